What follows belongs to an exercise in optimizing a design on an open flow for small area, a short achievable clock period and few clock cycles; a production flow would make more cautious choices. At most, simulation tests tie the RTL to the original design; equivalence was not proved. Runs are listed by start time; runs that overlapped did not see each other's results, and the first one shown may already differ from the original design. The series may have gaps, and a smaller design here may also do less where the tests do not look. No functional check of the RTL was part of runs 2 to 4, 8, 11, 23 and 24. Power is estimated from default activity; no workload was simulated.

<file path="flow/design.v">
module pvc_field (
    input  wire [19:0] x,
    input  wire [19:0] last,
    input  wire [19:0] desc,
    input  wire        force_,
    output reg  [23:0] field,
    output reg  [4:0]  width,
    output reg  [19:0] r
);
    wire [2:0]  mode = desc[19:17];
    wire        sg   = desc[16];
    wire [3:0]  q    = desc[15:12];
    wire [11:0] dband = desc[11:0];
    wire signed [20:0] xv    = sg ? {x[19], x}       : {1'b0, x};
    wire signed [20:0] lastv = sg ? {last[19], last} : {1'b0, last};
    wire [19:0] dlt  = x - last;
    wire [19:0] dmag = dlt[19] ? ~dlt : dlt;
    reg  [4:0]  n;
    integer i;
    always @* begin
        n = 5'd1;
        for (i = 0; i < 19; i = i + 1)
            if (dmag[i]) n = i[4:0] + 5'd2;
    end
    wire signed [21:0] dd     = xv - lastv;
    wire        [21:0] dd_abs = dd[21] ? -dd : dd;
    wire               db_out = force_ || (dd_abs > {10'd0, dband});
    wire signed [20:0] fl    = xv >>> q;
    wire        [20:0] qmask = (21'd1 << q) - 21'd1;
    wire        [20:0] rem   = xv & qmask;
    wire        [20:0] half  = 21'd1 << (q - 4'd1);
    wire               up    = (rem > half) || ((rem == half) && fl[0]);
    wire signed [21:0] craw  = fl + $signed({1'b0, up});
    wire signed [21:0] chi   = sg ? ((22'sd1 <<< (5'd19 - q)) - 22'sd1)
                                  : ((22'sd1 <<< (5'd20 - q)) - 22'sd1);
    wire signed [21:0] c     = (craw > chi) ? chi : craw;
    wire        [19:0] cmask = (20'd1 << (5'd20 - q)) - 20'd1;
    wire        [19:0] code  = c[19:0] & cmask;
    wire signed [21:0] vp    = c <<< q;             
    wire signed [22:0] bd    = vp - lastv;
    wire        [22:0] bd_abs = bd[22] ? -bd : bd;
    wire               bdb_out = force_ || (bd_abs > {11'd0, dband});
    always @* begin
        field = 24'd0;
        width = 5'd0;
        r     = x;
        case (mode)
            3'd0: begin                                
                field = {4'd0, x};
                width = 5'd20;
                r     = x;
            end
            3'd1: begin                                
                r = x;
                if (n <= 5'd15) begin
                    field = {(dlt & ((20'd1 << n) - 20'd1)), n[3:0]};
                    width = n + 5'd4;
                end else begin
                    field = {x, 4'd0};
                    width = 5'd24;
                end
            end
            3'd2: begin                                
                field = {4'd0, code};
                width = 5'd20 - {1'b0, q};
                r     = vp[19:0];
            end
            3'd3: begin                                
                if (db_out) begin
                    field = {3'd0, x, 1'b1};
                    width = 5'd21;
                    r     = x;
                end else begin
                    field = 24'd0;
                    width = 5'd1;
                    r     = last;
                end
            end
            default: begin                             
                if (bdb_out) begin
                    field = {3'd0, code, 1'b1};
                    width = 5'd21 - {1'b0, q};
                    r     = vp[19:0];
                end else begin
                    field = 24'd0;
                    width = 5'd1;
                    r     = last;
                end
            end
        endcase
    end
endmodule
module pvc_encoder (
    input  wire        clk,
    input  wire        rst,
    input  wire        in_valid,
    output wire        in_ready,
    input  wire [19:0] in_x,
    input  wire [19:0] in_last,
    input  wire [19:0] in_desc,
    input  wire        in_force,
    input  wire        in_eob,
    output reg         r_valid,
    output reg  [19:0] r_value,
    output wire        w_valid,
    input  wire        w_ready,
    output wire [19:0] w_data,
    output wire        w_last,
    output wire [13:0] w_bits
);
    wire [23:0] field;
    wire [4:0]  width;
    wire [19:0] r;
    pvc_field u_field (
        .x(in_x), .last(in_last), .desc(in_desc), .force_(in_force),
        .field(field), .width(width), .r(r)
    );
    reg [63:0] buffer;
    reg [6:0]  cnt;
    reg        flush;           
    reg [13:0] bits_acc;        
    wire accept = in_valid && in_ready;
    wire emit   = w_valid && w_ready;
    assign in_ready = !flush && (cnt <= 7'd40);
    assign w_valid  = (cnt >= 7'd20) || (flush && (cnt != 7'd0));
    assign w_data   = buffer[19:0];
    assign w_last   = flush && (cnt <= 7'd20);
    assign w_bits   = bits_acc;
    wire [63:0] buf_shift = emit ? (buffer >> 20) : buffer;
    wire [6:0]  cnt_shift = emit ? ((cnt > 7'd20) ? cnt - 7'd20 : 7'd0) : cnt;
    always @(posedge clk) begin
        if (rst) begin
            buffer   <= 64'd0;
            cnt      <= 7'd0;
            flush    <= 1'b0;
            bits_acc <= 14'd0;
            r_valid  <= 1'b0;
            r_value  <= 20'd0;
        end else begin
            r_valid <= accept;
            if (accept)
                r_value <= r;
            if (accept) begin
                buffer <= buf_shift | ({40'd0, field} << cnt_shift);
                cnt    <= cnt_shift + {2'd0, width};
            end else begin
                buffer <= buf_shift;
                cnt    <= cnt_shift;
            end
            if (emit && w_last) begin
                flush    <= 1'b0;
                bits_acc <= 14'd0;
            end else begin
                if (accept) begin
                    bits_acc <= bits_acc + {9'd0, width};
                    if (in_eob)
                        flush <= 1'b1;
                end
            end
        end
    end
endmodule
</file>
<file path="flow/run.sh">
#!/bin/bash
# synth_recipe.tcl (not shown) runs the flow's synth.tcl, then flattens the netlist and writes it again
# the make line also repeats each setting of config.mk as NAME=value (left out here)
make -C /OpenROAD-flow-scripts/flow DESIGN_CONFIG=/design/flow/config.mk WORK_HOME=/design/flow/orfs CLKGATE_MAP_FILE= SYNTH_SCRIPT=/design/flow/synth_recipe.tcl finish
</file>
<file path="flow/config.mk">
export PLATFORM = sky130hd
export DESIGN_NAME = pvc_encoder
export DESIGN_NICKNAME = pvc_encoder
export VERILOG_FILES = /design/flow/design.v
export SDC_FILE = /design/flow/constraint.sdc
export NUM_CORES = 4
export LEC_CHECK = 0
export CAP_MARGIN = 20
export CORE_MARGIN = 2
export CORE_UTILIZATION = 40
export SLEW_MARGIN = 20
</file>
<file path="flow/constraint.sdc">
create_clock -name core_clock -period 18.0 [get_ports {clk}]
set_input_delay 3.6000 -clock core_clock [delete_from_list [all_inputs] [get_ports {clk}]]
set_output_delay 3.6000 -clock core_clock [all_outputs]
set_load 0.01 [all_outputs]
</file>
==> summary.txt, run 1 <==
part of the cycle the worst path needs: 95.80%
number of global-route vias before repair: 22480
GRT met2 Usage: 54.02%
global-route layer with the greatest usage: met2
cell chosen for the clock root: sky130_fd_sc_hd__clkbuf_16
path type of the worst min-delay path: flip-flop to flip-flop
maximum buffer depth of the clock tree: 2
area taken by multi-input logic gates: 16870 um2
count of filler cells inserted in the layout: 5184
synthesized net count: 3136
post-detailed-route wirelength per cell: 25.80 um
cell count after synthesis: 2923
utilization of the core after routing: 45.40%
Final Max Tran Viols: 0
flop and latch count out of synthesis: 107
endpoint class of the critical path: flip-flop
worst-case reg-to-reg path depth: 16
power density over the cells: 111.5 nW/um2
vias per cell: 6.698
detailed-routing iteration count for the pre-antenna-repair pass: 6
clock sink total: 107
xor and xnor fraction of the mapped netlist area: 4.111%
pin count of the biggest net entering global routing: 75
Non-Filler Instances: 3644
dominant combinational cell family by area after synthesis: compound AO/OA/AOI/OAI gates
overall via count from detail_route: 24410
CTS tree: built
Post-synth top flop: sky130_fd_sc_hd__dfxtp_1
half-perimeter wire length after detailed placement: 73430 um
number of buffers added by the clock tree synthesis step: 9
width of the die: 228.4 um
Worst Hold Endpoint: buffer[58]
Setup Crit Path Kind: input pin to flip-flop
status: complete, no violations
Worst VDD drop: 0.06410 mV
area added between synthesis and finish: 12.58%
area fraction in and, or, nand and nor cells after synthesis: 24.51%
H-tree level count: 3
Worst Min Path Start: buffer[58]
fraction of layout instances using a drive strength above 1: 10.34%
placed cell count: 3622
adder and majority cell fraction of the synthesized area: 9.277%
proportion of synthesized flip-flops having asynchronous set or reset: 0%
final instance area: 22690 um2
first-pass GRT wire length: 140300 um
Fin Hold WS: 453.2 ps
highest cell delay on the worst timing path: 500 ps
Reg2Reg Setup Slack: 12080 ps
number of synthesized flops with an enable pin: 0
RD Place Congestion: 0.9964
clk_skew: 19.31 ps
GR Util All Layers: 34.31%
antenna violations before repair: 4
Final Routed Wirelength: 94030 um
CTS Hold Buffers Added: 0
Highest Clock Rate: 0.05799 GHz
max-capacitance violation count: 0
sum of overflow across all layers after global routing: 0
post-synthesis compound-gate area fraction: 36.75%
detailed-route DRC error count: 0
Setup violations, final: 0
number of nets still failing antenna checks after routing: 0
leakage power summed over all cells: 8.837 nW
Core Region: 49970 um2
Most common cell on crit path: sky130_fd_sc_hd__ha_1
area taken by flip-flops and latches: 2142 um2
met3 routing resource usage after global routing: 4.628%
Placement Cell Area: 22220 um2
capture point of the worst reg-to-reg path: buffer[29]
clock-pin slew on the worst setup and hold paths: 80 ps
Cell Area, Synth: 20150 um2
synthesized area per cell: 6.894 um2
Chip Height: 228.4 um
final count of hold timing violations: 0
floorplan die area: 52190 um2
Worst R2R Start: cnt[1]
later-pin clock latency in the skew report: 390 ps
effective utilization at floorplan: 40.33%
DRC violation total after the first TritonRoute iteration: 3436
# IOs: 124
hold-critical path depth: 2
Tmin final: 17240 ps
number of nets in the final layout: 3179
Worst slew margin: 23.77%
placement row count: 82
launching element type of the critical path: input pin
Yosys warning count: 2
sequential fraction of the synthesis area: 10.63%
met1 layer usage reported by global route: 46.68%
crit-path max FO: 16
count of cell types in the netlist: 112
Port Buf Inserts: 123
Max stage delay cell, worst path: sky130_fd_sc_hd__a21oi_1
share of synthesized area spent on multiplexers: 8.209%
CP required: 18270 ps
Critical Path AT: 17520 ps
final-layout setup total negative slack: 0 ps
slew at the pin closest to its max-slew limit: 1139 ps
==> kinds of logic after synthesis <==
kind of cell,Yosys count
AO/OA/AOI/OAI,1066
AND/OR/NAND/NOR,1055
buffers and inverters,315
adder cells (fa/ha/maj),147
multiplexers,139
flip-flops,107
XOR/XNOR,93
other,1
==> cell usage after synthesis (all sizes together) (31+ instances only) <==
library cell / count / area (um2)
and2: 37 / 231.5
o21a: 36 / 270.3
mux2: 37 / 416.7
o211ai: 57 / 437.9
a21o: 35 / 262.8
dfxtp: 107 / 2142
a221oi: 42 / 386.6
a211oi: 60 / 483.0
ha: 143 / 1789
nand2: 326 / 1224
a31oi: 50 / 325.3
or3: 32 / 210.2
xor2: 32 / 280.3
nor2: 307 / 1155
o22ai: 32 / 219.0
mux2i: 85 / 854.6
clkbuf: 154 / 578.1
nand3: 80 / 400.4
xnor2: 60 / 525.5
nand4: 31 / 193.9
inv: 88 / 330.3
o21ai: 215 / 1084
buf: 65 / 371.6
a21oi: 239 / 1226
nor3: 70 / 355.3
==> cells in the final DEF (no fill, tap or decap), drive strengths merged, types with 50 or more instances in the layout <==
cell,count
clkdlybuf4s50,116
o21ai,215
nand2,326
dfxtp,107
ha,143
xnor2,60
o211ai,57
buf,134
a211oi,60
nor3,70
mux2i,85
nor2,307
a31oi,50
inv,90
a21oi,239
nand3,80
==> per-stage QoR <==
step | setup slack, ps | total power [mW]
after floorplan | 4.603 | 1.633
after global placement | 42.38 | 2.237
after detailed placement | -73.90 | 2.242
after CTS | 277.0 | 2.459
after global routing | -135.5 | 2.685
final | 755.5 | 2.529
==> sequential cells by signal, indices dropped and copies added (netlist names) <==
| name | flops |
|---|---|
| buffer | 64 |
| r_value | 20 |
| cnt | 7 |
| bits_acc | 14 |
| flush | 1 |
| r_valid | 1 |
==> how the worst max path moves through the flow <==
| stage | start | to | slack (ps) | cells after the start |
|---|---|---|---|---|
| 6_report | in_desc[12] | buffer[29] | 760 | 69 |
| 4_1_cts | in_desc[13] | bits_acc[11] | 280 | 70 |
| 3_3_place_gp | in_desc[13] | bits_acc[11] | 40 | 70 |
| 5_1_grt | in_desc[12] | bits_acc[13] | -140 | 75 |
| 2_1_floorplan | in_desc[12] | bits_acc[13] | 5 | 82 |
| 3_5_place_dp | in_desc[13] | bits_acc[13] | -70 | 70 |
==> routing by layer <==
layer  wire (um)  vias to the layer above
met2       40920                     1328
met3        7796                      246
li1            -                    11100
met5          15                        -
met4        4698                        2
met1       40610                    11730
==> worst max-delay path: cells and delay by family <==
family / cells / cell delay [ps]
AO/OA/AOI/OAI: 33 / 6950
buffers and inverters: 6 / 1060
AND/OR/NAND/NOR: 16 / 2230
adder cells (fa/ha/maj): 9 / 2440
multiplexers: 4 / 990
XOR/XNOR: 1 / 150
==> layout make-up <==
type,instances,area share (%)
diodes,2,0.02206
clock buffers,9,0.9928
clock inverters,6,0.2592
inverters,96,1.588
multi-input cells,2501,74.35
flip-flops and latches,107,9.442
well taps,672,3.706
repair buffers,251,9.641
==> power by group <==
part           leakage, nW  internal (mW)  switching, mW  total (mW)
registers            0.874          0.306         0.0507       0.356
logic                 7.83          0.702           1.27        1.97
clock network        0.136         0.0966          0.109       0.205
==> what timing repair did <==
item	4_1_cts	5_1_grt
setup endpoints to repair	0	81
resized for setup	0	35
setup buffers	0	4
Testbench counts, summed over its fixed seeds: cycles 35,519.
==> run 2: changes to the inputs <==
==> flow/design.v (replaced) <==
module pvc_encoder (
    input  wire        clk,
    input  wire        rst,
    input  wire        in_valid,
    output reg         in_ready,
    input  wire [19:0] in_x,
    input  wire [19:0] in_last,
    input  wire [19:0] in_desc,
    input  wire        in_force,
    input  wire        in_eob,
    output reg         r_valid,
    output reg  [19:0] r_value,
    output reg         w_valid,
    input  wire        w_ready,
    output wire [19:0] w_data,
    output reg         w_last,
    output reg  [13:0] w_bits
);
    localparam integer T = 47;           
    localparam integer N = T + 24;       
    integer i;
    reg        v0, f0, e0;
    reg [19:0] x0, l0, d0;
    reg        v1, e1;
    reg [23:0] g1;                        
    reg [3:0]  s1;                        
    reg [4:0]  w1;                        
    reg [N-1:0] buffer;
    reg [6:0]   cnt;                      
    reg [2:0]   lastpos;                  
    reg         ok;                       
    wire en1 = !v1 || ok;                 
    wire en0 = in_ready;                  
    wire ins = v1 && ok;
    always @(posedge clk) begin
        if (en0) begin
            x0 <= in_x;
            l0 <= in_last;
            d0 <= in_desc;
            f0 <= in_force;
            e0 <= in_eob;
        end
    end
    wire [2:0]  mode  = d0[19:17];
    wire        sg    = d0[16];
    wire [3:0]  q     = d0[15:12];
    wire [11:0] dband = d0[11:0];
    wire m_ex = (mode == 3'd0);
    wire m_dl = (mode == 3'd1);
    wire m_bd = (mode == 3'd2);
    wire m_db = (mode == 3'd3);
    wire m_bb = !(m_ex | m_dl | m_bd | m_db);
    reg [11:0] qmask, half;
    always @* begin
        for (i = 0; i < 12; i = i + 1) begin
            qmask[i] = (i < q);
            half[i]  = (i + 1 == q);
        end
    end
    wire [19:0] xo   = x0 | {8'd0, qmask};
    wire        rb   = |(x0[11:0] & half);
    wire        stk  = |(x0[11:0] & {1'b0, qmask[11:1]} & ~half);
    wire        lsb  = |(x0[12:1] & half);
    wire        up   = rb & (stk | lsb);
    wire        all1 = &xo[18:0];
    wire        clampblk = all1 & (sg ? ~x0[19] : x0[19]);
    wire        up2  = up & ~clampblk;
    wire [19:0] inc  = xo + 20'd1;
    wire [19:0] vp   = up2 ? inc : (x0 & ~{8'd0, qmask});
    wire [19:0] a   = m_bb ? vp : x0;
    wire [20:0] s   = {sg & a[19], a} - {sg & l0[19], l0};
    wire [19:0] dlt = s[19:0];
    wire        sneg   = s[20];
    wire        hi_nz  = |(s[19:12] ^ {8{sneg}});
    wire [11:0] tlo    = s[11:0] ^ {12{sneg}};
    wire [12:0] cmpsum = {1'b0, tlo} + {1'b0, ~dband} + {12'd0, sneg};
    wire        pass   = f0 | hi_nz | cmpsum[12];
    wire [19:0] dmag = dlt ^ {20{dlt[19]}};
    reg  [4:0]  n;
    always @* begin
        n = 5'd1;
        for (i = 0; i < 19; i = i + 1)
            if (dmag[i]) n = i[4:0] + 5'd2;
    end
    wire        dsmall = (dmag[18:14] == 5'd0);
    reg  [14:0] dmask;
    always @* begin
        dmask[0] = 1'b1;
        for (i = 1; i < 15; i = i + 1)
            dmask[i] = |(dmag[13:0] >> (i - 1));
    end
    reg [23:0] g;
    reg [3:0]  sr;                        
    reg [4:0]  w;
    always @* begin
        g = {4'd0, x0}; sr = 4'd0; w = 5'd20;
        if (m_dl) begin
            if (dsmall) begin
                g = {4'd0, dlt & {5'd0, dmask}, n[3:0]};
                w = n + 5'd4;
            end else begin
                g = {x0, 4'd0};
                w = 5'd24;
            end
        end else if (m_bd) begin
            g = {4'd0, vp}; sr = q; w = 5'd20 - {1'b0, q};
        end else if (m_db) begin
            g = pass ? {3'd0, x0, 1'b1} : 24'd0;
            w = pass ? 5'd21 : 5'd1;
        end else if (m_bb) begin
            g = pass ? {4'd0, vp | {8'd0, half}} : 24'd0;
            sr = q - 4'd1;
            w = pass ? (5'd21 - {1'b0, q}) : 5'd1;
        end
    end
    wire [19:0] r = ((m_db | m_bb) & !pass) ? l0 : ((m_bd | m_bb) ? vp : x0);
    always @(posedge clk) begin
        r_value <= r;
        if (en1) begin
            g1 <= g;
            s1 <= 4'd12 - sr;
            w1 <= w;
            e1 <= e0;
        end
    end
    wire [6:0]    sh    = cnt + {3'd0, s1};
    wire [N+35:0] big   = {{N{1'b0}}, g1, 12'd0} << sh;
    wire [N-1:0]  insv  = big[N+23:24] & {N{ins}};
    wire          emit  = w_valid && w_ready;
    wire [N-1:0]  b1    = buffer | insv;
    wire [N-1:0]  bnext = emit ? {20'd0, b1[N-1:20]} : b1;
    wire [6:0]    csum  = cnt + {2'd0, w1};
    wire [2:0]    cw    = (csum > 7'd60) ? 3'd4 : (csum > 7'd40) ? 3'd3 :
                          (csum > 7'd20) ? 3'd2 : 3'd1;
    wire [6:0]    cround = (csum > 7'd60) ? 7'd80 : (csum > 7'd40) ? 7'd60 :
                           (csum > 7'd20) ? 7'd40 : 7'd20;
    wire [4:0]    lb    = csum - cround + 7'd20;         
    wire          eins  = ins && e1;
    wire [6:0]    c1    = ins ? (e1 ? cround : csum) : cnt;
    wire [2:0]    lp1   = eins ? cw : lastpos;
    wire [6:0]    cnext = emit ? c1 - 7'd20 : c1;
    wire [2:0]    lpnext = (emit && lp1 != 3'd0) ? lp1 - 3'd1 : lp1;
    wire          v1next = en1 ? v0 : v1;
    wire          e1next = en1 ? e0 : e1;
    wire          oknext = (cnext <= T) && !(e1next && (lpnext != 3'd0));
    wire          v0next = en0 ? in_valid : v0;
    assign w_data = buffer[19:0];
    always @(posedge clk) begin
        if (rst) begin
            v0       <= 1'b0;
            v1       <= 1'b0;
            in_ready <= 1'b1;
            ok       <= 1'b1;
            buffer   <= {N{1'b0}};
            cnt      <= 7'd0;
            lastpos  <= 3'd0;
            w_valid  <= 1'b0;
            w_last   <= 1'b0;
            w_bits   <= 14'd0;
            r_valid  <= 1'b0;
        end else begin
            v0       <= v0next;
            v1       <= v1next;
            ok       <= oknext;
            in_ready <= !v0next || !v1next || oknext;
            r_valid  <= v0 && en1;
            buffer   <= bnext;
            cnt      <= cnext;
            lastpos  <= lpnext;
            w_valid  <= (cnext >= 7'd20);
            w_last   <= (lpnext == 3'd1);
            w_bits   <= (emit && w_last) ? 14'd0 :
                        w_bits + (emit ? 14'd20 : 14'd0) + (eins ? {9'd0, lb} : 14'd0);
        end
    end
endmodule
--- a/flow/config.mk
+++ b/flow/config.mk
@@ -6,4 +6,5 @@
 export NUM_CORES = 4
 export LEC_CHECK = 0
+export ABC_AREA = 1
 export CAP_MARGIN = 20
 export CORE_MARGIN = 2
==> run 2 against run 1 <==
  * Largest cell class unchanged
  * Worst hold slack better by 13 ps
  * Routed wire length down 48%
  * Non-clock buffer count down 112
  * Still clean on timing, DRC and antenna
  * Register-to-register slack worse by 2600 ps
  * Maximum frequency up 100%
==> summary.txt, run 2 <==
cell chosen for the clock root: sky130_fd_sc_hd__clkbuf_16
commonest non-fill, non-tap cell in the layout: sky130_fd_sc_hd__nand2_1
half-perimeter wire length after detailed placement: 36780 um (-50%)
maximum buffer depth of the clock tree: 3 (+1)
overall via count from detail_route: 14560 (-40%)
setup bufs post-CTS: 0 (unchanged)
endpoint class of the critical path: flip-flop
RD Place Congestion: 0.9568 (-4.0%)
Worst Min Path Start: buffer[69]
vias per cell: 5.372 (-20%)
CP Launch Point: d0[13]
power density over the cells: 147.1 nW/um2 (+32%)
clock sink total: 218 (+100%)
post-detailed-route wirelength per cell: 18.09 um (-30%)
Final Max Tran Viols: 0 (unchanged)
Reg2Reg Setup Slack: 9480 ps (-2600 ps)
area added between synthesis and finish: 15.63%
width of the die: 199.2 um (-13%)
library cell with the largest summed area after synthesis: sky130_fd_sc_hd__edfxtp_1
status: complete, no violations
number of global-route vias before repair: 13820 (-39%)
cell types occupying the most area after synthesis: sky130_fd_sc_hd__edfxtp_1 19%, sky130_fd_sc_hd__dfxtp_1 16%, sky130_fd_sc_hd__nand2_1 12%
sum of overflow across all layers after global routing: 0 (unchanged)
Tmin final: 8515 ps (-8729 ps)
H-tree level count: 1 (-2)
largest registers: buffer (71), g1 (24)
crit-path max FO: 40 (+24)
Placement Cell Area: 16710 um2 (-25%)
later-pin clock latency in the skew report: 580 ps (+190 ps)
number of buffers added by the clock tree synthesis step: 28 (+19)
leakage power summed over all cells: 7.913 nW (-10%)
total power consumption of the routed design: 2.594 mW (+2.6%)
DRC violation total after the first TritonRoute iteration: 1048 (-69%)
hold-critical path depth: 2 (unchanged)
effective utilization at floorplan: 40.58% (+0.25 points)
Critical Path AT: 8820 ps (-8700 ps)
unrepaired setup endpoints after global routing: false
number of synthesized flops with an enable pin: 95 (+95)
Post-synth top flop: sky130_fd_sc_hd__dfxtp_1
Chip Height: 199.2 um (-13%)
final-layout setup total negative slack: 0 ps (unchanged)
detailed-route DRC error count: 0 (unchanged)
synthesized net count: 2258 (-28%)
Port Buf Inserts: 123 (unchanged)
placement row count: 71 (-13%)
final count of hold timing violations: 0 (unchanged)
antenna violations before repair: 0 (-4)
cell count after synthesis: 2117 (-28%)
first-pass GRT wire length: 76710 um (-45%)
Yosys top cell area share: 18.71% (+8.1 points)
path type of the worst min-delay path: flip-flop to flip-flop
Largest register FFs: 71 (+11%)
Non-Filler Instances: 2710 (-26%)
Final Routed Wirelength: 49020 um (-48%)
CTS Hold Buffers Added: 0 (unchanged)
highest cell delay on the worst timing path: 680 ps (+180 ps)
Worst R2R Start: d0[13]
synthesized area per cell: 7.202 um2 (+4.5%)
number of nets in the final layout: 2319 (-27%)
number of nets still failing antenna checks after routing: 0 (unchanged)
fraction of layout instances using a drive strength above 1: 6.367% (-4.0 points)
sequential fraction of the synthesis area: 34.86% (+24 points)
launching element type of the critical path: flip-flop
CTS tree: built
Fin Hold WS: 466.7 ps (+13.48 ps)
floorplan die area: 39690 um2 (-24%)
top post-synthesis cells by count: 505 x sky130_fd_sc_hd__nand2_1, 240 x sky130_fd_sc_hd__inv_1, 199 x sky130_fd_sc_hd__nor2_1
final instance area: 17630 um2 (-22%)
utilization of the core after routing: 46.92% (+1.5 points)
count of cell types in the netlist: 62 (-45%)
Setup WS pre-CTS: 9614 ps (+9688 ps)
Cell Area, Synth: 15250 um2 (-24%)
placed cell count: 2659 (-27%)
proportion of synthesized flip-flops having asynchronous set or reset: 0% (unchanged)
Core Region: 37580 um2 (-25%)
clk_skew: 19.59 ps (+0.2799 ps)
detailed-routing iteration count for the pre-antenna-repair pass: 5 (-1)
CP required: 18300 ps (+30 ps)
Highest Clock Rate: 0.1174 GHz (+100%)
CTS-repair resized insts: 0 (unchanged)
Worst slew margin: 31.01% (+7.2 points)
clock-pin slew on the worst setup and hold paths: 50 ps (-30 ps)
Yosys warning count: 1 (-1)
flop and latch count out of synthesis: 218 (+100%)
Antenna diodes: 0 (-2)
Largest Register: buffer
max-capacitance violation count: 0 (unchanged)
Setup violations, final: 0 (unchanged)
pin count of the biggest net entering global routing: 57 (-24%)
Setup Crit Path Kind: flip-flop to flip-flop
final worst slack: 9485 ps (+8729 ps)
# IOs: 124 (unchanged)
Worst VDD drop: 0.09180 mV (+43%)
Max stage delay cell, worst path: sky130_fd_sc_hd__nand3_2
GR Util All Layers: 24.75% (-9.6 points)
slew at the pin closest to its max-slew limit: 1032 ps (-106.9 ps)
part of the cycle the worst path needs: 47.31% (-48 points)
most instantiated library cell after synthesis: sky130_fd_sc_hd__nand2_1
commonest cells after routing, fill and taps aside: 505 x sky130_fd_sc_hd__nand2_1, 240 x sky130_fd_sc_hd__inv_1, 198 x sky130_fd_sc_hd__nor2_1
worst-case reg-to-reg path depth: 37 (+21)
## run 2: power by group
part / leakage, nW / switching, mW / internal [mW]
clock network: 0.436 / 0.230 / 0.320
registers: 2.02 / 0.0585 / 0.606
logic: 5.46 / 0.923 / 0.457
## run 2: worst max-delay path: cells and delay by family, from the launching register on
family	cells	cell delay, ps
simple gates	17	3680
compound gates	10	1540
fa+ha+maj	3	1180
buf+inv	5	690
xor+xnor	2	580
flops	1	510
## run 2: cell families (layout without fill, tap and decap cells)
group,Yosys count,count (layout),synth area share [%]
AND/OR/NAND/NOR,910,910,25.50
XOR/XNOR,71,71,4.177
multiplexers,22,22,1.444
buffers and inverters,358,440,9.913
AO/OA/AOI/OAI,463,463,17.65
flip-flops,218,218,34.86
adder cells (fa/ha/maj),75,75,6.450
## run 2: per-layer routing
metal	part of all wire, %	track usage (%)
met4	4.4	10.78
met1	44	32.66
met3	5.8	2.751
met5	0	0
met2	46	40.92
## run 2: path summary, 6_finish.rpt
| kind | to |
|---|---|
| hold reg to reg | buffer[69] |
| hold / removal | buffer[69] |
| setup reg to reg | w1[2] |
| setup / recovery | w1[2] |
## run 2: cell type report
cell class	count	area, um2
fill	3837	19950
multi-input combinational	1541	8476
sequential	218	5319
timing repair buffer	139	1351
inverter	250	940.9
clock buffer	41	789.5
tap	511	639.4
clock inverter	10	115.1
==> run 3: changes to the inputs <==
--- a/flow/design.v
+++ b/flow/design.v
@@ -17,9 +17,10 @@
     output reg  [13:0] w_bits
 );
-    localparam integer T = 47;           
+    localparam integer T = 43;           
     localparam integer N = T + 24;       
     integer i;
     reg        v0, f0, e0;
     reg [19:0] x0, l0, d0;
+    reg [20:0] sx0;                       
     reg        v1, e1;
     reg [23:0] g1;                        
@@ -40,4 +41,5 @@
             f0 <= in_force;
             e0 <= in_eob;
+            sx0 <= {in_desc[16] & in_x[19], in_x} - {in_desc[16] & in_last[19], in_last};
         end
     end
@@ -51,24 +53,30 @@
     wire m_db = (mode == 3'd3);
     wire m_bb = !(m_ex | m_dl | m_bd | m_db);
-    reg [11:0] qmask, half;
+    wire [11:0] qmask = ~(12'hfff << q);
+    wire [11:0] half  = qmask & ~{1'b0, qmask[11:1]};
+    reg [15:0] rbv, lsbv, stkv, all1v;
     always @* begin
-        for (i = 0; i < 12; i = i + 1) begin
-            qmask[i] = (i < q);
-            half[i]  = (i + 1 == q);
+        for (i = 0; i < 16; i = i + 1) begin
+            rbv[i]   = (i >= 1 && i <= 12) ? x0[(i >= 1) ? i - 1 : 0] : 1'b0;
+            lsbv[i]  = (i <= 12) ? x0[i] : 1'b0;
+            stkv[i]  = (i >= 2 && i <= 12) ? |(x0[11:0] & ((12'd1 << ((i >= 1) ? i - 1 : 0)) - 12'd1)) : 1'b0;
+            all1v[i] = (i <= 12) ? &(x0[18:0] | ((19'd1 << i) - 19'd1)) : 1'b0;
         end
     end
     wire [19:0] xo   = x0 | {8'd0, qmask};
-    wire        rb   = |(x0[11:0] & half);
-    wire        stk  = |(x0[11:0] & {1'b0, qmask[11:1]} & ~half);
-    wire        lsb  = |(x0[12:1] & half);
+    wire        rb   = rbv[q];
+    wire        lsb  = lsbv[q];
+    wire        stk  = stkv[q];
     wire        up   = rb & (stk | lsb);
-    wire        all1 = &xo[18:0];
-    wire        clampblk = all1 & (sg ? ~x0[19] : x0[19]);
+    wire        clampblk = all1v[q] & (sg ? ~x0[19] : x0[19]);
     wire        up2  = up & ~clampblk;
     wire [19:0] inc  = xo + 20'd1;
     wire [19:0] vp   = up2 ? inc : (x0 & ~{8'd0, qmask});
-    wire [19:0] a   = m_bb ? vp : x0;
-    wire [20:0] s   = {sg & a[19], a} - {sg & l0[19], l0};
-    wire [19:0] dlt = s[19:0];
+    wire [11:0] xnl  = ~x0[11:0];
+    wire [20:0] ev   = up2 ? {9'd0, qmask & xnl} : {9'h1ff, xnl | ~qmask};
+    wire [21:0] svc  = {sx0, 1'b1} + {ev, 1'b1};
+    wire [20:0] sv   = svc[21:1];
+    wire [20:0] s    = m_bb ? sv : sx0;
+    wire [19:0] dlt  = sx0[19:0];
     wire        sneg   = s[20];
     wire        hi_nz  = |(s[19:12] ^ {8{sneg}});
@@ -143,7 +151,13 @@
     wire          v1next = en1 ? v0 : v1;
     wire          e1next = en1 ? e0 : e1;
-    wire          oknext = (cnext <= T) && !(e1next && (lpnext != 3'd0));
+    wire [6:0]    c1e   = c1 - 7'd20;
+    wire [2:0]    lp1e  = (lp1 != 3'd0) ? lp1 - 3'd1 : 3'd0;
+    wire          ok_n  = (c1 <= T) && !(e1next && (lp1 != 3'd0));
+    wire          ok_e  = (c1e <= T) && !(e1next && (lp1e != 3'd0));
+    wire          oknext = emit ? ok_e : ok_n;
     wire          v0next = en0 ? in_valid : v0;
     assign w_data = buffer[19:0];
+    wire [13:0]   wb_n  = w_bits + (eins ? {9'd0, lb} : 14'd0);
+    wire [13:0]   wb_e  = wb_n + 14'd20;
     always @(posedge clk) begin
         if (rst) begin
@@ -168,8 +182,7 @@
             cnt      <= cnext;
             lastpos  <= lpnext;
-            w_valid  <= (cnext >= 7'd20);
-            w_last   <= (lpnext == 3'd1);
-            w_bits   <= (emit && w_last) ? 14'd0 :
-                        w_bits + (emit ? 14'd20 : 14'd0) + (eins ? {9'd0, lb} : 14'd0);
+            w_valid  <= emit ? (c1e >= 7'd20) : (c1 >= 7'd20);
+            w_last   <= emit ? (lp1e == 3'd1) : (lp1 == 3'd1);
+            w_bits   <= emit ? (w_last ? 14'd0 : wb_e) : wb_n;
         end
     end
==> flow/flow/run.sh (new file) <==
#!/bin/bash
# Standard ORFS layout, with setup repair aiming well below the clock period
# (the constraints are unchanged; only the repair target is tighter).
set -euo pipefail
cd "$(dirname "$0")/.."
MARGIN=$(cat flow/margin.txt)
bash standard.sh synth > synth.log 2>&1
bash standard.sh SETUP_SLACK_MARGIN=$MARGIN finish > layout.log 2>&1
==> flow/flow/margin.txt (new file) <==
12.5
==> flow/standard.sh (new file) <==
#!/bin/bash
# synth_recipe.tcl (not shown) runs the flow's synth.tcl, then flattens the netlist and writes it again
# the make line also repeats each setting of config.mk as NAME=value (left out here)
make -C /OpenROAD-flow-scripts/flow DESIGN_CONFIG=/design/flow/config.mk WORK_HOME=/design/flow/orfs CLKGATE_MAP_FILE= SYNTH_SCRIPT=/design/flow/synth_recipe.tcl "${@:-finish}"
removed: flow/run.sh
==> run 3 against run 2 <==
  * Still clean on timing, DRC and antenna
  * Register-to-register slack better by 2700 ps
  * Cell count rose by 23%
  * Via count grew 25%
  * Sequential share of layout area decreased by 4.2 points
  * Maximum frequency grew 45%
  * Worst hold slack worse by 4.4 ps
  * Non-clock buffer count up 186
  * Global-route usage rose by 1.4 points
  * Critical endpoint is now g1[0]
==> summary.txt, run 3 <==
sum of overflow across all layers after global routing: 0 (unchanged)
crit-path max FO: 5 (-88%)
worst-case reg-to-reg path depth: 47 (+27%)
clock sink total: 235 (+7.8%)
cell types occupying the most area after synthesis: sky130_fd_sc_hd__edfxtp_1 20%, sky130_fd_sc_hd__nand2_1 14%, sky130_fd_sc_hd__dfxtp_1 14%
first-pass GRT wire length: 93270 um (+22%)
top post-synthesis cells by count: 642 x sky130_fd_sc_hd__nand2_1, 302 x sky130_fd_sc_hd__inv_1, 250 x sky130_fd_sc_hd__o21ai_0
Largest Register: buffer
area taken by multi-input logic gates: 10960 um2 (+29%)
Final Max Tran Viols: 0 (unchanged)
power density over the cells: 135.6 nW/um2 (-7.9%)
Highest Clock Rate: 0.1708 GHz (+45%)
number of synthesized flops with an enable pin: 116 (+22%)
RD Place Congestion: 1.038 (+8.5%)
# IOs: 124 (unchanged)
number of global-route vias before repair: 17180 (+24%)
Max stage delay cell, worst path: sky130_fd_sc_hd__edfxtp_1
status: complete, no violations
Setup Crit Path Kind: flip-flop to flip-flop
clk_skew: 20.07 ps (+0.4861 ps)
synthesized area per cell: 6.943 um2 (-3.6%)
number of nets in the final layout: 2900 (+25%)
highest cell delay on the worst timing path: 520 ps (-160 ps)
number of buffer and inverter stages on the critical path: 28 (+23)
Core Region: 42980 um2 (+14%)
Yosys warning count: 1 (unchanged)
slew at the pin closest to its max-slew limit: 1087 ps (+54.90 ps)
Yosys top cell area share: 20.04% (+1.3 points)
most instantiated library cell after synthesis: sky130_fd_sc_hd__nand2_1
Worst VDD drop: 0.09189 mV (+0.10%)
overall via count from detail_route: 18160 (+25%)
number of buffers added by the clock tree synthesis step: 29 (+3.6%)
leakage power summed over all cells: 9.880 nW (+25%)
cell count after synthesis: 2503 (+18%)
width of the die: 212.4 um (+6.6%)
detailed-routing iteration count for the pre-antenna-repair pass: 5 (unchanged)
placement row count: 76 (+7.0%)
fraction of layout instances using a drive strength above 1: 18.80% (+12 points)
Final Routed Wirelength: 61190 um (+25%)
count of filler cells inserted in the layout: 4127 (+7.6%)
Most common cell on crit path: sky130_fd_sc_hd__buf_4
max-capacitance violation count: 0 (unchanged)
count of cell types in the netlist: 50 (-19%)
utilization of the core after routing: 52.61% (+5.7 points)
area taken by flip-flops and latches: 5872 um2 (+10%)
sequential fraction of the synthesis area: 33.75% (-1.1 points)
pin count of the biggest net entering global routing: 69 (+21%)
Critical Path AT: 6290 ps (-2530 ps)
part of the cycle the worst path needs: 32.52% (-15 points)
final-layout setup total negative slack: 0 ps (unchanged)
Post-synth top flop: sky130_fd_sc_hd__dfxtp_1
Port Buf Inserts: 123 (unchanged)
vias per cell: 5.426 (+1.0%)
launching element type of the critical path: flip-flop
critical path depth: 47 (+27%)
flop and latch count out of synthesis: 235 (+7.8%)
endpoint class of the critical path: flip-flop
CTS Hold Buffers Added: 0 (unchanged)
commonest cells after routing, fill and taps aside: 600 x sky130_fd_sc_hd__nand2_1, 286 x sky130_fd_sc_hd__inv_1, 222 x sky130_fd_sc_hd__o21ai_0
Cell Area, Synth: 17380 um2 (+14%)
later-pin clock latency in the skew report: 590 ps (about the same)
commonest non-fill, non-tap cell in the layout: sky130_fd_sc_hd__nand2_1
Tmin final: 5854 ps (-2661 ps)
synthesized net count: 2665 (+18%)
maximum buffer depth of the clock tree: 3 (unchanged)
post-detailed-route wirelength per cell: 18.29 um (+1.1%)
largest registers: buffer (67), g1 (24), sx0 (21)
cell chosen for the clock root: sky130_fd_sc_hd__clkbuf_16
area added between synthesis and finish: 30.12%
clock-pin slew on the worst setup and hold paths: 60 ps (about the same)
CTS tree: built
hold-critical path depth: 2 (unchanged)
floorplan die area: 45130 um2 (+14%)
Worst slew margin: 27.34% (-3.7 points)
effective utilization at floorplan: 40.43% (-0.14 points)
number of nets still failing antenna checks after routing: 0 (unchanged)
GR Util All Layers: 26.16% (+1.4 points)
Antenna diodes: 0 (unchanged)
Setup violations, final: 0 (unchanged)
detailed-route DRC error count: 0 (unchanged)
half-perimeter wire length after detailed placement: 41000 um (+11%)
Chip Height: 212.4 um (+6.6%)
CP required: 18430 ps (+130 ps)
kind of cell adding the most delay to the critical path: buffers and inverters
library cell with the largest summed area after synthesis: sky130_fd_sc_hd__edfxtp_1
H-tree level count: 1 (unchanged)
path type of the worst min-delay path: flip-flop to flip-flop
proportion of synthesized flip-flops having asynchronous set or reset: 0% (unchanged)
unrepaired setup endpoints after global routing: true
Largest register FFs: 67 (-5.6%)
final count of hold timing violations: 0 (unchanged)
DRC violation total after the first TritonRoute iteration: 1792 (+71%)
antenna violations before repair: 0 (unchanged)
## run 3: final timing paths
kind	from	endpoint	slack (ps)
worst max-delay path	d0[13]	g1[0]	12150
worst min-delay path	buffer[60]	buffer[60]	460
worst max register to register	d0[13]	g1[0]	12150
worst min register to register	buffer[60]	buffer[60]	460
## run 3: timing repair
action,in CTS,in global routing
cloned,12,3
setup buffers,145,36
endpoints found under the setup margin,121,84
gates resized for setup,146,184
pin swaps,67,88
## run 3: logic make-up (layout without fill, tap and decap cells)
logic type               after synthesis  count (layout)  share of synthesized area [%]
AND/OR/NAND/NOR                     1072            1085                          25.41
AO/OA/AOI/OAI                        550             550                          17.64
buffers and inverters                445             690                          10.68
flip-flops                           235             235                          33.75
adder cells (fa/ha/maj)               96              96                          7.127
XOR/XNOR                              90              90                          4.536
multiplexers                          15              15                         0.8639
## run 3: worst register-to-register path, delay by kind of cell, from the launching register on
kind            cells  cell delay, ps
compound gates      4             480
buf+inv            28            3550
flops               1             520
simple gates       15            1150
## run 3: area by class of cell
| type | instances | area share [%] |
|---|---|---|
| Multi-Input combinational cell | 1836 | 48.45 |
| Tap cell | 585 | 3.237 |
| Sequential cell | 235 | 25.97 |
| Clock inverter | 18 | 0.7193 |
| Clock buffer | 36 | 3.414 |
| Inverter | 311 | 5.339 |
| Timing Repair Buffer | 325 | 12.87 |
## run 3: through the flow
step                cells  setup slack, ps  power, mW  hold slack (ps)  area (um2)
floorplan            2503            12150      1.721            424.0       17420
CTS                  3307            12430      2.854            458.9       21560
finish               3346            12150      3.066            462.3       22610
detailed placement   3096            10750      2.097            444.4       18870
global route         3346            11950      3.280            494.8       22610
global placement     3096            10860      2.077            435.0       18870
## run 3: power by group
part / internal, mW / total (mW) / switching [mW]
Sequential: 0.659 / 0.739 / 0.0798
Combinational: 0.687 / 1.75 / 1.07
Clock: 0.334 / 0.572 / 0.239
Total: 1.68 / 3.07 / 1.39
## run 3: layer usage
metal	vias up	wire length, um	global-route usage [%]
met2	828	27980	43.01
met4	0	3663	14.28
li1	8752	-	-
met3	199	4300	3.530
met1	8378	25250	33.23
met5	-	0	0
==> run 4: changes to the inputs <==
==> flow/run.sh (new file) <==
#!/bin/bash
# synth_recipe.tcl (not shown) runs the flow's synth.tcl, then flattens the netlist and writes it again
# the make line also repeats each setting of config.mk as NAME=value (left out here)
make -C /OpenROAD-flow-scripts/flow DESIGN_CONFIG=/design/flow/config.mk WORK_HOME=/design/flow/orfs CLKGATE_MAP_FILE= SYNTH_SCRIPT=/design/flow/synth_recipe.tcl finish
removed: flow/flow/run.sh
removed: flow/flow/margin.txt
removed: flow/standard.sh
==> run 4 against run 3 <==
  * Still clean on timing, DRC and antenna
  * Setup slack lost 1700 ps
  * Clock-buffer cell count shrank 1
  * Routed wire length shrank 12%
  * Clock skew grew 6.8 ps
  * Area after synthesis is the same
  * Critical path type unchanged
  * Largest power group unchanged
==> summary.txt, run 4 <==
status: complete, no violations
top post-synthesis cells by count: 642 x sky130_fd_sc_hd__nand2_1, 302 x sky130_fd_sc_hd__inv_1, 250 x sky130_fd_sc_hd__o21ai_0
Setup Crit Path Kind: flip-flop to flip-flop
setup bufs post-CTS: 0 (-100%)
half-perimeter wire length after detailed placement: 40630 um (-0.91%)
Antenna diodes: 0 (unchanged)
GR Util All Layers: 23.86% (-2.3 points)
Tmin final: 7547 ps (+1693 ps)
Cell Area, Synth: 17380 um2 (unchanged)
highest metal layer with signal wires: met4
Most common cell on crit path: sky130_fd_sc_hd__nand2_1
Setup violations, final: 0 (unchanged)
# IOs: 124 (unchanged)
Met1 Wirelength: 23980 um (-5.0%)
endpoint class of the critical path: flip-flop
Critical Path AT: 7840 ps (+1550 ps)
CP required: 18290 ps (-140 ps)
proportion of synthesized flip-flops having asynchronous set or reset: 0% (unchanged)
Worst Min Path Start: buffer[60]
Worst VDD drop: 0.07690 mV (-16%)
effective utilization at floorplan: 40.43% (unchanged)
Max stage delay cell, worst path: sky130_fd_sc_hd__edfxtp_1
Highest Clock Rate: 0.1325 GHz (-22%)
placement row count: 76 (unchanged)
number of buffer and inverter stages on the critical path: 5 (-82%)
width of the die: 212.4 um (unchanged)
cell count after synthesis: 2503 (unchanged)
clk_skew: 26.89 ps (+6.819 ps)
cell types occupying the most area after synthesis: sky130_fd_sc_hd__edfxtp_1 20%, sky130_fd_sc_hd__nand2_1 14%, sky130_fd_sc_hd__dfxtp_1 14%
final count of hold timing violations: 0 (unchanged)
number of synthesized flops with an enable pin: 116 (unchanged)
most instantiated library cell after synthesis: sky130_fd_sc_hd__nand2_1
max-capacitance violation count: 0 (unchanged)
Largest register FFs: 67 (unchanged)
Post-synth top flop: sky130_fd_sc_hd__dfxtp_1
final-layout setup total negative slack: 0 ps (unchanged)
Port Buf Inserts: 123 (unchanged)
synthesized area per cell: 6.943 um2 (unchanged)
part of the cycle the worst path needs: 41.93% (+9.4 points)
clock-pin slew on the worst setup and hold paths: 60 ps (about the same)
CTS tree: built
capture point of the worst reg-to-reg path: w1[2]
Reg2Reg Setup Slack: 10450 ps (-1690 ps)
launching element type of the critical path: flip-flop
commonest non-fill, non-tap cell in the layout: sky130_fd_sc_hd__nand2_1
overall via count from detail_route: 16590 (-8.6%)
Final Routed Wirelength: 53790 um (-12%)
Yosys top cell area share: 20.04% (unchanged)
antenna violations before repair: 0 (unchanged)
slew at the pin closest to its max-slew limit: 1016 ps (-70.79 ps)
Worst R2R Start: d0[14]
crit-path max FO: 43 (+38)
number of buffers added by the clock tree synthesis step: 29 (unchanged)
leakage power summed over all cells: 8.761 nW (-11%)
number of nets in the final layout: 2704 (-6.8%)
later-pin clock latency in the skew report: 580 ps (about the same)
unrepaired setup endpoints after global routing: false
number of global-route vias before repair: 15810 (-7.9%)
H-tree level count: 1 (unchanged)
highest cell delay on the worst timing path: 740 ps (+220 ps)
Routed met2 length: 24570 um (-12%)
CTS-repair resized insts: 0 (-100%)
Worst slew margin: 31.98% (+4.6 points)
flop and latch count out of synthesis: 235 (unchanged)
DRC violation total after the first TritonRoute iteration: 1366 (-24%)
count of cell types in the netlist: 50 (unchanged)
synthesized net count: 2665 (unchanged)
clock sink total: 235 (unchanged)
maximum buffer depth of the clock tree: 3 (unchanged)
hold-critical path depth: 2 (unchanged)
sequential fraction of the synthesis area: 33.75% (unchanged)
CTS Hold Buffers Added: 0 (unchanged)
detailed-routing iteration count for the pre-antenna-repair pass: 6 (+1)
kind of cell adding the most delay to the critical path: simple AND/OR/NAND/NOR gates
Largest Register: buffer
utilization of the core after routing: 45.95% (-6.7 points)
Yosys warning count: 1 (unchanged)
floorplan die area: 45130 um2 (unchanged)
Core Region: 42980 um2 (unchanged)
vias per cell: 5.266 (-3.0%)
worst-case reg-to-reg path depth: 40 (-15%)
power density over the cells: 135.5 nW/um2 (about the same)
pin count of the biggest net entering global routing: 70 (+1.4%)
commonest cells after routing, fill and taps aside: 642 x sky130_fd_sc_hd__nand2_1, 302 x sky130_fd_sc_hd__inv_1, 250 x sky130_fd_sc_hd__o21ai_0
largest registers: buffer (67), g1 (24), sx0 (21)
wire length on met3: 3062 um (-29%)
number of nets still failing antenna checks after routing: 0 (unchanged)
fraction of layout instances using a drive strength above 1: 4.094% (-15 points)
library cell with the largest summed area after synthesis: sky130_fd_sc_hd__edfxtp_1
first-pass GRT wire length: 85390 um (-8.4%)
path type of the worst min-delay path: flip-flop to flip-flop
Worst Hold Endpoint: buffer[60]
RD Place Congestion: 0.9923 (-4.4%)
area added between synthesis and finish: 13.64%
Chip Height: 212.4 um (unchanged)
cell chosen for the clock root: sky130_fd_sc_hd__clkbuf_16
post-detailed-route wirelength per cell: 17.08 um (-6.6%)
detailed-route DRC error count: 0 (unchanged)
sum of overflow across all layers after global routing: 0 (unchanged)
Final Max Tran Viols: 0 (unchanged)
run 4: metrics by stage:
step / setup WS (ps) / total power, mW / cells / area [um2] / hold slack [ps]
final: 10450 / 2.675 / 3150 / 19750 / 454.8
after global routing: 9752 / 2.911 / 3150 / 19750 / 481.5
after CTS: 10490 / 2.681 / 3150 / 19750 / 457.1
after detailed placement: 10500 / 2.094 / 3096 / 18820 / 443.6
after global placement: 10700 / 2.079 / 3096 / 18820 / 434.5
after floorplan: 11770 / 1.720 / 2503 / 17380 / 424.0
run 4: tightest hold or removal path, delay by kind of cell, from the launching register on:
| kind | cells | cell delay [ps] |
|---|---|---|
| compound gates | 1 | 50 |
| simple gates | 1 | 70 |
| flops | 1 | 300 |
run 4: where the power goes:
| group | total, mW | switching (mW) | internal (mW) |
|---|---|---|---|
| Clock | 0.572 | 0.233 | 0.338 |
| Combinational | 1.36 | 0.889 | 0.475 |
| Sequential | 0.740 | 0.0816 | 0.659 |
run 4: how the worst max path moves through the flow:
stage	start	to	slack, ps	cells past startpoint
after floorplan	in_x[0]	sx0[20]	11770	18
after detailed placement	d0[14]	w1[2]	10500	42
after CTS	d0[14]	w1[2]	10490	42
after global placement	d0[14]	w1[2]	10700	40
final	d0[14]	w1[2]	10450	40
after global routing	d0[14]	w1[2]	9750	43
run 4: final cells by class:
class	count	area (um2)
fill	4428	23230
multi-input combinational	1823	9682
sequential	235	5869
timing repair buffer	142	1374
inverter	311	1167
clock buffer	35	748.2
tap	585	732.0
clock inverter	19	177.7
run 4: per-layer routing:
| layer | vias to the layer above | GRT usage, % |
|---|---|---|
| li1 | 8350 | - |
| met1 | 7578 | 31.52 |
| met2 | 553 | 39.55 |
| met3 | 106 | 2.600 |
| met4 | 0 | 10.06 |
| met5 | - | 0.5562 |
run 4: cells by family after synthesis:
group	Yosys count	synth area share, %
simple gates	1072	25.41
buf+inv	445	10.68
mux	15	0.8639
compound gates	550	17.64
fa+ha+maj	96	7.127
xor+xnor	90	4.536
flops	235	33.75
==> run 5: changes to the inputs <==
--- a/flow/design.v
+++ b/flow/design.v
@@ -24,6 +24,6 @@
     reg [20:0] sx0;                       
     reg        v1, e1;
-    reg [23:0] g1;                        
-    reg [3:0]  s1;                        
+    reg [20:0] g1;                        
+    reg [4:0]  s1;                        
     reg [4:0]  w1;                        
     reg [N-1:0] buffer;
@@ -31,6 +31,7 @@
     reg [2:0]   lastpos;                  
     reg         ok;                       
+    reg [13:0]  bacc;                     
+    reg         en0;                      
     wire en1 = !v1 || ok;                 
-    wire en0 = in_ready;                  
     wire ins = v1 && ok;
     always @(posedge clk) begin
@@ -74,14 +75,15 @@
     wire [19:0] vp   = up2 ? inc : (x0 & ~{8'd0, qmask});
     wire [11:0] xnl  = ~x0[11:0];
-    wire [20:0] ev   = up2 ? {9'd0, qmask & xnl} : {9'h1ff, xnl | ~qmask};
-    wire [21:0] svc  = {sx0, 1'b1} + {ev, 1'b1};
-    wire [20:0] sv   = svc[21:1];
+    wire [21:0] svu  = {sx0, 1'b1} + {9'd0, qmask & xnl, 1'b1};
+    wire [21:0] svd  = {sx0, 1'b1} + {9'h1ff, xnl | ~qmask, 1'b1};
+    wire [20:0] sv   = up2 ? svu[21:1] : svd[21:1];
     wire [20:0] s    = m_bb ? sv : sx0;
     wire [19:0] dlt  = sx0[19:0];
     wire        sneg   = s[20];
-    wire        hi_nz  = |(s[19:12] ^ {8{sneg}});
-    wire [11:0] tlo    = s[11:0] ^ {12{sneg}};
-    wire [12:0] cmpsum = {1'b0, tlo} + {1'b0, ~dband} + {12'd0, sneg};
-    wire        pass   = f0 | hi_nz | cmpsum[12];
+    wire        gt_pos = (s[11:0] > dband);
+    wire        ge_neg = (~s[11:0] >= dband);
+    wire        p_pos  = (|s[19:12]) | gt_pos;
+    wire        p_neg  = ~(&s[19:12]) | ge_neg;
+    wire        pass   = f0 | (sneg ? p_neg : p_pos);
     wire [19:0] dmag = dlt ^ {20{dlt[19]}};
     reg  [4:0]  n;
@@ -98,25 +100,25 @@
             dmask[i] = |(dmag[13:0] >> (i - 1));
     end
-    reg [23:0] g;
-    reg [3:0]  sr;                        
+    reg [20:0] g;
+    reg [4:0]  sa;
     reg [4:0]  w;
     always @* begin
-        g = {4'd0, x0}; sr = 4'd0; w = 5'd20;
+        g = {1'b0, x0}; sa = 5'd12; w = 5'd20;
         if (m_dl) begin
             if (dsmall) begin
-                g = {4'd0, dlt & {5'd0, dmask}, n[3:0]};
+                g = {1'b0, dlt & {5'd0, dmask}, n[3:0]};
                 w = n + 5'd4;
             end else begin
-                g = {x0, 4'd0};
+                sa = 5'd16;                   
                 w = 5'd24;
             end
         end else if (m_bd) begin
-            g = {4'd0, vp}; sr = q; w = 5'd20 - {1'b0, q};
+            g = {1'b0, vp}; sa = 5'd12 - {1'b0, q}; w = 5'd20 - {1'b0, q};
         end else if (m_db) begin
-            g = pass ? {3'd0, x0, 1'b1} : 24'd0;
+            g = pass ? {x0, 1'b1} : 21'd0;
             w = pass ? 5'd21 : 5'd1;
         end else if (m_bb) begin
-            g = pass ? {4'd0, vp | {8'd0, half}} : 24'd0;
-            sr = q - 4'd1;
+            g = pass ? {1'b0, vp | {8'd0, half}} : 21'd0;
+            sa = 5'd13 - {1'b0, q};
             w = pass ? (5'd21 - {1'b0, q}) : 5'd1;
         end
@@ -127,12 +129,13 @@
         if (en1) begin
             g1 <= g;
-            s1 <= 4'd12 - sr;
+            s1 <= sa;
             w1 <= w;
             e1 <= e0;
         end
     end
-    wire [6:0]    sh    = cnt + {3'd0, s1};
-    wire [N+35:0] big   = {{N{1'b0}}, g1, 12'd0} << sh;
-    wire [N-1:0]  insv  = big[N+23:24] & {N{ins}};
+    wire [6:0]    sh    = cnt + {2'd0, s1};
+    wire [20:0]   g1g   = g1 & {21{ins}};
+    wire [N+32:0] big   = {{N{1'b0}}, g1g, 12'd0} << sh;
+    wire [N-1:0]  insv  = big[N+23:24];
     wire          emit  = w_valid && w_ready;
     wire [N-1:0]  b1    = buffer | insv;
@@ -143,5 +146,4 @@
     wire [6:0]    cround = (csum > 7'd60) ? 7'd80 : (csum > 7'd40) ? 7'd60 :
                            (csum > 7'd20) ? 7'd40 : 7'd20;
-    wire [4:0]    lb    = csum - cround + 7'd20;         
     wire          eins  = ins && e1;
     wire [6:0]    c1    = ins ? (e1 ? cround : csum) : cnt;
@@ -156,13 +158,17 @@
     wire          ok_e  = (c1e <= T) && !(e1next && (lp1e != 3'd0));
     wire          oknext = emit ? ok_e : ok_n;
-    wire          v0next = en0 ? in_valid : v0;
+    wire          v0next = in_ready ? in_valid : v0;
     assign w_data = buffer[19:0];
-    wire [13:0]   wb_n  = w_bits + (eins ? {9'd0, lb} : 14'd0);
-    wire [13:0]   wb_e  = wb_n + 14'd20;
+    wire [13:0]   bsum  = bacc + {9'd0, w1};
+    always @(posedge clk) begin
+        if (eins)
+            w_bits <= bsum;
+    end
     always @(posedge clk) begin
         if (rst) begin
             v0       <= 1'b0;
             v1       <= 1'b0;
-            in_ready <= 1'b1;
+            in_ready <= 1'b0;
+            en0      <= 1'b1;
             ok       <= 1'b1;
             buffer   <= {N{1'b0}};
@@ -171,5 +177,5 @@
             w_valid  <= 1'b0;
             w_last   <= 1'b0;
-            w_bits   <= 14'd0;
+            bacc     <= 14'd0;
             r_valid  <= 1'b0;
         end else begin
@@ -178,4 +184,5 @@
             ok       <= oknext;
             in_ready <= !v0next || !v1next || oknext;
+            en0      <= !(v0next && v1next && !oknext);
             r_valid  <= v0 && en1;
             buffer   <= bnext;
@@ -184,5 +191,6 @@
             w_valid  <= emit ? (c1e >= 7'd20) : (c1 >= 7'd20);
             w_last   <= emit ? (lp1e == 3'd1) : (lp1 == 3'd1);
-            w_bits   <= emit ? (w_last ? 14'd0 : wb_e) : wb_n;
+            if (ins)
+                bacc <= e1 ? 14'd0 : bsum;
         end
     end
==> flow/flow/run.sh (new file) <==
#!/bin/bash
# Standard ORFS layout, with setup repair aiming well below the clock period
# (the constraints are unchanged; only the repair target is tighter).
set -euo pipefail
cd "$(dirname "$0")/.."
MARGIN=$(cat flow/margin.txt)
bash standard.sh synth > synth.log 2>&1
bash standard.sh SETUP_SLACK_MARGIN=$MARGIN finish > layout.log 2>&1
==> flow/flow/margin.txt (new file) <==
13.2
==> flow/standard.sh (new file) <==
#!/bin/bash
# synth_recipe.tcl (not shown) runs the flow's synth.tcl, then flattens the netlist and writes it again
# the make line also repeats each setting of config.mk as NAME=value (left out here)
make -C /OpenROAD-flow-scripts/flow DESIGN_CONFIG=/design/flow/config.mk WORK_HOME=/design/flow/orfs CLKGATE_MAP_FILE= SYNTH_SCRIPT=/design/flow/synth_recipe.tcl "${@:-finish}"
removed: flow/run.sh
==> run 5 against run 4 <==
  * Still clean on timing, DRC and antenna
  * Clock-buffer cell count up 8
  * Non-clock buffer count up 149
  * Die area up 6.3%
  * Area after synthesis up 6.4%
  * Register-to-register slack better by 2400 ps
  * Combinational power down about 20%
  * Critical endpoint is now sx0[20]
==> summary.txt, run 5 <==
Port Buf Inserts: 123 (unchanged)
part of the cycle the worst path needs: 30.19% (-12 points)
number of nets still failing antenna checks after routing: 0 (unchanged)
global-route layer with the greatest usage: met2
clock-pin slew on the worst setup and hold paths: 60 ps (about the same)
proportion of synthesized flip-flops having asynchronous set or reset: 0% (unchanged)
Cell Area, Synth: 18500 um2 (+6.4%)
Worst slew margin: 19.38% (-13 points)
Highest Clock Rate: 0.1840 GHz (+39%)
final-layout setup total negative slack: 0 ps (unchanged)
crit-path max FO: 2 (-95%)
DRC violation total after the first TritonRoute iteration: 1666 (+22%)
slew at the pin closest to its max-slew limit: 1208 ps (+191.5 ps)
count of cell types in the netlist: 56 (+12%)
Setup violations, final: 0 (unchanged)
final instance area: 23760 um2 (+20%)
GRT met2 Usage: 45.20% (+5.6 points)
RD Place Congestion: 1.015 (+2.3%)
number of buffers added by the clock tree synthesis step: 30 (+3.4%)
Yosys warning count: 1 (unchanged)
met3 routing resource usage after global routing: 3.825% (+1.2 points)
vias per cell: 5.375 (+2.1%)
detailed-route DRC error count: 0 (unchanged)
top post-synthesis cells by count: 717 x sky130_fd_sc_hd__nand2_1, 322 x sky130_fd_sc_hd__inv_1, 272 x sky130_fd_sc_hd__nor2_1
cell chosen for the clock root: sky130_fd_sc_hd__clkbuf_16
Worst R2R Start: d0[12]
sum of overflow across all layers after global routing: 0 (unchanged)
H-tree level count: 1 (unchanged)
library cell with the largest summed area after synthesis: sky130_fd_sc_hd__edfxtp_1
post-detailed-route wirelength per cell: 19.00 um (+11%)
Worst VDD drop: 0.07170 mV (-6.8%)
final count of hold timing violations: 0 (unchanged)
Yosys top cell area share: 20.78% (+0.74 points)
met1 layer usage reported by global route: 34.80% (+3.3 points)
hold-critical path depth: 2 (unchanged)
fraction of layout instances using a drive strength above 1: 18.82% (+15 points)
count of filler cells inserted in the layout: 4477 (+1.1%)
flop and latch count out of synthesis: 248 (+5.5%)
Setup Crit Path Kind: input pin to flip-flop
path type of the worst min-delay path: flip-flop to flip-flop
later-pin clock latency in the skew report: 600 ps (+20 ps)
effective utilization at floorplan: 40.67% (+0.24 points)
overall via count from detail_route: 18820 (+13%)
unrepaired setup endpoints after global routing: true
area taken by flip-flops and latches: 6260 um2 (+6.7%)
area added between synthesis and finish: 28.44%
commonest cells after routing, fill and taps aside: 671 x sky130_fd_sc_hd__nand2_1, 291 x sky130_fd_sc_hd__inv_1, 249 x sky130_fd_sc_hd__nor2_1
area taken by multi-input logic gates: 11730 um2 (+21%)
number of global-route vias before repair: 18100 (+14%)
largest registers: buffer (67), g1 (21), sx0 (21)
number of nets in the final layout: 3055 (+13%)
cell types occupying the most area after synthesis: sky130_fd_sc_hd__edfxtp_1 21%, sky130_fd_sc_hd__nand2_1 15%, sky130_fd_sc_hd__dfxtp_1 13%
final worst slack: 12570 ps (+2112 ps)
power density over the cells: 104.7 nW/um2 (-23%)
CTS tree: built
number of synthesized flops with an enable pin: 128 (+10%)
Placement Cell Area: 19960 um2 (+6.0%)
total power consumption of the routed design: 2.487 mW (-7.0%)
maximum buffer depth of the clock tree: 3 (unchanged)
leakage power summed over all cells: 10.63 nW (+21%)
Tmin final: 5434 ps (-2112 ps)
most instantiated library cell after synthesis: sky130_fd_sc_hd__nand2_1
Setup WS pre-CTS: 11070 ps (+577.5 ps)
# IOs: 124 (unchanged)
Worst Hold Endpoint: r_value[5]
clock sink total: 248 (+5.5%)
max-capacitance violation count: 0 (unchanged)
width of the die: 219.0 um (+3.1%)
commonest non-fill, non-tap cell in the layout: sky130_fd_sc_hd__nand2_1
status: complete, no violations
CTS Hold Buffers Added: 0 (unchanged)
Critical Path AT: 5770 ps (-2070 ps)
clk_skew: 20.50 ps (-6.396 ps)
Largest Register: buffer
Worst Min Path Start: l0[5]
antenna violations before repair: 0 (unchanged)
Reg2Reg Setup Slack: 12840 ps (+2390 ps)
synthesized net count: 2859 (+7.3%)
synthesized area per cell: 6.899 um2 (-0.64%)
Antenna diodes: 0 (unchanged)
first-pass GRT wire length: 102100 um (+20%)
pin count of the biggest net entering global routing: 63 (-10%)
Core Region: 45480 um2 (+5.8%)
detailed-routing iteration count for the pre-antenna-repair pass: 6 (unchanged)
Chip Height: 219.0 um (+3.1%)
endpoint class of the critical path: flip-flop
placement row count: 78 (+2.6%)
Largest register FFs: 67 (unchanged)
capture point of the worst reg-to-reg path: g1[5]
worst-case reg-to-reg path depth: 38 (-5.0%)
launching element type of the critical path: input pin
half-perimeter wire length after detailed placement: 45910 um (+13%)
Final Routed Wirelength: 66520 um (+24%)
Post-synth top flop: sky130_fd_sc_hd__edfxtp_1
CP required: 18340 ps (+50 ps)
sequential fraction of the synthesis area: 33.77% (about the same)
Final Max Tran Viols: 0 (unchanged)
cell count after synthesis: 2681 (+7.1%)
GR Util All Layers: 27.26% (+3.4 points)
floorplan die area: 47980 um2 (+6.3%)
==> run 5: critical path, cell delays in order <==
cell,delay [ps]
sky130_fd_sc_hd__buf_8,90
sky130_fd_sc_hd__inv_8,30
sky130_fd_sc_hd__ha_4,150
sky130_fd_sc_hd__fa_2,380
sky130_fd_sc_hd__nand3b_1,180
sky130_fd_sc_hd__nand2_2,100
sky130_fd_sc_hd__nand2_2,50
sky130_fd_sc_hd__nand2_2,80
sky130_fd_sc_hd__a21oi_4,70
sky130_fd_sc_hd__o21ai_4,160
sky130_fd_sc_hd__a21oi_2,100
sky130_fd_sc_hd__o21ai_2,160
sky130_fd_sc_hd__a31oi_2,120
sky130_fd_sc_hd__o21ai_2,150
sky130_fd_sc_hd__a21oi_1,80
sky130_fd_sc_hd__nor2_1,90
sky130_fd_sc_hd__nor2_1,50
sky130_fd_sc_hd__xnor2_1,120
==> run 5: cells by family (layout without fill, tap and decap cells) <==
group                      Yosys count  count (layout)  share of synthesized area (%)
and+or+nand+nor                   1216            1225                          26.92
DFF                                248             248                          33.77
muxes                                7               7                         0.3788
buffers and inverters              476             687                          10.66
adders and majority gates          112             112                          7.820
xor gates and xnor gates            93              93                          4.404
AOI/OAI and AO/OA                  529             529                          16.05
==> run 5: worst max-delay path by stage <==
stage                        from  endpoint  slack, ps  depth (start not counted)
after floorplan           in_x[0]   sx0[20]      12070                         17
after global placement    in_x[0]   sx0[20]      11080                         18
after detailed placement  in_x[0]   sx0[20]      11070                         18
after CTS                 in_x[0]   sx0[20]      12530                         18
after global routing      in_x[0]   sx0[20]      12430                         18
final                     in_x[0]   sx0[20]      12570                         18
==> run 5: repair_timing <==
item,in CTS,in global routing
pin swaps,88,70
setup endpoints to repair,190,105
setup buffers,106,44
gates resized for setup,418,139
gates cloned,13,1
==> run 5: cell type report <==
| cell class | count | area share [%] |
|---|---|---|
| clock buffers | 43 | 3.845 |
| clock inverters | 13 | 0.4793 |
| inverters | 337 | 5.562 |
| multi-input cells | 1966 | 49.37 |
| flip-flops and latches | 248 | 26.35 |
| well taps | 600 | 3.160 |
| repair buffers | 291 | 11.07 |
| repair inverters | 3 | 0.1685 |
==> run 5: power breakdown <==
group	leakage [nW]	switching, mW	internal, mW	total [mW]
clock network	0.505	0.264	0.357	0.622
logic	7.79	0.670	0.423	1.09
registers	2.33	0.0851	0.688	0.773
total	10.6	1.02	1.47	2.49
==> run 5: through the flow <==
stage / cells / hold WS (ps) / utilization (%)
final: 3501 / 441.8 / 52.24
after detailed placement: 3281 / 434.6 / 43.89
after global routing: 3501 / 472.2 / 52.24
after global placement: 3281 / 435.6 / 43.88
after CTS: 3456 / 449.9 / 50.53
after floorplan: 2681 / 419.7 / -
==> run 5: metal layers <==
layer | vias to the layer above | wire, um
met5 | - | 0
met4 | 0 | 3635
met3 | 173 | 4330
met2 | 695 | 30630
met1 | 8742 | 27930
li1 | 9208 | -
Testbench counts for the RTL of run 5, summed over its fixed seeds: cycles 33,907.
==> run 6: changes to the inputs <==
==> flow/flow/margin.txt (replaced) <==
12.5
==> run 6 against run 5 <==
  * Critical path depth is the same
  * Design area fell by 5.9%
  * Clock-buffer cell count is 6 higher
  * Highest routed layer unchanged
  * Maximum frequency decreased by 1.8%
  * Sequential power down 0.9%
  * Non-clock buffer count down 67
==> summary.txt, run 6 <==
critical path depth: 18 (unchanged)
Cell Area, Synth: 18500 um2 (unchanged)
Final Max Tran Viols: 0 (unchanged)
number of buffers added by the clock tree synthesis step: 31 (+3.3%)
share of synthesized area spent on multiplexers: 0.3788% (unchanged)
Chip Height: 219.0 um (unchanged)
Yosys top cell area share: 20.78% (unchanged)
CTS Hold Buffers Added: 0 (unchanged)
fraction of layout instances using a drive strength above 1: 11.00% (-7.8 points)
unrepaired setup endpoints after global routing: true
Final Routed Wirelength: 62680 um (-5.8%)
total power consumption of the routed design: 2.378 mW (-4.4%)
number of global-route vias before repair: 17500 (-3.3%)
synthesized area per cell: 6.899 um2 (unchanged)
part of the cycle the worst path needs: 30.75% (+0.56 points)
# IOs: 124 (unchanged)
Tmin final: 5534 ps (+100.3 ps)
overall via count from detail_route: 18200 (-3.3%)
area fraction in and, or, nand and nor cells after synthesis: 26.92% (unchanged)
DRC violation total after the first TritonRoute iteration: 1400 (-16%)
xor and xnor fraction of the mapped netlist area: 4.404% (unchanged)
commonest cells after routing, fill and taps aside: 704 x sky130_fd_sc_hd__nand2_1, 307 x sky130_fd_sc_hd__inv_1, 256 x sky130_fd_sc_hd__nor2_1
cell chain of the critical path: buf_8, inv_8, ha_4, fa_2, nand3b_1, nand2_2, nand2_2, nand2_2, a21oi_2, o21ai_2, a21oi_2, o21ai_2, a31oi_2, o21ai_2, a21oi_2, nor2_1, nor2_1, xnor2_1
top post-synthesis cells by count: 717 x sky130_fd_sc_hd__nand2_1, 322 x sky130_fd_sc_hd__inv_1, 272 x sky130_fd_sc_hd__nor2_1
worst-case reg-to-reg path depth: 37 (-2.6%)
Setup violations, final: 0 (unchanged)
Largest register FFs: 67 (unchanged)
launching element type of the critical path: input pin
dominant combinational cell family by area after synthesis: simple AND/OR/NAND/NOR gates
clk_skew: 29.58 ps (+9.087 ps)
first-pass GRT wire length: 95820 um (-6.1%)
adder and majority cell fraction of the synthesized area: 7.820% (unchanged)
max-capacitance violation count: 0 (unchanged)
proportion of synthesized flip-flops having asynchronous set or reset: 0% (unchanged)
H-tree level count: 1 (unchanged)
CTS tree: built
flop and latch count out of synthesis: 248 (unchanged)
kind of cell adding the most delay to the critical path: compound AO/OA/AOI/OAI gates
Fin Hold WS: 432.8 ps (-9.001 ps)
power density over the cells: 106.4 nW/um2 (+1.6%)
slew at the pin closest to its max-slew limit: 1049 ps (-158.7 ps)
highest cell delay on the worst timing path: 330 ps (-50 ps)
cell chosen for the clock root: sky130_fd_sc_hd__clkbuf_16
Post-synth top flop: sky130_fd_sc_hd__edfxtp_1
library cell with the largest summed area after synthesis: sky130_fd_sc_hd__edfxtp_1
commonest non-fill, non-tap cell in the layout: sky130_fd_sc_hd__nand2_1
detailed-route DRC error count: 0 (unchanged)
maximum buffer depth of the clock tree: 3 (unchanged)
sequential fraction of the synthesis area: 33.77% (unchanged)
half-perimeter wire length after detailed placement: 45940 um (about the same)
final-layout setup total negative slack: 0 ps (unchanged)
clock-pin slew on the worst setup and hold paths: 60 ps (about the same)
later-pin clock latency in the skew report: 600 ps (about the same)
leakage power summed over all cells: 10.06 nW (-5.4%)
count of cell types in the netlist: 56 (unchanged)
pin count of the biggest net entering global routing: 62 (-1.6%)
Port Buf Inserts: 123 (unchanged)
placement row count: 78 (unchanged)
sum of overflow across all layers after global routing: 0 (unchanged)
final count of hold timing violations: 0 (unchanged)
Largest Register: buffer
synthesized net count: 2859 (unchanged)
hold-critical path depth: 2 (unchanged)
endpoint class of the critical path: flip-flop
post-detailed-route wirelength per cell: 18.29 um (-3.7%)
RD Place Congestion: 1.021 (+0.63%)
floorplan die area: 47980 um2 (unchanged)
vias per cell: 5.311 (-1.2%)
Max stage delay cell, worst path: sky130_fd_sc_hd__fa_2
width of the die: 219.0 um (unchanged)
number of synthesized flops with an enable pin: 128 (unchanged)
status: complete, no violations
antenna violations before repair: 0 (unchanged)
number of nets still failing antenna checks after routing: 0 (unchanged)
number of nets in the final layout: 2979 (-2.5%)
cell types occupying the most area after synthesis: sky130_fd_sc_hd__edfxtp_1 21%, sky130_fd_sc_hd__nand2_1 15%, sky130_fd_sc_hd__dfxtp_1 13%
clock sink total: 248 (unchanged)
post-synthesis compound-gate area fraction: 16.05% (unchanged)
Highest Clock Rate: 0.1807 GHz (-1.8%)
largest registers: buffer (67), g1 (21), sx0 (21)
Yosys warning count: 1 (unchanged)
crit-path max FO: 2 (unchanged)
effective utilization at floorplan: 40.67% (unchanged)
Core Region: 45480 um2 (unchanged)
GR Util All Layers: 25.34% (-1.9 points)
Worst slew margin: 29.79% (+10 points)
path type of the worst min-delay path: flip-flop to flip-flop
most instantiated library cell after synthesis: sky130_fd_sc_hd__nand2_1
cell count after synthesis: 2681 (unchanged)
area added between synthesis and finish: 20.85%
Critical Path AT: 5890 ps (+120 ps)
Worst VDD drop: 0.07800 mV (+8.8%)
number of buffer and inverter stages on the critical path: 2 (unchanged)
Setup Crit Path Kind: input pin to flip-flop
CP required: 18350 ps (about the same)
Antenna diodes: 0 (unchanged)
utilization of the core after routing: 49.15% (-3.1 points)
detailed-routing iteration count for the pre-antenna-repair pass: 7 (+1)
run 6: final timing paths:
kind            from    endpoint  slack, ps
max          in_x[0]     sx0[20]      12470
min            l0[8]  r_value[8]        430
max reg2reg   d0[12]       g1[6]      12790
min reg2reg    l0[8]  r_value[8]        430
run 6: cell families after synthesis:
| family | after synthesis |
|---|---|
| simple gates | 1216 |
| flops | 248 |
| mux | 7 |
| compound gates | 529 |
| buf+inv | 476 |
| fa+ha+maj | 112 |
| xor+xnor | 93 |
run 6: worst register-to-register path: cells and delay by family (launching register included):
kind | cells | cell delay, ps
flip-flops | 1 | 370
AO/OA/AOI/OAI | 8 | 1210
buffers and inverters | 8 | 1040
adder cells (fa/ha/maj) | 3 | 870
AND/OR/NAND/NOR | 18 | 1490
run 6: through the flow:
step / cells / instance area [um2] / setup slack [ps]
after detailed placement: 3284 / 19980 / 11040
after floorplan: 2681 / 18530 / 12070
after global placement: 3284 / 19970 / 11080
final: 3426 / 22350 / 12470
after global routing: 3426 / 22350 / 12340
after CTS: 3375 / 21380 / 12500
run 6: report_power, final:
part	total (mW)	leakage, nW	switching, mW	internal [mW]
combinational	0.988	7.23	0.617	0.371
clock	0.624	0.497	0.256	0.368
sequential	0.766	2.33	0.0795	0.686
total	2.38	10.1	0.953	1.43
run 6: cell type report:
cell class	count	area, um2
multi-input combinational	1959	10930
inverter	337	1311
clock buffer	49	925.9
fill	4660	23130
tap	600	750.7
timing repair buffer	224	2090
clock inverter	9	96.34
sequential	248	6250
run 6: metal layers:
metal | up-vias | track usage, % | share of wire (%)
met5 | - | 0 | 0
met4 | 0 | 8.986 | 3.6
met3 | 122 | 2.620 | 5.4
met2 | 596 | 43.20 | 47
met1 | 8454 | 33.29 | 44
li1 | 9023 | - | -
run 6: timing repair:
action / CTS / global route
gates resized for setup: 47 / 140
pin swaps: 22 / 36
cloned: 0 / 7
setup buffers: 33 / 44
hold endpoints to repair: 0 / 0
endpoints found under the setup margin: 97 / 77
==> run 7: changes to the inputs <==
==> flow/flow/run.sh (replaced) <==
#!/bin/bash
# Standard ORFS layout; setup repair aims below the clock period (the SDC is
# unchanged, only repair_timing's margin). Extra make settings: flow/knobs.txt.
set -euo pipefail
cd "$(dirname "$0")/.."
KNOBS=$(cat flow/knobs.txt)
bash standard.sh synth > synth.log 2>&1
bash standard.sh $KNOBS finish > layout.log 2>&1
==> flow/flow/knobs.txt (new file) <==
SETUP_SLACK_MARGIN=12.5 TNS_END_PERCENT=5
removed: flow/flow/margin.txt
==> run 7 against run 6 <==
  * Still clean on timing, DRC and antenna
  * Maximum frequency is 1.4% lower
  * Power is 0.92% higher
  * Routed wire length is 0.44% higher
  * Design area is 0.26% lower
  * Highest routed layer unchanged
==> summary.txt, run 7 <==
status: complete, no violations
first-pass GRT wire length: 95430 um (-0.41%)
Chip Height: 219.0 um (unchanged)
total power consumption of the routed design: 2.400 mW (+0.92%)
launching element type of the critical path: input pin
Largest register FFs: 67 (unchanged)
CTS Hold Buffers Added: 0 (unchanged)
sum of overflow across all layers after global routing: 0 (unchanged)
detailed-route DRC error count: 0 (unchanged)
Critical Path AT: 5950 ps (+60 ps)
H-tree level count: 1 (unchanged)
top post-synthesis cells by count: 717 x sky130_fd_sc_hd__nand2_1, 322 x sky130_fd_sc_hd__inv_1, 272 x sky130_fd_sc_hd__nor2_1
number of nets still failing antenna checks after routing: 0 (unchanged)
clock sink total: 248 (unchanged)
RD Place Congestion: 1.029 (+0.80%)
number of global-route vias before repair: 17020 (-2.7%)
Port Buf Inserts: 123 (unchanged)
area added between synthesis and finish: 20.53%
Antenna diodes: 0 (unchanged)
clk_skew: 25.52 ps (-4.064 ps)
Worst VDD drop: 0.08636 mV (+11%)
proportion of synthesized flip-flops having asynchronous set or reset: 0% (unchanged)
pin count of the biggest net entering global routing: 61 (-1.6%)
leakage power summed over all cells: 10.10 nW (+0.43%)
slew at the pin closest to its max-slew limit: 1014 ps (-35.58 ps)
Tmin final: 5615 ps (+80.60 ps)
detailed-routing iteration count for the pre-antenna-repair pass: 5 (-2)
floorplan die area: 47980 um2 (unchanged)
synthesized net count: 2859 (unchanged)
unrepaired setup endpoints after global routing: true
Post-synth top flop: sky130_fd_sc_hd__edfxtp_1
fraction of layout instances using a drive strength above 1: 10.18% (-0.82 points)
library cell with the largest summed area after synthesis: sky130_fd_sc_hd__edfxtp_1
Worst slew margin: 32.31% (+2.5 points)
sequential fraction of the synthesis area: 33.77% (unchanged)
number of buffer and inverter stages on the critical path: 1 (-1)
DRC violation total after the first TritonRoute iteration: 1775 (+27%)
synthesized area per cell: 6.899 um2 (unchanged)
endpoint class of the critical path: flip-flop
utilization of the core after routing: 49.02% (-0.13 points)
Core Region: 45480 um2 (unchanged)
final-layout setup total negative slack: 0 ps (unchanged)
width of the die: 219.0 um (unchanged)
part of the cycle the worst path needs: 31.19% (+0.45 points)
commonest cells after routing, fill and taps aside: 709 x sky130_fd_sc_hd__nand2_1, 310 x sky130_fd_sc_hd__inv_1, 260 x sky130_fd_sc_hd__nor2_1
Setup violations, final: 0 (unchanged)
Yosys top cell area share: 20.78% (unchanged)
power density over the cells: 107.6 nW/um2 (+1.2%)
cell count after synthesis: 2681 (unchanged)
later-pin clock latency in the skew report: 600 ps (about the same)
cell types occupying the most area after synthesis: sky130_fd_sc_hd__edfxtp_1 21%, sky130_fd_sc_hd__nand2_1 15%, sky130_fd_sc_hd__dfxtp_1 13%
Largest Register: buffer
Highest Clock Rate: 0.1781 GHz (-1.4%)
Final Max Tran Viols: 0 (unchanged)
post-detailed-route wirelength per cell: 18.36 um (+0.38%)
path type of the worst min-delay path: flip-flop to flip-flop
Setup Crit Path Kind: input pin to flip-flop
Final Routed Wirelength: 62950 um (+0.44%)
count of cell types in the netlist: 56 (unchanged)
vias per cell: 5.307 (about the same)
effective utilization at floorplan: 40.67% (unchanged)
Cell Area, Synth: 18500 um2 (unchanged)
placed cell count: 3285 (+0.030%)
Fin Hold WS: 442.0 ps (+9.202 ps)
GR Util All Layers: 25.30% (-0.039 points)
most instantiated library cell after synthesis: sky130_fd_sc_hd__nand2_1
clock-pin slew on the worst setup and hold paths: 60 ps (about the same)
max-capacitance violation count: 0 (unchanged)
number of nets in the final layout: 2982 (+0.10%)
CTS tree: built
flop and latch count out of synthesis: 248 (unchanged)
commonest non-fill, non-tap cell in the layout: sky130_fd_sc_hd__nand2_1
number of buffers added by the clock tree synthesis step: 30 (-3.2%)
CP required: 18340 ps (about the same)
Non-Filler Instances: 3428 (+0.058%)
Yosys warning count: 1 (unchanged)
final count of hold timing violations: 0 (unchanged)
# IOs: 124 (unchanged)
number of synthesized flops with an enable pin: 128 (unchanged)
kind of cell adding the most delay to the critical path: compound AO/OA/AOI/OAI gates
largest registers: buffer (67), g1 (21), sx0 (21)
maximum buffer depth of the clock tree: 3 (unchanged)
placement row count: 78 (unchanged)
crit-path max FO: 2 (unchanged)
cell chosen for the clock root: sky130_fd_sc_hd__clkbuf_16
cell chain of the critical path: clkbuf_2, ha_4, fa_2, nand3b_1, nand2_2, nand2_1, nand2_2, a21oi_2, o21ai_2, a21oi_2, o21ai_2, a31oi_2, o21ai_2, a21oi_2, nor2_1, nor2_1, xnor2_1
antenna violations before repair: 0 (unchanged)
count of filler cells inserted in the layout: 4656 (-0.086%)
highest cell delay on the worst timing path: 380 ps (+50 ps)
overall via count from detail_route: 18190 (-0.022%)
Max stage delay cell, worst path: sky130_fd_sc_hd__fa_2
half-perimeter wire length after detailed placement: 46580 um (+1.4%)
-- run 7: cell types whose count changed in the layout (fill, tap and decap cells not counted), moves of 5 or more --
| cell | previous run | this run |
|---|---|---|
| sky130_fd_sc_hd__ha_1 | 86 | 92 |
| sky130_fd_sc_hd__nand2_1 | 704 | 709 |
| sky130_fd_sc_hd__a21oi_1 | 124 | 131 |
| sky130_fd_sc_hd__clkbuf_1 | 12 | 2 |
| sky130_fd_sc_hd__nor2_2 | 16 | 11 |
| sky130_fd_sc_hd__buf_4 | 90 | 96 |
| sky130_fd_sc_hd__nand2_2 | 17 | 12 |
| sky130_fd_sc_hd__a21oi_2 | 16 | 11 |
-- run 7: worst min-delay path, stage by stage (launching register included) --
cell,delay [ps]
sky130_fd_sc_hd__edfxtp_1,320
sky130_fd_sc_hd__nand2_1,50
sky130_fd_sc_hd__nand2_1,50
-- run 7: repair_timing --
| item | CTS | global route |
|---|---|---|
| setup buffers | 18 | 64 |
| gates resized for setup | 35 | 107 |
| endpoints found under the setup margin | 55 | 96 |
| pin swaps | 14 | 37 |
| gates cloned | 0 | 5 |
-- run 7: cells by family (layout without fill, tap and decap cells) --
| group | count (synthesis) | in the layout | synth area share, % |
|---|---|---|---|
| simple gates | 1216 | 1217 | 26.92 |
| compound gates | 529 | 529 | 16.05 |
| buf+inv | 476 | 622 | 10.66 |
| flops | 248 | 248 | 33.77 |
| fa+ha+maj | 112 | 112 | 7.820 |
| xor+xnor | 93 | 93 | 4.404 |
| mux | 7 | 7 | 0.3788 |
-- run 7: layout make-up --
class	instances	area (um2)	share of cell area, %
Tap cell	600	750.7	3.367
Clock inverter	23	284.0	1.274
Sequential cell	248	6250	28.03
Multi-Input combinational cell	1958	10770	48.33
Timing Repair Buffer	229	2155	9.664
Clock buffer	33	772.0	3.463
Inverter	337	1309	5.870
-- run 7: metal layers --
layer  share of wire [%]  global-route usage [%]
met5                   0                       0
met4                 3.6                   8.536
met3                 5.5                   2.841
met1                  44                   33.76
met2                  47                   42.52
-- run 7: worst paths after layout --
check | slack [ps] | start | cells after the start | endpoint
worst min register to register | 440 | l0[1] | 2 | r_value[1]
worst max-delay path | 12390 | in_last[0] | 17 | sx0[20]
worst min-delay path | 440 | l0[1] | 2 | r_value[1]
worst max register to register | 12740 | d0[12] | 33 | g1[1]
-- run 7: through the flow --
stage	cell area [um2]	setup WS (ps)
final	22290	12390
after global routing	22290	12240
after CTS	21270	12310
after detailed placement	19980	11060
after global placement	19980	11120
after floorplan	18530	12070
-- run 7: where the power goes --
| group | internal, mW | total, mW | switching, mW |
|---|---|---|---|
| Sequential | 0.686 | 0.767 | 0.0813 |
| Clock | 0.384 | 0.650 | 0.266 |
| Combinational | 0.366 | 0.983 | 0.616 |
| Total | 1.44 | 2.40 | 0.964 |
==> run 8: changes to the inputs <==
--- a/flow/design.v
+++ b/flow/design.v
@@ -22,5 +22,6 @@
     reg        v0, f0, e0;
     reg [19:0] x0, l0, d0;
-    reg [20:0] sx0;                       
+    reg [11:0] sxl0;                      
+    reg        sxc0;                      
     reg        v1, e1;
     reg [20:0] g1;                        
@@ -42,5 +43,5 @@
             f0 <= in_force;
             e0 <= in_eob;
-            sx0 <= {in_desc[16] & in_x[19], in_x} - {in_desc[16] & in_last[19], in_last};
+            {sxc0, sxl0} <= {1'b0, in_x[11:0]} + {1'b0, ~in_last[11:0]} + 13'd1;
         end
     end
@@ -74,8 +75,14 @@
     wire [19:0] inc  = xo + 20'd1;
     wire [19:0] vp   = up2 ? inc : (x0 & ~{8'd0, qmask});
+    wire [8:0]  shi  = {sg & x0[19], x0[19:12]} + ~{sg & l0[19], l0[19:12]} + {8'd0, sxc0};
+    wire [8:0]  ship = shi + 9'd1;
+    wire [8:0]  shim = shi - 9'd1;
+    wire [20:0] sx0  = {shi, sxl0};
     wire [11:0] xnl  = ~x0[11:0];
-    wire [21:0] svu  = {sx0, 1'b1} + {9'd0, qmask & xnl, 1'b1};
-    wire [21:0] svd  = {sx0, 1'b1} + {9'h1ff, xnl | ~qmask, 1'b1};
-    wire [20:0] sv   = up2 ? svu[21:1] : svd[21:1];
+    wire [12:0] svul = {1'b0, sxl0} + {1'b0, qmask & xnl} + 13'd1;
+    wire [12:0] svdl = {1'b0, sxl0} + {1'b0, xnl | ~qmask} + 13'd1;
+    wire [20:0] svu  = {svul[12] ? ship : shi, svul[11:0]};
+    wire [20:0] svd  = {svdl[12] ? shi : shim, svdl[11:0]};
+    wire [20:0] sv   = up2 ? svu : svd;
     wire [20:0] s    = m_bb ? sv : sx0;
     wire [19:0] dlt  = sx0[19:0];
==> flow/flow/knobs.txt (replaced) <==
SETUP_SLACK_MARGIN=12.5
==> run 8 against run 7 <==
  * Still clean on timing, DRC and antenna
  * Routed wire length decreased by 1.1%
  * Critical path depth increased by 19
  * Via count decreased by 0.46%
  * Maximum frequency decreased by 5.7%
  * Sequential cell count decreased by 8
  * Clock power decreased by 6.0%
  * Critical endpoint is now g1[1]
==> summary.txt, run 8 <==
leakage power summed over all cells: 10.04 nW (-0.59%)
clock sink total: 240 (-3.2%)
met1 layer usage reported by global route: 32.60% (-1.2 points)
vias per cell: 5.354 (+0.89%)
Yosys top cell area share: 19.94% (-0.84 points)
first-pass GRT wire length: 96590 um (+1.2%)
Antenna diodes: 0 (unchanged)
kind of cell adding the most delay to the critical path: buffers and inverters
Tmin final: 5954 ps (+339.0 ps)
highest cell delay on the worst timing path: 760 ps (+380 ps)
later-pin clock latency in the skew report: 580 ps (-20 ps)
cell count after synthesis: 2616 (-2.4%)
placed cell count: 3213 (-2.2%)
Non-Filler Instances: 3382 (-1.3%)
commonest cells after routing, fill and taps aside: 679 x sky130_fd_sc_hd__nand2_1, 309 x sky130_fd_sc_hd__inv_1, 240 x sky130_fd_sc_hd__nor2_1
GRT met2 Usage: 44.35% (+1.8 points)
launching element type of the critical path: flip-flop
commonest non-fill, non-tap cell in the layout: sky130_fd_sc_hd__nand2_1
slew at the pin closest to its max-slew limit: 1036 ps (+22.76 ps)
part of the cycle the worst path needs: 33.08% (+1.9 points)
area taken by flip-flops and latches: 6010 um2 (-3.8%)
GR Util All Layers: 25.86% (+0.56 points)
count of cell types in the netlist: 53 (-5.4%)
proportion of synthesized flip-flops having asynchronous set or reset: 0% (unchanged)
Yosys warning count: 1 (unchanged)
number of nets still failing antenna checks after routing: 0 (unchanged)
clk_skew: 14.10 ps (-11.42 ps)
path type of the worst min-delay path: flip-flop to flip-flop
# IOs: 124 (unchanged)
final count of hold timing violations: 0 (unchanged)
library cell with the largest summed area after synthesis: sky130_fd_sc_hd__edfxtp_1
CP required: 18330 ps (about the same)
number of synthesized flops with an enable pin: 120 (-6.3%)
synthesized area per cell: 6.908 um2 (+0.13%)
unrepaired setup endpoints after global routing: true
Final Max Tran Viols: 0 (unchanged)
Max stage delay cell, worst path: sky130_fd_sc_hd__o21ai_0
clock-pin slew on the worst setup and hold paths: 60 ps (about the same)
detailed-route DRC error count: 0 (unchanged)
Largest Register: buffer
floorplan die area: 46890 um2 (-2.3%)
top post-synthesis cells by count: 694 x sky130_fd_sc_hd__nand2_1, 329 x sky130_fd_sc_hd__inv_1, 248 x sky130_fd_sc_hd__nor2_1
fraction of layout instances using a drive strength above 1: 11.51% (+1.3 points)
crit-path max FO: 4 (+2)
count of filler cells inserted in the layout: 4464 (-4.1%)
hold-critical path depth: 2 (unchanged)
post-detailed-route wirelength per cell: 18.41 um (+0.26%)
Most common cell on crit path: sky130_fd_sc_hd__buf_4
number of nets in the final layout: 2948 (-1.1%)
DRC violation total after the first TritonRoute iteration: 1624 (-8.5%)
cell chosen for the clock root: sky130_fd_sc_hd__clkbuf_16
cell types occupying the most area after synthesis: sky130_fd_sc_hd__edfxtp_1 20%, sky130_fd_sc_hd__nand2_1 14%, sky130_fd_sc_hd__dfxtp_1 13%
max-capacitance violation count: 0 (unchanged)
number of buffers added by the clock tree synthesis step: 30 (unchanged)
detailed-routing iteration count for the pre-antenna-repair pass: 6 (+1)
Worst VDD drop: 0.06223 mV (-28%)
Fin Hold WS: 457.8 ps (+15.79 ps)
CTS tree: built
synthesized net count: 2798 (-2.1%)
number of buffer and inverter stages on the critical path: 22 (+21)
RD Place Congestion: 1.010 (-1.9%)
H-tree level count: 1 (unchanged)
area taken by multi-input logic gates: 10800 um2 (+0.27%)
overall via count from detail_route: 18110 (-0.46%)
final-layout setup total negative slack: 0 ps (unchanged)
half-perimeter wire length after detailed placement: 43810 um (-5.9%)
Setup Crit Path Kind: flip-flop to flip-flop
Chip Height: 216.6 um (-1.1%)
endpoint class of the critical path: flip-flop
area added between synthesis and finish: 21.98%
width of the die: 216.6 um (-1.1%)
met3 routing resource usage after global routing: 3.256% (+0.41 points)
worst-case reg-to-reg path depth: 36 (+9.1%)
Cell Area, Synth: 18070 um2 (-2.3%)
pin count of the biggest net entering global routing: 65 (+6.6%)
effective utilization at floorplan: 40.69% (about the same)
Critical Path AT: 6280 ps (+330 ps)
power density over the cells: 109.6 nW/um2 (+1.8%)
placement row count: 77 (-1.3%)
Worst slew margin: 30.73% (-1.6 points)
status: complete, no violations
flop and latch count out of synthesis: 240 (-3.2%)
Highest Clock Rate: 0.1680 GHz (-5.7%)
Final Routed Wirelength: 62270 um (-1.1%)
largest registers: buffer (67), g1 (21)
Largest register FFs: 67 (unchanged)
Post-synth top flop: sky130_fd_sc_hd__edfxtp_1
sequential fraction of the synthesis area: 33.23% (-0.53 points)
most instantiated library cell after synthesis: sky130_fd_sc_hd__nand2_1
CTS Hold Buffers Added: 0 (unchanged)
global-route layer with the greatest usage: met2
maximum buffer depth of the clock tree: 3 (unchanged)
critical path depth: 36 (+19)
Port Buf Inserts: 123 (unchanged)
Core Region: 44410 um2 (-2.3%)
sum of overflow across all layers after global routing: 0 (unchanged)
Setup violations, final: 0 (unchanged)
antenna violations before repair: 0 (unchanged)
number of global-route vias before repair: 17690 (+3.9%)
-- run 8: layout make-up --
| type | instances | area share, % |
|---|---|---|
| Multi-Input combinational cell | 1914 | 49.01 |
| Inverter | 338 | 5.914 |
| Tap cell | 592 | 3.360 |
| Clock buffer | 44 | 4.070 |
| Timing Repair Buffer | 242 | 9.927 |
| Clock inverter | 12 | 0.4598 |
| Sequential cell | 240 | 27.26 |
-- run 8: per-layer routing --
metal	wire length (um)	vias to the layer above	share of wire, %
met4	3112	0	5.0
met5	0	-	0
li1	-	8905	-
met3	4040	175	6.5
met2	29030	712	47
met1	26080	8315	42
-- run 8: tightest hold or removal path, delay by kind of cell (launching register included) --
family	cells	cell delay [ps]
buffers and inverters	1	60
flip-flops	1	310
AND/OR/NAND/NOR	1	50
-- run 8: stage by stage --
| step | power (mW) | util (%) | instance area (um2) | worst slack, ps |
|---|---|---|---|---|
| 4_1_cts | 2.394 | 49.08 | 21800 | 12340 |
| 2_1_floorplan | 1.408 | - | 18070 | 12500 |
| 6_report | 2.416 | 49.63 | 22040 | 12050 |
| 3_5_place_dp | 1.698 | 43.98 | 19530 | 10480 |
| 5_1_grt | 2.578 | 49.63 | 22040 | 11950 |
| 3_3_place_gp | 1.685 | 43.98 | 19530 | 10770 |
-- run 8: logic make-up after synthesis --
kind of cell,share of synthesized area [%]
compound gates,16.15
xor+xnor,4.016
fa+ha+maj,8.364
buf+inv,10.77
flops,33.23
mux,0.3877
simple gates,27.09
-- run 8: path summary, 6_finish.rpt --
check                             from       to  slack, ps
worst min register to register      v0  r_valid        460
worst max register to register  d0[13]    g1[1]      12050
worst min-delay path                v0  r_valid        460
worst max-delay path            d0[13]    g1[1]      12050
-- run 8: where the power goes --
part / switching [mW] / internal [mW] / total [mW]
clock: 0.251 / 0.360 / 0.611
sequential: 0.0685 / 0.668 / 0.737
combinational: 0.681 / 0.388 / 1.07
-- run 8: timing repair --
action / 4_1_cts / 5_1_grt
resized for setup: 109 / 45
setup buffers: 97 / 2
pin swaps: 39 / 34
endpoints found under the setup margin: 52 / 50
cloned: 9 / 5
==> run 9: changes to the inputs <==
--- a/flow/design.v
+++ b/flow/design.v
@@ -22,6 +22,5 @@
     reg        v0, f0, e0;
     reg [19:0] x0, l0, d0;
-    reg [11:0] sxl0;                      
-    reg        sxc0;                      
+    reg [20:0] sx0;                       
     reg        v1, e1;
     reg [20:0] g1;                        
@@ -43,5 +42,5 @@
             f0 <= in_force;
             e0 <= in_eob;
-            {sxc0, sxl0} <= {1'b0, in_x[11:0]} + {1'b0, ~in_last[11:0]} + 13'd1;
+            sx0 <= {in_desc[16] & in_x[19], in_x} - {in_desc[16] & in_last[19], in_last};
         end
     end
@@ -75,14 +74,8 @@
     wire [19:0] inc  = xo + 20'd1;
     wire [19:0] vp   = up2 ? inc : (x0 & ~{8'd0, qmask});
-    wire [8:0]  shi  = {sg & x0[19], x0[19:12]} + ~{sg & l0[19], l0[19:12]} + {8'd0, sxc0};
-    wire [8:0]  ship = shi + 9'd1;
-    wire [8:0]  shim = shi - 9'd1;
-    wire [20:0] sx0  = {shi, sxl0};
     wire [11:0] xnl  = ~x0[11:0];
-    wire [12:0] svul = {1'b0, sxl0} + {1'b0, qmask & xnl} + 13'd1;
-    wire [12:0] svdl = {1'b0, sxl0} + {1'b0, xnl | ~qmask} + 13'd1;
-    wire [20:0] svu  = {svul[12] ? ship : shi, svul[11:0]};
-    wire [20:0] svd  = {svdl[12] ? shi : shim, svdl[11:0]};
-    wire [20:0] sv   = up2 ? svu : svd;
+    wire [21:0] svu  = {sx0, 1'b1} + {9'd0, qmask & xnl, 1'b1};
+    wire [21:0] svd  = {sx0, 1'b1} + {9'h1ff, xnl | ~qmask, 1'b1};
+    wire [20:0] sv   = up2 ? svu[21:1] : svd[21:1];
     wire [20:0] s    = m_bb ? sv : sx0;
     wire [19:0] dlt  = sx0[19:0];
==> flow/flow/run.sh (replaced) <==
#!/bin/bash
# Standard ORFS layout; setup repair aims below the clock period (the SDC is
# unchanged, only repair_timing's margin). Extra make settings, one per line,
# come from flow/knobs.txt.
set -euo pipefail
cd "$(dirname "$0")/.."
mapfile -t KNOBS < flow/knobs.txt
bash standard.sh synth > synth.log 2>&1
bash standard.sh "${KNOBS[@]}" finish > layout.log 2>&1
==> flow/flow/knobs.txt (replaced) <==
SETUP_SLACK_MARGIN=12.5
BUFFER_PORTS_ARGS=-buffer_cell sky130_fd_sc_hd__buf_2
==> run 9 against run 8 <==
  * Routed wire length rose by 5.3%
  * Setup slack improved by 340 ps
  * Combinational power fell by 9.5%
  * Worst hold slack got worse by 18 ps
  * Via count up 1.9%
  * Largest power group unchanged
==> summary.txt, run 9 <==
status: complete, no violations
area added between synthesis and finish: 18.47%
Fin Hold WS: 439.6 ps (-18.21 ps)
synthesized net count: 2859 (+2.2%)
final-layout setup total negative slack: 0 ps (unchanged)
Post-synth top flop: sky130_fd_sc_hd__edfxtp_1
part of the cycle the worst path needs: 31.18% (-1.9 points)
cell chain of the critical path: buf_8, inv_8, ha_4, fa_2, nand3b_1, nand2_2, nand2_2, nand2_4, a21oi_4, o21ai_4, a21oi_4, o21ai_2, a31oi_2, o21ai_2, a21oi_2, nor2_1, nor2_1, xnor2_1
top post-synthesis cells by count: 717 x sky130_fd_sc_hd__nand2_1, 322 x sky130_fd_sc_hd__inv_1, 272 x sky130_fd_sc_hd__nor2_1
# IOs: 124 (unchanged)
commonest cells after routing, fill and taps aside: 701 x sky130_fd_sc_hd__nand2_1, 312 x sky130_fd_sc_hd__inv_1, 260 x sky130_fd_sc_hd__nor2_1
Port Buf Inserts: 123 (unchanged)
antenna violations before repair: 0 (unchanged)
Highest Clock Rate: 0.1782 GHz (+6.1%)
number of nets still failing antenna checks after routing: 0 (unchanged)
post-detailed-route wirelength per cell: 19.09 um (+3.7%)
first-pass GRT wire length: 99060 um (+2.6%)
proportion of synthesized flip-flops having asynchronous set or reset: 0% (unchanged)
fraction of layout instances using a drive strength above 1: 14.93% (+3.4 points)
Placement Cell Area: 19360 um2 (-0.88%)
clk_skew: 16.98 ps (+2.876 ps)
number of buffer and inverter stages on the critical path: 2 (-91%)
leakage power summed over all cells: 10.20 nW (+1.6%)
power density over the cells: 110.7 nW/um2 (+1.0%)
Core Region: 45480 um2 (+2.4%)
cell types occupying the most area after synthesis: sky130_fd_sc_hd__edfxtp_1 21%, sky130_fd_sc_hd__nand2_1 15%, sky130_fd_sc_hd__dfxtp_1 13%
clock-pin slew on the worst setup and hold paths: 50 ps (about the same)
number of synthesized flops with an enable pin: 128 (+6.7%)
DRC violation total after the first TritonRoute iteration: 1430 (-12%)
endpoint class of the critical path: flip-flop
Final Routed Wirelength: 65560 um (+5.3%)
half-perimeter wire length after detailed placement: 47970 um (+9.5%)
Yosys top cell area share: 20.78% (+0.84 points)
kind of cell adding the most delay to the critical path: compound AO/OA/AOI/OAI gates
sequential fraction of the synthesis area: 33.77% (+0.53 points)
Max stage delay cell, worst path: sky130_fd_sc_hd__fa_2
overall via count from detail_route: 18460 (+1.9%)
GR Util All Layers: 26.64% (+0.78 points)
final count of hold timing violations: 0 (unchanged)
Final Max Tran Viols: 0 (unchanged)
library cell with the largest summed area after synthesis: sky130_fd_sc_hd__edfxtp_1
number of buffers added by the clock tree synthesis step: 34 (+13%)
largest registers: buffer (67), g1 (21), sx0 (21)
detailed-routing iteration count for the pre-antenna-repair pass: 6 (unchanged)
Critical Path AT: 5900 ps (-380 ps)
detailed-route DRC error count: 0 (unchanged)
Yosys warning count: 1 (unchanged)
Worst R2R Start: d0[12]
crit-path max FO: 2 (-2)
Antenna diodes: 0 (unchanged)
pin count of the biggest net entering global routing: 61 (-6.2%)
maximum buffer depth of the clock tree: 3 (unchanged)
floorplan die area: 47980 um2 (+2.3%)
count of cell types in the netlist: 56 (+5.7%)
sum of overflow across all layers after global routing: 0 (unchanged)
vias per cell: 5.376 (+0.41%)
Tmin final: 5613 ps (-341.1 ps)
path type of the worst min-delay path: flip-flop to flip-flop
Worst VDD drop: 0.07787 mV (+25%)
flop and latch count out of synthesis: 248 (+3.3%)
Setup violations, final: 0 (unchanged)
RD Place Congestion: 0.9763 (-3.3%)
Chip Height: 219.0 um (+1.1%)
cell count after synthesis: 2681 (+2.5%)
CTS Hold Buffers Added: 0 (unchanged)
placement row count: 78 (+1.3%)
width of the die: 219.0 um (+1.1%)
Cell Area, Synth: 18500 um2 (+2.4%)
final instance area: 21910 um2 (-0.60%)
H-tree level count: 2 (+1)
later-pin clock latency in the skew report: 550 ps (-30 ps)
clock sink total: 248 (+3.3%)
CP required: 18290 ps (-40 ps)
slew at the pin closest to its max-slew limit: 1060 ps (+23.94 ps)
commonest non-fill, non-tap cell in the layout: sky130_fd_sc_hd__nand2_1
Worst slew margin: 29.23% (-1.5 points)
Worst Min Path Start: l0[15]
CTS tree: built
Largest Register: buffer
number of nets in the final layout: 2987 (+1.3%)
unrepaired setup endpoints after global routing: true
synthesized area per cell: 6.899 um2 (-0.13%)
highest cell delay on the worst timing path: 350 ps (-410 ps)
Largest register FFs: 67 (unchanged)
cell chosen for the clock root: sky130_fd_sc_hd__clkbuf_16
launching element type of the critical path: input pin
number of global-route vias before repair: 17570 (-0.66%)
max-capacitance violation count: 0 (unchanged)
CP Launch Point: in_x[0]
effective utilization at floorplan: 40.67% (about the same)
Setup Crit Path Kind: input pin to flip-flop
most instantiated library cell after synthesis: sky130_fd_sc_hd__nand2_1
## run 9: kinds of logic after synthesis
logic type                 synth area share (%)
xor gates and xnor gates                  4.404
AOI/OAI and AO/OA                         16.05
buffers and inverters                     10.66
muxes                                    0.3788
adders and majority gates                 7.820
DFF                                       33.77
and+or+nand+nor                           26.92
## run 9: per-layer routing
layer | global-route usage, % | routed length (um) | vias up
li1 | - | - | 9037
met1 | 34.71 | 28740 | 8661
met2 | 45.46 | 30860 | 623
met3 | 3.812 | 3715 | 139
met4 | 8.356 | 2234 | 0
met5 | 0 | 0 | -
## run 9: final timing paths
check                           slack, ps           to  cells past startpoint
worst min-delay path                  440  r_value[15]                      2
worst min register to register        440  r_value[15]                      2
worst max-delay path                12390      sx0[20]                     18
worst max register to register      12710        g1[0]                     33
## run 9: power by group
group / switching (mW) / total, mW / internal, mW
Combinational: 0.629 / 0.968 / 0.339
Clock: 0.273 / 0.690 / 0.417
Sequential: 0.0819 / 0.768 / 0.686
Total: 0.984 / 2.43 / 1.44
## run 9: per-stage QoR
stage	utilization [%]	setup WS, ps	total power [mW]	cells
detailed placement	42.57	11510	1.639	3284
finish	48.18	12390	2.426	3434
global placement	42.57	11580	1.635	3284
floorplan	-	12070	1.386	2681
CTS	45.85	12500	2.356	3378
global route	48.18	12280	2.580	3434
## run 9: tightest hold or removal path, stage by stage, from the launching register on
cell and delay, ps:
sky130_fd_sc_hd__edfxtp_1 310, sky130_fd_sc_hd__nand2_1 50, sky130_fd_sc_hd__nand2_1 50
## run 9: what timing repair did
item,4_1_cts,5_1_grt
setup buffers,33,50
gates cloned,0,6
setup endpoints to repair,51,50
gates resized for setup,24,128
pin swaps,14,52
## run 9: final cells by class
cell class,instances,area [um2]
Clock buffer,48,987.2
Clock inverter,13,152.6
Fill cell,4577,23570
Inverter,337,1316
Multi-Input combinational cell,1958,10910
Sequential cell,248,6250
Tap cell,600,750.7
Timing Repair Buffer,230,1548
Testbench counts for the RTL of run 9, summed over its fixed seeds: cycles 33,907.
==> run 10: changes to the inputs <==
--- a/flow/config.mk
+++ b/flow/config.mk
@@ -10,3 +10,5 @@
 export CORE_MARGIN = 2
 export CORE_UTILIZATION = 40
+export CTS_BUF_LIST = sky130_fd_sc_hd__clkbuf_8
+export CTS_CLUSTER_SIZE = 30
 export SLEW_MARGIN = 20
==> run 10 against run 9 <==
  * Clock power fell by 14%
  * Routed wire length rose by 0.28%
  * Largest cell class unchanged
  * Global-route usage hardly changed
  * Highest routed layer unchanged
==> summary.txt, run 10 <==
number of nets still failing antenna checks after routing: 0 (unchanged)
highest cell delay on the worst timing path: 340 ps (about the same)
met1 layer usage reported by global route: 34.30% (-0.41 points)
sequential fraction of the synthesis area: 33.77% (unchanged)
later-pin clock latency in the skew report: 650 ps (+100 ps)
clock sink total: 248 (unchanged)
synthesized net count: 2859 (unchanged)
leakage power summed over all cells: 10.21 nW (about the same)
Setup Crit Path Kind: input pin to flip-flop
Yosys top cell area share: 20.78% (unchanged)
sum of overflow across all layers after global routing: 0 (unchanged)
half-perimeter wire length after detailed placement: 47970 um (unchanged)
final instance area: 21780 um2 (-0.58%)
Highest Clock Rate: 0.1814 GHz (+1.8%)
Worst VDD drop: 0.06546 mV (-16%)
power density over the cells: 107.1 nW/um2 (-3.3%)
GRT met2 Usage: 45.35% (-0.12 points)
detailed-routing iteration count for the pre-antenna-repair pass: 6 (unchanged)
endpoint class of the critical path: flip-flop
Reg2Reg Setup Slack: 12710 ps (about the same)
total power consumption of the routed design: 2.332 mW (-3.9%)
cell count after synthesis: 2681 (unchanged)
library cell with the largest summed area after synthesis: sky130_fd_sc_hd__edfxtp_1
met3 routing resource usage after global routing: 4.103% (+0.29 points)
global-route layer with the greatest usage: met2
proportion of synthesized flip-flops having asynchronous set or reset: 0% (unchanged)
RD Place Congestion: 0.9763 (unchanged)
kind of cell adding the most delay to the critical path: compound AO/OA/AOI/OAI gates
Worst setup endpoint: sx0[20]
CP Launch Point: in_x[0]
Worst R2R Start: d0[12]
Final Routed Wirelength: 65740 um (+0.28%)
worst-case reg-to-reg path depth: 35 (+6.1%)
number of nets in the final layout: 2997 (+0.33%)
clock-pin slew on the worst setup and hold paths: 50 ps (about the same)
cell chain of the critical path: buf_8, inv_8, ha_4, fa_2, nand3b_1, nand2_1, nand2_1, nand2_2, a21oi_4, o21ai_4, a21oi_4, o21ai_2, a31oi_4, o21ai_2, a21oi_2, nor2_1, nor2_1, xnor2_1
width of the die: 219.0 um (unchanged)
DRC violation total after the first TritonRoute iteration: 1323 (-7.5%)
first-pass GRT wire length: 98890 um (-0.17%)
number of synthesized flops with an enable pin: 128 (unchanged)
launching element type of the critical path: input pin
maximum buffer depth of the clock tree: 3 (unchanged)
commonest cells after routing, fill and taps aside: 705 x sky130_fd_sc_hd__nand2_1, 328 x sky130_fd_sc_hd__inv_1, 261 x sky130_fd_sc_hd__nor2_1
largest registers: buffer (67), g1 (21), sx0 (21)
Final Max Tran Viols: 0 (unchanged)
capture point of the worst reg-to-reg path: g1[3]
effective utilization at floorplan: 40.67% (unchanged)
critical path depth: 18 (unchanged)
commonest non-fill, non-tap cell in the layout: sky130_fd_sc_hd__nand2_1
top post-synthesis cells by count: 717 x sky130_fd_sc_hd__nand2_1, 322 x sky130_fd_sc_hd__inv_1, 272 x sky130_fd_sc_hd__nor2_1
H-tree level count: 2 (unchanged)
Critical Path AT: 5890 ps (about the same)
Post-synth top flop: sky130_fd_sc_hd__edfxtp_1
Largest register FFs: 67 (unchanged)
cell chosen for the clock root: sky130_fd_sc_hd__clkbuf_8
final count of hold timing violations: 0 (unchanged)
Max stage delay cell, worst path: sky130_fd_sc_hd__fa_2
Core Region: 45480 um2 (unchanged)
Tmin final: 5512 ps (-100.9 ps)
fraction of layout instances using a drive strength above 1: 15.26% (+0.33 points)
GR Util All Layers: 26.60% (-0.037 points)
Yosys warning count: 1 (unchanged)
Chip Height: 219.0 um (unchanged)
overall via count from detail_route: 18450 (-0.054%)
Setup violations, final: 0 (unchanged)
part of the cycle the worst path needs: 30.62% (-0.56 points)
Non-Filler Instances: 3457 (+0.67%)
Cell Area, Synth: 18500 um2 (unchanged)
Antenna diodes: 0 (unchanged)
# IOs: 124 (unchanged)
antenna violations before repair: 0 (unchanged)
clk_skew: 35.68 ps (+18.71 ps)
placed cell count: 3284 (unchanged)
Worst slew margin: 30.21% (+0.98 points)
vias per cell: 5.337 (-0.72%)
CP required: 18380 ps (+90 ps)
floorplan die area: 47980 um2 (unchanged)
area added between synthesis and finish: 17.78%
max-capacitance violation count: 0 (unchanged)
placement row count: 78 (unchanged)
synthesized area per cell: 6.899 um2 (unchanged)
crit-path max FO: 2 (unchanged)
unrepaired setup endpoints after global routing: true
flop and latch count out of synthesis: 248 (unchanged)
number of buffers added by the clock tree synthesis step: 46 (+35%)
most instantiated library cell after synthesis: sky130_fd_sc_hd__nand2_1
CTS tree: built
count of cell types in the netlist: 56 (unchanged)
status: complete, no violations
cell types occupying the most area after synthesis: sky130_fd_sc_hd__edfxtp_1 21%, sky130_fd_sc_hd__nand2_1 15%, sky130_fd_sc_hd__dfxtp_1 13%
number of global-route vias before repair: 17630 (+0.33%)
Port Buf Inserts: 123 (unchanged)
final-layout setup total negative slack: 0 ps (unchanged)
Largest Register: buffer
Placement Cell Area: 19360 um2 (unchanged)
detailed-route DRC error count: 0 (unchanged)
path type of the worst min-delay path: flip-flop to flip-flop
number of buffer and inverter stages on the critical path: 2 (unchanged)
post-detailed-route wirelength per cell: 19.02 um (-0.39%)
pin count of the biggest net entering global routing: 61 (unchanged)
slew at the pin closest to its max-slew limit: 1043 ps (-17.44 ps)
run 10: cell counts after synthesis:
No cell type changed its count.
run 10: how the worst min path moves through the flow:
stage | startpoint | to | slack (ps) | cells after the start
finish | l0[15] | r_value[15] | 440 | 2
global route | l0[18] | r_value[18] | 470 | 2
CTS | l0[15] | r_value[15] | 440 | 2
detailed placement | l0[15] | r_value[15] | 430 | 2
global placement | l0[15] | r_value[15] | 420 | 2
floorplan | l0[0] | r_value[0] | 420 | 2
run 10: routing by layer:
metal / up-vias / share of wire (%)
met4: 0 / 3.9
met1: 8634 / 43
met2: 595 / 47
met5: - / 0
met3: 159 / 5.9
li1: 9062 / -
run 10: worst min-delay path: cells and delay by family (launching register included):
kind,cells,cell delay [ps]
and+or+nand+nor,2,100
DFF,1,310
run 10: kinds of logic (layout without fill, tap and decap cells):
group	after synthesis	in the layout	synth area share, %
compound gates	529	529	16.05
xor+xnor	93	93	4.404
fa+ha+maj	112	112	7.820
buf+inv	476	651	10.66
flops	248	248	33.77
mux	7	7	0.3788
simple gates	1216	1217	26.92
run 10: layout make-up:
| class | count | area [um2] |
|---|---|---|
| clock buffer | 61 | 839.6 |
| fill | 4609 | 23690 |
| sequential | 248 | 6250 |
| timing repair buffer | 228 | 1533 |
| inverter | 337 | 1319 |
| tap | 600 | 750.7 |
| multi-input combinational | 1958 | 10920 |
| clock inverter | 25 | 175.2 |
run 10: where the power goes:
| group | leakage (nW) | switching, mW | internal (mW) | total [mW] |
|---|---|---|---|---|
| registers | 2.33 | 0.0821 | 0.686 | 0.768 |
| clock network | 0.576 | 0.261 | 0.334 | 0.595 |
| logic | 7.30 | 0.629 | 0.340 | 0.969 |
| total | 10.2 | 0.972 | 1.36 | 2.33 |
run 10: what timing repair did:
item | 4_1_cts | 5_1_grt
hold buffers | 0 | 0
endpoints found under the setup margin | 50 | 50
endpoints found under the hold margin | 0 | 0
gates cloned | 0 | 6
resized for setup | 19 | 130
pin swaps | 6 | 52
setup buffers | 29 | 52
run 10: through the flow:
step	hold slack, ps	setup WS [ps]	util [%]
2_1_floorplan	419.7	12070	-
3_3_place_gp	423.2	11580	42.57
3_5_place_dp	430.6	11510	42.57
4_1_cts	440.6	12500	45.47
5_1_grt	466.0	12360	47.90
6_report	439.1	12490	47.90
==> run 11: changes to the inputs <==
--- a/flow/design.v
+++ b/flow/design.v
@@ -22,5 +22,6 @@
     reg        v0, f0, e0;
     reg [19:0] x0, l0, d0;
-    reg [20:0] sx0;                       
+    reg [11:0] sxl0;                      
+    reg        sxc0;                      
     reg        v1, e1;
     reg [20:0] g1;                        
@@ -42,5 +43,5 @@
             f0 <= in_force;
             e0 <= in_eob;
-            sx0 <= {in_desc[16] & in_x[19], in_x} - {in_desc[16] & in_last[19], in_last};
+            {sxc0, sxl0} <= {1'b0, in_x[11:0]} + {1'b0, ~in_last[11:0]} + 13'd1;
         end
     end
@@ -74,8 +75,14 @@
     wire [19:0] inc  = xo + 20'd1;
     wire [19:0] vp   = up2 ? inc : (x0 & ~{8'd0, qmask});
+    wire [8:0]  shi  = {sg & x0[19], x0[19:12]} + ~{sg & l0[19], l0[19:12]} + {8'd0, sxc0};
+    wire [8:0]  ship = shi + 9'd1;
+    wire [8:0]  shim = shi - 9'd1;
+    wire [20:0] sx0  = {shi, sxl0};
     wire [11:0] xnl  = ~x0[11:0];
-    wire [21:0] svu  = {sx0, 1'b1} + {9'd0, qmask & xnl, 1'b1};
-    wire [21:0] svd  = {sx0, 1'b1} + {9'h1ff, xnl | ~qmask, 1'b1};
-    wire [20:0] sv   = up2 ? svu[21:1] : svd[21:1];
+    wire [12:0] svul = {1'b0, sxl0} + {1'b0, qmask & xnl} + 13'd1;
+    wire [12:0] svdl = {1'b0, sxl0} + {1'b0, xnl | ~qmask} + 13'd1;
+    wire [20:0] svu  = {svul[12] ? ship : shi, svul[11:0]};
+    wire [20:0] svd  = {svdl[12] ? shi : shim, svdl[11:0]};
+    wire [20:0] sv   = up2 ? svu : svd;
     wire [20:0] s    = m_bb ? sv : sx0;
     wire [19:0] dlt  = sx0[19:0];
==> run 11 against run 10 <==
  * Largest power group unchanged
  * Global-route usage fell by 0.92 points
  * Core utilization rose by 0.54 points
  * Setup slack got worse by 180 ps
  * Design area fell by 1.2%
  * Worst hold slack improved by 18 ps
  * Highest routed layer unchanged
  * Clock-buffer cell count fell by 6
  * Maximum frequency fell by 3.1%
  * Die area fell by 2.3%
  * Routed wire length fell by 6.8%
==> summary.txt, run 11 <==
status: complete, no violations
pin count of the biggest net entering global routing: 61 (unchanged)
top post-synthesis cells by count: 694 x sky130_fd_sc_hd__nand2_1, 329 x sky130_fd_sc_hd__inv_1, 248 x sky130_fd_sc_hd__nor2_1
commonest non-fill, non-tap cell in the layout: sky130_fd_sc_hd__nand2_1
sequential fraction of the synthesis area: 33.23% (-0.53 points)
DRC violation total after the first TritonRoute iteration: 1710 (+29%)
overall via count from detail_route: 18150 (-1.6%)
width of the die: 216.6 um (-1.1%)
number of nets in the final layout: 2960 (-1.2%)
final count of hold timing violations: 0 (unchanged)
Yosys top cell area share: 19.94% (-0.84 points)
library cell with the largest summed area after synthesis: sky130_fd_sc_hd__edfxtp_1
floorplan die area: 46890 um2 (-2.3%)
Largest Register: buffer
clock sink total: 240 (-3.2%)
count of cell types in the netlist: 53 (-5.4%)
highest cell delay on the worst timing path: 530 ps (+190 ps)
Most common cell on crit path: sky130_fd_sc_hd__nand2_1
first-pass GRT wire length: 95630 um (-3.3%)
half-perimeter wire length after detailed placement: 42920 um (-11%)
antenna violations before repair: 0 (unchanged)
CTS Hold Buffers Added: 0 (unchanged)
synthesized area per cell: 6.908 um2 (+0.13%)
largest registers: buffer (67), g1 (21)
Setup Crit Path Kind: flip-flop to flip-flop
CP required: 18370 ps (about the same)
Core Region: 44410 um2 (-2.3%)
final-layout setup total negative slack: 0 ps (unchanged)
RD Place Congestion: 0.9927 (+1.7%)
clock-pin slew on the worst setup and hold paths: 60 ps (about the same)
Yosys warning count: 1 (unchanged)
number of nets still failing antenna checks after routing: 0 (unchanged)
Post-synth top flop: sky130_fd_sc_hd__edfxtp_1
area taken by flip-flops and latches: 6010 um2 (-3.8%)
power density over the cells: 112.6 nW/um2 (+5.2%)
Setup violations, final: 0 (unchanged)
Placement Cell Area: 18920 um2 (-2.3%)
area taken by multi-input logic gates: 10810 um2 (-0.97%)
sum of overflow across all layers after global routing: 0 (unchanged)
# IOs: 124 (unchanged)
max-capacitance violation count: 0 (unchanged)
cell chosen for the clock root: sky130_fd_sc_hd__clkbuf_8
Tmin final: 5687 ps (+175.3 ps)
area added between synthesis and finish: 19.05%
proportion of synthesized flip-flops having asynchronous set or reset: 0% (unchanged)
launching element type of the critical path: flip-flop
count of filler cells inserted in the layout: 4480 (-2.8%)
cell count after synthesis: 2616 (-2.4%)
path type of the worst min-delay path: flip-flop to flip-flop
clk_skew: 34.71 ps (-0.9750 ps)
GR Util All Layers: 25.69% (-0.92 points)
Worst slew margin: 32.36% (+2.2 points)
cell types occupying the most area after synthesis: sky130_fd_sc_hd__edfxtp_1 20%, sky130_fd_sc_hd__nand2_1 14%, sky130_fd_sc_hd__dfxtp_1 13%
H-tree level count: 2 (unchanged)
unrepaired setup endpoints after global routing: true
CTS tree: built
vias per cell: 5.327 (-0.19%)
final instance area: 21510 um2 (-1.2%)
post-detailed-route wirelength per cell: 17.99 um (-5.4%)
Antenna diodes: 0 (unchanged)
number of buffers added by the clock tree synthesis step: 47 (+2.2%)
Highest Clock Rate: 0.1758 GHz (-3.1%)
placement row count: 77 (-1.3%)
Chip Height: 216.6 um (-1.1%)
Largest register FFs: 67 (unchanged)
part of the cycle the worst path needs: 31.60% (+0.97 points)
detailed-routing iteration count for the pre-antenna-repair pass: 8 (+2)
utilization of the core after routing: 48.44% (+0.54 points)
Port Buf Inserts: 123 (unchanged)
detailed-route DRC error count: 0 (unchanged)
Final Max Tran Viols: 0 (unchanged)
effective utilization at floorplan: 40.69% (about the same)
endpoint class of the critical path: flip-flop
later-pin clock latency in the skew report: 650 ps (about the same)
Cell Area, Synth: 18070 um2 (-2.3%)
Worst VDD drop: 0.06279 mV (-4.1%)
fraction of layout instances using a drive strength above 1: 16.23% (+0.97 points)
leakage power summed over all cells: 10.17 nW (-0.41%)
most instantiated library cell after synthesis: sky130_fd_sc_hd__nand2_1
maximum buffer depth of the clock tree: 3 (unchanged)
number of synthesized flops with an enable pin: 120 (-6.3%)
slew at the pin closest to its max-slew limit: 1012 ps (-30.91 ps)
Final Routed Wirelength: 61280 um (-6.8%)
number of global-route vias before repair: 17440 (-1.1%)
commonest cells after routing, fill and taps aside: 674 x sky130_fd_sc_hd__nand2_1, 327 x sky130_fd_sc_hd__inv_1, 240 x sky130_fd_sc_hd__nor2_1
flop and latch count out of synthesis: 240 (-3.2%)
crit-path max FO: 6 (+4)
synthesized net count: 2798 (-2.1%)
Max stage delay cell, worst path: sky130_fd_sc_hd__edfxtp_1
Critical Path AT: 6050 ps (+160 ps)
[run 11: where the power goes]
part	leakage (nW)	switching [mW]	internal (mW)
registers	2.24	0.0697	0.668
clock network	0.587	0.261	0.366
logic	7.34	0.688	0.370
[run 11: per-layer routing]
layer	part of all wire (%)	GRT usage, %	vias up
met5	0	0	-
met4	4.4	10.62	0
met3	6.7	4.014	153
met2	46	42.38	684
met1	43	33.49	8384
li1	-	-	8928
[run 11: path summary, 6_finish.rpt]
kind | start | slack (ps) | cells past startpoint | to
worst max register to register | d0[14] | 12310 | 40 | g1[3]
worst min register to register | buffer[56] | 460 | 2 | buffer[56]
worst max-delay path | d0[14] | 12310 | 40 | g1[3]
worst min-delay path | buffer[56] | 460 | 2 | buffer[56]
[run 11: repair_timing]
action                     4_1_cts  5_1_grt
setup endpoints to repair       46       48
gates resized for setup         79       74
pin swaps                       35       51
setup buffers                   71       24
gates cloned                     8        4
[run 11: kinds of logic after synthesis]
family	after synthesis	synth area share (%)
simple gates	1180	27.09
xor+xnor	82	4.016
flops	240	33.23
compound gates	516	16.15
fa+ha+maj	116	8.364
mux	7	0.3877
buf+inv	475	10.77
[run 11: area by class of cell]
class                           count  area share (%)
Multi-Input combinational cell   1913           50.25
Sequential cell                   240           27.93
Timing Repair Buffer              238           7.415
Inverter                          338           6.054
Clock buffer                       55           3.518
Tap cell                          592           3.443
Clock inverter                     31           1.384
[run 11: metrics by stage]
| stage | hold slack (ps) | power [mW] | std cells | setup slack (ps) |
|---|---|---|---|---|
| 2_1_floorplan | 426.7 | 1.408 | 2616 | 12500 |
| 3_3_place_gp | 434.0 | 1.646 | 3214 | 10720 |
| 3_5_place_dp | 448.5 | 1.657 | 3214 | 10420 |
| 4_1_cts | 461.8 | 2.372 | 3379 | 12270 |
| 5_1_grt | 481.0 | 2.590 | 3407 | 11970 |
| 6_report | 456.8 | 2.422 | 3407 | 12310 |
[run 11: worst max-delay path: cells and delay by family (launching register included)]
kind,cells,cell delay (ps)
AND/OR/NAND/NOR,24,2450
buffers and inverters,4,420
adder cells (fa/ha/maj),3,730
AO/OA/AOI/OAI,9,1280
flip-flops,1,530
==> run 12: changes to the inputs <==
--- a/flow/design.v
+++ b/flow/design.v
@@ -28,4 +28,5 @@
     reg [4:0]  s1;                        
     reg [4:0]  w1;                        
+    reg        k1;                        
     reg [N-1:0] buffer;
     reg [6:0]   cnt;                      
@@ -85,12 +86,14 @@
     wire [20:0] svd  = {svdl[12] ? shi : shim, svdl[11:0]};
     wire [20:0] sv   = up2 ? svu : svd;
-    wire [20:0] s    = m_bb ? sv : sx0;
     wire [19:0] dlt  = sx0[19:0];
-    wire        sneg   = s[20];
-    wire        gt_pos = (s[11:0] > dband);
-    wire        ge_neg = (~s[11:0] >= dband);
-    wire        p_pos  = (|s[19:12]) | gt_pos;
-    wire        p_neg  = ~(&s[19:12]) | ge_neg;
-    wire        pass   = f0 | (sneg ? p_neg : p_pos);
+    function automatic absgt(input [20:0] v, input [11:0] d);
+        absgt = v[20] ? (~(&v[19:12]) | (~v[11:0] >= d))
+                      : ((|v[19:12]) | (v[11:0] > d));
+    endfunction
+    wire        pass_x = absgt(sx0, dband);
+    wire        pass_u = absgt(svu, dband);
+    wire        pass_d = absgt(svd, dband);
+    wire        pass   = f0 | (m_bb ? (up2 ? pass_u : pass_d) : pass_x);
+    wire        keep   = !(m_db | m_bb) | pass;
     wire [19:0] dmag = dlt ^ {20{dlt[19]}};
     reg  [4:0]  n;
@@ -123,13 +126,13 @@
             g = {1'b0, vp}; sa = 5'd12 - {1'b0, q}; w = 5'd20 - {1'b0, q};
         end else if (m_db) begin
-            g = pass ? {x0, 1'b1} : 21'd0;
-            w = pass ? 5'd21 : 5'd1;
+            g = {x0, 1'b1};
+            w = 5'd21;
         end else if (m_bb) begin
-            g = pass ? {1'b0, vp | {8'd0, half}} : 21'd0;
+            g = {1'b0, vp | {8'd0, half}};
             sa = 5'd13 - {1'b0, q};
-            w = pass ? (5'd21 - {1'b0, q}) : 5'd1;
-        end
-    end
-    wire [19:0] r = ((m_db | m_bb) & !pass) ? l0 : ((m_bd | m_bb) ? vp : x0);
+            w = 5'd21 - {1'b0, q};
+        end
+    end
+    wire [19:0] r = keep ? ((m_bd | m_bb) ? vp : x0) : l0;
     always @(posedge clk) begin
         r_value <= r;
@@ -138,9 +141,11 @@
             s1 <= sa;
             w1 <= w;
+            k1 <= keep;
             e1 <= e0;
         end
     end
     wire [6:0]    sh    = cnt + {2'd0, s1};
-    wire [20:0]   g1g   = g1 & {21{ins}};
+    wire [20:0]   g1g   = g1 & {21{ins & k1}};
+    wire [4:0]    wk    = k1 ? w1 : 5'd1;
     wire [N+32:0] big   = {{N{1'b0}}, g1g, 12'd0} << sh;
     wire [N-1:0]  insv  = big[N+23:24];
@@ -148,5 +153,5 @@
     wire [N-1:0]  b1    = buffer | insv;
     wire [N-1:0]  bnext = emit ? {20'd0, b1[N-1:20]} : b1;
-    wire [6:0]    csum  = cnt + {2'd0, w1};
+    wire [6:0]    csum  = cnt + {2'd0, wk};
     wire [2:0]    cw    = (csum > 7'd60) ? 3'd4 : (csum > 7'd40) ? 3'd3 :
                           (csum > 7'd20) ? 3'd2 : 3'd1;
@@ -167,5 +172,5 @@
     wire          v0next = in_ready ? in_valid : v0;
     assign w_data = buffer[19:0];
-    wire [13:0]   bsum  = bacc + {9'd0, w1};
+    wire [13:0]   bsum  = bacc + {9'd0, wk};
     always @(posedge clk) begin
         if (eins)
==> run 12 against run 11 <==
  * Non-clock buffer count shrank 75
  * Area after synthesis grew 4.4%
  * Via count shrank 0.17%
  * Highest routed layer unchanged
  * Clock power shrank 6.1%
  * Global-route usage shrank 0.77 points
  * Power grew 0.71%
  * Routed wire length grew 1.7%
  * Clock skew grew 2.7 ps
  * Combinational power grew 6%
  * Critical path depth shrank 26
  * Setup slack gained 400 ps
  * Design area shrank 1.7%
==> summary.txt, run 12 <==
Yosys top cell area share: 19.26% (-0.68 points)
Critical Path AT: 5780 ps (-270 ps)
Worst slew margin: 29.51% (-2.9 points)
Max stage delay cell, worst path: sky130_fd_sc_hd__fa_2
cell count after synthesis: 2597 (-0.73%)
Cell Area, Synth: 18860 um2 (+4.4%)
effective utilization at floorplan: 40.52% (-0.17 points)
Largest register FFs: 67 (unchanged)
number of buffers added by the clock tree synthesis step: 47 (unchanged)
commonest cells after routing, fill and taps aside: 574 x sky130_fd_sc_hd__nand2_1, 338 x sky130_fd_sc_hd__inv_1, 209 x sky130_fd_sc_hd__nor2_1
clock-pin slew on the worst setup and hold paths: 60 ps (about the same)
critical path depth: 14 (-65%)
clk_skew: 37.42 ps (+2.717 ps)
final count of hold timing violations: 0 (unchanged)
largest registers: buffer (67), g1 (21)
detailed-route DRC error count: 0 (unchanged)
CTS tree: built
first-pass GRT wire length: 96950 um (+1.4%)
flop and latch count out of synthesis: 241 (+0.42%)
number of nets still failing antenna checks after routing: 0 (unchanged)
commonest non-fill, non-tap cell in the layout: sky130_fd_sc_hd__nand2_1
Core Region: 46560 um2 (+4.8%)
cell types occupying the most area after synthesis: sky130_fd_sc_hd__edfxtp_1 19%, sky130_fd_sc_hd__dfxtp_1 13%, sky130_fd_sc_hd__nand2_1 11%
top post-synthesis cells by count: 574 x sky130_fd_sc_hd__nand2_1, 326 x sky130_fd_sc_hd__inv_1, 213 x sky130_fd_sc_hd__nor2_1
crit-path max FO: 2 (-4)
cell chain of the critical path: buf_2, inv_8, ha_4, fa_2, nand3b_1, and2_4, o21ai_1, a21o_1, a21oi_1, o21bai_1, a21oi_1, o21bai_1, a21oi_1, o21bai_1
number of synthesized flops with an enable pin: 121 (+0.83%)
later-pin clock latency in the skew report: 650 ps (about the same)
H-tree level count: 2 (unchanged)
hold-critical path depth: 2 (unchanged)
count of cell types in the netlist: 70 (+32%)
leakage power summed over all cells: 9.869 nW (-2.9%)
part of the cycle the worst path needs: 29.37% (-2.2 points)
Antenna diodes: 0 (unchanged)
Setup Crit Path Kind: input pin to flip-flop
half-perimeter wire length after detailed placement: 47560 um (+11%)
number of nets in the final layout: 2924 (-1.2%)
Highest Clock Rate: 0.1891 GHz (+7.6%)
library cell with the largest summed area after synthesis: sky130_fd_sc_hd__edfxtp_1
highest cell delay on the worst timing path: 370 ps (-160 ps)
overall via count from detail_route: 18120 (-0.17%)
Tmin final: 5288 ps (-399.8 ps)
fraction of layout instances using a drive strength above 1: 13.64% (-2.6 points)
CP required: 18490 ps (+120 ps)
synthesized area per cell: 7.264 um2 (+5.2%)
Worst VDD drop: 0.08490 mV (+35%)
sequential fraction of the synthesis area: 32.00% (-1.2 points)
Largest Register: buffer
CTS Hold Buffers Added: 0 (unchanged)
pin count of the biggest net entering global routing: 62 (+1.6%)
DRC violation total after the first TritonRoute iteration: 1463 (-14%)
endpoint class of the critical path: flip-flop
floorplan die area: 48910 um2 (+4.3%)
number of global-route vias before repair: 17380 (-0.36%)
Post-synth top flop: sky130_fd_sc_hd__edfxtp_1
number of buffer and inverter stages on the critical path: 2 (-2)
synthesized net count: 2823 (+0.89%)
antenna violations before repair: 0 (unchanged)
power density over the cells: 115.4 nW/um2 (+2.5%)
most instantiated library cell after synthesis: sky130_fd_sc_hd__nand2_1
slew at the pin closest to its max-slew limit: 1056 ps (+44.37 ps)
launching element type of the critical path: input pin
Setup violations, final: 0 (unchanged)
clock sink total: 241 (+0.42%)
kind of cell adding the most delay to the critical path: compound AO/OA/AOI/OAI gates
vias per cell: 5.423 (+1.8%)
total power consumption of the routed design: 2.440 mW (+0.71%)
RD Place Congestion: 0.9855 (-0.73%)
placement row count: 79 (+2.6%)
post-detailed-route wirelength per cell: 18.65 um (+3.7%)
Final Routed Wirelength: 62320 um (+1.7%)
cell chosen for the clock root: sky130_fd_sc_hd__clkbuf_8
sum of overflow across all layers after global routing: 0 (unchanged)
GR Util All Layers: 24.91% (-0.77 points)
proportion of synthesized flip-flops having asynchronous set or reset: 0% (unchanged)
final-layout setup total negative slack: 0 ps (unchanged)
Final Max Tran Viols: 0 (unchanged)
Yosys warning count: 1 (unchanged)
Chip Height: 221.2 um (+2.1%)
maximum buffer depth of the clock tree: 3 (unchanged)
width of the die: 221.2 um (+2.1%)
worst-case reg-to-reg path depth: 30 (-25%)
unrepaired setup endpoints after global routing: false
max-capacitance violation count: 0 (unchanged)
area added between synthesis and finish: 12.07%
status: complete, no violations
Port Buf Inserts: 123 (unchanged)
path type of the worst min-delay path: flip-flop to flip-flop
detailed-routing iteration count for the pre-antenna-repair pass: 8 (unchanged)
utilization of the core after routing: 45.41% (-3.0 points)
# IOs: 124 (unchanged)
run 12: cell types whose count changed in the layout (fill, tap and decap cells not counted), sizes merged, moves of 19 or more:
cell	change
nand2	-108
buf	-75
ha	+46
a21oi	+24
nor2	-23
inv	+19
run 12: cell type report:
cell class	count	area, um2
inverters	354	1344
flip-flops and latches	241	6040
clock buffers	55	757.0
multi-input cells	1891	11090
well taps	607	759.5
fillers	4795	25410
repair buffers	163	915.9
clock inverters	30	236.5
run 12: cell families (layout without fill, tap and decap cells):
| group | count (synthesis) | count (layout) | share of synthesized area (%) |
|---|---|---|---|
| DFF | 241 | 241 | 32.00 |
| and+or+nand+nor | 1078 | 1080 | 24.82 |
| adders and majority gates | 160 | 160 | 10.85 |
| xor gates and xnor gates | 88 | 88 | 4.444 |
| muxes | 4 | 4 | 0.2123 |
| buffers and inverters | 467 | 602 | 10.13 |
| AOI/OAI and AO/OA | 559 | 559 | 17.54 |
run 12: worst min-delay path: stages, from the launching register on:
cell                      delay (ps)
sky130_fd_sc_hd__dfxtp_1         310
sky130_fd_sc_hd__a21oi_1          40
sky130_fd_sc_hd__nor2_1           70
run 12: path summary, 6_finish.rpt:
kind              start         end  slack [ps]
min reg2reg  buffer[47]  buffer[47]         460
max reg2reg      d0[15]          k1       12810
max             in_x[0]        sxc0       12710
min          buffer[47]  buffer[47]         460
run 12: layer usage:
layer	vias up	GRT usage (%)	wire length, um	share of wire (%)
met5	-	0	0	0
met1	8384	32.48	27000	43
met2	730	40.98	28260	45
met4	0	10.50	2699	4.3
li1	8863	-	-	-
met3	141	3.930	4359	7.0
run 12: through the flow:
stage,std cells,instance area (um2),hold slack (ps),worst slack [ps]
finish,3341,21140,457.7,12710
global route,3341,21140,483.5,12470
CTS,3326,20910,463.0,12540
detailed placement,3232,19820,450.2,11830
global placement,3232,19820,434.3,12030
floorplan,2597,18890,421.1,12470
run 12: what timing repair did:
item	CTS	global route
setup endpoints to repair	21	21
cloned	0	2
pin swaps	0	6
setup buffers	9	13
gates resized for setup	8	27
run 12: power by group:
part / switching [mW] / internal, mW / leakage, nW / total (mW)
clock: 0.264 / 0.325 / 0.548 / 0.589
combinational: 0.754 / 0.364 / 7.07 / 1.12
sequential: 0.0641 / 0.670 / 2.25 / 0.734
total: 1.08 / 1.36 / 9.87 / 2.44
Testbench counts for the RTL of run 12, summed over its fixed seeds: cycles 33,907.
==> run 13: changes to the inputs <==
--- a/flow/design.v
+++ b/flow/design.v
@@ -22,6 +22,6 @@
     reg        v0, f0, e0;
     reg [19:0] x0, l0, d0;
-    reg [11:0] sxl0;                      
-    reg        sxc0;                      
+    reg [6:0]  sxa0;                      
+    reg [6:0]  sxb0;                      
     reg        v1, e1;
     reg [20:0] g1;                        
@@ -44,5 +44,6 @@
             f0 <= in_force;
             e0 <= in_eob;
-            {sxc0, sxl0} <= {1'b0, in_x[11:0]} + {1'b0, ~in_last[11:0]} + 13'd1;
+            sxa0 <= {1'b0, in_x[5:0]} + {1'b0, ~in_last[5:0]} + 7'd1;
+            sxb0 <= {1'b0, in_x[11:6]} + {1'b0, ~in_last[11:6]};
         end
     end
@@ -76,4 +77,7 @@
     wire [19:0] inc  = xo + 20'd1;
     wire [19:0] vp   = up2 ? inc : (x0 & ~{8'd0, qmask});
+    wire [6:0]  sxm  = sxb0 + {6'd0, sxa0[6]};
+    wire [11:0] sxl0 = {sxm[5:0], sxa0[5:0]};
+    wire        sxc0 = sxm[6];
     wire [8:0]  shi  = {sg & x0[19], x0[19:12]} + ~{sg & l0[19], l0[19:12]} + {8'd0, sxc0};
     wire [8:0]  ship = shi + 9'd1;
@@ -150,7 +154,7 @@
     wire [N+32:0] big   = {{N{1'b0}}, g1g, 12'd0} << sh;
     wire [N-1:0]  insv  = big[N+23:24];
-    wire          emit  = w_valid && w_ready;
     wire [N-1:0]  b1    = buffer | insv;
-    wire [N-1:0]  bnext = emit ? {20'd0, b1[N-1:20]} : b1;
+    wire [N-1:0]  bsh   = w_valid ? {20'd0, b1[N-1:20]} : b1;
+    wire [N-1:0]  bnext = w_ready ? bsh : b1;
     wire [6:0]    csum  = cnt + {2'd0, wk};
     wire [2:0]    cw    = (csum > 7'd60) ? 3'd4 : (csum > 7'd40) ? 3'd3 :
@@ -161,6 +165,4 @@
     wire [6:0]    c1    = ins ? (e1 ? cround : csum) : cnt;
     wire [2:0]    lp1   = eins ? cw : lastpos;
-    wire [6:0]    cnext = emit ? c1 - 7'd20 : c1;
-    wire [2:0]    lpnext = (emit && lp1 != 3'd0) ? lp1 - 3'd1 : lp1;
     wire          v1next = en1 ? v0 : v1;
     wire          e1next = en1 ? e0 : e1;
@@ -169,5 +171,11 @@
     wire          ok_n  = (c1 <= T) && !(e1next && (lp1 != 3'd0));
     wire          ok_e  = (c1e <= T) && !(e1next && (lp1e != 3'd0));
-    wire          oknext = emit ? ok_e : ok_n;
+    wire [6:0]    cnext = w_ready ? (w_valid ? c1e : c1) : c1;
+    wire [2:0]    lpnext = w_ready ? (w_valid ? lp1e : lp1) : lp1;
+    wire          oknext = w_ready ? (w_valid ? ok_e : ok_n) : ok_n;
+    wire          wv_n  = (c1 >= 7'd20);
+    wire          wv_e  = w_valid ? (c1e >= 7'd20) : wv_n;
+    wire          wl_n  = (lp1 == 3'd1);
+    wire          wl_e  = w_valid ? (lp1e == 3'd1) : wl_n;
     wire          v0next = in_ready ? in_valid : v0;
     assign w_data = buffer[19:0];
@@ -201,6 +209,6 @@
             cnt      <= cnext;
             lastpos  <= lpnext;
-            w_valid  <= emit ? (c1e >= 7'd20) : (c1 >= 7'd20);
-            w_last   <= emit ? (lp1e == 3'd1) : (lp1 == 3'd1);
+            w_valid  <= w_ready ? wv_e : wv_n;
+            w_last   <= w_ready ? wl_e : wl_n;
             if (ins)
                 bacc <= e1 ? 14'd0 : bsum;
==> flow/flow/knobs.txt (replaced) <==
SETUP_SLACK_MARGIN=13.0
BUFFER_PORTS_ARGS=-buffer_cell sky130_fd_sc_hd__buf_2
==> run 13 against run 12 <==
  * Still clean
  * Die area fell by 0.21%
  * Register-to-register slack better by 160 ps
  * Design area is 2.8% higher
  * Non-clock buffer count rose by 24
  * Sequential power down 2%
  * Core utilization is 1.4 points higher
  * Critical endpoint is now k1
  * Largest cell class unchanged
  * Highest routed layer unchanged
==> summary.txt, run 13 <==
synthesized net count: 2837 (+0.50%)
endpoint class of the critical path: flip-flop
Post-synth top flop: sky130_fd_sc_hd__edfxtp_1
final worst slack: 12970 ps (+254.2 ps)
number of global-route vias before repair: 17820 (+2.5%)
Most common cell on crit path: sky130_fd_sc_hd__nand2_1
commonest non-fill, non-tap cell in the layout: sky130_fd_sc_hd__nand2_1
CP Launch Point: d0[12]
area added between synthesis and finish: 15.41%
most instantiated library cell after synthesis: sky130_fd_sc_hd__nand2_1
# IOs: 124 (unchanged)
status: complete, no violations
slew at the pin closest to its max-slew limit: 1151 ps (+94.40 ps)
effective utilization at floorplan: 40.52% (about the same)
CTS tree: built
total power consumption of the routed design: 2.465 mW (+1.0%)
detailed-routing iteration count for the pre-antenna-repair pass: 6 (-2)
later-pin clock latency in the skew report: 650 ps (about the same)
width of the die: 220.9 um (-0.10%)
number of nets in the final layout: 2966 (+1.4%)
worst-case reg-to-reg path depth: 34 (+13%)
cell types occupying the most area after synthesis: sky130_fd_sc_hd__edfxtp_1 19%, sky130_fd_sc_hd__dfxtp_1 13%, sky130_fd_sc_hd__nand2_1 12%
synthesized area per cell: 7.215 um2 (-0.67%)
count of cell types in the netlist: 70 (unchanged)
Port Buf Inserts: 123 (unchanged)
Reg2Reg Setup Slack: 12970 ps (+160 ps)
utilization of the core after routing: 46.76% (+1.4 points)
commonest cells after routing, fill and taps aside: 571 x sky130_fd_sc_hd__nand2_1, 343 x sky130_fd_sc_hd__inv_1, 208 x sky130_fd_sc_hd__nor2_1
Setup Crit Path Kind: flip-flop to flip-flop
DRC violation total after the first TritonRoute iteration: 1372 (-6.2%)
count of filler cells inserted in the layout: 4822 (+0.56%)
Yosys top cell area share: 19.46% (+0.20 points)
top post-synthesis cells by count: 592 x sky130_fd_sc_hd__nand2_1, 332 x sky130_fd_sc_hd__inv_1, 217 x sky130_fd_sc_hd__nor2_1
Worst setup endpoint: k1
clock-pin slew on the worst setup and hold paths: 60 ps (about the same)
crit-path max FO: 6 (+4)
Antenna diodes: 0 (unchanged)
area taken by flip-flops and latches: 6070 um2 (+0.50%)
H-tree level count: 2 (unchanged)
sequential fraction of the synthesis area: 32.22% (+0.23 points)
launching element type of the critical path: flip-flop
library cell with the largest summed area after synthesis: sky130_fd_sc_hd__edfxtp_1
final instance area: 21720 um2 (+2.8%)
antenna violations before repair: 0 (unchanged)
flop and latch count out of synthesis: 242 (+0.41%)
Largest Register: buffer
power density over the cells: 113.5 nW/um2 (-1.7%)
max-capacitance violation count: 0 (unchanged)
GR Util All Layers: 25.49% (+0.58 points)
final count of hold timing violations: 0 (unchanged)
Max stage delay cell, worst path: sky130_fd_sc_hd__edfxtp_1
sum of overflow across all layers after global routing: 0 (unchanged)
leakage power summed over all cells: 10.19 nW (+3.3%)
Worst VDD drop: 0.06865 mV (-19%)
Highest Clock Rate: 0.1987 GHz (+5.0%)
CTS Hold Buffers Added: 0 (unchanged)
number of nets still failing antenna checks after routing: 0 (unchanged)
area taken by multi-input logic gates: 11330 um2 (+2.2%)
vias per cell: 5.388 (-0.64%)
Critical Path AT: 5340 ps (-440 ps)
cell chosen for the clock root: sky130_fd_sc_hd__clkbuf_8
Yosys warning count: 1 (unchanged)
clk_skew: 49.30 ps (+11.88 ps)
Worst R2R Start: d0[12]
detailed-route DRC error count: 0 (unchanged)
maximum buffer depth of the clock tree: 3 (unchanged)
largest registers: buffer (67), g1 (21)
fraction of layout instances using a drive strength above 1: 15.56% (+1.9 points)
highest cell delay on the worst timing path: 470 ps (+100 ps)
Setup WS pre-CTS: 11560 ps (-274.1 ps)
Largest register FFs: 67 (unchanged)
CP required: 18300 ps (-190 ps)
capture point of the worst reg-to-reg path: k1
Final Max Tran Viols: 0 (unchanged)
Core Region: 46460 um2 (-0.21%)
hold-critical path depth: 2 (unchanged)
floorplan die area: 48810 um2 (-0.21%)
final-layout setup total negative slack: 0 ps (unchanged)
cell count after synthesis: 2609 (+0.46%)
placement row count: 79 (unchanged)
part of the cycle the worst path needs: 27.96% (-1.4 points)
Tmin final: 5033 ps (-254.2 ps)
clock sink total: 242 (+0.41%)
proportion of synthesized flip-flops having asynchronous set or reset: 0% (unchanged)
overall via count from detail_route: 18230 (+0.61%)
pin count of the biggest net entering global routing: 76 (+23%)
number of synthesized flops with an enable pin: 122 (+0.83%)
Worst slew margin: 22.99% (-6.5 points)
Chip Height: 220.9 um (-0.10%)
half-perimeter wire length after detailed placement: 47330 um (-0.46%)
first-pass GRT wire length: 99000 um (+2.1%)
Placement Cell Area: 19790 um2 (-0.16%)
Final Routed Wirelength: 63790 um (+2.4%)
unrepaired setup endpoints after global routing: true
post-detailed-route wirelength per cell: 18.85 um (+1.1%)
RD Place Congestion: 0.9891 (+0.37%)
path type of the worst min-delay path: flip-flop to flip-flop
number of buffers added by the clock tree synthesis step: 47 (unchanged)
Cell Area, Synth: 18820 um2 (-0.21%)
Setup violations, final: 0 (unchanged)
==> run 13: changes by cell type in the layout (fill, tap and decap cells not counted), moves of 8 or more <==
cell / before / now
sky130_fd_sc_hd__o21ai_1: 22 / 58
sky130_fd_sc_hd__nand3_2: 3 / 11
sky130_fd_sc_hd__buf_4: 40 / 55
sky130_fd_sc_hd__xor2_1: 68 / 78
sky130_fd_sc_hd__nand3_1: 144 / 126
sky130_fd_sc_hd__o21ai_0: 192 / 176
sky130_fd_sc_hd__nand2_2: 18 / 29
sky130_fd_sc_hd__inv_2: 22 / 38
sky130_fd_sc_hd__a211oi_1: 19 / 10
sky130_fd_sc_hd__ha_4: 2 / 10
sky130_fd_sc_hd__ha_1: 148 / 140
sky130_fd_sc_hd__o211ai_1: 27 / 17
==> run 13: how the worst min path moves through the flow <==
stage                      end  slack (ps)        from
finish              r_value[7]         450       l0[7]
global route        r_value[7]         460       l0[7]
CTS                 r_value[7]         440       l0[7]
detailed placement  buffer[47]         440  buffer[47]
global placement    buffer[47]         430  buffer[47]
floorplan           buffer[47]         420  buffer[47]
==> run 13: per-layer routing <==
layer | global-route usage, % | vias to the layer above | part of all wire (%)
met5 | 0 | - | 0
met2 | 41.46 | 711 | 45
met1 | 32.50 | 8453 | 43
li1 | - | 8912 | -
met4 | 13.44 | 0 | 5.4
met3 | 4.169 | 153 | 7.1
==> run 13: timing repair <==
action,in CTS,in global routing
gates resized for setup,58,73
endpoints found under the hold margin,0,0
setup buffers,24,18
cloned,4,0
setup endpoints to repair,63,33
pin swaps,27,42
==> run 13: logic make-up after synthesis <==
group | count (synthesis) | share of synthesized area [%]
AOI/OAI and AO/OA | 557 | 16.98
xor gates and xnor gates | 98 | 4.899
adders and majority gates | 162 | 11.13
buffers and inverters | 479 | 10.41
DFF | 242 | 32.22
muxes | 3 | 0.1595
and+or+nand+nor | 1068 | 24.20
==> run 13: layout make-up <==
cell class                 count  share of cell area [%]
clock buffer                  54                   3.421
timing repair buffer         187                   5.414
clock inverter                33                   1.089
timing repair inverter         1                 0.02304
sequential                   242                   27.94
tap                          607                   3.496
multi-input combinational   1891                   52.16
inverter                     368                   6.462
==> run 13: per-stage QoR <==
step | hold WS [ps] | cells
detailed placement | 444.0 | 3249
CTS | 440.0 | 3364
global route | 462.6 | 3383
global placement | 433.3 | 3249
floorplan | 421.0 | 2609
finish | 453.5 | 3383
==> run 13: critical path, delay by kind of cell, from the launching register on <==
kind	cells	cell delay, ps
buf+inv	5	410
fa+ha+maj	3	740
xor+xnor	1	160
simple gates	17	1640
flops	1	470
compound gates	8	1240
==> run 13: where the power goes <==
| part | switching (mW) | internal, mW | total [mW] |
|---|---|---|---|
| clock network | 0.254 | 0.320 | 0.574 |
| logic | 0.773 | 0.397 | 1.17 |
| registers | 0.0531 | 0.668 | 0.721 |
Testbench counts for the RTL of run 13, summed over its fixed seeds: cycles 33,907.
==> run 14: changes to the inputs <==
==> flow/flow/knobs.txt (replaced) <==
SETUP_SLACK_MARGIN=12.5
BUFFER_PORTS_ARGS=-buffer_cell sky130_fd_sc_hd__buf_2
==> run 14 against run 13 <==
  * Cell count fell by 0.53%
  * Register-to-register slack got worse by 160 ps
  * Maximum frequency is 4.1% lower
  * Critical path depth fell by 25
  * Clock power decreased by 8.2%
  * Setup slack lost 220 ps
  * Area after synthesis unchanged
  * Highest routed layer unchanged
  * Global-route usage decreased by 0.36 points
  * Sequential share of layout area increased by 0.64 points
==> summary.txt, run 14 <==
count of filler cells inserted in the layout: 4813 (-0.19%)
Worst Min Path Start: buffer[66]
first-pass GRT wire length: 97500 um (-1.5%)
dominant combinational cell family by area after synthesis: simple AND/OR/NAND/NOR gates
Yosys top cell area share: 19.46% (unchanged)
proportion of synthesized flip-flops having asynchronous set or reset: 0% (unchanged)
antenna violations before repair: 0 (unchanged)
Final Max Tran Viols: 0 (unchanged)
Final Routed Wirelength: 63290 um (-0.78%)
utilization of the core after routing: 45.71% (-1.1 points)
Port Buf Inserts: 123 (unchanged)
global-route layer with the greatest usage: met2
Highest Clock Rate: 0.1905 GHz (-4.1%)
number of global-route vias before repair: 17480 (-1.9%)
later-pin clock latency in the skew report: 640 ps (about the same)
endpoint class of the critical path: flip-flop
Antenna diodes: 0 (unchanged)
leakage power summed over all cells: 10.01 nW (-1.8%)
sum of overflow across all layers after global routing: 0 (unchanged)
detailed-routing iteration count for the pre-antenna-repair pass: 6 (unchanged)
fraction of layout instances using a drive strength above 1: 13.60% (-2.0 points)
Largest register FFs: 67 (unchanged)
commonest cells after routing, fill and taps aside: 584 x sky130_fd_sc_hd__nand2_1, 343 x sky130_fd_sc_hd__inv_1, 211 x sky130_fd_sc_hd__nor2_1
Core Region: 46460 um2 (unchanged)
cell types occupying the most area after synthesis: sky130_fd_sc_hd__edfxtp_1 19%, sky130_fd_sc_hd__dfxtp_1 13%, sky130_fd_sc_hd__nand2_1 12%
H-tree level count: 2 (unchanged)
largest registers: buffer (67), g1 (21)
detailed-route DRC error count: 0 (unchanged)
area taken by flip-flops and latches: 6070 um2 (unchanged)
unrepaired setup endpoints after global routing: false
count of cell types in the netlist: 70 (unchanged)
max-capacitance violation count: 0 (unchanged)
half-perimeter wire length after detailed placement: 47690 um (+0.76%)
part of the cycle the worst path needs: 29.16% (+1.2 points)
clk_skew: 43.82 ps (-5.476 ps)
Setup Crit Path Kind: input pin to flip-flop
cell count after synthesis: 2609 (unchanged)
area added between synthesis and finish: 12.81%
final worst slack: 12750 ps (-216.2 ps)
hold-critical path depth: 2 (unchanged)
launching element type of the critical path: input pin
Largest Register: buffer
cell chosen for the clock root: sky130_fd_sc_hd__clkbuf_8
effective utilization at floorplan: 40.52% (unchanged)
overall via count from detail_route: 18170 (-0.35%)
commonest non-fill, non-tap cell in the layout: sky130_fd_sc_hd__nand2_1
Worst slew margin: 30.48% (+7.5 points)
number of synthesized flops with an enable pin: 122 (unchanged)
crit-path max FO: 28 (+22)
synthesized net count: 2837 (unchanged)
number of nets in the final layout: 2949 (-0.57%)
area fraction in and, or, nand and nor cells after synthesis: 24.20% (unchanged)
Cell Area, Synth: 18820 um2 (unchanged)
total power consumption of the routed design: 2.384 mW (-3.3%)
met3 routing resource usage after global routing: 4.900% (+0.73 points)
final count of hold timing violations: 0 (unchanged)
pin count of the biggest net entering global routing: 49 (-36%)
share of synthesized area spent on multiplexers: 0.1595% (unchanged)
post-synthesis compound-gate area fraction: 16.98% (unchanged)
adder and majority cell fraction of the synthesized area: 11.13% (unchanged)
CP required: 18590 ps (+290 ps)
number of nets still failing antenna checks after routing: 0 (unchanged)
CTS tree: built
power density over the cells: 112.3 nW/um2 (-1.0%)
sequential fraction of the synthesis area: 32.22% (unchanged)
Tmin final: 5249 ps (+216.2 ps)
CP Launch Point: w_ready
clock sink total: 242 (unchanged)
RD Place Congestion: 1.024 (+3.6%)
post-detailed-route wirelength per cell: 18.81 um (-0.25%)
Worst VDD drop: 0.07972 mV (+16%)
CTS Hold Buffers Added: 0 (unchanged)
synthesized area per cell: 7.215 um2 (unchanged)
DRC violation total after the first TritonRoute iteration: 1407 (+2.6%)
worst-case reg-to-reg path depth: 39 (+15%)
xor and xnor fraction of the mapped netlist area: 4.899% (unchanged)
vias per cell: 5.398 (+0.18%)
Setup violations, final: 0 (unchanged)
area taken by multi-input logic gates: 11100 um2 (-2.0%)
met1 layer usage reported by global route: 32.11% (-0.39 points)
floorplan die area: 48810 um2 (unchanged)
placement row count: 79 (unchanged)
most instantiated library cell after synthesis: sky130_fd_sc_hd__nand2_1
maximum buffer depth of the clock tree: 3 (unchanged)
GRT met2 Usage: 41.16% (-0.30 points)
path type of the worst min-delay path: flip-flop to flip-flop
clock-pin slew on the worst setup and hold paths: 60 ps (about the same)
Chip Height: 220.9 um (unchanged)
number of buffers added by the clock tree synthesis step: 46 (-2.1%)
Setup WS pre-CTS: 11570 ps (+14.60 ps)
top post-synthesis cells by count: 592 x sky130_fd_sc_hd__nand2_1, 332 x sky130_fd_sc_hd__inv_1, 217 x sky130_fd_sc_hd__nor2_1
Worst R2R Start: d0[13]
library cell with the largest summed area after synthesis: sky130_fd_sc_hd__edfxtp_1
status: complete, no violations
Critical Path AT: 5840 ps (+500 ps)
Post-synth top flop: sky130_fd_sc_hd__edfxtp_1
final-layout setup total negative slack: 0 ps (unchanged)
slew at the pin closest to its max-slew limit: 1042 ps (-109.3 ps)
# IOs: 124 (unchanged)
width of the die: 220.9 um (unchanged)
Yosys warning count: 1 (unchanged)
flop and latch count out of synthesis: 242 (unchanged)
GR Util All Layers: 25.13% (-0.36 points)
[run 14: metal layers]
metal	wire, um	up-vias
li1	-	8877
met1	27020	8374
met2	28490	755
met3	4619	159
met4	3160	0
met5	0	-
[run 14: metrics by stage]
stage | instances | cell area [um2] | hold WS, ps
finish | 3365 | 21240 | 464.4
global placement | 3248 | 19780 | 433.2
floorplan | 2609 | 18820 | 421.0
detailed placement | 3248 | 19780 | 446.6
CTS | 3346 | 20870 | 462.1
global route | 3365 | 21240 | 489.0
[run 14: area by class of cell]
class	instances	share of cell area (%)
inverter	368	6.581
timing repair buffer	171	4.749
multi-input combinational	1891	52.28
sequential	242	28.58
clock inverter	31	0.7129
tap	607	3.576
timing repair inverter	1	0.02357
clock buffer	54	3.500
[run 14: where the power goes]
group          internal, mW  switching, mW  total [mW]  leakage, nW
Clock                 0.275          0.252       0.527        0.527
Sequential            0.668         0.0533       0.722         2.26
Combinational         0.381          0.755        1.14         7.22
[run 14: cell families (layout without fill, tap and decap cells)]
group / after synthesis / count (layout)
xor gates and xnor gates: 98 / 98
AOI/OAI and AO/OA: 557 / 557
muxes: 3 / 3
and+or+nand+nor: 1068 / 1071
DFF: 242 / 242
buffers and inverters: 479 / 625
adders and majority gates: 162 / 162
[run 14: timing repair]
action / 4_1_cts / 5_1_grt
resized for setup: 21 / 48
pin swaps: 4 / 20
gates cloned: 1 / 3
setup buffers: 12 / 15
setup endpoints to repair: 21 / 42
[run 14: path summary, 6_finish.rpt]
path                     end  slack, ps
setup reg to reg  r_value[3]      12810
hold reg to reg   buffer[66]        460
hold / removal    buffer[66]        460
setup / recovery  buffer[60]      12750
[run 14: worst max-delay path, cell delays in order]
cell	delay, ps
sky130_fd_sc_hd__buf_2	90
sky130_fd_sc_hd__nand2_1	370
sky130_fd_sc_hd__clkinvlp_4	310
sky130_fd_sc_hd__nor2_1	140
sky130_fd_sc_hd__buf_4	250
sky130_fd_sc_hd__clkinvlp_4	330
sky130_fd_sc_hd__buf_4	350
sky130_fd_sc_hd__or2_2	320
sky130_fd_sc_hd__inv_1	50
==> run 15: changes to the inputs <==
==> flow/flow/run.sh (replaced) <==
#!/bin/bash
# ORFS layout through standard.sh. The synthesis keeps the standard
# register inference and only maps the logic differently (settings in
# flow/synth_knobs.txt, one per line); setup repair then aims below the clock
# period (flow/knobs.txt). The SDC is unchanged.
set -euo pipefail
cd "$(dirname "$0")/.."
mapfile -t SKNOBS < flow/synth_knobs.txt
mapfile -t KNOBS < flow/knobs.txt
bash standard.sh "${SKNOBS[@]}" synth > synth.log 2>&1
bash standard.sh "${KNOBS[@]}" finish > layout.log 2>&1
==> flow/flow/knobs.txt (replaced) <==
SETUP_SLACK_MARGIN=13.0
BUFFER_PORTS_ARGS=-buffer_cell sky130_fd_sc_hd__buf_2
CTS_ARGS=-sink_clustering_enable -repair_clock_nets -sink_clustering_size 20 -sink_clustering_max_diameter 80 -buf_list sky130_fd_sc_hd__clkbuf_16 -dont_use_dummy_load
==> flow/flow/synth_knobs.txt (new file) <==
ADDER_MAP_FILE=
SYNTH_OPERATIONS_ARGS=-noshare
--- a/flow/config.mk
+++ b/flow/config.mk
@@ -10,5 +10,3 @@
 export CORE_MARGIN = 2
 export CORE_UTILIZATION = 40
-export CTS_BUF_LIST = sky130_fd_sc_hd__clkbuf_8
-export CTS_CLUSTER_SIZE = 30
 export SLEW_MARGIN = 20
==> run 15 against run 14 <==
  * Register-to-register slack improved by 600 ps
  * Area after synthesis down 7.3%
  * Core utilization is 1.8 points lower
  * Synthesized cell count is 0.15% higher
  * Die area fell by 7.2%
  * Largest cell class unchanged
==> summary.txt, run 15 <==
overall via count from detail_route: 17530 (-3.5%)
Worst Min Path Start: buffer[56]
leakage power summed over all cells: 8.695 nW (-13%)
Worst slew margin: 29.02% (-1.5 points)
clk_skew: 44.67 ps (+0.8429 ps)
RD Place Congestion: 0.9674 (-5.6%)
area added between synthesis and finish: 8.446%
synthesized net count: 2679 (-5.6%)
width of the die: 212.9 um (-3.7%)
Antenna diodes: 0 (unchanged)
max-capacitance violation count: 0 (unchanged)
Max stage delay cell, worst path: sky130_fd_sc_hd__buf_2
launching element type of the critical path: input pin
total power consumption of the routed design: 1.896 mW (-20%)
Cell Area, Synth: 17450 um2 (-7.3%)
cell types occupying the most area after synthesis: sky130_fd_sc_hd__edfxtp_1 21%, sky130_fd_sc_hd__nand2_1 15%, sky130_fd_sc_hd__dfxtp_1 14%
met3 routing resource usage after global routing: 2.618% (-2.3 points)
Worst R2R Start: x0[12]
Post-synth top flop: sky130_fd_sc_hd__edfxtp_1
detailed-routing iteration count for the pre-antenna-repair pass: 6 (unchanged)
cell count after synthesis: 2613 (+0.15%)
Critical Path AT: 5170 ps (-670 ps)
post-detailed-route wirelength per cell: 17.08 um (-9.2%)
global-route layer with the greatest usage: met2
most instantiated library cell after synthesis: sky130_fd_sc_hd__nand2_1
cell chain of the critical path: buf_2, inv_1, nand2_1, buf_4, o22ai_1
number of global-route vias before repair: 16460 (-5.8%)
number of synthesized flops with an enable pin: 122 (unchanged)
proportion of synthesized flip-flops having asynchronous set or reset: 0% (unchanged)
sequential fraction of the synthesis area: 34.76% (+2.5 points)
library cell with the largest summed area after synthesis: sky130_fd_sc_hd__edfxtp_1
met1 layer usage reported by global route: 31.28% (-0.82 points)
GR Util All Layers: 24.55% (-0.59 points)
final-layout setup total negative slack: 0 ps (unchanged)
Worst Hold Endpoint: buffer[36]
final count of hold timing violations: 0 (unchanged)
flop and latch count out of synthesis: 242 (unchanged)
H-tree level count: 1 (-1)
Yosys top cell area share: 20.99% (+1.5 points)
Tmin final: 4798 ps (-451.5 ps)
Setup WS pre-CTS: 12190 ps (+618.0 ps)
first-pass GRT wire length: 88180 um (-9.6%)
# IOs: 124 (unchanged)
Worst VDD drop: 0.07621 mV (-4.4%)
hold-critical path depth: 2 (unchanged)
number of nets in the final layout: 2729 (-7.5%)
detailed-route DRC error count: 0 (unchanged)
Port Buf Inserts: 123 (unchanged)
largest registers: buffer (67), g1 (21)
count of filler cells inserted in the layout: 4508 (-6.3%)
Core Region: 43080 um2 (-7.3%)
Final Max Tran Viols: 0 (unchanged)
power density over the cells: 100.2 nW/um2 (-11%)
crit-path max FO: 37 (+32%)
GRT met2 Usage: 44.30% (+3.1 points)
fraction of layout instances using a drive strength above 1: 10.79% (-2.8 points)
Yosys warning count: 1 (unchanged)
placement row count: 76 (-3.8%)
Setup violations, final: 0 (unchanged)
commonest non-fill, non-tap cell in the layout: sky130_fd_sc_hd__nand2_1
clock sink total: 242 (unchanged)
Largest Register: buffer
part of the cycle the worst path needs: 26.66% (-2.5 points)
commonest cells after routing, fill and taps aside: 694 x sky130_fd_sc_hd__nand2_1, 311 x sky130_fd_sc_hd__inv_1, 261 x sky130_fd_sc_hd__nor2_1
cell chosen for the clock root: sky130_fd_sc_hd__clkbuf_16
Reg2Reg Setup Slack: 13410 ps (+600 ps)
pin count of the biggest net entering global routing: 53 (+8.2%)
slew at the pin closest to its max-slew limit: 1064 ps (+21.94 ps)
top post-synthesis cells by count: 695 x sky130_fd_sc_hd__nand2_1, 312 x sky130_fd_sc_hd__inv_1, 263 x sky130_fd_sc_hd__nor2_1
number of nets still failing antenna checks after routing: 0 (unchanged)
final worst slack: 13200 ps (+451.5 ps)
worst-case reg-to-reg path depth: 19 (-51%)
floorplan die area: 45310 um2 (-7.2%)
antenna violations before repair: 1 (+1)
Highest Clock Rate: 0.2084 GHz (+9.4%)
capture point of the worst reg-to-reg path: w1[3]
CTS tree: built
Chip Height: 212.9 um (-3.7%)
effective utilization at floorplan: 40.51% (about the same)
Final Routed Wirelength: 55460 um (-12%)
unrepaired setup endpoints after global routing: false
DRC violation total after the first TritonRoute iteration: 1386 (-1.5%)
highest cell delay on the worst timing path: 450 ps (+80 ps)
synthesized area per cell: 6.678 um2 (-7.4%)
half-perimeter wire length after detailed placement: 42740 um (-10%)
later-pin clock latency in the skew report: 550 ps (-90 ps)
clock-pin slew on the worst setup and hold paths: 60 ps (about the same)
maximum buffer depth of the clock tree: 3 (unchanged)
vias per cell: 5.400 (about the same)
Setup Crit Path Kind: input pin to flip-flop
sum of overflow across all layers after global routing: 0 (unchanged)
count of cell types in the netlist: 72 (+2.9%)
endpoint class of the critical path: flip-flop
status: complete, no violations
CP required: 18370 ps (-220 ps)
number of buffers added by the clock tree synthesis step: 20 (-57%)
Largest register FFs: 67 (unchanged)
path type of the worst min-delay path: flip-flop to flip-flop
## run 15: cell types whose count changed in the layout (fill, tap and decap cells not counted), moves of 43 or more
cell / delta
sky130_fd_sc_hd__nor2_1: +50
sky130_fd_sc_hd__nand2_1: +110
sky130_fd_sc_hd__clkbuf_8: -54
sky130_fd_sc_hd__o21ai_0: +66
sky130_fd_sc_hd__o21ai_1: -47
sky130_fd_sc_hd__a21oi_1: -69
sky130_fd_sc_hd__ha_1: -146
sky130_fd_sc_hd__nand3_1: +43
## run 15: logic make-up (layout without fill, tap and decap cells)
group	after synthesis	in the layout	share of synthesized area (%)
buffers and inverters	458	506	10.69
and+or+nand+nor	1295	1295	31.63
AOI/OAI and AO/OA	531	531	18.23
muxes	12	12	0.6883
xor gates and xnor gates	72	72	3.829
DFF	242	242	34.76
adders and majority gates	3	3	0.1721
## run 15: timing repair
| item | CTS | global route |
|---|---|---|
| setup endpoints to repair | 59 | 38 |
| setup buffers | 2 | 5 |
| gates cloned | 0 | 1 |
| hold buffers | 0 | 0 |
| resized for setup | 2 | 6 |
## run 15: cell type report
class | instances | area, um2 | share of cell area (%)
clock buffers | 20 | 500.5 | 2.645
inverters | 338 | 1275 | 6.737
multi-input cells | 1913 | 9544 | 50.43
flip-flops and latches | 242 | 6070 | 32.07
well taps | 585 | 732.0 | 3.868
repair buffers | 147 | 795.8 | 4.205
repair inverters | 1 | 7.507 | 0.03967
## run 15: worst max-delay path: cells and delay by family
| kind | cells | cell delay [ps] |
|---|---|---|
| buffers and inverters | 3 | 1220 |
| and+or+nand+nor | 1 | 160 |
| AOI/OAI and AO/OA | 1 | 150 |
## run 15: how the worst max path moves through the flow
stage | start | to | depth (start not counted) | slack [ps]
after global placement | w_ready | buffer[57] | 9 | 12230
after CTS | w_ready | buffer[52] | 9 | 13000
after detailed placement | w_ready | buffer[53] | 9 | 12190
after global routing | d0[14] | r_value[6] | 28 | 13040
final | rst | buffer[24] | 5 | 13200
after floorplan | in_last[0] | sxa0[6] | 10 | 13030
## run 15: metrics by stage
stage	util, %	hold WS, ps	cells	cell area [um2]
global route	43.93	479.7	3246	18920
floorplan	-	435.5	2613	17450
CTS	43.78	452.4	3240	18860
global placement	42.56	443.8	3218	18340
detailed placement	42.56	456.7	3218	18340
finish	43.93	452.7	3246	18920
## run 15: power breakdown
part | internal, mW | leakage, nW | total, mW | switching [mW]
sequential | 0.657 | 2.26 | 0.707 | 0.0496
clock | 0.196 | 0.246 | 0.388 | 0.193
combinational | 0.252 | 6.19 | 0.801 | 0.548
total | 1.11 | 8.70 | 1.90 | 0.791
## run 15: per-layer routing
layer,vias up,wire length (um)
li1,8717,-
met1,8179,23720
met2,545,27310
met3,86,3004
met4,0,1427
met5,-,0
==> run 16: changes to the inputs <==
==> flow/flow/knobs.txt (replaced) <==
SETUP_SLACK_MARGIN=13.0
BUFFER_PORTS_ARGS=-buffer_cell sky130_fd_sc_hd__buf_2
--- a/flow/config.mk
+++ b/flow/config.mk
@@ -10,3 +10,5 @@
 export CORE_MARGIN = 2
 export CORE_UTILIZATION = 40
+export CTS_BUF_LIST = sky130_fd_sc_hd__clkbuf_8
+export CTS_CLUSTER_SIZE = 30
 export SLEW_MARGIN = 20
==> run 16 against run 15 <==
  * Still clean
  * Worst hold slack improved by 12 ps
  * Critical path depth down 4
  * Power is 8.5% higher
  * Via count up 1.0%
  * Maximum frequency rose by 1.6%
  * Synthesized cell count unchanged
  * Clock-buffer cell count increased by 30
  * Cell count rose by 1.8%
  * Critical endpoint is now w_bits[11]
==> summary.txt, run 16 <==
clock-pin slew on the worst setup and hold paths: 60 ps (about the same)
width of the die: 212.9 um (unchanged)
CP required: 14400 ps (-3970 ps)
clk_skew: 66.60 ps (+21.93 ps)
power density over the cells: 106.4 nW/um2 (+6.2%)
pin count of the biggest net entering global routing: 53 (unchanged)
flop and latch count out of synthesis: 242 (unchanged)
global-route layer with the greatest usage: met2
unrepaired setup endpoints after global routing: false
slew at the pin closest to its max-slew limit: 1071 ps (+7.236 ps)
synthesized area per cell: 6.678 um2 (unchanged)
number of buffer and inverter stages on the critical path: 1 (-2)
proportion of synthesized flip-flops having asynchronous set or reset: 0% (unchanged)
cell count after synthesis: 2613 (unchanged)
fraction of layout instances using a drive strength above 1: 11.99% (+1.2 points)
number of nets still failing antenna checks after routing: 0 (unchanged)
Largest register FFs: 67 (unchanged)
floorplan die area: 45310 um2 (unchanged)
Final Max Tran Viols: 0 (unchanged)
placed cell count: 3218 (unchanged)
Tmin final: 4722 ps (-76.10 ps)
most instantiated library cell after synthesis: sky130_fd_sc_hd__nand2_1
vias per cell: 5.359 (-0.76%)
detailed-route DRC error count: 0 (unchanged)
Yosys warning count: 1 (unchanged)
endpoint class of the critical path: primary output
CTS tree: built
top post-synthesis cells by count: 695 x sky130_fd_sc_hd__nand2_1, 312 x sky130_fd_sc_hd__inv_1, 263 x sky130_fd_sc_hd__nor2_1
# IOs: 124 (unchanged)
overall via count from detail_route: 17710 (+1.0%)
path type of the worst min-delay path: flip-flop to flip-flop
number of synthesized flops with an enable pin: 122 (unchanged)
first-pass GRT wire length: 88810 um (+0.72%)
final count of hold timing violations: 0 (unchanged)
commonest non-fill, non-tap cell in the layout: sky130_fd_sc_hd__nand2_1
cell chosen for the clock root: sky130_fd_sc_hd__clkbuf_8
launching element type of the critical path: flip-flop
Post-synth top flop: sky130_fd_sc_hd__edfxtp_1
Chip Height: 212.9 um (unchanged)
cell chain of the critical path: buf_2
DRC violation total after the first TritonRoute iteration: 1446 (+4.3%)
Max stage delay cell, worst path: sky130_fd_sc_hd__edfxtp_1
GR Util All Layers: 24.85% (+0.30 points)
cell types occupying the most area after synthesis: sky130_fd_sc_hd__edfxtp_1 21%, sky130_fd_sc_hd__nand2_1 15%, sky130_fd_sc_hd__dfxtp_1 14%
half-perimeter wire length after detailed placement: 42740 um (unchanged)
sequential fraction of the synthesis area: 34.76% (unchanged)
status: complete, no violations
highest cell delay on the worst timing path: 360 ps (-90 ps)
crit-path max FO: 1 (-97%)
Reg2Reg Setup Slack: 13440 ps (+30 ps)
Highest Clock Rate: 0.2118 GHz (+1.6%)
Setup violations, final: 0 (unchanged)
antenna violations before repair: 1 (unchanged)
Worst VDD drop: 0.07323 mV (-3.9%)
GRT met2 Usage: 44.24% (-0.056 points)
Cell Area, Synth: 17450 um2 (unchanged)
Worst Min Path Start: bacc[10]
synthesized net count: 2679 (unchanged)
number of buffers added by the clock tree synthesis step: 44 (+120%)
effective utilization at floorplan: 40.51% (unchanged)
CTS Hold Buffers Added: 0 (unchanged)
number of nets in the final layout: 2754 (+0.92%)
Worst slew margin: 28.54% (-0.48 points)
Setup Crit Path Kind: flip-flop to primary output
CP Launch Point: w_bits[11]
leakage power summed over all cells: 8.982 nW (+3.3%)
met3 routing resource usage after global routing: 3.250% (+0.63 points)
later-pin clock latency in the skew report: 630 ps (+80 ps)
max-capacitance violation count: 0 (unchanged)
largest registers: buffer (67), g1 (21)
Antenna diodes: 0 (unchanged)
RD Place Congestion: 0.9674 (unchanged)
met1 layer usage reported by global route: 31.11% (-0.17 points)
count of cell types in the netlist: 72 (unchanged)
placement row count: 76 (unchanged)
commonest cells after routing, fill and taps aside: 694 x sky130_fd_sc_hd__nand2_1, 328 x sky130_fd_sc_hd__inv_1, 261 x sky130_fd_sc_hd__nor2_1
H-tree level count: 2 (+1)
maximum buffer depth of the clock tree: 3 (unchanged)
sum of overflow across all layers after global routing: 0 (unchanged)
Non-Filler Instances: 3304 (+1.8%)
post-detailed-route wirelength per cell: 16.92 um (-0.94%)
Final Routed Wirelength: 55920 um (+0.83%)
detailed-routing iteration count for the pre-antenna-repair pass: 8 (+2)
Core Region: 43080 um2 (unchanged)
Port Buf Inserts: 123 (unchanged)
Critical Path AT: 1120 ps (-4050 ps)
number of global-route vias before repair: 16700 (+1.4%)
Largest Register: buffer
library cell with the largest summed area after synthesis: sky130_fd_sc_hd__edfxtp_1
clock sink total: 242 (unchanged)
Worst R2R Start: x0[14]
part of the cycle the worst path needs: 26.23% (-0.42 points)
Yosys top cell area share: 20.99% (unchanged)
kind of cell adding the most delay to the critical path: flip-flops
final-layout setup total negative slack: 0 ps (unchanged)
area added between synthesis and finish: 10.85%
## run 16: changes by cell type in the layout (fill, tap and decap cells not counted), sizes merged
| cell | delta |
|---|---|
| clkinv | +5 |
| inv | +18 |
| clkbuf | +30 |
| bufinv | +4 |
| buf | +1 |
## run 16: area by class of cell
cell class                 instances  area, um2
tap                              585      732.0
clock buffer                      50      688.2
multi-input combinational       1913       9544
timing repair inverter             1      5.005
fill                            4501      23730
clock inverter                    27      226.5
sequential                       242       6070
timing repair buffer             148      803.3
inverter                         338       1275
## run 16: kinds of logic (layout without fill, tap and decap cells)
kind of cell	Yosys count	after routing	synth area share, %
buffers and inverters	458	564	10.69
XOR/XNOR	72	72	3.829
AND/OR/NAND/NOR	1295	1295	31.63
flip-flops	242	242	34.76
AO/OA/AOI/OAI	531	531	18.23
multiplexers	12	12	0.6883
adder cells (fa/ha/maj)	3	3	0.1721
## run 16: stage by stage
step           cell area (um2)  setup slack, ps  power (mW)  hold slack, ps  utilization (%)
6_report                 19340            13280       2.058           464.5            44.91
5_1_grt                  19340            12960       2.204           480.5            44.91
4_1_cts                  19270            13110       2.064           468.5            44.74
3_5_place_dp             18340            12190       1.505           456.7            42.56
3_3_place_gp             18340            12230       1.493           443.8            42.56
2_1_floorplan            17450            13030       1.299           435.5                -
## run 16: path summary, 6_finish.rpt
| path | end | cells after the start |
|---|---|---|
| max reg2reg | g1[3] | 16 |
| min reg2reg | bacc[10] | 2 |
| max | w_bits[11] | 1 |
| min | bacc[10] | 2 |
## run 16: routing by layer
metal | vias to the layer above | routed length, um
met5 | - | 0
met4 | 0 | 1625
met3 | 111 | 3287
met2 | 561 | 27340
met1 | 8248 | 23660
li1 | 8785 | -
## run 16: power breakdown
group | switching, mW | internal [mW] | total (mW)
clock | 0.238 | 0.311 | 0.549
combinational | 0.548 | 0.253 | 0.801
sequential | 0.0498 | 0.658 | 0.708
total | 0.836 | 1.22 | 2.06
## run 16: what timing repair did
| item | CTS | global route |
|---|---|---|
| endpoints found under the setup margin | 35 | 37 |
| setup buffers | 2 | 6 |
| gates resized for setup | 2 | 5 |
| cloned | 0 | 1 |
==> run 17: changes to the inputs <==
--- a/flow/design.v
+++ b/flow/design.v
@@ -154,5 +154,5 @@
     wire [N+32:0] big   = {{N{1'b0}}, g1g, 12'd0} << sh;
     wire [N-1:0]  insv  = big[N+23:24];
-    wire [N-1:0]  b1    = buffer | insv;
+    wire [N-1:0]  b1    = (cnt == 7'd0) ? insv : (buffer | insv);
     wire [N-1:0]  bsh   = w_valid ? {20'd0, b1[N-1:20]} : b1;
     wire [N-1:0]  bnext = w_ready ? bsh : b1;
@@ -184,4 +184,5 @@
         if (eins)
             w_bits <= bsum;
+        buffer <= bnext;
     end
     always @(posedge clk) begin
@@ -192,5 +193,4 @@
             en0      <= 1'b1;
             ok       <= 1'b1;
-            buffer   <= {N{1'b0}};
             cnt      <= 7'd0;
             lastpos  <= 3'd0;
@@ -206,5 +206,4 @@
             en0      <= !(v0next && v1next && !oknext);
             r_valid  <= v0 && en1;
-            buffer   <= bnext;
             cnt      <= cnext;
             lastpos  <= lpnext;
==> flow/flow/knobs.txt (replaced) <==
SETUP_SLACK_MARGIN=13.2
BUFFER_PORTS_ARGS=-buffer_cell sky130_fd_sc_hd__buf_2
==> run 17 against run 16 <==
  * Cell count is 0.24% lower
  * Clock skew down 4.9 ps
  * Core utilization fell by 0.075 points
  * Critical endpoint is now w_bits[3]
==> summary.txt, run 17 <==
number of global-route vias before repair: 16350 (-2.1%)
GR Util All Layers: 23.99% (-0.86 points)
proportion of synthesized flip-flops having asynchronous set or reset: 0% (unchanged)
net switching share of the total power: 41.98% (+1.3 points)
count of filler cells inserted in the layout: 4569 (+1.5%)
leakage power summed over all cells: 8.983 nW (about the same)
Max stage delay cell, worst path: sky130_fd_sc_hd__edfxtp_1
Worst slew margin: 21.76% (-6.8 points)
Core Region: 42980 um2 (-0.22%)
area added between synthesis and finish: 10.98%
number of synthesized flops with an enable pin: 122 (unchanged)
Largest register FFs: 67 (unchanged)
synthesized net count: 2670 (-0.34%)
Post-synth top flop: sky130_fd_sc_hd__edfxtp_1
Yosys top cell area share: 21.10% (+0.11 points)
synthesized area per cell: 6.667 um2 (-0.17%)
count of cell types in the netlist: 64 (-11%)
Internal Pwr Total: 1.199 mW (-1.9%)
clock-pin slew on the worst setup and hold paths: 60 ps (about the same)
number of nets in the final layout: 2743 (-0.40%)
Antenna diodes: 0 (unchanged)
Largest Register: buffer
slew at the pin closest to its max-slew limit: 1163 ps (+92.16 ps)
Chip Height: 212.3 um (-0.25%)
power share of the combinational group: 39.9% (+1.0 points)
status: complete, no violations
vias per cell: 5.310 (-0.91%)
width of the die: 212.3 um (-0.25%)
CP required: 14400 ps (about the same)
area taken by multi-input logic gates: 9500 um2 (-0.46%)
highest cell delay on the worst timing path: 370 ps (about the same)
# IOs: 124 (unchanged)
Clk network pwr share: 25.1% (-1.6 points)
path type of the worst min-delay path: flip-flop to flip-flop
launching element type of the critical path: flip-flop
placement row count: 76 (unchanged)
top post-synthesis cells by count: 738 x sky130_fd_sc_hd__nand2_1, 305 x sky130_fd_sc_hd__inv_1, 235 x sky130_fd_sc_hd__o21ai_0
Setup Crit Path Kind: flip-flop to primary output
area taken by flip-flops and latches: 6072 um2 (about the same)
detailed-routing iteration count for the pre-antenna-repair pass: 5 (-3)
library cell with the largest summed area after synthesis: sky130_fd_sc_hd__edfxtp_1
first-pass GRT wire length: 85540 um (-3.7%)
most instantiated library cell after synthesis: sky130_fd_sc_hd__nand2_1
RD Place Congestion: 0.9628 (-0.48%)
max-capacitance violation count: 0 (unchanged)
CTS tree: built
Port Buf Inserts: 123 (unchanged)
cell chosen for the clock root: sky130_fd_sc_hd__clkbuf_8
Critical Path AT: 1150 ps (+30 ps)
final count of hold timing violations: 0 (unchanged)
cell types occupying the most area after synthesis: sky130_fd_sc_hd__edfxtp_1 21%, sky130_fd_sc_hd__nand2_1 16%, sky130_fd_sc_hd__dfxtp_1 14%
fraction of layout instances using a drive strength above 1: 11.77% (-0.22 points)
floorplan die area: 45090 um2 (-0.50%)
final-layout setup total negative slack: 0 ps (unchanged)
utilization of the core after routing: 44.83% (-0.075 points)
clk_skew: 61.68 ps (-4.916 ps)
crit-path max FO: 1 (unchanged)
commonest cells after routing, fill and taps aside: 737 x sky130_fd_sc_hd__nand2_1, 323 x sky130_fd_sc_hd__inv_1, 235 x sky130_fd_sc_hd__o21ai_0
H-tree level count: 2 (unchanged)
Setup violations, final: 0 (unchanged)
placed cell count: 3199 (-0.59%)
Flop pwr share: 35.0% (+0.6 points)
Final Routed Wirelength: 54010 um (-3.4%)
cell chain of the critical path: buf_2
endpoint class of the critical path: primary output
Cell Area, Synth: 17360 um2 (-0.51%)
maximum buffer depth of the clock tree: 3 (unchanged)
pin count of the biggest net entering global routing: 71 (+34%)
CTS Hold Buffers Added: 0 (unchanged)
number of nets still failing antenna checks after routing: 0 (unchanged)
Final Max Tran Viols: 0 (unchanged)
number of buffer and inverter stages on the critical path: 1 (unchanged)
Highest Clock Rate: 0.2104 GHz (-0.66%)
DRC violation total after the first TritonRoute iteration: 1440 (-0.41%)
part of the cycle the worst path needs: 26.41% (+0.17 points)
sum of overflow across all layers after global routing: 0 (unchanged)
flop and latch count out of synthesis: 242 (unchanged)
largest registers: buffer (67), g1 (21)
Non-Filler Instances: 3296 (-0.24%)
sequential fraction of the synthesis area: 34.94% (+0.18 points)
commonest non-fill, non-tap cell in the layout: sky130_fd_sc_hd__nand2_1
power density over the cells: 107.2 nW/um2 (+0.76%)
effective utilization at floorplan: 40.39% (-0.12 points)
unrepaired setup endpoints after global routing: true
clock sink total: 242 (unchanged)
half-perimeter wire length after detailed placement: 40960 um (-4.2%)
Tmin final: 4753 ps (+31.50 ps)
Net Switching: 0.8671 mW (+3.7%)
number of buffers added by the clock tree synthesis step: 45 (+2.3%)
cell count after synthesis: 2604 (-0.34%)
antenna violations before repair: 0 (-1)
post-detailed-route wirelength per cell: 16.39 um (-3.2%)
Worst VDD drop: 0.05759 mV (-21%)
Yosys warning count: 1 (unchanged)
kind of cell adding the most delay to the critical path: flip-flops
overall via count from detail_route: 17500 (-1.1%)
later-pin clock latency in the skew report: 650 ps (+20 ps)
detailed-route DRC error count: 0 (unchanged)
-- run 17: area by class of cell --
type	count	share of cell area, %
clock buffer	50	3.571
clock inverter	31	0.9156
inverter	330	6.468
multi-input combinational	1905	49.31
sequential	242	31.51
tap	585	3.799
timing repair buffer	152	4.390
timing repair inverter	1	0.03896
-- run 17: logic make-up (layout without fill, tap and decap cells) --
group	Yosys count	in the layout	synth area share (%)
AOI/OAI and AO/OA	514	514	17.58
DFF	242	242	34.94
xor gates and xnor gates	71	71	3.668
muxes	14	14	0.8071
buffers and inverters	457	564	10.70
and+or+nand+nor	1300	1300	31.94
adders and majority gates	6	6	0.3603
-- run 17: per-layer routing --
metal	vias to the layer above	share of wire [%]	wire [um]	GRT usage [%]
li1	8770	-	-	-
met4	0	3.8	2077	10.08
met5	-	0	0	0
met2	513	49	26420	42.42
met3	113	5.6	3023	3.501
met1	8106	42	22490	29.09
-- run 17: worst paths after layout --
kind,start,to,slack (ps),cells past startpoint
setup / recovery,w_bits[3],w_bits[3],13250,1
hold / removal,l0[5],r_value[5],420,2
setup reg to reg,d0[19],g1[1],13600,8
hold reg to reg,l0[5],r_value[5],420,2
-- run 17: repair_timing --
item / 4_1_cts / 5_1_grt
cloned: 1 / 0
gates resized for setup: 3 / 8
endpoints found under the hold margin: 0 / 0
endpoints found under the setup margin: 43 / 47
pin swaps: 0 / 0
setup buffers: 1 / 13
-- run 17: metrics by stage --
step / setup slack (ps) / instance area [um2] / hold WS, ps / total power, mW
after floorplan: 13060 / 17370 / 442.2 / 1.337
after global placement: 11870 / 18230 / 452.4 / 1.529
after detailed placement: 11860 / 18230 / 460.2 / 1.541
after CTS: 13180 / 19120 / 425.1 / 2.073
after global routing: 13190 / 19270 / 484.1 / 2.218
final: 13250 / 19270 / 423.5 / 2.066
-- run 17: power by group through the flow --
stage / Clock, mW / Combinational [mW] / Sequential [mW]
detailed placement: 0 / 0.807 / 0.734
CTS: 0.537 / 0.812 / 0.724
global placement: 0 / 0.795 / 0.734
global route: 0.556 / 0.931 / 0.731
floorplan: 0 / 0.626 / 0.711
finish: 0.519 / 0.823 / 0.723
Testbench counts for the RTL of run 17, summed over its fixed seeds: cycles 33,907.
==> run 18: changes to the inputs <==
==> flow/flow/knobs.txt (replaced) <==
SETUP_SLACK_MARGIN=13.2
BUFFER_PORTS_ARGS=-buffer_cell sky130_fd_sc_hd__buf_2
CTS_ARGS=-sink_clustering_enable -repair_clock_nets -sink_clustering_size 20 -sink_clustering_max_diameter 80 -buf_list sky130_fd_sc_hd__clkbuf_16 -dont_use_dummy_load
--- a/flow/config.mk
+++ b/flow/config.mk
@@ -10,5 +10,3 @@
 export CORE_MARGIN = 2
 export CORE_UTILIZATION = 40
-export CTS_BUF_LIST = sky130_fd_sc_hd__clkbuf_8
-export CTS_CLUSTER_SIZE = 30
 export SLEW_MARGIN = 20
==> run 18 against run 17 <==
  * Maximum frequency grew 0.60%
  * Routed wire length shrank 0.93%
  * Power shrank 6.3%
  * Register-to-register slack gained 30 ps
  * Non-clock buffer count grew 1
  * Die area is the same
  * Sequential share of layout area grew 0.56 points
  * Clock-buffer cell count shrank 30
  * Core utilization shrank 0.79 points
  * Clock power shrank 25%
  * Area after synthesis is the same
  * Cell count shrank 1.8%
  * Critical endpoint is now w_data[14]
==> summary.txt, run 18 <==
number of nets in the final layout: 2719 (-0.87%)
detailed-route DRC error count: 0 (unchanged)
cell chain of the critical path: buf_2
library cell with the largest summed area after synthesis: sky130_fd_sc_hd__edfxtp_1
first-pass GRT wire length: 84530 um (-1.2%)
Worst slew margin: 26.11% (+4.4 points)
number of global-route vias before repair: 16060 (-1.8%)
H-tree level count: 1 (-1)
highest cell delay on the worst timing path: 410 ps (+40 ps)
count of cell types in the netlist: 64 (unchanged)
power density over the cells: 102.3 nW/um2 (-4.6%)
Max stage delay cell, worst path: sky130_fd_sc_hd__dfxtp_1
floorplan die area: 45090 um2 (unchanged)
area taken by flip-flops and latches: 6070 um2 (about the same)
half-perimeter wire length after detailed placement: 40960 um (unchanged)
proportion of synthesized flip-flops having asynchronous set or reset: 0% (unchanged)
Cell Area, Synth: 17360 um2 (unchanged)
RD Place Congestion: 0.9628 (unchanged)
unrepaired setup endpoints after global routing: false
cell types occupying the most area after synthesis: sky130_fd_sc_hd__edfxtp_1 21%, sky130_fd_sc_hd__nand2_1 16%, sky130_fd_sc_hd__dfxtp_1 14%
flop and latch count out of synthesis: 242 (unchanged)
endpoint class of the critical path: primary output
status: complete, no violations
area added between synthesis and finish: 9.016%
number of buffer and inverter stages on the critical path: 1 (unchanged)
Routed met2 length: 26370 um (-0.19%)
GR Util All Layers: 23.54% (-0.45 points)
Tmin final: 4725 ps (-28.30 ps)
Yosys warning count: 1 (unchanged)
number of nets still failing antenna checks after routing: 0 (unchanged)
area taken by multi-input logic gates: 9503 um2 (about the same)
Worst VDD drop: 0.08479 mV (+47%)
Largest Register: buffer
number of synthesized flops with an enable pin: 122 (unchanged)
utilization of the core after routing: 44.04% (-0.79 points)
Yosys top cell area share: 21.10% (unchanged)
count of filler cells inserted in the layout: 4562 (-0.15%)
highest metal layer with signal wires: met4
fraction of layout instances using a drive strength above 1: 10.52% (-1.2 points)
final count of hold timing violations: 0 (unchanged)
final-layout setup total negative slack: 0 ps (unchanged)
slew at the pin closest to its max-slew limit: 1098 ps (-64.73 ps)
number of buffers added by the clock tree synthesis step: 20 (-56%)
clock-pin slew on the worst setup and hold paths: 80 ps (+20 ps)
Final Max Tran Viols: 0 (unchanged)
CTS Hold Buffers Added: 0 (unchanged)
Setup violations, final: 0 (unchanged)
Non-Filler Instances: 3236 (-1.8%)
post-detailed-route wirelength per cell: 16.54 um (+0.91%)
Largest register FFs: 67 (unchanged)
later-pin clock latency in the skew report: 550 ps (-100 ps)
Final Routed Wirelength: 53510 um (-0.93%)
max-capacitance violation count: 0 (unchanged)
crit-path max FO: 2 (+1)
Setup Crit Path Kind: flip-flop to primary output
Critical Path AT: 1130 ps (-20 ps)
clk_skew: 66.50 ps (+4.815 ps)
Antenna diodes: 0 (unchanged)
sum of overflow across all layers after global routing: 0 (unchanged)
antenna violations before repair: 0 (unchanged)
final instance area: 18930 um2 (-1.8%)
Fin Hold WS: 465.4 ps (+41.84 ps)
Worst Min Path Start: l0[5]
Post-synth top flop: sky130_fd_sc_hd__edfxtp_1
CP Launch Point: buffer[14]
path type of the worst min-delay path: flip-flop to flip-flop
commonest cells after routing, fill and taps aside: 737 x sky130_fd_sc_hd__nand2_1, 303 x sky130_fd_sc_hd__inv_1, 235 x sky130_fd_sc_hd__o21ai_0
effective utilization at floorplan: 40.39% (unchanged)
commonest non-fill, non-tap cell in the layout: sky130_fd_sc_hd__nand2_1
Met1 Wirelength: 22560 um (+0.33%)
top post-synthesis cells by count: 738 x sky130_fd_sc_hd__nand2_1, 305 x sky130_fd_sc_hd__inv_1, 235 x sky130_fd_sc_hd__o21ai_0
maximum buffer depth of the clock tree: 3 (unchanged)
vias per cell: 5.356 (+0.86%)
detailed-routing iteration count for the pre-antenna-repair pass: 6 (+1)
part of the cycle the worst path needs: 26.25% (-0.16 points)
DRC violation total after the first TritonRoute iteration: 1458 (+1.3%)
sequential fraction of the synthesis area: 34.94% (unchanged)
placement row count: 76 (unchanged)
Core Region: 42980 um2 (unchanged)
synthesized net count: 2670 (unchanged)
largest registers: buffer (67), g1 (21)
Port Buf Inserts: 123 (unchanged)
cell chosen for the clock root: sky130_fd_sc_hd__clkbuf_16
CP required: 14400 ps (about the same)
cell count after synthesis: 2604 (unchanged)
pin count of the biggest net entering global routing: 71 (unchanged)
launching element type of the critical path: flip-flop
Highest Clock Rate: 0.2116 GHz (+0.60%)
kind of cell adding the most delay to the critical path: flip-flops
CTS tree: built
wire length on met3: 2888 um (-4.5%)
Placement Cell Area: 18230 um2 (unchanged)
Worst R2R Start: d0[19]
placed cell count: 3199 (unchanged)
# IOs: 124 (unchanged)
synthesized area per cell: 6.667 um2 (unchanged)
clock sink total: 242 (unchanged)
leakage power summed over all cells: 8.728 nW (-2.8%)
width of the die: 212.3 um (unchanged)
overall via count from detail_route: 17330 (-0.97%)
Chip Height: 212.3 um (unchanged)
most instantiated library cell after synthesis: sky130_fd_sc_hd__nand2_1
run 18: cell counts after synthesis:
Identical to the previous run, type by type.
run 18: logic make-up (layout without fill, tap and decap cells):
| logic type | count (synthesis) | in the layout | synth area share, % |
|---|---|---|---|
| xor+xnor | 71 | 71 | 3.668 |
| flops | 242 | 242 | 34.94 |
| buf+inv | 457 | 504 | 10.70 |
| mux | 14 | 14 | 0.8071 |
| fa+ha+maj | 6 | 6 | 0.3603 |
| simple gates | 1300 | 1300 | 31.94 |
| compound gates | 514 | 514 | 17.58 |
run 18: worst paths after layout:
check / end / slack, ps / cells after the start
setup / recovery: w_data[14] / 13270 / 1
hold / removal: r_value[5] / 470 / 2
setup reg to reg: g1[1] / 13630 / 8
hold reg to reg: r_value[5] / 470 / 2
run 18: layout make-up:
cell class / instances / area share (%)
Clock buffer: 20 / 2.644
Tap cell: 585 / 3.867
Sequential cell: 242 / 32.07
Inverter: 330 / 6.584
Timing Repair inverter: 1 / 0.02644
Timing Repair Buffer: 153 / 4.601
Multi-Input combinational cell: 1905 / 50.21
run 18: per-stage QoR:
step / setup WS [ps] / total power [mW]
6_report: 13270 / 1.936
4_1_cts: 13190 / 1.938
3_5_place_dp: 11860 / 1.541
2_1_floorplan: 13060 / 1.337
3_3_place_gp: 11870 / 1.529
5_1_grt: 13220 / 2.084
run 18: what timing repair did:
| action | 4_1_cts | 5_1_grt |
|---|---|---|
| pin swaps | 0 | 0 |
| cloned | 1 | 1 |
| resized for setup | 3 | 5 |
| setup endpoints to repair | 41 | 54 |
| setup buffers | 1 | 13 |
| endpoints found under the hold margin | 0 | 0 |
run 18: routing by layer:
layer  track usage [%]  vias up
li1                  -     8691
met1             29.17     8067
met2             42.32      479
met3             3.087       95
met4             7.331        0
met5                 0        -
run 18: where the power goes:
group	internal, mW	switching [mW]
combinational	0.260	0.566
clock	0.196	0.193
sequential	0.667	0.0542
total	1.12	0.813
==> run 19: changes to the inputs <==
==> flow/flow/knobs.txt (replaced) <==
SETUP_SLACK_MARGIN=13.2
BUFFER_PORTS_ARGS=-buffer_cell sky130_fd_sc_hd__buf_2
CTS_ARGS=-sink_clustering_enable -repair_clock_nets -sink_clustering_size 16 -sink_clustering_max_diameter 70 -buf_list sky130_fd_sc_hd__clkbuf_8 -dont_use_dummy_load
==> run 19 against run 18 <==
  * Still clean on timing, DRC and antenna
  * Sequential power about the same
  * First-iteration DRC count is 1.2% higher
  * Clock power down 23%
  * Die area did not move
  * Via count shrank 0.14%
  * Design area decreased by 0.97%
  * Sequential share of layout area rose by 0.35 points
  * Non-clock buffer count shrank 1
  * Critical path type unchanged
  * Critical endpoint is now w_bits[6]
  * Highest routed layer unchanged
==> summary.txt, run 19 <==
status: complete, no violations
capture point of the worst reg-to-reg path: g1[1]
antenna violations before repair: 0 (unchanged)
commonest non-fill, non-tap cell in the layout: sky130_fd_sc_hd__nand2_1
Net Switching: 0.8028 mW (-1.3%)
Worst Min Path Start: l0[0]
Setup violations, final: 0 (unchanged)
final worst slack: 13270 ps (-5.400 ps)
Largest Register: buffer
clk_skew: 73.29 ps (+6.788 ps)
Post-synth top flop: sky130_fd_sc_hd__edfxtp_1
max-capacitance violation count: 0 (unchanged)
maximum buffer depth of the clock tree: 3 (unchanged)
Tmin final: 4730 ps (+5.400 ps)
Worst VDD drop: 0.05525 mV (-35%)
count of cell types in the netlist: 64 (unchanged)
clock sink total: 242 (unchanged)
leakage power summed over all cells: 8.642 nW (-0.98%)
Antenna diodes: 0 (unchanged)
overall via count from detail_route: 17310 (-0.14%)
synthesized net count: 2670 (unchanged)
CP required: 14400 ps (about the same)
number of nets in the final layout: 2722 (+0.11%)
unrepaired setup endpoints after global routing: true
power share of the combinational group: 44.6% (+1.9 points)
number of synthesized flops with an enable pin: 122 (unchanged)
detailed-routing iteration count for the pre-antenna-repair pass: 6 (unchanged)
DRC violation total after the first TritonRoute iteration: 1476 (+1.2%)
post-detailed-route wirelength per cell: 16.50 um (-0.23%)
flop and latch count out of synthesis: 242 (unchanged)
Placement Cell Area: 18230 um2 (unchanged)
most instantiated library cell after synthesis: sky130_fd_sc_hd__nand2_1
kind of cell adding the most delay to the critical path: flip-flops
width of the die: 212.3 um (unchanged)
Fin Hold WS: 465.9 ps (+0.5410 ps)
proportion of synthesized flip-flops having asynchronous set or reset: 0% (unchanged)
number of buffers added by the clock tree synthesis step: 24 (+20%)
slew at the pin closest to its max-slew limit: 1108 ps (+9.541 ps)
placement row count: 76 (unchanged)
Internal Pwr Total: 1.045 mW (-6.9%)
half-perimeter wire length after detailed placement: 40960 um (unchanged)
cell types occupying the most area after synthesis: sky130_fd_sc_hd__edfxtp_1 21%, sky130_fd_sc_hd__nand2_1 16%, sky130_fd_sc_hd__dfxtp_1 14%
H-tree level count: 1 (unchanged)
Flop pwr share: 39.1% (+1.9 points)
launching element type of the critical path: flip-flop
synthesized area per cell: 6.667 um2 (unchanged)
power density over the cells: 98.60 nW/um2 (-3.6%)
Reg2Reg Setup Slack: 13640 ps (about the same)
effective utilization at floorplan: 40.39% (unchanged)
area added between synthesis and finish: 7.956%
sequential fraction of the synthesis area: 34.94% (unchanged)
sum of overflow across all layers after global routing: 0 (unchanged)
crit-path max FO: 1 (-1)
Core Region: 42980 um2 (unchanged)
Final Routed Wirelength: 53440 um (-0.13%)
Chip Height: 212.3 um (unchanged)
Yosys warning count: 1 (unchanged)
Port Buf Inserts: 123 (unchanged)
vias per cell: 5.343 (-0.24%)
CP Launch Point: w_bits[6]
pin count of the biggest net entering global routing: 71 (unchanged)
top post-synthesis cells by count: 738 x sky130_fd_sc_hd__nand2_1, 305 x sky130_fd_sc_hd__inv_1, 235 x sky130_fd_sc_hd__o21ai_0
Yosys top cell area share: 21.10% (unchanged)
Largest register FFs: 67 (unchanged)
count of filler cells inserted in the layout: 4594 (+0.70%)
highest cell delay on the worst timing path: 380 ps (-30 ps)
later-pin clock latency in the skew report: 610 ps (+60 ps)
final instance area: 18740 um2 (-0.97%)
RD Place Congestion: 0.9628 (unchanged)
cell count after synthesis: 2604 (unchanged)
fraction of layout instances using a drive strength above 1: 10.78% (+0.25 points)
worst-case reg-to-reg path depth: 8 (unchanged)
Cell Area, Synth: 17360 um2 (unchanged)
Worst R2R Start: d0[19]
Worst slew margin: 25.47% (-0.64 points)
detailed-route DRC error count: 0 (unchanged)
first-pass GRT wire length: 84610 um (about the same)
part of the cycle the worst path needs: 26.28% (+0.030 points)
Worst Hold Endpoint: r_value[0]
largest registers: buffer (67), g1 (21)
Setup Crit Path Kind: flip-flop to primary output
GR Util All Layers: 23.57% (+0.032 points)
CTS tree: built
total power consumption of the routed design: 1.848 mW (-4.6%)
final-layout setup total negative slack: 0 ps (unchanged)
Critical Path AT: 1130 ps (about the same)
cell chain of the critical path: buf_2
Setup WS pre-CTS: 11860 ps (unchanged)
number of global-route vias before repair: 16100 (+0.27%)
# IOs: 124 (unchanged)
Final Max Tran Viols: 0 (unchanged)
number of nets still failing antenna checks after routing: 0 (unchanged)
Max stage delay cell, worst path: sky130_fd_sc_hd__edfxtp_1
library cell with the largest summed area after synthesis: sky130_fd_sc_hd__edfxtp_1
hold-critical path depth: 2 (unchanged)
endpoint class of the critical path: primary output
final count of hold timing violations: 0 (unchanged)
floorplan die area: 45090 um2 (unchanged)
net switching share of the total power: 43.44% (+1.4 points)
CTS Hold Buffers Added: 0 (unchanged)
cell chosen for the clock root: sky130_fd_sc_hd__clkbuf_8
Clk network pwr share: 16.3% (-3.8 points)
path type of the worst min-delay path: flip-flop to flip-flop
clock-pin slew on the worst setup and hold paths: 100 ps (+20 ps)
commonest cells after routing, fill and taps aside: 737 x sky130_fd_sc_hd__nand2_1, 303 x sky130_fd_sc_hd__inv_1, 235 x sky130_fd_sc_hd__o21ai_0
Highest Clock Rate: 0.2114 GHz (-0.11%)
number of buffer and inverter stages on the critical path: 1 (unchanged)
==> run 19: cell count changes in the layout (fill, tap and decap cells not counted), sizes merged <==
cell    before  now
clkbuf      21   24
==> run 19: routing by layer <==
metal	global-route usage [%]	vias up	part of all wire, %
li1	-	8686	-
met1	28.95	8045	42
met2	42.32	481	49
met3	3.442	95	5.6
met4	7.548	0	3.2
met5	0	-	0
==> run 19: area by class of cell <==
type / count / area, um2 / area share [%]
Clock buffer: 24 / 330.3 / 1.762
Inverter: 330 / 1246 / 6.649
Multi-Input combinational cell: 1905 / 9505 / 50.71
Sequential cell: 242 / 6076 / 32.42
Tap cell: 585 / 732.0 / 3.905
Timing Repair Buffer: 152 / 845.8 / 4.513
Timing Repair inverter: 1 / 7.507 / 0.04005
==> run 19: cell families (layout without fill, tap and decap cells) <==
kind of cell,Yosys count,in the layout,synth area share (%)
AND/OR/NAND/NOR,1300,1300,31.94
AO/OA/AOI/OAI,514,514,17.58
buffers and inverters,457,507,10.70
flip-flops,242,242,34.94
XOR/XNOR,71,71,3.668
multiplexers,14,14,0.8071
adder cells (fa/ha/maj),6,6,0.3603
==> run 19: how the worst max path moves through the flow <==
stage | cells after the start | endpoint
4_1_cts | 12 | in_ready
5_1_grt | 1 | w_bits[4]
3_3_place_gp | 12 | in_ready
2_1_floorplan | 10 | sxa0[6]
3_5_place_dp | 12 | in_ready
6_report | 1 | w_bits[6]
==> run 19: power groups by stage <==
stage	Clock (mW)	Combinational [mW]	Sequential, mW
floorplan	0	0.626	0.711
global placement	0	0.795	0.734
detailed placement	0	0.807	0.734
CTS	0.320	0.812	0.723
global route	0.338	0.931	0.731
finish	0.301	0.824	0.723
==> run 19: worst min-delay path, cell delays in order (launching register included) <==
cell                       delay (ps)
sky130_fd_sc_hd__edfxtp_1         340
sky130_fd_sc_hd__nand3_1           70
sky130_fd_sc_hd__nand2_1           60
==> run 19: what timing repair did <==
| action | CTS | global route |
|---|---|---|
| setup buffers | 1 | 13 |
| pin swaps | 0 | 0 |
| setup endpoints to repair | 45 | 47 |
| resized for setup | 6 | 9 |
| cloned | 1 | 0 |
==> run 19: through the flow <==
step / std cells / utilization [%]
final: 3239 / 43.61
after global routing: 3239 / 43.61
after CTS: 3225 / 43.24
after detailed placement: 3199 / 42.41
after global placement: 3199 / 42.41
after floorplan: 2604 / -
==> run 20: changes to the inputs <==
==> flow/flow/knobs.txt (replaced) <==
SETUP_SLACK_MARGIN=13.4
BUFFER_PORTS_ARGS=-buffer_cell sky130_fd_sc_hd__buf_2
CTS_ARGS=-sink_clustering_enable -repair_clock_nets -sink_clustering_size 20 -sink_clustering_max_diameter 80 -buf_list sky130_fd_sc_hd__clkbuf_16 -dont_use_dummy_load
==> run 20 against run 19 <==
  * Still clean on timing, DRC and antenna
  * Design area up 3.4%
  * Area after synthesis unchanged
  * Via count up 0.18%
  * Register-to-register slack better by 160 ps
  * Core utilization up 1.5 points
  * Clock power up 31%
  * Cell count up 0.25%
  * First-iteration DRC count down 8.6%
  * Largest cell class unchanged
==> summary.txt, run 20 <==
status: complete, no violations
Largest Register: buffer
cell chosen for the clock root: sky130_fd_sc_hd__clkbuf_16
Clk network pwr share: 19.7% (+3.4 points)
crit-path max FO: 1 (unchanged)
pin count of the biggest net entering global routing: 73 (+2.8%)
placed cell count: 3200 (+0.031%)
final-layout setup total negative slack: 0 ps (unchanged)
Critical Path AT: 1080 ps (-50 ps)
Worst slew margin: 34.15% (+8.7 points)
Flop pwr share: 36.6% (-2.5 points)
share of synthesized area spent on multiplexers: 0.8071% (unchanged)
path type of the worst min-delay path: flip-flop to flip-flop
number of synthesized flops with an enable pin: 122 (unchanged)
Max stage delay cell, worst path: sky130_fd_sc_hd__edfxtp_1
clock sink total: 242 (unchanged)
Setup WS pre-CTS: 12540 ps (+676.0 ps)
total power consumption of the routed design: 1.993 mW (+7.9%)
final count of hold timing violations: 0 (unchanged)
highest cell delay on the worst timing path: 370 ps (about the same)
synthesized area per cell: 6.667 um2 (unchanged)
unrepaired setup endpoints after global routing: true
synthesized net count: 2670 (unchanged)
area fraction in and, or, nand and nor cells after synthesis: 31.94% (unchanged)
RD Place Congestion: 0.9801 (+1.8%)
flop and latch count out of synthesis: 242 (unchanged)
vias per cell: 5.340 (about the same)
overall via count from detail_route: 17340 (+0.18%)
area added between synthesis and finish: 11.59%
Non-Filler Instances: 3247 (+0.25%)
Fin Hold WS: 468.6 ps (+2.642 ps)
Final Routed Wirelength: 54120 um (+1.3%)
clk_skew: 62.77 ps (-10.52 ps)
count of cell types in the netlist: 64 (unchanged)
library cell with the largest summed area after synthesis: sky130_fd_sc_hd__edfxtp_1
leakage power summed over all cells: 8.861 nW (+2.5%)
commonest cells after routing, fill and taps aside: 734 x sky130_fd_sc_hd__nand2_1, 302 x sky130_fd_sc_hd__inv_1, 234 x sky130_fd_sc_hd__o21ai_0
power share of the combinational group: 43.7% (-0.9 points)
sequential fraction of the synthesis area: 34.94% (unchanged)
Tmin final: 4679 ps (-52.00 ps)
width of the die: 212.3 um (unchanged)
clock-pin slew on the worst setup and hold paths: 80 ps (-20 ps)
launching element type of the critical path: flip-flop
power density over the cells: 102.9 nW/um2 (+4.4%)
Worst VDD drop: 0.06581 mV (+19%)
maximum buffer depth of the clock tree: 3 (unchanged)
largest registers: buffer (67), g1 (21)
Port Buf Inserts: 123 (unchanged)
cell types occupying the most area after synthesis: sky130_fd_sc_hd__edfxtp_1 21%, sky130_fd_sc_hd__nand2_1 16%, sky130_fd_sc_hd__dfxtp_1 14%
H-tree level count: 1 (unchanged)
CP required: 14400 ps (about the same)
number of buffer and inverter stages on the critical path: 1 (unchanged)
Final Max Tran Viols: 0 (unchanged)
net switching share of the total power: 41.50% (-1.9 points)
most instantiated library cell after synthesis: sky130_fd_sc_hd__nand2_1
Core Region: 42980 um2 (unchanged)
part of the cycle the worst path needs: 25.99% (-0.29 points)
slew at the pin closest to its max-slew limit: 978.7 ps (-129.1 ps)
number of global-route vias before repair: 16380 (+1.8%)
placement row count: 76 (unchanged)
number of nets in the final layout: 2730 (+0.29%)
CTS Hold Buffers Added: 0 (unchanged)
number of nets still failing antenna checks after routing: 0 (unchanged)
Chip Height: 212.3 um (unchanged)
Highest Clock Rate: 0.2137 GHz (+1.1%)
Yosys warning count: 1 (unchanged)
later-pin clock latency in the skew report: 550 ps (-60 ps)
cell count after synthesis: 2604 (unchanged)
# IOs: 124 (unchanged)
detailed-route DRC error count: 0 (unchanged)
endpoint class of the critical path: primary output
Antenna diodes: 0 (unchanged)
effective utilization at floorplan: 40.39% (unchanged)
post-synthesis compound-gate area fraction: 17.58% (unchanged)
adder and majority cell fraction of the synthesized area: 0.3603% (unchanged)
Post-synth top flop: sky130_fd_sc_hd__edfxtp_1
Internal Pwr Total: 1.166 mW (+12%)
proportion of synthesized flip-flops having asynchronous set or reset: 0% (unchanged)
Cell Area, Synth: 17360 um2 (unchanged)
number of buffers added by the clock tree synthesis step: 20 (-17%)
cell chain of the critical path: buf_2
half-perimeter wire length after detailed placement: 41220 um (+0.65%)
top post-synthesis cells by count: 738 x sky130_fd_sc_hd__nand2_1, 305 x sky130_fd_sc_hd__inv_1, 235 x sky130_fd_sc_hd__o21ai_0
sum of overflow across all layers after global routing: 0 (unchanged)
Setup Crit Path Kind: flip-flop to primary output
GR Util All Layers: 23.80% (+0.23 points)
Net Switching: 0.8272 mW (+3.0%)
commonest non-fill, non-tap cell in the layout: sky130_fd_sc_hd__nand2_1
utilization of the core after routing: 45.07% (+1.5 points)
floorplan die area: 45090 um2 (unchanged)
xor and xnor fraction of the mapped netlist area: 3.668% (unchanged)
Yosys top cell area share: 21.10% (unchanged)
CTS tree: built
Largest register FFs: 67 (unchanged)
first-pass GRT wire length: 84860 um (+0.30%)
DRC violation total after the first TritonRoute iteration: 1349 (-8.6%)
detailed-routing iteration count for the pre-antenna-repair pass: 7 (+1)
kind of cell adding the most delay to the critical path: flip-flops
Setup violations, final: 0 (unchanged)
Placement Cell Area: 18280 um2 (+0.29%)
final worst slack: 13320 ps (+52.00 ps)
dominant combinational cell family by area after synthesis: simple AND/OR/NAND/NOR gates
fraction of layout instances using a drive strength above 1: 12.92% (+2.1 points)
final instance area: 19370 um2 (+3.4%)
antenna violations before repair: 0 (unchanged)
max-capacitance violation count: 0 (unchanged)
post-detailed-route wirelength per cell: 16.67 um (+1.0%)
[run 20: cell types whose count changed in the layout (fill, tap and decap cells not counted), sizes merged]
cell    change
buf        +13
clkbuf      -4
clkinv      -2
inv         +1
[run 20: what timing repair did]
action / in CTS / in global routing
pin swaps: 0 / 5
cloned: 0 / 0
resized for setup: 66 / 34
setup buffers: 15 / 12
setup endpoints to repair: 103 / 118
[run 20: kinds of logic (layout without fill, tap and decap cells)]
kind of cell	Yosys count	after routing
compound gates	514	514
xor+xnor	71	71
fa+ha+maj	6	6
buf+inv	457	515
flops	242	242
mux	14	14
simple gates	1300	1300
[run 20: path summary, 6_finish.rpt]
| kind | startpoint | endpoint | slack, ps | cells past startpoint |
|---|---|---|---|---|
| worst min-delay path | l0[5] | r_value[5] | 470 | 2 |
| worst max-delay path | w_bits[2] | w_bits[2] | 13320 | 1 |
| worst min register to register | l0[5] | r_value[5] | 470 | 2 |
| worst max register to register | x0[10] | g1[3] | 13800 | 14 |
[run 20: layout make-up]
type                            count  area (um2)
Tap cell                          585       732.0
Fill cell                        4502       23610
Inverter                          330        1257
Timing Repair Buffer              165        1162
Multi-Input combinational cell   1905        9603
Clock buffer                       20       500.5
Sequential cell                   242        6118
[run 20: layer usage]
metal / wire length [um] / vias up / GRT usage [%]
li1: - / 8711 / -
met1: 22480 / 7990 / 28.01
met2: 25920 / 509 / 42.42
met3: 3053 / 128 / 3.885
met4: 2663 / 0 / 10.78
met5: 0 / - / 0
[run 20: power by group through the flow]
stage / sequential, mW / combinational, mW / clock, mW
after floorplan: 0.711 / 0.627 / 0
after global placement: 0.733 / 0.796 / 0
after detailed placement: 0.733 / 0.811 / 0
after CTS: 0.730 / 0.852 / 0.407
after global routing: 0.739 / 0.980 / 0.421
final: 0.730 / 0.871 / 0.393
[run 20: tightest hold or removal path: stages, from the launching register on]
cell	delay [ps]
sky130_fd_sc_hd__edfxtp_1	330
sky130_fd_sc_hd__nand3_1	70
sky130_fd_sc_hd__nand2_1	60
==> run 21: changes to the inputs <==
==> flow/flow/knobs.txt (replaced) <==
SETUP_SLACK_MARGIN=13.2
BUFFER_PORTS_ARGS=-buffer_cell sky130_fd_sc_hd__buf_2
CTS_ARGS=-sink_clustering_enable -repair_clock_nets -sink_clustering_size 20 -sink_clustering_max_diameter 80 -buf_list sky130_fd_sc_hd__clkbuf_16 -dont_use_dummy_load
--- a/flow/config.mk
+++ b/flow/config.mk
@@ -9,4 +9,5 @@
 export CAP_MARGIN = 20
 export CORE_MARGIN = 2
-export CORE_UTILIZATION = 40
+export CORE_UTILIZATION = 55
+export PLACE_DENSITY = 0.7
 export SLEW_MARGIN = 20
==> run 21 against run 20 <==
  * Critical path depth is the same
  * Via count up 0.82%
  * Worst hold slack improved by 0.96 ps
  * Largest power group unchanged
  * Routed wire length decreased by 3.1%
  * Non-clock buffer count fell by 12
  * Area after synthesis unchanged
==> summary.txt, run 21 <==
placed cell count: 3018 (-5.7%)
area added between synthesis and finish: 7.228%
final worst slack: 13280 ps (-36.70 ps)
highest cell delay on the worst timing path: 420 ps (+50 ps)
Highest Clock Rate: 0.2121 GHz (-0.78%)
Largest register FFs: 67 (unchanged)
slew at the pin closest to its max-slew limit: 989.4 ps (+10.75 ps)
number of buffer and inverter stages on the critical path: 1 (unchanged)
Chip Height: 181.7 um (-14%)
Non-Filler Instances: 3050 (-6.1%)
Final Max Tran Viols: 0 (unchanged)
clock sink total: 242 (unchanged)
number of synthesized flops with an enable pin: 122 (unchanged)
H-tree level count: 1 (unchanged)
width of the die: 181.7 um (-14%)
count of filler cells inserted in the layout: 3102 (-31%)
cell chosen for the clock root: sky130_fd_sc_hd__clkbuf_16
Cell Area, Synth: 17360 um2 (unchanged)
vias per cell: 5.731 (+7.3%)
clock-pin slew on the worst setup and hold paths: 80 ps (about the same)
utilization of the core after routing: 59.46% (+14 points)
kind of cell adding the most delay to the critical path: flip-flops
endpoint class of the critical path: primary output
library cell with the largest summed area after synthesis: sky130_fd_sc_hd__edfxtp_1
synthesized net count: 2670 (unchanged)
Largest Register: buffer
flop and latch count out of synthesis: 242 (unchanged)
Max stage delay cell, worst path: sky130_fd_sc_hd__dfxtp_1
number of global-route vias before repair: 16260 (-0.78%)
floorplan die area: 33000 um2 (-27%)
number of nets in the final layout: 2716 (-0.51%)
Fin Hold WS: 469.5 ps (+0.9560 ps)
# IOs: 124 (unchanged)
number of nets still failing antenna checks after routing: 0 (unchanged)
half-perimeter wire length after detailed placement: 40120 um (-2.7%)
Worst VDD drop: 0.09078 mV (+38%)
sequential fraction of the synthesis area: 34.94% (unchanged)
top post-synthesis cells by count: 738 x sky130_fd_sc_hd__nand2_1, 305 x sky130_fd_sc_hd__inv_1, 235 x sky130_fd_sc_hd__o21ai_0
final instance area: 18620 um2 (-3.9%)
Worst slew margin: 33.80% (-0.36 points)
RD Place Congestion: 0.9847 (+0.47%)
path type of the worst min-delay path: flip-flop to flip-flop
Post-synth top flop: sky130_fd_sc_hd__edfxtp_1
crit-path max FO: 2 (+1)
detailed-route DRC error count: 0 (unchanged)
Antenna diodes: 0 (unchanged)
cell types occupying the most area after synthesis: sky130_fd_sc_hd__edfxtp_1 21%, sky130_fd_sc_hd__nand2_1 16%, sky130_fd_sc_hd__dfxtp_1 14%
part of the cycle the worst path needs: 26.20% (+0.20 points)
post-detailed-route wirelength per cell: 17.19 um (+3.1%)
CTS tree: built
Yosys top cell area share: 21.10% (unchanged)
cell chain of the critical path: buf_2
unrepaired setup endpoints after global routing: false
commonest cells after routing, fill and taps aside: 737 x sky130_fd_sc_hd__nand2_1, 303 x sky130_fd_sc_hd__inv_1, 235 x sky130_fd_sc_hd__o21ai_0
antenna violations before repair: 0 (unchanged)
clk_skew: 68.78 ps (+6.009 ps)
commonest non-fill, non-tap cell in the layout: sky130_fd_sc_hd__nand2_1
effective utilization at floorplan: 55.45% (+15 points)
leakage power summed over all cells: 8.694 nW (-1.9%)
later-pin clock latency in the skew report: 530 ps (-20 ps)
max-capacitance violation count: 0 (unchanged)
Core Region: 31310 um2 (-27%)
Tmin final: 4715 ps (+36.70 ps)
Placement Cell Area: 18010 um2 (-1.5%)
power density over the cells: 102.6 nW/um2 (-0.32%)
CP required: 14400 ps (about the same)
largest registers: buffer (67), g1 (21)
Setup Crit Path Kind: flip-flop to primary output
count of cell types in the netlist: 64 (unchanged)
Yosys warning count: 1 (unchanged)
number of buffers added by the clock tree synthesis step: 18 (-10%)
Setup violations, final: 0 (unchanged)
Setup WS pre-CTS: 12500 ps (-36.80 ps)
Critical Path AT: 1120 ps (+40 ps)
status: complete, no violations
proportion of synthesized flip-flops having asynchronous set or reset: 0% (unchanged)
placement row count: 65 (-14%)
detailed-routing iteration count for the pre-antenna-repair pass: 6 (-1)
launching element type of the critical path: flip-flop
cell count after synthesis: 2604 (unchanged)
DRC violation total after the first TritonRoute iteration: 1413 (+4.7%)
final-layout setup total negative slack: 0 ps (unchanged)
total power consumption of the routed design: 1.909 mW (-4.2%)
fraction of layout instances using a drive strength above 1: 10.42% (-2.5 points)
synthesized area per cell: 6.667 um2 (unchanged)
most instantiated library cell after synthesis: sky130_fd_sc_hd__nand2_1
Port Buf Inserts: 123 (unchanged)
overall via count from detail_route: 17480 (+0.82%)
maximum buffer depth of the clock tree: 3 (unchanged)
Final Routed Wirelength: 52430 um (-3.1%)
pin count of the biggest net entering global routing: 70 (-4.1%)
final count of hold timing violations: 0 (unchanged)
sum of overflow across all layers after global routing: 0 (unchanged)
first-pass GRT wire length: 82720 um (-2.5%)
GR Util All Layers: 31.10% (+7.3 points)
[run 21: cell families after synthesis]
| family | count (synthesis) | share of synthesized area [%] |
|---|---|---|
| DFF | 242 | 34.94 |
| and+or+nand+nor | 1300 | 31.94 |
| buffers and inverters | 457 | 10.70 |
| AOI/OAI and AO/OA | 514 | 17.58 |
| muxes | 14 | 0.8071 |
| adders and majority gates | 6 | 0.3603 |
| xor gates and xnor gates | 71 | 3.668 |
[run 21: cell type report]
class / count / area (um2) / share of cell area (%)
clock buffers: 18 / 450.4 / 2.420
inverters: 330 / 1239 / 6.654
multi-input cells: 1905 / 9500 / 51.03
flip-flops and latches: 242 / 6070 / 32.60
well taps: 402 / 503.0 / 2.702
repair buffers: 153 / 854.6 / 4.590
[run 21: metal layers]
| layer | GRT usage [%] | part of all wire, % | vias to the layer above |
|---|---|---|---|
| met4 | 14.63 | 4.9 | 0 |
| li1 | - | - | 8690 |
| met5 | 0 | 0 | - |
| met2 | 56.67 | 50 | 596 |
| met1 | 37.03 | 40 | 8079 |
| met3 | 2.708 | 5.1 | 115 |
[run 21: worst paths after layout]
path,endpoint,cells past startpoint,start,slack (ps)
setup / recovery,w_data[14],1,buffer[14],13280
hold / removal,bacc[7],2,bacc[7],470
setup reg to reg,g1[5],14,x0[10],13550
hold reg to reg,bacc[7],2,bacc[7],470
[run 21: repair_timing]
| item | in CTS | in global routing |
|---|---|---|
| setup endpoints to repair | 3 | 48 |
| resized for setup | 2 | 8 |
| setup buffers | 0 | 14 |
| hold buffers | 0 | 0 |
[run 21: report_power, final]
group          switching (mW)  internal [mW]  total, mW
Clock                   0.187          0.177      0.364
Combinational           0.566          0.259      0.825
Sequential             0.0536          0.667      0.720
==> run 22: changes to the inputs <==
==> flow/flow/knobs.txt (replaced) <==
SETUP_SLACK_MARGIN=13.0
BUFFER_PORTS_ARGS=-buffer_cell sky130_fd_sc_hd__buf_2
CTS_ARGS=-sink_clustering_enable -repair_clock_nets -sink_clustering_size 20 -sink_clustering_max_diameter 80 -buf_list sky130_fd_sc_hd__clkbuf_16 -dont_use_dummy_load
--- a/flow/config.mk
+++ b/flow/config.mk
@@ -9,5 +9,4 @@
 export CAP_MARGIN = 20
 export CORE_MARGIN = 2
-export CORE_UTILIZATION = 55
-export PLACE_DENSITY = 0.7
+export CORE_UTILIZATION = 40
 export SLEW_MARGIN = 20
==> run 22 against run 21 <==
  * Still clean on timing, DRC and antenna
  * Worst hold slack better by 1.4 ps
  * Non-clock buffer count fell by 3
  * Die area rose by 37%
  * Sequential cell count stayed put
  * Clock skew fell by 21 ps
  * Via count down 1.1%
  * Critical path depth is 11 higher
  * Global-route usage down 7.6 points
  * Maximum frequency fell by 2.9%
  * Clock power rose by 9.9%
  * Critical endpoint is now in_ready
==> summary.txt, run 22 <==
status: complete, no violations
clock sink total: 242 (unchanged)
Fin Hold WS: 470.9 ps (+1.365 ps)
placement row count: 76 (+17%)
commonest non-fill, non-tap cell in the layout: sky130_fd_sc_hd__nand2_1
Largest register FFs: 67 (unchanged)
Post-synth top flop: sky130_fd_sc_hd__edfxtp_1
launching element type of the critical path: input pin
number of global-route vias before repair: 16130 (-0.80%)
vias per cell: 5.350 (-6.7%)
largest registers: buffer (67), g1 (21)
CTS Hold Buffers Added: 0 (unchanged)
final instance area: 18890 um2 (+1.5%)
number of buffers added by the clock tree synthesis step: 21 (+3)
top post-synthesis cells by count: 738 x sky130_fd_sc_hd__nand2_1, 305 x sky130_fd_sc_hd__inv_1, 235 x sky130_fd_sc_hd__o21ai_0
proportion of synthesized flip-flops having asynchronous set or reset: 0% (unchanged)
number of buffer and inverter stages on the critical path: 4 (+3)
leakage power summed over all cells: 8.722 nW (+0.32%)
pin count of the biggest net entering global routing: 70 (unchanged)
library cell with the largest summed area after synthesis: sky130_fd_sc_hd__edfxtp_1
Placement Cell Area: 18220 um2 (+1.2%)
flop and latch count out of synthesis: 242 (unchanged)
fraction of layout instances using a drive strength above 1: 10.35% (-0.076 points)
Yosys top cell area share: 21.10% (unchanged)
detailed-routing iteration count for the pre-antenna-repair pass: 5 (-1)
first-pass GRT wire length: 83700 um (+1.2%)
Max stage delay cell, worst path: sky130_fd_sc_hd__buf_12
sum of overflow across all layers after global routing: 0 (unchanged)
utilization of the core after routing: 43.95% (-16 points)
total power consumption of the routed design: 1.941 mW (+1.7%)
placed cell count: 3199 (+6.0%)
Setup WS pre-CTS: 12210 ps (-284.0 ps)
final count of hold timing violations: 0 (unchanged)
RD Place Congestion: 0.9740 (-1.1%)
synthesized area per cell: 6.667 um2 (unchanged)
Setup violations, final: 0 (unchanged)
Worst VDD drop: 0.07691 mV (-15%)
# IOs: 124 (unchanged)
DRC violation total after the first TritonRoute iteration: 1404 (-0.64%)
later-pin clock latency in the skew report: 550 ps (+20 ps)
highest cell delay on the worst timing path: 260 ps (-160 ps)
Antenna diodes: 0 (unchanged)
area added between synthesis and finish: 8.800%
part of the cycle the worst path needs: 26.98% (+0.79 points)
number of synthesized flops with an enable pin: 122 (unchanged)
commonest cells after routing, fill and taps aside: 737 x sky130_fd_sc_hd__nand2_1, 304 x sky130_fd_sc_hd__inv_1, 235 x sky130_fd_sc_hd__o21ai_0
path type of the worst min-delay path: flip-flop to flip-flop
synthesized net count: 2670 (unchanged)
GR Util All Layers: 23.46% (-7.6 points)
power density over the cells: 102.7 nW/um2 (+0.19%)
half-perimeter wire length after detailed placement: 41080 um (+2.4%)
Final Max Tran Viols: 0 (unchanged)
Largest Register: buffer
kind of cell adding the most delay to the critical path: buffers and inverters
Cell Area, Synth: 17360 um2 (unchanged)
Core Region: 42980 um2 (+37%)
clock-pin slew on the worst setup and hold paths: 80 ps (about the same)
Critical Path AT: 5310 ps (+4190 ps)
CTS tree: built
cell chain of the critical path: buf_2, nand2_2, buf_12, inv_1, buf_6, nor2_1, o21ai_0, o21ai_0, nand2_1, o21ai_1, nand2_1, a21oi_1
Worst slew margin: 28.14% (-5.7 points)
number of nets still failing antenna checks after routing: 0 (unchanged)
overall via count from detail_route: 17300 (-1.1%)
H-tree level count: 1 (unchanged)
detailed-route DRC error count: 0 (unchanged)
antenna violations before repair: 0 (unchanged)
count of cell types in the netlist: 64 (unchanged)
cell types occupying the most area after synthesis: sky130_fd_sc_hd__edfxtp_1 21%, sky130_fd_sc_hd__nand2_1 16%, sky130_fd_sc_hd__dfxtp_1 14%
Yosys warning count: 1 (unchanged)
Final Routed Wirelength: 53350 um (+1.8%)
Chip Height: 212.3 um (+17%)
endpoint class of the critical path: flip-flop
final-layout setup total negative slack: 0 ps (unchanged)
Port Buf Inserts: 123 (unchanged)
floorplan die area: 45090 um2 (+37%)
cell count after synthesis: 2604 (unchanged)
final worst slack: 13140 ps (-141.4 ps)
width of the die: 212.3 um (+17%)
effective utilization at floorplan: 40.39% (-15 points)
slew at the pin closest to its max-slew limit: 1068 ps (+78.60 ps)
sequential fraction of the synthesis area: 34.94% (unchanged)
post-detailed-route wirelength per cell: 16.50 um (-4.0%)
max-capacitance violation count: 0 (unchanged)
CP required: 18460 ps (+4060 ps)
cell chosen for the clock root: sky130_fd_sc_hd__clkbuf_16
maximum buffer depth of the clock tree: 3 (unchanged)
Setup Crit Path Kind: input pin to flip-flop
Tmin final: 4857 ps (+141.4 ps)
crit-path max FO: 69 (+67)
Highest Clock Rate: 0.2059 GHz (-2.9%)
most instantiated library cell after synthesis: sky130_fd_sc_hd__nand2_1
number of nets in the final layout: 2716 (unchanged)
clk_skew: 47.90 ps (-20.88 ps)
Non-Filler Instances: 3233 (+6.0%)
unrepaired setup endpoints after global routing: false
## run 22: report_power, final
part           switching (mW)  internal [mW]  leakage [nW]
Sequential             0.0529          0.667          2.26
Combinational           0.563          0.258          6.20
Clock                   0.196          0.205         0.259
## run 22: routing by layer
metal | vias up | track usage [%] | share of wire, %
met5 | - | 0 | 0
met4 | 0 | 9.911 | 4.4
met3 | 115 | 3.604 | 5.6
met2 | 511 | 41.56 | 48
li1 | 8690 | - | -
met1 | 7980 | 28.25 | 42
## run 22: path summary, 6_finish.rpt
check / start / to / slack (ps) / depth (start not counted)
setup / recovery: w_ready / in_ready / 13140 / 12
hold / removal: bacc[6] / bacc[6] / 470 / 2
setup reg to reg: d0[15] / r_value[19] / 13420 / 23
hold reg to reg: bacc[6] / bacc[6] / 470 / 2
## run 22: final cells by class
class | count | area [um2]
Fill cell | 4581 | 24090
Multi-Input combinational cell | 1905 | 9485
Sequential cell | 242 | 6070
Inverter | 330 | 1242
Timing Repair Buffer | 150 | 834.6
Tap cell | 585 | 732.0
Clock buffer | 21 | 525.5
## run 22: kinds of logic after synthesis
kind of cell | Yosys count | share of synthesized area [%]
AO/OA/AOI/OAI | 514 | 17.58
XOR/XNOR | 71 | 3.668
buffers and inverters | 457 | 10.70
AND/OR/NAND/NOR | 1300 | 31.94
multiplexers | 14 | 0.8071
adder cells (fa/ha/maj) | 6 | 0.3603
flip-flops | 242 | 34.94
## run 22: timing repair
item                                   CTS  global route
endpoints found under the hold margin    0             0
resized for setup                        2             4
setup endpoints to repair                3            26
setup buffers                            0            13
## run 22: worst min-delay path, cell delays in order (launching register included)
cell	delay, ps
sky130_fd_sc_hd__dfxtp_1	310
sky130_fd_sc_hd__nand2_1	60
sky130_fd_sc_hd__a21oi_1	60
==> run 23: changes to the inputs <==
--- a/flow/design.v
+++ b/flow/design.v
@@ -26,5 +26,5 @@
     reg        v1, e1;
     reg [20:0] g1;                        
-    reg [4:0]  s1;                        
+    reg [3:0]  s1;                        
     reg [4:0]  w1;                        
     reg        k1;                        
@@ -59,19 +59,10 @@
     wire [11:0] qmask = ~(12'hfff << q);
     wire [11:0] half  = qmask & ~{1'b0, qmask[11:1]};
-    reg [15:0] rbv, lsbv, stkv, all1v;
-    always @* begin
-        for (i = 0; i < 16; i = i + 1) begin
-            rbv[i]   = (i >= 1 && i <= 12) ? x0[(i >= 1) ? i - 1 : 0] : 1'b0;
-            lsbv[i]  = (i <= 12) ? x0[i] : 1'b0;
-            stkv[i]  = (i >= 2 && i <= 12) ? |(x0[11:0] & ((12'd1 << ((i >= 1) ? i - 1 : 0)) - 12'd1)) : 1'b0;
-            all1v[i] = (i <= 12) ? &(x0[18:0] | ((19'd1 << i) - 19'd1)) : 1'b0;
-        end
-    end
     wire [19:0] xo   = x0 | {8'd0, qmask};
-    wire        rb   = rbv[q];
-    wire        lsb  = lsbv[q];
-    wire        stk  = stkv[q];
+    wire        rb   = |(x0[11:0] & half);
+    wire        lsb  = |(x0[12:1] & half);
+    wire        stk  = |(x0[11:0] & qmask & ~half);
     wire        up   = rb & (stk | lsb);
-    wire        clampblk = all1v[q] & (sg ? ~x0[19] : x0[19]);
+    wire        clampblk = (&xo[18:0]) & (sg ? ~x0[19] : x0[19]);
     wire        up2  = up & ~clampblk;
     wire [19:0] inc  = xo + 20'd1;
@@ -81,22 +72,14 @@
     wire        sxc0 = sxm[6];
     wire [8:0]  shi  = {sg & x0[19], x0[19:12]} + ~{sg & l0[19], l0[19:12]} + {8'd0, sxc0};
-    wire [8:0]  ship = shi + 9'd1;
-    wire [8:0]  shim = shi - 9'd1;
     wire [20:0] sx0  = {shi, sxl0};
+    wire [19:0] dlt  = sx0[19:0];
     wire [11:0] xnl  = ~x0[11:0];
-    wire [12:0] svul = {1'b0, sxl0} + {1'b0, qmask & xnl} + 13'd1;
-    wire [12:0] svdl = {1'b0, sxl0} + {1'b0, xnl | ~qmask} + 13'd1;
-    wire [20:0] svu  = {svul[12] ? ship : shi, svul[11:0]};
-    wire [20:0] svd  = {svdl[12] ? shi : shim, svdl[11:0]};
-    wire [20:0] sv   = up2 ? svu : svd;
-    wire [19:0] dlt  = sx0[19:0];
-    function automatic absgt(input [20:0] v, input [11:0] d);
-        absgt = v[20] ? (~(&v[19:12]) | (~v[11:0] >= d))
-                      : ((|v[19:12]) | (v[11:0] > d));
-    endfunction
-    wire        pass_x = absgt(sx0, dband);
-    wire        pass_u = absgt(svu, dband);
-    wire        pass_d = absgt(svd, dband);
-    wire        pass   = f0 | (m_bb ? (up2 ? pass_u : pass_d) : pass_x);
+    wire [11:0] evl  = up2 ? (qmask & xnl) : (xnl | ~qmask);
+    wire [12:0] svl  = {1'b0, sxl0} + {1'b0, evl} + 13'd1;
+    wire [8:0]  svh  = shi + {9{~up2}} + {8'd0, svl[12]};
+    wire [20:0] sv   = {svh, svl[11:0]};
+    wire [20:0] s    = m_bb ? sv : sx0;
+    wire        pass   = f0 | (s[20] ? (~(&s[19:12]) | (~s[11:0] >= dband))
+                                     : ((|s[19:12]) | (s[11:0] > dband)));
     wire        keep   = !(m_db | m_bb) | pass;
     wire [19:0] dmag = dlt ^ {20{dlt[19]}};
@@ -115,24 +98,25 @@
     end
     reg [20:0] g;
-    reg [4:0]  sa;
+    reg [3:0]  sa;
     reg [4:0]  w;
     always @* begin
-        g = {1'b0, x0}; sa = 5'd12; w = 5'd20;
+        g = {x0, m_db}; sa = 4'd11; w = 5'd20;
         if (m_dl) begin
             if (dsmall) begin
                 g = {1'b0, dlt & {5'd0, dmask}, n[3:0]};
+                sa = 4'd12;
                 w = n + 5'd4;
             end else begin
-                sa = 5'd16;                   
+                sa = 4'd15;                   
                 w = 5'd24;
             end
         end else if (m_bd) begin
-            g = {1'b0, vp}; sa = 5'd12 - {1'b0, q}; w = 5'd20 - {1'b0, q};
+            g = {1'b0, vp}; sa = 4'd12 - q; w = 5'd20 - {1'b0, q};
         end else if (m_db) begin
-            g = {x0, 1'b1};
+            sa = 4'd12;
             w = 5'd21;
         end else if (m_bb) begin
             g = {1'b0, vp | {8'd0, half}};
-            sa = 5'd13 - {1'b0, q};
+            sa = 4'd13 - q;
             w = 5'd21 - {1'b0, q};
         end
@@ -149,5 +133,5 @@
         end
     end
-    wire [6:0]    sh    = cnt + {2'd0, s1};
+    wire [6:0]    sh    = cnt + {3'd0, s1};
     wire [20:0]   g1g   = g1 & {21{ins & k1}};
     wire [4:0]    wk    = k1 ? w1 : 5'd1;
==> flow/flow/knobs.txt (replaced) <==
SETUP_SLACK_MARGIN=13.2
BUFFER_PORTS_ARGS=-buffer_cell sky130_fd_sc_hd__buf_2
CTS_ARGS=-sink_clustering_enable -repair_clock_nets -sink_clustering_size 20 -sink_clustering_max_diameter 80 -buf_list sky130_fd_sc_hd__clkbuf_16 -dont_use_dummy_load
==> run 23 against run 22 <==
  * Via count down 9.0%
  * Worst hold slack got worse by 3.3 ps
  * Sequential power decreased by 2.8%
  * Still clean on timing, DRC and antenna
  * Critical endpoint is now w_data[11]
  * Clock-buffer cell count did not move
  * Core utilization up 1.5 points
  * Die area fell by 7.7%
  * Highest routed layer unchanged
  * Cell count down 8.0%
==> summary.txt, run 23 <==
library cell with the largest summed area after synthesis: sky130_fd_sc_hd__edfxtp_1
final count of hold timing violations: 0 (unchanged)
overall via count from detail_route: 15750 (-9.0%)
launching element type of the critical path: flip-flop
kind of cell adding the most delay to the critical path: flip-flops
power density over the cells: 104.0 nW/um2 (+1.2%)
number of synthesized flops with an enable pin: 121 (-0.82%)
Worst Min Path Start: bacc[6]
Core Region: 39640 um2 (-7.8%)
CTS tree: built
Flop pwr share: 37.3% (+0.2 points)
flop and latch count out of synthesis: 241 (-0.41%)
floorplan die area: 41630 um2 (-7.7%)
Clk network pwr share: 21.5% (+0.9 points)
top post-synthesis cells by count: 757 x sky130_fd_sc_hd__nand2_1, 276 x sky130_fd_sc_hd__inv_1, 190 x sky130_fd_sc_hd__o21ai_0
number of global-route vias before repair: 14890 (-7.7%)
most instantiated library cell after synthesis: sky130_fd_sc_hd__nand2_1
Max stage delay cell, worst path: sky130_fd_sc_hd__dfxtp_1
max-capacitance violation count: 0 (unchanged)
placement row count: 73 (-3.9%)
antenna violations before repair: 0 (unchanged)
clock sink total: 241 (-0.41%)
clk_skew: 41.24 ps (-6.663 ps)
path type of the worst min-delay path: flip-flop to flip-flop
part of the cycle the worst path needs: 26.29% (-0.69 points)
Cell Area, Synth: 16000 um2 (-7.8%)
Non-Filler Instances: 2974 (-8.0%)
H-tree level count: 1 (unchanged)
pin count of the biggest net entering global routing: 77 (+10%)
Final Routed Wirelength: 49320 um (-7.6%)
GR Util All Layers: 23.19% (-0.27 points)
status: complete, no violations
Setup violations, final: 0 (unchanged)
placed cell count: 2914 (-8.9%)
Worst VDD drop: 0.07560 mV (-1.7%)
Net Switching: 0.7608 mW (-6.2%)
cell chain of the critical path: buf_2
largest registers: buffer (67), g1 (21)
Worst Hold Endpoint: bacc[6]
highest cell delay on the worst timing path: 420 ps (+160 ps)
worst-case reg-to-reg path depth: 34 (+48%)
crit-path max FO: 2 (-97%)
leakage power summed over all cells: 8.470 nW (-2.9%)
vias per cell: 5.294 (-1.0%)
final-layout setup total negative slack: 0 ps (unchanged)
detailed-route DRC error count: 0 (unchanged)
Highest Clock Rate: 0.2113 GHz (+2.6%)
endpoint class of the critical path: primary output
first-pass GRT wire length: 77490 um (-7.4%)
number of buffer and inverter stages on the critical path: 1 (-3)
power share of the combinational group: 41.1% (-1.2 points)
maximum buffer depth of the clock tree: 3 (unchanged)
slew at the pin closest to its max-slew limit: 915.5 ps (-152.5 ps)
cell count after synthesis: 2364 (-9.2%)
number of nets in the final layout: 2517 (-7.3%)
Largest register FFs: 67 (unchanged)
DRC violation total after the first TritonRoute iteration: 1103 (-21%)
Setup Crit Path Kind: flip-flop to primary output
synthesized net count: 2430 (-9.0%)
RD Place Congestion: 0.9825 (+0.87%)
Tmin final: 4732 ps (-124.3 ps)
Critical Path AT: 1130 ps (-4180 ps)
Internal Pwr Total: 1.114 mW (-1.4%)
commonest cells after routing, fill and taps aside: 741 x sky130_fd_sc_hd__nand2_1, 274 x sky130_fd_sc_hd__inv_1, 188 x sky130_fd_sc_hd__o21ai_0
synthesized area per cell: 6.770 um2 (+1.5%)
proportion of synthesized flip-flops having asynchronous set or reset: 0% (unchanged)
commonest non-fill, non-tap cell in the layout: sky130_fd_sc_hd__nand2_1
Chip Height: 204.0 um (-3.9%)
cell chosen for the clock root: sky130_fd_sc_hd__clkbuf_16
Worst slew margin: 38.97% (+11 points)
width of the die: 204.0 um (-3.9%)
# IOs: 124 (unchanged)
sum of overflow across all layers after global routing: 0 (unchanged)
half-perimeter wire length after detailed placement: 36210 um (-12%)
net switching share of the total power: 40.58% (-1.2 points)
Reg2Reg Setup Slack: 13520 ps (+100 ps)
Yosys warning count: 1 (unchanged)
post-detailed-route wirelength per cell: 16.58 um (+0.48%)
Port Buf Inserts: 123 (unchanged)
Antenna diodes: 0 (unchanged)
final instance area: 18020 um2 (-4.6%)
effective utilization at floorplan: 40.37% (about the same)
count of cell types in the netlist: 58 (-9.4%)
capture point of the worst reg-to-reg path: k1
unrepaired setup endpoints after global routing: true
number of nets still failing antenna checks after routing: 0 (unchanged)
detailed-routing iteration count for the pre-antenna-repair pass: 5 (unchanged)
clock-pin slew on the worst setup and hold paths: 80 ps (about the same)
number of buffers added by the clock tree synthesis step: 21 (unchanged)
Placement Cell Area: 16880 um2 (-7.4%)
Largest Register: buffer
cell types occupying the most area after synthesis: sky130_fd_sc_hd__edfxtp_1 23%, sky130_fd_sc_hd__nand2_1 18%, sky130_fd_sc_hd__dfxtp_1 15%
Worst R2R Start: d0[15]
Post-synth top flop: sky130_fd_sc_hd__edfxtp_1
area added between synthesis and finish: 12.63%
later-pin clock latency in the skew report: 540 ps (about the same)
fraction of layout instances using a drive strength above 1: 13.96% (+3.6 points)
Yosys top cell area share: 22.70% (+1.6 points)
sequential fraction of the synthesis area: 37.71% (+2.8 points)
CP required: 14400 ps (-4060 ps)
Final Max Tran Viols: 0 (unchanged)
hold-critical path depth: 2 (unchanged)
[run 23: changes by cell type after synthesis, sizes merged, moves of 9 or more]
cell    delta
a31oi     -15
nand2     +24
clkinv    -10
a221oi     +9
nor3      -12
nor4       -9
nor2      -51
a21oi     -38
o21ai     -48
nand4     +12
inv       -33
nand3     -19
or2       +12
clkbuf    -13
[run 23: metrics by stage]
step	worst slack [ps]	utilization [%]	hold WS (ps)	power (mW)
after floorplan	13130	-	442.2	1.246
after global placement	12570	42.58	452.8	1.412
after detailed placement	12560	42.58	458.8	1.422
after CTS	13200	44.25	470.3	1.835
after global routing	13120	45.47	481.7	2.005
final	13270	45.47	467.6	1.875
[run 23: kinds of logic after synthesis]
kind of cell	after synthesis	synth area share, %
compound gates	393	14.47
xor+xnor	62	3.393
fa+ha+maj	1	0.06255
buf+inv	405	10.59
flops	241	37.71
mux	7	0.4378
simple gates	1255	33.33
[run 23: per-layer routing]
layer	part of all wire [%]	vias to the layer above	global-route usage (%)
met5	0	-	0
met4	4.3	0	9.058
met3	5.1	113	2.966
met2	48	490	40.44
met1	43	7255	29.11
li1	-	7887	-
[run 23: area by class of cell]
cell class / count / area, um2
fillers: 4099 / 21620
multi-input cells: 1723 / 8627
flip-flops and latches: 241 / 6040
repair buffers: 177 / 1089
inverters: 287 / 1087
well taps: 525 / 656.9
clock buffers: 21 / 525.5
[run 23: repair_timing]
item	in CTS	in global routing
setup buffers	11	21
hold buffers	0	0
resized for setup	6	64
cloned	2	5
setup endpoints to repair	42	52
pin swaps	1	12
[run 23: worst max path at each step]
stage,cells after the start,endpoint,start
detailed placement,32,k1,d0[15]
floorplan,8,sxb0[6],in_x[7]
global placement,10,in_ready,w_ready
global route,38,r_value[0],d0[15]
finish,1,w_data[11],buffer[11]
CTS,34,r_value[1],d0[14]
[run 23: power by group through the flow]
stage	clock (mW)	sequential [mW]	combinational, mW
6_report	0.404	0.700	0.771
3_3_place_gp	0	0.713	0.699
3_5_place_dp	0	0.714	0.708
2_1_floorplan	0	0.700	0.546
4_1_cts	0.414	0.700	0.720
5_1_grt	0.431	0.707	0.867
[run 23: worst reg2reg max path: cells and delay by family (launching register included)]
| family | cells | cell delay, ps |
|---|---|---|
| flip-flops | 1 | 500 |
| AO/OA/AOI/OAI | 2 | 420 |
| buffers and inverters | 5 | 620 |
| AND/OR/NAND/NOR | 27 | 2630 |
==> run 24: changes to the inputs <==
--- a/flow/config.mk
+++ b/flow/config.mk
@@ -9,4 +9,5 @@
 export CAP_MARGIN = 20
 export CORE_MARGIN = 2
-export CORE_UTILIZATION = 40
+export CORE_UTILIZATION = 55
+export PLACE_DENSITY = 0.7
 export SLEW_MARGIN = 20
==> run 24 against run 23 <==
  * Area after synthesis stayed put
  * Register-to-register slack worse by 200 ps
  * Sequential cell count stayed put
  * Critical path depth is 35 higher
  * Via count is 1.7% higher
  * Largest power group unchanged
  * Cell count is 4.6% lower
  * Routed wire length is 4.3% lower
==> summary.txt, run 24 <==
status: complete, no violations
most instantiated library cell after synthesis: sky130_fd_sc_hd__nand2_1
Net Switching: 0.7668 mW (+0.80%)
number of nets still failing antenna checks after routing: 0 (unchanged)
pin count of the biggest net entering global routing: 68 (-12%)
Max stage delay cell, worst path: sky130_fd_sc_hd__edfxtp_1
Highest Clock Rate: 0.2136 GHz (+1.1%)
proportion of synthesized flip-flops having asynchronous set or reset: 0% (unchanged)
first-pass GRT wire length: 73140 um (-5.6%)
endpoint class of the critical path: flip-flop
Largest register FFs: 67 (unchanged)
launching element type of the critical path: flip-flop
library cell with the largest summed area after synthesis: sky130_fd_sc_hd__edfxtp_1
clk_skew: 44.70 ps (+3.458 ps)
Final Max Tran Viols: 0 (unchanged)
adder and majority cell fraction of the synthesized area: 0.06254% (unchanged)
area added between synthesis and finish: 13.07%
CTS tree: built
placement row count: 62 (-15%)
cell types occupying the most area after synthesis: sky130_fd_sc_hd__edfxtp_1 23%, sky130_fd_sc_hd__nand2_1 18%, sky130_fd_sc_hd__dfxtp_1 15%
net switching share of the total power: 40.67% (+0.093 points)
floorplan die area: 30480 um2 (-27%)
Fin Hold WS: 469.5 ps (+1.895 ps)
Setup Crit Path Kind: flip-flop to flip-flop
Internal Pwr Total: 1.119 mW (+0.41%)
max-capacitance violation count: 0 (unchanged)
# IOs: 124 (unchanged)
H-tree level count: 1 (unchanged)
Largest Register: buffer
Critical Path AT: 4880 ps (+3750 ps)
Worst R2R Start: d0[13]
Yosys top cell area share: 22.70% (unchanged)
top post-synthesis cells by count: 757 x sky130_fd_sc_hd__nand2_1, 276 x sky130_fd_sc_hd__inv_1, 190 x sky130_fd_sc_hd__o21ai_0
Setup WS pre-CTS: 12270 ps (-281.5 ps)
flop and latch count out of synthesis: 241 (unchanged)
DRC violation total after the first TritonRoute iteration: 1567 (+42%)
CP Launch Point: d0[13]
post-synthesis compound-gate area fraction: 14.47% (unchanged)
part of the cycle the worst path needs: 26.01% (-0.28 points)
Worst VDD drop: 0.09956 mV (+32%)
RD Place Congestion: 1.027 (+4.5%)
cell chosen for the clock root: sky130_fd_sc_hd__clkbuf_16
share of synthesized area spent on multiplexers: 0.4378% (unchanged)
commonest cells after routing, fill and taps aside: 731 x sky130_fd_sc_hd__nand2_1, 273 x sky130_fd_sc_hd__inv_1, 189 x sky130_fd_sc_hd__o21ai_0
path type of the worst min-delay path: flip-flop to flip-flop
dominant combinational cell family by area after synthesis: simple AND/OR/NAND/NOR gates
Antenna diodes: 0 (unchanged)
fraction of layout instances using a drive strength above 1: 14.79% (+0.83 points)
largest registers: buffer (67), g1 (21)
count of cell types in the netlist: 58 (unchanged)
later-pin clock latency in the skew report: 520 ps (-20 ps)
CP required: 18200 ps (+3800 ps)
maximum buffer depth of the clock tree: 3 (unchanged)
Post-synth top flop: sky130_fd_sc_hd__edfxtp_1
worst-case reg-to-reg path depth: 36 (+5.9%)
CTS Hold Buffers Added: 0 (unchanged)
Clk network pwr share: 20.0% (-1.5 points)
number of synthesized flops with an enable pin: 121 (unchanged)
synthesized net count: 2430 (unchanged)
commonest non-fill, non-tap cell in the layout: sky130_fd_sc_hd__nand2_1
Most common cell on crit path: sky130_fd_sc_hd__nand2_1
cell count after synthesis: 2364 (unchanged)
GR Util All Layers: 29.27% (+6.1 points)
width of the die: 174.6 um (-14%)
number of global-route vias before repair: 14800 (-0.59%)
antenna violations before repair: 0 (unchanged)
area fraction in and, or, nand and nor cells after synthesis: 33.33% (unchanged)
slew at the pin closest to its max-slew limit: 997.4 ps (+81.88 ps)
Setup violations, final: 0 (unchanged)
Worst slew margin: 33.26% (-5.7 points)
leakage power summed over all cells: 8.566 nW (+1.1%)
Tmin final: 4682 ps (-50.40 ps)
Worst setup endpoint: k1
half-perimeter wire length after detailed placement: 33130 um (-8.5%)
power share of the combinational group: 43.0% (+1.9 points)
sequential fraction of the synthesis area: 37.71% (unchanged)
Port Buf Inserts: 123 (unchanged)
final count of hold timing violations: 0 (unchanged)
final-layout setup total negative slack: 0 ps (unchanged)
clock sink total: 241 (unchanged)
count of filler cells inserted in the layout: 2641 (-36%)
Core Region: 28700 um2 (-28%)
highest cell delay on the worst timing path: 450 ps (+30 ps)
synthesized area per cell: 6.770 um2 (unchanged)
clock-pin slew on the worst setup and hold paths: 80 ps (about the same)
sum of overflow across all layers after global routing: 0 (unchanged)
Yosys warning count: 1 (unchanged)
capture point of the worst reg-to-reg path: k1
power density over the cells: 104.2 nW/um2 (+0.17%)
Final Routed Wirelength: 47220 um (-4.3%)
vias per cell: 5.641 (+6.5%)
Cell Area, Synth: 16000 um2 (unchanged)
unrepaired setup endpoints after global routing: false
crit-path max FO: 6 (+4)
number of buffers added by the clock tree synthesis step: 19 (-9.5%)
overall via count from detail_route: 16010 (+1.7%)
number of nets in the final layout: 2522 (+0.20%)
Flop pwr share: 37.1% (-0.2 points)
effective utilization at floorplan: 55.76% (+15 points)
detailed-route DRC error count: 0 (unchanged)
final worst slack: 13320 ps (+50.40 ps)
Reg2Reg Setup Slack: 13320 ps (-200 ps)
post-detailed-route wirelength per cell: 16.64 um (+0.34%)
Chip Height: 174.6 um (-14%)
detailed-routing iteration count for the pre-antenna-repair pass: 7 (+2)
xor and xnor fraction of the mapped netlist area: 3.393% (unchanged)
[run 24: cell counts after synthesis]
Identical to the previous run, type by type.
[run 24: per-layer routing]
metal	up-vias	part of all wire, %	global-route usage, %
met2	637	48	51.90
met5	-	0	0
met4	0	4.7	12.05
met1	7305	41	36.32
met3	154	6.5	3.242
li1	7912	-	-
[run 24: worst min-delay path by stage]
stage | to | start | slack, ps | depth (start not counted)
floorplan | buffer[47] | buffer[47] | 440 | 2
global placement | bacc[11] | bacc[11] | 450 | 2
detailed placement | bacc[8] | bacc[8] | 460 | 2
CTS | bacc[8] | bacc[8] | 470 | 2
global route | bacc[7] | bacc[7] | 490 | 2
finish | bacc[8] | bacc[8] | 470 | 2
[run 24: layout make-up]
cell class                      instances  area [um2]  share of cell area [%]
Timing Repair Buffer                  183        1297                   7.170
Inverter                              287        1094                   6.043
Sequential cell                       241        6040                   33.37
Tap cell                              384       480.5                   2.655
Clock buffer                           19       475.5                   2.627
Multi-Input combinational cell       1723        8705                   48.10
Timing Repair inverter                  1       5.005                 0.02766
[run 24: power groups by stage]
stage	registers [mW]	clock network [mW]	logic, mW
detailed placement	0.713	0	0.701
global route	0.707	0.402	0.899
global placement	0.712	0	0.688
floorplan	0.700	0	0.546
finish	0.699	0.376	0.810
CTS	0.699	0.383	0.722
[run 24: logic make-up (layout without fill, tap and decap cells)]
logic type | Yosys count | after routing
and+or+nand+nor | 1255 | 1260
buffers and inverters | 405 | 490
AOI/OAI and AO/OA | 393 | 393
DFF | 241 | 241
xor gates and xnor gates | 62 | 62
muxes | 7 | 7
adders and majority gates | 1 | 1
[run 24: critical path, delay by kind of cell (launching register included)]
family / cells / cell delay, ps
flip-flops: 1 / 450
AO/OA/AOI/OAI: 1 / 90
buffers and inverters: 6 / 810
AND/OR/NAND/NOR: 29 / 2970
[run 24: stage by stage]
| step | cells | cell area, um2 | total power [mW] | utilization [%] |
|---|---|---|---|---|
| floorplan | 2364 | 16040 | 1.246 | - |
| global placement | 2772 | 16690 | 1.400 | 58.16 |
| detailed placement | 2772 | 16700 | 1.414 | 58.17 |
| CTS | 2808 | 17440 | 1.804 | 60.75 |
| global route | 2838 | 18100 | 2.008 | 63.05 |
| finish | 2838 | 18100 | 1.886 | 63.05 |
[run 24: repair_timing]
item	in CTS	in global routing
pin swaps	1	24
setup buffers	14	21
endpoints found under the setup margin	31	38
endpoints found under the hold margin	0	0
resized for setup	12	86
cloned	3	9
==> run 25: changes to the inputs <==
--- a/flow/design.v
+++ b/flow/design.v
@@ -22,6 +22,4 @@
     reg        v0, f0, e0;
     reg [19:0] x0, l0, d0;
-    reg [6:0]  sxa0;                      
-    reg [6:0]  sxb0;                      
     reg        v1, e1;
     reg [20:0] g1;                        
@@ -44,6 +42,4 @@
             f0 <= in_force;
             e0 <= in_eob;
-            sxa0 <= {1'b0, in_x[5:0]} + {1'b0, ~in_last[5:0]} + 7'd1;
-            sxb0 <= {1'b0, in_x[11:6]} + {1'b0, ~in_last[11:6]};
         end
     end
@@ -68,7 +64,7 @@
     wire [19:0] inc  = xo + 20'd1;
     wire [19:0] vp   = up2 ? inc : (x0 & ~{8'd0, qmask});
-    wire [6:0]  sxm  = sxb0 + {6'd0, sxa0[6]};
-    wire [11:0] sxl0 = {sxm[5:0], sxa0[5:0]};
-    wire        sxc0 = sxm[6];
+    wire [12:0] sxm  = {1'b0, x0[11:0]} + {1'b0, ~l0[11:0]} + 13'd1;
+    wire [11:0] sxl0 = sxm[11:0];
+    wire        sxc0 = sxm[12];
     wire [8:0]  shi  = {sg & x0[19], x0[19:12]} + ~{sg & l0[19], l0[19:12]} + {8'd0, sxc0};
     wire [20:0] sx0  = {shi, sxl0};
--- a/flow/config.mk
+++ b/flow/config.mk
@@ -9,5 +9,4 @@
 export CAP_MARGIN = 20
 export CORE_MARGIN = 2
-export CORE_UTILIZATION = 55
-export PLACE_DENSITY = 0.7
+export CORE_UTILIZATION = 40
 export SLEW_MARGIN = 20
==> run 25 against run 24 <==
  * Clock skew up 23 ps
  * Core utilization down 17 points
  * Cell count up 5.8%
  * Routed wire length up 7.5%
  * Clock power up 2%
  * Die area up 33%
  * Critical path depth down 35
  * Maximum frequency down 1.1%
  * Synthesized cell count up 1.1%
  * Register-to-register slack better by 210 ps
  * Critical endpoint is now w_data[18]
==> summary.txt, run 25 <==
status: complete, no violations
Largest register FFs: 67 (unchanged)
sum of overflow across all layers after global routing: 0 (unchanged)
Non-Filler Instances: 3004 (+5.8%)
antenna violations before repair: 0 (unchanged)
Fin Hold WS: 446.3 ps (-23.25 ps)
final worst slack: 13270 ps (-51.90 ps)
placed cell count: 2930 (+5.7%)
Internal Pwr Total: 1.058 mW (-5.4%)
Cell Area, Synth: 15560 um2 (-2.8%)
Final Routed Wirelength: 50780 um (+7.5%)
post-detailed-route wirelength per cell: 16.90 um (+1.6%)
Clk network pwr share: 20.9% (+0.9 points)
Highest Clock Rate: 0.2112 GHz (-1.1%)
net switching share of the total power: 42.24% (+1.6 points)
Reg2Reg Setup Slack: 13530 ps (+210 ps)
width of the die: 201.2 um (+15%)
floorplan die area: 40500 um2 (+33%)
total power consumption of the routed design: 1.831 mW (-2.9%)
flop and latch count out of synthesis: 227 (-5.8%)
fraction of layout instances using a drive strength above 1: 13.40% (-1.4 points)
utilization of the core after routing: 45.89% (-17 points)
area added between synthesis and finish: 13.69%
number of buffer and inverter stages on the critical path: 1 (-5)
final count of hold timing violations: 0 (unchanged)
part of the cycle the worst path needs: 26.30% (+0.29 points)
synthesized net count: 2456 (+1.1%)
Post-synth top flop: sky130_fd_sc_hd__dfxtp_1
commonest non-fill, non-tap cell in the layout: sky130_fd_sc_hd__nand2_1
GR Util All Layers: 24.19% (-5.1 points)
effective utilization at floorplan: 40.36% (-15 points)
count of cell types in the netlist: 54 (-6.9%)
detailed-route DRC error count: 0 (unchanged)
final-layout setup total negative slack: 0 ps (unchanged)
Worst R2R Start: x0[6]
endpoint class of the critical path: primary output
cell chosen for the clock root: sky130_fd_sc_hd__clkbuf_16
most instantiated library cell after synthesis: sky130_fd_sc_hd__nand2_1
proportion of synthesized flip-flops having asynchronous set or reset: 0% (unchanged)
placement row count: 72 (+16%)
number of nets still failing antenna checks after routing: 0 (unchanged)
CTS Hold Buffers Added: 0 (unchanged)
Largest Register: buffer
Max stage delay cell, worst path: sky130_fd_sc_hd__dfxtp_1
detailed-routing iteration count for the pre-antenna-repair pass: 5 (-2)
number of global-route vias before repair: 14910 (+0.76%)
cell count after synthesis: 2390 (+1.1%)
number of nets in the final layout: 2554 (+1.3%)
Yosys top cell area share: 20.65% (-2.1 points)
kind of cell adding the most delay to the critical path: flip-flops
pin count of the biggest net entering global routing: 73 (+7.4%)
slew at the pin closest to its max-slew limit: 927.4 ps (-69.95 ps)
RD Place Congestion: 0.9736 (-5.2%)
max-capacitance violation count: 0 (unchanged)
highest cell delay on the worst timing path: 410 ps (-40 ps)
cell chain of the critical path: buf_2
Placement Cell Area: 16390 um2 (-1.8%)
hold-critical path depth: 0 (-2)
later-pin clock latency in the skew report: 540 ps (+20 ps)
power density over the cells: 103.5 nW/um2 (-0.65%)
clk_skew: 68.17 ps (+23.47 ps)
worst-case reg-to-reg path depth: 31 (-14%)
Yosys warning count: 1 (unchanged)
count of filler cells inserted in the layout: 4145 (+57%)
Setup WS pre-CTS: 12200 ps (-76.40 ps)
Setup violations, final: 0 (unchanged)
leakage power summed over all cells: 8.419 nW (-1.7%)
Chip Height: 201.2 um (+15%)
synthesized area per cell: 6.511 um2 (-3.8%)
DRC violation total after the first TritonRoute iteration: 1153 (-26%)
commonest cells after routing, fill and taps aside: 806 x sky130_fd_sc_hd__nand2_1, 267 x sky130_fd_sc_hd__inv_1, 211 x sky130_fd_sc_hd__o21ai_0
path type of the worst min-delay path: flip-flop to flip-flop
power share of the combinational group: 43.4% (+0.4 points)
Net Switching: 0.7736 mW (+0.88%)
clock sink total: 227 (-5.8%)
cell types occupying the most area after synthesis: sky130_fd_sc_hd__edfxtp_1 21%, sky130_fd_sc_hd__nand2_1 20%, sky130_fd_sc_hd__dfxtp_1 15%
Tmin final: 4734 ps (+51.90 ps)
final instance area: 17690 um2 (-2.2%)
Flop pwr share: 35.7% (-1.4 points)
Worst VDD drop: 0.06544 mV (-34%)
CTS tree: built
Setup Crit Path Kind: flip-flop to primary output
half-perimeter wire length after detailed placement: 37220 um (+12%)
# IOs: 124 (unchanged)
Worst slew margin: 38.17% (+4.9 points)
Antenna diodes: 0 (unchanged)
first-pass GRT wire length: 78730 um (+7.6%)
unrepaired setup endpoints after global routing: false
top post-synthesis cells by count: 820 x sky130_fd_sc_hd__nand2_1, 275 x sky130_fd_sc_hd__inv_1, 212 x sky130_fd_sc_hd__o21ai_0
CP required: 14400 ps (-3800 ps)
crit-path max FO: 2 (-4)
Final Max Tran Viols: 0 (unchanged)
largest registers: buffer (67), g1 (21)
Critical Path AT: 1130 ps (-3750 ps)
overall via count from detail_route: 15910 (-0.64%)
sequential fraction of the synthesis area: 36.09% (-1.6 points)
Worst Hold Endpoint: e0
H-tree level count: 1 (unchanged)
vias per cell: 5.295 (-6.1%)
library cell with the largest summed area after synthesis: sky130_fd_sc_hd__edfxtp_1
number of buffers added by the clock tree synthesis step: 20 (+1)
Worst Min Path Start: en0
Port Buf Inserts: 123 (unchanged)
clock-pin slew on the worst setup and hold paths: 90 ps (about the same)
launching element type of the critical path: flip-flop
number of synthesized flops with an enable pin: 107 (-12%)
capture point of the worst reg-to-reg path: g1[5]
Core Region: 38560 um2 (+34%)
maximum buffer depth of the clock tree: 3 (unchanged)
## run 25: cell types whose count changed after synthesis, moves of 6 or more
| cell | delta |
|---|---|
| sky130_fd_sc_hd__nand2_1 | +63 |
| sky130_fd_sc_hd__o21ai_0 | +22 |
| sky130_fd_sc_hd__edfxtp_1 | -14 |
| sky130_fd_sc_hd__nand3_1 | +12 |
| sky130_fd_sc_hd__xor2_1 | -11 |
| sky130_fd_sc_hd__o21ai_1 | -9 |
| sky130_fd_sc_hd__xnor2_1 | -8 |
| sky130_fd_sc_hd__nand2_2 | -6 |
## run 25: worst max path at each step
stage | startpoint | endpoint | slack, ps | depth (start not counted)
6_report | buffer[18] | w_data[18] | 13270 | 1
3_5_place_dp | d0[15] | k1 | 12200 | 35
2_1_floorplan | w_ready | buffer[43] | 13330 | 5
4_1_cts | d0[13] | r_value[8] | 13210 | 35
3_3_place_gp | d0[15] | k1 | 12200 | 35
5_1_grt | x0[1] | r_value[11] | 13120 | 35
## run 25: area by class of cell
cell class | instances | area (um2) | area share, %
clock buffers | 20 | 500.5 | 2.829
inverters | 289 | 1101 | 6.223
multi-input cells | 1761 | 8660 | 48.95
flip-flops and latches | 227 | 5617 | 31.75
well taps | 518 | 648.1 | 3.663
repair buffers | 189 | 1166 | 6.591
## run 25: repair_timing
item | in CTS | in global routing
pin swaps | 4 | 11
gates resized for setup | 17 | 54
endpoints found under the setup margin | 66 | 66
setup buffers | 18 | 28
gates cloned | 3 | 5
## run 25: cell families (layout without fill, tap and decap cells)
| group | Yosys count | count (layout) | share of synthesized area [%] |
|---|---|---|---|
| AOI/OAI and AO/OA | 398 | 398 | 15.07 |
| xor gates and xnor gates | 45 | 45 | 2.629 |
| buffers and inverters | 409 | 498 | 10.90 |
| DFF | 227 | 227 | 36.09 |
| muxes | 7 | 7 | 0.4503 |
| and+or+nand+nor | 1304 | 1311 | 34.87 |
## run 25: layer usage
| metal | share of wire (%) | vias up | track usage, % |
|---|---|---|---|
| met4 | 3.7 | 0 | 8.220 |
| li1 | - | 7969 | - |
| met3 | 6.2 | 102 | 3.320 |
| met2 | 48 | 493 | 42.31 |
| met1 | 42 | 7342 | 30.65 |
| met5 | 0 | - | 0 |
## run 25: power by group through the flow
stage	logic (mW)	registers, mW	clock network (mW)
detailed placement	0.728	0.670	0
finish	0.795	0.654	0.382
CTS	0.749	0.656	0.396
floorplan	0.559	0.657	0
global placement	0.720	0.669	0
global route	0.895	0.663	0.414
## run 25: worst register-to-register path: cells and delay by family, from the launching register on
family,cells,cell delay (ps)
buffers and inverters,2,330
XOR/XNOR,1,210
flip-flops,1,520
AND/OR/NAND/NOR,26,2730
AO/OA/AOI/OAI,2,390
Testbench counts for the RTL of run 25, summed over its fixed seeds: cycles 33,907.
==> run 26: changes to the inputs <==
--- a/flow/config.mk
+++ b/flow/config.mk
@@ -9,4 +9,5 @@
 export CAP_MARGIN = 20
 export CORE_MARGIN = 2
-export CORE_UTILIZATION = 40
+export CORE_UTILIZATION = 55
+export PLACE_DENSITY = 0.7
 export SLEW_MARGIN = 20
==> run 26 against run 25 <==
  * Area after synthesis is the same
  * Setup slack better by 80 ps
  * Worst hold slack gained 23 ps
  * Clock-buffer cell count decreased by 4
  * Sequential power barely moved
  * Via count increased by 1.2%
  * Clock skew fell by 37 ps
  * Cell count decreased by 4.9%
  * Clock power decreased by 13%
  * Register-to-register slack worse by 120 ps
  * Design area down 1.6%
==> summary.txt, run 26 <==
status: complete, no violations
count of filler cells inserted in the layout: 2643 (-36%)
Non-Filler Instances: 2856 (-4.9%)
placed cell count: 2789 (-4.8%)
launching element type of the critical path: flip-flop
# IOs: 124 (unchanged)
Final Max Tran Viols: 0 (unchanged)
part of the cycle the worst path needs: 25.85% (-0.45 points)
Fin Hold WS: 469.1 ps (+22.85 ps)
Setup violations, final: 0 (unchanged)
Port Buf Inserts: 123 (unchanged)
Highest Clock Rate: 0.2149 GHz (+1.7%)
top post-synthesis cells by count: 820 x sky130_fd_sc_hd__nand2_1, 275 x sky130_fd_sc_hd__inv_1, 212 x sky130_fd_sc_hd__o21ai_0
cell types occupying the most area after synthesis: sky130_fd_sc_hd__edfxtp_1 21%, sky130_fd_sc_hd__nand2_1 20%, sky130_fd_sc_hd__dfxtp_1 15%
later-pin clock latency in the skew report: 510 ps (-30 ps)
RD Place Congestion: 1.079 (+11%)
final instance area: 17410 um2 (-1.6%)
Worst slew margin: 37.43% (-0.75 points)
count of cell types in the netlist: 54 (unchanged)
overall via count from detail_route: 16100 (+1.2%)
area added between synthesis and finish: 11.88%
sequential fraction of the synthesis area: 36.09% (unchanged)
max-capacitance violation count: 0 (unchanged)
DRC violation total after the first TritonRoute iteration: 1593 (+38%)
Antenna diodes: 0 (unchanged)
first-pass GRT wire length: 74890 um (-4.9%)
final count of hold timing violations: 0 (unchanged)
met3 routing resource usage after global routing: 3.593% (+0.27 points)
cell chain of the critical path: buf_2
number of synthesized flops with an enable pin: 107 (unchanged)
final worst slack: 13350 ps (+80.30 ps)
most instantiated library cell after synthesis: sky130_fd_sc_hd__nand2_1
crit-path max FO: 2 (unchanged)
GRT met2 Usage: 56.09% (+14 points)
clock sink total: 227 (unchanged)
pin count of the biggest net entering global routing: 73 (unchanged)
half-perimeter wire length after detailed placement: 35880 um (-3.6%)
placement row count: 61 (-15%)
clk_skew: 31.62 ps (-36.55 ps)
CP required: 14400 ps (about the same)
synthesized area per cell: 6.511 um2 (unchanged)
power density over the cells: 102.7 nW/um2 (-0.75%)
number of buffers added by the clock tree synthesis step: 16 (-20%)
Yosys warning count: 1 (unchanged)
flop and latch count out of synthesis: 227 (unchanged)
total power consumption of the routed design: 1.789 mW (-2.3%)
final-layout setup total negative slack: 0 ps (unchanged)
utilization of the core after routing: 62.49% (+17 points)
met1 layer usage reported by global route: 39.53% (+8.9 points)
detailed-route DRC error count: 0 (unchanged)
Final Routed Wirelength: 49200 um (-3.1%)
number of global-route vias before repair: 14610 (-2.1%)
slew at the pin closest to its max-slew limit: 936.3 ps (+8.930 ps)
antenna violations before repair: 0 (unchanged)
number of buffer and inverter stages on the critical path: 1 (unchanged)
hold-critical path depth: 2 (+2)
path type of the worst min-delay path: flip-flop to flip-flop
synthesized net count: 2456 (unchanged)
Chip Height: 172.2 um (-14%)
highest cell delay on the worst timing path: 400 ps (about the same)
Largest Register: buffer
critical path depth: 1 (unchanged)
Tmin final: 4653 ps (-80.30 ps)
worst-case reg-to-reg path depth: 31 (unchanged)
commonest cells after routing, fill and taps aside: 805 x sky130_fd_sc_hd__nand2_1, 266 x sky130_fd_sc_hd__inv_1, 211 x sky130_fd_sc_hd__o21ai_0
Post-synth top flop: sky130_fd_sc_hd__dfxtp_1
Worst VDD drop: 0.08097 mV (+24%)
GR Util All Layers: 32.30% (+8.1 points)
Max stage delay cell, worst path: sky130_fd_sc_hd__dfxtp_1
fraction of layout instances using a drive strength above 1: 13.52% (+0.12 points)
H-tree level count: 1 (unchanged)
effective utilization at floorplan: 55.86% (+16 points)
number of nets still failing antenna checks after routing: 0 (unchanged)
Largest register FFs: 67 (unchanged)
CTS tree: built
Yosys top cell area share: 20.65% (unchanged)
floorplan die area: 29650 um2 (-27%)
cell count after synthesis: 2390 (unchanged)
Placement Cell Area: 16210 um2 (-1.1%)
commonest non-fill, non-tap cell in the layout: sky130_fd_sc_hd__nand2_1
endpoint class of the critical path: primary output
library cell with the largest summed area after synthesis: sky130_fd_sc_hd__edfxtp_1
largest registers: buffer (67), g1 (21)
global-route layer with the greatest usage: met2
maximum buffer depth of the clock tree: 3 (unchanged)
proportion of synthesized flip-flops having asynchronous set or reset: 0% (unchanged)
number of nets in the final layout: 2546 (-0.31%)
cell chosen for the clock root: sky130_fd_sc_hd__clkbuf_16
leakage power summed over all cells: 8.359 nW (-0.71%)
clock-pin slew on the worst setup and hold paths: 80 ps (about the same)
Cell Area, Synth: 15560 um2 (unchanged)
kind of cell adding the most delay to the critical path: flip-flops
Critical Path AT: 1050 ps (-80 ps)
unrepaired setup endpoints after global routing: true
Setup Crit Path Kind: flip-flop to primary output
width of the die: 172.2 um (-14%)
detailed-routing iteration count for the pre-antenna-repair pass: 7 (+2)
Core Region: 27860 um2 (-28%)
post-detailed-route wirelength per cell: 17.23 um (+1.9%)
sum of overflow across all layers after global routing: 0 (unchanged)
Setup WS pre-CTS: 12230 ps (+30.50 ps)
vias per cell: 5.636 (+6.4%)
-- run 26: per-layer routing --
layer / wire (um) / vias up
met2: 23110 / 741
met3: 3395 / 177
met5: 0 / -
li1: - / 7947
met4: 3057 / 0
met1: 19640 / 7231
-- run 26: kinds of logic (layout without fill, tap and decap cells) --
logic type	count (synthesis)	count (layout)	share of synthesized area, %
flops	227	227	36.09
xor+xnor	45	45	2.629
simple gates	1304	1312	34.87
mux	7	7	0.4503
buf+inv	409	489	10.90
compound gates	398	398	15.07
-- run 26: report_power, final --
| group | internal [mW] | switching (mW) | total (mW) |
|---|---|---|---|
| clock network | 0.158 | 0.175 | 0.333 |
| logic | 0.251 | 0.551 | 0.802 |
| registers | 0.616 | 0.0380 | 0.654 |
-- run 26: final timing paths --
| path | to | start | slack [ps] |
|---|---|---|---|
| hold reg to reg | bacc[6] | bacc[6] | 470 |
| hold / removal | bacc[6] | bacc[6] | 470 |
| setup reg to reg | r_value[6] | x0[11] | 13410 |
| setup / recovery | w_data[3] | buffer[3] | 13350 |
-- run 26: final cells by class --
class                   count  area, um2  area share [%]
flip-flops and latches    227       5617           32.26
inverters                 289       1095           6.289
repair buffers            184       1127           6.475
well taps                 378      473.0           2.717
clock buffers              16      400.4           2.300
multi-input cells        1762       8697           49.96
-- run 26: what timing repair did --
item | in CTS | in global routing
setup buffers | 12 | 30
hold buffers | 0 | 0
gates cloned | 1 | 7
pin swaps | 1 | 17
gates resized for setup | 14 | 70
endpoints found under the setup margin | 74 | 64
==> run 27: changes to the inputs <==
==> flow/flow/run.sh (replaced) <==
#!/bin/bash
# ORFS layout through standard.sh, in three parts:
#  1. the standard synthesis (flow/synth_knobs.txt: settings for its mapping);
#  2. the combinational logic of that netlist mapped again by ABC with a
#     delay-aware script (flow/remap.abc); every register instance, its name
#     and its cell type are kept as they are;
#  3. floorplan to final layout, with setup repair aiming below the clock
#     period (flow/knobs.txt). The SDC is unchanged.
set -euo pipefail
cd "$(dirname "$0")/.."
mapfile -t SKNOBS < flow/synth_knobs.txt
mapfile -t KNOBS < flow/knobs.txt
R=orfs/results/sky130hd/pvc_encoder/base
LIB="$FLOW_HOME/platforms/sky130hd/lib/sky130_fd_sc_hd__tt_025C_1v80.lib"
YOSYS="$FLOW_HOME/../tools/install/yosys/bin/yosys"

bash standard.sh "${SKNOBS[@]}" synth > synth.log 2>&1

cp "$R/1_2_yosys.v" standard_netlist.v
sed -e "s#@LIB@#$LIB#g" -e "s#@ABC@#$PWD/flow/remap.abc#g" \
    -e "s#@IN@#$PWD/standard_netlist.v#g" -e "s#@OUT@#$PWD/remapped_netlist.v#g" \
    flow/remap.ys.in > remap.ys
"$YOSYS" -s remap.ys > remap.log 2>&1
cp remapped_netlist.v "$R/1_2_yosys.v"
rm -f "$R/1_synth.odb" "$R/1_synth.sdc"
bash standard.sh "${SKNOBS[@]}" synth > synth_odb.log 2>&1

bash standard.sh "${KNOBS[@]}" finish > layout.log 2>&1
==> flow/flow/remap.abc (new file) <==
strash; dc2; dch; map -D 3000; topo; stime -c; buffer -c; upsize -c; dnsize -c
==> flow/flow/remap.ys.in (new file) <==
# Map the combinational logic of the standard netlist again; the flip-flop
# cells are kept whole (keep_hierarchy), so every register keeps its
# instance name and cell type.
read_liberty -ignore_miss_func @LIB@
read_verilog @IN@
hierarchy -top pvc_encoder
setattr -mod -set keep_hierarchy 1 sky130_fd_sc_hd__dfxtp_1 sky130_fd_sc_hd__edfxtp_1
flatten
opt_clean -purge
abc -liberty @LIB@ -dont_use *probe* -dont_use *lpflow* -D 3000 -script @ABC@
splitnets
opt_clean -purge
hilomap -singleton -hicell sky130_fd_sc_hd__conb_1 HI -locell sky130_fd_sc_hd__conb_1 LO
insbuf -buf sky130_fd_sc_hd__buf_4 A X
rename -hide w:*.*
select pvc_encoder
write_verilog -noattr -nohex -nodec -selected @OUT@
==> run 27 against run 26 <==
  * Setup slack got worse by 590 ps
  * Clock power increased by 3%
  * Via count decreased by 3.6%
  * Still clean on timing, DRC and antenna
  * Area after synthesis decreased by 4.2%
  * Global-route usage increased by 0.64 points
  * Design area increased by 3.9%
  * Non-clock buffer count increased by 56
  * Cell count decreased by 8.8%
==> summary.txt, run 27 <==
status: complete, no violations
Internal Pwr Total: 1.079 mW (+5.2%)
Critical Path AT: 5640 ps (+4590 ps)
area added between synthesis and finish: 21.26%
overall via count from detail_route: 15510 (-3.6%)
H-tree level count: 1 (unchanged)
cell count after synthesis: 2088 (-13%)
Final Routed Wirelength: 49300 um (+0.20%)
Chip Height: 168.7 um (-2.1%)
crit-path max FO: 9 (+7)
cell chosen for the clock root: sky130_fd_sc_hd__clkbuf_16
hold-critical path depth: 2 (unchanged)
sum of overflow across all layers after global routing: 0 (unchanged)
floorplan die area: 28450 um2 (-4.1%)
Cell Area, Synth: 14910 um2 (-4.2%)
Final Max Tran Viols: 0 (unchanged)
fraction of layout instances using a drive strength above 1: 22.47% (+9.0 points)
part of the cycle the worst path needs: 29.16% (+3.3 points)
GR Util All Layers: 32.94% (+0.64 points)
synthesized net count: 2154 (-12%)
RD Place Congestion: 0.9693 (-10%)
commonest cells after routing, fill and taps aside: 423 x sky130_fd_sc_hd__nand2_1, 260 x sky130_fd_sc_hd__nor2_1, 210 x sky130_fd_sc_hd__inv_1
max-capacitance violation count: 0 (unchanged)
final instance area: 18080 um2 (+3.9%)
Worst slew margin: 36.85% (-0.58 points)
clock sink total: 227 (unchanged)
Clk network pwr share: 18.8% (+0.2 points)
DRC violation total after the first TritonRoute iteration: 1520 (-4.6%)
Setup Crit Path Kind: flip-flop to flip-flop
Flop pwr share: 35.8% (-0.8 points)
Worst R2R Start: x0[12]
Largest Register: buffer
clock-pin slew on the worst setup and hold paths: 80 ps (about the same)
half-perimeter wire length after detailed placement: 33970 um (-5.3%)
power density over the cells: 101.3 nW/um2 (-1.4%)
vias per cell: 5.952 (+5.6%)
critical path depth: 32 (+31)
Setup violations, final: 0 (unchanged)
Yosys warning count: 1 (unchanged)
# IOs: 124 (unchanged)
Worst Hold Endpoint: buffer[53]
Net Switching: 0.7537 mW (-1.2%)
net switching share of the total power: 41.14% (-1.5 points)
path type of the worst min-delay path: flip-flop to flip-flop
worst-case reg-to-reg path depth: 32 (+3.2%)
Worst VDD drop: 0.08834 mV (+9.1%)
Placement Cell Area: 15690 um2 (-3.2%)
endpoint class of the critical path: flip-flop
first-pass GRT wire length: 74770 um (-0.16%)
largest registers: buffer (67), g1 (21)
highest cell delay on the worst timing path: 490 ps (+90 ps)
final-layout setup total negative slack: 0 ps (unchanged)
CTS Hold Buffers Added: 0 (unchanged)
detailed-route DRC error count: 0 (unchanged)
launching element type of the critical path: flip-flop
commonest non-fill, non-tap cell in the layout: sky130_fd_sc_hd__nand2_1
CTS tree: built
number of global-route vias before repair: 14150 (-3.1%)
Tmin final: 5248 ps (+594.8 ps)
leakage power summed over all cells: 7.878 nW (-5.8%)
capture point of the worst reg-to-reg path: r_value[19]
number of buffers added by the clock tree synthesis step: 17 (+1)
number of buffer and inverter stages on the critical path: 7 (+6)
placement row count: 60 (-1.6%)
antenna violations before repair: 0 (unchanged)
synthesized area per cell: 7.142 um2 (+9.7%)
Largest register FFs: 67 (unchanged)
Fin Hold WS: 493.5 ps (+24.34 ps)
slew at the pin closest to its max-slew limit: 943.8 ps (+7.433 ps)
final count of hold timing violations: 0 (unchanged)
CP required: 18400 ps (+4000 ps)
Reg2Reg Setup Slack: 12750 ps (-660 ps)
post-detailed-route wirelength per cell: 18.92 um (+9.8%)
width of the die: 168.7 um (-2.1%)
number of nets still failing antenna checks after routing: 0 (unchanged)
clk_skew: 46.46 ps (+14.84 ps)
unrepaired setup endpoints after global routing: true
effective utilization at floorplan: 55.64% (-0.22 points)
count of filler cells inserted in the layout: 2258 (-15%)
Worst Min Path Start: buffer[53]
detailed-routing iteration count for the pre-antenna-repair pass: 7 (unchanged)
Port Buf Inserts: 123 (unchanged)
maximum buffer depth of the clock tree: 3 (unchanged)
pin count of the biggest net entering global routing: 68 (-6.8%)
kind of cell adding the most delay to the critical path: simple AND/OR/NAND/NOR gates
Highest Clock Rate: 0.1905 GHz (-11%)
power share of the combinational group: 45.4% (+0.6 points)
Max stage delay cell, worst path: sky130_fd_sc_hd__edfxtp_1
number of nets in the final layout: 2333 (-8.4%)
Antenna diodes: 0 (unchanged)
Core Region: 26800 um2 (-3.8%)
Most common cell on crit path: sky130_fd_sc_hd__nand3_4
later-pin clock latency in the skew report: 520 ps (about the same)
-- run 27: repair_timing --
| action | 4_1_cts | 5_1_grt |
|---|---|---|
| pin swaps | 48 | 70 |
| cloned | 8 | 1 |
| endpoints found under the setup margin | 56 | 82 |
| setup buffers | 60 | 36 |
| resized for setup | 127 | 109 |
-- run 27: worst max-delay path by stage --
stage          slack (ps)  startpoint     endpoint
2_1_floorplan       13320     w_ready    buffer[0]
3_3_place_gp        11730      d0[13]           k1
3_5_place_dp        11660      d0[15]           k1
4_1_cts             12920      d0[13]   r_value[6]
5_1_grt             12500      d0[13]   r_value[2]
6_report            12750      x0[12]  r_value[19]
-- run 27: worst min-delay path: stages, from the launching register on --
cell                      delay [ps]
sky130_fd_sc_hd__dfxtp_1         320
sky130_fd_sc_hd__a21oi_1          70
sky130_fd_sc_hd__nor2_1           80
-- run 27: cell type report --
class,count,area [um2],area share (%)
Multi-Input combinational cell,1538,8942,49.45
Inverter,242,943.4,5.217
Timing Repair inverter,1,5.005,0.02768
Timing Repair Buffer,240,1723,9.528
Sequential cell,227,5617,31.06
Tap cell,341,426.7,2.360
Clock buffer,17,425.4,2.353
-- run 27: power by group through the flow --
stage | Sequential, mW | Combinational (mW) | Clock (mW)
floorplan | 0.661 | 0.508 | 0
global placement | 0.667 | 0.653 | 0
detailed placement | 0.669 | 0.664 | 0
CTS | 0.655 | 0.755 | 0.352
global route | 0.663 | 0.901 | 0.364
finish | 0.656 | 0.832 | 0.344
-- run 27: per-stage QoR --
step	utilization, %	worst slack, ps	instances	power (mW)
after global routing	67.47	12500	2606	1.928
after detailed placement	58.55	11660	2484	1.333
after global placement	58.55	11730	2484	1.321
after floorplan	-	13320	2088	1.169
after CTS	64.55	12920	2569	1.763
final	67.47	12750	2606	1.832
-- run 27: layer usage --
layer	track usage (%)	wire length, um	up-vias
met1	40.79	19650	7210
met4	15.18	2652	0
li1	-	-	7438
met3	4.209	3209	167
met2	57.32	23780	697
met5	0	0	-
==> run 28: changes to the inputs <==
==> flow/flow/run.sh (replaced) <==
#!/bin/bash
# ORFS layout through standard.sh. The synthesis keeps the standard
# register inference and only maps the logic differently (settings in
# flow/synth_knobs.txt, one per line); setup repair then aims below the clock
# period (flow/knobs.txt). The SDC is unchanged.
set -euo pipefail
cd "$(dirname "$0")/.."
mapfile -t SKNOBS < flow/synth_knobs.txt
mapfile -t KNOBS < flow/knobs.txt
bash standard.sh "${SKNOBS[@]}" synth > synth.log 2>&1
bash standard.sh "${KNOBS[@]}" finish > layout.log 2>&1
==> flow/flow/knobs.txt (replaced) <==
SETUP_SLACK_MARGIN=13.1
BUFFER_PORTS_ARGS=-buffer_cell sky130_fd_sc_hd__buf_2
CTS_ARGS=-sink_clustering_enable -repair_clock_nets -sink_clustering_size 20 -sink_clustering_max_diameter 80 -buf_list sky130_fd_sc_hd__clkbuf_16 -dont_use_dummy_load
removed: flow/flow/remap.abc
removed: flow/flow/remap.ys.in
==> run 28 against run 27 <==
  * Sequential share of layout area is 1.5 points higher
  * Maximum frequency is 12% higher
  * Critical endpoint is now buffer[16]
  * Clock-buffer cell count is 1 lower
  * Combinational power is 4.2% lower
  * Sequential power hardly changed
  * Clock power is 3% lower
  * Cell count is 9.4% higher
  * Area after synthesis is 4.4% higher
  * Setup slack better by 560 ps
  * Sequential cell count stayed put
  * Via count is 4.0% higher
  * Non-clock buffer count is 62 lower
==> summary.txt, run 28 <==
GR Util All Layers: 32.10% (-0.84 points)
max-capacitance violation count: 0 (unchanged)
number of global-route vias before repair: 14580 (+3.1%)
width of the die: 172.2 um (+2.1%)
number of nets still failing antenna checks after routing: 0 (unchanged)
Largest register FFs: 67 (unchanged)
cell chosen for the clock root: sky130_fd_sc_hd__clkbuf_16
H-tree level count: 1 (unchanged)
detailed-route DRC error count: 0 (unchanged)
commonest non-fill, non-tap cell in the layout: sky130_fd_sc_hd__nand2_1
proportion of synthesized flip-flops having asynchronous set or reset: 0%
status: complete, no violations
commonest cells after routing, fill and taps aside: 809 x sky130_fd_sc_hd__nand2_1, 268 x sky130_fd_sc_hd__inv_1, 211 x sky130_fd_sc_hd__o21ai_0
path type of the worst min-delay path: flip-flop to flip-flop
fraction of layout instances using a drive strength above 1: 12.54% (-9.9 points)
cell types occupying the most area after synthesis: sky130_fd_sc_hd__edfxtp_1 21%, sky130_fd_sc_hd__nand2_1 20%, sky130_fd_sc_hd__dfxtp_1 15%
top post-synthesis cells by count: 820 x sky130_fd_sc_hd__nand2_1, 275 x sky130_fd_sc_hd__inv_1, 212 x sky130_fd_sc_hd__o21ai_0
power density over the cells: 103.4 nW/um2 (+2.0%)
Cell Area, Synth: 15560 um2 (+4.4%)
post-detailed-route wirelength per cell: 17.26 um (-8.8%)
Non-Filler Instances: 2850 (+9.4%)
number of nets in the final layout: 2540 (+8.9%)
Final Max Tran Viols: 0 (unchanged)
Yosys top cell area share: 20.65%
sum of overflow across all layers after global routing: 0 (unchanged)
antenna violations before repair: 0 (unchanged)
Largest Register: buffer
Worst VDD drop: 0.07987 mV (-9.6%)
endpoint class of the critical path: flip-flop
pin count of the biggest net entering global routing: 73 (+7.4%)
Setup WS pre-CTS: 12230 ps (+564.4 ps)
synthesized area per cell: 6.511 um2 (-8.8%)
Setup Crit Path Kind: input pin to flip-flop
Post-synth top flop: sky130_fd_sc_hd__dfxtp_1
flop and latch count out of synthesis: 227
Critical Path AT: 5080 ps (-560 ps)
Antenna diodes: 0 (unchanged)
Tmin final: 4684 ps (-564.2 ps)
unrepaired setup endpoints after global routing: true
RD Place Congestion: 1.079 (+11%)
Core Region: 27860 um2 (+3.9%)
final worst slack: 13320 ps (+564.2 ps)
final-layout setup total negative slack: 0 ps (unchanged)
floorplan die area: 29650 um2 (+4.2%)
utilization of the core after routing: 61.99% (-5.5 points)
Worst slew margin: 38.76% (+1.9 points)
maximum buffer depth of the clock tree: 3 (unchanged)
largest registers: buffer (67), g1 (21)
DRC violation total after the first TritonRoute iteration: 1681 (+11%)
detailed-routing iteration count for the pre-antenna-repair pass: 6 (-1)
Yosys warning count: 1 (unchanged)
Final Routed Wirelength: 49190 um (-0.22%)
leakage power summed over all cells: 8.311 nW (+5.5%)
clock-pin slew on the worst setup and hold paths: 80 ps (about the same)
overall via count from detail_route: 16130 (+4.0%)
Highest Clock Rate: 0.2135 GHz (+12%)
Fin Hold WS: 469.1 ps (-24.32 ps)
# IOs: 124 (unchanged)
cell count after synthesis: 2390 (+14%)
part of the cycle the worst path needs: 26.02% (-3.1 points)
count of filler cells inserted in the layout: 2651 (+17%)
crit-path max FO: 72 (+63)
placed cell count: 2789 (+12%)
synthesized net count: 2456 (+14%)
placement row count: 61 (+1.7%)
launching element type of the critical path: input pin
CP required: 18400 ps (about the same)
most instantiated library cell after synthesis: sky130_fd_sc_hd__nand2_1
half-perimeter wire length after detailed placement: 35880 um (+5.6%)
vias per cell: 5.660 (-4.9%)
final count of hold timing violations: 0 (unchanged)
sequential fraction of the synthesis area: 36.09%
Port Buf Inserts: 123 (unchanged)
clk_skew: 35.05 ps (-11.41 ps)
count of cell types in the netlist: 54
Chip Height: 172.2 um (+2.1%)
later-pin clock latency in the skew report: 510 ps (about the same)
CTS tree: built
effective utilization at floorplan: 55.86% (+0.22 points)
clock sink total: 227 (unchanged)
first-pass GRT wire length: 74560 um (-0.28%)
area added between synthesis and finish: 10.98%
number of synthesized flops with an enable pin: 107
slew at the pin closest to its max-slew limit: 916.4 ps (-27.42 ps)
number of buffers added by the clock tree synthesis step: 16 (-1)
library cell with the largest summed area after synthesis: sky130_fd_sc_hd__edfxtp_1
Setup violations, final: 0 (unchanged)
## run 28: cell count changes in the layout (fill, tap and decap cells not counted), sizes merged, moves of 8 or more
cell / change
a21oi: -25
a22oi: -52
a31oi: -16
buf: -60
inv: +52
nand2: +370
nand3: +97
nor2: -112
nor3: -22
o211ai: +8
o21ai: +24
o221ai: +15
o22ai: -20
## run 28: worst paths after layout
path / from / slack, ps / end / depth (start not counted)
setup / recovery: w_ready / 13320 / buffer[16] / 8
setup reg to reg: x0[11] / 13360 / r_value[6] / 30
hold / removal: bacc[6] / 470 / bacc[6] / 2
hold reg to reg: bacc[6] / 470 / bacc[6] / 2
## run 28: metrics by stage
stage               power [mW]  instance area (um2)
floorplan                1.217                15560
global placement         1.382                16210
detailed placement       1.393                16210
CTS                      1.733                16770
global route             1.907                17270
finish                   1.785                17270
## run 28: layout make-up
class | count | area [um2] | area share [%]
repair buffers | 178 | 1079 | 6.245
inverters | 289 | 1092 | 6.325
flip-flops and latches | 227 | 5617 | 32.52
well taps | 378 | 473.0 | 2.739
clock buffers | 16 | 400.4 | 2.318
multi-input cells | 1762 | 8610 | 49.85
## run 28: per-layer routing
layer | vias to the layer above | share of wire [%] | track usage [%]
li1 | 7933 | - | -
met5 | - | 0 | 0
met3 | 174 | 6.7 | 3.525
met4 | 0 | 6.2 | 16.66
met1 | 7308 | 40 | 39.24
met2 | 716 | 47 | 55.91
## run 28: logic make-up (layout without fill, tap and decap cells)
kind of cell           after synthesis  in the layout  synth area share, %
multiplexers                         7              7               0.4503
XOR/XNOR                            45             45                2.629
buffers and inverters              409            483                10.90
AO/OA/AOI/OAI                      398            398                15.07
flip-flops                         227            227                36.09
AND/OR/NAND/NOR                   1304           1312                34.87
## run 28: report_power, final
group | internal, mW | switching, mW | leakage, nW | total (mW)
Clock | 0.158 | 0.176 | 0.197 | 0.334
Sequential | 0.616 | 0.0377 | 2.10 | 0.654
Combinational | 0.248 | 0.549 | 6.01 | 0.797
Total | 1.02 | 0.762 | 8.31 | 1.79
## run 28: critical path: stages
cell,delay (ps)
sky130_fd_sc_hd__buf_2,100
sky130_fd_sc_hd__nand2_2,80
sky130_fd_sc_hd__buf_12,270
sky130_fd_sc_hd__clkinv_1,240
sky130_fd_sc_hd__buf_4,330
sky130_fd_sc_hd__a221o_1,310
sky130_fd_sc_hd__o21ai_0,70
sky130_fd_sc_hd__inv_1,50
## run 28: repair_timing
item / 4_1_cts / 5_1_grt
pin swaps: 0 / 12
setup buffers: 11 / 25
gates cloned: 0 / 8
hold buffers: 0 / 0
gates resized for setup: 10 / 50
setup endpoints to repair: 57 / 64
==> run 29: changes to the inputs <==
==> flow/flow/knobs.txt (replaced) <==
SETUP_SLACK_MARGIN=13.2
BUFFER_PORTS_ARGS=-buffer_cell sky130_fd_sc_hd__buf_2
CTS_ARGS=-sink_clustering_enable -repair_clock_nets -sink_clustering_size 20 -sink_clustering_max_diameter 80 -buf_list sky130_fd_sc_hd__clkbuf_16 -dont_use_dummy_load
--- a/flow/config.mk
+++ b/flow/config.mk
@@ -9,5 +9,5 @@
 export CAP_MARGIN = 20
 export CORE_MARGIN = 2
-export CORE_UTILIZATION = 55
-export PLACE_DENSITY = 0.7
+export CORE_UTILIZATION = 60
+export PLACE_DENSITY = 0.75
 export SLEW_MARGIN = 20
==> run 29 against run 28 <==
  * Die area shrank 8.1%
  * Worst hold slack gained 2.6 ps
  * Still clean on timing, DRC and antenna
  * Largest cell class unchanged
  * Routed wire length shrank 3.1%
  * Largest power group unchanged
  * Highest routed layer unchanged
  * Sequential power is essentially flat
==> summary.txt, run 29 <==
status: complete, no violations
Antenna diodes: 0 (unchanged)
number of nets in the final layout: 2547 (+0.28%)
Worst Min Path Start: bacc[7]
sum of overflow across all layers after global routing: 0 (unchanged)
flop and latch count out of synthesis: 227 (unchanged)
Non-Filler Instances: 2809 (-1.4%)
final count of hold timing violations: 0 (unchanged)
unrepaired setup endpoints after global routing: true
H-tree level count: 1 (unchanged)
vias per cell: 5.798 (+2.4%)
post-synthesis compound-gate area fraction: 15.07% (unchanged)
count of filler cells inserted in the layout: 2239 (-16%)
slew at the pin closest to its max-slew limit: 988.1 ps (+71.69 ps)
Worst Hold Endpoint: bacc[7]
dominant combinational cell family by area after synthesis: simple AND/OR/NAND/NOR gates
proportion of synthesized flip-flops having asynchronous set or reset: 0% (unchanged)
sequential fraction of the synthesis area: 36.09% (unchanged)
CP required: 18380 ps (-20 ps)
# IOs: 124 (unchanged)
Largest register FFs: 67 (unchanged)
antenna violations before repair: 0 (unchanged)
largest registers: buffer (67), g1 (21)
crit-path max FO: 72 (unchanged)
xor and xnor fraction of the mapped netlist area: 2.629% (unchanged)
Reg2Reg Setup Slack: 13450 ps (+90 ps)
utilization of the core after routing: 68.73% (+6.7 points)
overall via count from detail_route: 16290 (+0.97%)
total power consumption of the routed design: 1.782 mW (-0.19%)
Cell Area, Synth: 15560 um2 (unchanged)
cell count after synthesis: 2390 (unchanged)
Final Routed Wirelength: 47660 um (-3.1%)
clock sink total: 227 (unchanged)
area taken by multi-input logic gates: 8712 um2 (+1.2%)
cell chosen for the clock root: sky130_fd_sc_hd__clkbuf_16
detailed-route DRC error count: 0 (unchanged)
DRC violation total after the first TritonRoute iteration: 1793 (+6.7%)
Fin Hold WS: 471.8 ps (+2.633 ps)
Worst slew margin: 33.97% (-4.8 points)
most instantiated library cell after synthesis: sky130_fd_sc_hd__nand2_1
Placement Cell Area: 16130 um2 (-0.46%)
Tmin final: 4675 ps (-9.600 ps)
detailed-routing iteration count for the pre-antenna-repair pass: 10 (+4)
effective utilization at floorplan: 61.44% (+5.6 points)
pin count of the biggest net entering global routing: 73 (unchanged)
Core Region: 25330 um2 (-9.1%)
clock-pin slew on the worst setup and hold paths: 80 ps (about the same)
synthesized net count: 2456 (unchanged)
Setup Crit Path Kind: input pin to flip-flop
cell types occupying the most area after synthesis: sky130_fd_sc_hd__edfxtp_1 21%, sky130_fd_sc_hd__nand2_1 20%, sky130_fd_sc_hd__dfxtp_1 15%
adder and majority cell fraction of the synthesized area: 0% (unchanged)
max-capacitance violation count: 0 (unchanged)
Highest Clock Rate: 0.2139 GHz (+0.21%)
power density over the cells: 102.3 nW/um2 (-0.98%)
path type of the worst min-delay path: flip-flop to flip-flop
hold-critical path depth: 2 (unchanged)
fraction of layout instances using a drive strength above 1: 13.63% (+1.1 points)
worst-case reg-to-reg path depth: 32 (+6.7%)
endpoint class of the critical path: flip-flop
share of synthesized area spent on multiplexers: 0.4503% (unchanged)
Chip Height: 165.0 um (-4.2%)
GR Util All Layers: 33.61% (+1.5 points)
library cell with the largest summed area after synthesis: sky130_fd_sc_hd__edfxtp_1
Yosys top cell area share: 20.65% (unchanged)
placed cell count: 2739 (-1.8%)
clk_skew: 18.53 ps (-16.52 ps)
Port Buf Inserts: 123 (unchanged)
placement row count: 58 (-4.9%)
number of buffers added by the clock tree synthesis step: 16 (unchanged)
Setup WS pre-CTS: 12330 ps (+97.10 ps)
Setup violations, final: 0 (unchanged)
post-detailed-route wirelength per cell: 16.97 um (-1.7%)
cell chain of the critical path: buf_2, nand2_2, buf_12, clkinv_1, buf_6, a221o_1, o21ai_0, inv_1
RD Place Congestion: 1.119 (+3.7%)
capture point of the worst reg-to-reg path: g1[5]
part of the cycle the worst path needs: 25.97% (-0.053 points)
number of global-route vias before repair: 14880 (+2.1%)
commonest non-fill, non-tap cell in the layout: sky130_fd_sc_hd__nand2_1
leakage power summed over all cells: 8.354 nW (+0.52%)
number of nets still failing antenna checks after routing: 0 (unchanged)
Worst VDD drop: 0.1076 mV (+35%)
final instance area: 17410 um2 (+0.80%)
count of cell types in the netlist: 54 (unchanged)
number of synthesized flops with an enable pin: 107 (unchanged)
Post-synth top flop: sky130_fd_sc_hd__dfxtp_1
commonest cells after routing, fill and taps aside: 802 x sky130_fd_sc_hd__nand2_1, 266 x sky130_fd_sc_hd__inv_1, 211 x sky130_fd_sc_hd__o21ai_0
maximum buffer depth of the clock tree: 3 (unchanged)
half-perimeter wire length after detailed placement: 34150 um (-4.8%)
floorplan die area: 27240 um2 (-8.1%)
Critical Path AT: 5060 ps (-20 ps)
synthesized area per cell: 6.511 um2 (unchanged)
Worst R2R Start: x0[9]
CTS tree: built
width of the die: 165.0 um (-4.2%)
area added between synthesis and finish: 11.87%
top post-synthesis cells by count: 820 x sky130_fd_sc_hd__nand2_1, 275 x sky130_fd_sc_hd__inv_1, 212 x sky130_fd_sc_hd__o21ai_0
Max stage delay cell, worst path: sky130_fd_sc_hd__a221o_1
area fraction in and, or, nand and nor cells after synthesis: 34.87% (unchanged)
Yosys warning count: 1 (unchanged)
highest cell delay on the worst timing path: 290 ps (-40 ps)
launching element type of the critical path: input pin
Final Max Tran Viols: 0 (unchanged)
final worst slack: 13330 ps (+9.600 ps)
Largest Register: buffer
later-pin clock latency in the skew report: 500 ps (about the same)
first-pass GRT wire length: 72950 um (-2.2%)
final-layout setup total negative slack: 0 ps (unchanged)
area taken by flip-flops and latches: 5617 um2 (unchanged)
-- run 29: routing by layer --
metal  wire length, um  up-vias  track usage [%]
met2             22400      740            58.98
met3              3567      227            4.746
met5                 0        -                0
met1             18380     7352            39.28
met4              3308        0            19.01
li1                  -     7968                -
-- run 29: worst max-delay path by stage --
stage | startpoint | end | slack, ps
5_1_grt | x0[4] | r_value[3] | 13060
6_report | w_ready | buffer[18] | 13330
3_3_place_gp | w_ready | buffer[16] | 12410
2_1_floorplan | w_ready | buffer[43] | 13330
3_5_place_dp | d0[15] | k1 | 12330
4_1_cts | d0[12] | k1 | 13230
-- run 29: power by group --
part | total (mW) | switching (mW) | internal, mW
combinational | 0.793 | 0.543 | 0.250
sequential | 0.656 | 0.0396 | 0.616
clock | 0.333 | 0.174 | 0.158
total | 1.78 | 0.757 | 1.03
-- run 29: kinds of logic after synthesis --
group	Yosys count
DFF	227
muxes	7
xor gates and xnor gates	45
buffers and inverters	409
AOI/OAI and AO/OA	398
and+or+nand+nor	1304
-- run 29: critical path: cells and delay by family --
kind / cells / cell delay (ps)
buf+inv: 5 / 950
compound gates: 2 / 370
simple gates: 1 / 80
-- run 29: what timing repair did --
item / 4_1_cts / 5_1_grt
endpoints found under the setup margin: 67 / 57
gates cloned: 0 / 9
hold buffers: 0 / 0
pin swaps: 0 / 16
setup buffers: 8 / 36
gates resized for setup: 16 / 72
-- run 29: final cells by class --
type	instances	share of cell area, %
timing repair buffer	184	6.684
clock buffer	16	2.300
inverter	289	6.332
multi-input combinational	1763	50.05
tap	330	2.372
sequential	227	32.26
==> run 30: changes to the inputs <==
==> flow/flow/knobs.txt (replaced) <==
SETUP_SLACK_MARGIN=13.2
BUFFER_PORTS_ARGS=-buffer_cell sky130_fd_sc_hd__buf_1
CTS_ARGS=-sink_clustering_enable -repair_clock_nets -sink_clustering_size 16 -sink_clustering_max_diameter 70 -buf_list sky130_fd_sc_hd__clkbuf_8 -dont_use_dummy_load
--- a/flow/config.mk
+++ b/flow/config.mk
@@ -9,5 +9,5 @@
 export CAP_MARGIN = 20
 export CORE_MARGIN = 2
-export CORE_UTILIZATION = 60
-export PLACE_DENSITY = 0.75
+export CORE_UTILIZATION = 55
+export PLACE_DENSITY = 0.7
 export SLEW_MARGIN = 20
==> run 30 against run 29 <==
  * Still clean on timing, DRC and antenna
  * Power shrank 2.8%
  * Cell count grew 2.3%
  * Combinational power grew 2%
  * Clock-buffer cell count grew 4
  * Design area shrank 0.50%
  * Clock skew grew 39 ps
  * Routed wire length grew 3.4%
  * Sequential power is essentially flat
  * Synthesized cell count is the same
  * Area after synthesis is the same
  * Largest power group unchanged
==> summary.txt, run 30 <==
status: complete, no violations
Post-synth top flop: sky130_fd_sc_hd__dfxtp_1
Final Max Tran Viols: 0 (unchanged)
clock sink total: 227 (unchanged)
vias per cell: 5.616 (-3.1%)
Setup violations, final: 0 (unchanged)
Placement Cell Area: 16060 um2 (-0.44%)
Critical Path AT: 1120 ps (-3940 ps)
later-pin clock latency in the skew report: 580 ps (+80 ps)
top post-synthesis cells by count: 820 x sky130_fd_sc_hd__nand2_1, 275 x sky130_fd_sc_hd__inv_1, 212 x sky130_fd_sc_hd__o21ai_0
Net Switching: 0.7643 mW (+1.0%)
Yosys warning count: 1 (unchanged)
number of nets in the final layout: 2563 (+0.63%)
power share of the combinational group: 46.8% (+2.3 points)
share of synthesized area spent on multiplexers: 0.4503% (unchanged)
RD Place Congestion: 1.043 (-6.8%)
capture point of the worst reg-to-reg path: r_value[12]
leakage power summed over all cells: 8.015 nW (-4.1%)
path type of the worst min-delay path: flip-flop to flip-flop
pin count of the biggest net entering global routing: 73 (unchanged)
floorplan die area: 29650 um2 (+8.9%)
net switching share of the total power: 44.15% (+1.7 points)
count of filler cells inserted in the layout: 2592 (+16%)
cell chain of the critical path: buf_1
cell count after synthesis: 2390 (unchanged)
CTS tree: built
number of synthesized flops with an enable pin: 107 (unchanged)
number of buffers added by the clock tree synthesis step: 20 (+4)
number of buffer and inverter stages on the critical path: 1 (-4)
Antenna diodes: 0 (unchanged)
Setup Crit Path Kind: flip-flop to primary output
post-synthesis compound-gate area fraction: 15.07% (unchanged)
flop and latch count out of synthesis: 227 (unchanged)
half-perimeter wire length after detailed placement: 35810 um (+4.9%)
most instantiated library cell after synthesis: sky130_fd_sc_hd__nand2_1
endpoint class of the critical path: primary output
part of the cycle the worst path needs: 26.24% (+0.28 points)
CP required: 14400 ps (-3980 ps)
placement row count: 61 (+5.2%)
Worst R2R Start: d0[12]
xor and xnor fraction of the mapped netlist area: 2.629% (unchanged)
DRC violation total after the first TritonRoute iteration: 1510 (-16%)
Yosys top cell area share: 20.65% (unchanged)
Clk network pwr share: 15.4% (-3.3 points)
Tmin final: 4724 ps (+49.50 ps)
Internal Pwr Total: 0.9667 mW (-5.7%)
Largest register FFs: 67 (unchanged)
commonest non-fill, non-tap cell in the layout: sky130_fd_sc_hd__nand2_1
area taken by multi-input logic gates: 8753 um2 (+0.47%)
Max stage delay cell, worst path: sky130_fd_sc_hd__dfxtp_1
kind of cell adding the most delay to the critical path: flip-flops
final count of hold timing violations: 0 (unchanged)
H-tree level count: 1 (unchanged)
fraction of layout instances using a drive strength above 1: 9.339% (-4.3 points)
launching element type of the critical path: flip-flop
synthesized area per cell: 6.511 um2 (unchanged)
first-pass GRT wire length: 74510 um (+2.1%)
Highest Clock Rate: 0.2117 GHz (-1.0%)
area fraction in and, or, nand and nor cells after synthesis: 34.87% (unchanged)
proportion of synthesized flip-flops having asynchronous set or reset: 0% (unchanged)
slew at the pin closest to its max-slew limit: 873.6 ps (-114.4 ps)
hold-critical path depth: 2 (unchanged)
count of cell types in the netlist: 54 (unchanged)
largest registers: buffer (67), g1 (21)
adder and majority cell fraction of the synthesized area: 0% (unchanged)
Largest Register: buffer
Cell Area, Synth: 15560 um2 (unchanged)
area taken by flip-flops and latches: 5617 um2 (unchanged)
width of the die: 172.2 um (+4.3%)
number of nets still failing antenna checks after routing: 0 (unchanged)
Worst Min Path Start: bacc[6]
dominant combinational cell family by area after synthesis: simple AND/OR/NAND/NOR gates
cell chosen for the clock root: sky130_fd_sc_hd__clkbuf_8
crit-path max FO: 2 (-97%)
GR Util All Layers: 32.09% (-1.5 points)
power density over the cells: 99.94 nW/um2 (-2.4%)
Worst VDD drop: 0.07398 mV (-31%)
Final Routed Wirelength: 49290 um (+3.4%)
Core Region: 27860 um2 (+10%)
detailed-route DRC error count: 0 (unchanged)
antenna violations before repair: 0 (unchanged)
Worst Hold Endpoint: bacc[6]
Chip Height: 172.2 um (+4.3%)
max-capacitance violation count: 0 (unchanged)
maximum buffer depth of the clock tree: 3 (unchanged)
cell types occupying the most area after synthesis: sky130_fd_sc_hd__edfxtp_1 21%, sky130_fd_sc_hd__nand2_1 20%, sky130_fd_sc_hd__dfxtp_1 15%
# IOs: 124 (unchanged)
overall via count from detail_route: 16140 (-0.93%)
library cell with the largest summed area after synthesis: sky130_fd_sc_hd__edfxtp_1
Worst slew margin: 41.62% (+7.6 points)
area added between synthesis and finish: 11.31%
sequential fraction of the synthesis area: 36.09% (unchanged)
post-detailed-route wirelength per cell: 17.16 um (+1.1%)
Flop pwr share: 37.8% (+1.0 points)
final instance area: 17320 um2 (-0.50%)
detailed-routing iteration count for the pre-antenna-repair pass: 6 (-4)
effective utilization at floorplan: 55.86% (-5.6 points)
highest cell delay on the worst timing path: 400 ps (+110 ps)
sum of overflow across all layers after global routing: 0 (unchanged)
worst-case reg-to-reg path depth: 35 (+9.4%)
number of global-route vias before repair: 14550 (-2.3%)
final-layout setup total negative slack: 0 ps (unchanged)
synthesized net count: 2456 (unchanged)
clock-pin slew on the worst setup and hold paths: 90 ps (about the same)
unrepaired setup endpoints after global routing: false
commonest cells after routing, fill and taps aside: 802 x sky130_fd_sc_hd__nand2_1, 267 x sky130_fd_sc_hd__inv_1, 210 x sky130_fd_sc_hd__o21ai_0
Reg2Reg Setup Slack: 13350 ps (-100 ps)
clk_skew: 57.77 ps (+39.24 ps)
Port Buf Inserts: 123 (unchanged)
total power consumption of the routed design: 1.731 mW (-2.8%)
utilization of the core after routing: 62.17% (-6.6 points)
## run 30: cell counts after synthesis
No cell type changed its count.
## run 30: what timing repair did
| item | 4_1_cts | 5_1_grt |
|---|---|---|
| hold buffers | 0 | 0 |
| pin swaps | 1 | 18 |
| resized for setup | 15 | 80 |
| endpoints found under the setup margin | 52 | 58 |
| setup buffers | 14 | 40 |
| hold endpoints to repair | 0 | 0 |
| cloned | 2 | 6 |
## run 30: cell type report
type / count / area share (%)
clock buffers: 20 / 1.589
repair buffers: 197 / 6.379
inverters: 289 / 6.335
multi-input cells: 1762 / 50.54
flip-flops and latches: 227 / 32.43
well taps: 378 / 2.731
## run 30: power by group through the flow
stage | logic (mW) | clock network (mW) | registers (mW)
6_report | 0.811 | 0.266 | 0.654
3_5_place_dp | 0.713 | 0 | 0.668
2_1_floorplan | 0.559 | 0 | 0.657
5_1_grt | 0.899 | 0.290 | 0.662
4_1_cts | 0.731 | 0.274 | 0.655
3_3_place_gp | 0.705 | 0 | 0.667
## run 30: how the worst max path moves through the flow
stage / slack (ps) / start / to / cells after the start
6_report: 13280 / buffer[3] / w_data[3] / 1
5_1_grt: 13110 / d0[12] / r_value[12] / 38
4_1_cts: 13220 / x0[5] / g1[5] / 29
3_5_place_dp: 12260 / d0[15] / k1 / 33
3_3_place_gp: 12310 / d0[13] / k1 / 34
2_1_floorplan: 13330 / w_ready / buffer[43] / 5
## run 30: cells by family after synthesis
kind of cell              count (synthesis)
xor gates and xnor gates                 45
and+or+nand+nor                        1304
AOI/OAI and AO/OA                       398
muxes                                     7
DFF                                     227
buffers and inverters                   409
## run 30: through the flow
stage                     std cells  hold slack, ps  worst slack, ps
after floorplan                2390           442.2            13330
after global placement         2790           451.1            12310
after detailed placement       2790           459.5            12260
after CTS                      2826           473.8            13220
after global routing           2873           498.4            13110
final                          2873           468.0            13280
## run 30: routing by layer
metal	track usage [%]	share of wire (%)	vias up
met5	0	0	-
met4	17.28	6.3	0
met1	38.95	40	7309
met3	4.097	6.1	181
li1	-	-	7977
met2	55.49	47	669
==> run 31: changes to the inputs <==
==> flow/flow/knobs.txt (replaced) <==
SETUP_SLACK_MARGIN=13.2
BUFFER_PORTS_ARGS=-buffer_cell sky130_fd_sc_hd__buf_2
CTS_ARGS=-sink_clustering_enable -repair_clock_nets -sink_clustering_size 16 -sink_clustering_max_diameter 70 -buf_list sky130_fd_sc_hd__clkbuf_8 -dont_use_dummy_load
==> run 31 against run 30 <==
  * Sequential power about the same
  * Design area decreased by 0.24%
  * Synthesized cell count is the same
  * First-iteration DRC count grew 0.66%
  * Global-route usage rose by 0.13 points
  * Largest power group unchanged
==> summary.txt, run 31 <==
Worst R2R Start: x0[11]
Largest Register: buffer
Worst VDD drop: 0.07412 mV (+0.20%)
maximum buffer depth of the clock tree: 3 (unchanged)
final count of hold timing violations: 0 (unchanged)
share of synthesized area spent on multiplexers: 0.4503% (unchanged)
xor and xnor fraction of the mapped netlist area: 2.629% (unchanged)
detailed-route DRC error count: 0 (unchanged)
antenna violations before repair: 0 (unchanged)
Final Max Tran Viols: 0 (unchanged)
Reg2Reg Setup Slack: 13410 ps (+60 ps)
crit-path max FO: 1 (-1)
number of nets in the final layout: 2549 (-0.55%)
half-perimeter wire length after detailed placement: 35880 um (+0.19%)
Routed met2 length: 23070 um (-0.70%)
sequential fraction of the synthesis area: 36.09% (unchanged)
Highest Clock Rate: 0.2119 GHz (+0.12%)
capture point of the worst reg-to-reg path: k1
Chip Height: 172.2 um (unchanged)
pin count of the biggest net entering global routing: 73 (unchanged)
highest cell delay on the worst timing path: 390 ps (about the same)
fraction of layout instances using a drive strength above 1: 13.50% (+4.2 points)
placement row count: 61 (unchanged)
Antenna diodes: 0 (unchanged)
area fraction in and, or, nand and nor cells after synthesis: 34.87% (unchanged)
Yosys top cell area share: 20.65% (unchanged)
adder and majority cell fraction of the synthesized area: 0% (unchanged)
Internal Pwr Total: 0.9674 mW (about the same)
Largest register FFs: 67 (unchanged)
commonest cells after routing, fill and taps aside: 806 x sky130_fd_sc_hd__nand2_1, 266 x sky130_fd_sc_hd__inv_1, 211 x sky130_fd_sc_hd__o21ai_0
Worst slew margin: 41.12% (-0.49 points)
clock sink total: 227 (unchanged)
part of the cycle the worst path needs: 26.21% (-0.031 points)
number of global-route vias before repair: 14610 (+0.43%)
Flop pwr share: 38.0% (+0.2 points)
Post-synth top flop: sky130_fd_sc_hd__dfxtp_1
count of cell types in the netlist: 54 (unchanged)
number of buffers added by the clock tree synthesis step: 20 (unchanged)
cell count after synthesis: 2390 (unchanged)
dominant combinational cell family by area after synthesis: simple AND/OR/NAND/NOR gates
effective utilization at floorplan: 55.86% (unchanged)
Setup violations, final: 0 (unchanged)
Final Routed Wirelength: 49240 um (-0.11%)
GR Util All Layers: 32.23% (+0.13 points)
net switching share of the total power: 43.79% (-0.36 points)
area added between synthesis and finish: 11.04%
power share of the combinational group: 46.6% (-0.2 points)
CP required: 14400 ps (about the same)
power density over the cells: 99.61 nW/um2 (-0.33%)
Critical Path AT: 1120 ps (about the same)
CTS tree: built
slew at the pin closest to its max-slew limit: 881.0 ps (+7.387 ps)
clock-pin slew on the worst setup and hold paths: 100 ps (about the same)
leakage power summed over all cells: 8.301 nW (+3.6%)
number of synthesized flops with an enable pin: 107 (unchanged)
post-synthesis compound-gate area fraction: 15.07% (unchanged)
endpoint class of the critical path: primary output
floorplan die area: 29650 um2 (unchanged)
Setup WS pre-CTS: 12230 ps (-34.20 ps)
Clk network pwr share: 15.4% (about the same)
count of filler cells inserted in the layout: 2640 (+1.9%)
Max stage delay cell, worst path: sky130_fd_sc_hd__edfxtp_1
post-detailed-route wirelength per cell: 17.22 um (+0.38%)
Worst Min Path Start: bacc[8]
wire length on met3: 3168 um (+5.2%)
Net Switching: 0.7537 mW (-1.4%)
status: complete, no violations
Tmin final: 4719 ps (-5.500 ps)
most instantiated library cell after synthesis: sky130_fd_sc_hd__nand2_1
commonest non-fill, non-tap cell in the layout: sky130_fd_sc_hd__nand2_1
Met1 Wirelength: 19860 um (-0.38%)
synthesized area per cell: 6.511 um2 (unchanged)
kind of cell adding the most delay to the critical path: flip-flops
synthesized net count: 2456 (unchanged)
path type of the worst min-delay path: flip-flop to flip-flop
overall via count from detail_route: 16100 (-0.25%)
library cell with the largest summed area after synthesis: sky130_fd_sc_hd__edfxtp_1
cell chain of the critical path: buf_2
vias per cell: 5.630 (+0.23%)
top post-synthesis cells by count: 820 x sky130_fd_sc_hd__nand2_1, 275 x sky130_fd_sc_hd__inv_1, 212 x sky130_fd_sc_hd__o21ai_0
unrepaired setup endpoints after global routing: true
final-layout setup total negative slack: 0 ps (unchanged)
highest metal layer with signal wires: met4
flop and latch count out of synthesis: 227 (unchanged)
Worst Hold Endpoint: bacc[8]
cell types occupying the most area after synthesis: sky130_fd_sc_hd__edfxtp_1 21%, sky130_fd_sc_hd__nand2_1 20%, sky130_fd_sc_hd__dfxtp_1 15%
CTS Hold Buffers Added: 0 (unchanged)
Cell Area, Synth: 15560 um2 (unchanged)
sum of overflow across all layers after global routing: 0 (unchanged)
Core Region: 27860 um2 (unchanged)
Port Buf Inserts: 123 (unchanged)
H-tree level count: 1 (unchanged)
proportion of synthesized flip-flops having asynchronous set or reset: 0% (unchanged)
Yosys warning count: 1 (unchanged)
final worst slack: 13280 ps (+5.500 ps)
later-pin clock latency in the skew report: 570 ps (about the same)
cell chosen for the clock root: sky130_fd_sc_hd__clkbuf_8
first-pass GRT wire length: 74770 um (+0.35%)
RD Place Congestion: 1.079 (+3.4%)
largest registers: buffer (67), g1 (21)
hold-critical path depth: 2 (unchanged)
max-capacitance violation count: 0 (unchanged)
detailed-routing iteration count for the pre-antenna-repair pass: 6 (unchanged)
clk_skew: 45.85 ps (-11.91 ps)
DRC violation total after the first TritonRoute iteration: 1520 (+0.66%)
worst-case reg-to-reg path depth: 29 (-17%)
number of buffer and inverter stages on the critical path: 1 (unchanged)
number of nets still failing antenna checks after routing: 0 (unchanged)
Setup Crit Path Kind: flip-flop to primary output
launching element type of the critical path: flip-flop
width of the die: 172.2 um (unchanged)
# IOs: 124 (unchanged)
run 31: kinds of logic (layout without fill, tap and decap cells):
| kind of cell | after synthesis | after routing |
|---|---|---|
| buf+inv | 409 | 492 |
| xor+xnor | 45 | 45 |
| mux | 7 | 7 |
| compound gates | 398 | 398 |
| simple gates | 1304 | 1312 |
| flops | 227 | 227 |
run 31: metrics by stage:
stage	util, %	std cells	total power, mW	cell area (um2)	hold WS (ps)
final	62.03	2859	1.721	17280	469.5
after global routing	62.03	2859	1.844	17280	492.3
after CTS	59.87	2822	1.667	16680	477.4
after detailed placement	58.18	2789	1.393	16210	463.4
after global placement	58.18	2789	1.382	16210	451.3
after floorplan	-	2390	1.217	15560	442.2
run 31: cell type report:
cell class,count,area (um2),area share (%)
inverter,289,1095,6.336
multi-input combinational,1762,8680,50.23
sequential,227,5617,32.51
clock buffer,20,275.3,1.593
timing repair buffer,183,1140,6.597
tap,378,473.0,2.737
run 31: routing by layer:
layer	vias to the layer above	track usage, %
met5	-	0
met4	0	17.10
met3	176	4.097
met2	683	55.91
met1	7285	39.07
li1	7951	-
run 31: power by group through the flow:
stage / clock network, mW / registers (mW) / logic (mW)
floorplan: 0 / 0.657 / 0.559
global placement: 0 / 0.667 / 0.715
detailed placement: 0 / 0.668 / 0.725
CTS: 0.272 / 0.654 / 0.741
global route: 0.290 / 0.662 / 0.893
finish: 0.265 / 0.654 / 0.802
run 31: repair_timing:
action / 4_1_cts / 5_1_grt
resized for setup: 13 / 67
pin swaps: 1 / 15
setup buffers: 12 / 29
endpoints found under the setup margin: 69 / 57
gates cloned: 1 / 7
run 31: how the worst max path moves through the flow:
stage | depth (start not counted) | from | slack [ps] | end
after floorplan | 5 | w_ready | 13330 | buffer[43]
after CTS | 35 | x0[2] | 13200 | r_value[11]
final | 1 | w_bits[0] | 13280 | w_bits[0]
after detailed placement | 32 | x0[1] | 12230 | k1
after global routing | 35 | x0[1] | 13060 | r_value[9]
after global placement | 35 | d0[15] | 12280 | k1

separate check: timing with driven ports:
In the flow no input, the clock included, has a driving cell. The finished layouts below were timed again as built, in two steps.
Step 1 assumes that a clkbuf_16 drives the clock port and a buf_2 every other input.
Step 2 also shifts input and output timing later by t, the mid clock arrival at the registers, as if the neighbouring blocks saw the same clock.
Slacks: ideal / step 1 / step 2; pairs: ideal / step 1.
| run | shift t [ns] | setup WS [ns] | worst hold slack (ns) | worst slew at a driven data input, ns | cell pins on the clock port's net |
|---|---|---|---|---|---|
| run 1 | 0.431 | 0.756 / 0.734 / 0.303 | 0.453 / 0.453 / 0.453 | 0.09 | 1 |
| run 2 | 0.628 | 9.485 / 9.485 / 9.485 | 0.467 / 0.467 / 0.467 | 0.04 | 1 |
| run 3 | 0.632 | 12.146 / 12.146 / 11.811 | 0.462 / 0.462 / 0.462 | 0.05 | 1 |
| run 4 | 0.623 | 10.453 / 10.453 / 10.453 | 0.455 / 0.455 / 0.455 | 0.05 | 1 |
| run 5 | 0.651 | 12.566 / 12.574 / 11.924 | 0.442 / 0.442 / 0.442 | 0.07 | 1 |
| run 6 | 0.642 | 12.466 / 12.472 / 11.830 | 0.433 / 0.433 / 0.433 | 0.05 | 1 |
| run 7 | 0.645 | 12.385 / 12.410 / 11.765 | 0.442 / 0.442 / 0.442 | 0.05 | 1 |
| run 8 | 0.624 | 12.046 / 12.046 / 12.001 | 0.458 / 0.458 / 0.458 | 0.04 | 1 |
| run 9 | 0.603 | 12.387 / 12.396 / 11.793 | 0.440 / 0.440 / 0.440 | 0.05 | 1 |
| run 10 | 0.692 | 12.488 / 12.494 / 11.802 | 0.439 / 0.439 / 0.439 | 0.05 | 1 |
| run 11 | 0.683 | 12.313 / 12.313 / 12.072 | 0.457 / 0.457 / 0.457 | 0.03 | 1 |
| run 12 | 0.680 | 12.713 / 12.741 / 12.060 | 0.458 / 0.458 / 0.458 | 0.09 | 1 |
| run 13 | 0.683 | 12.967 / 12.967 / 12.538 | 0.454 / 0.454 / 0.454 | 0.06 | 1 |
| run 14 | 0.679 | 12.750 / 12.785 / 12.106 | 0.464 / 0.464 / 0.464 | 0.04 | 1 |
| run 15 | 0.573 | 13.202 / 13.229 / 12.656 | 0.453 / 0.453 / 0.453 | 0.05 | 1 |
| run 16 | 0.652 | 13.278 / 13.228 / 12.672 | 0.464 / 0.464 / 0.464 | 0.06 | 1 |
| run 17 | 0.669 | 13.247 / 13.195 / 12.663 | 0.424 / 0.424 / 0.424 | 0.03 | 1 |
| run 18 | 0.572 | 13.275 / 13.222 / 12.759 | 0.465 / 0.465 / 0.465 | 0.03 | 1 |
| run 19 | 0.627 | 13.269 / 13.220 / 12.672 | 0.466 / 0.466 / 0.466 | 0.03 | 1 |
| run 20 | 0.581 | 13.322 / 13.267 / 12.900 | 0.469 / 0.469 / 0.469 | 0.04 | 1 |
| run 21 | 0.547 | 13.285 / 13.231 / 12.819 | 0.470 / 0.470 / 0.470 | 0.03 | 1 |
| run 22 | 0.574 | 13.143 / 13.172 / 12.598 | 0.471 / 0.471 / 0.471 | 0.03 | 1 |
| run 23 | 0.574 | 13.268 / 13.214 / 12.845 | 0.468 / 0.468 / 0.468 | 0.04 | 1 |
| run 24 | 0.545 | 13.318 / 13.275 / 12.856 | 0.470 / 0.470 / 0.470 | 0.04 | 1 |
| run 25 | 0.569 | 13.266 / 13.213 / 12.847 | 0.446 / 0.446 / 0.446 | 0.05 | 1 |
| run 26 | 0.542 | 13.347 / 13.293 / 12.861 | 0.469 / 0.469 / 0.469 | 0.03 | 1 |
| run 27 | 0.543 | 12.752 / 12.752 / 12.752 | 0.493 / 0.493 / 0.493 | 0.05 | 1 |
| run 28 | 0.542 | 13.316 / 13.294 / 12.806 | 0.469 / 0.469 / 0.469 | 0.04 | 1 |
| run 29 | 0.546 | 13.326 / 13.297 / 12.812 | 0.472 / 0.472 / 0.472 | 0.04 | 1 |
| run 30 | 0.603 | 13.276 / 13.229 / 12.866 | 0.468 / 0.468 / 0.468 | 0.04 | 1 |
| run 31 | 0.598 | 13.281 / 13.232 / 12.894 | 0.469 / 0.469 / 0.469 | 0.04 | 1 |
After both steps every run listed still meets setup and hold. The setup slack of run 10, which loses most, moves by +0.006 ns with the drivers and by -0.686 ns with both steps.
